Source: an optimization exercise on an open RTL-to-GDS flow (aim: small area, a short achievable clock period and few clock cycles per item). Production flows keep margins and buffers that such runs may drop.
At most, simulation tests tie the RTL to the original design; equivalence was not proved.
Order is by start time. A run may have started before the one above it ended, and the first run may already hold edits.
Some runs may be left out. An edit can pass the tests and still lose a function that they never use.
For runs 2 to 9, 14, 16, 25 and 26, only the layout was checked, not whether the RTL still works.

`flow/design.v`:
```
module xts_lane (
  input  wire         clk,
  input  wire         rst,
  input  wire         cmd_valid,
  output wire         cmd_ready,
  input  wire [255:0] cmd_key1,    
  input  wire [255:0] cmd_key2,    
  input  wire [127:0] cmd_tweak,   
  input  wire [7:0]   cmd_nblk,    
  input  wire         in_valid,
  output wire         in_ready,
  input  wire [127:0] in_data,
  output wire         out_valid,
  input  wire         out_ready,
  output reg  [127:0] out_data
);
  function automatic [7:0] sbox(input [7:0] a);
    case (a)
      8'h00: sbox = 8'h63;
      8'h01: sbox = 8'h7C;
      8'h02: sbox = 8'h77;
      8'h03: sbox = 8'h7B;
      8'h04: sbox = 8'hF2;
      8'h05: sbox = 8'h6B;
      8'h06: sbox = 8'h6F;
      8'h07: sbox = 8'hC5;
      8'h08: sbox = 8'h30;
      8'h09: sbox = 8'h01;
      8'h0A: sbox = 8'h67;
      8'h0B: sbox = 8'h2B;
      8'h0C: sbox = 8'hFE;
      8'h0D: sbox = 8'hD7;
      8'h0E: sbox = 8'hAB;
      8'h0F: sbox = 8'h76;
      8'h10: sbox = 8'hCA;
      8'h11: sbox = 8'h82;
      8'h12: sbox = 8'hC9;
      8'h13: sbox = 8'h7D;
      8'h14: sbox = 8'hFA;
      8'h15: sbox = 8'h59;
      8'h16: sbox = 8'h47;
      8'h17: sbox = 8'hF0;
      8'h18: sbox = 8'hAD;
      8'h19: sbox = 8'hD4;
      8'h1A: sbox = 8'hA2;
      8'h1B: sbox = 8'hAF;
      8'h1C: sbox = 8'h9C;
      8'h1D: sbox = 8'hA4;
      8'h1E: sbox = 8'h72;
      8'h1F: sbox = 8'hC0;
      8'h20: sbox = 8'hB7;
      8'h21: sbox = 8'hFD;
      8'h22: sbox = 8'h93;
      8'h23: sbox = 8'h26;
      8'h24: sbox = 8'h36;
      8'h25: sbox = 8'h3F;
      8'h26: sbox = 8'hF7;
      8'h27: sbox = 8'hCC;
      8'h28: sbox = 8'h34;
      8'h29: sbox = 8'hA5;
      8'h2A: sbox = 8'hE5;
      8'h2B: sbox = 8'hF1;
      8'h2C: sbox = 8'h71;
      8'h2D: sbox = 8'hD8;
      8'h2E: sbox = 8'h31;
      8'h2F: sbox = 8'h15;
      8'h30: sbox = 8'h04;
      8'h31: sbox = 8'hC7;
      8'h32: sbox = 8'h23;
      8'h33: sbox = 8'hC3;
      8'h34: sbox = 8'h18;
      8'h35: sbox = 8'h96;
      8'h36: sbox = 8'h05;
      8'h37: sbox = 8'h9A;
      8'h38: sbox = 8'h07;
      8'h39: sbox = 8'h12;
      8'h3A: sbox = 8'h80;
      8'h3B: sbox = 8'hE2;
      8'h3C: sbox = 8'hEB;
      8'h3D: sbox = 8'h27;
      8'h3E: sbox = 8'hB2;
      8'h3F: sbox = 8'h75;
      8'h40: sbox = 8'h09;
      8'h41: sbox = 8'h83;
      8'h42: sbox = 8'h2C;
      8'h43: sbox = 8'h1A;
      8'h44: sbox = 8'h1B;
      8'h45: sbox = 8'h6E;
      8'h46: sbox = 8'h5A;
      8'h47: sbox = 8'hA0;
      8'h48: sbox = 8'h52;
      8'h49: sbox = 8'h3B;
      8'h4A: sbox = 8'hD6;
      8'h4B: sbox = 8'hB3;
      8'h4C: sbox = 8'h29;
      8'h4D: sbox = 8'hE3;
      8'h4E: sbox = 8'h2F;
      8'h4F: sbox = 8'h84;
      8'h50: sbox = 8'h53;
      8'h51: sbox = 8'hD1;
      8'h52: sbox = 8'h00;
      8'h53: sbox = 8'hED;
      8'h54: sbox = 8'h20;
      8'h55: sbox = 8'hFC;
      8'h56: sbox = 8'hB1;
      8'h57: sbox = 8'h5B;
      8'h58: sbox = 8'h6A;
      8'h59: sbox = 8'hCB;
      8'h5A: sbox = 8'hBE;
      8'h5B: sbox = 8'h39;
      8'h5C: sbox = 8'h4A;
      8'h5D: sbox = 8'h4C;
      8'h5E: sbox = 8'h58;
      8'h5F: sbox = 8'hCF;
      8'h60: sbox = 8'hD0;
      8'h61: sbox = 8'hEF;
      8'h62: sbox = 8'hAA;
      8'h63: sbox = 8'hFB;
      8'h64: sbox = 8'h43;
      8'h65: sbox = 8'h4D;
      8'h66: sbox = 8'h33;
      8'h67: sbox = 8'h85;
      8'h68: sbox = 8'h45;
      8'h69: sbox = 8'hF9;
      8'h6A: sbox = 8'h02;
      8'h6B: sbox = 8'h7F;
      8'h6C: sbox = 8'h50;
      8'h6D: sbox = 8'h3C;
      8'h6E: sbox = 8'h9F;
      8'h6F: sbox = 8'hA8;
      8'h70: sbox = 8'h51;
      8'h71: sbox = 8'hA3;
      8'h72: sbox = 8'h40;
      8'h73: sbox = 8'h8F;
      8'h74: sbox = 8'h92;
      8'h75: sbox = 8'h9D;
      8'h76: sbox = 8'h38;
      8'h77: sbox = 8'hF5;
      8'h78: sbox = 8'hBC;
      8'h79: sbox = 8'hB6;
      8'h7A: sbox = 8'hDA;
      8'h7B: sbox = 8'h21;
      8'h7C: sbox = 8'h10;
      8'h7D: sbox = 8'hFF;
      8'h7E: sbox = 8'hF3;
      8'h7F: sbox = 8'hD2;
      8'h80: sbox = 8'hCD;
      8'h81: sbox = 8'h0C;
      8'h82: sbox = 8'h13;
      8'h83: sbox = 8'hEC;
      8'h84: sbox = 8'h5F;
      8'h85: sbox = 8'h97;
      8'h86: sbox = 8'h44;
      8'h87: sbox = 8'h17;
      8'h88: sbox = 8'hC4;
      8'h89: sbox = 8'hA7;
      8'h8A: sbox = 8'h7E;
      8'h8B: sbox = 8'h3D;
      8'h8C: sbox = 8'h64;
      8'h8D: sbox = 8'h5D;
      8'h8E: sbox = 8'h19;
      8'h8F: sbox = 8'h73;
      8'h90: sbox = 8'h60;
      8'h91: sbox = 8'h81;
      8'h92: sbox = 8'h4F;
      8'h93: sbox = 8'hDC;
      8'h94: sbox = 8'h22;
      8'h95: sbox = 8'h2A;
      8'h96: sbox = 8'h90;
      8'h97: sbox = 8'h88;
      8'h98: sbox = 8'h46;
      8'h99: sbox = 8'hEE;
      8'h9A: sbox = 8'hB8;
      8'h9B: sbox = 8'h14;
      8'h9C: sbox = 8'hDE;
      8'h9D: sbox = 8'h5E;
      8'h9E: sbox = 8'h0B;
      8'h9F: sbox = 8'hDB;
      8'hA0: sbox = 8'hE0;
      8'hA1: sbox = 8'h32;
      8'hA2: sbox = 8'h3A;
      8'hA3: sbox = 8'h0A;
      8'hA4: sbox = 8'h49;
      8'hA5: sbox = 8'h06;
      8'hA6: sbox = 8'h24;
      8'hA7: sbox = 8'h5C;
      8'hA8: sbox = 8'hC2;
      8'hA9: sbox = 8'hD3;
      8'hAA: sbox = 8'hAC;
      8'hAB: sbox = 8'h62;
      8'hAC: sbox = 8'h91;
      8'hAD: sbox = 8'h95;
      8'hAE: sbox = 8'hE4;
      8'hAF: sbox = 8'h79;
      8'hB0: sbox = 8'hE7;
      8'hB1: sbox = 8'hC8;
      8'hB2: sbox = 8'h37;
      8'hB3: sbox = 8'h6D;
      8'hB4: sbox = 8'h8D;
      8'hB5: sbox = 8'hD5;
      8'hB6: sbox = 8'h4E;
      8'hB7: sbox = 8'hA9;
      8'hB8: sbox = 8'h6C;
      8'hB9: sbox = 8'h56;
      8'hBA: sbox = 8'hF4;
      8'hBB: sbox = 8'hEA;
      8'hBC: sbox = 8'h65;
      8'hBD: sbox = 8'h7A;
      8'hBE: sbox = 8'hAE;
      8'hBF: sbox = 8'h08;
      8'hC0: sbox = 8'hBA;
      8'hC1: sbox = 8'h78;
      8'hC2: sbox = 8'h25;
      8'hC3: sbox = 8'h2E;
      8'hC4: sbox = 8'h1C;
      8'hC5: sbox = 8'hA6;
      8'hC6: sbox = 8'hB4;
      8'hC7: sbox = 8'hC6;
      8'hC8: sbox = 8'hE8;
      8'hC9: sbox = 8'hDD;
      8'hCA: sbox = 8'h74;
      8'hCB: sbox = 8'h1F;
      8'hCC: sbox = 8'h4B;
      8'hCD: sbox = 8'hBD;
      8'hCE: sbox = 8'h8B;
      8'hCF: sbox = 8'h8A;
      8'hD0: sbox = 8'h70;
      8'hD1: sbox = 8'h3E;
      8'hD2: sbox = 8'hB5;
      8'hD3: sbox = 8'h66;
      8'hD4: sbox = 8'h48;
      8'hD5: sbox = 8'h03;
      8'hD6: sbox = 8'hF6;
      8'hD7: sbox = 8'h0E;
      8'hD8: sbox = 8'h61;
      8'hD9: sbox = 8'h35;
      8'hDA: sbox = 8'h57;
      8'hDB: sbox = 8'hB9;
      8'hDC: sbox = 8'h86;
      8'hDD: sbox = 8'hC1;
      8'hDE: sbox = 8'h1D;
      8'hDF: sbox = 8'h9E;
      8'hE0: sbox = 8'hE1;
      8'hE1: sbox = 8'hF8;
      8'hE2: sbox = 8'h98;
      8'hE3: sbox = 8'h11;
      8'hE4: sbox = 8'h69;
      8'hE5: sbox = 8'hD9;
      8'hE6: sbox = 8'h8E;
      8'hE7: sbox = 8'h94;
      8'hE8: sbox = 8'h9B;
      8'hE9: sbox = 8'h1E;
      8'hEA: sbox = 8'h87;
      8'hEB: sbox = 8'hE9;
      8'hEC: sbox = 8'hCE;
      8'hED: sbox = 8'h55;
      8'hEE: sbox = 8'h28;
      8'hEF: sbox = 8'hDF;
      8'hF0: sbox = 8'h8C;
      8'hF1: sbox = 8'hA1;
      8'hF2: sbox = 8'h89;
      8'hF3: sbox = 8'h0D;
      8'hF4: sbox = 8'hBF;
      8'hF5: sbox = 8'hE6;
      8'hF6: sbox = 8'h42;
      8'hF7: sbox = 8'h68;
      8'hF8: sbox = 8'h41;
      8'hF9: sbox = 8'h99;
      8'hFA: sbox = 8'h2D;
      8'hFB: sbox = 8'h0F;
      8'hFC: sbox = 8'hB0;
      8'hFD: sbox = 8'h54;
      8'hFE: sbox = 8'hBB;
      8'hFF: sbox = 8'h16;
      default: sbox = 8'h00;
    endcase
  endfunction
  function automatic [7:0] xtime(input [7:0] a);
    xtime = {a[6:0], 1'b0} ^ (a[7] ? 8'h1B : 8'h00);
  endfunction
  function automatic [31:0] mix_column(input [31:0] c);
    reg [7:0] a0, a1, a2, a3;
    begin
      a0 = c[7:0]; a1 = c[15:8]; a2 = c[23:16]; a3 = c[31:24];
      mix_column[7:0]   = xtime(a0) ^ (xtime(a1) ^ a1) ^ a2 ^ a3;
      mix_column[15:8]  = a0 ^ xtime(a1) ^ (xtime(a2) ^ a2) ^ a3;
      mix_column[23:16] = a0 ^ a1 ^ xtime(a2) ^ (xtime(a3) ^ a3);
      mix_column[31:24] = (xtime(a0) ^ a0) ^ a1 ^ a2 ^ xtime(a3);
    end
  endfunction
  function automatic [31:0] sub_word(input [31:0] w);
    sub_word = {sbox(w[31:24]), sbox(w[23:16]), sbox(w[15:8]), sbox(w[7:0])};
  endfunction
  function automatic [127:0] aes_round(input [127:0] s, input last);
    reg [127:0] sb, sr;
    integer i, r, c;
    begin
      for (i = 0; i < 16; i = i + 1)
        sb[8*i +: 8] = sbox(s[8*i +: 8]);
      for (c = 0; c < 4; c = c + 1)
        for (r = 0; r < 4; r = r + 1)
          sr[8*(r + 4*c) +: 8] = sb[8*(r + 4*((c + r) % 4)) +: 8];
      if (last)
        aes_round = sr;
      else
        for (c = 0; c < 4; c = c + 1)
          aes_round[32*c +: 32] = mix_column(sr[32*c +: 32]);
    end
  endfunction
  function automatic [127:0] next_key(input [127:0] k0, input [127:0] k1,
                                      input rot, input [7:0] rcon);
    reg [31:0] t;
    reg [127:0] k;
    begin
      if (rot)
        t = sub_word({k1[103:96], k1[127:104]}) ^ {24'd0, rcon};
      else
        t = sub_word(k1[127:96]);
      k[31:0]   = k0[31:0]   ^ t;
      k[63:32]  = k0[63:32]  ^ k[31:0];
      k[95:64]  = k0[95:64]  ^ k[63:32];
      k[127:96] = k0[127:96] ^ k[95:64];
      next_key = k;
    end
  endfunction
  function automatic [127:0] mul_alpha(input [127:0] t);
    mul_alpha = {t[126:0], 1'b0} ^ (t[127] ? 128'h87 : 128'h0);
  endfunction
  localparam S_IDLE = 3'd0, S_TWEAK = 3'd1, S_WAIT = 3'd2, S_RUN = 3'd3,
             S_OUT = 3'd4;
  reg [2:0]   state;
  reg [255:0] key1;
  reg [127:0] tweak;      
  reg [7:0]   blk_left;   
  reg [127:0] st;         
  reg [127:0] kprev, kcur;  
  reg [3:0]   round;      
  reg [7:0]   rcon;
  assign cmd_ready = (state == S_IDLE);
  assign in_ready  = (state == S_WAIT);
  assign out_valid = (state == S_OUT);
  wire         last_round = (round == 4'd14);
  wire [127:0] rnd        = aes_round(st, last_round) ^ kcur;
  wire         nk_rot     = round[0];     
  wire [127:0] nk         = next_key(kprev, kcur, nk_rot, rcon);
  always @(posedge clk) begin
    if (rst) begin
      state <= S_IDLE;
    end else begin
      case (state)
        S_IDLE: begin
          if (cmd_valid) begin
            key1     <= cmd_key1;
            blk_left <= cmd_nblk;
            st       <= cmd_tweak ^ cmd_key2[127:0];
            kprev    <= cmd_key2[127:0];
            kcur     <= cmd_key2[255:128];
            round    <= 4'd1;
            rcon     <= 8'h01;
            state    <= S_TWEAK;
          end
        end
        S_TWEAK, S_RUN: begin
          st    <= rnd;
          kprev <= kcur;
          kcur  <= nk;
          round <= round + 4'd1;
          if (nk_rot) rcon <= xtime(rcon);
          if (last_round) begin
            if (state == S_TWEAK) begin
              tweak <= rnd;
              state <= S_WAIT;
            end else begin
              out_data <= rnd ^ tweak;
              state    <= S_OUT;
            end
          end
        end
        S_WAIT: begin
          if (in_valid) begin
            st    <= in_data ^ tweak ^ key1[127:0];
            kprev <= key1[127:0];
            kcur  <= key1[255:128];
            round <= 4'd1;
            rcon  <= 8'h01;
            state <= S_RUN;
          end
        end
        S_OUT: begin
          if (out_ready) begin
            tweak <= mul_alpha(tweak);
            if (blk_left == 8'd0) begin
              state <= S_IDLE;
            end else begin
              blk_left <= blk_left - 8'd1;
              state    <= S_WAIT;
            end
          end
        end
        default: state <= S_IDLE;
      endcase
    end
  end
endmodule
```
`flow/run.sh`:
```
#!/bin/bash
# synth_recipe.tcl (not shown) runs the flow's synth.tcl, then flattens the netlist and writes it again
# the make line also repeats each setting of config.mk as NAME=value (left out here)
make -C /OpenROAD-flow-scripts/flow DESIGN_CONFIG=/design/flow/config.mk WORK_HOME=/design/flow/orfs CLKGATE_MAP_FILE= SYNTH_SCRIPT=/design/flow/synth_recipe.tcl finish
```
`flow/config.mk`:
```
export PLATFORM = sky130hd
export DESIGN_NAME = xts_lane
export DESIGN_NICKNAME = xts_lane
export VERILOG_FILES = /design/flow/design.v
export SDC_FILE = /design/flow/constraint.sdc
export NUM_CORES = 8
export LEC_CHECK = 0
export CAP_MARGIN = 20
export CORE_MARGIN = 2
export CORE_UTILIZATION = 30
export PLACE_DENSITY = 0.4
export SLEW_MARGIN = 20
```
`flow/constraint.sdc`:
```
create_clock -name core_clock -period 8.5 [get_ports {clk}]
set_input_delay 1.7000 -clock core_clock [delete_from_list [all_inputs] [get_ports {clk}]]
set_output_delay 1.7000 -clock core_clock [all_outputs]
set_load 0.01 [all_outputs]
```
==> tab_implementation.tex, run 1 <==
\begin{tabular}{lr}
\hline
Metric & Value \\
\hline
\multicolumn{2}{l}{\textbf{Outcome}} \\
\quad Result of the run & timing/DRC/antenna clean \\
\multicolumn{2}{l}{\textbf{Timing}} \\
\quad Worst hold slack after final layout & roughly 550 ps \\
\quad Slew at the pin closest to its max-slew limit & between 1000 and 1500 ps \\
\quad Max Clk Rate & approximately 150 MHz \\
\quad Setup repair after global routing missed its margin & false \\
\quad Pins over their slew limit & 0 \\
\quad Number of hold violations in the final report & 0 \\
\quad Clock Skew & 74.01 ps \\
\quad Fraction of the cycle the final worst path needs & 80.18\% \\
\quad Fin crit period & approximately 6800 ps \\
\quad Worst slew margin relative to its limit & between 9 and 10\% \\
\quad Final setup violation count & 0 \\
\multicolumn{2}{l}{\textbf{Clock tree}} \\
\quad Setup repair bufs after CTS & 0 \\
\quad Post-cts hold buffer count & 0 \\
\quad H-tree depth reported by CTS & 4 \\
\quad TritonCTS Buffers & between 150 and 200 \\
\quad Clock sink count & 1079 \\
\quad Longest Clk Path Bufs & 4 \\
\quad TritonCTS clock tree & done \\
\quad Clock slew at reported path FFs & about 60 ps \\
\quad \# resized after CTS & 0 \\
\quad Root buffer cell & sky130\_fd\_sc\_hd\_\_clkbuf\_16 \\
\quad Later-pin clock latency in the skew report & around 970 ps \\
\multicolumn{2}{l}{\textbf{Die}} \\
\quad Core Area & roughly 420000 um2 \\
\quad Vert. Die Dim & roughly 660 um \\
\quad Number of standard-cell rows in the floorplan & about 240 \\
\quad Die Outline Area & around 430000 um2 \\
\quad Initial standard-cell utilization of the core & just over 30\% \\
\quad \# IOs & about 910 \\
\quad Die Width & $\sim$660 um \\
\multicolumn{2}{l}{\textbf{Yosys}} \\
\quad Number of different library cells in the post-synthesis netlist & 140 \\
\quad Cells taking the most area after synthesis & sky130\_fd\_sc\_hd\_\_edfxtp\_1 21\%, sky130\_fd\_sc\_hd\_\_o21ai\_0 5.3\%, sky130\_fd\_sc\_hd\_\_nand2\_1 5.0\%, sky130\_fd\_sc\_hd\_\_a21oi\_1 4.9\%, sky130\_fd\_sc\_hd\_\_nor2\_1 4.2\% \\
\quad Number of enable flip-flop cells after synthesis & approximately 900 \\
\quad Post-Syn Instances & between 15k and 20k \\
\quad Adder and majority cell fraction of the synthesized area & around 2.3\% \\
\quad Multiplexer share of the synthesized area & 1.885\% \\
\quad Synthesized area & 128000 um2 \\
\quad Xor/xnor share of the synthesized area & between 10\% and 20\% \\
\quad Mean instance size in the synthesized netlist & about 7.8 um2 \\
\quad Sequential area share after synthesis & 24.04\% \\
\quad Commonest register cell after synthesis & sky130\_fd\_sc\_hd\_\_edfxtp\_1 \\
\quad Cell taking the most area after synthesis & sky130\_fd\_sc\_hd\_\_edfxtp\_1 \\
\quad Synthesis-stage register bit count & 1079 \\
\quad Syn\_nets & around 17k \\
\quad Compound-gate portion of the synthesized area & 35.51\% \\
\quad Yosys synthesis warning count & 1 \\
\quad Synth top area share & between 20\% and 30\% \\
\quad Async SR Flop Fraction & 0\% \\
\quad Dominant combinational cell family by area after synthesis & compound AO/OA/AOI/OAI gates \\
\quad Share of synthesized cell area in and, or, nand and nor gates & 18.30\% \\
\multicolumn{2}{l}{\textbf{GRT}} \\
\quad First-pass GRT wire length & between 1000000 and 1500000 um \\
\quad Vias in the first global route & 143.8k \\
\quad Largest net degree at the start of global routing & $\sim$110 \\
\quad Residual overflow from global routing & 0 \\
\quad Number of antenna violations at the first check in global routing & approximately 120 \\
\quad Global-route usage over all layers & 42.29\% \\
\multicolumn{2}{l}{\textbf{Placement}} \\
\quad HPWL Detailed & between 700000 and 800000 um \\
\quad Port-buffer cells & 911 \\
\quad Routability congestion estimate from global placement & around 1.1 \\
\quad Placed Instances & between 20k and 25k \\
\quad Placed inst area & roughly 140000 um2 \\
\multicolumn{2}{l}{\textbf{Worst setup path}} \\
\quad Cell with the biggest individual delay on the critical path & sky130\_fd\_sc\_hd\_\_a211oi\_1 \\
\quad Maximum single-stage delay on the critical path & 870 ps \\
\quad Category of the worst setup path capture point & flop \\
\quad Critical path cell sequence & clkdlybuf4s50\_1, mux2\_2, o21ai\_4, buf\_4, a2111oi\_0, a211oi\_1, o21ai\_2, inv\_2, ha\_1, nand3\_1, a32o\_1, a221oi\_1, a211oi\_1, or4\_1 \\
\quad Critical Path AT & 7630 ps \\
\quad Crit-path max FO & 32 \\
\quad Path type of the worst setup path & in2reg \\
\quad Worst R2R Setup Slack & between 1500 and 2000 ps \\
\quad Critical Path Most Common Cell & sky130\_fd\_sc\_hd\_\_a211oi\_1 \\
\quad Crit path required time & around 9300 ps \\
\quad Startpoint type of the worst setup path & input port \\
\multicolumn{2}{l}{\textbf{Layout}} \\
\quad Post-route cell area & about 150000 um2 \\
\quad Filler Cells Inserted & 45.10k \\
\quad Fraction of final layout cells with drive strength greater than 1 & under 10\% \\
\quad Area growth from synthesis to layout & 17.44\% \\
\quad Non-Filler Instances & about 23k \\
\quad Final Core Density & 35.42\% \\
\quad Net count reported at finish & 17.73k \\
\multicolumn{2}{l}{\textbf{Route}} \\
\quad Total routed wirelength & between 900000 and 1000000 um \\
\quad Iteration count of the initial detailed-routing pass & 7 \\
\quad Remaining number of nets flagged by the antenna check after routing & 0 \\
\quad Post-DR vias/cell & between 6 and 7 \\
\quad Number of vias after detailed routing & about 160k \\
\quad Wire length on met2 & roughly 400000 um \\
\quad DRC marker count from the first detailed-route iteration & $\sim$27k \\
\quad Wire length on met3 & 103600 um \\
\quad Wire length per cell after detailed routing & $\sim$43 um \\
\quad Highest routed layer & met5 \\
\quad Met1 layer wirelength in the final routing & approximately 380000 um \\
\quad Drc violations & 0 \\
\multicolumn{2}{l}{\textbf{Hold path}} \\
\quad Hold Crit Class & reg2reg \\
\multicolumn{2}{l}{\textbf{Run}} \\
\quad Number of maximum-capacitance violations & 0 \\
\hline
\end{tabular}
synthesized netlist by cell type, drive strengths merged, types with 101 or more instances:
cell / n
a211o: 102
a211oi: 398
a21oi: 1267
a221oi: 194
a22oi: 431
a311oi: 201
a31oi: 332
and2: 109
and3: 111
buf: 1031
clkbuf: 765
dfxtp: 163
edfxtp: 916
ha: 236
inv: 166
mux2i: 207
nand2: 1725
nand3: 541
nand4: 116
nor2: 1438
nor3: 598
o2111ai: 101
o211ai: 395
o21ai: 1409
o221ai: 160
o22ai: 230
o311ai: 230
o31ai: 136
xnor2: 605
xnor3: 199
xor2: 335
layer usage:
metal | track usage [%] | vias to the layer above
met4 | 27.45 | 32
met5 | 0 | -
met2 | 62.27 | 11670
li1 | - | 64170
met1 | 54.93 | 78120
met3 | 10.28 | 2146
kinds of logic after synthesis:
group,Yosys count
AOI/OAI and AO/OA,6603
DFF,1079
buffers and inverters,1972
and+or+nand+nor,5138
adders and majority gates,236
muxes,234
xor gates and xnor gates,1188
critical path, delay by kind of cell:
kind	cells	cell delay [ps]
AOI/OAI and AO/OA	7	2420
adders and majority gates	1	760
buffers and inverters	3	1340
muxes	1	460
and+or+nand+nor	2	850
stage by stage:
step / setup slack [ps] / setup TNS (ps)
floorplan: -1865 / -477570
global placement: -63.49 / -63.49
detailed placement: 910.6 / 0
CTS: 1848 / 0
global route: 1667 / 0
finish: 1684 / 0
final timing paths:
check,from,endpoint,depth (start not counted)
worst max register to register,round[0],flop,15
worst max-delay path,cmd_valid,flop,14
worst min-delay path,key1[168],kcur[40],2
worst min register to register,key1[168],kcur[40],2
layout by cell type (no fill, tap or decap), drive strengths merged, types with 101 or more instances in the layout:
cell type	n
a211o	102
a211oi	398
a21oi	1267
a221oi	194
a22oi	431
a311oi	201
a31oi	332
and2	109
and3	111
buf	980
clkbuf	205
clkdlybuf4s50	911
dfxtp	163
edfxtp	916
ha	236
inv	176
mux2i	207
nand2	1725
nand3	541
nand4	116
nor2	1438
nor3	598
o2111ai	101
o211ai	395
o21ai	1409
o221ai	160
o22ai	230
o311ai	230
o31ai	136
xnor2	605
xnor3	199
xor2	335
layout make-up:
class,instances,area [um2],area share (%)
well taps,5663,7086,4.714
repair buffers,1892,17060,11.35
diodes,90,225.2,0.1498
clock inverters,91,1001,0.6660
clock buffers,204,4345,2.891
inverters,176,693.2,0.4612
flip-flops and latches,1079,30790,20.48
multi-input cells,13400,89100,59.28
Testbench counts, summed over its fixed seeds: cycles 147,996, blocks 9,216.
Power of run 1 is not shown: the default activity estimate is doubtful for this run.
==> run 2: changes to the inputs <==
==> flow/design.v (replaced) <==
module xts_lane (
  input  wire         clk,
  input  wire         rst,
  input  wire         cmd_valid,
  output wire         cmd_ready,
  input  wire [255:0] cmd_key1,    
  input  wire [255:0] cmd_key2,    
  input  wire [127:0] cmd_tweak,   
  input  wire [7:0]   cmd_nblk,    
  input  wire         in_valid,
  output wire         in_ready,
  input  wire [127:0] in_data,
  output wire         out_valid,
  input  wire         out_ready,
  output reg  [127:0] out_data
);
  function automatic [3:0] sbox_a(input [7:0] a);
    reg U0, U1, U2, U3, U4, U5, U6, U7;
    reg T1, T2, T3, T4, T5, T6, T7, T8, T9, T10, T11, T12;
    reg T13, T14, T15, T16, T17, T18, T19, T20, T21, T22, T23, T24;
    reg T25, T26, T27, M1, M2, M3, M4, M5, M6, M7, M8, M9;
    reg M10, M11, M12, M13, M14, M15, M16, M17, M18, M19, M20, M21;
    reg M22, M23, M24, M25, M26, M27, M28, M29, M30, M31, M32, M33;
    reg M34, M35, M36, M37, M38, M39, M40;
    begin
      {U0, U1, U2, U3, U4, U5, U6, U7} = a;
      T1 = U0 ^ U3;
      T2 = U0 ^ U5;
      T3 = U0 ^ U6;
      T4 = U3 ^ U5;
      T5 = U4 ^ U6;
      T6 = T1 ^ T5;
      T7 = U1 ^ U2;
      T8 = U7 ^ T6;
      T9 = U7 ^ T7;
      T10 = T6 ^ T7;
      T11 = U1 ^ U5;
      T12 = U2 ^ U5;
      T13 = T3 ^ T4;
      T14 = T6 ^ T11;
      T15 = T5 ^ T11;
      T16 = T5 ^ T12;
      T17 = T9 ^ T16;
      T18 = U3 ^ U7;
      T19 = T7 ^ T18;
      T20 = T1 ^ T19;
      T21 = U6 ^ U7;
      T22 = T7 ^ T21;
      T23 = T2 ^ T22;
      T24 = T2 ^ T10;
      T25 = T20 ^ T17;
      T26 = T3 ^ T16;
      T27 = T1 ^ T12;
      M1 = T13 & T6;
      M2 = T23 & T8;
      M3 = T14 ^ M1;
      M4 = T19 & U7;
      M5 = M4 ^ M1;
      M6 = T3 & T16;
      M7 = T22 & T9;
      M8 = T26 ^ M6;
      M9 = T20 & T17;
      M10 = M9 ^ M6;
      M11 = T1 & T15;
      M12 = T4 & T27;
      M13 = M12 ^ M11;
      M14 = T2 & T10;
      M15 = M14 ^ M11;
      M16 = M3 ^ M2;
      M17 = M5 ^ T24;
      M18 = M8 ^ M7;
      M19 = M10 ^ M15;
      M20 = M16 ^ M13;
      M21 = M17 ^ M15;
      M22 = M18 ^ M13;
      M23 = M19 ^ T25;
      M24 = M22 ^ M23;
      M25 = M22 & M20;
      M26 = M21 ^ M25;
      M27 = M20 ^ M21;
      M28 = M23 ^ M25;
      M29 = M28 & M27;
      M30 = M26 & M24;
      M31 = M20 & M23;
      M32 = M27 & M31;
      M33 = M27 ^ M25;
      M34 = M21 & M22;
      M35 = M24 & M34;
      M36 = M24 ^ M25;
      M37 = M21 ^ M29;
      M38 = M32 ^ M33;
      M39 = M23 ^ M30;
      M40 = M35 ^ M36;
      sbox_a = {M40, M39, M38, M37};
    end
  endfunction
  function automatic [7:0] sbox_b(input [3:0] m, input [7:0] a);
    reg U0, U1, U2, U3, U4, U5, U6, U7;
    reg M37, M38, M39, M40;
    reg T1, T2, T3, T4, T5, T6, T7, T8, T9, T10, T11, T12;
    reg T13, T15, T16, T17, T18, T19, T20, T21, T22, T23, T27, M41;
    reg M42, M43, M44, M45, M46, M47, M48, M49, M50, M51, M52, M53;
    reg M54, M55, M56, M57, M58, M59, M60, M61, M62, M63, L0, L1;
    reg L2, L3, L4, L5, L6, L7, L8, L9, L10, L11, L12, L13;
    reg L14, L15, L16, L17, L18, L19, L20, L21, L22, L23, L24, L25;
    reg L26, L27, L28, L29, S0, S1, S2, S3, S4, S5, S6, S7;
    begin
      {U0, U1, U2, U3, U4, U5, U6, U7} = a;
      {M40, M39, M38, M37} = m;
      T1 = U0 ^ U3;
      T2 = U0 ^ U5;
      T3 = U0 ^ U6;
      T4 = U3 ^ U5;
      T5 = U4 ^ U6;
      T6 = T1 ^ T5;
      T7 = U1 ^ U2;
      T8 = U7 ^ T6;
      T9 = U7 ^ T7;
      T10 = T6 ^ T7;
      T11 = U1 ^ U5;
      T12 = U2 ^ U5;
      T13 = T3 ^ T4;
      T15 = T5 ^ T11;
      T16 = T5 ^ T12;
      T17 = T9 ^ T16;
      T18 = U3 ^ U7;
      T19 = T7 ^ T18;
      T20 = T1 ^ T19;
      T21 = U6 ^ U7;
      T22 = T7 ^ T21;
      T23 = T2 ^ T22;
      T27 = T1 ^ T12;
      M41 = M38 ^ M40;
      M42 = M37 ^ M39;
      M43 = M37 ^ M38;
      M44 = M39 ^ M40;
      M45 = M42 ^ M41;
      M46 = M44 & T6;
      M47 = M40 & T8;
      M48 = M39 & U7;
      M49 = M43 & T16;
      M50 = M38 & T9;
      M51 = M37 & T17;
      M52 = M42 & T15;
      M53 = M45 & T27;
      M54 = M41 & T10;
      M55 = M44 & T13;
      M56 = M40 & T23;
      M57 = M39 & T19;
      M58 = M43 & T3;
      M59 = M38 & T22;
      M60 = M37 & T20;
      M61 = M42 & T1;
      M62 = M45 & T4;
      M63 = M41 & T2;
      L0 = M61 ^ M62;
      L1 = M50 ^ M56;
      L2 = M46 ^ M48;
      L3 = M47 ^ M55;
      L4 = M54 ^ M58;
      L5 = M49 ^ M61;
      L6 = M62 ^ L5;
      L7 = M46 ^ L3;
      L8 = M51 ^ M59;
      L9 = M52 ^ M53;
      L10 = M53 ^ L4;
      L11 = M60 ^ L2;
      L12 = M48 ^ M51;
      L13 = M50 ^ L0;
      L14 = M52 ^ M61;
      L15 = M55 ^ L1;
      L16 = M56 ^ L0;
      L17 = M57 ^ L1;
      L18 = M58 ^ L8;
      L19 = M63 ^ L4;
      L20 = L0 ^ L1;
      L21 = L1 ^ L7;
      L22 = L3 ^ L12;
      L23 = L18 ^ L2;
      L24 = L15 ^ L9;
      L25 = L6 ^ L10;
      L26 = L7 ^ L9;
      L27 = L8 ^ L10;
      L28 = L11 ^ L14;
      L29 = L11 ^ L17;
      S0 = L6 ^ L24;
      S1 = ~(L16 ^ L26);
      S2 = ~(L19 ^ L28);
      S3 = L6 ^ L21;
      S4 = L20 ^ L22;
      S5 = L25 ^ L29;
      S6 = ~(L13 ^ L27);
      S7 = ~(L6 ^ L23);
      sbox_b = {S0, S1, S2, S3, S4, S5, S6, S7};
    end
  endfunction
  function automatic [7:0] xtime(input [7:0] a);
    xtime = {a[6:0], 1'b0} ^ (a[7] ? 8'h1B : 8'h00);
  endfunction
  function automatic [31:0] mix_column(input [31:0] c);
    reg [7:0] a0, a1, a2, a3;
    begin
      a0 = c[7:0]; a1 = c[15:8]; a2 = c[23:16]; a3 = c[31:24];
      mix_column[7:0]   = xtime(a0) ^ (xtime(a1) ^ a1) ^ a2 ^ a3;
      mix_column[15:8]  = a0 ^ xtime(a1) ^ (xtime(a2) ^ a2) ^ a3;
      mix_column[23:16] = a0 ^ a1 ^ xtime(a2) ^ (xtime(a3) ^ a3);
      mix_column[31:24] = (xtime(a0) ^ a0) ^ a1 ^ a2 ^ xtime(a3);
    end
  endfunction
  function automatic [191:0] stage1(input [127:0] s);
    integer i;
    for (i = 0; i < 16; i = i + 1)
      stage1[12*i +: 12] = {sbox_a(s[8*i +: 8]), s[8*i +: 8]};
  endfunction
  function automatic [127:0] stage2_sr(input [191:0] y);
    reg [127:0] sb;
    integer i, r, c;
    begin
      for (i = 0; i < 16; i = i + 1)
        sb[8*i +: 8] = sbox_b(y[12*i + 8 +: 4], y[12*i +: 8]);
      for (c = 0; c < 4; c = c + 1)
        for (r = 0; r < 4; r = r + 1)
          stage2_sr[8*(r + 4*c) +: 8] = sb[8*(r + 4*((c + r) % 4)) +: 8];
    end
  endfunction
  function automatic [127:0] mix_columns(input [127:0] s);
    integer c;
    for (c = 0; c < 4; c = c + 1)
      mix_columns[32*c +: 32] = mix_column(s[32*c +: 32]);
  endfunction
  function automatic [127:0] mul_alpha(input [127:0] t);
    mul_alpha = {t[126:0], 1'b0} ^ (t[127] ? 128'h87 : 128'h0);
  endfunction
  reg  [4:0]   g;
  reg          va, vb;      
  reg          pb;          
  reg          tw;          
  reg  [8:0]   blk_rem;     
  reg          ov;          
  reg          stall;       
  reg          ir, cr;      
  reg  [127:0] x;           
  reg  [191:0] y;           
  reg  [127:0] kp, kc;      
  reg  [15:0]  km;          
  reg  [255:0] ks;          
  reg  [127:0] tin, tout;   
  assign cmd_ready = cr;
  assign in_ready  = ir;
  assign out_valid = ov;
  wire [127:0] sr      = stage2_sr(y);
  wire [127:0] ring    = mix_columns(sr) ^ kc;
  wire [127:0] fin_val = sr ^ kc ^ (tw ? 128'd0 : tout);
  wire [31:0]  ksub = {sbox_b(km[15:12], kc[127:120]), sbox_b(km[11:8], kc[119:112]),
                       sbox_b(km[7:4], kc[111:104]), sbox_b(km[3:0], kc[103:96])};
  wire         krot = g[1];                      
  wire [7:0]   rcon = 8'd1 << g[4:2];
  wire [31:0]  kt   = krot ? ({ksub[7:0], ksub[31:8]} ^ {24'd0, rcon}) : ksub;
  wire [127:0] knew;
  assign knew[31:0]   = kp[31:0]   ^ kt;
  assign knew[63:32]  = kp[63:32]  ^ knew[31:0];
  assign knew[95:64]  = kp[95:64]  ^ knew[63:32];
  assign knew[127:96] = kp[127:96] ^ knew[95:64];
  wire finA = (g == 5'd27) & va & ~tw;
  wire finT = (g == 5'd27) & va & tw;
  wire finB = ((g == 5'd0) & pb) | ((g == 5'd28) & vb);
  wire wr   = (finA | finB) & ~stall;
  wire acc_in  = ir & in_valid;
  wire acc_cmd = cr & cmd_valid;
  reg  [4:0] g_n;
  reg        va_n, vb_n, pb_n, tw_n;
  reg  [8:0] br_n;
  reg        ov_n, stall_n, ir_n, cr_n, fin_n, slot_n;
  always @(*) begin
    g_n = g; va_n = va; vb_n = vb; pb_n = pb; tw_n = tw; br_n = blk_rem;
    if (!stall) begin
      if (acc_cmd) begin
        g_n = 5'd0; va_n = 1'b1; vb_n = 1'b0; pb_n = 1'b0; tw_n = 1'b1;
        br_n = {1'b0, cmd_nblk} + 9'd1;
      end else if (g == 5'd27) begin
        if (acc_in) begin
          g_n = 5'd0; va_n = 1'b1; vb_n = 1'b0; pb_n = vb;
        end else begin
          g_n = 5'd28; va_n = 1'b0; tw_n = 1'b0;
        end
      end else if (g == 5'd28) begin
        vb_n = 1'b0;
        if (acc_in) begin
          g_n = 5'd0; va_n = 1'b1; pb_n = 1'b0;
        end
      end else begin
        g_n = g + 5'd1;
        if (g == 5'd0) begin
          pb_n = 1'b0;
          if (acc_in) vb_n = 1'b1;
        end
      end
      if (acc_in) br_n = blk_rem - 9'd1;
    end
    ov_n    = wr | (ov & ~out_ready);
    fin_n   = ((g_n == 5'd27) & va_n & ~tw_n) | ((g_n == 5'd0) & pb_n) |
              ((g_n == 5'd28) & vb_n);
    stall_n = fin_n & ov_n;
    slot_n  = ((g_n == 5'd27) & ~tw_n) | (g_n == 5'd28) | ((g_n == 5'd0) & ~tw_n);
    ir_n    = ~stall_n & (br_n != 9'd0) & slot_n;
    cr_n    = ~stall_n & (br_n == 9'd0) & (g_n == 5'd28) & ~vb_n;
  end
  always @(posedge clk) begin
    if (rst) begin
      g <= 5'd28; va <= 1'b0; vb <= 1'b0; pb <= 1'b0; tw <= 1'b0;
      blk_rem <= 9'd0; ov <= 1'b0; stall <= 1'b0; ir <= 1'b0; cr <= 1'b1;
    end else begin
      g <= g_n; va <= va_n; vb <= vb_n; pb <= pb_n; tw <= tw_n;
      blk_rem <= br_n; ov <= ov_n; stall <= stall_n; ir <= ir_n; cr <= cr_n;
    end
  end
  always @(posedge clk) begin
    km <= {sbox_a(kc[127:120]), sbox_a(kc[119:112]), sbox_a(kc[111:104]), sbox_a(kc[103:96])};
    if (!stall) begin
      y <= stage1(x);
      if (cr)
        x <= cmd_tweak ^ cmd_key2[127:0];
      else if (ir)
        x <= in_data ^ tin ^ ks[127:0];
      else
        x <= ring;
      if (cr)
        {kc, kp} <= cmd_key2;
      else if (g == 5'd0 && !tw)
        {kc, kp} <= ks;
      else if (!g[0] && g >= 5'd2 && g <= 5'd26)
        {kp, kc} <= {kc, knew};
    end
    if (cr)
      ks <= cmd_key1;
    if (finT)
      tin <= fin_val;
    else if (acc_in)
      tin <= mul_alpha(tin);
    if (finT)
      tout <= fin_val;
    else if (wr)
      tout <= mul_alpha(tout);
    if (wr)
      out_data <= fin_val;
  end
endmodule
==> run 2 against run 1 <==
Compared with the run above:
- global-route usage is 16 points lower
- clock skew is 28 ps lower
- first-iteration DRC count is 75% lower
- non-clock buffer count is 843 lower
- cell count is 38% lower
- core utilization is 0.86 points higher
- critical path depth is 3 lower
- area after synthesis is 27% lower
- clock-buffer cell count is 14 higher
- register-to-register slack better by 1100 ps
==> tab_implementation.tex, run 2 <==
\begin{tabular}{lr}
\hline
Metric & Value \\
\hline
\multicolumn{2}{l}{\textbf{Timing}} \\
\quad Pins over their slew limit & 0 (unchanged) \\
\quad Fraction of the cycle the final worst path needs & 65.21\% (-15 points) \\
\quad Worst slew margin relative to its limit & 16.12\% (+6.3 points) \\
\quad Final setup violation count & 0 (unchanged) \\
\quad Worst hold slack after final layout & 535.8 ps (-9.214 ps) \\
\quad Setup repair after global routing missed its margin & false \\
\quad Slew at the pin closest to its max-slew limit & 1245 ps (-72.98 ps) \\
\quad Number of hold violations in the final report & 0 (unchanged) \\
\quad Max Clk Rate & 180.4 MHz (+23\%) \\
\quad Fin crit period & 5543 ps (-1273 ps) \\
\quad Setup TNS after final layout & 0 ps (unchanged) \\
\quad Clock Skew & 46.47 ps (-27.55 ps) \\
\multicolumn{2}{l}{\textbf{Yosys}} \\
\quad Synthesis-stage register bit count & 1254 (+16\%) \\
\quad Sequential area share after synthesis & 39.72\% (+16 points) \\
\quad Cells taking the most area after synthesis & sky130\_fd\_sc\_hd\_\_edfxtp\_1 39\%, sky130\_fd\_sc\_hd\_\_xnor2\_1 19\%, sky130\_fd\_sc\_hd\_\_xor2\_1 6.4\%, sky130\_fd\_sc\_hd\_\_xnor3\_1 4.5\%, sky130\_fd\_sc\_hd\_\_mux2i\_1 3.0\% \\
\quad Cell with the most instances after synthesis & sky130\_fd\_sc\_hd\_\_xnor2\_1 \\
\quad Number of different library cells in the post-synthesis netlist & 103 (-26\%) \\
\quad Post-Syn Instances & 8985 (-45\%) \\
\quad Synth top area share & 38.91\% (+17 points) \\
\quad Async SR Flop Fraction & 0\% (unchanged) \\
\quad Commonest register cell after synthesis & sky130\_fd\_sc\_hd\_\_edfxtp\_1 \\
\quad Mean instance size in the synthesized netlist & 10.44 um2 (+34\%) \\
\quad Cell taking the most area after synthesis & sky130\_fd\_sc\_hd\_\_edfxtp\_1 \\
\quad Cell types with the highest counts after synthesis & 2007 x sky130\_fd\_sc\_hd\_\_xnor2\_1, 1216 x sky130\_fd\_sc\_hd\_\_edfxtp\_1, 741 x sky130\_fd\_sc\_hd\_\_nand2\_1 \\
\quad Syn\_nets & 9811 (-44\%) \\
\quad Synthesized area & 93840 um2 (-27\%) \\
\quad Number of enable flip-flop cells after synthesis & 1216 (+33\%) \\
\quad Yosys synthesis warning count & 1 (unchanged) \\
\multicolumn{2}{l}{\textbf{Route}} \\
\quad Highest routed layer & met5 \\
\quad Drc violations & 0 (unchanged) \\
\quad Wire length per cell after detailed routing & 31.00 um (-27\%) \\
\quad DRC marker count from the first detailed-route iteration & 6793 (-75\%) \\
\quad Total routed wirelength & 433700 um (-55\%) \\
\quad Number of vias after detailed routing & 71.73k (-54\%) \\
\quad Post-DR vias/cell & 5.127 (-26\%) \\
\quad Iteration count of the initial detailed-routing pass & 8 (+1) \\
\quad Remaining number of nets flagged by the antenna check after routing & 0 (unchanged) \\
\quad Wire length on met3 & 24910 um (-76\%) \\
\quad Met1 layer wirelength in the final routing & 195400 um (-49\%) \\
\quad Wire length on met2 & 195600 um (-51\%) \\
\multicolumn{2}{l}{\textbf{Clock tree}} \\
\quad TritonCTS clock tree & done \\
\quad Later-pin clock latency in the skew report & 870 ps (-100 ps) \\
\quad Setup repair bufs after CTS & 0 (unchanged) \\
\quad Post-cts hold buffer count & 0 (unchanged) \\
\quad Clock slew at reported path FFs & 60 ps (about the same) \\
\quad Clock sink count & 1254 (+16\%) \\
\quad Root buffer cell & sky130\_fd\_sc\_hd\_\_clkbuf\_16 \\
\quad Longest Clk Path Bufs & 4 (unchanged) \\
\quad \# resized after CTS & 0 (unchanged) \\
\quad H-tree depth reported by CTS & 4 (unchanged) \\
\quad TritonCTS Buffers & 168 (+4.3\%) \\
\multicolumn{2}{l}{\textbf{Die}} \\
\quad Die Width & 563.3 um (-14\%) \\
\quad Die Outline Area & 317300 um2 (-27\%) \\
\quad Number of standard-cell rows in the floorplan & 205 (-14\%) \\
\quad Core Area & 311600 um2 (-27\%) \\
\quad \# IOs & 912 (unchanged) \\
\quad Vert. Die Dim & 563.3 um (-14\%) \\
\quad Initial standard-cell utilization of the core & 30.11\% (-0.049 points) \\
\multicolumn{2}{l}{\textbf{Worst setup path}} \\
\quad Crit path required time & 9170 ps (-140 ps) \\
\quad Startpoint type of the worst setup path & flop \\
\quad Category of the worst setup path capture point & flop \\
\quad Path type of the worst setup path & reg2reg \\
\quad Crit-path max FO & 16 (-50\%) \\
\quad Critical Path AT & 6210 ps (-1420 ps) \\
\multicolumn{2}{l}{\textbf{Layout}} \\
\quad Footprint of the flip-flops and latches & 37290 um2 (+21\%) \\
\quad Fraction of final layout cells with drive strength greater than 1 & 5.511\% (-4.4 points) \\
\quad Commonest cells after routing, fill and taps aside & 1994 x sky130\_fd\_sc\_hd\_\_xnor2\_1, 1216 x sky130\_fd\_sc\_hd\_\_edfxtp\_1, 911 x sky130\_fd\_sc\_hd\_\_clkdlybuf4s50\_1 \\
\quad Net count reported at finish & 10.53k (-41\%) \\
\quad Largest register FFs & about 260 \\
\quad Register with the highest flop count & ks \\
\quad Filler Cells Inserted & 30.96k (-31\%) \\
\quad Area growth from synthesis to layout & 20.50\% \\
\quad Area used by multi-input combinational logic & 54410 um2 (-39\%) \\
\quad Most common cell after layout, fill and taps aside & sky130\_fd\_sc\_hd\_\_xnor2\_1 \\
\quad Largest registers & ks: 256 flops, y: 192 flops \\
\multicolumn{2}{l}{\textbf{Placement}} \\
\quad HPWL Detailed & 343700 um (-53\%) \\
\quad Port-buffer cells & 911 (unchanged) \\
\quad Routability congestion estimate from global placement & 0.9156 (-13\%) \\
\multicolumn{2}{l}{\textbf{Hold path}} \\
\quad Hold Crit Class & reg2reg \\
\multicolumn{2}{l}{\textbf{GRT}} \\
\quad Number of antenna violations at the first check in global routing & 37 (-68\%) \\
\quad Global-route usage over all layers & 26.42\% (-16 points) \\
\quad Largest net degree at the start of global routing & 156 (+38\%) \\
\quad Residual overflow from global routing & 0 (unchanged) \\
\quad Vias in the first global route & 69.87k (-51\%) \\
\quad First-pass GRT wire length & 583300 um (-55\%) \\
\multicolumn{2}{l}{\textbf{Outcome}} \\
\quad Result of the run & timing/DRC/antenna clean \\
\multicolumn{2}{l}{\textbf{Run}} \\
\quad Number of maximum-capacitance violations & 0 (unchanged) \\
\hline
\end{tabular}
-- run 2: cell types whose count changed in the layout (fill, tap and decap cells not counted), moves of 300 or more --
cell                       previous run  this run
sky130_fd_sc_hd__xor2_1             332       688
sky130_fd_sc_hd__o21ai_0           1325       509
sky130_fd_sc_hd__xnor2_1            594      1994
sky130_fd_sc_hd__buf_4              930       122
sky130_fd_sc_hd__a22oi_1            431        96
sky130_fd_sc_hd__nand3_1            536        71
sky130_fd_sc_hd__a211oi_1           384        50
sky130_fd_sc_hd__edfxtp_1           916      1216
sky130_fd_sc_hd__nor3_1             577        76
sky130_fd_sc_hd__o211ai_1           395        36
sky130_fd_sc_hd__nand2_1           1714       739
sky130_fd_sc_hd__nor2_1            1408       531
sky130_fd_sc_hd__a21oi_1           1236       363
-- run 2: through the flow --
stage,setup slack (ps),cell area (um2),utilization (%),std cells
after floorplan,191.7,93850,-,8985
after global placement,2037,107500,34.49,13680
after detailed placement,2977,107600,34.52,13680
after CTS,2933,113000,36.27,13980
after global routing,2874,113000,36.27,13980
final,2957,113100,36.28,13990
-- run 2: worst paths after layout --
check	start	to	slack (ps)	cells past startpoint
max	kc[121]	kc[87]	2960	11
min	tout[94]	tout[95]	540	1
max reg2reg	kc[121]	kc[87]	2960	11
min reg2reg	tout[94]	tout[95]	540	1
-- run 2: cell families (layout without fill, tap and decap cells) --
group	Yosys count	after routing	synth area share [%]
adders and majority gates	45	45	0.6000
muxes	349	349	3.840
xor gates and xnor gates	2967	2967	31.49
AOI/OAI and AO/OA	1774	1774	11.95
buffers and inverters	595	1445	2.512
DFF	1254	1254	39.72
other	0	16	0
and+or+nand+nor	2001	2001	9.884
-- run 2: worst max-delay path, cell delays in order (launching register included) --
cell and delay, ps:
sky130_fd_sc_hd__edfxtp_1 900, sky130_fd_sc_hd__xnor2_2 270, sky130_fd_sc_hd__xnor2_1 900, sky130_fd_sc_hd__nor3_1 140, sky130_fd_sc_hd__o32ai_1 490, sky130_fd_sc_hd__xnor2_1 200, sky130_fd_sc_hd__xnor3_1 340, sky130_fd_sc_hd__mux2i_1 350
sky130_fd_sc_hd__xor2_1 260, sky130_fd_sc_hd__xnor2_1 820, sky130_fd_sc_hd__nand2_1 390, sky130_fd_sc_hd__a21oi_1 290
-- run 2: per-layer routing --
layer / vias up / track usage, %
li1: 32780 / -
met1: 35890 / 36.46
met2: 2604 / 41.92
met3: 446 / 3.588
met4: 14 / 9.864
met5: - / 0
-- run 2: final cells by class --
cell class                 instances  share of cell area [%]
timing repair buffer            1049                   9.138
clock inverter                    79                  0.7934
sequential                      1254                   32.98
clock buffer                     218                   4.019
antenna                           16                 0.03541
tap                             4140                   4.581
multi-input combinational       7136                   48.12
inverter                          99                  0.3397
Power of run 2 is left out: the tool's default activity adds up to more than one toggle a clock period on the data nets, which glitch-free logic cannot reach.
==> run 3: changes to the inputs <==
--- a/flow/config.mk
+++ b/flow/config.mk
@@ -5,8 +5,10 @@
 export SDC_FILE = /design/flow/constraint.sdc
 export NUM_CORES = 8
 export LEC_CHECK = 0
+export ABC_CLOCK_PERIOD_IN_PS = 4000
 export CAP_MARGIN = 20
 export CORE_MARGIN = 2
-export CORE_UTILIZATION = 30
-export PLACE_DENSITY = 0.4
+export CORE_UTILIZATION = 40
+export PLACE_DENSITY = 0.55
+export SETUP_SLACK_MARGIN = 3.0
 export SLEW_MARGIN = 20
==> run 3 against run 2 <==
Compared with the run above:
- via count up 1.3%
- setup slack better by 240 ps
- register-to-register slack gained 240 ps
- non-clock buffer count fell by 25
- cell area shrank 1.6%
- area after synthesis unchanged
- critical path type unchanged
==> tab_implementation.tex, run 3 <==
\begin{tabular}{lr}
\hline
Metric & Value \\
\hline
\multicolumn{2}{l}{\textbf{Timing}} \\
\quad Worst slew margin relative to its limit & 7.279\% (-8.8 points) \\
\quad Setup TNS after final layout & 0 ps (unchanged) \\
\quad Final worst setup slack & 3195 ps (+238.0 ps) \\
\quad Setup repair after global routing missed its margin & false \\
\quad Max Clk Rate & 188.5 MHz (+4.5\%) \\
\quad Fraction of the cycle the final worst path needs & 62.41\% (-2.8 points) \\
\quad Slew at the pin closest to its max-slew limit & 1388 ps (+142.8 ps) \\
\quad Number of hold violations in the final report & 0 (unchanged) \\
\quad Fin crit period & 5305 ps (-238.0 ps) \\
\quad Clock Skew & 61.88 ps (+15.41 ps) \\
\quad Pins over their slew limit & 0 (unchanged) \\
\quad Final setup violation count & 0 (unchanged) \\
\multicolumn{2}{l}{\textbf{Yosys}} \\
\quad Async SR Flop Fraction & 0\% (unchanged) \\
\quad Cell types with the highest counts after synthesis & 2007 x sky130\_fd\_sc\_hd\_\_xnor2\_1, 1216 x sky130\_fd\_sc\_hd\_\_edfxtp\_1, 741 x sky130\_fd\_sc\_hd\_\_nand2\_1 \\
\quad Mean instance size in the synthesized netlist & 10.44 um2 (unchanged) \\
\quad Yosys synthesis warning count & 1 (unchanged) \\
\quad Synthesis-stage register bit count & 1254 (unchanged) \\
\quad Cells taking the most area after synthesis & sky130\_fd\_sc\_hd\_\_edfxtp\_1 39\%, sky130\_fd\_sc\_hd\_\_xnor2\_1 19\%, sky130\_fd\_sc\_hd\_\_xor2\_1 6.4\%, sky130\_fd\_sc\_hd\_\_xnor3\_1 4.5\%, sky130\_fd\_sc\_hd\_\_mux2i\_1 3.0\% \\
\quad Number of enable flip-flop cells after synthesis & 1216 (unchanged) \\
\quad Commonest register cell after synthesis & sky130\_fd\_sc\_hd\_\_edfxtp\_1 \\
\quad Sequential area share after synthesis & 39.72\% (unchanged) \\
\quad Synth top area share & 38.91\% (unchanged) \\
\quad Synthesized area & 93840 um2 (unchanged) \\
\quad Cell with the most instances after synthesis & sky130\_fd\_sc\_hd\_\_xnor2\_1 \\
\quad Syn\_nets & 9811 (unchanged) \\
\quad Cell taking the most area after synthesis & sky130\_fd\_sc\_hd\_\_edfxtp\_1 \\
\quad Post-Syn Instances & 8985 (unchanged) \\
\quad Number of different library cells in the post-synthesis netlist & 103 (unchanged) \\
\multicolumn{2}{l}{\textbf{Placement}} \\
\quad Port-buffer cells & 911 (unchanged) \\
\quad Routability congestion estimate from global placement & 0.9643 (+5.3\%) \\
\quad Worst setup slack after placement & 3035 ps (+58.39 ps) \\
\quad HPWL Detailed & 313200 um (-8.9\%) \\
\multicolumn{2}{l}{\textbf{Route}} \\
\quad Post-DR vias/cell & 5.616 (+9.5\%) \\
\quad Total routed wirelength & 395900 um (-8.7\%) \\
\quad DRC marker count from the first detailed-route iteration & 8783 (+29\%) \\
\quad Number of vias after detailed routing & 72.68k (+1.3\%) \\
\quad Remaining number of nets flagged by the antenna check after routing & 0 (unchanged) \\
\quad Drc violations & 0 (unchanged) \\
\quad Wire length per cell after detailed routing & 30.59 um (-1.3\%) \\
\quad Iteration count of the initial detailed-routing pass & 6 (-2) \\
\multicolumn{2}{l}{\textbf{Run}} \\
\quad Number of maximum-capacitance violations & 0 (unchanged) \\
\multicolumn{2}{l}{\textbf{Worst setup path}} \\
\quad Startpoint type of the worst setup path & flop \\
\quad Critical path cell sequence & xnor2\_4, xnor3\_1, nor3\_1, a31oi\_1, xnor2\_1, xor2\_1, mux2i\_1, xor2\_2, xnor2\_1, xnor2\_1, a221o\_1 \\
\quad Maximum single-stage delay on the critical path & 820 ps (-80 ps) \\
\quad Crit-path leading delay family & XOR/XNOR gates \\
\quad Crit-path max FO & 17 (+1) \\
\quad Path type of the worst setup path & reg2reg \\
\quad Critical Path AT & 5890 ps (-320 ps) \\
\quad Cell with the biggest individual delay on the critical path & sky130\_fd\_sc\_hd\_\_edfxtp\_1 \\
\quad Critical Path Most Common Cell & sky130\_fd\_sc\_hd\_\_xnor2\_1 \\
\quad Crit path required time & 9080 ps (-90 ps) \\
\quad Worst Path Buf+Inv & 0 (unchanged) \\
\quad Category of the worst setup path capture point & flop \\
\multicolumn{2}{l}{\textbf{Outcome}} \\
\quad Result of the run & timing/DRC/antenna clean \\
\multicolumn{2}{l}{\textbf{Clock tree}} \\
\quad Later-pin clock latency in the skew report & 850 ps (-20 ps) \\
\quad TritonCTS Buffers & 156 (-7.1\%) \\
\quad Clock sink count & 1254 (unchanged) \\
\quad TritonCTS clock tree & done \\
\quad Longest Clk Path Bufs & 3 (-1) \\
\quad H-tree depth reported by CTS & 4 (unchanged) \\
\quad Root buffer cell & sky130\_fd\_sc\_hd\_\_clkbuf\_16 \\
\quad Clock slew at reported path FFs & 60 ps (about the same) \\
\multicolumn{2}{l}{\textbf{Layout}} \\
\quad Commonest cells after routing, fill and taps aside & 2000 x sky130\_fd\_sc\_hd\_\_xnor2\_1, 1216 x sky130\_fd\_sc\_hd\_\_edfxtp\_1, 911 x sky130\_fd\_sc\_hd\_\_clkdlybuf4s50\_1 \\
\quad Largest registers & ks: 256 flops, y: 192 flops \\
\quad Area growth from synthesis to layout & 18.56\% \\
\quad Register with the highest flop count & ks \\
\quad Fraction of final layout cells with drive strength greater than 1 & 5.064\% (-0.45 points) \\
\quad Net count reported at finish & 10.50k (-0.35\%) \\
\quad Largest register FFs & 256 (unchanged) \\
\quad Area used by multi-input combinational logic & 54370 um2 (about the same) \\
\quad Most common cell after layout, fill and taps aside & sky130\_fd\_sc\_hd\_\_xnor2\_1 \\
\quad Footprint of the flip-flops and latches & 37290 um2 (unchanged) \\
\quad Filler Cells Inserted & 21.61k (-30\%) \\
\multicolumn{2}{l}{\textbf{Die}} \\
\quad \# IOs & 912 (unchanged) \\
\quad Number of standard-cell rows in the floorplan & 177 (-14\%) \\
\quad Core Area & 233000 um2 (-25\%) \\
\quad Initial standard-cell utilization of the core & 40.28\% (+10 points) \\
\quad Die Width & 488.4 um (-13\%) \\
\quad Die Outline Area & 238500 um2 (-25\%) \\
\quad Vert. Die Dim & 488.4 um (-13\%) \\
\multicolumn{2}{l}{\textbf{GRT}} \\
\quad Residual overflow from global routing & 0 (unchanged) \\
\quad Largest net degree at the start of global routing & 176 (+13\%) \\
\quad First-pass GRT wire length & 540500 um (-7.4\%) \\
\quad Vias in the first global route & 69.59k (-0.40\%) \\
\quad Global-route usage over all layers & 32.19\% (+5.8 points) \\
\quad Number of antenna violations at the first check in global routing & 31 (-16\%) \\
\multicolumn{2}{l}{\textbf{Hold path}} \\
\quad Hold Crit Class & reg2reg \\
\hline
\end{tabular}
run 3: cell counts after synthesis:
Identical to the previous run, type by type.
run 3: cells by family (layout without fill, tap and decap cells):
family / Yosys count / after routing / share of synthesized area, %
xor+xnor: 2967 / 2967 / 31.49
mux: 349 / 349 / 3.840
simple gates: 2001 / 2001 / 9.884
compound gates: 1774 / 1774 / 11.95
other cells: 0 / 15 / 0
buf+inv: 595 / 1405 / 2.512
fa+ha+maj: 45 / 45 / 0.6000
flops: 1254 / 1254 / 39.72
run 3: layout make-up:
| class | instances | share of cell area (%) |
|---|---|---|
| flip-flops and latches | 1254 | 33.52 |
| diodes | 15 | 0.03374 |
| well taps | 3132 | 3.522 |
| clock buffers | 190 | 3.670 |
| multi-input cells | 7136 | 48.87 |
| inverters | 99 | 0.3441 |
| repair buffers | 1024 | 9.107 |
| clock inverters | 92 | 0.9346 |
run 3: worst reg2reg max path: stages, from the launching register on:
cell                       delay [ps]
sky130_fd_sc_hd__edfxtp_1         820
sky130_fd_sc_hd__xnor2_4          520
sky130_fd_sc_hd__xnor3_1          490
sky130_fd_sc_hd__nor3_1           220
sky130_fd_sc_hd__a31oi_1           70
sky130_fd_sc_hd__xnor2_1          470
sky130_fd_sc_hd__xor2_1           470
sky130_fd_sc_hd__mux2i_1          240
sky130_fd_sc_hd__xor2_2           660
sky130_fd_sc_hd__xnor2_1          480
sky130_fd_sc_hd__xnor2_1          260
sky130_fd_sc_hd__a221o_1          350
run 3: per-stage QoR:
stage	utilization (%)	instances	cell area (um2)	hold WS [ps]
after global routing	47.74	12930	111200	557.8
after global placement	45.46	12630	105900	524.1
after CTS	47.69	12920	111100	537.4
after detailed placement	45.49	12640	106000	520.8
final	47.75	12940	111300	533.5
after floorplan	-	8985	93900	424.4
run 3: final timing paths:
path,startpoint,endpoint,slack [ps],cells after the start
max,kc[100],kc[97],3200,11
min,tout[71],tout[72],530,1
max reg2reg,kc[100],kc[97],3200,11
min reg2reg,tout[71],tout[72],530,1
run 3: layer usage:
| layer | GRT usage (%) | routed length, um | vias up |
|---|---|---|---|
| met5 | 0 | 55 | - |
| met4 | 16.46 | 23450 | 8 |
| met3 | 5.925 | 31840 | 604 |
| met2 | 49.43 | 174800 | 3356 |
| met1 | 43.34 | 165800 | 36030 |
| li1 | - | - | 32680 |
run 3: repair_timing:
action / 4_1_cts / 5_1_grt
setup buffers: 0 / 9
setup endpoints to repair: 2 / 2
cloned: 0 / 0
gates resized for setup: 2 / 0
hold buffers: 0 / 0
Power of run 3 is left out for the same reason.
==> run 4: changes to the inputs <==
==> flow/config.mk (replaced) <==
export PLATFORM = sky130hd
export DESIGN_NAME = xts_lane
export DESIGN_NICKNAME = xts_lane
export VERILOG_FILES = /design/flow/design.v
export SDC_FILE = /design/flow/constraint.sdc
export NUM_CORES = 8
export LEC_CHECK = 0
export ABC_CLOCK_PERIOD_IN_PS = 3000
export CAP_MARGIN = 20
export CORE_MARGIN = 2
export CORE_UTILIZATION = 40
export PLACE_DENSITY = 0.55
export SETUP_SLACK_MARGIN = 5.0
export SLEW_MARGIN = 20
==> run 4 against run 3 <==
Compared with the run above:
- cell area is 26% higher
- register-to-register slack better by 1200 ps
- routed wire length rose by 9.3%
- highest routed layer unchanged
- critical path type unchanged
- critical path depth did not move
==> tab_implementation.tex, run 4 <==
\begin{tabular}{lr}
\hline
Metric & Value \\
\hline
\multicolumn{2}{l}{\textbf{Route}} \\
\quad Remaining number of nets flagged by the antenna check after routing & 0 (unchanged) \\
\quad Post-DR vias/cell & 5.637 (+0.37\%) \\
\quad Total routed wirelength & 432800 um (+9.3\%) \\
\quad Number of vias after detailed routing & 81.34k (+12\%) \\
\quad Wire length per cell after detailed routing & 29.99 um (-2.0\%) \\
\quad Drc violations & 0 (unchanged) \\
\quad Iteration count of the initial detailed-routing pass & 7 (+1) \\
\quad DRC marker count from the first detailed-route iteration & 9282 (+5.7\%) \\
\multicolumn{2}{l}{\textbf{Die}} \\
\quad Vert. Die Dim & 488.4 um (unchanged) \\
\quad Core Area & 233000 um2 (unchanged) \\
\quad Initial standard-cell utilization of the core & 40.28\% (unchanged) \\
\quad Die Outline Area & 238500 um2 (unchanged) \\
\quad \# IOs & 912 (unchanged) \\
\quad Die Width & 488.4 um (unchanged) \\
\quad Number of standard-cell rows in the floorplan & 177 (unchanged) \\
\multicolumn{2}{l}{\textbf{Clock tree}} \\
\quad Longest Clk Path Bufs & 3 (unchanged) \\
\quad Later-pin clock latency in the skew report & 890 ps (+40 ps) \\
\quad Root buffer cell & sky130\_fd\_sc\_hd\_\_clkbuf\_16 \\
\quad TritonCTS Buffers & 158 (+1.3\%) \\
\quad Clock slew at reported path FFs & 70 ps (about the same) \\
\quad Post-cts hold buffer count & 0 (unchanged) \\
\quad H-tree depth reported by CTS & 4 (unchanged) \\
\quad TritonCTS clock tree & done \\
\quad Clock sink count & 1254 (unchanged) \\
\multicolumn{2}{l}{\textbf{Yosys}} \\
\quad Synthesized area & 93840 um2 (unchanged) \\
\quad Mean instance size in the synthesized netlist & 10.44 um2 (unchanged) \\
\quad Syn\_nets & 9811 (unchanged) \\
\quad Cell types with the highest counts after synthesis & 2007 x sky130\_fd\_sc\_hd\_\_xnor2\_1, 1216 x sky130\_fd\_sc\_hd\_\_edfxtp\_1, 741 x sky130\_fd\_sc\_hd\_\_nand2\_1 \\
\quad Number of enable flip-flop cells after synthesis & 1216 (unchanged) \\
\quad Number of different library cells in the post-synthesis netlist & 103 (unchanged) \\
\quad Synthesis-stage register bit count & 1254 (unchanged) \\
\quad Async SR Flop Fraction & 0\% (unchanged) \\
\quad Commonest register cell after synthesis & sky130\_fd\_sc\_hd\_\_edfxtp\_1 \\
\quad Cell with the most instances after synthesis & sky130\_fd\_sc\_hd\_\_xnor2\_1 \\
\quad Yosys synthesis warning count & 1 (unchanged) \\
\quad Synth top area share & 38.91\% (unchanged) \\
\quad Cell taking the most area after synthesis & sky130\_fd\_sc\_hd\_\_edfxtp\_1 \\
\quad Post-Syn Instances & 8985 (unchanged) \\
\quad Cells taking the most area after synthesis & sky130\_fd\_sc\_hd\_\_edfxtp\_1 39\%, sky130\_fd\_sc\_hd\_\_xnor2\_1 19\%, sky130\_fd\_sc\_hd\_\_xor2\_1 6.4\%, sky130\_fd\_sc\_hd\_\_xnor3\_1 4.5\%, sky130\_fd\_sc\_hd\_\_mux2i\_1 3.0\% \\
\quad Sequential area share after synthesis & 39.72\% (unchanged) \\
\multicolumn{2}{l}{\textbf{Worst setup path}} \\
\quad Crit path required time & 9030 ps (-50 ps) \\
\quad Critical Path Sink & x[122] \\
\quad Category of the worst setup path capture point & flop \\
\quad Crit-path max FO & 4 (-13) \\
\quad Startpoint type of the worst setup path & flop \\
\quad Length in cells of the worst reg-to-reg path & 11 (unchanged) \\
\quad Worst r2r src & y[23] \\
\quad Path type of the worst setup path & reg2reg \\
\quad Origin of the worst setup path & y[23] \\
\quad Worst R2R End & x[122] \\
\quad Critical Path AT & 4640 ps (-1250 ps) \\
\quad Worst R2R Setup Slack & 4400 ps (+1200 ps) \\
\multicolumn{2}{l}{\textbf{Layout}} \\
\quad Fraction of final layout cells with drive strength greater than 1 & 31.21\% (+26 points) \\
\quad Largest register FFs & 256 (unchanged) \\
\quad Area growth from synthesis to layout & 48.81\% \\
\quad Most common cell after layout, fill and taps aside & sky130\_fd\_sc\_hd\_\_xnor2\_1 \\
\quad Net count reported at finish & 11.97k (+14\%) \\
\quad Commonest cells after routing, fill and taps aside & 1398 x sky130\_fd\_sc\_hd\_\_xnor2\_1, 1216 x sky130\_fd\_sc\_hd\_\_edfxtp\_1, 1118 x sky130\_fd\_sc\_hd\_\_buf\_4 \\
\quad Largest registers & ks: 256 flops, y: 192 flops \\
\quad Register with the highest flop count & ks \\
\multicolumn{2}{l}{\textbf{GRT}} \\
\quad Largest net degree at the start of global routing & 167 (-5.1\%) \\
\quad Residual overflow from global routing & 0 (unchanged) \\
\quad Vias in the first global route & 76.64k (+10\%) \\
\quad First-pass GRT wire length & 579300 um (+7.2\%) \\
\quad Global-route usage over all layers & 34.31\% (+2.1 points) \\
\quad Number of antenna violations at the first check in global routing & 41 (+32\%) \\
\multicolumn{2}{l}{\textbf{Hold path}} \\
\quad Hold Path Stages & 1 (unchanged) \\
\quad Hold Crit Class & reg2reg \\
\multicolumn{2}{l}{\textbf{Timing}} \\
\quad Number of hold violations in the final report & 0 (unchanged) \\
\quad Fin crit period & 4101 ps (-1204 ps) \\
\quad Clock Skew & 64.14 ps (+2.264 ps) \\
\quad Slew at the pin closest to its max-slew limit & 1208 ps (-179.3 ps) \\
\quad Max Clk Rate & 243.8 MHz (+29\%) \\
\quad Setup TNS after final layout & 0 ps (unchanged) \\
\quad Fraction of the cycle the final worst path needs & 48.25\% (-14 points) \\
\quad Final setup violation count & 0 (unchanged) \\
\quad Worst slew margin relative to its limit & 18.86\% (+12 points) \\
\quad Setup repair after global routing missed its margin & true \\
\quad Pins over their slew limit & 0 (unchanged) \\
\multicolumn{2}{l}{\textbf{Run}} \\
\quad Number of maximum-capacitance violations & 0 (unchanged) \\
\multicolumn{2}{l}{\textbf{Placement}} \\
\quad Routability congestion estimate from global placement & 0.9704 (+0.63\%) \\
\quad Port-buffer cells & 911 (unchanged) \\
\quad HPWL Detailed & 312900 um (about the same) \\
\multicolumn{2}{l}{\textbf{Outcome}} \\
\quad Result of the run & timing/DRC/antenna clean \\
\hline
\end{tabular}
[run 4: cell count changes in the layout (fill, tap and decap cells not counted), moves of 81 or more]
| cell | delta |
|---|---|
| sky130_fd_sc_hd__xor2_4 | +114 |
| sky130_fd_sc_hd__buf_12 | +94 |
| sky130_fd_sc_hd__buf_4 | +1018 |
| sky130_fd_sc_hd__xnor3_2 | +130 |
| sky130_fd_sc_hd__xnor2_4 | +284 |
| sky130_fd_sc_hd__xnor2_1 | -602 |
| sky130_fd_sc_hd__xnor3_1 | -128 |
| sky130_fd_sc_hd__xnor2_2 | +318 |
| sky130_fd_sc_hd__xor2_2 | +132 |
| sky130_fd_sc_hd__o21ai_0 | -177 |
| sky130_fd_sc_hd__xor2_1 | -246 |
| sky130_fd_sc_hd__o21ai_1 | +81 |
| sky130_fd_sc_hd__o21ai_2 | +86 |
| sky130_fd_sc_hd__buf_6 | +325 |
[run 4: kinds of logic (layout without fill, tap and decap cells)]
group | count (synthesis) | in the layout | share of synthesized area [%]
AND/OR/NAND/NOR | 2001 | 2003 | 9.884
flip-flops | 1254 | 1254 | 39.72
multiplexers | 349 | 349 | 3.840
buffers and inverters | 595 | 2877 | 2.512
other | 0 | 27 | 0
AO/OA/AOI/OAI | 1774 | 1774 | 11.95
XOR/XNOR | 2967 | 2969 | 31.49
adder cells (fa/ha/maj) | 45 | 45 | 0.6000
[run 4: worst min-delay path by stage]
stage | start | endpoint
global route | tout[109] | tout[110]
CTS | tout[109] | tout[110]
floorplan | x[71] | y[103]
detailed placement | tout[86] | tout[87]
finish | tout[109] | tout[110]
global placement | tout[117] | tout[118]
[run 4: worst max-delay path, cell delays in order (launching register included)]
cell and delay (ps):
sky130_fd_sc_hd__edfxtp_1 500, sky130_fd_sc_hd__xor2_2 330, sky130_fd_sc_hd__buf_4 180, sky130_fd_sc_hd__nand3_2 90
sky130_fd_sc_hd__o211ai_1 180, sky130_fd_sc_hd__xnor3_2 610, sky130_fd_sc_hd__xnor2_4 330, sky130_fd_sc_hd__xnor2_4 170
sky130_fd_sc_hd__xnor2_4 360, sky130_fd_sc_hd__xnor2_4 130, sky130_fd_sc_hd__xnor2_2 160, sky130_fd_sc_hd__a222oi_1 720
[run 4: area by class of cell]
cell class	instances	area (um2)
Sequential cell	1254	37330
Inverter	99	396.6
Fill cell	18570	93340
Timing Repair Buffer	2494	23910
Clock inverter	94	1231
Tap cell	3132	3919
Multi-Input combinational cell	7140	68690
Antenna cell	27	67.56
Clock buffer	190	4095
[run 4: layer usage]
metal	GRT usage (%)	wire (um)	vias up	share of wire (%)
met3	6.554	36770	856	8.5
li1	-	-	35510	-
met2	52.64	194600	4202	45
met4	19.76	29720	14	6.9
met1	45.28	171600	40760	40
met5	0	102	-	0.024
[run 4: through the flow]
| stage | area, um2 | instances | worst slack (ps) | hold WS [ps] | utilization [%] |
|---|---|---|---|---|---|
| detailed placement | 106100 | 12650 | 3003 | 526.0 | 45.55 |
| global route | 139600 | 14420 | 4345 | 550.4 | 59.93 |
| finish | 139600 | 14430 | 4399 | 523.6 | 59.94 |
| global placement | 106000 | 12650 | 2070 | 524.3 | 45.52 |
| floorplan | 94000 | 8985 | 843.9 | 424.4 | - |
| CTS | 129700 | 13930 | 4396 | 529.0 | 55.65 |
[run 4: repair_timing]
item / in CTS / in global routing
setup endpoints to repair: 1008 / 594
gates cloned: 10 / 0
setup buffers: 986 / 474
pin swaps: 546 / 682
gates resized for setup: 1661 / 1081
hold endpoints to repair: 0 / 0
Power of run 4 is left out for the same reason.
==> run 5: changes to the inputs <==
==> flow/config.mk (replaced) <==
export PLATFORM = sky130hd
export DESIGN_NAME = xts_lane
export DESIGN_NICKNAME = xts_lane
export VERILOG_FILES = /design/flow/design.v
export SDC_FILE = /design/flow/constraint.sdc
export NUM_CORES = 8
export LEC_CHECK = 0
export ABC_CLOCK_PERIOD_IN_PS = 4000
export CAP_MARGIN = 20
export CORE_MARGIN = 2
export CORE_UTILIZATION = 50
export PLACE_DENSITY = 0.65
export SETUP_SLACK_MARGIN = 4.0
export SLEW_MARGIN = 20
==> run 5 against run 4 <==
Compared with the run above:
- still clean on timing, DRC and antenna
- worst hold slack better by 17 ps
- maximum frequency shrank 9.0%
- critical path depth is the same
- non-clock buffer count decreased by 1362
- setup slack worse by 410 ps
- first-iteration DRC count is 1.8% lower
- cell count shrank 14%
- critical endpoint is now kc[113]
- largest cell class unchanged
==> tab_implementation.tex, run 5 <==
\begin{tabular}{lr}
\hline
Metric & Value \\
\hline
\multicolumn{2}{l}{\textbf{Yosys}} \\
\quad Cells taking the most area after synthesis & sky130\_fd\_sc\_hd\_\_edfxtp\_1 39\%, sky130\_fd\_sc\_hd\_\_xnor2\_1 19\%, sky130\_fd\_sc\_hd\_\_xor2\_1 6.4\%, sky130\_fd\_sc\_hd\_\_xnor3\_1 4.5\%, sky130\_fd\_sc\_hd\_\_mux2i\_1 3.0\% \\
\quad Multiplexer share of the synthesized area & 3.840\% (unchanged) \\
\quad Cell with the most instances after synthesis & sky130\_fd\_sc\_hd\_\_xnor2\_1 \\
\quad Adder and majority cell fraction of the synthesized area & 0.6000\% (unchanged) \\
\quad Synthesized area & 93840 um2 (unchanged) \\
\quad Dominant combinational cell family by area after synthesis & XOR/XNOR gates \\
\quad Number of different library cells in the post-synthesis netlist & 103 (unchanged) \\
\quad Synth top area share & 38.91\% (unchanged) \\
\quad Xor/xnor share of the synthesized area & 31.49\% (unchanged) \\
\quad Yosys synthesis warning count & 1 (unchanged) \\
\quad Synthesis-stage register bit count & 1254 (unchanged) \\
\quad Sequential area share after synthesis & 39.72\% (unchanged) \\
\quad Commonest register cell after synthesis & sky130\_fd\_sc\_hd\_\_edfxtp\_1 \\
\quad Cell taking the most area after synthesis & sky130\_fd\_sc\_hd\_\_edfxtp\_1 \\
\quad Number of enable flip-flop cells after synthesis & 1216 (unchanged) \\
\quad Compound-gate portion of the synthesized area & 11.95\% (unchanged) \\
\quad Post-Syn Instances & 8985 (unchanged) \\
\quad Cell types with the highest counts after synthesis & 2007 x sky130\_fd\_sc\_hd\_\_xnor2\_1, 1216 x sky130\_fd\_sc\_hd\_\_edfxtp\_1, 741 x sky130\_fd\_sc\_hd\_\_nand2\_1 \\
\quad Mean instance size in the synthesized netlist & 10.44 um2 (unchanged) \\
\quad Syn\_nets & 9811 (unchanged) \\
\quad Share of synthesized cell area in and, or, nand and nor gates & 9.884\% (unchanged) \\
\quad Async SR Flop Fraction & 0\% (unchanged) \\
\multicolumn{2}{l}{\textbf{Timing}} \\
\quad Setup TNS after final layout & 0 ps (unchanged) \\
\quad Fraction of the cycle the final worst path needs & 53.02\% (+4.8 points) \\
\quad Setup repair after global routing missed its margin & true \\
\quad Max Clk Rate & 221.9 MHz (-9.0\%) \\
\quad Pins over their slew limit & 0 (unchanged) \\
\quad Slew at the pin closest to its max-slew limit & 1188 ps (-20.55 ps) \\
\quad Worst hold slack after final layout & 540.6 ps (+16.98 ps) \\
\quad Fin crit period & 4507 ps (+405.8 ps) \\
\quad Number of hold violations in the final report & 0 (unchanged) \\
\quad Final setup violation count & 0 (unchanged) \\
\quad Clock Skew & 37.62 ps (-26.52 ps) \\
\quad Worst slew margin relative to its limit & 20.24\% (+1.4 points) \\
\multicolumn{2}{l}{\textbf{Clock tree}} \\
\quad Later-pin clock latency in the skew report & 850 ps (-40 ps) \\
\quad Longest Clk Path Bufs & 3 (unchanged) \\
\quad Clock slew at reported path FFs & 60 ps (about the same) \\
\quad TritonCTS Buffers & 153 (-3.2\%) \\
\quad Clock sink count & 1254 (unchanged) \\
\quad TritonCTS clock tree & done \\
\quad Root buffer cell & sky130\_fd\_sc\_hd\_\_clkbuf\_16 \\
\quad H-tree depth reported by CTS & 4 (unchanged) \\
\multicolumn{2}{l}{\textbf{Route}} \\
\quad Remaining number of nets flagged by the antenna check after routing & 0 (unchanged) \\
\quad Post-DR vias/cell & 6.006 (+6.6\%) \\
\quad Number of vias after detailed routing & 74.57k (-8.3\%) \\
\quad Drc violations & 0 (unchanged) \\
\quad DRC marker count from the first detailed-route iteration & 9115 (-1.8\%) \\
\quad Wire length per cell after detailed routing & 31.28 um (+4.3\%) \\
\quad Total routed wirelength & 388500 um (-10\%) \\
\quad Iteration count of the initial detailed-routing pass & 8 (+1) \\
\multicolumn{2}{l}{\textbf{Placement}} \\
\quad Placed Instances & 11.98k (-5.3\%) \\
\quad Port-buffer cells & 911 (unchanged) \\
\quad Routability congestion estimate from global placement & 1.042 (+7.4\%) \\
\quad HPWL Detailed & 302800 um (-3.2\%) \\
\multicolumn{2}{l}{\textbf{Run}} \\
\quad Number of maximum-capacitance violations & 0 (unchanged) \\
\multicolumn{2}{l}{\textbf{Worst setup path}} \\
\quad Startpoint type of the worst setup path & flop \\
\quad Critical Path Sink & kc[113] \\
\quad Crit path required time & 9130 ps (+100 ps) \\
\quad Category of the worst setup path capture point & flop \\
\quad Worst R2R End & kc[113] \\
\quad Critical Path AT & 5140 ps (+500 ps) \\
\quad Path type of the worst setup path & reg2reg \\
\quad Worst R2R Setup Slack & 3990 ps (-410 ps) \\
\quad Origin of the worst setup path & kc[114] \\
\quad Worst r2r src & kc[114] \\
\quad Crit-path max FO & 5 (+1) \\
\quad Length in cells of the worst reg-to-reg path & 11 (unchanged) \\
\multicolumn{2}{l}{\textbf{GRT}} \\
\quad Met1 Use GR & 49.11\% (+3.8 points) \\
\quad Largest net degree at the start of global routing & 178 (+6.6\%) \\
\quad GR Layer Usage met3 & 6.515\% (-0.039 points) \\
\quad Vias in the first global route & 70.57k (-7.9\%) \\
\quad Routing layer with the top usage in global route & met2 \\
\quad Residual overflow from global routing & 0 (unchanged) \\
\quad Met2 layer usage reported by global route & 60.02\% (+7.4 points) \\
\quad Number of antenna violations at the first check in global routing & 25 (-39\%) \\
\quad Global-route usage over all layers & 39.23\% (+4.9 points) \\
\quad First-pass GRT wire length & 530800 um (-8.4\%) \\
\multicolumn{2}{l}{\textbf{Layout}} \\
\quad Most common cell after layout, fill and taps aside & sky130\_fd\_sc\_hd\_\_xnor2\_1 \\
\quad Net count reported at finish & 10.61k (-11\%) \\
\quad Fraction of final layout cells with drive strength greater than 1 & 8.258\% (-23 points) \\
\quad Area growth from synthesis to layout & 20.29\% \\
\quad Largest register FFs & 256 (unchanged) \\
\quad Register with the highest flop count & ks \\
\quad Commonest cells after routing, fill and taps aside & 1892 x sky130\_fd\_sc\_hd\_\_xnor2\_1, 1216 x sky130\_fd\_sc\_hd\_\_edfxtp\_1, 911 x sky130\_fd\_sc\_hd\_\_clkdlybuf4s50\_1 \\
\quad Largest registers & ks: 256 flops, y: 192 flops \\
\quad Non-Filler Instances & 12.42k (-14\%) \\
\multicolumn{2}{l}{\textbf{Die}} \\
\quad Vert. Die Dim & 437.2 um (-10\%) \\
\quad Die Width & 437.2 um (-10\%) \\
\quad Core Area & 187200 um2 (-20\%) \\
\quad Number of standard-cell rows in the floorplan & 159 (-10\%) \\
\quad Initial standard-cell utilization of the core & 50.13\% (+9.8 points) \\
\quad Die Outline Area & 191200 um2 (-20\%) \\
\quad \# IOs & 912 (unchanged) \\
\multicolumn{2}{l}{\textbf{Hold path}} \\
\quad Hold Crit Class & reg2reg \\
\multicolumn{2}{l}{\textbf{Outcome}} \\
\quad Result of the run & timing/DRC/antenna clean \\
\hline
\end{tabular}
==> run 5: worst min path at each step <==
stage,startpoint,endpoint,slack [ps],depth (start not counted)
floorplan,x[71],y[103],420,0
global placement,tout[54],tout[55],520,1
detailed placement,tout[104],tout[105],530,1
CTS,tout[104],tout[105],530,1
global route,tout[4],tout[5],540,1
finish,tout[86],tout[87],540,1
==> run 5: critical path: stages (launching register included) <==
cell	delay (ps)
sky130_fd_sc_hd__edfxtp_1	540
sky130_fd_sc_hd__xor3_1	630
sky130_fd_sc_hd__xnor2_1	370
sky130_fd_sc_hd__nand2_1	180
sky130_fd_sc_hd__xnor2_1	370
sky130_fd_sc_hd__xnor2_1	140
sky130_fd_sc_hd__xnor2_1	260
sky130_fd_sc_hd__xnor2_2	190
sky130_fd_sc_hd__mux2i_2	590
sky130_fd_sc_hd__xor3_1	520
sky130_fd_sc_hd__mux2i_1	180
sky130_fd_sc_hd__o311a_1	330
==> run 5: layout make-up <==
cell class / instances / area (um2)
tap: 2495 / 3122
multi-input combinational: 7139 / 56070
timing repair buffer: 1132 / 10950
sequential: 1254 / 37300
antenna: 16 / 40.04
clock buffer: 181 / 4028
fill: 15550 / 74320
clock inverter: 101 / 985.9
inverter: 99 / 385.4
==> run 5: logic make-up (layout without fill, tap and decap cells) <==
logic type | count (synthesis) | in the layout
xor gates and xnor gates | 2967 | 2967
and+or+nand+nor | 2001 | 2003
AOI/OAI and AO/OA | 1774 | 1775
DFF | 1254 | 1254
buffers and inverters | 595 | 1513
muxes | 349 | 349
adders and majority gates | 45 | 45
other | 0 | 16
==> run 5: routing by layer <==
metal | part of all wire [%] | wire (um)
met5 | 0.016 | 62
met4 | 9.5 | 36980
met2 | 45 | 173300
met3 | 8.3 | 32130
met1 | 38 | 146000
==> run 5: metrics by stage <==
step	utilization [%]	worst slack [ps]	cell area (um2)
after floorplan	-	843.8	93910
after global routing	60.29	3899	112900
final	60.30	3993	112900
after CTS	59.48	3927	111400
after detailed placement	56.12	2887	105100
after global placement	56.12	2964	105100
==> run 5: what timing repair did <==
item / CTS / global route
hold buffers: 0 / 0
gates cloned: 2 / 1
setup buffers: 67 / 66
endpoints found under the setup margin: 309 / 197
pin swaps: 6 / 8
resized for setup: 106 / 146
Power of run 5 is left out for the same reason.
==> run 6: changes to the inputs <==
--- a/flow/config.mk
+++ b/flow/config.mk
@@ -10,5 +10,5 @@
 export CORE_MARGIN = 2
 export CORE_UTILIZATION = 50
 export PLACE_DENSITY = 0.65
-export SETUP_SLACK_MARGIN = 4.0
+export SETUP_SLACK_MARGIN = 4.5
 export SLEW_MARGIN = 20
==> run 6 against run 5 <==
Compared with the run above:
- still clean on timing, DRC and antenna
- maximum frequency grew 9.3%
- worst hold slack is essentially flat
- non-clock buffer count grew 400
- synthesized cell count is the same
- via count grew 3.1%
- cell count grew 3.1%
- clock-buffer cell count shrank 7
- die area is the same
- area after synthesis is the same
- critical path depth shrank 2
- clock skew shrank 8.2 ps
- critical path type unchanged
- highest routed layer unchanged
==> tab_implementation.tex, run 6 <==
\begin{tabular}{lr}
\hline
Metric & Value \\
\hline
\multicolumn{2}{l}{\textbf{Outcome}} \\
\quad Result of the run & timing/DRC/antenna clean \\
\multicolumn{2}{l}{\textbf{Clock tree}} \\
\quad Root buffer cell & sky130\_fd\_sc\_hd\_\_clkbuf\_16 \\
\quad Longest Clk Path Bufs & 3 (unchanged) \\
\quad TritonCTS Buffers & 149 (-2.6\%) \\
\quad H-tree depth reported by CTS & 4 (unchanged) \\
\quad TritonCTS clock tree & done \\
\quad Clock sink count & 1254 (unchanged) \\
\quad Later-pin clock latency in the skew report & 840 ps (about the same) \\
\quad Clock slew at reported path FFs & 60 ps (about the same) \\
\multicolumn{2}{l}{\textbf{Route}} \\
\quad Wire length per cell after detailed routing & 30.78 um (-1.6\%) \\
\quad Number of vias after detailed routing & 76.91k (+3.1\%) \\
\quad Iteration count of the initial detailed-routing pass & 6 (-2) \\
\quad Total routed wirelength & 394000 um (+1.4\%) \\
\quad DRC marker count from the first detailed-route iteration & 9537 (+4.6\%) \\
\quad Remaining number of nets flagged by the antenna check after routing & 0 (unchanged) \\
\quad Post-DR vias/cell & 6.009 (about the same) \\
\quad Drc violations & 0 (unchanged) \\
\multicolumn{2}{l}{\textbf{Hold path}} \\
\quad Hold Crit Class & reg2reg \\
\multicolumn{2}{l}{\textbf{Timing}} \\
\quad Setup TNS after final layout & 0 ps (unchanged) \\
\quad Max Clk Rate & 242.6 MHz (+9.3\%) \\
\quad Fin crit period & 4123 ps (-384.4 ps) \\
\quad Slew at the pin closest to its max-slew limit & 1143 ps (-44.63 ps) \\
\quad Final setup violation count & 0 (unchanged) \\
\quad Number of hold violations in the final report & 0 (unchanged) \\
\quad Fraction of the cycle the final worst path needs & 48.50\% (-4.5 points) \\
\quad Worst slew margin relative to its limit & 23.23\% (+3.0 points) \\
\quad Clock Skew & 29.46 ps (-8.159 ps) \\
\quad Setup repair after global routing missed its margin & true \\
\quad Pins over their slew limit & 0 (unchanged) \\
\multicolumn{2}{l}{\textbf{Yosys}} \\
\quad Mean instance size in the synthesized netlist & 10.44 um2 (unchanged) \\
\quad Synth top area share & 38.91\% (unchanged) \\
\quad Cell with the most instances after synthesis & sky130\_fd\_sc\_hd\_\_xnor2\_1 \\
\quad Post-Syn Instances & 8985 (unchanged) \\
\quad Commonest register cell after synthesis & sky130\_fd\_sc\_hd\_\_edfxtp\_1 \\
\quad Yosys synthesis warning count & 1 (unchanged) \\
\quad Cell types with the highest counts after synthesis & 2007 x sky130\_fd\_sc\_hd\_\_xnor2\_1, 1216 x sky130\_fd\_sc\_hd\_\_edfxtp\_1, 741 x sky130\_fd\_sc\_hd\_\_nand2\_1 \\
\quad Syn\_nets & 9811 (unchanged) \\
\quad Cell taking the most area after synthesis & sky130\_fd\_sc\_hd\_\_edfxtp\_1 \\
\quad Synthesized area & 93840 um2 (unchanged) \\
\quad Async SR Flop Fraction & 0\% (unchanged) \\
\quad Sequential area share after synthesis & 39.72\% (unchanged) \\
\quad Cells taking the most area after synthesis & sky130\_fd\_sc\_hd\_\_edfxtp\_1 39\%, sky130\_fd\_sc\_hd\_\_xnor2\_1 19\%, sky130\_fd\_sc\_hd\_\_xor2\_1 6.4\%, sky130\_fd\_sc\_hd\_\_xnor3\_1 4.5\%, sky130\_fd\_sc\_hd\_\_mux2i\_1 3.0\% \\
\quad Number of enable flip-flop cells after synthesis & 1216 (unchanged) \\
\quad Number of different library cells in the post-synthesis netlist & 103 (unchanged) \\
\quad Synthesis-stage register bit count & 1254 (unchanged) \\
\multicolumn{2}{l}{\textbf{Layout}} \\
\quad Largest registers & ks: 256 flops, y: 192 flops \\
\quad Area growth from synthesis to layout & 27.60\% \\
\quad Net count reported at finish & 11.00k (+3.7\%) \\
\quad Most common cell after layout, fill and taps aside & sky130\_fd\_sc\_hd\_\_xnor2\_1 \\
\quad Filler Cells Inserted & 14.93k (-4.0\%) \\
\quad Fraction of final layout cells with drive strength greater than 1 & 15.78\% (+7.5 points) \\
\quad Commonest cells after routing, fill and taps aside & 1742 x sky130\_fd\_sc\_hd\_\_xnor2\_1, 1216 x sky130\_fd\_sc\_hd\_\_edfxtp\_1, 911 x sky130\_fd\_sc\_hd\_\_clkdlybuf4s50\_1 \\
\quad Largest register FFs & 256 (unchanged) \\
\quad Register with the highest flop count & ks \\
\multicolumn{2}{l}{\textbf{Die}} \\
\quad Core Area & 187200 um2 (unchanged) \\
\quad Die Width & 437.2 um (unchanged) \\
\quad Die Outline Area & 191200 um2 (unchanged) \\
\quad \# IOs & 912 (unchanged) \\
\quad Initial standard-cell utilization of the core & 50.13\% (unchanged) \\
\quad Number of standard-cell rows in the floorplan & 159 (unchanged) \\
\quad Vert. Die Dim & 437.2 um (unchanged) \\
\multicolumn{2}{l}{\textbf{Placement}} \\
\quad HPWL Detailed & 300500 um (-0.74\%) \\
\quad Port-buffer cells & 911 (unchanged) \\
\quad Routability congestion estimate from global placement & 1.035 (-0.67\%) \\
\multicolumn{2}{l}{\textbf{GRT}} \\
\quad Largest net degree at the start of global routing & 150 (-16\%) \\
\quad Global-route usage over all layers & 39.54\% (+0.31 points) \\
\quad First-pass GRT wire length & 536600 um (+1.1\%) \\
\quad Vias in the first global route & 72.19k (+2.3\%) \\
\quad Residual overflow from global routing & 0 (unchanged) \\
\quad Number of antenna violations at the first check in global routing & 38 (+52\%) \\
\multicolumn{2}{l}{\textbf{Worst setup path}} \\
\quad Path type of the worst setup path & reg2reg \\
\quad Startpoint type of the worst setup path & flop \\
\quad Length in cells of the worst reg-to-reg path & 9 (-2) \\
\quad Worst r2r src & g[1] \\
\quad Crit path required time & 9060 ps (-70 ps) \\
\quad Crit-path max FO & 34 (+29) \\
\quad Category of the worst setup path capture point & flop \\
\quad Critical Path AT & 4680 ps (-460 ps) \\
\quad Origin of the worst setup path & g[1] \\
\quad Worst R2R Setup Slack & 4380 ps (+380 ps) \\
\quad Worst R2R End & kc[97] \\
\quad Critical Path Sink & kc[97] \\
\multicolumn{2}{l}{\textbf{Run}} \\
\quad Number of maximum-capacitance violations & 0 (unchanged) \\
\hline
\end{tabular}
-- run 6: cell counts after synthesis --
Identical to the previous run, type by type.
-- run 6: metal layers --
metal | GRT usage [%] | routed length, um | vias to the layer above
met2 | 60.87 | 176000 | 4386
met3 | 6.720 | 34420 | 1069
met1 | 49.42 | 145600 | 37810
met5 | 0 | 109 | -
li1 | - | - | 33630
met4 | 31.10 | 37870 | 16
-- run 6: stage by stage --
stage / worst slack (ps) / utilization, % / hold slack [ps] / std cells / area [um2]
after detailed placement: 2972 / 56.12 / 524.1 / 11980 / 105100
after global placement: 2376 / 56.08 / 517.5 / 11980 / 105000
after floorplan: 843.8 / - / 424.4 / 8985 / 93920
after global routing: 4367 / 63.95 / 552.6 / 12790 / 119700
final: 4377 / 63.96 / 540.5 / 12800 / 119700
after CTS: 4351 / 61.70 / 538.3 / 12510 / 115500
-- run 6: layout make-up --
class / instances / area, um2 / area share (%)
clock buffer: 174 / 3854 / 3.219
timing repair buffer: 1532 / 14270 / 11.92
tap: 2495 / 3122 / 2.607
multi-input combinational: 7137 / 59850 / 49.98
inverter: 99 / 389.1 / 0.3250
sequential: 1254 / 37310 / 31.16
clock inverter: 90 / 892.1 / 0.7451
antenna: 18 / 45.04 / 0.03762
-- run 6: kinds of logic after synthesis --
kind of cell,synth area share [%]
mux,3.840
simple gates,9.884
fa+ha+maj,0.6000
buf+inv,2.512
compound gates,11.95
xor+xnor,31.49
flops,39.72
-- run 6: timing repair --
item | 4_1_cts | 5_1_grt
gates cloned | 0 | 2
endpoints found under the setup margin | 530 | 622
resized for setup | 562 | 305
pin swaps | 96 | 122
setup buffers | 258 | 274
hold buffers | 0 | 0
-- run 6: how the worst min path moves through the flow --
stage	startpoint	endpoint	slack (ps)	cells after the start
after floorplan	x[71]	y[103]	420	0
after global placement	tout[93]	tout[94]	520	1
after detailed placement	tout[86]	tout[87]	520	1
after CTS	tout[85]	tout[86]	540	1
after global routing	tout[109]	tout[110]	550	1
final	tout[84]	tout[85]	540	1
-- run 6: critical path, stage by stage (launching register included) --
cell and delay, ps:
sky130_fd_sc_hd__dfxtp_1 300, sky130_fd_sc_hd__buf_4 260, sky130_fd_sc_hd__inv_4 470, sky130_fd_sc_hd__ha_1 380, sky130_fd_sc_hd__nand2_1 230, sky130_fd_sc_hd__nor2_4 380, sky130_fd_sc_hd__buf_6 470, sky130_fd_sc_hd__buf_6 450
sky130_fd_sc_hd__nor2_1 340, sky130_fd_sc_hd__a221o_1 480
Power of run 6 is left out for the same reason.
==> run 7: changes to the inputs <==
--- a/flow/design.v
+++ b/flow/design.v
@@ -12,7 +12,7 @@
   input  wire [127:0] in_data,
   output wire         out_valid,
   input  wire         out_ready,
-  output reg  [127:0] out_data
+  output wire [127:0] out_data
 );
   function automatic [3:0] sbox_a(input [7:0] a);
     reg U0, U1, U2, U3, U4, U5, U6, U7;
@@ -94,6 +94,121 @@
       sbox_a = {M40, M39, M38, M37};
     end
   endfunction
+  function automatic [7:0] sbox_t(input [7:0] a);
+    reg U0, U1, U2, U3, U4, U5, U6, U7;
+    reg T1, T2, T3, T5, T6, T7, T9, T12, T16, T18, T19, T20;
+    begin
+      {U0, U1, U2, U3, U4, U5, U6, U7} = a;
+      T1 = U0 ^ U3;
+      T2 = U0 ^ U5;
+      T3 = U0 ^ U6;
+      T5 = U4 ^ U6;
+      T6 = T1 ^ T5;
+      T7 = U1 ^ U2;
+      T9 = U7 ^ T7;
+      T12 = U2 ^ U5;
+      T16 = T5 ^ T12;
+      T18 = U3 ^ U7;
+      T19 = T7 ^ T18;
+      T20 = T1 ^ T19;
+      sbox_t = {T20, T16, T9, T7, T6, T3, T2, T1};
+    end
+  endfunction
+  function automatic [7:0] sbox_c(input [3:0] m, input [7:0] t);
+    reg BT1, BT2, BT3, BT6, BT7, BT9, BT16, BT20;
+    reg T1, T2, T3, T4, T6, T8, T9, T10, T13, T15, T16, T17, T19, T20, T22, T23, T27, U7;
+    reg M37, M38, M39, M40;
+    reg M41, M42, M43, M44, M45, M46, M47, M48, M49, M50, M51, M52;
+    reg M53, M54, M55, M56, M57, M58, M59, M60, M61, M62, M63, L0;
+    reg L1, L2, L3, L4, L5, L6, L7, L8, L9, L10, L11, L12;
+    reg L13, L14, L15, L16, L17, L18, L19, L20, L21, L22, L23, L24;
+    reg L25, L26, L27, L28, L29, S0, S1, S2, S3, S4, S5, S6;
+    reg S7;
+    begin
+      {BT20, BT16, BT9, BT7, BT6, BT3, BT2, BT1} = t;
+      {M40, M39, M38, M37} = m;
+      T1 = BT1;
+      T2 = BT2;
+      T3 = BT3;
+      T4 = BT1 ^ BT2;
+      T6 = BT6;
+      T8 = BT6 ^ BT7 ^ BT9;
+      T9 = BT9;
+      T10 = BT6 ^ BT7;
+      T13 = BT1 ^ BT2 ^ BT3;
+      T15 = BT7 ^ BT16;
+      T16 = BT16;
+      T17 = BT9 ^ BT16;
+      T19 = BT1 ^ BT20;
+      T20 = BT20;
+      T22 = BT3 ^ BT20;
+      T23 = BT2 ^ BT3 ^ BT20;
+      T27 = BT6 ^ BT16;
+      U7 = BT7 ^ BT9;
+      M41 = M38 ^ M40;
+      M42 = M37 ^ M39;
+      M43 = M37 ^ M38;
+      M44 = M39 ^ M40;
+      M45 = M42 ^ M41;
+      M46 = M44 & T6;
+      M47 = M40 & T8;
+      M48 = M39 & U7;
+      M49 = M43 & T16;
+      M50 = M38 & T9;
+      M51 = M37 & T17;
+      M52 = M42 & T15;
+      M53 = M45 & T27;
+      M54 = M41 & T10;
+      M55 = M44 & T13;
+      M56 = M40 & T23;
+      M57 = M39 & T19;
+      M58 = M43 & T3;
+      M59 = M38 & T22;
+      M60 = M37 & T20;
+      M61 = M42 & T1;
+      M62 = M45 & T4;
+      M63 = M41 & T2;
+      L0 = M61 ^ M62;
+      L1 = M50 ^ M56;
+      L2 = M46 ^ M48;
+      L3 = M47 ^ M55;
+      L4 = M54 ^ M58;
+      L5 = M49 ^ M61;
+      L6 = M62 ^ L5;
+      L7 = M46 ^ L3;
+      L8 = M51 ^ M59;
+      L9 = M52 ^ M53;
+      L10 = M53 ^ L4;
+      L11 = M60 ^ L2;
+      L12 = M48 ^ M51;
+      L13 = M50 ^ L0;
+      L14 = M52 ^ M61;
+      L15 = M55 ^ L1;
+      L16 = M56 ^ L0;
+      L17 = M57 ^ L1;
+      L18 = M58 ^ L8;
+      L19 = M63 ^ L4;
+      L20 = L0 ^ L1;
+      L21 = L1 ^ L7;
+      L22 = L3 ^ L12;
+      L23 = L18 ^ L2;
+      L24 = L15 ^ L9;
+      L25 = L6 ^ L10;
+      L26 = L7 ^ L9;
+      L27 = L8 ^ L10;
+      L28 = L11 ^ L14;
+      L29 = L11 ^ L17;
+      S0 = L6 ^ L24;
+      S1 = ~(L16 ^ L26);
+      S2 = ~(L19 ^ L28);
+      S3 = L6 ^ L21;
+      S4 = L20 ^ L22;
+      S5 = L25 ^ L29;
+      S6 = ~(L13 ^ L27);
+      S7 = ~(L6 ^ L23);
+      sbox_c = {S0, S1, S2, S3, S4, S5, S6, S7};
+    end
+  endfunction
   function automatic [7:0] sbox_b(input [3:0] m, input [7:0] a);
     reg U0, U1, U2, U3, U4, U5, U6, U7;
     reg M37, M38, M39, M40;
@@ -210,14 +325,14 @@
   function automatic [191:0] stage1(input [127:0] s);
     integer i;
     for (i = 0; i < 16; i = i + 1)
-      stage1[12*i +: 12] = {sbox_a(s[8*i +: 8]), s[8*i +: 8]};
+      stage1[12*i +: 12] = {sbox_a(s[8*i +: 8]), sbox_t(s[8*i +: 8])};
   endfunction
   function automatic [127:0] stage2_sr(input [191:0] y);
     reg [127:0] sb;
     integer i, r, c;
     begin
       for (i = 0; i < 16; i = i + 1)
-        sb[8*i +: 8] = sbox_b(y[12*i + 8 +: 4], y[12*i +: 8]);
+        sb[8*i +: 8] = sbox_c(y[12*i + 8 +: 4], y[12*i +: 8]);
       for (c = 0; c < 4; c = c + 1)
         for (r = 0; r < 4; r = r + 1)
           stage2_sr[8*(r + 4*c) +: 8] = sb[8*(r + 4*((c + r) % 4)) +: 8];
@@ -231,117 +346,131 @@
   function automatic [127:0] mul_alpha(input [127:0] t);
     mul_alpha = {t[126:0], 1'b0} ^ (t[127] ? 128'h87 : 128'h0);
   endfunction
-  reg  [4:0]   g;
-  reg          va, vb;      
-  reg          pb;          
-  reg          tw;          
+  localparam M_IDLE = 2'd0,    
+             M_TWLD = 2'd1,    
+             M_TW   = 2'd2,    
+             M_RUN  = 2'd3;    
+  reg  [4:0]   t;
+  reg  [3:0]   v;           
+  reg  [1:0]   mode;
   reg  [8:0]   blk_rem;     
+  reg  [1:0]   cnt;         
   reg          ov;          
   reg          stall;       
   reg          ir, cr;      
-  reg  [127:0] x;           
-  reg  [191:0] y;           
-  reg  [127:0] kp, kc;      
+  reg  [127:0] a0, a1;      
+  reg  [191:0] b0, b1;      
+  reg  [127:0] ko, ke;      
   reg  [15:0]  km;          
   reg  [255:0] ks;          
   reg  [127:0] tin, tout;   
+  reg  [127:0] qo, qs;      
   assign cmd_ready = cr;
   assign in_ready  = ir;
   assign out_valid = ov;
-  wire [127:0] sr      = stage2_sr(y);
-  wire [127:0] ring    = mix_columns(sr) ^ kc;
-  wire [127:0] fin_val = sr ^ kc ^ (tw ? 128'd0 : tout);
-  wire [31:0]  ksub = {sbox_b(km[15:12], kc[127:120]), sbox_b(km[11:8], kc[119:112]),
-                       sbox_b(km[7:4], kc[111:104]), sbox_b(km[3:0], kc[103:96])};
-  wire         krot = g[1];                      
-  wire [7:0]   rcon = 8'd1 << g[4:2];
-  wire [31:0]  kt   = krot ? ({ksub[7:0], ksub[31:8]} ^ {24'd0, rcon}) : ksub;
+  assign out_data  = qo;
+  wire [127:0] sr0     = stage2_sr(b0);
+  wire [127:0] e0_out  = mix_columns(sr0) ^ ko;
+  wire [127:0] sr1     = stage2_sr(b1);
+  wire [127:0] ring    = mix_columns(sr1) ^ ke;
+  wire [127:0] fin     = sr1 ^ ke ^ ((mode == M_TW) ? 128'd0 : tout);
+  wire         kev   = t[1];                           
+  wire [31:0]  knw   = kev ? ko[127:96] : ke[127:96];   
+  wire [127:0] kold  = kev ? ((t[4:2] == 3'd0) ? ks[127:0] : ke) : ko;
+  wire [31:0]  ksub  = {sbox_b(km[15:12], knw[31:24]), sbox_b(km[11:8], knw[23:16]),
+                        sbox_b(km[7:4], knw[15:8]), sbox_b(km[3:0], knw[7:0])};
+  wire [7:0]   rcon  = 8'd1 << t[4:2];
+  wire [31:0]  kt    = kev ? ({ksub[7:0], ksub[31:8]} ^ {24'd0, rcon}) : ksub;
   wire [127:0] knew;
-  assign knew[31:0]   = kp[31:0]   ^ kt;
-  assign knew[63:32]  = kp[63:32]  ^ knew[31:0];
-  assign knew[95:64]  = kp[95:64]  ^ knew[63:32];
-  assign knew[127:96] = kp[127:96] ^ knew[95:64];
-  wire finA = (g == 5'd27) & va & ~tw;
-  wire finT = (g == 5'd27) & va & tw;
-  wire finB = ((g == 5'd0) & pb) | ((g == 5'd28) & vb);
-  wire wr   = (finA | finB) & ~stall;
-  wire acc_in  = ir & in_valid;
-  wire acc_cmd = cr & cmd_valid;
-  reg  [4:0] g_n;
-  reg        va_n, vb_n, pb_n, tw_n;
+  assign knew[31:0]   = kold[31:0]   ^ kt;
+  assign knew[63:32]  = kold[63:32]  ^ knew[31:0];
+  assign knew[95:64]  = kold[95:64]  ^ knew[63:32];
+  assign knew[127:96] = kold[127:96] ^ knew[95:64];
+  wire ring_idle = (t == 5'd0) & (v == 4'd0);
+  wire fin_any   = (t < 5'd4) & v[3];
+  wire fin_tw    = fin_any & (mode == M_TW);
+  wire fin_d     = fin_any & (mode != M_TW);
+  wire wr        = fin_d & ~stall;
+  wire rd        = ov & out_ready;
+  wire acc       = ir & in_valid;
+  reg  [4:0] t_n;
+  reg  [3:0] v_n;
+  reg  [1:0] mode_n, cnt_n;
   reg  [8:0] br_n;
-  reg        ov_n, stall_n, ir_n, cr_n, fin_n, slot_n;
+  reg        stall_n, ir_n, cr_n, fin_n;
   always @(*) begin
-    g_n = g; va_n = va; vb_n = vb; pb_n = pb; tw_n = tw; br_n = blk_rem;
+    t_n = t; v_n = v; mode_n = mode; br_n = blk_rem;
+    cnt_n = cnt + {1'b0, wr} - {1'b0, rd};
     if (!stall) begin
-      if (acc_cmd) begin
-        g_n = 5'd0; va_n = 1'b1; vb_n = 1'b0; pb_n = 1'b0; tw_n = 1'b1;
-        br_n = {1'b0, cmd_nblk} + 9'd1;
-      end else if (g == 5'd27) begin
-        if (acc_in) begin
-          g_n = 5'd0; va_n = 1'b1; vb_n = 1'b0; pb_n = vb;
-        end else begin
-          g_n = 5'd28; va_n = 1'b0; tw_n = 1'b0;
-        end
-      end else if (g == 5'd28) begin
-        vb_n = 1'b0;
-        if (acc_in) begin
-          g_n = 5'd0; va_n = 1'b1; pb_n = 1'b0;
-        end
-      end else begin
-        g_n = g + 5'd1;
-        if (g == 5'd0) begin
-          pb_n = 1'b0;
-          if (acc_in) vb_n = 1'b1;
-        end
+      v_n = {v[2:0], (t < 5'd4) ? (acc | (mode == M_TWLD)) : v[3]};
+      if ((t == 5'd0 && v_n == 4'd0) || (t < 5'd4 && v_n == 4'd0))
+        t_n = 5'd0;
+      else
+        t_n = (t == 5'd27) ? 5'd0 : t + 5'd1;
+      case (mode)
+        M_IDLE: if (ring_idle && cmd_valid) mode_n = M_TWLD;
+        M_TWLD: mode_n = M_TW;
+        M_TW:   if (fin_tw) begin
+                  mode_n = M_RUN;
+                  br_n   = {1'b0, cmd_nblk} + 9'd1;
+                end
+        default: ;
+      endcase
+      if (acc) begin
+        br_n = blk_rem - 9'd1;
+        if (blk_rem == 9'd1) mode_n = M_IDLE;
       end
-      if (acc_in) br_n = blk_rem - 9'd1;
     end
-    ov_n    = wr | (ov & ~out_ready);
-    fin_n   = ((g_n == 5'd27) & va_n & ~tw_n) | ((g_n == 5'd0) & pb_n) |
-              ((g_n == 5'd28) & vb_n);
-    stall_n = fin_n & ov_n;
-    slot_n  = ((g_n == 5'd27) & ~tw_n) | (g_n == 5'd28) | ((g_n == 5'd0) & ~tw_n);
-    ir_n    = ~stall_n & (br_n != 9'd0) & slot_n;
-    cr_n    = ~stall_n & (br_n == 9'd0) & (g_n == 5'd28) & ~vb_n;
+    fin_n   = (t_n < 5'd4) & v_n[3] & (mode_n != M_TW);
+    stall_n = fin_n & (cnt_n == 2'd2);
+    ir_n    = ~stall_n & (t_n < 5'd4) & (mode_n == M_RUN) & (br_n != 9'd0);
+    cr_n    = (t_n < 5'd4) & v_n[3] & (mode_n == M_TW);
   end
   always @(posedge clk) begin
     if (rst) begin
-      g <= 5'd28; va <= 1'b0; vb <= 1'b0; pb <= 1'b0; tw <= 1'b0;
-      blk_rem <= 9'd0; ov <= 1'b0; stall <= 1'b0; ir <= 1'b0; cr <= 1'b1;
+      t <= 5'd0; v <= 4'd0; mode <= M_IDLE; blk_rem <= 9'd0;
+      cnt <= 2'd0; ov <= 1'b0; stall <= 1'b0; ir <= 1'b0; cr <= 1'b0;
     end else begin
-      g <= g_n; va <= va_n; vb <= vb_n; pb <= pb_n; tw <= tw_n;
-      blk_rem <= br_n; ov <= ov_n; stall <= stall_n; ir <= ir_n; cr <= cr_n;
+      t <= t_n; v <= v_n; mode <= mode_n; blk_rem <= br_n;
+      cnt <= cnt_n; ov <= (cnt_n != 2'd0); stall <= stall_n; ir <= ir_n; cr <= cr_n;
     end
   end
   always @(posedge clk) begin
-    km <= {sbox_a(kc[127:120]), sbox_a(kc[119:112]), sbox_a(kc[111:104]), sbox_a(kc[103:96])};
+    km <= {sbox_a(knw[31:24]), sbox_a(knw[23:16]), sbox_a(knw[15:8]), sbox_a(knw[7:0])};
     if (!stall) begin
-      y <= stage1(x);
-      if (cr)
-        x <= cmd_tweak ^ cmd_key2[127:0];
+      b0 <= stage1(a0);
+      a1 <= e0_out;
+      b1 <= stage1(a1);
+      if (mode == M_TWLD)
+        a0 <= cmd_tweak ^ ks[127:0];
       else if (ir)
-        x <= in_data ^ tin ^ ks[127:0];
+        a0 <= in_data ^ tin ^ ks[127:0];
       else
-        x <= ring;
-      if (cr)
-        {kc, kp} <= cmd_key2;
-      else if (g == 5'd0 && !tw)
-        {kc, kp} <= ks;
-      else if (!g[0] && g >= 5'd2 && g <= 5'd26)
-        {kp, kc} <= {kc, knew};
+        a0 <= ring;
+      if (t == 5'd1)
+        ko <= ks[255:128];
+      else if (t[0] && t >= 5'd3) begin
+        if (kev) ke <= knew;
+        else     ko <= knew;
+      end
     end
-    if (cr)
+    if (mode == M_IDLE && ring_idle)
+      ks <= cmd_key2;
+    else if (cr)
       ks <= cmd_key1;
-    if (finT)
-      tin <= fin_val;
-    else if (acc_in)
+    if (fin_tw)
+      tin <= fin;
+    else if (acc)
       tin <= mul_alpha(tin);
-    if (finT)
-      tout <= fin_val;
+    if (fin_tw)
+      tout <= fin;
     else if (wr)
       tout <= mul_alpha(tout);
-    if (wr)
-      out_data <= fin_val;
+    if (rd && cnt == 2'd2)
+      qo <= qs;
+    else if (wr && (cnt == 2'd0 || rd))
+      qo <= fin;
+    if (wr && cnt == 2'd1 && !rd)
+      qs <= fin;
   end
 endmodule
==> flow/config.mk (replaced) <==
export PLATFORM = sky130hd
export DESIGN_NAME = xts_lane
export DESIGN_NICKNAME = xts_lane
export VERILOG_FILES = /design/flow/design.v
export SDC_FILE = /design/flow/constraint.sdc
export NUM_CORES = 8
export LEC_CHECK = 0
export ABC_CLOCK_PERIOD_IN_PS = 3500
export CAP_MARGIN = 20
export CORE_MARGIN = 2
export CORE_UTILIZATION = 55
export PLACE_DENSITY = 0.7
export SETUP_SLACK_MARGIN = 5.0
export SLEW_MARGIN = 20
==> run 7 against run 6 <==
Compared with the run above:
- now fails the layout checks on capacitance limit
- area after synthesis rose by 39%
- clock skew rose by 31 ps
- critical path depth rose by 5
- cell area rose by 46%
- worst hold slack got worse by 24 ps
- maximum frequency fell by 3.4%
- core utilization rose by 10 points
- register-to-register slack got worse by 150 ps
- critical path type unchanged
- largest cell class unchanged
- highest routed layer unchanged
==> tab_implementation.tex, run 7 <==
\begin{tabular}{lr}
\hline
Metric & Value \\
\hline
\multicolumn{2}{l}{\textbf{Placement}} \\
\quad Placed inst area & 142300 um2 (+35\%) \\
\quad Routability congestion estimate from global placement & 1.079 (+4.3\%) \\
\quad Worst setup slack after placement & 2682 ps (-290.0 ps) \\
\quad HPWL Detailed & 413900 um (+38\%) \\
\quad Port-buffer cells & 911 (unchanged) \\
\multicolumn{2}{l}{\textbf{Yosys}} \\
\quad Post-Syn Instances & 13.18k (+47\%) \\
\quad Syn\_nets & 14.04k (+43\%) \\
\quad Compound-gate portion of the synthesized area & 9.297\% (-2.7 points) \\
\quad Number of enable flip-flop cells after synthesis & 1664 (+37\%) \\
\quad Mean instance size in the synthesized netlist & 9.895 um2 (-5.3\%) \\
\quad Cell taking the most area after synthesis & sky130\_fd\_sc\_hd\_\_edfxtp\_1 \\
\quad Share of synthesized cell area in and, or, nand and nor gates & 9.393\% (-0.49 points) \\
\quad Synthesis-stage register bit count & 1706 (+36\%) \\
\quad Multiplexer share of the synthesized area & 4.565\% (+0.73 points) \\
\quad Cell with the most instances after synthesis & sky130\_fd\_sc\_hd\_\_xnor2\_1 \\
\quad Xor/xnor share of the synthesized area & 33.74\% (+2.3 points) \\
\quad Number of different library cells in the post-synthesis netlist & 94 (-8.7\%) \\
\quad Yosys synthesis warning count & 1 (unchanged) \\
\quad Async SR Flop Fraction & 0\% (unchanged) \\
\quad Sequential area share after synthesis & 38.96\% (-0.77 points) \\
\quad Cell types with the highest counts after synthesis & 3208 x sky130\_fd\_sc\_hd\_\_xnor2\_1, 1664 x sky130\_fd\_sc\_hd\_\_edfxtp\_1, 1480 x sky130\_fd\_sc\_hd\_\_nand2\_1 \\
\quad Synth top area share & 38.31\% (-0.60 points) \\
\quad Cells taking the most area after synthesis & sky130\_fd\_sc\_hd\_\_edfxtp\_1 38\%, sky130\_fd\_sc\_hd\_\_xnor2\_1 22\%, sky130\_fd\_sc\_hd\_\_xor2\_1 9.9\%, sky130\_fd\_sc\_hd\_\_nand2\_1 4.3\%, sky130\_fd\_sc\_hd\_\_mux2\_2 2.8\% \\
\quad Commonest register cell after synthesis & sky130\_fd\_sc\_hd\_\_edfxtp\_1 \\
\quad Synthesized area & 130400 um2 (+39\%) \\
\quad Dominant combinational cell family by area after synthesis & XOR/XNOR gates \\
\quad Adder and majority cell fraction of the synthesized area & 0.7674\% (+0.17 points) \\
\multicolumn{2}{l}{\textbf{Timing}} \\
\quad Pins over their slew limit & 0 (unchanged) \\
\quad Setup repair after global routing missed its margin & true \\
\quad Max Clk Rate & 234.2 MHz (-3.4\%) \\
\quad Slew at the pin closest to its max-slew limit & 1484 ps (+341.1 ps) \\
\quad Fraction of the cycle the final worst path needs & 50.23\% (+1.7 points) \\
\quad Fin crit period & 4269 ps (+146.8 ps) \\
\quad Final setup violation count & 0 (unchanged) \\
\quad Worst slew margin relative to its limit & 0.1964\% (-23 points) \\
\quad Number of hold violations in the final report & 0 (unchanged) \\
\quad Clock Skew & 59.97 ps (+30.51 ps) \\
\quad Final worst setup slack & 4231 ps (-146.8 ps) \\
\quad Worst hold slack after final layout & 516.3 ps (-24.16 ps) \\
\multicolumn{2}{l}{\textbf{GRT}} \\
\quad Residual overflow from global routing & 0 (unchanged) \\
\quad Global-route usage over all layers & 43.30\% (+3.8 points) \\
\quad Vias in the first global route & 102.5k (+42\%) \\
\quad First-pass GRT wire length & 743600 um (+39\%) \\
\quad Number of antenna violations at the first check in global routing & 44 (+16\%) \\
\quad Largest net degree at the start of global routing & 154 (+2.7\%) \\
\multicolumn{2}{l}{\textbf{Route}} \\
\quad Drc violations & 0 (unchanged) \\
\quad Post-DR vias/cell & 6.052 (+0.72\%) \\
\quad Iteration count of the initial detailed-routing pass & 7 (+1) \\
\quad Wire length per cell after detailed routing & 30.28 um (-1.6\%) \\
\quad Total routed wirelength & 556000 um (+41\%) \\
\quad DRC marker count from the first detailed-route iteration & 14.89k (+56\%) \\
\quad Number of vias after detailed routing & 111.1k (+44\%) \\
\quad Remaining number of nets flagged by the antenna check after routing & 0 (unchanged) \\
\multicolumn{2}{l}{\textbf{Layout}} \\
\quad Commonest cells after routing, fill and taps aside & 2468 x sky130\_fd\_sc\_hd\_\_xnor2\_1, 1664 x sky130\_fd\_sc\_hd\_\_edfxtp\_1, 1447 x sky130\_fd\_sc\_hd\_\_nand2\_1 \\
\quad Area growth from synthesis to layout & 34.15\% \\
\quad Fraction of final layout cells with drive strength greater than 1 & 24.61\% (+8.8 points) \\
\quad Filler Cells Inserted & 15.77k (+5.6\%) \\
\quad Most common cell after layout, fill and taps aside & sky130\_fd\_sc\_hd\_\_xnor2\_1 \\
\quad Post-route cell area & 175000 um2 (+46\%) \\
\quad Register with the highest flop count & ks \\
\quad Largest register FFs & 256 (unchanged) \\
\quad Net count reported at finish & 15.89k (+44\%) \\
\quad Largest registers & ks: 256 flops, b0: 192 flops, b1: 192 flops \\
\multicolumn{2}{l}{\textbf{Worst setup path}} \\
\quad Startpoint type of the worst setup path & flop \\
\quad Crit-path max FO & 3 (-91\%) \\
\quad Critical path cell sequence & buf\_6, xor2\_2, mux2i\_2, xnor2\_2, xnor2\_2, nand2\_1, xor3\_2, xnor3\_2, xor3\_2, a221oi\_4, buf\_6, xnor2\_4, xnor2\_2, mux2\_4 \\
\quad Length in cells of the worst reg-to-reg path & 14 (+5) \\
\quad Path type of the worst setup path & reg2reg \\
\quad Cell with the biggest individual delay on the critical path & sky130\_fd\_sc\_hd\_\_edfxtp\_1 \\
\quad Crit-path leading delay family & XOR/XNOR gates \\
\quad Category of the worst setup path capture point & flop \\
\quad Critical Path Most Common Cell & sky130\_fd\_sc\_hd\_\_xnor2\_2 \\
\quad Critical Path AT & 4870 ps (+190 ps) \\
\quad Worst Path Buf+Inv & 2 (-2) \\
\quad Maximum single-stage delay on the critical path & 560 ps (+80 ps) \\
\quad Crit path required time & 9100 ps (+40 ps) \\
\quad Crit path depth & 14 (+5) \\
\multicolumn{2}{l}{\textbf{Clock tree}} \\
\quad Clock sink count & 1706 (+36\%) \\
\quad TritonCTS Buffers & 193 (+30\%) \\
\quad Longest Clk Path Bufs & 3 (unchanged) \\
\quad H-tree depth reported by CTS & 4 (unchanged) \\
\quad Later-pin clock latency in the skew report & 900 ps (+60 ps) \\
\quad TritonCTS clock tree & done \\
\quad Clock slew at reported path FFs & 70 ps (about the same) \\
\quad Root buffer cell & sky130\_fd\_sc\_hd\_\_clkbuf\_16 \\
\multicolumn{2}{l}{\textbf{Hold path}} \\
\quad Hold Path Stages & 2 (+1) \\
\quad Hold Crit Class & reg2reg \\
\multicolumn{2}{l}{\textbf{Die}} \\
\quad Vert. Die Dim & 491.0 um (+12\%) \\
\quad Die Width & 491.0 um (+12\%) \\
\quad Initial standard-cell utilization of the core & 55.41\% (+5.3 points) \\
\quad \# IOs & 912 (unchanged) \\
\quad Number of standard-cell rows in the floorplan & 178 (+12\%) \\
\quad Core Area & 235400 um2 (+26\%) \\
\quad Die Outline Area & 241100 um2 (+26\%) \\
\multicolumn{2}{l}{\textbf{Outcome}} \\
\quad Result of the run & finished with violations \\
\quad SO Viols & capacitance limit \\
\multicolumn{2}{l}{\textbf{Run}} \\
\quad Number of maximum-capacitance violations & 1 (+1) \\
\hline
\end{tabular}
-- run 7: area by class of cell --
cell class	instances	area [um2]	share of cell area (%)
Multi-Input combinational cell	10370	89550	51.18
Clock inverter	134	1762	1.007
Clock buffer	229	4995	2.855
Timing Repair Buffer	2384	22350	12.77
Antenna cell	17	42.54	0.02431
Sequential cell	1706	50830	29.05
Timing Repair inverter	5	97.59	0.05578
Inverter	366	1396	0.7981
Tap cell	3150	3941	2.253
-- run 7: per-layer routing --
layer  vias up  global-route usage, %  routed length, um
li1      47660                      -                  -
met1     53990                  55.48             196700
met2      7650                  62.32             231900
met3      1808                  11.86              73370
met4        24                  32.80              53870
met5         -                      0                154
-- run 7: worst register-to-register path, stage by stage, from the launching register on --
cell	delay, ps
sky130_fd_sc_hd__edfxtp_1	560
sky130_fd_sc_hd__buf_6	220
sky130_fd_sc_hd__xor2_2	220
sky130_fd_sc_hd__mux2i_2	130
sky130_fd_sc_hd__xnor2_2	310
sky130_fd_sc_hd__xnor2_2	180
sky130_fd_sc_hd__nand2_1	110
sky130_fd_sc_hd__xor3_2	460
sky130_fd_sc_hd__xnor3_2	460
sky130_fd_sc_hd__xor3_2	320
sky130_fd_sc_hd__a221oi_4	310
sky130_fd_sc_hd__buf_6	170
sky130_fd_sc_hd__xnor2_4	90
sky130_fd_sc_hd__xnor2_2	200
sky130_fd_sc_hd__mux2_4	280
-- run 7: path summary, 6_finish.rpt --
path | start | end | slack, ps
hold reg to reg | qs[119] | qo[119] | 520
setup reg to reg | ke[120] | ko[122] | 4230
hold / removal | qs[119] | qo[119] | 520
setup / recovery | ke[120] | ko[122] | 4230
-- run 7: what timing repair did --
action	CTS	global route
pin swaps	375	481
resized for setup	1419	999
hold buffers	0	0
endpoints found under the setup margin	1627	937
setup buffers	753	541
gates cloned	10	2
-- run 7: cells by family after synthesis --
logic type | Yosys count
simple gates | 2908
compound gates | 2026
buf+inv | 1107
xor+xnor | 4820
fa+ha+maj | 80
flops | 1706
mux | 534
-- run 7: stage by stage --
step	TNS, ps	std cells	util (%)
floorplan	-4407960	13180	-
global placement	0	16680	60.45
detailed placement	0	16680	60.46
CTS	0	17800	69.71
global route	0	18350	74.31
finish	0	18360	74.32
Power of run 7 is left out for the same reason.
==> run 8: changes to the inputs <==
==> flow/config.mk (replaced) <==
export PLATFORM = sky130hd
export DESIGN_NAME = xts_lane
export DESIGN_NICKNAME = xts_lane
export VERILOG_FILES = /design/flow/design.v
export SDC_FILE = /design/flow/constraint.sdc
export NUM_CORES = 8
export LEC_CHECK = 0
export ABC_CLOCK_PERIOD_IN_PS = 4000
export CAP_MARGIN = 20
export CORE_MARGIN = 2
export CORE_UTILIZATION = 50
export PLACE_DENSITY = 0.65
export SETUP_SLACK_MARGIN = 4.5
export SLEW_MARGIN = 20
==> run 8 against run 7 <==
Compared with the run above:
- now clean on timing, DRC and antenna
- sequential share of layout area rose by 2.7 points
- via count fell by 6.5%
- critical path depth rose by 3
- non-clock buffer count fell by 743
- cell area fell by 8.5%
- area after synthesis did not move
- global-route usage fell by 4.2 points
- first-iteration DRC count fell by 16%
- core utilization fell by 13 points
==> tab_implementation.tex, run 8 <==
\begin{tabular}{lr}
\hline
Metric & Value \\
\hline
\multicolumn{2}{l}{\textbf{Clock tree}} \\
\quad TritonCTS Buffers & 197 (+2.1\%) \\
\quad TritonCTS clock tree & done \\
\quad Clock slew at reported path FFs & 70 ps (about the same) \\
\quad H-tree depth reported by CTS & 4 (unchanged) \\
\quad Longest Clk Path Bufs & 3 (unchanged) \\
\quad Root buffer cell & sky130\_fd\_sc\_hd\_\_clkbuf\_16 \\
\quad Post-cts hold buffer count & 0 (unchanged) \\
\quad Later-pin clock latency in the skew report & 910 ps (about the same) \\
\quad Clock sink count & 1706 (unchanged) \\
\multicolumn{2}{l}{\textbf{Yosys}} \\
\quad Synth top area share & 38.31\% (unchanged) \\
\quad Syn\_nets & 14.04k (unchanged) \\
\quad Commonest register cell after synthesis & sky130\_fd\_sc\_hd\_\_edfxtp\_1 \\
\quad Sequential area share after synthesis & 38.96\% (unchanged) \\
\quad Cell types with the highest counts after synthesis & 3208 x sky130\_fd\_sc\_hd\_\_xnor2\_1, 1664 x sky130\_fd\_sc\_hd\_\_edfxtp\_1, 1480 x sky130\_fd\_sc\_hd\_\_nand2\_1 \\
\quad Synthesis-stage register bit count & 1706 (unchanged) \\
\quad Post-Syn Instances & 13.18k (unchanged) \\
\quad Cell taking the most area after synthesis & sky130\_fd\_sc\_hd\_\_edfxtp\_1 \\
\quad Mean instance size in the synthesized netlist & 9.895 um2 (unchanged) \\
\quad Number of different library cells in the post-synthesis netlist & 94 (unchanged) \\
\quad Cell with the most instances after synthesis & sky130\_fd\_sc\_hd\_\_xnor2\_1 \\
\quad Async SR Flop Fraction & 0\% (unchanged) \\
\quad Yosys synthesis warning count & 1 (unchanged) \\
\quad Cells taking the most area after synthesis & sky130\_fd\_sc\_hd\_\_edfxtp\_1 38\%, sky130\_fd\_sc\_hd\_\_xnor2\_1 22\%, sky130\_fd\_sc\_hd\_\_xor2\_1 9.9\%, sky130\_fd\_sc\_hd\_\_nand2\_1 4.3\%, sky130\_fd\_sc\_hd\_\_mux2\_2 2.8\% \\
\quad Number of enable flip-flop cells after synthesis & 1664 (unchanged) \\
\quad Synthesized area & 130400 um2 (unchanged) \\
\multicolumn{2}{l}{\textbf{Worst setup path}} \\
\quad Worst Path Buf+Inv & 6 (+4) \\
\quad Origin of the worst setup path & t[1] \\
\quad Critical path cell sequence & buf\_12, clkinv\_16, mux2i\_4, buf\_12, buf\_12, xnor2\_4, nor2\_2, o22ai\_2, xor3\_2, buf\_4, xnor3\_2, xor3\_2, a221oi\_4, buf\_6, xnor2\_4, xnor2\_2, mux2\_2 \\
\quad Critical Path Most Common Cell & sky130\_fd\_sc\_hd\_\_buf\_12 \\
\quad Crit path required time & 9120 ps (+20 ps) \\
\quad Maximum single-stage delay on the critical path & 490 ps (-70 ps) \\
\quad Length in cells of the worst reg-to-reg path & 17 (+3) \\
\quad Crit-path leading delay family & XOR/XNOR gates \\
\quad Critical Path AT & 4810 ps (-60 ps) \\
\quad Category of the worst setup path capture point & flop \\
\quad Crit-path max FO & 7 (+4) \\
\quad Worst R2R Setup Slack & 4310 ps (+80 ps) \\
\quad Cell with the biggest individual delay on the critical path & sky130\_fd\_sc\_hd\_\_xor3\_2 \\
\quad Worst r2r src & t[1] \\
\quad Startpoint type of the worst setup path & flop \\
\quad Worst R2R End & ko[122] \\
\quad Path type of the worst setup path & reg2reg \\
\multicolumn{2}{l}{\textbf{Timing}} \\
\quad Worst slew margin relative to its limit & 19.05\% (+19 points) \\
\quad Slew at the pin closest to its max-slew limit & 1202 ps (-282.8 ps) \\
\quad Clock Skew & 55.85 ps (-4.126 ps) \\
\quad Fin crit period & 4194 ps (-75.29 ps) \\
\quad Max Clk Rate & 238.4 MHz (+1.8\%) \\
\quad Final setup violation count & 0 (unchanged) \\
\quad Setup repair after global routing missed its margin & true \\
\quad Setup TNS after final layout & 0 ps (unchanged) \\
\quad Final worst setup slack & 4306 ps (+75.29 ps) \\
\quad Fraction of the cycle the final worst path needs & 49.34\% (-0.89 points) \\
\quad Number of hold violations in the final report & 0 (unchanged) \\
\quad Pins over their slew limit & 0 (unchanged) \\
\multicolumn{2}{l}{\textbf{Die}} \\
\quad Vert. Die Dim & 514.7 um (+4.8\%) \\
\quad Core Area & 259500 um2 (+10\%) \\
\quad Number of standard-cell rows in the floorplan & 187 (+5.1\%) \\
\quad Die Outline Area & 265000 um2 (+9.9\%) \\
\quad Initial standard-cell utilization of the core & 50.27\% (-5.1 points) \\
\quad Die Width & 514.7 um (+4.8\%) \\
\quad \# IOs & 912 (unchanged) \\
\multicolumn{2}{l}{\textbf{GRT}} \\
\quad First-pass GRT wire length & 729300 um (-1.9\%) \\
\quad Largest net degree at the start of global routing & 178 (+16\%) \\
\quad Vias in the first global route & 96.99k (-5.3\%) \\
\quad Global-route usage over all layers & 39.07\% (-4.2 points) \\
\quad Residual overflow from global routing & 0 (unchanged) \\
\quad Number of antenna violations at the first check in global routing & 37 (-16\%) \\
\multicolumn{2}{l}{\textbf{Route}} \\
\quad Remaining number of nets flagged by the antenna check after routing & 0 (unchanged) \\
\quad Total routed wirelength & 536100 um (-3.6\%) \\
\quad DRC marker count from the first detailed-route iteration & 12.44k (-16\%) \\
\quad Post-DR vias/cell & 5.811 (-4.0\%) \\
\quad Iteration count of the initial detailed-routing pass & 7 (unchanged) \\
\quad Wire length per cell after detailed routing & 29.99 um (-0.95\%) \\
\quad Drc violations & 0 (unchanged) \\
\quad Number of vias after detailed routing & 103.9k (-6.5\%) \\
\multicolumn{2}{l}{\textbf{Hold path}} \\
\quad Start point of the worst hold path & qs[119] \\
\quad Hold Path Stages & 2 (unchanged) \\
\quad Hold worst-path end & qo[119] \\
\quad Hold Crit Class & reg2reg \\
\multicolumn{2}{l}{\textbf{Placement}} \\
\quad HPWL Detailed & 422000 um (+2.0\%) \\
\quad Port-buffer cells & 911 (unchanged) \\
\quad Routability congestion estimate from global placement & 1.040 (-3.6\%) \\
\quad Worst setup slack after placement & 2827 ps (+144.5 ps) \\
\multicolumn{2}{l}{\textbf{Layout}} \\
\quad Most common cell after layout, fill and taps aside & sky130\_fd\_sc\_hd\_\_xnor2\_1 \\
\quad Area growth from synthesis to layout & 22.75\% \\
\quad Largest register FFs & 256 (unchanged) \\
\quad Filler Cells Inserted & 21.13k (+34\%) \\
\quad Commonest cells after routing, fill and taps aside & 2873 x sky130\_fd\_sc\_hd\_\_xnor2\_1, 1664 x sky130\_fd\_sc\_hd\_\_edfxtp\_1, 1471 x sky130\_fd\_sc\_hd\_\_nand2\_1 \\
\quad Largest registers & ks: 256 flops, b0: 192 flops, b1: 192 flops \\
\quad Net count reported at finish & 15.15k (-4.6\%) \\
\quad Fraction of final layout cells with drive strength greater than 1 & 14.89\% (-9.7 points) \\
\quad Register with the highest flop count & ks \\
\multicolumn{2}{l}{\textbf{Run}} \\
\quad Number of maximum-capacitance violations & 0 (-1) \\
\multicolumn{2}{l}{\textbf{Outcome}} \\
\quad Result of the run & timing/DRC/antenna clean \\
\hline
\end{tabular}
## run 8: cells by family (layout without fill, tap and decap cells)
logic type / count (synthesis) / count (layout) / share of synthesized area, %
simple gates: 2908 / 2910 / 9.393
other cells: 0 / 15 / 0
xor+xnor: 4820 / 4820 / 33.74
compound gates: 2026 / 2026 / 9.297
buf+inv: 1107 / 2383 / 3.282
flops: 1706 / 1706 / 38.96
fa+ha+maj: 80 / 80 / 0.7674
mux: 534 / 534 / 4.565
## run 8: per-stage QoR
stage,cells,hold WS [ps],util (%),instance area (um2)
after floorplan,13180,480.0,-,130500
after CTS,17610,502.8,59.95,155600
after global routing,17860,545.9,61.69,160100
after detailed placement,16920,502.1,54.94,142600
final,17880,505.0,61.70,160100
after global placement,16920,497.5,54.94,142600
## run 8: how the worst max path moves through the flow
stage,end,slack (ps),cells after the start
after floorplan,qs[0],-5270,4
after global placement,ko[121],2850,12
after detailed placement,ko[113],2830,12
after CTS,a1[126],4240,8
after global routing,ko[122],4250,17
final,ko[122],4310,17
## run 8: area by class of cell
cell class	instances	area [um2]	share of cell area, %
Clock buffer	226	5059	3.160
Sequential cell	1706	50830	31.75
Clock inverter	143	1370	0.8558
Multi-Input combinational cell	10370	81360	50.82
Tap cell	3402	4257	2.659
Timing Repair Buffer	1641	15650	9.776
Timing Repair inverter	7	127.6	0.07972
Inverter	366	1404	0.8769
Antenna cell	15	37.54	0.02345
## run 8: timing repair
item,in CTS,in global routing
endpoints found under the setup margin,1032,465
cloned,16,4
setup buffers,312,245
resized for setup,531,375
pin swaps,118,134
## run 8: layer usage
layer	wire length, um	share of wire (%)	vias up	global-route usage [%]
met4	40930	7.6	12	24.04
met2	231100	43	5653	58.94
met5	199	0.037	-	0
li1	-	-	46300	-
met1	208100	39	50780	50.95
met3	55800	10	1129	8.800
## run 8: tightest hold or removal path, delay by kind of cell (launching register included)
kind	cells	cell delay [ps]
simple gates	2	100
flops	1	320
Power of run 8 is left out for the same reason.
==> run 9: changes to the inputs <==
--- a/flow/config.mk
+++ b/flow/config.mk
@@ -5,7 +5,7 @@
 export SDC_FILE = /design/flow/constraint.sdc
 export NUM_CORES = 8
 export LEC_CHECK = 0
-export ABC_CLOCK_PERIOD_IN_PS = 4000
+export ABC_AREA = 1
 export CAP_MARGIN = 20
 export CORE_MARGIN = 2
 export CORE_UTILIZATION = 50
==> run 9 against run 8 <==
Compared with the run above:
- still clean
- first-iteration DRC count increased by 6.9%
- register-to-register slack better by 110 ps
- synthesized cell count is 14% higher
- sequential share of layout area rose by 1.3 points
- maximum frequency is 2.7% higher
- highest routed layer unchanged
==> tab_implementation.tex, run 9 <==
\begin{tabular}{lr}
\hline
Metric & Value \\
\hline
\multicolumn{2}{l}{\textbf{Layout}} \\
\quad Most common cell after layout, fill and taps aside & sky130\_fd\_sc\_hd\_\_nand2\_1 \\
\quad Area used by multi-input combinational logic & 74750 um2 (-8.1\%) \\
\quad Fraction of final layout cells with drive strength greater than 1 & 10.66\% (-4.2 points) \\
\quad Footprint of the flip-flops and latches & 50820 um2 (about the same) \\
\quad Filler Cells Inserted & 23.12k (+9.5\%) \\
\quad Area growth from synthesis to layout & 17.99\% \\
\quad Largest register FFs & 256 (unchanged) \\
\quad Net count reported at finish & 16.87k (+11\%) \\
\quad Largest registers & ks: 256 flops, b0: 192 flops, b1: 192 flops \\
\quad Commonest cells after routing, fill and taps aside & 3339 x sky130\_fd\_sc\_hd\_\_nand2\_1, 2504 x sky130\_fd\_sc\_hd\_\_xor2\_1, 1664 x sky130\_fd\_sc\_hd\_\_edfxtp\_1 \\
\quad Register with the highest flop count & ks \\
\multicolumn{2}{l}{\textbf{Timing}} \\
\quad Setup repair after global routing missed its margin & true \\
\quad Fraction of the cycle the final worst path needs & 48.04\% (-1.3 points) \\
\quad Setup TNS after final layout & 0 ps (unchanged) \\
\quad Worst hold slack after final layout & 510.5 ps (+5.432 ps) \\
\quad Slew at the pin closest to its max-slew limit & 1310 ps (+108.6 ps) \\
\quad Fin crit period & 4084 ps (-110.6 ps) \\
\quad Final worst setup slack & 4416 ps (+110.6 ps) \\
\quad Clock Skew & 48.49 ps (-7.359 ps) \\
\quad Number of hold violations in the final report & 0 (unchanged) \\
\quad Worst slew margin relative to its limit & 12.03\% (-7.0 points) \\
\quad Pins over their slew limit & 0 (unchanged) \\
\quad Final setup violation count & 0 (unchanged) \\
\quad Max Clk Rate & 244.9 MHz (+2.7\%) \\
\multicolumn{2}{l}{\textbf{Die}} \\
\quad Die Width & 514.4 um (about the same) \\
\quad Core Area & 259200 um2 (about the same) \\
\quad Vert. Die Dim & 514.4 um (about the same) \\
\quad Die Outline Area & 264600 um2 (-0.12\%) \\
\quad \# IOs & 912 (unchanged) \\
\quad Initial standard-cell utilization of the core & 50.25\% (about the same) \\
\quad Number of standard-cell rows in the floorplan & 187 (unchanged) \\
\multicolumn{2}{l}{\textbf{Worst setup path}} \\
\quad Worst r2r src & b0[79] \\
\quad Critical Path AT & 4650 ps (-160 ps) \\
\quad Crit path required time & 9060 ps (-60 ps) \\
\quad Category of the worst setup path capture point & flop \\
\quad Startpoint type of the worst setup path & flop \\
\quad Origin of the worst setup path & b0[79] \\
\quad Path type of the worst setup path & reg2reg \\
\quad Crit-path max FO & 4 (-3) \\
\multicolumn{2}{l}{\textbf{GRT}} \\
\quad Vias in the first global route & 98.84k (+1.9\%) \\
\quad Largest net degree at the start of global routing & 132 (-26\%) \\
\quad Number of antenna violations at the first check in global routing & 36 (-2.7\%) \\
\quad Global-route usage over all layers & 38.63\% (-0.44 points) \\
\quad Residual overflow from global routing & 0 (unchanged) \\
\quad First-pass GRT wire length & 727100 um (-0.30\%) \\
\multicolumn{2}{l}{\textbf{Clock tree}} \\
\quad Clock sink count & 1706 (unchanged) \\
\quad TritonCTS clock tree & done \\
\quad H-tree depth reported by CTS & 4 (unchanged) \\
\quad Later-pin clock latency in the skew report & 910 ps (about the same) \\
\quad Root buffer cell & sky130\_fd\_sc\_hd\_\_clkbuf\_16 \\
\quad Clock slew at reported path FFs & 60 ps (about the same) \\
\quad Longest Clk Path Bufs & 4 (+1) \\
\quad TritonCTS Buffers & 207 (+5.1\%) \\
\multicolumn{2}{l}{\textbf{Yosys}} \\
\quad Yosys synthesis warning count & 1 (unchanged) \\
\quad Number of different library cells in the post-synthesis netlist & 64 (-32\%) \\
\quad Cell with the most instances after synthesis & sky130\_fd\_sc\_hd\_\_nand2\_1 \\
\quad Mean instance size in the synthesized netlist & 8.703 um2 (-12\%) \\
\quad Post-Syn Instances & 14.97k (+14\%) \\
\quad Synthesis-stage register bit count & 1706 (unchanged) \\
\quad Synthesized area & 130300 um2 (-0.13\%) \\
\quad Syn\_nets & 15.83k (+13\%) \\
\quad Sequential area share after synthesis & 39.00\% (+0.049 points) \\
\quad Cell taking the most area after synthesis & sky130\_fd\_sc\_hd\_\_edfxtp\_1 \\
\quad Commonest register cell after synthesis & sky130\_fd\_sc\_hd\_\_edfxtp\_1 \\
\quad Async SR Flop Fraction & 0\% (unchanged) \\
\quad Number of enable flip-flop cells after synthesis & 1664 (unchanged) \\
\quad Cells taking the most area after synthesis & sky130\_fd\_sc\_hd\_\_edfxtp\_1 38\%, sky130\_fd\_sc\_hd\_\_xor2\_1 17\%, sky130\_fd\_sc\_hd\_\_nand2\_1 9.9\%, sky130\_fd\_sc\_hd\_\_xnor2\_1 9.7\%, sky130\_fd\_sc\_hd\_\_inv\_1 4.3\% \\
\quad Cell types with the highest counts after synthesis & 3437 x sky130\_fd\_sc\_hd\_\_nand2\_1, 2591 x sky130\_fd\_sc\_hd\_\_xor2\_1, 1664 x sky130\_fd\_sc\_hd\_\_edfxtp\_1 \\
\quad Synth top area share & 38.36\% (+0.048 points) \\
\multicolumn{2}{l}{\textbf{Route}} \\
\quad Post-DR vias/cell & 5.491 (-5.5\%) \\
\quad Total routed wirelength & 528000 um (-1.5\%) \\
\quad DRC marker count from the first detailed-route iteration & 13.30k (+6.9\%) \\
\quad Iteration count of the initial detailed-routing pass & 7 (unchanged) \\
\quad Remaining number of nets flagged by the antenna check after routing & 0 (unchanged) \\
\quad Wire length per cell after detailed routing & 26.97 um (-10\%) \\
\quad Drc violations & 0 (unchanged) \\
\quad Number of vias after detailed routing & 107.5k (+3.5\%) \\
\multicolumn{2}{l}{\textbf{Hold path}} \\
\quad Hold Crit Class & reg2reg \\
\quad Start point of the worst hold path & v[0] \\
\multicolumn{2}{l}{\textbf{Run}} \\
\quad Number of maximum-capacitance violations & 0 (unchanged) \\
\multicolumn{2}{l}{\textbf{Placement}} \\
\quad Worst setup slack after placement & 3705 ps (+877.8 ps) \\
\quad HPWL Detailed & 428000 um (+1.4\%) \\
\quad Port-buffer cells & 911 (unchanged) \\
\quad Routability congestion estimate from global placement & 1.056 (+1.5\%) \\
\multicolumn{2}{l}{\textbf{Outcome}} \\
\quad Result of the run & timing/DRC/antenna clean \\
\hline
\end{tabular}
-- run 9: through the flow --
stage	cells	utilization (%)	area, um2
final	19580	59.29	153700
after global routing	19570	59.29	153700
after CTS	19480	58.37	151300
after detailed placement	19080	55.41	143700
after global placement	19080	55.40	143600
after floorplan	14970	-	130400
-- run 9: logic make-up (layout without fill, tap and decap cells) --
family                   Yosys count  after routing  share of synthesized area, %
AO/OA/AOI/OAI                   1123           1123                         4.779
XOR/XNOR                        4137           4137                         28.56
adder cells (fa/ha/maj)           80             80                        0.7684
buffers and inverters           1830           3028                         5.352
flip-flops                      1706           1706                         39.00
multiplexers                     350            350                         3.026
other                              0              9                             0
AND/OR/NAND/NOR                 5741           5742                         18.51
-- run 9: timing repair --
action	4_1_cts	5_1_grt
pin swaps	7	63
setup buffers	29	84
gates resized for setup	78	302
gates cloned	6	3
endpoints found under the hold margin	0	0
hold buffers	0	0
setup endpoints to repair	490	308
-- run 9: worst paths after layout --
check,to,slack [ps],cells past startpoint
worst max-delay path,a1[123],4420,12
worst max register to register,a1[123],4420,12
worst min register to register,v[1],510,2
worst min-delay path,v[1],510,2
-- run 9: final cells by class --
cell class | instances | share of cell area (%)
antenna | 9 | 0.01465
clock buffer | 250 | 3.528
clock inverter | 120 | 0.8637
inverter | 1516 | 3.739
multi-input combinational | 11430 | 48.63
sequential | 1706 | 33.06
tap | 3402 | 2.769
timing repair buffer | 1142 | 7.394
-- run 9: critical path, cell delays in order, from the launching register on --
cell and delay [ps]:
sky130_fd_sc_hd__edfxtp_1 500, sky130_fd_sc_hd__nor2_1 130, sky130_fd_sc_hd__inv_1 70, sky130_fd_sc_hd__nand3_1 70, sky130_fd_sc_hd__nand3_1 170, sky130_fd_sc_hd__xor2_1 610
sky130_fd_sc_hd__xor2_1 210, sky130_fd_sc_hd__xnor2_2 600, sky130_fd_sc_hd__xor2_1 160, sky130_fd_sc_hd__or2_0 230, sky130_fd_sc_hd__nand2_1 100, sky130_fd_sc_hd__xor2_1 200
sky130_fd_sc_hd__xor2_1 690
-- run 9: routing by layer --
layer,wire length (um),global-route usage (%),vias to the layer above,part of all wire [%]
li1,-,-,49910,-
met1,212800,51.90,51040,40
met2,225000,58.10,5509,43
met3,51510,6.936,1035,9.8
met4,38620,23.14,10,7.3
met5,75,0,-,0.014
Power of run 9 is left out for the same reason.
==> run 10: changes to the inputs <==
--- a/flow/design.v
+++ b/flow/design.v
@@ -360,8 +360,8 @@
   reg          ir, cr;      
   reg  [127:0] a0, a1;      
   reg  [191:0] b0, b1;      
-  reg  [127:0] ko, ke;      
-  reg  [15:0]  km;          
+  reg  [127:0] kp, kn;      
+  reg  [47:0]  km;          
   reg  [255:0] ks;          
   reg  [127:0] tin, tout;   
   reg  [127:0] qo, qs;      
@@ -369,16 +369,17 @@
   assign in_ready  = ir;
   assign out_valid = ov;
   assign out_data  = qo;
+  wire [127:0] rk0     = t[1] ? kn : kp;             
+  wire [127:0] rk1     = t[1] ? kp : kn;             
   wire [127:0] sr0     = stage2_sr(b0);
-  wire [127:0] e0_out  = mix_columns(sr0) ^ ko;
+  wire [127:0] e0_out  = mix_columns(sr0) ^ rk0;
   wire [127:0] sr1     = stage2_sr(b1);
-  wire [127:0] ring    = mix_columns(sr1) ^ ke;
-  wire [127:0] fin     = sr1 ^ ke ^ ((mode == M_TW) ? 128'd0 : tout);
+  wire [127:0] ring    = mix_columns(sr1) ^ rk1;
+  wire [127:0] fin     = sr1 ^ rk1 ^ ((mode == M_TW) ? 128'd0 : tout);
   wire         kev   = t[1];                           
-  wire [31:0]  knw   = kev ? ko[127:96] : ke[127:96];   
-  wire [127:0] kold  = kev ? ((t[4:2] == 3'd0) ? ks[127:0] : ke) : ko;
-  wire [31:0]  ksub  = {sbox_b(km[15:12], knw[31:24]), sbox_b(km[11:8], knw[23:16]),
-                        sbox_b(km[7:4], knw[15:8]), sbox_b(km[3:0], knw[7:0])};
+  wire [127:0] kold  = (t[4:2] == 3'd0) ? ks[127:0] : kp;
+  wire [31:0]  ksub  = {sbox_c(km[47:44], km[43:36]), sbox_c(km[35:32], km[31:24]),
+                        sbox_c(km[23:20], km[19:12]), sbox_c(km[11:8], km[7:0])};
   wire [7:0]   rcon  = 8'd1 << t[4:2];
   wire [31:0]  kt    = kev ? ({ksub[7:0], ksub[31:8]} ^ {24'd0, rcon}) : ksub;
   wire [127:0] knew;
@@ -393,6 +394,8 @@
   wire wr        = fin_d & ~stall;
   wire rd        = ov & out_ready;
   wire acc       = ir & in_valid;
+  wire ld        = ir | (mode == M_TWLD);
+  wire [127:0] ld_mask = ks[127:0] ^ ((mode == M_TWLD) ? 128'd0 : tin);
   reg  [4:0] t_n;
   reg  [3:0] v_n;
   reg  [1:0] mode_n, cnt_n;
@@ -436,22 +439,19 @@
     end
   end
   always @(posedge clk) begin
-    km <= {sbox_a(knw[31:24]), sbox_a(knw[23:16]), sbox_a(knw[15:8]), sbox_a(knw[7:0])};
+    km <= {sbox_a(kn[127:120]), sbox_t(kn[127:120]), sbox_a(kn[119:112]), sbox_t(kn[119:112]),
+           sbox_a(kn[111:104]), sbox_t(kn[111:104]), sbox_a(kn[103:96]), sbox_t(kn[103:96])};
     if (!stall) begin
       b0 <= stage1(a0);
       a1 <= e0_out;
       b1 <= stage1(a1);
-      if (mode == M_TWLD)
-        a0 <= cmd_tweak ^ ks[127:0];
-      else if (ir)
-        a0 <= in_data ^ tin ^ ks[127:0];
+      if (ld)
+        a0 <= ((mode == M_TWLD) ? cmd_tweak : in_data) ^ ld_mask;
       else
         a0 <= ring;
-      if (t == 5'd1)
-        ko <= ks[255:128];
-      else if (t[0] && t >= 5'd3) begin
-        if (kev) ke <= knew;
-        else     ko <= knew;
+      if (t[0]) begin
+        kp <= kn;
+        kn <= (t == 5'd1) ? ks[255:128] : knew;
       end
     end
     if (mode == M_IDLE && ring_idle)
==> run 10 against run 9 <==
Compared with the run above:
- still clean
- worst hold slack got worse by 49 ps
- non-clock buffer count decreased by 130
- register-to-register slack about the same
- routed wire length increased by 9.0%
- area after synthesis increased by 6.2%
- die area increased by 6.1%
- clock skew decreased by 7.7 ps
- critical path type unchanged
- largest cell class unchanged
==> tab_implementation.tex, run 10 <==
\begin{tabular}{lr}
\hline
Metric & Value \\
\hline
\multicolumn{2}{l}{\textbf{Die}} \\
\quad \# IOs & 912 (unchanged) \\
\quad Vert. Die Dim & 530.0 um (+3.0\%) \\
\quad Die Width & 530.0 um (+3.0\%) \\
\quad Die Outline Area & 280900 um2 (+6.1\%) \\
\quad Number of standard-cell rows in the floorplan & 193 (+3.2\%) \\
\quad Initial standard-cell utilization of the core & 50.16\% (-0.091 points) \\
\quad Core Area & 275800 um2 (+6.4\%) \\
\multicolumn{2}{l}{\textbf{Yosys}} \\
\quad Sequential area share after synthesis & 37.20\% (-1.8 points) \\
\quad Compound-gate portion of the synthesized area & 4.410\% (-0.37 points) \\
\quad Adder and majority cell fraction of the synthesized area & 0.7237\% (-0.045 points) \\
\quad Multiplexer share of the synthesized area & 3.814\% (+0.79 points) \\
\quad Number of enable flip-flop cells after synthesis & 1664 (unchanged) \\
\quad Number of different library cells in the post-synthesis netlist & 58 (-9.4\%) \\
\quad Synthesis-stage register bit count & 1738 (+1.9\%) \\
\quad Share of synthesized cell area in and, or, nand and nor gates & 24.56\% (+6.0 points) \\
\quad Mean instance size in the synthesized netlist & 7.847 um2 (-9.8\%) \\
\quad Post-Syn Instances & 17.63k (+18\%) \\
\quad Synth top area share & 36.12\% (-2.2 points) \\
\quad Yosys synthesis warning count & 1 (unchanged) \\
\quad Cell types with the highest counts after synthesis & 5829 x sky130\_fd\_sc\_hd\_\_nand2\_1, 2037 x sky130\_fd\_sc\_hd\_\_xor2\_1, 2021 x sky130\_fd\_sc\_hd\_\_inv\_1 \\
\quad Cells taking the most area after synthesis & sky130\_fd\_sc\_hd\_\_edfxtp\_1 36\%, sky130\_fd\_sc\_hd\_\_nand2\_1 16\%, sky130\_fd\_sc\_hd\_\_xor2\_1 13\%, sky130\_fd\_sc\_hd\_\_xnor2\_1 8.7\%, sky130\_fd\_sc\_hd\_\_inv\_1 5.5\% \\
\quad Commonest register cell after synthesis & sky130\_fd\_sc\_hd\_\_edfxtp\_1 \\
\quad Async SR Flop Fraction & 0\% (unchanged) \\
\quad Xor/xnor share of the synthesized area & 22.72\% (-5.8 points) \\
\quad Cell with the most instances after synthesis & sky130\_fd\_sc\_hd\_\_nand2\_1 \\
\quad Dominant combinational cell family by area after synthesis & simple AND/OR/NAND/NOR gates \\
\quad Syn\_nets & 18.49k (+17\%) \\
\quad Cell taking the most area after synthesis & sky130\_fd\_sc\_hd\_\_edfxtp\_1 \\
\quad Synthesized area & 138300 um2 (+6.2\%) \\
\multicolumn{2}{l}{\textbf{Worst setup path}} \\
\quad Worst r2r src & b0[72] \\
\quad Critical path cell sequence & inv\_1, nand2\_1, nand2\_1, nand2\_1, a21oi\_1, xor2\_1, xor2\_2, xor2\_1, nand2\_1, nand2\_1, inv\_1, nand2\_1, nand2\_1, nand2\_1, nand2\_1, nand2\_1, nand2\_1 \\
\quad Critical Path AT & 4550 ps (-100 ps) \\
\quad Origin of the worst setup path & b0[72] \\
\quad Critical Path Most Common Cell & sky130\_fd\_sc\_hd\_\_nand2\_1 \\
\quad Crit-path max FO & 4 (unchanged) \\
\quad Maximum single-stage delay on the critical path & 760 ps (+70 ps) \\
\quad Cell with the biggest individual delay on the critical path & sky130\_fd\_sc\_hd\_\_xor2\_1 \\
\quad Crit path required time & 8970 ps (-90 ps) \\
\quad Category of the worst setup path capture point & flop \\
\quad Path type of the worst setup path & reg2reg \\
\quad Startpoint type of the worst setup path & flop \\
\quad Worst R2R Setup Slack & 4410 ps (about the same) \\
\multicolumn{2}{l}{\textbf{Timing}} \\
\quad Slew at the pin closest to its max-slew limit & 1293 ps (-16.89 ps) \\
\quad Setup repair after global routing missed its margin & true \\
\quad Worst hold slack after final layout & 461.6 ps (-48.88 ps) \\
\quad Number of hold violations in the final report & 0 (unchanged) \\
\quad Clock Skew & 40.79 ps (-7.696 ps) \\
\quad Final setup violation count & 0 (unchanged) \\
\quad Worst slew margin relative to its limit & 12.87\% (+0.84 points) \\
\quad Setup TNS after final layout & 0 ps (unchanged) \\
\quad Fraction of the cycle the final worst path needs & 48.10\% (+0.057 points) \\
\quad Fin crit period & 4088 ps (+4.840 ps) \\
\quad Max Clk Rate & 244.6 MHz (-0.12\%) \\
\quad Pins over their slew limit & 0 (unchanged) \\
\multicolumn{2}{l}{\textbf{Clock tree}} \\
\quad Post-cts hold buffer count & 0 (unchanged) \\
\quad Later-pin clock latency in the skew report & 930 ps (+20 ps) \\
\quad Longest Clk Path Bufs & 4 (unchanged) \\
\quad Clock sink count & 1738 (+1.9\%) \\
\quad H-tree depth reported by CTS & 4 (unchanged) \\
\quad TritonCTS clock tree & done \\
\quad Root buffer cell & sky130\_fd\_sc\_hd\_\_clkbuf\_16 \\
\quad Clock slew at reported path FFs & 60 ps (about the same) \\
\quad TritonCTS Buffers & 205 (-0.97\%) \\
\multicolumn{2}{l}{\textbf{Layout}} \\
\quad Fraction of final layout cells with drive strength greater than 1 & 6.312\% (-4.4 points) \\
\quad Largest registers & ks: 256 flops, b0: 192 flops, b1: 192 flops \\
\quad Commonest cells after routing, fill and taps aside & 5818 x sky130\_fd\_sc\_hd\_\_nand2\_1, 2022 x sky130\_fd\_sc\_hd\_\_xor2\_1, 2018 x sky130\_fd\_sc\_hd\_\_inv\_1 \\
\quad Largest register FFs & 256 (unchanged) \\
\quad Register with the highest flop count & ks \\
\quad Net count reported at finish & 19.35k (+15\%) \\
\quad Area growth from synthesis to layout & 14.82\% \\
\quad Most common cell after layout, fill and taps aside & sky130\_fd\_sc\_hd\_\_nand2\_1 \\
\multicolumn{2}{l}{\textbf{GRT}} \\
\quad Largest net degree at the start of global routing & 170 (+29\%) \\
\quad Vias in the first global route & 109.8k (+11\%) \\
\quad First-pass GRT wire length & 793300 um (+9.1\%) \\
\quad Global-route usage over all layers & 39.72\% (+1.1 points) \\
\quad Number of antenna violations at the first check in global routing & 44 (+22\%) \\
\quad Residual overflow from global routing & 0 (unchanged) \\
\multicolumn{2}{l}{\textbf{Route}} \\
\quad Wire length per cell after detailed routing & 25.69 um (-4.7\%) \\
\quad Total routed wirelength & 575300 um (+9.0\%) \\
\quad Number of vias after detailed routing & 122.1k (+14\%) \\
\quad Remaining number of nets flagged by the antenna check after routing & 0 (unchanged) \\
\quad Drc violations & 0 (unchanged) \\
\quad Iteration count of the initial detailed-routing pass & 8 (+1) \\
\quad DRC marker count from the first detailed-route iteration & 15.82k (+19\%) \\
\quad Post-DR vias/cell & 5.455 (-0.66\%) \\
\multicolumn{2}{l}{\textbf{Hold path}} \\
\quad Start point of the worst hold path & kn[15] \\
\quad Hold Crit Class & reg2reg \\
\multicolumn{2}{l}{\textbf{Placement}} \\
\quad Port-buffer cells & 911 (unchanged) \\
\quad HPWL Detailed & 472400 um (+10\%) \\
\quad Routability congestion estimate from global placement & 1.051 (-0.45\%) \\
\multicolumn{2}{l}{\textbf{Run}} \\
\quad Number of maximum-capacitance violations & 0 (unchanged) \\
\multicolumn{2}{l}{\textbf{Outcome}} \\
\quad Result of the run & timing/DRC/antenna clean \\
\hline
\end{tabular}
## run 10: layer usage
layer	GRT usage (%)	wire (um)	share of wire, %
met5	0	156	0.027
met2	59.51	244100	42
met4	20.48	36000	6.3
met1	53.81	233000	41
met3	8.554	62020	11
## run 10: layout make-up
class                   count  area (um2)
inverters                2043        7729
clock inverters           130        1333
well taps                3705        4636
repair buffers           1012       10090
clock buffers             249        5389
diodes                     22       55.05
flip-flops and latches   1738       51460
multi-input cells       13490       78140
fillers                 25460      116900
## run 10: final timing paths
check / endpoint / cells after the start
max reg2reg: a1[116] / 17
min reg2reg: kp[15] / 0
max: a1[116] / 17
min: kp[15] / 0
## run 10: worst max-delay path: cells and delay by family (launching register included)
kind | cells | cell delay, ps
XOR/XNOR | 3 | 1430
AND/OR/NAND/NOR | 11 | 1300
flip-flops | 1 | 460
AO/OA/AOI/OAI | 1 | 260
buffers and inverters | 2 | 150
## run 10: cells by family (layout without fill, tap and decap cells)
kind of cell	after synthesis	after routing
AOI/OAI and AO/OA	1154	1154
xor gates and xnor gates	3498	3498
adders and majority gates	80	80
buffers and inverters	2399	3434
DFF	1738	1738
muxes	483	483
other	0	22
and+or+nand+nor	8275	8275
## run 10: what timing repair did
| action | 4_1_cts | 5_1_grt |
|---|---|---|
| gates cloned | 1 | 0 |
| gates resized for setup | 16 | 37 |
| endpoints found under the setup margin | 891 | 194 |
| setup buffers | 1 | 3 |
| pin swaps | 1 | 0 |
## run 10: metrics by stage
step	worst slack (ps)	std cells	utilization, %	cell area (um2)
floorplan	1571	17630	-	138400
global placement	3590	21980	55.00	151700
CTS	4508	22360	57.48	158500
finish	4412	22390	57.59	158800
global route	4303	22370	57.58	158800
detailed placement	3523	21980	55.00	151700
Testbench counts for the RTL of run 10, summed over its fixed seeds: cycles 65,742, blocks 9,216.
Power of run 10 is left out for the same reason.
==> run 11: changes to the inputs <==
==> flow/flow/run.sh (new file) <==
#!/bin/bash
# The standard layout, with small plain buffers on the ports instead of the
# delay buffers buffer_ports picks by itself.
set -e
export BUFFER_PORTS_ARGS="-buffer_cell sky130_fd_sc_hd__buf_1"
bash standard.sh > standard.log 2>&1
==> flow/standard.sh (new file) <==
#!/bin/bash
# synth_recipe.tcl (not shown) runs the flow's synth.tcl, then flattens the netlist and writes it again
# the make line also repeats each setting of config.mk as NAME=value (left out here)
make -C /OpenROAD-flow-scripts/flow DESIGN_CONFIG=/design/flow/config.mk WORK_HOME=/design/flow/orfs CLKGATE_MAP_FILE= SYNTH_SCRIPT=/design/flow/synth_recipe.tcl "${@:-finish}"
removed: flow/run.sh
==> run 11 against run 10 <==
Compared with the run above:
- routed wire length shrank 6.2%
- sequential share of layout area is 1.3 points higher
- cell area shrank 3.9%
- area after synthesis did not move
- maximum frequency up 0.61%
- synthesized cell count unchanged
- clock skew rose by 26 ps
- setup slack gained 25 ps
- die area did not move
- sequential cell count unchanged
==> tab_implementation.tex, run 11 <==
\begin{tabular}{lr}
\hline
Metric & Value \\
\hline
\multicolumn{2}{l}{\textbf{Layout}} \\
\quad Non-Filler Instances & 22.37k (-0.094\%) \\
\quad Post-route cell area & 152600 um2 (-3.9\%) \\
\quad Most common cell after layout, fill and taps aside & sky130\_fd\_sc\_hd\_\_nand2\_1 \\
\quad Area growth from synthesis to layout & 10.36\% \\
\quad Commonest cells after routing, fill and taps aside & 5821 x sky130\_fd\_sc\_hd\_\_nand2\_1, 2036 x sky130\_fd\_sc\_hd\_\_xor2\_1, 2018 x sky130\_fd\_sc\_hd\_\_inv\_1 \\
\quad Register with the highest flop count & ks \\
\quad Largest register FFs & 256 (unchanged) \\
\quad Largest registers & ks: 256 flops, b0: 192 flops, b1: 192 flops \\
\quad Fraction of final layout cells with drive strength greater than 1 & 6.111\% (-0.20 points) \\
\quad Net count reported at finish & 19.34k (-0.083\%) \\
\multicolumn{2}{l}{\textbf{Die}} \\
\quad Vert. Die Dim & 530.0 um (unchanged) \\
\quad Die Width & 530.0 um (unchanged) \\
\quad Number of standard-cell rows in the floorplan & 193 (unchanged) \\
\quad \# IOs & 912 (unchanged) \\
\quad Die Outline Area & 280900 um2 (unchanged) \\
\quad Core Area & 275800 um2 (unchanged) \\
\quad Initial standard-cell utilization of the core & 50.16\% (unchanged) \\
\multicolumn{2}{l}{\textbf{GRT}} \\
\quad Residual overflow from global routing & 0 (unchanged) \\
\quad Global-route usage over all layers & 37.29\% (-2.4 points) \\
\quad Vias in the first global route & 108.4k (-1.2\%) \\
\quad Number of antenna violations at the first check in global routing & 67 (+52\%) \\
\quad Largest net degree at the start of global routing & 164 (-3.5\%) \\
\quad First-pass GRT wire length & 753100 um (-5.1\%) \\
\multicolumn{2}{l}{\textbf{Placement}} \\
\quad Routability congestion estimate from global placement & 1.065 (+1.3\%) \\
\quad Placed inst area & 145900 um2 (-3.8\%) \\
\quad HPWL Detailed & 441300 um (-6.6\%) \\
\quad Placed Instances & 21.97k (-0.045\%) \\
\quad Port-buffer cells & 911 (unchanged) \\
\multicolumn{2}{l}{\textbf{Route}} \\
\quad Highest routed layer & met5 \\
\quad Met1 layer wirelength in the final routing & 211500 um (-9.2\%) \\
\quad Number of vias after detailed routing & 122.1k (-0.00082\%) \\
\quad Drc violations & 0 (unchanged) \\
\quad Iteration count of the initial detailed-routing pass & 7 (-1) \\
\quad Wire length per cell after detailed routing & 24.12 um (-6.1\%) \\
\quad Total routed wirelength & 539600 um (-6.2\%) \\
\quad Wire length on met2 & 223700 um (-8.3\%) \\
\quad DRC marker count from the first detailed-route iteration & 16.03k (+1.3\%) \\
\quad Wire length on met3 & 62970 um (+1.5\%) \\
\quad Post-DR vias/cell & 5.460 (about the same) \\
\quad Remaining number of nets flagged by the antenna check after routing & 0 (unchanged) \\
\multicolumn{2}{l}{\textbf{Worst setup path}} \\
\quad Cell with the biggest individual delay on the critical path & sky130\_fd\_sc\_hd\_\_o21ai\_0 \\
\quad Critical Path AT & 4800 ps (+250 ps) \\
\quad Critical path cell sequence & clkinv\_2, buf\_4, o21ai\_0, xnor2\_1, xor2\_1, nand2\_1, o21ai\_0 \\
\quad Worst Path Buf+Inv & 2 (unchanged) \\
\quad Maximum single-stage delay on the critical path & 980 ps (+220 ps) \\
\quad Crit-path leading delay family & compound AO/OA/AOI/OAI gates \\
\quad Crit-path max FO & 70 (+66) \\
\quad Worst R2R Setup Slack & 4440 ps (+20 ps) \\
\quad Crit path required time & 9230 ps (+260 ps) \\
\quad Critical Path Most Common Cell & sky130\_fd\_sc\_hd\_\_o21ai\_0 \\
\quad Startpoint type of the worst setup path & flop \\
\quad Path type of the worst setup path & reg2reg \\
\quad Category of the worst setup path capture point & flop \\
\multicolumn{2}{l}{\textbf{Timing}} \\
\quad Clock Skew & 66.69 ps (+25.90 ps) \\
\quad Fin crit period & 4064 ps (-24.68 ps) \\
\quad Max Clk Rate & 246.1 MHz (+0.61\%) \\
\quad Slew at the pin closest to its max-slew limit & 1347 ps (+53.53 ps) \\
\quad Pins over their slew limit & 0 (unchanged) \\
\quad Worst slew margin relative to its limit & 9.266\% (-3.6 points) \\
\quad Fraction of the cycle the final worst path needs & 47.81\% (-0.29 points) \\
\quad Number of hold violations in the final report & 0 (unchanged) \\
\quad Setup repair after global routing missed its margin & false \\
\quad Setup TNS after final layout & 0 ps (unchanged) \\
\quad Final setup violation count & 0 (unchanged) \\
\multicolumn{2}{l}{\textbf{Yosys}} \\
\quad Yosys synthesis warning count & 1 (unchanged) \\
\quad Post-Syn Instances & 17.63k (unchanged) \\
\quad Cells taking the most area after synthesis & sky130\_fd\_sc\_hd\_\_edfxtp\_1 36\%, sky130\_fd\_sc\_hd\_\_nand2\_1 16\%, sky130\_fd\_sc\_hd\_\_xor2\_1 13\%, sky130\_fd\_sc\_hd\_\_xnor2\_1 8.7\%, sky130\_fd\_sc\_hd\_\_inv\_1 5.5\% \\
\quad Synthesized area & 138300 um2 (unchanged) \\
\quad Cell taking the most area after synthesis & sky130\_fd\_sc\_hd\_\_edfxtp\_1 \\
\quad Syn\_nets & 18.49k (unchanged) \\
\quad Synth top area share & 36.12\% (unchanged) \\
\quad Sequential area share after synthesis & 37.20\% (unchanged) \\
\quad Commonest register cell after synthesis & sky130\_fd\_sc\_hd\_\_edfxtp\_1 \\
\quad Number of different library cells in the post-synthesis netlist & 58 (unchanged) \\
\quad Number of enable flip-flop cells after synthesis & 1664 (unchanged) \\
\quad Mean instance size in the synthesized netlist & 7.847 um2 (unchanged) \\
\quad Cell with the most instances after synthesis & sky130\_fd\_sc\_hd\_\_nand2\_1 \\
\quad Synthesis-stage register bit count & 1738 (unchanged) \\
\quad Cell types with the highest counts after synthesis & 5829 x sky130\_fd\_sc\_hd\_\_nand2\_1, 2037 x sky130\_fd\_sc\_hd\_\_xor2\_1, 2021 x sky130\_fd\_sc\_hd\_\_inv\_1 \\
\quad Async SR Flop Fraction & 0\% (unchanged) \\
\multicolumn{2}{l}{\textbf{Run}} \\
\quad Number of maximum-capacitance violations & 0 (unchanged) \\
\multicolumn{2}{l}{\textbf{Clock tree}} \\
\quad Longest Clk Path Bufs & 4 (unchanged) \\
\quad Post-cts hold buffer count & 0 (unchanged) \\
\quad Later-pin clock latency in the skew report & 940 ps (about the same) \\
\quad H-tree depth reported by CTS & 4 (unchanged) \\
\quad TritonCTS Buffers & 202 (-1.5\%) \\
\quad TritonCTS clock tree & done \\
\quad Clock sink count & 1738 (unchanged) \\
\quad Clock slew at reported path FFs & 70 ps (about the same) \\
\quad Root buffer cell & sky130\_fd\_sc\_hd\_\_clkbuf\_16 \\
\multicolumn{2}{l}{\textbf{Outcome}} \\
\quad Result of the run & timing/DRC/antenna clean \\
\multicolumn{2}{l}{\textbf{Hold path}} \\
\quad Hold Crit Class & reg2reg \\
\hline
\end{tabular}
==> run 11: path summary, 6_finish.rpt <==
path	startpoint	depth (start not counted)	end
max	t[1]	7	tout[16]
min	kn[69]	0	kp[69]
max reg2reg	t[1]	7	tout[16]
min reg2reg	kn[69]	0	kp[69]
==> run 11: kinds of logic (layout without fill, tap and decap cells) <==
kind of cell | Yosys count | count (layout) | synth area share [%]
mux | 483 | 483 | 3.814
simple gates | 8275 | 8276 | 24.56
flops | 1738 | 1738 | 37.20
xor+xnor | 3498 | 3498 | 22.72
compound gates | 1154 | 1154 | 4.410
buf+inv | 2399 | 3410 | 6.586
fa+ha+maj | 80 | 80 | 0.7237
other cells | 0 | 24 | 0
==> run 11: worst reg2reg max path, cell delays in order (launching register included) <==
cell,delay [ps]
sky130_fd_sc_hd__dfxtp_4,730
sky130_fd_sc_hd__clkinv_2,520
sky130_fd_sc_hd__buf_4,510
sky130_fd_sc_hd__o21ai_0,1110
sky130_fd_sc_hd__xnor2_1,220
sky130_fd_sc_hd__xor2_1,470
sky130_fd_sc_hd__nand2_1,170
sky130_fd_sc_hd__o21ai_0,120
==> run 11: layout make-up <==
class                           instances  area (um2)
Inverter                             2043        7710
Antenna cell                           24       60.06
Clock inverter                        134        1331
Timing Repair Buffer                  998        4240
Clock buffer                          235        5243
Sequential cell                      1738       51450
Multi-Input combinational cell      13490       77970
Tap cell                             3705        4636
Fill cell                           26120      123100
==> run 11: per-stage QoR <==
step / worst slack [ps] / utilization [%] / hold slack (ps)
global placement: 4050 / 52.90 / 463.6
CTS: 4478 / 55.29 / 479.1
floorplan: 1571 / - / 420.6
finish: 4436 / 55.35 / 481.4
detailed placement: 3991 / 52.90 / 449.5
global route: 4509 / 55.34 / 489.3
==> run 11: per-layer routing <==
| metal | global-route usage (%) | vias up |
|---|---|---|
| met3 | 8.013 | 1151 |
| met4 | 24.22 | 34 |
| li1 | - | 57630 |
| met1 | 49.99 | 56660 |
| met5 | 0 | - |
| met2 | 54.24 | 6667 |
==> run 11: repair_timing <==
item                                    CTS  global route
endpoints found under the setup margin  198           355
gates resized for setup                   2            19
gates cloned                              1             0
setup buffers                             0             0
pin swaps                                 1             0
hold endpoints to repair                  0             0
Power of run 11 is left out for the same reason.
==> run 12: changes to the inputs <==
==> flow/run.sh (new file) <==
#!/bin/bash
# synth_recipe.tcl (not shown) runs the flow's synth.tcl, then flattens the netlist and writes it again
# the make line also repeats each setting of config.mk as NAME=value (left out here)
make -C /OpenROAD-flow-scripts/flow DESIGN_CONFIG=/design/flow/config.mk WORK_HOME=/design/flow/orfs CLKGATE_MAP_FILE= SYNTH_SCRIPT=/design/flow/synth_recipe.tcl finish
--- a/flow/config.mk
+++ b/flow/config.mk
@@ -5,7 +5,7 @@
 export SDC_FILE = /design/flow/constraint.sdc
 export NUM_CORES = 8
 export LEC_CHECK = 0
-export ABC_AREA = 1
+export ABC_CLOCK_PERIOD_IN_PS = 4000
 export CAP_MARGIN = 20
 export CORE_MARGIN = 2
 export CORE_UTILIZATION = 50
removed: flow/flow/run.sh
removed: flow/standard.sh
==> run 12 against run 11 <==
Compared with the run above:
- clock-buffer cell count decreased by 12
- cell area increased by 1.1%
- first-iteration DRC count decreased by 23%
- via count decreased by 17%
- register-to-register slack about the same
- setup slack got worse by 4.2 ps
- sequential cell count unchanged
- routed wire length decreased by 3.3%
- highest routed layer unchanged
==> tab_implementation.tex, run 12 <==
\begin{tabular}{lr}
\hline
Metric & Value \\
\hline
\multicolumn{2}{l}{\textbf{Yosys}} \\
\quad Number of different library cells in the post-synthesis netlist & 99 (+71\%) \\
\quad Synthesized area & 132300 um2 (-4.4\%) \\
\quad Cell taking the most area after synthesis & sky130\_fd\_sc\_hd\_\_edfxtp\_1 \\
\quad Mean instance size in the synthesized netlist & 10.17 um2 (+30\%) \\
\quad Synthesis-stage register bit count & 1738 (unchanged) \\
\quad Cells taking the most area after synthesis & sky130\_fd\_sc\_hd\_\_edfxtp\_1 38\%, sky130\_fd\_sc\_hd\_\_xnor2\_1 20\%, sky130\_fd\_sc\_hd\_\_xor2\_1 9.9\%, sky130\_fd\_sc\_hd\_\_nand2\_1 3.7\%, sky130\_fd\_sc\_hd\_\_mux2i\_1 3.5\% \\
\quad Sequential area share after synthesis & 38.89\% (+1.7 points) \\
\quad Cell types with the highest counts after synthesis & 3075 x sky130\_fd\_sc\_hd\_\_xnor2\_1, 1664 x sky130\_fd\_sc\_hd\_\_edfxtp\_1, 1491 x sky130\_fd\_sc\_hd\_\_xor2\_1 \\
\quad Synth top area share & 37.77\% (+1.6 points) \\
\quad Syn\_nets & 13.87k (-25\%) \\
\quad Async SR Flop Fraction & 0\% (unchanged) \\
\quad Cell with the most instances after synthesis & sky130\_fd\_sc\_hd\_\_xnor2\_1 \\
\quad Post-Syn Instances & 13.01k (-26\%) \\
\quad Yosys synthesis warning count & 1 (unchanged) \\
\quad Commonest register cell after synthesis & sky130\_fd\_sc\_hd\_\_edfxtp\_1 \\
\quad Number of enable flip-flop cells after synthesis & 1664 (unchanged) \\
\multicolumn{2}{l}{\textbf{Route}} \\
\quad Drc violations & 0 (unchanged) \\
\quad Total routed wirelength & 521600 um (-3.3\%) \\
\quad Post-DR vias/cell & 5.827 (+6.7\%) \\
\quad DRC marker count from the first detailed-route iteration & 12.33k (-23\%) \\
\quad Number of vias after detailed routing & 100.9k (-17\%) \\
\quad Iteration count of the initial detailed-routing pass & 8 (+1) \\
\quad Wire length per cell after detailed routing & 30.11 um (+25\%) \\
\quad Remaining number of nets flagged by the antenna check after routing & 0 (unchanged) \\
\multicolumn{2}{l}{\textbf{Clock tree}} \\
\quad TritonCTS Buffers & 201 (-0.50\%) \\
\quad Clock slew at reported path FFs & 70 ps (about the same) \\
\quad Post-cts hold buffer count & 0 (unchanged) \\
\quad H-tree depth reported by CTS & 4 (unchanged) \\
\quad Longest Clk Path Bufs & 3 (-1) \\
\quad TritonCTS clock tree & done \\
\quad Root buffer cell & sky130\_fd\_sc\_hd\_\_clkbuf\_16 \\
\quad Later-pin clock latency in the skew report & 920 ps (-20 ps) \\
\quad Clock sink count & 1738 (unchanged) \\
\multicolumn{2}{l}{\textbf{Worst setup path}} \\
\quad Crit-path max FO & 8 (-89\%) \\
\quad Worst r2r src & km[27] \\
\quad Worst R2R End & kn[117] \\
\quad Worst R2R Setup Slack & 4430 ps (about the same) \\
\quad Category of the worst setup path capture point & flop \\
\quad Length in cells of the worst reg-to-reg path & 10 (+3) \\
\quad Maximum single-stage delay on the critical path & 640 ps (-340 ps) \\
\quad Path type of the worst setup path & reg2reg \\
\quad Worst Path Buf+Inv & 0 (-2) \\
\quad Crit-path leading delay family & XOR/XNOR gates \\
\quad Critical path cell sequence & xor2\_1, nand2b\_1, a21oi\_1, a211oi\_1, xnor3\_1, mux2i\_1, xnor3\_2, xnor2\_1, nand2\_1, nand3\_1 \\
\quad Cell with the biggest individual delay on the critical path & sky130\_fd\_sc\_hd\_\_xnor3\_2 \\
\quad Crit path required time & 9160 ps (-70 ps) \\
\quad Critical Path AT & 4730 ps (-70 ps) \\
\quad Startpoint type of the worst setup path & flop \\
\multicolumn{2}{l}{\textbf{Placement}} \\
\quad Placed Instances & 16.88k (-23\%) \\
\quad HPWL Detailed & 417600 um (-5.4\%) \\
\quad Port-buffer cells & 911 (unchanged) \\
\quad Routability congestion estimate from global placement & 1.024 (-3.8\%) \\
\multicolumn{2}{l}{\textbf{Die}} \\
\quad Initial standard-cell utilization of the core & 50.35\% (+0.19 points) \\
\quad \# IOs & 912 (unchanged) \\
\quad Vert. Die Dim & 518.4 um (-2.2\%) \\
\quad Number of standard-cell rows in the floorplan & 188 (-2.6\%) \\
\quad Die Outline Area & 268700 um2 (-4.3\%) \\
\quad Die Width & 518.4 um (-2.2\%) \\
\quad Core Area & 262700 um2 (-4.7\%) \\
\multicolumn{2}{l}{\textbf{Timing}} \\
\quad Worst slew margin relative to its limit & 6.921\% (-2.3 points) \\
\quad Final setup violation count & 0 (unchanged) \\
\quad Setup repair after global routing missed its margin & true \\
\quad Clock Skew & 63.28 ps (-3.408 ps) \\
\quad Fraction of the cycle the final worst path needs & 47.86\% (+0.050 points) \\
\quad Number of hold violations in the final report & 0 (unchanged) \\
\quad Max Clk Rate & 245.8 MHz (-0.10\%) \\
\quad Pins over their slew limit & 0 (unchanged) \\
\quad Slew at the pin closest to its max-slew limit & 1386 ps (+39.44 ps) \\
\quad Fin crit period & 4068 ps (+4.220 ps) \\
\multicolumn{2}{l}{\textbf{GRT}} \\
\quad Global-route usage over all layers & 37.62\% (+0.33 points) \\
\quad Largest net degree at the start of global routing & 175 (+6.7\%) \\
\quad First-pass GRT wire length & 722500 um (-4.1\%) \\
\quad Number of antenna violations at the first check in global routing & 35 (-48\%) \\
\quad Residual overflow from global routing & 0 (unchanged) \\
\quad Vias in the first global route & 95.95k (-12\%) \\
\multicolumn{2}{l}{\textbf{Hold path}} \\
\quad Start point of the worst hold path & kn[2] \\
\quad Hold worst-path end & kp[2] \\
\quad Hold Crit Class & reg2reg \\
\quad Hold Path Stages & 0 (unchanged) \\
\multicolumn{2}{l}{\textbf{Layout}} \\
\quad Footprint of the flip-flops and latches & 51470 um2 (about the same) \\
\quad Non-Filler Instances & 17.32k (-23\%) \\
\quad Commonest cells after routing, fill and taps aside & 2888 x sky130\_fd\_sc\_hd\_\_xnor2\_1, 1664 x sky130\_fd\_sc\_hd\_\_edfxtp\_1, 1447 x sky130\_fd\_sc\_hd\_\_xor2\_1 \\
\quad Area growth from synthesis to layout & 16.61\% \\
\quad Most common cell after layout, fill and taps aside & sky130\_fd\_sc\_hd\_\_xnor2\_1 \\
\quad Fraction of final layout cells with drive strength greater than 1 & 9.046\% (+2.9 points) \\
\quad Filler Cells Inserted & 22.12k (-15\%) \\
\quad Largest register FFs & 256 (unchanged) \\
\quad Area used by multi-input combinational logic & 79000 um2 (+1.3\%) \\
\quad Largest registers & ks: 256 flops, b0: 192 flops, b1: 192 flops \\
\quad Register with the highest flop count & ks \\
\quad Net count reported at finish & 14.48k (-25\%) \\
\multicolumn{2}{l}{\textbf{Run}} \\
\quad Number of maximum-capacitance violations & 0 (unchanged) \\
\multicolumn{2}{l}{\textbf{Outcome}} \\
\quad Result of the run & timing/DRC/antenna clean \\
\hline
\end{tabular}
==> run 12: area by class of cell <==
cell class              count  area share [%]
multi-input cells       10180           51.21
inverters                 381          0.9296
repair buffers           1113           7.077
clock buffers             223           3.327
well taps                3515           2.851
diodes                     23         0.03731
clock inverters           147           1.199
flip-flops and latches   1738           33.37
==> run 12: metal layers <==
metal / routed length (um) / GRT usage, %
met5: 113 / 0
met4: 35000 / 21.12
met3: 49020 / 6.691
met2: 226600 / 56.81
met1: 210800 / 50.97
==> run 12: cells by family after synthesis <==
group                    count (synthesis)  share of synthesized area, %
XOR/XNOR                              4780                         33.66
AND/OR/NAND/NOR                       2733                         8.763
AO/OA/AOI/OAI                         1851                         8.792
flip-flops                            1738                         38.89
buffers and inverters                 1088                         3.268
multiplexers                           739                         5.865
adder cells (fa/ha/maj)                 80                        0.7567
==> run 12: worst max path at each step <==
stage                 from  endpoint  slack, ps  depth (start not counted)
floorplan            stall     qs[0]      -5240                          4
global placement    km[20]   kn[102]       3670                         10
detailed placement    t[4]   kn[114]       3820                          8
CTS                 b1[70]     a0[4]       4350                          9
global route        km[27]   kn[117]       4360                         10
finish              km[27]   kn[117]       4430                         10
==> run 12: stage by stage <==
| stage | instance area [um2] | TNS (ps) | hold WS, ps | util (%) | setup slack, ps |
|---|---|---|---|---|---|
| after floorplan | 132300 | -4174110 | 424.4 | - | -5239 |
| after global placement | 144400 | 0 | 461.3 | 54.94 | 3666 |
| after detailed placement | 144400 | 0 | 464.4 | 54.97 | 3815 |
| after CTS | 152500 | 0 | 456.5 | 58.05 | 4346 |
| after global routing | 154200 | 0 | 463.3 | 58.69 | 4358 |
| final | 154300 | 0 | 472.0 | 58.71 | 4432 |
==> run 12: what timing repair did <==
item,in CTS,in global routing
endpoints found under the setup margin,447,461
gates resized for setup,140,201
pin swaps,13,12
setup buffers,20,31
Power of run 12 is left out for the same reason.
==> run 13: changes to the inputs <==
--- a/flow/design.v
+++ b/flow/design.v
@@ -350,68 +350,62 @@
              M_TWLD = 2'd1,    
              M_TW   = 2'd2,    
              M_RUN  = 2'd3;    
-  reg  [4:0]   t;
-  reg  [3:0]   v;           
   reg  [1:0]   mode;
   reg  [8:0]   blk_rem;     
+  reg          first;       
   reg  [1:0]   cnt;         
   reg          ov;          
   reg          stall;       
   reg          ir, cr;      
-  reg  [127:0] a0, a1;      
-  reg  [191:0] b0, b1;      
+  reg  [27:0]  v;           
+  reg  [27:0]  tg;          
+  reg          wbusy;       
+  reg  [4:0]   w;           
+  reg  [14*128-1:0] a;      
+  reg  [14*192-1:0] b;      
+  reg  [14*128-1:0] rk;     
+  reg  [127:0] k0;          
   reg  [127:0] kp, kn;      
   reg  [47:0]  km;          
-  reg  [255:0] ks;          
   reg  [127:0] tin, tout;   
   reg  [127:0] qo, qs;      
   assign cmd_ready = cr;
   assign in_ready  = ir;
   assign out_valid = ov;
   assign out_data  = qo;
-  wire [127:0] rk0     = t[1] ? kn : kp;             
-  wire [127:0] rk1     = t[1] ? kp : kn;             
-  wire [127:0] sr0     = stage2_sr(b0);
-  wire [127:0] e0_out  = mix_columns(sr0) ^ rk0;
-  wire [127:0] sr1     = stage2_sr(b1);
-  wire [127:0] ring    = mix_columns(sr1) ^ rk1;
-  wire [127:0] fin     = sr1 ^ rk1 ^ ((mode == M_TW) ? 128'd0 : tout);
-  wire         kev   = t[1];                           
-  wire [127:0] kold  = (t[4:2] == 3'd0) ? ks[127:0] : kp;
+  wire         kev   = w[1];                           
   wire [31:0]  ksub  = {sbox_c(km[47:44], km[43:36]), sbox_c(km[35:32], km[31:24]),
                         sbox_c(km[23:20], km[19:12]), sbox_c(km[11:8], km[7:0])};
-  wire [7:0]   rcon  = 8'd1 << t[4:2];
+  wire [7:0]   rcon  = 8'd1 << w[4:2];
   wire [31:0]  kt    = kev ? ({ksub[7:0], ksub[31:8]} ^ {24'd0, rcon}) : ksub;
   wire [127:0] knew;
-  assign knew[31:0]   = kold[31:0]   ^ kt;
-  assign knew[63:32]  = kold[63:32]  ^ knew[31:0];
-  assign knew[95:64]  = kold[95:64]  ^ knew[63:32];
-  assign knew[127:96] = kold[127:96] ^ knew[95:64];
-  wire ring_idle = (t == 5'd0) & (v == 4'd0);
-  wire fin_any   = (t < 5'd4) & v[3];
-  wire fin_tw    = fin_any & (mode == M_TW);
-  wire fin_d     = fin_any & (mode != M_TW);
-  wire wr        = fin_d & ~stall;
-  wire rd        = ov & out_ready;
-  wire acc       = ir & in_valid;
-  wire ld        = ir | (mode == M_TWLD);
-  wire [127:0] ld_mask = ks[127:0] ^ ((mode == M_TWLD) ? 128'd0 : tin);
-  reg  [4:0] t_n;
-  reg  [3:0] v_n;
+  assign knew[31:0]   = kp[31:0]   ^ kt;
+  assign knew[63:32]  = kp[63:32]  ^ knew[31:0];
+  assign knew[95:64]  = kp[95:64]  ^ knew[63:32];
+  assign knew[127:96] = kp[127:96] ^ knew[95:64];
+  wire [127:0] sr14 = stage2_sr(b[13*192 +: 192]);
+  wire [127:0] fin  = sr14 ^ rk[13*128 +: 128] ^ (tg[27] ? 128'd0 : tout);
+  wire fin_any = v[27];
+  wire fin_tw  = v[27] & tg[27];
+  wire fin_d   = v[27] & ~tg[27];
+  wire wr      = fin_d & ~stall;
+  wire rd      = ov & out_ready;
+  wire acc     = ir & in_valid;
+  wire twld    = (mode == M_TWLD) & ~stall;
+  wire ld      = ir | (mode == M_TWLD);
+  wire wstart  = twld | (acc & first);    
   reg  [1:0] mode_n, cnt_n;
   reg  [8:0] br_n;
-  reg        stall_n, ir_n, cr_n, fin_n;
+  reg  [27:0] v_n, tg_n;
+  reg        stall_n, ir_n, cr_n;
   always @(*) begin
-    t_n = t; v_n = v; mode_n = mode; br_n = blk_rem;
+    mode_n = mode; br_n = blk_rem; v_n = v; tg_n = tg;
     cnt_n = cnt + {1'b0, wr} - {1'b0, rd};
     if (!stall) begin
-      v_n = {v[2:0], (t < 5'd4) ? (acc | (mode == M_TWLD)) : v[3]};
-      if ((t == 5'd0 && v_n == 4'd0) || (t < 5'd4 && v_n == 4'd0))
-        t_n = 5'd0;
-      else
-        t_n = (t == 5'd27) ? 5'd0 : t + 5'd1;
+      v_n  = {v[26:0], acc | twld};
+      tg_n = {tg[26:0], twld};
       case (mode)
-        M_IDLE: if (ring_idle && cmd_valid) mode_n = M_TWLD;
+        M_IDLE: if (cmd_valid && !wbusy) mode_n = M_TWLD;
         M_TWLD: mode_n = M_TW;
         M_TW:   if (fin_tw) begin
                   mode_n = M_RUN;
@@ -424,40 +418,63 @@
         if (blk_rem == 9'd1) mode_n = M_IDLE;
       end
     end
-    fin_n   = (t_n < 5'd4) & v_n[3] & (mode_n != M_TW);
-    stall_n = fin_n & (cnt_n == 2'd2);
-    ir_n    = ~stall_n & (t_n < 5'd4) & (mode_n == M_RUN) & (br_n != 9'd0);
-    cr_n    = (t_n < 5'd4) & v_n[3] & (mode_n == M_TW);
+    stall_n = v_n[27] & ~tg_n[27] & (cnt_n == 2'd2);
+    ir_n    = ~stall_n & (mode_n == M_RUN) & (br_n != 9'd0);
+    cr_n    = v_n[27] & tg_n[27];
   end
   always @(posedge clk) begin
     if (rst) begin
-      t <= 5'd0; v <= 4'd0; mode <= M_IDLE; blk_rem <= 9'd0;
-      cnt <= 2'd0; ov <= 1'b0; stall <= 1'b0; ir <= 1'b0; cr <= 1'b0;
+      mode <= M_IDLE; blk_rem <= 9'd0; first <= 1'b0; cnt <= 2'd0; ov <= 1'b0;
+      stall <= 1'b0; ir <= 1'b0; cr <= 1'b0; v <= 28'd0; tg <= 28'd0;
+      wbusy <= 1'b0; w <= 5'd0;
     end else begin
-      t <= t_n; v <= v_n; mode <= mode_n; blk_rem <= br_n;
-      cnt <= cnt_n; ov <= (cnt_n != 2'd0); stall <= stall_n; ir <= ir_n; cr <= cr_n;
+      mode <= mode_n; blk_rem <= br_n; cnt <= cnt_n; ov <= (cnt_n != 2'd0);
+      stall <= stall_n; ir <= ir_n; cr <= cr_n; v <= v_n; tg <= tg_n;
+      if (cr) first <= 1'b1;
+      else if (acc) first <= 1'b0;
+      if (!stall) begin
+        if (wstart) begin
+          wbusy <= 1'b1; w <= 5'd0;
+        end else if (wbusy) begin
+          w <= w + 5'd1;
+          if (w == 5'd26) wbusy <= 1'b0;
+        end
+      end
+    end
+  end
+  integer i;
+  always @(posedge clk) begin
+    if (!stall) begin
+      for (i = 0; i < 14; i = i + 1)
+        b[i*192 +: 192] <= stage1(a[i*128 +: 128]);
+      for (i = 0; i < 13; i = i + 1)
+        a[(i+1)*128 +: 128] <= mix_columns(stage2_sr(b[i*192 +: 192])) ^ rk[i*128 +: 128];
+      if (ld)
+        a[127:0] <= ((mode == M_TWLD) ? cmd_tweak : in_data) ^
+                    ((mode == M_TWLD) ? cmd_key2[127:0] : (tin ^ k0));
     end
   end
+  always @(posedge clk)
+    if (!stall && wbusy) begin
+      if (w == 5'd0)
+        rk[127:0] <= kn;
+      for (i = 1; i < 14; i = i + 1)
+        if (w == 2*i)
+          rk[i*128 +: 128] <= knew;
+    end
   always @(posedge clk) begin
     km <= {sbox_a(kn[127:120]), sbox_t(kn[127:120]), sbox_a(kn[119:112]), sbox_t(kn[119:112]),
            sbox_a(kn[111:104]), sbox_t(kn[111:104]), sbox_a(kn[103:96]), sbox_t(kn[103:96])};
     if (!stall) begin
-      b0 <= stage1(a0);
-      a1 <= e0_out;
-      b1 <= stage1(a1);
-      if (ld)
-        a0 <= ((mode == M_TWLD) ? cmd_tweak : in_data) ^ ld_mask;
-      else
-        a0 <= ring;
-      if (t[0]) begin
-        kp <= kn;
-        kn <= (t == 5'd1) ? ks[255:128] : knew;
-      end
+      if (twld)
+        {kn, kp} <= cmd_key2;
+      else if (wbusy && w != 5'd0 && !w[0])
+        {kp, kn} <= {kn, knew};
+    end
+    if (cr) begin
+      {kn, kp} <= cmd_key1;
+      k0 <= cmd_key1[127:0];
     end
-    if (mode == M_IDLE && ring_idle)
-      ks <= cmd_key2;
-    else if (cr)
-      ks <= cmd_key1;
     if (fin_tw)
       tin <= fin;
     else if (acc)
==> run 13 against run 12 <==
Compared with the run above:
- highest routed layer unchanged
- critical path depth fell by 9
- largest cell class unchanged
- critical path type is now reg2out
- core utilization fell by 2.6 points
- cell count rose to 4.4 times the previous value
- now fails the layout checks on antenna rules
==> tab_implementation.tex, run 13 <==
\begin{tabular}{lr}
\hline
Metric & Value \\
\hline
\multicolumn{2}{l}{\textbf{Outcome}} \\
\quad Result of the run & finished with violations \\
\quad SO Viols & antenna rules \\
\multicolumn{2}{l}{\textbf{Worst setup path}} \\
\quad Path type of the worst setup path & reg2out \\
\quad Cell with the biggest individual delay on the critical path & sky130\_fd\_sc\_hd\_\_edfxtp\_1 \\
\quad Crit-path leading delay family & flip-flops \\
\quad Crit path required time & 6800 ps (-2360 ps) \\
\quad Maximum single-stage delay on the critical path & 1010 ps (+370 ps) \\
\quad Origin of the worst setup path & qo[123] \\
\quad Category of the worst setup path capture point & output pin \\
\quad Worst Path Buf+Inv & 1 (+1) \\
\quad Length in cells of the worst reg-to-reg path & 9 (-1) \\
\quad Critical path cell sequence & buf\_2 \\
\quad Worst r2r src & km[29] \\
\quad Startpoint type of the worst setup path & flop \\
\quad Worst R2R Setup Slack & 4300 ps (-130 ps) \\
\quad Worst R2R End & rk[264] \\
\quad Critical Path AT & 2580 ps (-2150 ps) \\
\quad Crit path depth & 1 (-9) \\
\quad Critical Path Sink & out\_data[123] \\
\quad Crit-path max FO & 2 (-6) \\
\multicolumn{2}{l}{\textbf{Placement}} \\
\quad HPWL Detailed & 1670000 um (+300\%) \\
\quad Routability congestion estimate from global placement & 1.034 (+1.0\%) \\
\quad Port-buffer cells & 911 (unchanged) \\
\quad Placed inst area & 611300 um2 (+320\%) \\
\multicolumn{2}{l}{\textbf{Layout}} \\
\quad Post-route cell area & 658100 um2 (+330\%) \\
\quad Most common cell after layout, fill and taps aside & sky130\_fd\_sc\_hd\_\_xnor2\_1 \\
\quad Fraction of final layout cells with drive strength greater than 1 & 7.297\% (-1.7 points) \\
\quad Largest register FFs & 2688 (+950\%) \\
\quad Filler Cells Inserted & 102.2k (+360\%) \\
\quad Commonest cells after routing, fill and taps aside & 16.50k x sky130\_fd\_sc\_hd\_\_xnor2\_1, 7863 x sky130\_fd\_sc\_hd\_\_xor2\_1, 7168 x sky130\_fd\_sc\_hd\_\_edfxtp\_1 \\
\quad Area growth from synthesis to layout & 12.06\% \\
\quad Net count reported at finish & 61.01k (+320\%) \\
\quad Register with the highest flop count & b \\
\quad Largest registers & b: 2688 flops, a: 1792 flops, rk: 1792 flops \\
\multicolumn{2}{l}{\textbf{Route}} \\
\quad Wire length per cell after detailed routing & 28.20 um (-6.3\%) \\
\quad Remaining number of nets flagged by the antenna check after routing & 1 (+1) \\
\quad Iteration count of the initial detailed-routing pass & 7 (-1) \\
\quad DRC marker count from the first detailed-route iteration & 58.88k (+380\%) \\
\quad Drc violations & 0 (unchanged) \\
\quad Number of vias after detailed routing & 438.3k (+330\%) \\
\quad Post-DR vias/cell & 5.691 (-2.3\%) \\
\quad Total routed wirelength & 2172000 um (+320\%) \\
\multicolumn{2}{l}{\textbf{Die}} \\
\quad \# IOs & 912 (unchanged) \\
\quad Die Outline Area & 1183000 um2 (+340\%) \\
\quad Die Width & 1088 um (+110\%) \\
\quad Initial standard-cell utilization of the core & 50.08\% (-0.27 points) \\
\quad Number of standard-cell rows in the floorplan & 398 (+110\%) \\
\quad Core Area & 1173000 um2 (+350\%) \\
\quad Vert. Die Dim & 1088 um (+110\%) \\
\multicolumn{2}{l}{\textbf{Yosys}} \\
\quad Synth top area share & 36.65\% (-1.1 points) \\
\quad Commonest register cell after synthesis & sky130\_fd\_sc\_hd\_\_edfxtp\_1 \\
\quad Number of different library cells in the post-synthesis netlist & 114 (+15\%) \\
\quad Async SR Flop Fraction & 0\% (unchanged) \\
\quad Cell with the most instances after synthesis & sky130\_fd\_sc\_hd\_\_xnor2\_1 \\
\quad Post-Syn Instances & 59.97k (+360\%) \\
\quad Cell types with the highest counts after synthesis & 17.39k x sky130\_fd\_sc\_hd\_\_xnor2\_1, 8173 x sky130\_fd\_sc\_hd\_\_xor2\_1, 7168 x sky130\_fd\_sc\_hd\_\_edfxtp\_1 \\
\quad Cells taking the most area after synthesis & sky130\_fd\_sc\_hd\_\_edfxtp\_1 37\%, sky130\_fd\_sc\_hd\_\_xnor2\_1 26\%, sky130\_fd\_sc\_hd\_\_xor2\_1 12\%, sky130\_fd\_sc\_hd\_\_nand2\_1 4.0\%, sky130\_fd\_sc\_hd\_\_o21ai\_0 2.4\% \\
\quad Synthesized area & 587300 um2 (+340\%) \\
\quad Sequential area share after synthesis & 37.09\% (-1.8 points) \\
\quad Synthesis-stage register bit count & 7296 (+320\%) \\
\quad Syn\_nets & 61.21k (+340\%) \\
\quad Mean instance size in the synthesized netlist & 9.793 um2 (-3.7\%) \\
\quad Yosys synthesis warning count & 1 (unchanged) \\
\quad Cell taking the most area after synthesis & sky130\_fd\_sc\_hd\_\_edfxtp\_1 \\
\quad Number of enable flip-flop cells after synthesis & 7168 (+330\%) \\
\multicolumn{2}{l}{\textbf{Clock tree}} \\
\quad H-tree depth reported by CTS & 6 (+2) \\
\quad Longest Clk Path Bufs & 5 (+2) \\
\quad Root buffer cell & sky130\_fd\_sc\_hd\_\_clkbuf\_16 \\
\quad TritonCTS Buffers & 841 (+320\%) \\
\quad Clock sink count & 7296 (+320\%) \\
\quad Later-pin clock latency in the skew report & 1280 ps (+360 ps) \\
\quad TritonCTS clock tree & done \\
\quad Clock slew at reported path FFs & 70 ps (about the same) \\
\multicolumn{2}{l}{\textbf{Timing}} \\
\quad Fraction of the cycle the final worst path needs & 50.30\% (+2.4 points) \\
\quad Worst slew margin relative to its limit & 10.48\% (+3.6 points) \\
\quad Max Clk Rate & 233.9 MHz (-4.8\%) \\
\quad Setup repair after global routing missed its margin & true \\
\quad Fin crit period & 4275 ps (+207.3 ps) \\
\quad Final setup violation count & 0 (unchanged) \\
\quad Clock Skew & 118.2 ps (+54.95 ps) \\
\quad Number of hold violations in the final report & 0 (unchanged) \\
\quad Setup TNS after final layout & 0 ps (unchanged) \\
\quad Slew at the pin closest to its max-slew limit & 1338 ps (-48.03 ps) \\
\quad Pins over their slew limit & 0 (unchanged) \\
\multicolumn{2}{l}{\textbf{Hold path}} \\
\quad Hold Crit Class & reg2reg \\
\multicolumn{2}{l}{\textbf{GRT}} \\
\quad Residual overflow from global routing & 0 (unchanged) \\
\quad Vias in the first global route & 385.8k (+300\%) \\
\quad Largest net degree at the start of global routing & 167 (-4.6\%) \\
\quad Number of antenna violations at the first check in global routing & 382 (+990\%) \\
\quad First-pass GRT wire length & 2947000 um (+310\%) \\
\quad Global-route usage over all layers & 35.09\% (-2.5 points) \\
\multicolumn{2}{l}{\textbf{Run}} \\
\quad Number of maximum-capacitance violations & 0 (unchanged) \\
\hline
\end{tabular}
## run 13: cell count changes in the layout (fill, tap and decap cells not counted), moves of 507 or more
cell | previous run | this run
sky130_fd_sc_hd__xor2_1 | 1447 | 7863
sky130_fd_sc_hd__edfxtp_1 | 1664 | 7168
sky130_fd_sc_hd__xnor2_1 | 2888 | 16500
sky130_fd_sc_hd__nor2b_1 | 160 | 860
sky130_fd_sc_hd__a21oi_1 | 548 | 2050
sky130_fd_sc_hd__clkbuf_16 | 201 | 857
sky130_fd_sc_hd__buf_4 | 167 | 842
sky130_fd_sc_hd__xnor2_2 | 188 | 849
sky130_fd_sc_hd__nand2_1 | 1299 | 6242
sky130_fd_sc_hd__o21ai_0 | 487 | 2764
sky130_fd_sc_hd__nor2_1 | 864 | 3592
sky130_fd_sc_hd__diode_2 | 23 | 928
sky130_fd_sc_hd__mux2i_1 | 443 | 950
sky130_fd_sc_hd__inv_1 | 378 | 1653
## run 13: timing repair
action | CTS | global route
setup buffers | 184 | 288
gates resized for setup | 960 | 808
pin swaps | 85 | 114
endpoints found under the hold margin | 0 | 0
endpoints found under the setup margin | 2909 | 1549
hold buffers | 0 | 0
gates cloned | 6 | 4
## run 13: layer usage
metal,global-route usage [%],routed length [um],part of all wire (%),vias to the layer above
li1,-,-,-,198500
met1,46.14,833100,38,210800
met2,50.21,918200,42,23990
met3,7.648,239500,11,4906
met4,27.29,180700,8.3,60
met5,0,723,0.033,-
## run 13: worst min-delay path by stage
stage / from / to / cells past startpoint
after detailed placement: kn[14] / rk[14] / 0
after global routing: kn[55] / rk[55] / 0
final: kn[14] / rk[14] / 0
after floorplan: kn[100] / rk[100] / 0
after global placement: kn[14] / rk[14] / 0
after CTS: kn[14] / rk[14] / 0
## run 13: logic make-up after synthesis
logic type / count (synthesis) / share of synthesized area (%)
XOR/XNOR: 26000 / 39.71
multiplexers: 1028 / 1.770
adder cells (fa/ha/maj): 464 / 0.9886
flip-flops: 7296 / 37.09
buffers and inverters: 4710 / 3.104
AO/OA/AOI/OAI: 7651 / 7.935
AND/OR/NAND/NOR: 12810 / 9.405
## run 13: through the flow
stage	instances	hold WS, ps	worst slack, ps	utilization, %
finish	77020	448.8	4225	56.11
global route	76400	461.7	4284	55.98
CTS	75800	449.6	4206	55.20
detailed placement	74040	434.0	3016	52.12
global placement	74030	436.0	2943	52.10
floorplan	59970	424.4	-9218	-
## run 13: layout make-up
type,count,area (um2),area share (%)
repair buffers,1997,19620,2.982
clock buffers,980,21870,3.324
inverters,1669,6327,0.9615
multi-input cells,47960,363600,55.25
diodes,928,2322,0.3529
well taps,15600,19520,2.966
flip-flops and latches,7296,217900,33.12
clock inverters,591,6864,1.043
Testbench counts for the RTL of run 13, summed over its fixed seeds: cycles 10,470, blocks 9,216.
Power of run 13 is left out for the same reason.
==> run 14: changes to the inputs <==
--- a/flow/design.v
+++ b/flow/design.v
@@ -347,7 +347,6 @@
     mul_alpha = {t[126:0], 1'b0} ^ (t[127] ? 128'h87 : 128'h0);
   endfunction
   localparam M_IDLE = 2'd0,    
-             M_TWLD = 2'd1,    
              M_TW   = 2'd2,    
              M_RUN  = 2'd3;    
   reg  [1:0]   mode;
@@ -367,13 +366,14 @@
   reg  [127:0] k0;          
   reg  [127:0] kp, kn;      
   reg  [47:0]  km;          
+  reg  [127:0] kb;          
   reg  [127:0] tin, tout;   
   reg  [127:0] qo, qs;      
   assign cmd_ready = cr;
   assign in_ready  = ir;
   assign out_valid = ov;
   assign out_data  = qo;
-  wire         kev   = w[1];                           
+  wire         kev   = ~w[1];                          
   wire [31:0]  ksub  = {sbox_c(km[47:44], km[43:36]), sbox_c(km[35:32], km[31:24]),
                         sbox_c(km[23:20], km[19:12]), sbox_c(km[11:8], km[7:0])};
   wire [7:0]   rcon  = 8'd1 << w[4:2];
@@ -391,8 +391,9 @@
   wire wr      = fin_d & ~stall;
   wire rd      = ov & out_ready;
   wire acc     = ir & in_valid;
-  wire twld    = (mode == M_TWLD) & ~stall;
-  wire ld      = ir | (mode == M_TWLD);
+  wire tsel    = (mode == M_IDLE) & ~wbusy;
+  wire twld    = tsel & cmd_valid & ~stall;
+  wire ld      = ir | tsel;
   wire wstart  = twld | (acc & first);    
   reg  [1:0] mode_n, cnt_n;
   reg  [8:0] br_n;
@@ -405,8 +406,7 @@
       v_n  = {v[26:0], acc | twld};
       tg_n = {tg[26:0], twld};
       case (mode)
-        M_IDLE: if (cmd_valid && !wbusy) mode_n = M_TWLD;
-        M_TWLD: mode_n = M_TW;
+        M_IDLE: if (cmd_valid && !wbusy) mode_n = M_TW;
         M_TW:   if (fin_tw) begin
                   mode_n = M_RUN;
                   br_n   = {1'b0, cmd_nblk} + 9'd1;
@@ -450,8 +450,8 @@
       for (i = 0; i < 13; i = i + 1)
         a[(i+1)*128 +: 128] <= mix_columns(stage2_sr(b[i*192 +: 192])) ^ rk[i*128 +: 128];
       if (ld)
-        a[127:0] <= ((mode == M_TWLD) ? cmd_tweak : in_data) ^
-                    ((mode == M_TWLD) ? cmd_key2[127:0] : (tin ^ k0));
+        a[127:0] <= (tsel ? cmd_tweak : in_data) ^
+                    (tsel ? cmd_key2[127:0] : (tin ^ k0));
     end
   end
   always @(posedge clk)
@@ -460,16 +460,18 @@
         rk[127:0] <= kn;
       for (i = 1; i < 14; i = i + 1)
         if (w == 2*i)
-          rk[i*128 +: 128] <= knew;
+          rk[i*128 +: 128] <= kb;
     end
   always @(posedge clk) begin
     km <= {sbox_a(kn[127:120]), sbox_t(kn[127:120]), sbox_a(kn[119:112]), sbox_t(kn[119:112]),
            sbox_a(kn[111:104]), sbox_t(kn[111:104]), sbox_a(kn[103:96]), sbox_t(kn[103:96])};
     if (!stall) begin
-      if (twld)
+      if (tsel)
         {kn, kp} <= cmd_key2;
-      else if (wbusy && w != 5'd0 && !w[0])
+      else if (wbusy && w[0])
         {kp, kn} <= {kn, knew};
+      if (wbusy && w[0])
+        kb <= knew;
     end
     if (cr) begin
       {kn, kp} <= cmd_key1;
==> flow/flow/run.sh (new file) <==
#!/bin/bash
# The standard layout (standard.sh), with two changes to how it is made:
# small plain buffers on the ports instead of the delay buffers buffer_ports
# picks by itself, and antenna repair after detailed routing as well.
set -e
export BUFFER_PORTS_ARGS="-buffer_cell sky130_fd_sc_hd__buf_2"
export MAX_REPAIR_ANTENNAS_ITER_DRT=5
bash standard.sh > standard.log 2>&1
==> flow/standard.sh (new file) <==
#!/bin/bash
# synth_recipe.tcl (not shown) runs the flow's synth.tcl, then flattens the netlist and writes it again
# the make line also repeats each setting of config.mk as NAME=value (left out here)
make -C /OpenROAD-flow-scripts/flow DESIGN_CONFIG=/design/flow/config.mk WORK_HOME=/design/flow/orfs CLKGATE_MAP_FILE= SYNTH_SCRIPT=/design/flow/synth_recipe.tcl "${@:-finish}"
removed: flow/run.sh
==> run 14 against run 13 <==
Compared with the run above:
- still fails the layout checks on antenna rules
- area after synthesis up 0.32%
- synthesized cell count fell by 0.51%
- first-iteration DRC count decreased by 8.8%
- global-route usage is 0.22 points lower
- routed wire length decreased by 1.6%
- register-to-register slack better by 40 ps
- critical path depth rose by 4
- cell count is 0.41% lower
- clock skew is 17 ps higher
- maximum frequency increased by 2.7%
- via count down 2.6%
- cell area shrank 2.0%
==> tab_implementation.tex, run 14 <==
\begin{tabular}{lr}
\hline
Metric & Value \\
\hline
\multicolumn{2}{l}{\textbf{Clock tree}} \\
\quad TritonCTS Buffers & 863 (+2.6\%) \\
\quad Clock slew at reported path FFs & 60 ps (about the same) \\
\quad Root buffer cell & sky130\_fd\_sc\_hd\_\_clkbuf\_16 \\
\quad H-tree depth reported by CTS & 6 (unchanged) \\
\quad Later-pin clock latency in the skew report & 1290 ps (about the same) \\
\quad TritonCTS clock tree & done \\
\quad Clock sink count & 7424 (+1.8\%) \\
\quad Longest Clk Path Bufs & 5 (unchanged) \\
\multicolumn{2}{l}{\textbf{GRT}} \\
\quad Global-route usage over all layers & 34.88\% (-0.22 points) \\
\quad Routing layer with the top usage in global route & met2 \\
\quad First-pass GRT wire length & 2934000 um (-0.41\%) \\
\quad Number of antenna violations at the first check in global routing & 516 (+35\%) \\
\quad GR Layer Usage met3 & 8.046\% (+0.40 points) \\
\quad Met1 Use GR & 42.03\% (-4.1 points) \\
\quad Vias in the first global route & 383.7k (-0.54\%) \\
\quad Residual overflow from global routing & 0 (unchanged) \\
\quad Largest net degree at the start of global routing & 175 (+4.8\%) \\
\quad Met2 layer usage reported by global route & 52.67\% (+2.5 points) \\
\multicolumn{2}{l}{\textbf{Layout}} \\
\quad Area growth from synthesis to layout & 9.459\% \\
\quad Net count reported at finish & 60.42k (-0.97\%) \\
\quad Filler Cells Inserted & 103.6k (+1.4\%) \\
\quad Register with the highest flop count & b \\
\quad Non-Filler Instances & 76.70k (-0.41\%) \\
\quad Largest registers & b: 2688 flops, a: 1792 flops, rk: 1792 flops \\
\quad Most common cell after layout, fill and taps aside & sky130\_fd\_sc\_hd\_\_xnor2\_1 \\
\quad Largest register FFs & 2688 (unchanged) \\
\quad Commonest cells after routing, fill and taps aside & 17.11k x sky130\_fd\_sc\_hd\_\_xnor2\_1, 7892 x sky130\_fd\_sc\_hd\_\_xor2\_1, 7296 x sky130\_fd\_sc\_hd\_\_edfxtp\_1 \\
\quad Fraction of final layout cells with drive strength greater than 1 & 7.029\% (-0.27 points) \\
\multicolumn{2}{l}{\textbf{Timing}} \\
\quad Max Clk Rate & 240.3 MHz (+2.7\%) \\
\quad Slew at the pin closest to its max-slew limit & 1391 ps (+52.98 ps) \\
\quad Pins over their slew limit & 0 (unchanged) \\
\quad Worst slew margin relative to its limit & 6.941\% (-3.5 points) \\
\quad Number of hold violations in the final report & 0 (unchanged) \\
\quad Clock Skew & 135.2 ps (+16.92 ps) \\
\quad Final setup violation count & 0 (unchanged) \\
\quad Setup TNS after final layout & 0 ps (unchanged) \\
\quad Fin crit period & 4162 ps (-113.2 ps) \\
\quad Fraction of the cycle the final worst path needs & 48.96\% (-1.3 points) \\
\quad Setup repair after global routing missed its margin & true \\
\multicolumn{2}{l}{\textbf{Yosys}} \\
\quad Mean instance size in the synthesized netlist & 9.875 um2 (+0.83\%) \\
\quad Xor/xnor share of the synthesized area & 39.73\% (about the same) \\
\quad Cells taking the most area after synthesis & sky130\_fd\_sc\_hd\_\_edfxtp\_1 37\%, sky130\_fd\_sc\_hd\_\_xnor2\_1 26\%, sky130\_fd\_sc\_hd\_\_xor2\_1 12\%, sky130\_fd\_sc\_hd\_\_nand2\_1 4.0\%, sky130\_fd\_sc\_hd\_\_o21ai\_0 2.3\% \\
\quad Synth top area share & 37.19\% (+0.54 points) \\
\quad Yosys synthesis warning count & 1 (unchanged) \\
\quad Syn\_nets & 60.91k (-0.50\%) \\
\quad Compound-gate portion of the synthesized area & 7.716\% (-0.22 points) \\
\quad Synthesized area & 589100 um2 (+0.32\%) \\
\quad Synthesis-stage register bit count & 7424 (+1.8\%) \\
\quad Post-Syn Instances & 59.66k (-0.51\%) \\
\quad Async SR Flop Fraction & 0\% (unchanged) \\
\quad Cell with the most instances after synthesis & sky130\_fd\_sc\_hd\_\_xnor2\_1 \\
\quad Cell taking the most area after synthesis & sky130\_fd\_sc\_hd\_\_edfxtp\_1 \\
\quad Number of enable flip-flop cells after synthesis & 7296 (+1.8\%) \\
\quad Share of synthesized cell area in and, or, nand and nor gates & 9.113\% (-0.29 points) \\
\quad Sequential area share after synthesis & 37.62\% (+0.53 points) \\
\quad Dominant combinational cell family by area after synthesis & XOR/XNOR gates \\
\quad Number of different library cells in the post-synthesis netlist & 95 (-17\%) \\
\quad Adder and majority cell fraction of the synthesized area & 0.9854\% (-0.0031 points) \\
\quad Multiplexer share of the synthesized area & 1.733\% (-0.037 points) \\
\quad Cell types with the highest counts after synthesis & 17.51k x sky130\_fd\_sc\_hd\_\_xnor2\_1, 8026 x sky130\_fd\_sc\_hd\_\_xor2\_1, 7296 x sky130\_fd\_sc\_hd\_\_edfxtp\_1 \\
\quad Commonest register cell after synthesis & sky130\_fd\_sc\_hd\_\_edfxtp\_1 \\
\multicolumn{2}{l}{\textbf{Placement}} \\
\quad HPWL Detailed & 1669000 um (about the same) \\
\quad Routability congestion estimate from global placement & 1.057 (+2.2\%) \\
\quad Placed Instances & 73.84k (-0.27\%) \\
\quad Port-buffer cells & 911 (unchanged) \\
\multicolumn{2}{l}{\textbf{Route}} \\
\quad Iteration count of the initial detailed-routing pass & 9 (+2) \\
\quad Wire length per cell after detailed routing & 27.86 um (-1.2\%) \\
\quad Drc violations & 0 (unchanged) \\
\quad Post-DR vias/cell & 5.566 (-2.2\%) \\
\quad DRC marker count from the first detailed-route iteration & 53.72k (-8.8\%) \\
\quad Total routed wirelength & 2137000 um (-1.6\%) \\
\quad Number of vias after detailed routing & 426.9k (-2.6\%) \\
\quad Remaining number of nets flagged by the antenna check after routing & 1 (unchanged) \\
\multicolumn{2}{l}{\textbf{Worst setup path}} \\
\quad Critical Path AT & 5010 ps (+2430 ps) \\
\quad Crit-path max FO & 53 (+51) \\
\quad Category of the worst setup path capture point & flop \\
\quad Path type of the worst setup path & reg2reg \\
\quad Startpoint type of the worst setup path & flop \\
\quad Crit path required time & 9350 ps (+2550 ps) \\
\multicolumn{2}{l}{\textbf{Die}} \\
\quad Die Width & 1089 um (+0.16\%) \\
\quad Vert. Die Dim & 1089 um (+0.16\%) \\
\quad Core Area & 1175000 um2 (+0.17\%) \\
\quad Die Outline Area & 1187000 um2 (+0.32\%) \\
\quad Number of standard-cell rows in the floorplan & 398 (unchanged) \\
\quad Initial standard-cell utilization of the core & 50.15\% (+0.074 points) \\
\quad \# IOs & 912 (unchanged) \\
\multicolumn{2}{l}{\textbf{Outcome}} \\
\quad Result of the run & finished with violations \\
\quad SO Viols & antenna rules \\
\multicolumn{2}{l}{\textbf{Run}} \\
\quad Number of maximum-capacitance violations & 0 (unchanged) \\
\multicolumn{2}{l}{\textbf{Hold path}} \\
\quad Hold Crit Class & reg2reg \\
\hline
\end{tabular}
==> run 14: cell count changes after synthesis, sizes merged, moves of 27 or more <==
cell / change
nor3b: -30
edfxtp: +128
and3: -28
inv: +30
o21ai: -77
a211oi: -27
nor3: -35
nor2: -48
buf: +78
a21oi: +53
xor2: -108
xnor2: +172
clkbuf: -154
==> run 14: cells by family after synthesis <==
family                   count (synthesis)
AO/OA/AOI/OAI                         7496
XOR/XNOR                             26040
adder cells (fa/ha/maj)                464
buffers and inverters                 4665
flip-flops                            7424
multiplexers                          1009
AND/OR/NAND/NOR                      12560
==> run 14: area by class of cell <==
type / count / area (um2) / area share (%)
multi-input combinational: 47570 / 354300 / 54.95
sequential: 7424 / 221700 / 34.38
clock buffer: 994 / 22520 / 3.492
tap: 15600 / 19520 / 3.027
timing repair buffer: 1612 / 10580 / 1.640
clock inverter: 605 / 6850 / 1.062
inverter: 1700 / 6390 / 0.9909
antenna: 1194 / 2988 / 0.4633
==> run 14: timing repair <==
item                                    4_1_cts  5_1_grt
endpoints found under the setup margin      344      746
setup buffers                                 5       54
gates resized for setup                     144      405
hold buffers                                  0        0
pin swaps                                     1       13
gates cloned                                  0        1
==> run 14: stage by stage <==
step	util, %	hold WS [ps]	cell area (um2)	setup slack, ps
floorplan	-	424.4	589200	-67860
finish	54.89	475.3	644900	4338
global route	54.72	483.3	642900	4398
detailed placement	51.72	451.1	607500	4160
CTS	54.32	451.2	638100	4329
global placement	51.71	442.9	607400	4166
==> run 14: worst paths after layout <==
kind / start / end / slack (ps) / cells after the start
max reg2reg: wbusy / kb[124] / 4340 / 5
min reg2reg: kn[44] / rk[44] / 480 / 0
max: wbusy / kb[124] / 4340 / 5
min: kn[44] / rk[44] / 480 / 0
==> run 14: critical path: stages, from the launching register on <==
cell,delay (ps)
sky130_fd_sc_hd__dfxtp_1,690
sky130_fd_sc_hd__inv_1,190
sky130_fd_sc_hd__nor3_2,520
sky130_fd_sc_hd__buf_4,780
sky130_fd_sc_hd__buf_6,690
sky130_fd_sc_hd__buf_4,720
==> run 14: metal layers <==
layer / vias up / share of wire [%]
li1: 197200 / -
met1: 203800 / 37
met2: 21290 / 45
met5: - / 0.028
met4: 84 / 9.2
met3: 4546 / 9.5
Power of run 14 is left out for the same reason.
==> run 15: changes to the inputs <==
==> flow/design.v: back to that of run 13 <==
==> run 15 against run 14 <==
Compared with the run above:
- now clean on timing, DRC and antenna
- maximum frequency shrank 5.0%
- clock skew down 30 ps
- core utilization is 0.68 points higher
- critical path type is now reg2out
==> tab_implementation.tex, run 15 <==
\begin{tabular}{lr}
\hline
Metric & Value \\
\hline
\multicolumn{2}{l}{\textbf{Outcome}} \\
\quad Result of the run & timing/DRC/antenna clean \\
\multicolumn{2}{l}{\textbf{Timing}} \\
\quad Setup repair after global routing missed its margin & true \\
\quad Fraction of the cycle the final worst path needs & 51.57\% (+2.6 points) \\
\quad Slew at the pin closest to its max-slew limit & 1447 ps (+56.33 ps) \\
\quad Clock Skew & 105.2 ps (-29.96 ps) \\
\quad Final setup violation count & 0 (unchanged) \\
\quad Worst hold slack after final layout & 450.4 ps (-24.89 ps) \\
\quad Number of hold violations in the final report & 0 (unchanged) \\
\quad Setup TNS after final layout & 0 ps (unchanged) \\
\quad Pins over their slew limit & 0 (unchanged) \\
\quad Worst slew margin relative to its limit & 2.807\% (-4.1 points) \\
\quad Fin crit period & 4383 ps (+221.2 ps) \\
\quad Max Clk Rate & 228.1 MHz (-5.0\%) \\
\multicolumn{2}{l}{\textbf{Worst setup path}} \\
\quad Crit path required time & 6800 ps (-2550 ps) \\
\quad Worst Path Buf+Inv & 1 (-3) \\
\quad Crit-path leading delay family & flip-flops \\
\quad Critical path cell sequence & buf\_2 \\
\quad Category of the worst setup path capture point & output pin \\
\quad Startpoint type of the worst setup path & flop \\
\quad Path type of the worst setup path & reg2out \\
\quad Worst R2R Setup Slack & 4360 ps (+20 ps) \\
\quad Worst r2r src & km[11] \\
\quad Cell with the biggest individual delay on the critical path & sky130\_fd\_sc\_hd\_\_edfxtp\_1 \\
\quad Length in cells of the worst reg-to-reg path & 10 (+5) \\
\quad Critical Path AT & 2680 ps (-2330 ps) \\
\quad Worst R2R End & rk[1144] \\
\quad Maximum single-stage delay on the critical path & 1080 ps (+300 ps) \\
\quad Crit-path max FO & 12 (-77\%) \\
\multicolumn{2}{l}{\textbf{Yosys}} \\
\quad Commonest register cell after synthesis & sky130\_fd\_sc\_hd\_\_edfxtp\_1 \\
\quad Sequential area share after synthesis & 37.09\% (-0.53 points) \\
\quad Post-Syn Instances & 59.97k (+0.51\%) \\
\quad Mean instance size in the synthesized netlist & 9.793 um2 (-0.82\%) \\
\quad Cell with the most instances after synthesis & sky130\_fd\_sc\_hd\_\_xnor2\_1 \\
\quad Cells taking the most area after synthesis & sky130\_fd\_sc\_hd\_\_edfxtp\_1 37\%, sky130\_fd\_sc\_hd\_\_xnor2\_1 26\%, sky130\_fd\_sc\_hd\_\_xor2\_1 12\%, sky130\_fd\_sc\_hd\_\_nand2\_1 4.0\%, sky130\_fd\_sc\_hd\_\_o21ai\_0 2.4\% \\
\quad Cell types with the highest counts after synthesis & 17.39k x sky130\_fd\_sc\_hd\_\_xnor2\_1, 8173 x sky130\_fd\_sc\_hd\_\_xor2\_1, 7168 x sky130\_fd\_sc\_hd\_\_edfxtp\_1 \\
\quad Synthesis-stage register bit count & 7296 (-1.7\%) \\
\quad Cell taking the most area after synthesis & sky130\_fd\_sc\_hd\_\_edfxtp\_1 \\
\quad Synth top area share & 36.65\% (-0.54 points) \\
\quad Syn\_nets & 61.21k (+0.50\%) \\
\quad Number of different library cells in the post-synthesis netlist & 114 (+20\%) \\
\quad Number of enable flip-flop cells after synthesis & 7168 (-1.8\%) \\
\quad Async SR Flop Fraction & 0\% (unchanged) \\
\quad Synthesized area & 587300 um2 (-0.32\%) \\
\quad Yosys synthesis warning count & 1 (unchanged) \\
\multicolumn{2}{l}{\textbf{Die}} \\
\quad Core Area & 1173000 um2 (-0.17\%) \\
\quad Die Outline Area & 1183000 um2 (-0.32\%) \\
\quad Number of standard-cell rows in the floorplan & 398 (unchanged) \\
\quad Vert. Die Dim & 1088 um (-0.16\%) \\
\quad \# IOs & 912 (unchanged) \\
\quad Die Width & 1088 um (-0.16\%) \\
\quad Initial standard-cell utilization of the core & 50.08\% (-0.074 points) \\
\multicolumn{2}{l}{\textbf{Route}} \\
\quad Total routed wirelength & 2176000 um (+1.8\%) \\
\quad Wire length per cell after detailed routing & 28.33 um (+1.7\%) \\
\quad Iteration count of the initial detailed-routing pass & 9 (unchanged) \\
\quad Number of vias after detailed routing & 435.8k (+2.1\%) \\
\quad Drc violations & 0 (unchanged) \\
\quad Post-DR vias/cell & 5.674 (+1.9\%) \\
\quad Remaining number of nets flagged by the antenna check after routing & 0 (-1) \\
\quad DRC marker count from the first detailed-route iteration & 57.86k (+7.7\%) \\
\multicolumn{2}{l}{\textbf{Clock tree}} \\
\quad Longest Clk Path Bufs & 5 (unchanged) \\
\quad Clock slew at reported path FFs & 70 ps (about the same) \\
\quad Clock sink count & 7296 (-1.7\%) \\
\quad TritonCTS clock tree & done \\
\quad Later-pin clock latency in the skew report & 1260 ps (-30 ps) \\
\quad TritonCTS Buffers & 841 (-2.5\%) \\
\quad H-tree depth reported by CTS & 6 (unchanged) \\
\quad Root buffer cell & sky130\_fd\_sc\_hd\_\_clkbuf\_16 \\
\quad Post-cts hold buffer count & 0 (unchanged) \\
\multicolumn{2}{l}{\textbf{Placement}} \\
\quad Routability congestion estimate from global placement & 1.035 (-2.0\%) \\
\quad HPWL Detailed & 1681000 um (+0.70\%) \\
\quad Port-buffer cells & 911 (unchanged) \\
\multicolumn{2}{l}{\textbf{Hold path}} \\
\quad Hold Crit Class & reg2reg \\
\quad Start point of the worst hold path & kn[9] \\
\quad Hold worst-path end & rk[9] \\
\quad Hold Path Stages & 0 (unchanged) \\
\multicolumn{2}{l}{\textbf{GRT}} \\
\quad Vias in the first global route & 386.3k (+0.67\%) \\
\quad Residual overflow from global routing & 0 (unchanged) \\
\quad Largest net degree at the start of global routing & 176 (+0.57\%) \\
\quad Number of antenna violations at the first check in global routing & 386 (-25\%) \\
\quad Global-route usage over all layers & 35.26\% (+0.38 points) \\
\quad First-pass GRT wire length & 2962000 um (+0.92\%) \\
\multicolumn{2}{l}{\textbf{Layout}} \\
\quad Fraction of final layout cells with drive strength greater than 1 & 8.448\% (+1.4 points) \\
\quad Largest register FFs & 2688 (unchanged) \\
\quad Largest registers & b: 2688 flops, a: 1792 flops, rk: 1792 flops \\
\quad Commonest cells after routing, fill and taps aside & 16.50k x sky130\_fd\_sc\_hd\_\_xnor2\_1, 7882 x sky130\_fd\_sc\_hd\_\_xor2\_1, 7168 x sky130\_fd\_sc\_hd\_\_edfxtp\_1 \\
\quad Most common cell after layout, fill and taps aside & sky130\_fd\_sc\_hd\_\_xnor2\_1 \\
\quad Net count reported at finish & 60.85k (+0.72\%) \\
\quad Register with the highest flop count & b \\
\quad Area growth from synthesis to layout & 10.98\% \\
\quad Filler Cells Inserted & 102.7k (-0.86\%) \\
\multicolumn{2}{l}{\textbf{Run}} \\
\quad Number of maximum-capacitance violations & 0 (unchanged) \\
\hline
\end{tabular}
==> run 15: cell types whose count changed after synthesis, moves of 44 or more <==
cell and change:
sky130_fd_sc_hd__o21ai_0 +82, sky130_fd_sc_hd__a21oi_1 -54, sky130_fd_sc_hd__clkbuf_1 +163, sky130_fd_sc_hd__xnor2_2 -44
sky130_fd_sc_hd__buf_2 -87, sky130_fd_sc_hd__xnor2_1 -120, sky130_fd_sc_hd__nor2_1 +47, sky130_fd_sc_hd__xor2_1 +147
sky130_fd_sc_hd__edfxtp_1 -128
==> run 15: cell families (layout without fill, tap and decap cells) <==
| logic type | Yosys count | count (layout) | synth area share (%) |
|---|---|---|---|
| buffers and inverters | 4710 | 5064 | 3.104 |
| other | 0 | 880 | 0 |
| AND/OR/NAND/NOR | 12810 | 12810 | 9.405 |
| AO/OA/AOI/OAI | 7651 | 7651 | 7.935 |
| adder cells (fa/ha/maj) | 464 | 464 | 0.9886 |
| flip-flops | 7296 | 7296 | 37.09 |
| XOR/XNOR | 26000 | 26000 | 39.71 |
| multiplexers | 1028 | 1028 | 1.770 |
==> run 15: layout make-up <==
cell class,count,area [um2],area share (%)
inverter,1669,6315,0.9689
multi-input combinational,47960,363600,55.79
clock inverter,583,6599,1.013
timing repair buffer,1840,13770,2.114
sequential,7296,217900,33.44
antenna,880,2202,0.3379
tap,15600,19520,2.995
clock buffer,972,21800,3.344
==> run 15: worst max path at each step <==
stage	startpoint	endpoint	slack, ps	cells past startpoint
floorplan	stall	qs[0]	-9220	5
global placement	km[11]	rk[1022]	2690	11
detailed placement	km[11]	rk[1278]	2660	11
CTS	qo[8]	out_data[8]	4210	1
global route	qo[8]	out_data[8]	4250	1
finish	qo[8]	out_data[8]	4120	1
==> run 15: per-layer routing <==
metal	wire (um)	vias to the layer above	GRT usage, %
met1	839100	209800	46.43
met4	191700	84	28.01
met2	919200	23180	50.86
met5	578	-	0
li1	-	198100	-
met3	225400	4622	6.695
==> run 15: through the flow <==
step,std cells,cell area [um2],utilization (%),setup slack [ps]
finish,76800,651700,55.57,4117
global route,76270,650400,55.46,4246
CTS,75700,642000,54.74,4207
detailed placement,73990,606400,51.70,2661
global placement,73980,606100,51.69,2688
floorplan,59970,587300,-,-9218
==> run 15: what timing repair did <==
action | 4_1_cts | 5_1_grt
setup buffers | 160 | 214
cloned | 1 | 2
resized for setup | 841 | 767
endpoints found under the setup margin | 2620 | 1563
pin swaps | 72 | 86
Testbench counts for the RTL of run 15, summed over its fixed seeds: cycles 10,470, blocks 9,216.
Power of run 15 is left out for the same reason.
==> run 16: changes to the inputs <==
--- a/flow/design.v
+++ b/flow/design.v
@@ -347,7 +347,6 @@
     mul_alpha = {t[126:0], 1'b0} ^ (t[127] ? 128'h87 : 128'h0);
   endfunction
   localparam M_IDLE = 2'd0,    
-             M_TWLD = 2'd1,    
              M_TW   = 2'd2,    
              M_RUN  = 2'd3;    
   reg  [1:0]   mode;
@@ -361,19 +360,24 @@
   reg  [27:0]  tg;          
   reg          wbusy;       
   reg  [4:0]   w;           
+  reg          e_ld;        
+  reg          e_tl;        
+  reg          e_adv;       
+  reg  [13:0]  e_rk;        
   reg  [14*128-1:0] a;      
   reg  [14*192-1:0] b;      
   reg  [14*128-1:0] rk;     
   reg  [127:0] k0;          
   reg  [127:0] kp, kn;      
   reg  [47:0]  km;          
+  reg  [127:0] kb;          
   reg  [127:0] tin, tout;   
   reg  [127:0] qo, qs;      
   assign cmd_ready = cr;
   assign in_ready  = ir;
   assign out_valid = ov;
   assign out_data  = qo;
-  wire         kev   = w[1];                           
+  wire         kev   = ~w[1];                          
   wire [31:0]  ksub  = {sbox_c(km[47:44], km[43:36]), sbox_c(km[35:32], km[31:24]),
                         sbox_c(km[23:20], km[19:12]), sbox_c(km[11:8], km[7:0])};
   wire [7:0]   rcon  = 8'd1 << w[4:2];
@@ -391,13 +395,17 @@
   wire wr      = fin_d & ~stall;
   wire rd      = ov & out_ready;
   wire acc     = ir & in_valid;
-  wire twld    = (mode == M_TWLD) & ~stall;
-  wire ld      = ir | (mode == M_TWLD);
+  wire tsel    = (mode == M_IDLE) & ~wbusy;
+  wire twld    = tsel & cmd_valid & ~stall;
   wire wstart  = twld | (acc & first);    
   reg  [1:0] mode_n, cnt_n;
   reg  [8:0] br_n;
   reg  [27:0] v_n, tg_n;
   reg        stall_n, ir_n, cr_n;
+  reg        wbusy_n, tsel_n;
+  reg  [4:0] w_n;
+  reg  [13:0] e_rk_n;
+  integer j;
   always @(*) begin
     mode_n = mode; br_n = blk_rem; v_n = v; tg_n = tg;
     cnt_n = cnt + {1'b0, wr} - {1'b0, rd};
@@ -405,8 +413,7 @@
       v_n  = {v[26:0], acc | twld};
       tg_n = {tg[26:0], twld};
       case (mode)
-        M_IDLE: if (cmd_valid && !wbusy) mode_n = M_TWLD;
-        M_TWLD: mode_n = M_TW;
+        M_IDLE: if (cmd_valid && !wbusy) mode_n = M_TW;
         M_TW:   if (fin_tw) begin
                   mode_n = M_RUN;
                   br_n   = {1'b0, cmd_nblk} + 9'd1;
@@ -421,6 +428,18 @@
     stall_n = v_n[27] & ~tg_n[27] & (cnt_n == 2'd2);
     ir_n    = ~stall_n & (mode_n == M_RUN) & (br_n != 9'd0);
     cr_n    = v_n[27] & tg_n[27];
+    wbusy_n = wbusy; w_n = w;
+    if (!stall) begin
+      if (wstart) begin
+        wbusy_n = 1'b1; w_n = 5'd0;
+      end else if (wbusy) begin
+        w_n = w + 5'd1;
+        if (w == 5'd26) wbusy_n = 1'b0;
+      end
+    end
+    tsel_n = (mode_n == M_IDLE) & ~wbusy_n;
+    for (j = 0; j < 14; j = j + 1)
+      e_rk_n[j] = ~stall_n & wbusy_n & (w_n == 2*j);
   end
   always @(posedge clk) begin
     if (rst) begin
@@ -432,14 +451,15 @@
       stall <= stall_n; ir <= ir_n; cr <= cr_n; v <= v_n; tg <= tg_n;
       if (cr) first <= 1'b1;
       else if (acc) first <= 1'b0;
-      if (!stall) begin
-        if (wstart) begin
-          wbusy <= 1'b1; w <= 5'd0;
-        end else if (wbusy) begin
-          w <= w + 5'd1;
-          if (w == 5'd26) wbusy <= 1'b0;
-        end
-      end
+      wbusy <= wbusy_n; w <= w_n;
+    end
+    if (rst) begin
+      e_ld <= 1'b1; e_tl <= 1'b1; e_adv <= 1'b0; e_rk <= 14'd0;
+    end else begin
+      e_ld  <= ~stall_n & (ir_n | tsel_n);
+      e_tl  <= ~stall_n & tsel_n;
+      e_adv <= ~stall_n & wbusy_n & w_n[0];
+      e_rk  <= e_rk_n;
     end
   end
   integer i;
@@ -449,28 +469,27 @@
         b[i*192 +: 192] <= stage1(a[i*128 +: 128]);
       for (i = 0; i < 13; i = i + 1)
         a[(i+1)*128 +: 128] <= mix_columns(stage2_sr(b[i*192 +: 192])) ^ rk[i*128 +: 128];
-      if (ld)
-        a[127:0] <= ((mode == M_TWLD) ? cmd_tweak : in_data) ^
-                    ((mode == M_TWLD) ? cmd_key2[127:0] : (tin ^ k0));
     end
+    if (e_ld)
+      a[127:0] <= (tsel ? cmd_tweak : in_data) ^
+                  (tsel ? cmd_key2[127:0] : (tin ^ k0));
+  end
+  always @(posedge clk) begin
+    if (e_rk[0])
+      rk[127:0] <= kn;
+    for (i = 1; i < 14; i = i + 1)
+      if (e_rk[i])
+        rk[i*128 +: 128] <= kb;
   end
-  always @(posedge clk)
-    if (!stall && wbusy) begin
-      if (w == 5'd0)
-        rk[127:0] <= kn;
-      for (i = 1; i < 14; i = i + 1)
-        if (w == 2*i)
-          rk[i*128 +: 128] <= knew;
-    end
   always @(posedge clk) begin
     km <= {sbox_a(kn[127:120]), sbox_t(kn[127:120]), sbox_a(kn[119:112]), sbox_t(kn[119:112]),
            sbox_a(kn[111:104]), sbox_t(kn[111:104]), sbox_a(kn[103:96]), sbox_t(kn[103:96])};
-    if (!stall) begin
-      if (twld)
-        {kn, kp} <= cmd_key2;
-      else if (wbusy && w != 5'd0 && !w[0])
-        {kp, kn} <= {kn, knew};
-    end
+    if (e_tl)
+      {kn, kp} <= cmd_key2;
+    else if (e_adv)
+      {kp, kn} <= {kn, knew};
+    if (e_adv)
+      kb <= knew;
     if (cr) begin
       {kn, kp} <= cmd_key1;
       k0 <= cmd_key1[127:0];
--- a/flow/flow/run.sh
+++ b/flow/flow/run.sh
@@ -4,5 +4,5 @@
 # picks by itself, and antenna repair after detailed routing as well.
 set -e
 export BUFFER_PORTS_ARGS="-buffer_cell sky130_fd_sc_hd__buf_2"
-export MAX_REPAIR_ANTENNAS_ITER_DRT=5
+export MAX_REPAIR_ANTENNAS_ITER_DRT=15
 bash standard.sh > standard.log 2>&1
==> run 16 against run 15 <==
Compared with the run above:
- still clean on timing, DRC and antenna
- maximum frequency grew 6.6%
- first-iteration DRC count shrank 2.0%
- global-route usage shrank 0.80 points
- clock-buffer cell count grew 39
- critical path depth grew 9
- die area grew 0.14%
- register-to-register slack gained 30 ps
- worst hold slack gained 12 ps
- clock skew grew 7.9 ps
- highest routed layer unchanged
==> tab_implementation.tex, run 16 <==
\begin{tabular}{lr}
\hline
Metric & Value \\
\hline
\multicolumn{2}{l}{\textbf{Worst setup path}} \\
\quad Category of the worst setup path capture point & flop \\
\quad Crit-path max FO & 12 (unchanged) \\
\quad Crit path required time & 9490 ps (+2690 ps) \\
\quad Startpoint type of the worst setup path & flop \\
\quad Path type of the worst setup path & reg2reg \\
\quad Critical Path AT & 5100 ps (+2420 ps) \\
\multicolumn{2}{l}{\textbf{Route}} \\
\quad Drc violations & 0 (unchanged) \\
\quad Post-DR vias/cell & 5.629 (-0.81\%) \\
\quad DRC marker count from the first detailed-route iteration & 56.67k (-2.0\%) \\
\quad Wire length per cell after detailed routing & 27.61 um (-2.5\%) \\
\quad Iteration count of the initial detailed-routing pass & 7 (-2) \\
\quad Remaining number of nets flagged by the antenna check after routing & 0 (unchanged) \\
\quad Total routed wirelength & 2115000 um (-2.8\%) \\
\quad Number of vias after detailed routing & 431.2k (-1.1\%) \\
\multicolumn{2}{l}{\textbf{Layout}} \\
\quad Largest registers & b: 2688 flops, a: 1792 flops, rk: 1792 flops \\
\quad Area used by multi-input combinational logic & 354200 um2 (-2.6\%) \\
\quad Area growth from synthesis to layout & 9.649\% \\
\quad Largest register FFs & 2688 (unchanged) \\
\quad Most common cell after layout, fill and taps aside & sky130\_fd\_sc\_hd\_\_xnor2\_1 \\
\quad Fraction of final layout cells with drive strength greater than 1 & 7.038\% (-1.4 points) \\
\quad Register with the highest flop count & b \\
\quad Footprint of the flip-flops and latches & 222100 um2 (+1.9\%) \\
\quad Net count reported at finish & 60.18k (-1.1\%) \\
\quad Filler Cells Inserted & 103.3k (+0.57\%) \\
\quad Commonest cells after routing, fill and taps aside & 16.89k x sky130\_fd\_sc\_hd\_\_xnor2\_1, 8066 x sky130\_fd\_sc\_hd\_\_xor2\_1, 7296 x sky130\_fd\_sc\_hd\_\_edfxtp\_1 \\
\multicolumn{2}{l}{\textbf{GRT}} \\
\quad Global-route usage over all layers & 34.46\% (-0.80 points) \\
\quad Vias in the first global route & 382.1k (-1.1\%) \\
\quad First-pass GRT wire length & 2906000 um (-1.9\%) \\
\quad Largest net degree at the start of global routing & 169 (-4.0\%) \\
\quad Number of antenna violations at the first check in global routing & 432 (+12\%) \\
\quad Residual overflow from global routing & 0 (unchanged) \\
\multicolumn{2}{l}{\textbf{Timing}} \\
\quad Slew at the pin closest to its max-slew limit & 1344 ps (-103.4 ps) \\
\quad Final setup violation count & 0 (unchanged) \\
\quad Worst slew margin relative to its limit & 9.790\% (+7.0 points) \\
\quad Fin crit period & 4110 ps (-273.1 ps) \\
\quad Fraction of the cycle the final worst path needs & 48.35\% (-3.2 points) \\
\quad Setup repair after global routing missed its margin & true \\
\quad Number of hold violations in the final report & 0 (unchanged) \\
\quad Clock Skew & 113.1 ps (+7.943 ps) \\
\quad Max Clk Rate & 243.3 MHz (+6.6\%) \\
\quad Pins over their slew limit & 0 (unchanged) \\
\quad Setup TNS after final layout & 0 ps (unchanged) \\
\multicolumn{2}{l}{\textbf{Clock tree}} \\
\quad TritonCTS Buffers & 855 (+1.7\%) \\
\quad Longest Clk Path Bufs & 5 (unchanged) \\
\quad Clock sink count & 7441 (+2.0\%) \\
\quad Later-pin clock latency in the skew report & 1250 ps (about the same) \\
\quad TritonCTS clock tree & done \\
\quad Root buffer cell & sky130\_fd\_sc\_hd\_\_clkbuf\_16 \\
\quad Clock slew at reported path FFs & 60 ps (about the same) \\
\quad H-tree depth reported by CTS & 6 (unchanged) \\
\multicolumn{2}{l}{\textbf{Yosys}} \\
\quad Number of different library cells in the post-synthesis netlist & 95 (-17\%) \\
\quad Syn\_nets & 60.68k (-0.86\%) \\
\quad Async SR Flop Fraction & 0\% (unchanged) \\
\quad Sequential area share after synthesis & 37.75\% (+0.66 points) \\
\quad Yosys synthesis warning count & 1 (unchanged) \\
\quad Number of enable flip-flop cells after synthesis & 7296 (+1.8\%) \\
\quad Cell types with the highest counts after synthesis & 17.42k x sky130\_fd\_sc\_hd\_\_xnor2\_1, 8199 x sky130\_fd\_sc\_hd\_\_xor2\_1, 7296 x sky130\_fd\_sc\_hd\_\_edfxtp\_1 \\
\quad Cell with the most instances after synthesis & sky130\_fd\_sc\_hd\_\_xnor2\_1 \\
\quad Cell taking the most area after synthesis & sky130\_fd\_sc\_hd\_\_edfxtp\_1 \\
\quad Synthesized area & 588100 um2 (+0.14\%) \\
\quad Mean instance size in the synthesized netlist & 9.894 um2 (+1.0\%) \\
\quad Post-Syn Instances & 59.44k (-0.88\%) \\
\quad Commonest register cell after synthesis & sky130\_fd\_sc\_hd\_\_edfxtp\_1 \\
\quad Synth top area share & 37.25\% (+0.60 points) \\
\quad Synthesis-stage register bit count & 7441 (+2.0\%) \\
\quad Cells taking the most area after synthesis & sky130\_fd\_sc\_hd\_\_edfxtp\_1 37\%, sky130\_fd\_sc\_hd\_\_xnor2\_1 26\%, sky130\_fd\_sc\_hd\_\_xor2\_1 12\%, sky130\_fd\_sc\_hd\_\_nand2\_1 3.9\%, sky130\_fd\_sc\_hd\_\_nor2\_1 2.3\% \\
\multicolumn{2}{l}{\textbf{Outcome}} \\
\quad Result of the run & timing/DRC/antenna clean \\
\multicolumn{2}{l}{\textbf{Hold path}} \\
\quad Hold Crit Class & reg2reg \\
\multicolumn{2}{l}{\textbf{Die}} \\
\quad \# IOs & 912 (unchanged) \\
\quad Die Width & 1089 um (about the same) \\
\quad Initial standard-cell utilization of the core & 50.11\% (about the same) \\
\quad Vert. Die Dim & 1089 um (about the same) \\
\quad Core Area & 1174000 um2 (about the same) \\
\quad Number of standard-cell rows in the floorplan & 398 (unchanged) \\
\quad Die Outline Area & 1185000 um2 (+0.14\%) \\
\multicolumn{2}{l}{\textbf{Placement}} \\
\quad Routability congestion estimate from global placement & 1.059 (+2.3\%) \\
\quad Port-buffer cells & 911 (unchanged) \\
\quad HPWL Detailed & 1623000 um (-3.4\%) \\
\multicolumn{2}{l}{\textbf{Run}} \\
\quad Number of maximum-capacitance violations & 0 (unchanged) \\
\hline
\end{tabular}
run 16: cells by family after synthesis:
logic type	synth area share [%]
AOI/OAI and AO/OA	7.577
buffers and inverters	3.035
adders and majority gates	0.9850
muxes	1.759
DFF	37.75
xor gates and xnor gates	39.78
and+or+nand+nor	9.117
run 16: routing by layer:
layer / part of all wire (%) / vias to the layer above / GRT usage (%)
met3: 10 / 4836 / 7.946
li1: - / 196600 / -
met2: 44 / 23440 / 51.16
met4: 8.2 / 66 / 26.75
met1: 38 / 206200 / 43.49
met5: 0.040 / - / 0
run 16: final cells by class:
type | instances | area share (%)
diodes | 1342 | 0.5208
clock buffers | 1011 | 3.454
clock inverters | 573 | 1.077
inverters | 1661 | 0.9705
multi-input cells | 47400 | 54.93
flip-flops and latches | 7441 | 34.44
well taps | 15600 | 3.027
repair buffers | 1576 | 1.578
run 16: per-stage QoR:
| step | hold slack [ps] | util (%) | cell area (um2) | instances | setup WS (ps) |
|---|---|---|---|---|---|
| after floorplan | 424.4 | - | 588200 | 59440 | -9174 |
| after global placement | 443.8 | 51.63 | 605900 | 73580 | 3862 |
| after detailed placement | 447.8 | 51.64 | 606100 | 73580 | 3878 |
| after CTS | 465.8 | 54.25 | 636800 | 75170 | 4412 |
| after global routing | 468.1 | 54.74 | 642500 | 75650 | 4300 |
| final | 462.0 | 54.94 | 644900 | 76600 | 4390 |
run 16: critical path: stages, from the launching register on:
cell and delay [ps]:
sky130_fd_sc_hd__dfxtp_1 680, sky130_fd_sc_hd__xnor2_1 200, sky130_fd_sc_hd__xnor2_1 170, sky130_fd_sc_hd__nor2_1 260, sky130_fd_sc_hd__xor3_1 440, sky130_fd_sc_hd__xnor2_2 400
sky130_fd_sc_hd__nand2_1 320, sky130_fd_sc_hd__o21a_1 290, sky130_fd_sc_hd__xnor3_1 590, sky130_fd_sc_hd__mux2i_1 380, sky130_fd_sc_hd__o21ai_0 120
run 16: path summary, 6_finish.rpt:
path	cells past startpoint	startpoint	slack (ps)	end
worst max register to register	10	km[8]	4390	kn[71]
worst max-delay path	10	km[8]	4390	kn[71]
worst min register to register	0	kn[26]	460	rk[26]
worst min-delay path	0	kn[26]	460	rk[26]
run 16: repair_timing:
action / CTS / global route
setup buffers: 5 / 79
pin swaps: 3 / 21
setup endpoints to repair: 408 / 1453
hold buffers: 0 / 0
gates resized for setup: 193 / 517
Power of run 16 is left out for the same reason.
==> run 17: changes to the inputs <==
--- a/flow/design.v
+++ b/flow/design.v
@@ -364,9 +364,9 @@
   reg          e_tl;        
   reg          e_adv;       
   reg  [13:0]  e_rk;        
-  reg  [14*128-1:0] a;      
-  reg  [14*192-1:0] b;      
-  reg  [14*128-1:0] rk;     
+  wire [14*128-1:0] a;      
+  wire [14*192-1:0] b;      
+  wire [14*128-1:0] rk;     
   reg  [127:0] k0;          
   reg  [127:0] kp, kn;      
   reg  [47:0]  km;          
@@ -462,25 +462,33 @@
       e_rk  <= e_rk_n;
     end
   end
-  integer i;
-  always @(posedge clk) begin
-    if (!stall) begin
-      for (i = 0; i < 14; i = i + 1)
-        b[i*192 +: 192] <= stage1(a[i*128 +: 128]);
-      for (i = 0; i < 13; i = i + 1)
-        a[(i+1)*128 +: 128] <= mix_columns(stage2_sr(b[i*192 +: 192])) ^ rk[i*128 +: 128];
-    end
-    if (e_ld)
-      a[127:0] <= (tsel ? cmd_tweak : in_data) ^
+  genvar r;
+  generate
+    for (r = 0; r < 14; r = r + 1) begin : rnd
+      reg [127:0] ra;       
+      reg [191:0] rb;       
+      reg [127:0] rkey;     
+      assign a[r*128 +: 128]  = ra;
+      assign b[r*192 +: 192]  = rb;
+      assign rk[r*128 +: 128] = rkey;
+      always @(posedge clk)
+        if (!stall)
+          rb <= stage1(ra);
+      always @(posedge clk)
+        if (e_rk[r])
+          rkey <= (r == 0) ? kn : kb;
+      if (r == 0) begin : load
+        always @(posedge clk)
+          if (e_ld)
+            ra <= (tsel ? cmd_tweak : in_data) ^
                   (tsel ? cmd_key2[127:0] : (tin ^ k0));
-  end
-  always @(posedge clk) begin
-    if (e_rk[0])
-      rk[127:0] <= kn;
-    for (i = 1; i < 14; i = i + 1)
-      if (e_rk[i])
-        rk[i*128 +: 128] <= kb;
-  end
+      end else begin : chain
+        always @(posedge clk)
+          if (!stall)
+            ra <= mix_columns(stage2_sr(b[(r-1)*192 +: 192])) ^ rk[(r-1)*128 +: 128];
+      end
+    end
+  endgenerate
   always @(posedge clk) begin
     km <= {sbox_a(kn[127:120]), sbox_t(kn[127:120]), sbox_a(kn[119:112]), sbox_t(kn[119:112]),
            sbox_a(kn[111:104]), sbox_t(kn[111:104]), sbox_a(kn[103:96]), sbox_t(kn[103:96])};
--- a/flow/config.mk
+++ b/flow/config.mk
@@ -9,6 +9,8 @@
 export CAP_MARGIN = 20
 export CORE_MARGIN = 2
 export CORE_UTILIZATION = 50
+export CTS_CLUSTER_DIAMETER = 90
+export CTS_CLUSTER_SIZE = 18
 export PLACE_DENSITY = 0.65
 export SETUP_SLACK_MARGIN = 4.5
 export SLEW_MARGIN = 20
==> run 17 against run 16 <==
Compared with the run above:
- die area is 0.32% higher
- clock skew is 0.67 ps higher
- sequential cell count stayed put
==> tab_implementation.tex, run 17 <==
\begin{tabular}{lr}
\hline
Metric & Value \\
\hline
\multicolumn{2}{l}{\textbf{Clock tree}} \\
\quad H-tree depth reported by CTS & 6 (unchanged) \\
\quad Longest Clk Path Bufs & 5 (unchanged) \\
\quad TritonCTS Buffers & 551 (-36\%) \\
\quad TritonCTS clock tree & done \\
\quad Clock sink count & 7441 (unchanged) \\
\quad Post-cts hold buffer count & 0 (unchanged) \\
\quad Clock slew at reported path FFs & 80 ps (+20 ps) \\
\quad Later-pin clock latency in the skew report & 1230 ps (-20 ps) \\
\quad Root buffer cell & sky130\_fd\_sc\_hd\_\_clkbuf\_16 \\
\multicolumn{2}{l}{\textbf{Layout}} \\
\quad Largest register FFs & 2688 (unchanged) \\
\quad Non-Filler Instances & 76.25k (-0.46\%) \\
\quad Commonest cells after routing, fill and taps aside & 16.99k x sky130\_fd\_sc\_hd\_\_xnor2\_1, 8054 x sky130\_fd\_sc\_hd\_\_xor2\_1, 7296 x sky130\_fd\_sc\_hd\_\_edfxtp\_1 \\
\quad Largest registers & rnd.rb: 2688 flops, rnd.ra: 1792 flops, rnd.rkey: 1792 flops \\
\quad Area used by multi-input combinational logic & 355100 um2 (+0.26\%) \\
\quad Net count reported at finish & 60.15k (-0.053\%) \\
\quad Most common cell after layout, fill and taps aside & sky130\_fd\_sc\_hd\_\_xnor2\_1 \\
\quad Register with the highest flop count & rnd.rb \\
\quad Area growth from synthesis to layout & 7.481\% \\
\quad Filler Cells Inserted & 105.3k (+1.9\%) \\
\quad Footprint of the flip-flops and latches & 222100 um2 (unchanged) \\
\quad Fraction of final layout cells with drive strength greater than 1 & 6.177\% (-0.86 points) \\
\multicolumn{2}{l}{\textbf{Run}} \\
\quad Number of maximum-capacitance violations & 0 (unchanged) \\
\multicolumn{2}{l}{\textbf{Die}} \\
\quad Die Width & 1090 um (+0.16\%) \\
\quad Die Outline Area & 1189000 um2 (+0.32\%) \\
\quad Core Area & 1178000 um2 (+0.38\%) \\
\quad Initial standard-cell utilization of the core & 50.08\% (about the same) \\
\quad \# IOs & 912 (unchanged) \\
\quad Number of standard-cell rows in the floorplan & 399 (+0.25\%) \\
\quad Vert. Die Dim & 1090 um (+0.16\%) \\
\multicolumn{2}{l}{\textbf{GRT}} \\
\quad Number of antenna violations at the first check in global routing & 470 (+8.8\%) \\
\quad Global-route usage over all layers & 34.39\% (-0.066 points) \\
\quad First-pass GRT wire length & 2914000 um (+0.28\%) \\
\quad Largest net degree at the start of global routing & 175 (+3.6\%) \\
\quad Residual overflow from global routing & 0 (unchanged) \\
\quad Vias in the first global route & 379.6k (-0.67\%) \\
\multicolumn{2}{l}{\textbf{Hold path}} \\
\quad Hold Crit Class & reg2reg \\
\quad Start point of the worst hold path & kn[58] \\
\quad Hold Path Stages & 0 (unchanged) \\
\quad Hold worst-path end & rnd[0].rkey[58] \\
\multicolumn{2}{l}{\textbf{Placement}} \\
\quad HPWL Detailed & 1654000 um (+1.9\%) \\
\quad Port-buffer cells & 911 (unchanged) \\
\quad Placed Instances & 73.88k (+0.40\%) \\
\quad Routability congestion estimate from global placement & 1.058 (about the same) \\
\multicolumn{2}{l}{\textbf{Yosys}} \\
\quad Post-Syn Instances & 59.75k (+0.51\%) \\
\quad Number of different library cells in the post-synthesis netlist & 99 (+4.2\%) \\
\quad Synthesized area & 590000 um2 (+0.32\%) \\
\quad Yosys synthesis warning count & 1 (unchanged) \\
\quad Commonest register cell after synthesis & sky130\_fd\_sc\_hd\_\_edfxtp\_1 \\
\quad Synthesis-stage register bit count & 7441 (unchanged) \\
\quad Sequential area share after synthesis & 37.63\% (-0.12 points) \\
\quad Cell taking the most area after synthesis & sky130\_fd\_sc\_hd\_\_edfxtp\_1 \\
\quad Synth top area share & 37.13\% (-0.12 points) \\
\quad Cell types with the highest counts after synthesis & 17.46k x sky130\_fd\_sc\_hd\_\_xnor2\_1, 8184 x sky130\_fd\_sc\_hd\_\_xor2\_1, 7296 x sky130\_fd\_sc\_hd\_\_edfxtp\_1 \\
\quad Cell with the most instances after synthesis & sky130\_fd\_sc\_hd\_\_xnor2\_1 \\
\quad Async SR Flop Fraction & 0\% (unchanged) \\
\quad Syn\_nets & 60.99k (+0.50\%) \\
\quad Mean instance size in the synthesized netlist & 9.875 um2 (-0.19\%) \\
\quad Cells taking the most area after synthesis & sky130\_fd\_sc\_hd\_\_edfxtp\_1 37\%, sky130\_fd\_sc\_hd\_\_xnor2\_1 26\%, sky130\_fd\_sc\_hd\_\_xor2\_1 12\%, sky130\_fd\_sc\_hd\_\_nand2\_1 4.0\%, sky130\_fd\_sc\_hd\_\_nor2\_1 2.3\% \\
\quad Number of enable flip-flop cells after synthesis & 7296 (unchanged) \\
\multicolumn{2}{l}{\textbf{Worst setup path}} \\
\quad Crit-path max FO & 7 (-5) \\
\quad Worst R2R Setup Slack & 4140 ps (-250 ps) \\
\quad Category of the worst setup path capture point & flop \\
\quad Length in cells of the worst reg-to-reg path & 8 (-2) \\
\quad Critical Path AT & 5190 ps (+90 ps) \\
\quad Startpoint type of the worst setup path & flop \\
\quad Worst r2r src & rnd[0].rb[26] \\
\quad Worst R2R End & rnd[1].ra[73] \\
\quad Crit path required time & 9330 ps (-160 ps) \\
\quad Path type of the worst setup path & reg2reg \\
\multicolumn{2}{l}{\textbf{Timing}} \\
\quad Number of hold violations in the final report & 0 (unchanged) \\
\quad Final setup violation count & 0 (unchanged) \\
\quad Clock Skew & 113.8 ps (+0.6740 ps) \\
\quad Fraction of the cycle the final worst path needs & 51.31\% (+3.0 points) \\
\quad Setup repair after global routing missed its margin & true \\
\quad Setup TNS after final layout & 0 ps (unchanged) \\
\quad Fin crit period & 4361 ps (+250.8 ps) \\
\quad Pins over their slew limit & 0 (unchanged) \\
\quad Slew at the pin closest to its max-slew limit & 1488 ps (+143.8 ps) \\
\quad Worst slew margin relative to its limit & 0.8062\% (-9.0 points) \\
\quad Max Clk Rate & 229.3 MHz (-5.8\%) \\
\multicolumn{2}{l}{\textbf{Outcome}} \\
\quad Result of the run & timing/DRC/antenna clean \\
\multicolumn{2}{l}{\textbf{Route}} \\
\quad Number of vias after detailed routing & 432.1k (+0.21\%) \\
\quad Post-DR vias/cell & 5.667 (+0.68\%) \\
\quad Wire length per cell after detailed routing & 27.94 um (+1.2\%) \\
\quad Iteration count of the initial detailed-routing pass & 10 (+3) \\
\quad Total routed wirelength & 2130000 um (+0.71\%) \\
\quad Drc violations & 0 (unchanged) \\
\quad DRC marker count from the first detailed-route iteration & 60.28k (+6.4\%) \\
\quad Remaining number of nets flagged by the antenna check after routing & 0 (unchanged) \\
\hline
\end{tabular}
-- run 17: changes by cell type in the layout (fill, tap and decap cells not counted), moves of 60 or more --
cell                        change
sky130_fd_sc_hd__bufinv_16    -112
sky130_fd_sc_hd__clkbuf_1      -90
sky130_fd_sc_hd__clkbuf_16    -298
sky130_fd_sc_hd__clkinv_1     -101
sky130_fd_sc_hd__clkinv_2     -113
sky130_fd_sc_hd__diode_2       +76
sky130_fd_sc_hd__nand2_1      +112
sky130_fd_sc_hd__xnor2_1       +99
sky130_fd_sc_hd__xnor2_2       -60
-- run 17: cell families after synthesis --
logic type | after synthesis | share of synthesized area [%]
and+or+nand+nor | 12510 | 9.042
muxes | 1007 | 1.725
buffers and inverters | 4714 | 3.108
AOI/OAI and AO/OA | 7481 | 7.727
xor gates and xnor gates | 26130 | 39.79
DFF | 7441 | 37.63
adders and majority gates | 463 | 0.9819
-- run 17: worst max path at each step --
stage	slack, ps	cells after the start	start	to
floorplan	-9070	4	stall	qs[0]
global placement	3750	6	out_ready	qo[36]
detailed placement	3740	6	out_ready	qo[91]
global route	4240	1	qo[120]	out_data[120]
CTS	4180	1	qo[112]	out_data[112]
finish	4140	8	rnd[0].rb[26]	rnd[1].ra[73]
-- run 17: cell type report --
cell class	instances	area share [%]
Multi-Input combinational cell	47590	56.00
Clock buffer	617	2.270
Sequential cell	7441	35.02
Inverter	1699	1.008
Tap cell	15640	3.086
Timing Repair Buffer	1619	1.653
Antenna cell	1418	0.5596
Clock inverter	224	0.3976
-- run 17: critical path, cell delays in order (launching register included) --
cell and delay (ps):
sky130_fd_sc_hd__edfxtp_1 540, sky130_fd_sc_hd__xor3_1 420, sky130_fd_sc_hd__nand2_1 130, sky130_fd_sc_hd__xor2_1 260, sky130_fd_sc_hd__xnor2_1 250, sky130_fd_sc_hd__xor2_1 210, sky130_fd_sc_hd__xnor2_1 930, sky130_fd_sc_hd__xor2_1 260
sky130_fd_sc_hd__xnor2_1 970
-- run 17: through the flow --
stage	hold slack [ps]	worst slack, ps	area, um2	utilization [%]
after CTS	452.0	4184	626100	53.14
final	458.2	4139	634100	53.82
after floorplan	424.4	-9066	590100	-
after detailed placement	437.6	3740	608100	51.61
after global placement	431.1	3746	607900	51.60
after global routing	466.7	4245	631800	53.62
-- run 17: timing repair --
action | 4_1_cts | 5_1_grt
endpoints found under the setup margin | 234 | 1024
gates cloned | 0 | 0
hold endpoints to repair | 0 | 0
pin swaps | 1 | 17
gates resized for setup | 145 | 462
setup buffers | 1 | 104
-- run 17: layer usage --
layer	vias to the layer above	wire length [um]	global-route usage [%]
met4	70	167300	26.03
met5	-	618	0.1820
li1	196400	-	-
met2	24340	915800	49.95
met3	4333	234400	7.454
met1	207000	812400	44.93
Testbench counts for the RTL of run 17, summed over its fixed seeds: cycles 10,434, blocks 9,216.
Power of run 17 is left out for the same reason.
==> run 18: changes to the inputs <==
--- a/flow/config.mk
+++ b/flow/config.mk
@@ -9,8 +9,8 @@
 export CAP_MARGIN = 20
 export CORE_MARGIN = 2
 export CORE_UTILIZATION = 50
-export CTS_CLUSTER_DIAMETER = 90
-export CTS_CLUSTER_SIZE = 18
+export CTS_CLUSTER_DIAMETER = 110
+export CTS_CLUSTER_SIZE = 22
 export PLACE_DENSITY = 0.65
 export SETUP_SLACK_MARGIN = 4.5
 export SLEW_MARGIN = 20
==> run 18 against run 17 <==
Compared with the run above:
- largest cell class unchanged
- via count barely moved
- first-iteration DRC count rose by 3.6%
- critical endpoint is now out_data[112]
- worst hold slack got worse by 0.81 ps
- die area unchanged
==> tab_implementation.tex, run 18 <==
\begin{tabular}{lr}
\hline
Metric & Value \\
\hline
\multicolumn{2}{l}{\textbf{Yosys}} \\
\quad Post-Syn Instances & 59.75k (unchanged) \\
\quad Cell taking the most area after synthesis & sky130\_fd\_sc\_hd\_\_edfxtp\_1 \\
\quad Number of enable flip-flop cells after synthesis & 7296 (unchanged) \\
\quad Synthesized area & 590000 um2 (unchanged) \\
\quad Synth top area share & 37.13\% (unchanged) \\
\quad Synthesis-stage register bit count & 7441 (unchanged) \\
\quad Cell with the most instances after synthesis & sky130\_fd\_sc\_hd\_\_xnor2\_1 \\
\quad Cell types with the highest counts after synthesis & 17.46k x sky130\_fd\_sc\_hd\_\_xnor2\_1, 8184 x sky130\_fd\_sc\_hd\_\_xor2\_1, 7296 x sky130\_fd\_sc\_hd\_\_edfxtp\_1 \\
\quad Number of different library cells in the post-synthesis netlist & 99 (unchanged) \\
\quad Mean instance size in the synthesized netlist & 9.875 um2 (unchanged) \\
\quad Async SR Flop Fraction & 0\% (unchanged) \\
\quad Yosys synthesis warning count & 1 (unchanged) \\
\quad Sequential area share after synthesis & 37.63\% (unchanged) \\
\quad Syn\_nets & 60.99k (unchanged) \\
\quad Cells taking the most area after synthesis & sky130\_fd\_sc\_hd\_\_edfxtp\_1 37\%, sky130\_fd\_sc\_hd\_\_xnor2\_1 26\%, sky130\_fd\_sc\_hd\_\_xor2\_1 12\%, sky130\_fd\_sc\_hd\_\_nand2\_1 4.0\%, sky130\_fd\_sc\_hd\_\_nor2\_1 2.3\% \\
\quad Commonest register cell after synthesis & sky130\_fd\_sc\_hd\_\_edfxtp\_1 \\
\multicolumn{2}{l}{\textbf{Timing}} \\
\quad Worst hold slack after final layout & 457.3 ps (-0.8100 ps) \\
\quad Clock Skew & 168.8 ps (+54.99 ps) \\
\quad Fraction of the cycle the final worst path needs & 50.50\% (-0.80 points) \\
\quad Slew at the pin closest to its max-slew limit & 1490 ps (+2.426 ps) \\
\quad Worst slew margin relative to its limit & 0.6445\% (-0.16 points) \\
\quad Max Clk Rate & 233.0 MHz (+1.6\%) \\
\quad Setup TNS after final layout & 0 ps (unchanged) \\
\quad Number of hold violations in the final report & 0 (unchanged) \\
\quad Fin crit period & 4293 ps (-68.21 ps) \\
\quad Final setup violation count & 0 (unchanged) \\
\quad Setup repair after global routing missed its margin & true \\
\quad Pins over their slew limit & 0 (unchanged) \\
\multicolumn{2}{l}{\textbf{Worst setup path}} \\
\quad Critical Path AT & 2590 ps (-2600 ps) \\
\quad Maximum single-stage delay on the critical path & 1120 ps (+150 ps) \\
\quad Worst R2R Setup Slack & 4310 ps (+170 ps) \\
\quad Category of the worst setup path capture point & output pin \\
\quad Crit-path max FO & 1 (-6) \\
\quad Path type of the worst setup path & reg2out \\
\quad Critical path cell sequence & buf\_6 \\
\quad Worst R2R End & rnd[11].ra[10] \\
\quad Cell with the biggest individual delay on the critical path & sky130\_fd\_sc\_hd\_\_edfxtp\_1 \\
\quad Crit-path leading delay family & flip-flops \\
\quad Crit path required time & 6800 ps (-2530 ps) \\
\quad Length in cells of the worst reg-to-reg path & 10 (+2) \\
\quad Startpoint type of the worst setup path & flop \\
\quad Worst Path Buf+Inv & 1 (+1) \\
\quad Worst r2r src & rnd[10].rb[8] \\
\multicolumn{2}{l}{\textbf{Route}} \\
\quad Drc violations & 0 (unchanged) \\
\quad Post-DR vias/cell & 5.677 (+0.19\%) \\
\quad Wire length per cell after detailed routing & 27.95 um (about the same) \\
\quad Total routed wirelength & 2127000 um (-0.16\%) \\
\quad DRC marker count from the first detailed-route iteration & 62.42k (+3.6\%) \\
\quad Remaining number of nets flagged by the antenna check after routing & 0 (unchanged) \\
\quad Iteration count of the initial detailed-routing pass & 7 (-3) \\
\quad Number of vias after detailed routing & 432.2k (+0.014\%) \\
\multicolumn{2}{l}{\textbf{Layout}} \\
\quad Filler Cells Inserted & 105.7k (+0.38\%) \\
\quad Largest register FFs & 2688 (unchanged) \\
\quad Largest registers & rnd.rb: 2688 flops, rnd.ra: 1792 flops, rnd.rkey: 1792 flops \\
\quad Net count reported at finish & 60.04k (-0.18\%) \\
\quad Most common cell after layout, fill and taps aside & sky130\_fd\_sc\_hd\_\_xnor2\_1 \\
\quad Area growth from synthesis to layout & 6.845\% \\
\quad Register with the highest flop count & rnd.rb \\
\quad Final Core Density & 53.50\% (-0.32 points) \\
\quad Commonest cells after routing, fill and taps aside & 16.98k x sky130\_fd\_sc\_hd\_\_xnor2\_1, 8054 x sky130\_fd\_sc\_hd\_\_xor2\_1, 7296 x sky130\_fd\_sc\_hd\_\_edfxtp\_1 \\
\quad Fraction of final layout cells with drive strength greater than 1 & 5.902\% (-0.27 points) \\
\multicolumn{2}{l}{\textbf{Run}} \\
\quad Number of maximum-capacitance violations & 0 (unchanged) \\
\multicolumn{2}{l}{\textbf{Die}} \\
\quad Vert. Die Dim & 1090 um (unchanged) \\
\quad \# IOs & 912 (unchanged) \\
\quad Die Width & 1090 um (unchanged) \\
\quad Die Outline Area & 1189000 um2 (unchanged) \\
\quad Initial standard-cell utilization of the core & 50.08\% (unchanged) \\
\quad Core Area & 1178000 um2 (unchanged) \\
\quad Number of standard-cell rows in the floorplan & 399 (unchanged) \\
\multicolumn{2}{l}{\textbf{Hold path}} \\
\quad Hold Path Stages & 0 (unchanged) \\
\quad Hold Crit Class & reg2reg \\
\quad Start point of the worst hold path & kn[36] \\
\quad Hold worst-path end & rnd[0].rkey[36] \\
\multicolumn{2}{l}{\textbf{Clock tree}} \\
\quad TritonCTS Buffers & 422 (-23\%) \\
\quad Post-cts hold buffer count & 0 (unchanged) \\
\quad TritonCTS clock tree & done \\
\quad Later-pin clock latency in the skew report & 1270 ps (+40 ps) \\
\quad Clock slew at reported path FFs & 110 ps (+30 ps) \\
\quad Clock sink count & 7441 (unchanged) \\
\quad Longest Clk Path Bufs & 5 (unchanged) \\
\quad H-tree depth reported by CTS & 5 (-1) \\
\quad Root buffer cell & sky130\_fd\_sc\_hd\_\_clkbuf\_16 \\
\multicolumn{2}{l}{\textbf{Placement}} \\
\quad Port-buffer cells & 911 (unchanged) \\
\quad HPWL Detailed & 1654000 um (unchanged) \\
\quad Routability congestion estimate from global placement & 1.058 (unchanged) \\
\multicolumn{2}{l}{\textbf{GRT}} \\
\quad Global-route usage over all layers & 34.31\% (-0.077 points) \\
\quad First-pass GRT wire length & 2907000 um (-0.24\%) \\
\quad Vias in the first global route & 378.1k (-0.40\%) \\
\quad Residual overflow from global routing & 0 (unchanged) \\
\quad Number of antenna violations at the first check in global routing & 454 (-3.4\%) \\
\quad Largest net degree at the start of global routing & 175 (unchanged) \\
\multicolumn{2}{l}{\textbf{Outcome}} \\
\quad Result of the run & timing/DRC/antenna clean \\
\hline
\end{tabular}
## run 18: how the worst max path moves through the flow
stage / from / to / slack [ps] / cells after the start
3_5_place_dp: out_ready / qo[91] / 3740 / 6
6_report: qo[112] / out_data[112] / 4210 / 1
5_1_grt: rnd[7].rb[20] / rnd[8].ra[119] / 4280 / 10
4_1_cts: qo[112] / out_data[112] / 4160 / 1
3_3_place_gp: out_ready / qo[36] / 3750 / 6
2_1_floorplan: stall / qs[0] / -9070 / 4
## run 18: what timing repair did
item,4_1_cts,5_1_grt
setup endpoints to repair,242,1093
pin swaps,1,17
gates resized for setup,153,473
setup buffers,2,127
## run 18: layout make-up
| cell class | count | area [um2] | area share, % |
|---|---|---|---|
| diodes | 1501 | 3756 | 0.5958 |
| clock buffers | 471 | 10940 | 1.735 |
| clock inverters | 134 | 1748 | 0.2773 |
| inverters | 1699 | 6392 | 1.014 |
| multi-input cells | 47590 | 355200 | 56.35 |
| flip-flops and latches | 7441 | 222100 | 35.23 |
| well taps | 15640 | 19570 | 3.104 |
| repair buffers | 1642 | 10650 | 1.690 |
## run 18: per-layer routing
metal	track usage, %	vias up	share of wire (%)
met4	26.37	72	8.0
met5	0	-	0.027
met3	7.247	4310	11
li1	-	196100	-
met1	44.99	207300	38
met2	49.63	24410	43
## run 18: kinds of logic after synthesis
kind of cell    count (synthesis)  share of synthesized area, %
fa+ha+maj                     463                        0.9819
flops                        7441                         37.63
buf+inv                      4714                         3.108
simple gates                12510                         9.042
mux                          1007                         1.725
compound gates               7481                         7.727
xor+xnor                    26130                         39.79
## run 18: metrics by stage
step           instance area [um2]  std cells  worst slack [ps]
2_1_floorplan               590100      59750             -9066
3_3_place_gp                607900      73870              3746
3_5_place_dp                608100      73880              3740
4_1_cts                     621900      74480              4163
5_1_grt                     628000      75160              4276
6_report                    630400      76120              4207
Power of run 18 is left out for the same reason.
==> run 19: changes to the inputs <==
==> flow/flow/run.sh (replaced) <==
#!/bin/bash
# The standard layout (standard.sh), with these changes to how it is made:
#  - pin regions (flow/io.tcl): plaintext, tweak and tweak key on the left
#    edge, the data key on the top edge, ciphertext on the right edge;
#  - small plain buffers on the ports instead of the delay buffers
#    buffer_ports picks by itself;
#  - antenna repair after detailed routing as well.
set -e
export PRE_IO_PLACEMENT_TCL="$(pwd)/flow/io.tcl"
export BUFFER_PORTS_ARGS="-buffer_cell sky130_fd_sc_hd__buf_2"
export MAX_REPAIR_ANTENNAS_ITER_DRT=15
bash standard.sh > standard.log 2>&1
==> flow/flow/io.tcl (new file) <==
# Pin regions: plaintext, tweak and tweak key on the left edge, the data key
# and the rest of the command on the top edge, ciphertext on the right edge,
# so that the pipeline runs from left to right.
proc my_ports {pat} {
  set l {}
  foreach p [get_ports $pat] { lappend l [get_name $p] }
  return $l
}
set_io_pin_constraint -region left:* -pin_names [concat \
  [my_ports in_data*] [my_ports in_valid] [my_ports in_ready] \
  [my_ports cmd_tweak*] [my_ports cmd_key2*]]
set_io_pin_constraint -region top:* -pin_names [concat \
  [my_ports cmd_key1*] [my_ports cmd_nblk*] [my_ports cmd_valid] [my_ports cmd_ready]]
set_io_pin_constraint -region right:* -pin_names [concat \
  [my_ports out_data*] [my_ports out_valid] [my_ports out_ready]]
--- a/flow/config.mk
+++ b/flow/config.mk
@@ -9,8 +9,8 @@
 export CAP_MARGIN = 20
 export CORE_MARGIN = 2
 export CORE_UTILIZATION = 50
-export CTS_CLUSTER_DIAMETER = 110
-export CTS_CLUSTER_SIZE = 22
+export CTS_CLUSTER_DIAMETER = 100
+export CTS_CLUSTER_SIZE = 20
 export PLACE_DENSITY = 0.65
 export SETUP_SLACK_MARGIN = 4.5
 export SLEW_MARGIN = 20
==> run 19 against run 18 <==
Compared with the run above:
- the layout now fails its checks (capacitance limit, slew limit)
- via count about the same
- area after synthesis unchanged
- die area unchanged
- cell area up 2.7%
- core utilization up 1.5 points
- critical path type is now reg2reg
- largest cell class unchanged
==> tab_implementation.tex, run 19 <==
\begin{tabular}{lr}
\hline
Metric & Value \\
\hline
\multicolumn{2}{l}{\textbf{Placement}} \\
\quad HPWL Detailed & 1962000 um (+19\%) \\
\quad Placed Instances & 74.10k (+0.31\%) \\
\quad Placed inst area & 610800 um2 (+0.44\%) \\
\quad Routability congestion estimate from global placement & 1.125 (+6.3\%) \\
\quad Port-buffer cells & 911 (unchanged) \\
\multicolumn{2}{l}{\textbf{Route}} \\
\quad Met1 layer wirelength in the final routing & 740600 um (-8.9\%) \\
\quad Drc violations & 0 (unchanged) \\
\quad Wire length per cell after detailed routing & 30.69 um (+9.8\%) \\
\quad Remaining number of nets flagged by the antenna check after routing & 0 (unchanged) \\
\quad Post-DR vias/cell & 5.518 (-2.8\%) \\
\quad DRC marker count from the first detailed-route iteration & 44.56k (-29\%) \\
\quad Total routed wirelength & 2404000 um (+13\%) \\
\quad Number of vias after detailed routing & 432.3k (+0.026\%) \\
\quad Highest routed layer & met5 \\
\quad Wire length on met3 & 191600 um (-18\%) \\
\quad Iteration count of the initial detailed-routing pass & 29 (+22) \\
\quad Wire length on met2 & 1098000 um (+21\%) \\
\multicolumn{2}{l}{\textbf{Clock tree}} \\
\quad Longest Clk Path Bufs & 5 (unchanged) \\
\quad Clock sink count & 7441 (unchanged) \\
\quad TritonCTS Buffers & 482 (+14\%) \\
\quad Root buffer cell & sky130\_fd\_sc\_hd\_\_clkbuf\_16 \\
\quad TritonCTS clock tree & done \\
\quad Clock slew at reported path FFs & 100 ps (about the same) \\
\quad H-tree depth reported by CTS & 5 (unchanged) \\
\quad Later-pin clock latency in the skew report & 1320 ps (+50 ps) \\
\multicolumn{2}{l}{\textbf{Timing}} \\
\quad Max Clk Rate & 235.2 MHz (+0.95\%) \\
\quad Slew at the pin closest to its max-slew limit & 1860 ps (+369.8 ps) \\
\quad Clock Skew & 101.4 ps (-67.41 ps) \\
\quad Setup repair after global routing missed its margin & true \\
\quad Setup TNS after final layout & 0 ps (unchanged) \\
\quad Worst slew margin relative to its limit & -24.31\% (-25 points) \\
\quad Fraction of the cycle the final worst path needs & 50.03\% (-0.48 points) \\
\quad Pins over their slew limit & 41 (+41) \\
\quad Fin crit period & 4252 ps (-40.56 ps) \\
\quad Final setup violation count & 0 (unchanged) \\
\quad Number of hold violations in the final report & 0 (unchanged) \\
\multicolumn{2}{l}{\textbf{Worst setup path}} \\
\quad Worst Path Buf+Inv & 1 (unchanged) \\
\quad Crit path required time & 9520 ps (+2720 ps) \\
\quad Maximum single-stage delay on the critical path & 620 ps (-500 ps) \\
\quad Cell with the biggest individual delay on the critical path & sky130\_fd\_sc\_hd\_\_xnor2\_4 \\
\quad Critical Path Most Common Cell & sky130\_fd\_sc\_hd\_\_xnor2\_2 \\
\quad Startpoint type of the worst setup path & flop \\
\quad Critical Path AT & 5280 ps (+2690 ps) \\
\quad Path type of the worst setup path & reg2reg \\
\quad Critical path cell sequence & xnor2\_2, o21ai\_0, a31oi\_4, xnor2\_1, xnor2\_2, xnor2\_4, xnor2\_2, xnor2\_2, xnor2\_4, xnor2\_1, buf\_4 \\
\quad Crit-path leading delay family & XOR/XNOR gates \\
\quad Category of the worst setup path capture point & flop \\
\quad Crit-path max FO & 9 (+8) \\
\multicolumn{2}{l}{\textbf{Die}} \\
\quad Vert. Die Dim & 1090 um (unchanged) \\
\quad Die Width & 1090 um (unchanged) \\
\quad Initial standard-cell utilization of the core & 50.08\% (unchanged) \\
\quad Die Outline Area & 1189000 um2 (unchanged) \\
\quad Core Area & 1178000 um2 (unchanged) \\
\quad Number of standard-cell rows in the floorplan & 399 (unchanged) \\
\quad \# IOs & 912 (unchanged) \\
\multicolumn{2}{l}{\textbf{Yosys}} \\
\quad Async SR Flop Fraction & 0\% (unchanged) \\
\quad Commonest register cell after synthesis & sky130\_fd\_sc\_hd\_\_edfxtp\_1 \\
\quad Sequential area share after synthesis & 37.63\% (unchanged) \\
\quad Post-Syn Instances & 59.75k (unchanged) \\
\quad Cell with the most instances after synthesis & sky130\_fd\_sc\_hd\_\_xnor2\_1 \\
\quad Cells taking the most area after synthesis & sky130\_fd\_sc\_hd\_\_edfxtp\_1 37\%, sky130\_fd\_sc\_hd\_\_xnor2\_1 26\%, sky130\_fd\_sc\_hd\_\_xor2\_1 12\%, sky130\_fd\_sc\_hd\_\_nand2\_1 4.0\%, sky130\_fd\_sc\_hd\_\_nor2\_1 2.3\% \\
\quad Syn\_nets & 60.99k (unchanged) \\
\quad Synth top area share & 37.13\% (unchanged) \\
\quad Synthesis-stage register bit count & 7441 (unchanged) \\
\quad Synthesized area & 590000 um2 (unchanged) \\
\quad Mean instance size in the synthesized netlist & 9.875 um2 (unchanged) \\
\quad Number of different library cells in the post-synthesis netlist & 99 (unchanged) \\
\quad Cell taking the most area after synthesis & sky130\_fd\_sc\_hd\_\_edfxtp\_1 \\
\quad Cell types with the highest counts after synthesis & 17.46k x sky130\_fd\_sc\_hd\_\_xnor2\_1, 8184 x sky130\_fd\_sc\_hd\_\_xor2\_1, 7296 x sky130\_fd\_sc\_hd\_\_edfxtp\_1 \\
\quad Number of enable flip-flop cells after synthesis & 7296 (unchanged) \\
\quad Yosys synthesis warning count & 1 (unchanged) \\
\multicolumn{2}{l}{\textbf{Layout}} \\
\quad Non-Filler Instances & 78.33k (+2.9\%) \\
\quad Post-route cell area & 647700 um2 (+2.7\%) \\
\quad Net count reported at finish & 60.55k (+0.85\%) \\
\quad Commonest cells after routing, fill and taps aside & 16.44k x sky130\_fd\_sc\_hd\_\_xnor2\_1, 7930 x sky130\_fd\_sc\_hd\_\_xor2\_1, 7296 x sky130\_fd\_sc\_hd\_\_edfxtp\_1 \\
\quad Fraction of final layout cells with drive strength greater than 1 & 8.008\% (+2.1 points) \\
\quad Area growth from synthesis to layout & 9.779\% \\
\quad Largest register FFs & 2688 (unchanged) \\
\quad Largest registers & rnd.rb: 2688 flops, rnd.ra: 1792 flops, rnd.rkey: 1792 flops \\
\quad Register with the highest flop count & rnd.rb \\
\quad Most common cell after layout, fill and taps aside & sky130\_fd\_sc\_hd\_\_xnor2\_1 \\
\multicolumn{2}{l}{\textbf{Run}} \\
\quad Number of maximum-capacitance violations & 5 (+5) \\
\multicolumn{2}{l}{\textbf{Hold path}} \\
\quad Hold Crit Class & reg2reg \\
\multicolumn{2}{l}{\textbf{GRT}} \\
\quad Largest net degree at the start of global routing & 167 (-4.6\%) \\
\quad Global-route usage over all layers & 39.03\% (+4.7 points) \\
\quad Vias in the first global route & 387.8k (+2.6\%) \\
\quad Residual overflow from global routing & 0 (unchanged) \\
\quad First-pass GRT wire length & 3181000 um (+9.4\%) \\
\quad Number of antenna violations at the first check in global routing & 792 (+74\%) \\
\multicolumn{2}{l}{\textbf{Outcome}} \\
\quad SO Viols & capacitance limit, slew limit \\
\quad Result of the run & finished with violations \\
\hline
\end{tabular}
## run 19: cell type report
cell class	count	area, um2
clock buffer	540	12540
antenna	3125	7820
clock inverter	204	2584
multi-input combinational	47590	362200
tap	15640	19570
fill	105900	530500
sequential	7441	222100
timing repair buffer	2092	14490
inverter	1699	6391
## run 19: worst reg2reg max path, stage by stage, from the launching register on
cell	delay, ps
sky130_fd_sc_hd__edfxtp_1	530
sky130_fd_sc_hd__xnor2_2	440
sky130_fd_sc_hd__o21ai_0	250
sky130_fd_sc_hd__a31oi_4	310
sky130_fd_sc_hd__xnor2_1	260
sky130_fd_sc_hd__xnor2_2	180
sky130_fd_sc_hd__xnor2_4	620
sky130_fd_sc_hd__xnor2_2	260
sky130_fd_sc_hd__xnor2_2	250
sky130_fd_sc_hd__xnor2_4	500
sky130_fd_sc_hd__xnor2_1	220
sky130_fd_sc_hd__buf_4	180
## run 19: repair_timing
| action | CTS | global route |
|---|---|---|
| hold buffers | 0 | 0 |
| resized for setup | 616 | 731 |
| setup buffers | 15 | 322 |
| pin swaps | 23 | 101 |
| setup endpoints to repair | 638 | 1301 |
## run 19: logic make-up after synthesis
family / Yosys count / synth area share [%]
flip-flops: 7441 / 37.63
AO/OA/AOI/OAI: 7481 / 7.727
buffers and inverters: 4714 / 3.108
multiplexers: 1007 / 1.725
adder cells (fa/ha/maj): 463 / 0.9819
XOR/XNOR: 26130 / 39.79
AND/OR/NAND/NOR: 12510 / 9.042
## run 19: per-stage QoR
stage	hold slack [ps]	setup WS [ps]	util [%]
2_1_floorplan	424.4	-9066	-
3_3_place_gp	433.9	3249	51.83
3_5_place_dp	441.2	3266	51.84
4_1_cts	452.3	4367	53.56
5_1_grt	473.3	4254	54.81
6_report	473.5	4248	54.97
## run 19: metal layers
| layer | vias to the layer above | GRT usage [%] |
|---|---|---|
| li1 | 198800 | - |
| met5 | - | 0.09495 |
| met2 | 20120 | 61.45 |
| met3 | 7124 | 9.823 |
| met1 | 206200 | 37.46 |
| met4 | 66 | 51.41 |
## run 19: worst paths after layout
| kind | from | to | slack [ps] | depth (start not counted) |
|---|---|---|---|---|
| setup / recovery | rnd[0].rb[176] | rnd[1].ra[57] | 4250 | 11 |
| hold reg to reg | kn[68] | rnd[0].rkey[68] | 470 | 0 |
| setup reg to reg | rnd[0].rb[176] | rnd[1].ra[57] | 4250 | 11 |
| hold / removal | kn[68] | rnd[0].rkey[68] | 470 | 0 |
Power of run 19 is left out for the same reason.
==> run 20: changes to the inputs <==
--- a/flow/design.v
+++ b/flow/design.v
@@ -412,22 +412,27 @@
     if (!stall) begin
       v_n  = {v[26:0], acc | twld};
       tg_n = {tg[26:0], twld};
-      case (mode)
-        M_IDLE: if (cmd_valid && !wbusy) mode_n = M_TW;
-        M_TW:   if (fin_tw) begin
-                  mode_n = M_RUN;
-                  br_n   = {1'b0, cmd_nblk} + 9'd1;
-                end
-        default: ;
-      endcase
+      if (mode == M_IDLE && cmd_valid && !wbusy)
+        mode_n = M_TW;
       if (acc) begin
         br_n = blk_rem - 9'd1;
         if (blk_rem == 9'd1) mode_n = M_IDLE;
       end
     end
+    if (mode == M_TW) begin
+      if (cr && cmd_valid) begin
+        mode_n = M_RUN;
+        br_n   = {1'b0, cmd_nblk} + 9'd1;
+      end else if (!cmd_valid) begin
+        mode_n = M_IDLE;
+        v_n    = v_n & ~tg_n;
+        tg_n   = 28'd0;
+      end
+    end
     stall_n = v_n[27] & ~tg_n[27] & (cnt_n == 2'd2);
-    ir_n    = ~stall_n & (mode_n == M_RUN) & (br_n != 9'd0);
-    cr_n    = v_n[27] & tg_n[27];
+    ir_n    = ~stall_n & (mode_n == M_RUN) & (br_n != 9'd0) &
+              ~|(v_n[26:0] & tg_n[26:0]);
+    cr_n    = v_n[26] & tg_n[26] & (mode_n == M_TW);
     wbusy_n = wbusy; w_n = w;
     if (!stall) begin
       if (wstart) begin
@@ -449,7 +454,7 @@
     end else begin
       mode <= mode_n; blk_rem <= br_n; cnt <= cnt_n; ov <= (cnt_n != 2'd0);
       stall <= stall_n; ir <= ir_n; cr <= cr_n; v <= v_n; tg <= tg_n;
-      if (cr) first <= 1'b1;
+      if (cr && cmd_valid) first <= 1'b1;
       else if (acc) first <= 1'b0;
       wbusy <= wbusy_n; w <= w_n;
     end
@@ -481,7 +486,7 @@
         always @(posedge clk)
           if (e_ld)
             ra <= (tsel ? cmd_tweak : in_data) ^
-                  (tsel ? cmd_key2[127:0] : (tin ^ k0));
+                  (tsel ? cmd_key2[127:0] : ((fin_tw ? fin : tin) ^ k0));
       end else begin : chain
         always @(posedge clk)
           if (!stall)
@@ -498,12 +503,12 @@
       {kp, kn} <= {kn, knew};
     if (e_adv)
       kb <= knew;
-    if (cr) begin
+    if (cr && cmd_valid) begin
       {kn, kp} <= cmd_key1;
       k0 <= cmd_key1[127:0];
     end
     if (fin_tw)
-      tin <= fin;
+      tin <= acc ? mul_alpha(fin) : fin;
     else if (acc)
       tin <= mul_alpha(tin);
     if (fin_tw)
==> flow/flow/run.sh (replaced) <==
#!/bin/bash
# The standard layout (standard.sh), with two changes to how it is made:
# small plain buffers on the ports instead of the delay buffers buffer_ports
# picks by itself, and antenna repair after detailed routing as well.
set -e
export BUFFER_PORTS_ARGS="-buffer_cell sky130_fd_sc_hd__buf_2"
export MAX_REPAIR_ANTENNAS_ITER_DRT=15
bash standard.sh > standard.log 2>&1
--- a/flow/config.mk
+++ b/flow/config.mk
@@ -14,3 +14,4 @@
 export PLACE_DENSITY = 0.65
 export SETUP_SLACK_MARGIN = 4.5
 export SLEW_MARGIN = 20
+export TNS_END_PERCENT = 10
removed: flow/flow/io.tcl
==> run 20 against run 19 <==
Compared with the run above:
- now clean on timing, DRC and antenna
- non-clock buffer count is 543 lower
- global-route usage down 4.9 points
- sequential share of layout area is 1.2 points higher
- critical path depth fell by 1
- setup slack worse by 220 ps
- register-to-register slack got worse by 220 ps
- cell area fell by 3.4%
- critical path type unchanged
==> tab_implementation.tex, run 20 <==
\begin{tabular}{lr}
\hline
Metric & Value \\
\hline
\multicolumn{2}{l}{\textbf{Placement}} \\
\quad Port-buffer cells & 911 (unchanged) \\
\quad Routability congestion estimate from global placement & 1.070 (-4.9\%) \\
\quad HPWL Detailed & 1634000 um (-17\%) \\
\quad Worst setup slack after placement & 3874 ps (+608.0 ps) \\
\quad Placed Instances & 73.94k (-0.22\%) \\
\multicolumn{2}{l}{\textbf{GRT}} \\
\quad Global-route usage over all layers & 34.16\% (-4.9 points) \\
\quad Vias in the first global route & 380.2k (-2.0\%) \\
\quad First-pass GRT wire length & 2884000 um (-9.3\%) \\
\quad Residual overflow from global routing & 0 (unchanged) \\
\quad Largest net degree at the start of global routing & 183 (+9.6\%) \\
\quad Number of antenna violations at the first check in global routing & 372 (-53\%) \\
\multicolumn{2}{l}{\textbf{Run}} \\
\quad Number of maximum-capacitance violations & 0 (-5) \\
\multicolumn{2}{l}{\textbf{Layout}} \\
\quad Area growth from synthesis to layout & 6.437\% \\
\quad Commonest cells after routing, fill and taps aside & 17.36k x sky130\_fd\_sc\_hd\_\_xnor2\_1, 8161 x sky130\_fd\_sc\_hd\_\_xor2\_1, 7296 x sky130\_fd\_sc\_hd\_\_edfxtp\_1 \\
\quad Largest register FFs & 2688 (unchanged) \\
\quad Most common cell after layout, fill and taps aside & sky130\_fd\_sc\_hd\_\_xnor2\_1 \\
\quad Register with the highest flop count & rnd.rb \\
\quad Fraction of final layout cells with drive strength greater than 1 & 5.151\% (-2.9 points) \\
\quad Net count reported at finish & 60.11k (-0.73\%) \\
\quad Non-Filler Instances & 75.91k (-3.1\%) \\
\quad Largest registers & rnd.rb: 2688 flops, rnd.ra: 1792 flops, rnd.rkey: 1792 flops \\
\multicolumn{2}{l}{\textbf{Yosys}} \\
\quad Xor/xnor share of the synthesized area & 39.90\% (+0.11 points) \\
\quad Yosys synthesis warning count & 1 (unchanged) \\
\quad Dominant combinational cell family by area after synthesis & XOR/XNOR gates \\
\quad Synthesized area & 587800 um2 (-0.37\%) \\
\quad Cells taking the most area after synthesis & sky130\_fd\_sc\_hd\_\_edfxtp\_1 37\%, sky130\_fd\_sc\_hd\_\_xnor2\_1 26\%, sky130\_fd\_sc\_hd\_\_xor2\_1 12\%, sky130\_fd\_sc\_hd\_\_nand2\_1 4.1\%, sky130\_fd\_sc\_hd\_\_nor2\_1 2.3\% \\
\quad Cell types with the highest counts after synthesis & 17.58k x sky130\_fd\_sc\_hd\_\_xnor2\_1, 8247 x sky130\_fd\_sc\_hd\_\_xor2\_1, 7296 x sky130\_fd\_sc\_hd\_\_edfxtp\_1 \\
\quad Post-Syn Instances & 59.87k (+0.21\%) \\
\quad Async SR Flop Fraction & 0\% (unchanged) \\
\quad Sequential area share after synthesis & 37.77\% (+0.14 points) \\
\quad Mean instance size in the synthesized netlist & 9.818 um2 (-0.58\%) \\
\quad Number of different library cells in the post-synthesis netlist & 89 (-10\%) \\
\quad Synthesis-stage register bit count & 7441 (unchanged) \\
\quad Compound-gate portion of the synthesized area & 7.335\% (-0.39 points) \\
\quad Adder and majority cell fraction of the synthesized area & 0.9855\% (+0.0036 points) \\
\quad Cell taking the most area after synthesis & sky130\_fd\_sc\_hd\_\_edfxtp\_1 \\
\quad Synth top area share & 37.27\% (+0.14 points) \\
\quad Commonest register cell after synthesis & sky130\_fd\_sc\_hd\_\_edfxtp\_1 \\
\quad Cell with the most instances after synthesis & sky130\_fd\_sc\_hd\_\_xnor2\_1 \\
\quad Multiplexer share of the synthesized area & 1.636\% (-0.089 points) \\
\quad Number of enable flip-flop cells after synthesis & 7296 (unchanged) \\
\quad Share of synthesized cell area in and, or, nand and nor gates & 9.335\% (+0.29 points) \\
\quad Syn\_nets & 61.12k (+0.21\%) \\
\multicolumn{2}{l}{\textbf{Route}} \\
\quad Total routed wirelength & 2105000 um (-12\%) \\
\quad Number of vias after detailed routing & 429.1k (-0.74\%) \\
\quad Post-DR vias/cell & 5.653 (+2.4\%) \\
\quad Wire length per cell after detailed routing & 27.73 um (-9.7\%) \\
\quad DRC marker count from the first detailed-route iteration & 57.30k (+29\%) \\
\quad Remaining number of nets flagged by the antenna check after routing & 0 (unchanged) \\
\quad Drc violations & 0 (unchanged) \\
\quad Iteration count of the initial detailed-routing pass & 7 (-76\%) \\
\multicolumn{2}{l}{\textbf{Clock tree}} \\
\quad Clock sink count & 7441 (unchanged) \\
\quad TritonCTS clock tree & done \\
\quad Later-pin clock latency in the skew report & 1270 ps (-50 ps) \\
\quad Post-cts hold buffer count & 0 (unchanged) \\
\quad Clock slew at reported path FFs & 100 ps (about the same) \\
\quad Root buffer cell & sky130\_fd\_sc\_hd\_\_clkbuf\_16 \\
\quad Longest Clk Path Bufs & 5 (unchanged) \\
\quad H-tree depth reported by CTS & 5 (unchanged) \\
\quad TritonCTS Buffers & 467 (-3.1\%) \\
\multicolumn{2}{l}{\textbf{Outcome}} \\
\quad Result of the run & timing/DRC/antenna clean \\
\multicolumn{2}{l}{\textbf{Worst setup path}} \\
\quad Critical path cell sequence & xnor2\_1, mux2i\_1, a21oi\_1, xnor3\_1, xnor2\_1, mux2i\_1, xnor2\_2, xnor2\_1, nand2\_1, a21oi\_1 \\
\quad Path type of the worst setup path & reg2reg \\
\quad Crit path required time & 9530 ps (about the same) \\
\quad Cell with the biggest individual delay on the critical path & sky130\_fd\_sc\_hd\_\_xnor2\_2 \\
\quad Category of the worst setup path capture point & flop \\
\quad Critical Path Most Common Cell & sky130\_fd\_sc\_hd\_\_xnor2\_1 \\
\quad Crit-path max FO & 9 (unchanged) \\
\quad Startpoint type of the worst setup path & flop \\
\quad Critical Path AT & 5500 ps (+220 ps) \\
\quad Maximum single-stage delay on the critical path & 940 ps (+320 ps) \\
\multicolumn{2}{l}{\textbf{Timing}} \\
\quad Final setup violation count & 0 (unchanged) \\
\quad Fraction of the cycle the final worst path needs & 52.60\% (+2.6 points) \\
\quad Max Clk Rate & 223.7 MHz (-4.9\%) \\
\quad Slew at the pin closest to its max-slew limit & 1367 ps (-493.4 ps) \\
\quad Setup repair after global routing missed its margin & true \\
\quad Setup TNS after final layout & 0 ps (unchanged) \\
\quad Number of hold violations in the final report & 0 (unchanged) \\
\quad Pins over their slew limit & 0 (-100\%) \\
\quad Final worst setup slack & 4029 ps (-218.4 ps) \\
\quad Worst slew margin relative to its limit & 8.886\% (+33 points) \\
\quad Clock Skew & 150.3 ps (+48.93 ps) \\
\quad Fin crit period & 4471 ps (+218.4 ps) \\
\multicolumn{2}{l}{\textbf{Die}} \\
\quad Number of standard-cell rows in the floorplan & 398 (-0.25\%) \\
\quad \# IOs & 912 (unchanged) \\
\quad Die Width & 1088 um (-0.18\%) \\
\quad Die Outline Area & 1184000 um2 (-0.37\%) \\
\quad Initial standard-cell utilization of the core & 50.10\% (about the same) \\
\quad Core Area & 1173000 um2 (-0.42\%) \\
\quad Vert. Die Dim & 1088 um (-0.18\%) \\
\multicolumn{2}{l}{\textbf{Hold path}} \\
\quad Hold Crit Class & reg2reg \\
\hline
\end{tabular}
==> run 20: timing repair <==
item	CTS	global route
cloned	0	1
setup endpoints to repair	378	1371
pin swaps	11	18
resized for setup	58	237
setup buffers	5	45
==> run 20: worst max-delay path, delay by kind of cell, from the launching register on <==
kind / cells / cell delay, ps
and+or+nand+nor: 1 / 330
AOI/OAI and AO/OA: 2 / 550
muxes: 2 / 360
DFF: 1 / 560
xor gates and xnor gates: 5 / 2440
==> run 20: cell families after synthesis <==
group                      after synthesis
xor gates and xnor gates             26210
and+or+nand+nor                      12870
DFF                                   7441
adders and majority gates              463
buffers and inverters                 4664
muxes                                  951
AOI/OAI and AO/OA                     7272
==> run 20: through the flow <==
| step | hold WS (ps) | util, % | area (um2) |
|---|---|---|---|
| 2_1_floorplan | 424.4 | - | 587900 |
| 3_3_place_gp | 438.6 | 51.64 | 605900 |
| 3_5_place_dp | 437.4 | 51.66 | 606100 |
| 4_1_cts | 443.3 | 52.88 | 620400 |
| 5_1_grt | 474.6 | 53.16 | 623700 |
| 6_report | 453.3 | 53.33 | 625700 |
==> run 20: path summary, 6_finish.rpt <==
kind | from | endpoint | slack (ps) | cells past startpoint
max | km[41] | kn[61] | 4030 | 10
min | kn[1] | rnd[0].rkey[1] | 450 | 0
max reg2reg | km[41] | kn[61] | 4030 | 10
min reg2reg | kn[1] | rnd[0].rkey[1] | 450 | 0
==> run 20: area by class of cell <==
| type | count | area (um2) |
|---|---|---|
| repair buffers | 1549 | 9953 |
| fillers | 105600 | 547600 |
| well taps | 15600 | 19520 |
| clock buffers | 524 | 12050 |
| clock inverters | 158 | 1778 |
| multi-input cells | 47770 | 351100 |
| inverters | 1634 | 6150 |
| diodes | 1232 | 3083 |
| flip-flops and latches | 7441 | 222100 |
==> run 20: routing by layer <==
layer	track usage, %	wire [um]
met5	0	835
met2	50.87	920200
met1	43.48	794600
met3	6.855	212900
met4	26.89	176300
Testbench counts for the RTL of run 20, summed over its fixed seeds: cycles 10,398, blocks 9,216.
Power of run 20 is left out for the same reason.
==> run 21: changes to the inputs <==
--- a/flow/config.mk
+++ b/flow/config.mk
@@ -14,4 +14,3 @@
 export PLACE_DENSITY = 0.65
 export SETUP_SLACK_MARGIN = 4.5
 export SLEW_MARGIN = 20
-export TNS_END_PERCENT = 10
==> run 21 against run 20 <==
Compared with the run above:
- still clean on timing, DRC and antenna
- die area unchanged
- synthesized cell count unchanged
- first-iteration DRC count increased by 2.8%
- area after synthesis unchanged
- core utilization increased by 0.35 points
- worst hold slack got worse by 7.1 ps
- clock skew increased by 13 ps
- sequential share of layout area decreased by 0.23 points
- routed wire length about the same
- critical path depth increased by 1
- cell count increased by 0.16%
- critical endpoint is now rnd[0].ra[14]
==> tab_implementation.tex, run 21 <==
\begin{tabular}{lr}
\hline
Metric & Value \\
\hline
\multicolumn{2}{l}{\textbf{Die}} \\
\quad Core Area & 1173000 um2 (unchanged) \\
\quad Die Outline Area & 1184000 um2 (unchanged) \\
\quad Die Width & 1088 um (unchanged) \\
\quad Vert. Die Dim & 1088 um (unchanged) \\
\quad Number of standard-cell rows in the floorplan & 398 (unchanged) \\
\quad Initial standard-cell utilization of the core & 50.10\% (unchanged) \\
\quad \# IOs & 912 (unchanged) \\
\multicolumn{2}{l}{\textbf{Worst setup path}} \\
\quad Category of the worst setup path capture point & flop \\
\quad Worst R2R Setup Slack & 4350 ps (+320 ps) \\
\quad Crit path required time & 9460 ps (-70 ps) \\
\quad Path type of the worst setup path & reg2reg \\
\quad Critical Path AT & 5110 ps (-390 ps) \\
\quad Crit-path max FO & 5 (-4) \\
\quad Startpoint type of the worst setup path & flop \\
\multicolumn{2}{l}{\textbf{Yosys}} \\
\quad Cell types with the highest counts after synthesis & 17.58k x sky130\_fd\_sc\_hd\_\_xnor2\_1, 8247 x sky130\_fd\_sc\_hd\_\_xor2\_1, 7296 x sky130\_fd\_sc\_hd\_\_edfxtp\_1 \\
\quad Number of enable flip-flop cells after synthesis & 7296 (unchanged) \\
\quad Mean instance size in the synthesized netlist & 9.818 um2 (unchanged) \\
\quad Synth top area share & 37.27\% (unchanged) \\
\quad Cell with the most instances after synthesis & sky130\_fd\_sc\_hd\_\_xnor2\_1 \\
\quad Cells taking the most area after synthesis & sky130\_fd\_sc\_hd\_\_edfxtp\_1 37\%, sky130\_fd\_sc\_hd\_\_xnor2\_1 26\%, sky130\_fd\_sc\_hd\_\_xor2\_1 12\%, sky130\_fd\_sc\_hd\_\_nand2\_1 4.1\%, sky130\_fd\_sc\_hd\_\_nor2\_1 2.3\% \\
\quad Multiplexer share of the synthesized area & 1.636\% (unchanged) \\
\quad Syn\_nets & 61.12k (unchanged) \\
\quad Synthesis-stage register bit count & 7441 (unchanged) \\
\quad Synthesized area & 587800 um2 (unchanged) \\
\quad Yosys synthesis warning count & 1 (unchanged) \\
\quad Share of synthesized cell area in and, or, nand and nor gates & 9.335\% (unchanged) \\
\quad Compound-gate portion of the synthesized area & 7.335\% (unchanged) \\
\quad Xor/xnor share of the synthesized area & 39.90\% (unchanged) \\
\quad Cell taking the most area after synthesis & sky130\_fd\_sc\_hd\_\_edfxtp\_1 \\
\quad Sequential area share after synthesis & 37.77\% (unchanged) \\
\quad Dominant combinational cell family by area after synthesis & XOR/XNOR gates \\
\quad Number of different library cells in the post-synthesis netlist & 89 (unchanged) \\
\quad Async SR Flop Fraction & 0\% (unchanged) \\
\quad Adder and majority cell fraction of the synthesized area & 0.9855\% (unchanged) \\
\quad Commonest register cell after synthesis & sky130\_fd\_sc\_hd\_\_edfxtp\_1 \\
\quad Post-Syn Instances & 59.87k (unchanged) \\
\multicolumn{2}{l}{\textbf{GRT}} \\
\quad Vias in the first global route & 380.4k (+0.043\%) \\
\quad Global-route usage over all layers & 34.20\% (+0.038 points) \\
\quad Residual overflow from global routing & 0 (unchanged) \\
\quad Number of antenna violations at the first check in global routing & 378 (+1.6\%) \\
\quad First-pass GRT wire length & 2887000 um (+0.10\%) \\
\quad Largest net degree at the start of global routing & 183 (unchanged) \\
\multicolumn{2}{l}{\textbf{Clock tree}} \\
\quad Post-cts hold buffer count & 0 (unchanged) \\
\quad Root buffer cell & sky130\_fd\_sc\_hd\_\_clkbuf\_16 \\
\quad TritonCTS Buffers & 467 (unchanged) \\
\quad H-tree depth reported by CTS & 5 (unchanged) \\
\quad Longest Clk Path Bufs & 5 (unchanged) \\
\quad Later-pin clock latency in the skew report & 1280 ps (about the same) \\
\quad Clock slew at reported path FFs & 100 ps (about the same) \\
\quad TritonCTS clock tree & done \\
\quad Clock sink count & 7441 (unchanged) \\
\multicolumn{2}{l}{\textbf{Timing}} \\
\quad Setup repair after global routing missed its margin & true \\
\quad Fin crit period & 4149 ps (-321.2 ps) \\
\quad Fraction of the cycle the final worst path needs & 48.82\% (-3.8 points) \\
\quad Final setup violation count & 0 (unchanged) \\
\quad Clock Skew & 162.8 ps (+12.54 ps) \\
\quad Setup TNS after final layout & 0 ps (unchanged) \\
\quad Number of hold violations in the final report & 0 (unchanged) \\
\quad Worst slew margin relative to its limit & 5.909\% (-3.0 points) \\
\quad Max Clk Rate & 241.0 MHz (+7.7\%) \\
\quad Pins over their slew limit & 0 (unchanged) \\
\quad Slew at the pin closest to its max-slew limit & 1411 ps (+44.66 ps) \\
\multicolumn{2}{l}{\textbf{Layout}} \\
\quad Filler Cells Inserted & 105.1k (-0.43\%) \\
\quad Largest registers & rnd.rb: 2688 flops, rnd.ra: 1792 flops, rnd.rkey: 1792 flops \\
\quad Net count reported at finish & 60.17k (+0.11\%) \\
\quad Register with the highest flop count & rnd.rb \\
\quad Largest register FFs & 2688 (unchanged) \\
\quad Area growth from synthesis to layout & 7.144\% \\
\quad Most common cell after layout, fill and taps aside & sky130\_fd\_sc\_hd\_\_xnor2\_1 \\
\quad Commonest cells after routing, fill and taps aside & 17.08k x sky130\_fd\_sc\_hd\_\_xnor2\_1, 8065 x sky130\_fd\_sc\_hd\_\_xor2\_1, 7296 x sky130\_fd\_sc\_hd\_\_edfxtp\_1 \\
\quad Fraction of final layout cells with drive strength greater than 1 & 5.969\% (+0.82 points) \\
\multicolumn{2}{l}{\textbf{Placement}} \\
\quad Routability congestion estimate from global placement & 1.070 (unchanged) \\
\quad Port-buffer cells & 911 (unchanged) \\
\quad HPWL Detailed & 1634000 um (unchanged) \\
\multicolumn{2}{l}{\textbf{Route}} \\
\quad Remaining number of nets flagged by the antenna check after routing & 0 (unchanged) \\
\quad DRC marker count from the first detailed-route iteration & 58.91k (+2.8\%) \\
\quad Total routed wirelength & 2107000 um (about the same) \\
\quad Iteration count of the initial detailed-routing pass & 8 (+1) \\
\quad Post-DR vias/cell & 5.636 (-0.29\%) \\
\quad Drc violations & 0 (unchanged) \\
\quad Wire length per cell after detailed routing & 27.71 um (about the same) \\
\quad Number of vias after detailed routing & 428.5k (-0.13\%) \\
\multicolumn{2}{l}{\textbf{Outcome}} \\
\quad Result of the run & timing/DRC/antenna clean \\
\multicolumn{2}{l}{\textbf{Hold path}} \\
\quad Hold Crit Class & reg2reg \\
\multicolumn{2}{l}{\textbf{Run}} \\
\quad Number of maximum-capacitance violations & 0 (unchanged) \\
\hline
\end{tabular}
## run 21: cell count changes in the layout (fill, tap and decap cells not counted), sizes merged
cell / change
buf: +65
clkbuf: -1
diode: +56
## run 21: logic make-up (layout without fill, tap and decap cells)
family                     count (synthesis)  after routing
adders and majority gates                463            463
other                                      0           1288
and+or+nand+nor                        12870          12870
buffers and inverters                   4664           3929
xor gates and xnor gates               26210          26210
muxes                                    951            951
AOI/OAI and AO/OA                       7272           7272
DFF                                     7441           7441
## run 21: through the flow
stage	hold WS [ps]	instance area, um2	setup WS [ps]	instances	util [%]
2_1_floorplan	424.4	587900	-66700	59870	-
3_3_place_gp	438.6	605900	3733	73930	51.64
3_5_place_dp	437.4	606100	3874	73940	51.66
4_1_cts	443.3	621800	4229	74640	53.00
5_1_grt	475.5	627700	4363	75190	53.50
6_report	446.2	629800	4351	76030	53.68
## run 21: per-layer routing
metal | vias up | wire (um) | GRT usage, %
met2 | 22710 | 920800 | 50.91
met1 | 205600 | 795600 | 43.43
li1 | 195800 | - | -
met4 | 42 | 177900 | 26.92
met3 | 4334 | 211900 | 7.047
met5 | - | 609 | 0
## run 21: timing repair
action / in CTS / in global routing
setup buffers: 14 / 100
pin swaps: 14 / 33
endpoints found under the setup margin: 378 / 877
resized for setup: 238 / 529
## run 21: final cells by class
| cell class | instances | area, um2 | area share, % |
|---|---|---|---|
| Antenna cell | 1288 | 3223 | 0.5118 |
| Clock buffer | 524 | 12050 | 1.913 |
| Clock inverter | 158 | 1778 | 0.2823 |
| Inverter | 1634 | 6150 | 0.9764 |
| Multi-Input combinational cell | 47770 | 354500 | 56.28 |
| Sequential cell | 7441 | 222100 | 35.26 |
| Tap cell | 15600 | 19520 | 3.099 |
| Timing Repair Buffer | 1613 | 10540 | 1.673 |
## run 21: critical path: stages, from the launching register on
cell	delay [ps]
sky130_fd_sc_hd__edfxtp_1	490
sky130_fd_sc_hd__xnor3_1	440
sky130_fd_sc_hd__nor2_1	370
sky130_fd_sc_hd__xor3_1	600
sky130_fd_sc_hd__xnor2_1	240
sky130_fd_sc_hd__xnor2_1	160
sky130_fd_sc_hd__xnor2_1	150
sky130_fd_sc_hd__buf_4	220
sky130_fd_sc_hd__nor2_1	80
sky130_fd_sc_hd__a21oi_2	720
sky130_fd_sc_hd__xnor2_1	220
sky130_fd_sc_hd__o21ai_0	110
## run 21: worst paths after layout
check | to | startpoint | cells past startpoint
max | rnd[0].ra[14] | rnd[13].rb[61] | 11
min | rnd[0].rkey[1] | kn[1] | 0
max reg2reg | rnd[0].ra[14] | rnd[13].rb[61] | 11
min reg2reg | rnd[0].rkey[1] | kn[1] | 0
Power of run 21 is left out for the same reason.
==> run 22: changes to the inputs <==
--- a/flow/config.mk
+++ b/flow/config.mk
@@ -12,5 +12,5 @@
 export CTS_CLUSTER_DIAMETER = 100
 export CTS_CLUSTER_SIZE = 20
 export PLACE_DENSITY = 0.65
-export SETUP_SLACK_MARGIN = 4.5
+export SETUP_SLACK_MARGIN = 4.7
 export SLEW_MARGIN = 20
==> run 22 against run 21 <==
Compared with the run above:
- cell area grew 1.4%
- worst hold slack got worse by 0.98 ps
- area after synthesis unchanged
- setup slack better by 92 ps
- maximum frequency is 2.3% higher
- clock skew decreased by 1.5 ps
- non-clock buffer count rose by 290
- global-route usage grew 0.084 points
- core utilization is 0.77 points higher
- critical path type unchanged
- highest routed layer unchanged
==> tab_implementation.tex, run 22 <==
\begin{tabular}{lr}
\hline
Metric & Value \\
\hline
\multicolumn{2}{l}{\textbf{Outcome}} \\
\quad Result of the run & timing/DRC/antenna clean \\
\multicolumn{2}{l}{\textbf{Yosys}} \\
\quad Synthesized area & 587800 um2 (unchanged) \\
\quad Commonest register cell after synthesis & sky130\_fd\_sc\_hd\_\_edfxtp\_1 \\
\quad Cells taking the most area after synthesis & sky130\_fd\_sc\_hd\_\_edfxtp\_1 37\%, sky130\_fd\_sc\_hd\_\_xnor2\_1 26\%, sky130\_fd\_sc\_hd\_\_xor2\_1 12\%, sky130\_fd\_sc\_hd\_\_nand2\_1 4.1\%, sky130\_fd\_sc\_hd\_\_nor2\_1 2.3\% \\
\quad Synthesis-stage register bit count & 7441 (unchanged) \\
\quad Cell with the most instances after synthesis & sky130\_fd\_sc\_hd\_\_xnor2\_1 \\
\quad Sequential area share after synthesis & 37.77\% (unchanged) \\
\quad Cell types with the highest counts after synthesis & 17.58k x sky130\_fd\_sc\_hd\_\_xnor2\_1, 8247 x sky130\_fd\_sc\_hd\_\_xor2\_1, 7296 x sky130\_fd\_sc\_hd\_\_edfxtp\_1 \\
\quad Number of different library cells in the post-synthesis netlist & 89 (unchanged) \\
\quad Number of enable flip-flop cells after synthesis & 7296 (unchanged) \\
\quad Mean instance size in the synthesized netlist & 9.818 um2 (unchanged) \\
\quad Post-Syn Instances & 59.87k (unchanged) \\
\quad Synth top area share & 37.27\% (unchanged) \\
\quad Cell taking the most area after synthesis & sky130\_fd\_sc\_hd\_\_edfxtp\_1 \\
\quad Syn\_nets & 61.12k (unchanged) \\
\quad Async SR Flop Fraction & 0\% (unchanged) \\
\quad Yosys synthesis warning count & 1 (unchanged) \\
\multicolumn{2}{l}{\textbf{Worst setup path}} \\
\quad Crit path required time & 9560 ps (+100 ps) \\
\quad Crit-path max FO & 8 (+3) \\
\quad Worst r2r src & rnd[13].rb[93] \\
\quad Maximum single-stage delay on the critical path & 620 ps (-100 ps) \\
\quad Path type of the worst setup path & reg2reg \\
\quad Crit-path leading delay family & XOR/XNOR gates \\
\quad Category of the worst setup path capture point & flop \\
\quad Origin of the worst setup path & rnd[13].rb[93] \\
\quad Startpoint type of the worst setup path & flop \\
\quad Cell with the biggest individual delay on the critical path & sky130\_fd\_sc\_hd\_\_nor2\_4 \\
\quad Worst Path Buf+Inv & 1 (unchanged) \\
\quad Critical Path AT & 5120 ps (about the same) \\
\quad Critical path cell sequence & xnor2\_1, or3\_1, a32oi\_2, xnor2\_1, xnor2\_2, xnor2\_4, nor2\_1, nor2\_4, xnor2\_1, o21ai\_1, buf\_4 \\
\quad Critical Path Most Common Cell & sky130\_fd\_sc\_hd\_\_xnor2\_1 \\
\multicolumn{2}{l}{\textbf{Layout}} \\
\quad Largest registers & rnd.rb: 2688 flops, rnd.ra: 1792 flops, rnd.rkey: 1792 flops \\
\quad Filler Cells Inserted & 104.1k (-0.94\%) \\
\quad Register with the highest flop count & rnd.rb \\
\quad Commonest cells after routing, fill and taps aside & 16.55k x sky130\_fd\_sc\_hd\_\_xnor2\_1, 7867 x sky130\_fd\_sc\_hd\_\_xor2\_1, 7296 x sky130\_fd\_sc\_hd\_\_edfxtp\_1 \\
\quad Final Core Density & 54.46\% (+0.77 points) \\
\quad Area used by multi-input combinational logic & 361300 um2 (+1.9\%) \\
\quad Post-route cell area & 638900 um2 (+1.4\%) \\
\quad Area growth from synthesis to layout & 8.688\% \\
\quad Largest register FFs & 2688 (unchanged) \\
\quad Fraction of final layout cells with drive strength greater than 1 & 7.803\% (+1.8 points) \\
\quad Most common cell after layout, fill and taps aside & sky130\_fd\_sc\_hd\_\_xnor2\_1 \\
\quad Footprint of the flip-flops and latches & 222100 um2 (about the same) \\
\quad Net count reported at finish & 60.46k (+0.48\%) \\
\multicolumn{2}{l}{\textbf{Timing}} \\
\quad Max Clk Rate & 246.5 MHz (+2.3\%) \\
\quad Setup TNS after final layout & 0 ps (unchanged) \\
\quad Worst hold slack after final layout & 445.2 ps (-0.9770 ps) \\
\quad Worst slew margin relative to its limit & 2.997\% (-2.9 points) \\
\quad Final setup violation count & 0 (unchanged) \\
\quad Number of hold violations in the final report & 0 (unchanged) \\
\quad Fin crit period & 4057 ps (-92.09 ps) \\
\quad Slew at the pin closest to its max-slew limit & 1455 ps (+43.68 ps) \\
\quad Fraction of the cycle the final worst path needs & 47.73\% (-1.1 points) \\
\quad Setup repair after global routing missed its margin & true \\
\quad Pins over their slew limit & 0 (unchanged) \\
\quad Clock Skew & 161.3 ps (-1.503 ps) \\
\multicolumn{2}{l}{\textbf{Clock tree}} \\
\quad TritonCTS clock tree & done \\
\quad Longest Clk Path Bufs & 5 (unchanged) \\
\quad TritonCTS Buffers & 467 (unchanged) \\
\quad Post-cts hold buffer count & 0 (unchanged) \\
\quad Clock slew at reported path FFs & 100 ps (about the same) \\
\quad H-tree depth reported by CTS & 5 (unchanged) \\
\quad Later-pin clock latency in the skew report & 1270 ps (about the same) \\
\quad Root buffer cell & sky130\_fd\_sc\_hd\_\_clkbuf\_16 \\
\quad Clock sink count & 7441 (unchanged) \\
\multicolumn{2}{l}{\textbf{Route}} \\
\quad Number of vias after detailed routing & 430.8k (+0.54\%) \\
\quad Drc violations & 0 (unchanged) \\
\quad Wire length per cell after detailed routing & 27.79 um (+0.28\%) \\
\quad Remaining number of nets flagged by the antenna check after routing & 0 (unchanged) \\
\quad Iteration count of the initial detailed-routing pass & 9 (+1) \\
\quad Total routed wirelength & 2118000 um (+0.54\%) \\
\quad DRC marker count from the first detailed-route iteration & 57.63k (-2.2\%) \\
\quad Post-DR vias/cell & 5.652 (+0.28\%) \\
\multicolumn{2}{l}{\textbf{Hold path}} \\
\quad Hold Crit Class & reg2reg \\
\quad Start point of the worst hold path & kn[1] \\
\multicolumn{2}{l}{\textbf{GRT}} \\
\quad Residual overflow from global routing & 0 (unchanged) \\
\quad Largest net degree at the start of global routing & 161 (-12\%) \\
\quad Global-route usage over all layers & 34.28\% (+0.084 points) \\
\quad First-pass GRT wire length & 2893000 um (+0.22\%) \\
\quad Vias in the first global route & 381.4k (+0.26\%) \\
\quad Number of antenna violations at the first check in global routing & 377 (-0.26\%) \\
\multicolumn{2}{l}{\textbf{Die}} \\
\quad Core Area & 1173000 um2 (unchanged) \\
\quad Initial standard-cell utilization of the core & 50.10\% (unchanged) \\
\quad Number of standard-cell rows in the floorplan & 398 (unchanged) \\
\quad \# IOs & 912 (unchanged) \\
\quad Die Width & 1088 um (unchanged) \\
\quad Die Outline Area & 1184000 um2 (unchanged) \\
\quad Vert. Die Dim & 1088 um (unchanged) \\
\multicolumn{2}{l}{\textbf{Run}} \\
\quad Number of maximum-capacitance violations & 0 (unchanged) \\
\multicolumn{2}{l}{\textbf{Placement}} \\
\quad Routability congestion estimate from global placement & 1.070 (unchanged) \\
\quad Port-buffer cells & 911 (unchanged) \\
\quad Placed inst area & 606100 um2 (unchanged) \\
\quad HPWL Detailed & 1634000 um (unchanged) \\
\hline
\end{tabular}
==> run 22: cell counts after synthesis <==
Identical to the previous run, type by type.
==> run 22: timing repair <==
item / in CTS / in global routing
resized for setup: 675 / 1036
gates cloned: 2 / 0
pin swaps: 57 / 94
endpoints found under the setup margin: 1450 / 1739
endpoints found under the hold margin: 0 / 0
setup buffers: 77 / 326
==> run 22: path summary, 6_finish.rpt <==
kind | slack (ps) | to | depth (start not counted)
max | 4440 | rnd[0].ra[89] | 11
min | 450 | rnd[0].rkey[1] | 0
max reg2reg | 4440 | rnd[0].ra[89] | 11
min reg2reg | 450 | rnd[0].rkey[1] | 0
==> run 22: worst reg2reg max path: cells and delay by family (launching register included) <==
family                    cells  cell delay (ps)
xor gates and xnor gates      5             1280
and+or+nand+nor               3             1100
AOI/OAI and AO/OA             2              670
DFF                           1              540
buffers and inverters         1              240
==> run 22: per-layer routing <==
| layer | GRT usage [%] | vias to the layer above | part of all wire [%] |
|---|---|---|---|
| li1 | - | 196200 | - |
| met1 | 43.69 | 207200 | 38 |
| met2 | 51.12 | 23060 | 44 |
| met3 | 6.809 | 4354 | 10 |
| met4 | 26.86 | 46 | 8.4 |
| met5 | 0 | - | 0.028 |
==> run 22: per-stage QoR <==
| stage | setup WS, ps | std cells |
|---|---|---|
| 6_report | 4443 | 76220 |
| 5_1_grt | 4461 | 75490 |
| 4_1_cts | 4492 | 74700 |
| 3_3_place_gp | 3733 | 73930 |
| 3_5_place_dp | 3874 | 73940 |
| 2_1_floorplan | -66700 | 59870 |
==> run 22: layout make-up <==
cell class                 instances  share of cell area (%)
multi-input combinational      47770                   56.55
sequential                      7441                   34.76
tap                            15600                   3.055
timing repair buffer            1903                   2.039
clock buffer                     524                   1.886
inverter                        1634                  0.9635
antenna                         1192                  0.4669
clock inverter                   158                  0.2783
==> run 22: kinds of logic after synthesis <==
| group | share of synthesized area, % |
|---|---|
| DFF | 37.77 |
| and+or+nand+nor | 9.335 |
| muxes | 1.636 |
| AOI/OAI and AO/OA | 7.335 |
| buffers and inverters | 3.039 |
| xor gates and xnor gates | 39.90 |
| adders and majority gates | 0.9855 |
Power of run 22 is left out for the same reason.
==> run 23: changes to the inputs <==
--- a/flow/config.mk
+++ b/flow/config.mk
@@ -8,9 +8,9 @@
 export ABC_CLOCK_PERIOD_IN_PS = 4000
 export CAP_MARGIN = 20
 export CORE_MARGIN = 2
-export CORE_UTILIZATION = 50
+export CORE_UTILIZATION = 55
 export CTS_CLUSTER_DIAMETER = 100
 export CTS_CLUSTER_SIZE = 20
-export PLACE_DENSITY = 0.65
+export PLACE_DENSITY = 0.7
 export SETUP_SLACK_MARGIN = 4.7
 export SLEW_MARGIN = 20
==> run 23 against run 22 <==
Compared with the run above:
- largest cell class unchanged
- core utilization up 5.4 points
- clock skew down 27 ps
- cell area down 0.21%
- setup slack better by 94 ps
==> tab_implementation.tex, run 23 <==
\begin{tabular}{lr}
\hline
Metric & Value \\
\hline
\multicolumn{2}{l}{\textbf{Worst setup path}} \\
\quad Maximum single-stage delay on the critical path & 770 ps (+150 ps) \\
\quad Startpoint type of the worst setup path & flop \\
\quad Worst r2r src & rnd[13].rb[94] \\
\quad Critical Path AT & 2260 ps (-2860 ps) \\
\quad Worst R2R End & rnd[0].ra[88] \\
\quad Path type of the worst setup path & reg2out \\
\quad Category of the worst setup path capture point & output pin \\
\quad Length in cells of the worst reg-to-reg path & 9 (-2) \\
\quad Worst Path Buf+Inv & 1 (unchanged) \\
\quad Crit-path leading delay family & flip-flops \\
\quad Critical path cell sequence & buf\_2 \\
\quad Worst R2R Setup Slack & 4620 ps (+180 ps) \\
\quad Crit path required time & 6800 ps (-2760 ps) \\
\quad Cell with the biggest individual delay on the critical path & sky130\_fd\_sc\_hd\_\_edfxtp\_1 \\
\quad Crit-path max FO & 4 (-4) \\
\multicolumn{2}{l}{\textbf{Outcome}} \\
\quad Result of the run & timing/DRC/antenna clean \\
\multicolumn{2}{l}{\textbf{Layout}} \\
\quad Fraction of final layout cells with drive strength greater than 1 & 7.871\% (+0.069 points) \\
\quad Register with the highest flop count & rnd.rb \\
\quad Largest registers & rnd.rb: 2688 flops, rnd.ra: 1792 flops, rnd.rkey: 1792 flops \\
\quad Largest register FFs & 2688 (unchanged) \\
\quad Area used by multi-input combinational logic & 361700 um2 (+0.12\%) \\
\quad Commonest cells after routing, fill and taps aside & 16.51k x sky130\_fd\_sc\_hd\_\_xnor2\_1, 7833 x sky130\_fd\_sc\_hd\_\_xor2\_1, 7296 x sky130\_fd\_sc\_hd\_\_edfxtp\_1 \\
\quad Most common cell after layout, fill and taps aside & sky130\_fd\_sc\_hd\_\_xnor2\_1 \\
\quad Net count reported at finish & 60.44k (-0.030\%) \\
\quad Area growth from synthesis to layout & 8.460\% \\
\quad Footprint of the flip-flops and latches & 222100 um2 (about the same) \\
\quad Post-route cell area & 637500 um2 (-0.21\%) \\
\quad Filler Cells Inserted & 90.16k (-13\%) \\
\multicolumn{2}{l}{\textbf{Die}} \\
\quad Core Area & 1065000 um2 (-9.2\%) \\
\quad \# IOs & 912 (unchanged) \\
\quad Vert. Die Dim & 1038 um (-4.6\%) \\
\quad Die Outline Area & 1077000 um2 (-9.1\%) \\
\quad Die Width & 1038 um (-4.6\%) \\
\quad Initial standard-cell utilization of the core & 55.19\% (+5.1 points) \\
\quad Number of standard-cell rows in the floorplan & 379 (-4.8\%) \\
\multicolumn{2}{l}{\textbf{Placement}} \\
\quad Placed inst area & 603700 um2 (-0.39\%) \\
\quad Port-buffer cells & 911 (unchanged) \\
\quad HPWL Detailed & 1608000 um (-1.6\%) \\
\quad Routability congestion estimate from global placement & 1.061 (-0.81\%) \\
\multicolumn{2}{l}{\textbf{Yosys}} \\
\quad Yosys synthesis warning count & 1 (unchanged) \\
\quad Number of different library cells in the post-synthesis netlist & 89 (unchanged) \\
\quad Commonest register cell after synthesis & sky130\_fd\_sc\_hd\_\_edfxtp\_1 \\
\quad Async SR Flop Fraction & 0\% (unchanged) \\
\quad Cell types with the highest counts after synthesis & 17.58k x sky130\_fd\_sc\_hd\_\_xnor2\_1, 8247 x sky130\_fd\_sc\_hd\_\_xor2\_1, 7296 x sky130\_fd\_sc\_hd\_\_edfxtp\_1 \\
\quad Cell taking the most area after synthesis & sky130\_fd\_sc\_hd\_\_edfxtp\_1 \\
\quad Syn\_nets & 61.12k (unchanged) \\
\quad Number of enable flip-flop cells after synthesis & 7296 (unchanged) \\
\quad Synth top area share & 37.27\% (unchanged) \\
\quad Synthesized area & 587800 um2 (unchanged) \\
\quad Post-Syn Instances & 59.87k (unchanged) \\
\quad Mean instance size in the synthesized netlist & 9.818 um2 (unchanged) \\
\quad Synthesis-stage register bit count & 7441 (unchanged) \\
\quad Cell with the most instances after synthesis & sky130\_fd\_sc\_hd\_\_xnor2\_1 \\
\quad Sequential area share after synthesis & 37.77\% (unchanged) \\
\quad Cells taking the most area after synthesis & sky130\_fd\_sc\_hd\_\_edfxtp\_1 37\%, sky130\_fd\_sc\_hd\_\_xnor2\_1 26\%, sky130\_fd\_sc\_hd\_\_xor2\_1 12\%, sky130\_fd\_sc\_hd\_\_nand2\_1 4.1\%, sky130\_fd\_sc\_hd\_\_nor2\_1 2.3\% \\
\multicolumn{2}{l}{\textbf{Clock tree}} \\
\quad Clock slew at reported path FFs & 90 ps (about the same) \\
\quad TritonCTS clock tree & done \\
\quad Longest Clk Path Bufs & 5 (unchanged) \\
\quad H-tree depth reported by CTS & 5 (unchanged) \\
\quad Root buffer cell & sky130\_fd\_sc\_hd\_\_clkbuf\_16 \\
\quad Later-pin clock latency in the skew report & 1230 ps (-40 ps) \\
\quad TritonCTS Buffers & 465 (-0.43\%) \\
\quad Clock sink count & 7441 (unchanged) \\
\multicolumn{2}{l}{\textbf{Run}} \\
\quad Number of maximum-capacitance violations & 0 (unchanged) \\
\multicolumn{2}{l}{\textbf{Timing}} \\
\quad Slew at the pin closest to its max-slew limit & 1411 ps (-43.80 ps) \\
\quad Max Clk Rate & 252.3 MHz (+2.4\%) \\
\quad Fin crit period & 3963 ps (-93.91 ps) \\
\quad Worst slew margin relative to its limit & 5.917\% (+2.9 points) \\
\quad Worst hold slack after final layout & 477.7 ps (+32.47 ps) \\
\quad Number of hold violations in the final report & 0 (unchanged) \\
\quad Final setup violation count & 0 (unchanged) \\
\quad Fraction of the cycle the final worst path needs & 46.63\% (-1.1 points) \\
\quad Setup repair after global routing missed its margin & true \\
\quad Setup TNS after final layout & 0 ps (unchanged) \\
\quad Clock Skew & 134.0 ps (-27.29 ps) \\
\quad Pins over their slew limit & 0 (unchanged) \\
\multicolumn{2}{l}{\textbf{Route}} \\
\quad Total routed wirelength & 2096000 um (-1.0\%) \\
\quad Wire length per cell after detailed routing & 28.00 um (+0.77\%) \\
\quad Remaining number of nets flagged by the antenna check after routing & 0 (unchanged) \\
\quad Number of vias after detailed routing & 434.9k (+0.96\%) \\
\quad Iteration count of the initial detailed-routing pass & 7 (-2) \\
\quad Post-DR vias/cell & 5.810 (+2.8\%) \\
\quad DRC marker count from the first detailed-route iteration & 60.67k (+5.3\%) \\
\quad Drc violations & 0 (unchanged) \\
\multicolumn{2}{l}{\textbf{Hold path}} \\
\quad Hold Path Stages & 0 (unchanged) \\
\quad Hold Crit Class & reg2reg \\
\quad Start point of the worst hold path & kn[3] \\
\quad Hold worst-path end & rnd[0].rkey[3] \\
\multicolumn{2}{l}{\textbf{GRT}} \\
\quad First-pass GRT wire length & 2867000 um (-0.91\%) \\
\quad Largest net degree at the start of global routing & 163 (+1.2\%) \\
\quad Global-route usage over all layers & 37.30\% (+3.0 points) \\
\quad Residual overflow from global routing & 0 (unchanged) \\
\quad Vias in the first global route & 381.2k (-0.044\%) \\
\quad Number of antenna violations at the first check in global routing & 412 (+9.3\%) \\
\hline
\end{tabular}
==> run 23: cell type report <==
cell class / count / area share, %
Antenna cell: 1342 / 0.5267
Clock buffer: 527 / 1.903
Clock inverter: 162 / 0.2706
Inverter: 1634 / 0.9646
Multi-Input combinational cell: 47770 / 56.74
Sequential cell: 7441 / 34.84
Tap cell: 14100 / 2.767
Timing Repair Buffer: 1887 / 1.995
==> run 23: worst max path at each step <==
stage	from	endpoint	slack [ps]	cells past startpoint
after floorplan	stall	qo[0]	-66700	4
after global placement	in_valid	e_rk[6]	3780	10
after detailed placement	in_valid	e_rk[6]	3780	10
after CTS	rnd[13].rb[92]	rnd[0].ra[90]	4390	11
after global routing	rnd[6].rb[92]	rnd[7].ra[91]	4480	9
final	qo[94]	out_data[94]	4540	1
==> run 23: stage by stage <==
step	instances	setup WS, ps	utilization (%)
after global routing	73990	4482	59.65
final	74860	4537	59.86
after floorplan	59870	-66700	-
after detailed placement	72410	3780	56.68
after CTS	73170	4392	58.51
after global placement	72410	3778	56.67
==> run 23: what timing repair did <==
action	in CTS	in global routing
endpoints found under the setup margin	1547	1256
pin swaps	47	83
hold buffers	0	0
setup buffers	67	345
resized for setup	705	1096
==> run 23: metal layers <==
metal / global-route usage (%) / vias to the layer above / wire length [um] / part of all wire, %
li1: - / 196400 / - / -
met1: 47.17 / 207400 / 768500 / 37
met2: 54.79 / 25870 / 906600 / 43
met3: 8.532 / 5186 / 234400 / 11
met4: 30.38 / 59 / 186000 / 8.9
met5: 0 / - / 928 / 0.044
==> run 23: logic make-up (layout without fill, tap and decap cells) <==
family | count (synthesis) | count (layout) | synth area share [%]
compound gates | 7272 | 7272 | 7.335
xor+xnor | 26210 | 26210 | 39.90
fa+ha+maj | 463 | 463 | 0.9855
buf+inv | 4664 | 4210 | 3.039
flops | 7441 | 7441 | 37.77
mux | 951 | 951 | 1.636
other cells | 0 | 1342 | 0
simple gates | 12870 | 12870 | 9.335
Power of run 23 is left out for the same reason.
==> run 24: changes to the inputs <==
--- a/flow/config.mk
+++ b/flow/config.mk
@@ -8,9 +8,9 @@
 export ABC_CLOCK_PERIOD_IN_PS = 4000
 export CAP_MARGIN = 20
 export CORE_MARGIN = 2
-export CORE_UTILIZATION = 55
+export CORE_UTILIZATION = 60
 export CTS_CLUSTER_DIAMETER = 100
 export CTS_CLUSTER_SIZE = 20
-export PLACE_DENSITY = 0.7
-export SETUP_SLACK_MARGIN = 4.7
+export PLACE_DENSITY = 0.75
+export SETUP_SLACK_MARGIN = 4.8
 export SLEW_MARGIN = 20
==> run 24 against run 23 <==
Compared with the run above:
- still clean on timing, DRC and antenna
- sequential cell count stayed put
- area after synthesis stayed put
- critical path depth is 8 higher
- register-to-register slack hardly changed
- critical endpoint is now rnd[1].ra[29]
- highest routed layer unchanged
==> tab_implementation.tex, run 24 <==
\begin{tabular}{lr}
\hline
Metric & Value \\
\hline
\multicolumn{2}{l}{\textbf{Outcome}} \\
\quad Result of the run & timing/DRC/antenna clean \\
\multicolumn{2}{l}{\textbf{Timing}} \\
\quad Slew at the pin closest to its max-slew limit & 1378 ps (-33.04 ps) \\
\quad Setup repair after global routing missed its margin & true \\
\quad Clock Skew & 130.4 ps (-3.635 ps) \\
\quad Fin crit period & 3869 ps (-94.18 ps) \\
\quad Number of hold violations in the final report & 0 (unchanged) \\
\quad Pins over their slew limit & 0 (unchanged) \\
\quad Final setup violation count & 0 (unchanged) \\
\quad Worst slew margin relative to its limit & 8.119\% (+2.2 points) \\
\quad Setup TNS after final layout & 0 ps (unchanged) \\
\quad Max Clk Rate & 258.4 MHz (+2.4\%) \\
\quad Fraction of the cycle the final worst path needs & 45.52\% (-1.1 points) \\
\multicolumn{2}{l}{\textbf{Placement}} \\
\quad Routability congestion estimate from global placement & 1.075 (+1.4\%) \\
\quad Placed Instances & 71.27k (-1.6\%) \\
\quad Port-buffer cells & 911 (unchanged) \\
\quad Placed inst area & 602400 um2 (-0.22\%) \\
\quad HPWL Detailed & 1580000 um (-1.7\%) \\
\multicolumn{2}{l}{\textbf{Yosys}} \\
\quad Synthesis-stage register bit count & 7441 (unchanged) \\
\quad Syn\_nets & 61.12k (unchanged) \\
\quad Cells taking the most area after synthesis & sky130\_fd\_sc\_hd\_\_edfxtp\_1 37\%, sky130\_fd\_sc\_hd\_\_xnor2\_1 26\%, sky130\_fd\_sc\_hd\_\_xor2\_1 12\%, sky130\_fd\_sc\_hd\_\_nand2\_1 4.1\%, sky130\_fd\_sc\_hd\_\_nor2\_1 2.3\% \\
\quad Sequential area share after synthesis & 37.77\% (unchanged) \\
\quad Mean instance size in the synthesized netlist & 9.818 um2 (unchanged) \\
\quad Yosys synthesis warning count & 1 (unchanged) \\
\quad Synthesized area & 587800 um2 (unchanged) \\
\quad Cell taking the most area after synthesis & sky130\_fd\_sc\_hd\_\_edfxtp\_1 \\
\quad Cell types with the highest counts after synthesis & 17.58k x sky130\_fd\_sc\_hd\_\_xnor2\_1, 8247 x sky130\_fd\_sc\_hd\_\_xor2\_1, 7296 x sky130\_fd\_sc\_hd\_\_edfxtp\_1 \\
\quad Commonest register cell after synthesis & sky130\_fd\_sc\_hd\_\_edfxtp\_1 \\
\quad Cell with the most instances after synthesis & sky130\_fd\_sc\_hd\_\_xnor2\_1 \\
\quad Number of different library cells in the post-synthesis netlist & 89 (unchanged) \\
\quad Number of enable flip-flop cells after synthesis & 7296 (unchanged) \\
\quad Async SR Flop Fraction & 0\% (unchanged) \\
\quad Post-Syn Instances & 59.87k (unchanged) \\
\quad Synth top area share & 37.27\% (unchanged) \\
\multicolumn{2}{l}{\textbf{Die}} \\
\quad Initial standard-cell utilization of the core & 60.17\% (+5.0 points) \\
\quad Die Outline Area & 987600 um2 (-8.3\%) \\
\quad Number of standard-cell rows in the floorplan & 363 (-4.2\%) \\
\quad Core Area & 977000 um2 (-8.3\%) \\
\quad \# IOs & 912 (unchanged) \\
\quad Vert. Die Dim & 993.8 um (-4.2\%) \\
\quad Die Width & 993.8 um (-4.2\%) \\
\multicolumn{2}{l}{\textbf{Clock tree}} \\
\quad Clock sink count & 7441 (unchanged) \\
\quad TritonCTS clock tree & done \\
\quad Root buffer cell & sky130\_fd\_sc\_hd\_\_clkbuf\_16 \\
\quad Later-pin clock latency in the skew report & 1190 ps (-40 ps) \\
\quad TritonCTS Buffers & 463 (-0.43\%) \\
\quad H-tree depth reported by CTS & 5 (unchanged) \\
\quad Longest Clk Path Bufs & 5 (unchanged) \\
\quad Clock slew at reported path FFs & 100 ps (about the same) \\
\quad Post-cts hold buffer count & 0 (unchanged) \\
\multicolumn{2}{l}{\textbf{Hold path}} \\
\quad Start point of the worst hold path & kn[0] \\
\quad Hold Crit Class & reg2reg \\
\multicolumn{2}{l}{\textbf{Route}} \\
\quad Remaining number of nets flagged by the antenna check after routing & 0 (unchanged) \\
\quad DRC marker count from the first detailed-route iteration & 62.53k (+3.1\%) \\
\quad Total routed wirelength & 2074000 um (-1.1\%) \\
\quad Wire length per cell after detailed routing & 28.06 um (+0.21\%) \\
\quad Number of vias after detailed routing & 439.1k (+0.97\%) \\
\quad Iteration count of the initial detailed-routing pass & 8 (+1) \\
\quad Drc violations & 0 (unchanged) \\
\quad Post-DR vias/cell & 5.942 (+2.3\%) \\
\multicolumn{2}{l}{\textbf{Layout}} \\
\quad Most common cell after layout, fill and taps aside & sky130\_fd\_sc\_hd\_\_xnor2\_1 \\
\quad Largest register FFs & 2688 (unchanged) \\
\quad Non-Filler Instances & 73.91k (-1.3\%) \\
\quad Commonest cells after routing, fill and taps aside & 16.30k x sky130\_fd\_sc\_hd\_\_xnor2\_1, 7715 x sky130\_fd\_sc\_hd\_\_xor2\_1, 7296 x sky130\_fd\_sc\_hd\_\_edfxtp\_1 \\
\quad Fraction of final layout cells with drive strength greater than 1 & 8.838\% (+0.97 points) \\
\quad Register with the highest flop count & rnd.rb \\
\quad Largest registers & rnd.rb: 2688 flops, rnd.ra: 1792 flops, rnd.rkey: 1792 flops \\
\quad Area growth from synthesis to layout & 9.156\% \\
\quad Final Core Density & 65.68\% (+5.8 points) \\
\quad Post-route cell area & 641600 um2 (+0.64\%) \\
\quad Net count reported at finish & 60.70k (+0.43\%) \\
\multicolumn{2}{l}{\textbf{Worst setup path}} \\
\quad Startpoint type of the worst setup path & flop \\
\quad Critical Path AT & 4770 ps (+2510 ps) \\
\quad Path type of the worst setup path & reg2reg \\
\quad Worst r2r src & rnd[0].rb[64] \\
\quad Crit path required time & 9400 ps (+2600 ps) \\
\quad Crit-path max FO & 6 (+2) \\
\quad Origin of the worst setup path & rnd[0].rb[64] \\
\quad Category of the worst setup path capture point & flop \\
\multicolumn{2}{l}{\textbf{GRT}} \\
\quad Residual overflow from global routing & 0 (unchanged) \\
\quad Largest net degree at the start of global routing & 179 (+9.8\%) \\
\quad Vias in the first global route & 387.0k (+1.5\%) \\
\quad First-pass GRT wire length & 2845000 um (-0.76\%) \\
\quad Number of antenna violations at the first check in global routing & 418 (+1.5\%) \\
\quad Global-route usage over all layers & 40.07\% (+2.8 points) \\
\multicolumn{2}{l}{\textbf{Run}} \\
\quad Number of maximum-capacitance violations & 0 (unchanged) \\
\hline
\end{tabular}
[run 24: cell counts after synthesis]
Identical to the previous run, type by type.
[run 24: path summary, 6_finish.rpt]
check / to / cells past startpoint / slack [ps]
worst max register to register: rnd[1].ra[29] / 9 / 4630
worst min-delay path: rnd[0].rkey[0] / 0 / 460
worst min register to register: rnd[0].rkey[0] / 0 / 460
worst max-delay path: rnd[1].ra[29] / 9 / 4630
[run 24: routing by layer]
layer	up-vias	track usage, %	part of all wire [%]
li1	196800	-	-
met1	208400	48.49	35
met2	27770	58.83	43
met3	6088	10.46	12
met4	68	36.10	10
met5	-	0	0.022
[run 24: cells by family (layout without fill, tap and decap cells)]
logic type      Yosys count  in the layout  share of synthesized area (%)
other cells               0           1298                              0
simple gates          12870          12870                          9.335
flops                  7441           7441                          37.77
compound gates         7272           7272                          7.335
fa+ha+maj               463            463                         0.9855
xor+xnor              26210          26210                          39.90
buf+inv                4664           4442                          3.039
mux                     951            951                          1.636
[run 24: critical path: stages, from the launching register on]
cell	delay, ps
sky130_fd_sc_hd__edfxtp_1	550
sky130_fd_sc_hd__xor2_1	440
sky130_fd_sc_hd__o22a_1	190
sky130_fd_sc_hd__nor2_1	50
sky130_fd_sc_hd__a211oi_2	420
sky130_fd_sc_hd__xnor2_1	210
sky130_fd_sc_hd__xnor2_1	490
sky130_fd_sc_hd__xor2_1	530
sky130_fd_sc_hd__xnor2_2	290
sky130_fd_sc_hd__xnor2_4	420
[run 24: what timing repair did]
action                     in CTS  in global routing
setup buffers                 138                535
cloned                          1                  6
resized for setup             947               1320
setup endpoints to repair    2909               2987
pin swaps                      84                141
[run 24: final cells by class]
type | instances | area, um2
antenna | 1298 | 3248
fill | 76780 | 335300
inverter | 1634 | 6147
tap | 12960 | 16210
clock inverter | 125 | 1304
multi-input combinational | 47770 | 365300
clock buffer | 536 | 12070
timing repair buffer | 2147 | 15250
sequential | 7441 | 222100
[run 24: stage by stage]
stage | hold slack [ps] | worst slack [ps]
2_1_floorplan | 424.4 | -66700
3_3_place_gp | 431.9 | 3660
3_5_place_dp | 440.3 | 3608
4_1_cts | 460.5 | 4582
5_1_grt | 477.8 | 4568
6_report | 461.7 | 4631
Power of run 24 is left out for the same reason.
==> run 25: changes to the inputs <==
--- a/flow/design.v
+++ b/flow/design.v
@@ -377,10 +377,10 @@
   assign in_ready  = ir;
   assign out_valid = ov;
   assign out_data  = qo;
-  wire         kev   = ~w[1];                          
+  reg          kev;                                  
   wire [31:0]  ksub  = {sbox_c(km[47:44], km[43:36]), sbox_c(km[35:32], km[31:24]),
                         sbox_c(km[23:20], km[19:12]), sbox_c(km[11:8], km[7:0])};
-  wire [7:0]   rcon  = 8'd1 << w[4:2];
+  reg  [7:0]   rcon;                                 
   wire [31:0]  kt    = kev ? ({ksub[7:0], ksub[31:8]} ^ {24'd0, rcon}) : ksub;
   wire [127:0] knew;
   assign knew[31:0]   = kp[31:0]   ^ kt;
@@ -458,6 +458,8 @@
       else if (acc) first <= 1'b0;
       wbusy <= wbusy_n; w <= w_n;
     end
+    kev  <= ~w_n[1];
+    rcon <= 8'd1 << w_n[4:2];
     if (rst) begin
       e_ld <= 1'b1; e_tl <= 1'b1; e_adv <= 1'b0; e_rk <= 14'd0;
     end else begin
--- a/flow/config.mk
+++ b/flow/config.mk
@@ -8,9 +8,9 @@
 export ABC_CLOCK_PERIOD_IN_PS = 4000
 export CAP_MARGIN = 20
 export CORE_MARGIN = 2
-export CORE_UTILIZATION = 60
+export CORE_UTILIZATION = 55
 export CTS_CLUSTER_DIAMETER = 100
 export CTS_CLUSTER_SIZE = 20
-export PLACE_DENSITY = 0.75
+export PLACE_DENSITY = 0.7
 export SETUP_SLACK_MARGIN = 4.8
 export SLEW_MARGIN = 20
==> run 25 against run 24 <==
Compared with the run above:
- still clean
- routed wire length rose by 1.8%
- cell count rose by 3.3%
- via count rose by 1.0%
- core utilization fell by 5.3 points
- worst hold slack improved by 8.0 ps
- first-iteration DRC count fell by 0.33%
- sequential share of layout area fell by 0.55 points
- register-to-register slack improved by 40 ps
- maximum frequency fell by 0.43%
==> tab_implementation.tex, run 25 <==
\begin{tabular}{lr}
\hline
Metric & Value \\
\hline
\multicolumn{2}{l}{\textbf{Yosys}} \\
\quad Async SR Flop Fraction & 0\% (unchanged) \\
\quad Mean instance size in the synthesized netlist & 9.771 um2 (-0.48\%) \\
\quad Synth top area share & 36.79\% (-0.48 points) \\
\quad Number of enable flip-flop cells after synthesis & 7296 (unchanged) \\
\quad Syn\_nets & 62.19k (+1.8\%) \\
\quad Commonest register cell after synthesis & sky130\_fd\_sc\_hd\_\_edfxtp\_1 \\
\quad Yosys synthesis warning count & 1 (unchanged) \\
\quad Cell with the most instances after synthesis & sky130\_fd\_sc\_hd\_\_xnor2\_1 \\
\quad Number of different library cells in the post-synthesis netlist & 109 (+22\%) \\
\quad Synthesis-stage register bit count & 7450 (+0.12\%) \\
\quad Synthesized area & 595500 um2 (+1.3\%) \\
\quad Post-Syn Instances & 60.95k (+1.8\%) \\
\quad Sequential area share after synthesis & 37.31\% (-0.46 points) \\
\quad Cells taking the most area after synthesis & sky130\_fd\_sc\_hd\_\_edfxtp\_1 37\%, sky130\_fd\_sc\_hd\_\_xnor2\_1 26\%, sky130\_fd\_sc\_hd\_\_xor2\_1 12\%, sky130\_fd\_sc\_hd\_\_nand2\_1 4.0\%, sky130\_fd\_sc\_hd\_\_nor2\_1 2.4\% \\
\quad Cell types with the highest counts after synthesis & 17.51k x sky130\_fd\_sc\_hd\_\_xnor2\_1, 8028 x sky130\_fd\_sc\_hd\_\_xor2\_1, 7296 x sky130\_fd\_sc\_hd\_\_edfxtp\_1 \\
\quad Cell taking the most area after synthesis & sky130\_fd\_sc\_hd\_\_edfxtp\_1 \\
\multicolumn{2}{l}{\textbf{Die}} \\
\quad Initial standard-cell utilization of the core & 55.11\% (-5.1 points) \\
\quad Vert. Die Dim & 1045 um (+5.1\%) \\
\quad Core Area & 1081000 um2 (+11\%) \\
\quad Die Outline Area & 1091000 um2 (+10\%) \\
\quad Number of standard-cell rows in the floorplan & 382 (+5.2\%) \\
\quad Die Width & 1045 um (+5.1\%) \\
\quad \# IOs & 912 (unchanged) \\
\multicolumn{2}{l}{\textbf{Worst setup path}} \\
\quad Crit-path max FO & 1 (-5) \\
\quad Cell with the biggest individual delay on the critical path & sky130\_fd\_sc\_hd\_\_edfxtp\_1 \\
\quad Worst Path Buf+Inv & 1 (+1) \\
\quad Maximum single-stage delay on the critical path & 710 ps (+160 ps) \\
\quad Critical Path AT & 2190 ps (-2580 ps) \\
\quad Category of the worst setup path capture point & output pin \\
\quad Path type of the worst setup path & reg2out \\
\quad Startpoint type of the worst setup path & flop \\
\quad Crit-path leading delay family & flip-flops \\
\quad Crit path required time & 6800 ps (-2600 ps) \\
\quad Critical path cell sequence & buf\_2 \\
\multicolumn{2}{l}{\textbf{GRT}} \\
\quad Residual overflow from global routing & 0 (unchanged) \\
\quad Vias in the first global route & 388.6k (+0.40\%) \\
\quad Global-route usage over all layers & 36.85\% (-3.2 points) \\
\quad Largest net degree at the start of global routing & 194 (+8.4\%) \\
\quad First-pass GRT wire length & 2885000 um (+1.4\%) \\
\quad Number of antenna violations at the first check in global routing & 406 (-2.9\%) \\
\multicolumn{2}{l}{\textbf{Layout}} \\
\quad Area growth from synthesis to layout & 9.587\% \\
\quad Largest registers & rnd.rb: 2688 flops, rnd.ra: 1792 flops, rnd.rkey: 1792 flops \\
\quad Largest register FFs & 2688 (unchanged) \\
\quad Commonest cells after routing, fill and taps aside & 16.05k x sky130\_fd\_sc\_hd\_\_xnor2\_1, 7527 x sky130\_fd\_sc\_hd\_\_xor2\_1, 7296 x sky130\_fd\_sc\_hd\_\_edfxtp\_1 \\
\quad Most common cell after layout, fill and taps aside & sky130\_fd\_sc\_hd\_\_xnor2\_1 \\
\quad Filler Cells Inserted & 90.46k (+18\%) \\
\quad Register with the highest flop count & rnd.rb \\
\quad Fraction of final layout cells with drive strength greater than 1 & 9.386\% (+0.55 points) \\
\quad Net count reported at finish & 61.75k (+1.7\%) \\
\multicolumn{2}{l}{\textbf{Clock tree}} \\
\quad Longest Clk Path Bufs & 5 (unchanged) \\
\quad TritonCTS clock tree & done \\
\quad Root buffer cell & sky130\_fd\_sc\_hd\_\_clkbuf\_16 \\
\quad Clock sink count & 7450 (+0.12\%) \\
\quad Clock slew at reported path FFs & 90 ps (about the same) \\
\quad Later-pin clock latency in the skew report & 1280 ps (+90 ps) \\
\quad TritonCTS Buffers & 461 (-0.43\%) \\
\quad H-tree depth reported by CTS & 5 (unchanged) \\
\multicolumn{2}{l}{\textbf{Timing}} \\
\quad Worst hold slack after final layout & 469.6 ps (+7.972 ps) \\
\quad Number of hold violations in the final report & 0 (unchanged) \\
\quad Fin crit period & 3886 ps (+16.61 ps) \\
\quad Clock Skew & 157.1 ps (+26.69 ps) \\
\quad Setup repair after global routing missed its margin & true \\
\quad Fraction of the cycle the final worst path needs & 45.72\% (+0.20 points) \\
\quad Setup TNS after final layout & 0 ps (unchanged) \\
\quad Max Clk Rate & 257.3 MHz (-0.43\%) \\
\quad Worst slew margin relative to its limit & 8.976\% (+0.86 points) \\
\quad Slew at the pin closest to its max-slew limit & 1365 ps (-12.85 ps) \\
\quad Final setup violation count & 0 (unchanged) \\
\quad Pins over their slew limit & 0 (unchanged) \\
\multicolumn{2}{l}{\textbf{Route}} \\
\quad DRC marker count from the first detailed-route iteration & 62.33k (-0.33\%) \\
\quad Drc violations & 0 (unchanged) \\
\quad Wire length per cell after detailed routing & 27.63 um (-1.5\%) \\
\quad Total routed wirelength & 2111000 um (+1.8\%) \\
\quad Number of vias after detailed routing & 443.7k (+1.0\%) \\
\quad Iteration count of the initial detailed-routing pass & 7 (-1) \\
\quad Remaining number of nets flagged by the antenna check after routing & 0 (unchanged) \\
\quad Post-DR vias/cell & 5.809 (-2.2\%) \\
\multicolumn{2}{l}{\textbf{Placement}} \\
\quad Routability congestion estimate from global placement & 1.064 (-1.0\%) \\
\quad Port-buffer cells & 911 (unchanged) \\
\quad HPWL Detailed & 1620000 um (+2.5\%) \\
\multicolumn{2}{l}{\textbf{Outcome}} \\
\quad Result of the run & timing/DRC/antenna clean \\
\multicolumn{2}{l}{\textbf{Hold path}} \\
\quad Hold Crit Class & reg2reg \\
\multicolumn{2}{l}{\textbf{Run}} \\
\quad Number of maximum-capacitance violations & 0 (unchanged) \\
\hline
\end{tabular}
-- run 25: cell count changes after synthesis, sizes merged, moves of 85 or more --
cell	change
buf	+338
clkbuf	-229
nor2	+164
xor2	-164
a21oi	+151
o21ai	+138
nor3	+91
mux2i	+85
-- run 25: per-layer routing --
layer  up-vias  part of all wire [%]  GRT usage, %
met5         -                 0.051        0.2004
met4        92                   8.1         27.29
met3      4924                    12         9.798
met2     25830                    43         53.80
met1    211900                    37         47.01
li1     200900                     -             -
-- run 25: kinds of logic after synthesis --
group           synth area share [%]
simple gates                   9.524
fa+ha+maj                     0.9728
xor+xnor                       39.25
mux                            1.825
compound gates                 7.934
buf+inv                        3.191
flops                          37.31
-- run 25: through the flow --
step	utilization, %	instances	area (um2)	worst slack (ps)
after floorplan	-	60950	595500	-66470
after global placement	56.52	73680	610800	3350
after detailed placement	56.55	73690	611100	3302
after CTS	58.66	74540	633900	4500
after global routing	60.19	75520	650500	4624
final	60.39	76380	652600	4614
-- run 25: worst paths after layout --
kind / startpoint / endpoint / slack (ps) / cells after the start
worst max-delay path: qo[90] / out_data[90] / 4610 / 1
worst min-delay path: kn[60] / rnd[0].rkey[60] / 470 / 0
worst max register to register: tg[27] / rnd[0].ra[94] / 4670 / 13
worst min register to register: kn[60] / rnd[0].rkey[60] / 470 / 0
-- run 25: what timing repair did --
item | 4_1_cts | 5_1_grt
setup buffers | 164 | 572
hold buffers | 0 | 0
gates resized for setup | 1008 | 1416
gates cloned | 7 | 3
pin swaps | 85 | 144
setup endpoints to repair | 3342 | 3001
-- run 25: final cells by class --
cell class	count	area (um2)	share of cell area (%)
tap	14400	18020	2.761
sequential	7450	222300	34.06
clock inverter	150	1859	0.2849
timing repair buffer	2230	16180	2.480
antenna	1256	3143	0.4816
inverter	1700	6406	0.9816
multi-input combinational	48660	372700	57.11
clock buffer	528	12000	1.838
Power of run 25 is left out for the same reason.
==> run 26: changes to the inputs <==
--- a/flow/config.mk
+++ b/flow/config.mk
@@ -8,9 +8,9 @@
 export ABC_CLOCK_PERIOD_IN_PS = 4000
 export CAP_MARGIN = 20
 export CORE_MARGIN = 2
-export CORE_UTILIZATION = 55
+export CORE_UTILIZATION = 60
 export CTS_CLUSTER_DIAMETER = 100
 export CTS_CLUSTER_SIZE = 20
-export PLACE_DENSITY = 0.7
+export PLACE_DENSITY = 0.75
 export SETUP_SLACK_MARGIN = 4.8
 export SLEW_MARGIN = 20
==> run 26 against run 25 <==
Compared with the run above:
- first-iteration DRC count down 0.83%
- global-route usage up 5.0 points
- cell count down 0.88%
- maximum frequency down 1.9%
- critical endpoint is now out_data[47]
- highest routed layer unchanged
==> tab_implementation.tex, run 26 <==
\begin{tabular}{lr}
\hline
Metric & Value \\
\hline
\multicolumn{2}{l}{\textbf{Yosys}} \\
\quad Multiplexer share of the synthesized area & 1.825\% (unchanged) \\
\quad Cell with the most instances after synthesis & sky130\_fd\_sc\_hd\_\_xnor2\_1 \\
\quad Compound-gate portion of the synthesized area & 7.934\% (unchanged) \\
\quad Synthesis-stage register bit count & 7450 (unchanged) \\
\quad Dominant combinational cell family by area after synthesis & XOR/XNOR gates \\
\quad Sequential area share after synthesis & 37.31\% (unchanged) \\
\quad Cells taking the most area after synthesis & sky130\_fd\_sc\_hd\_\_edfxtp\_1 37\%, sky130\_fd\_sc\_hd\_\_xnor2\_1 26\%, sky130\_fd\_sc\_hd\_\_xor2\_1 12\%, sky130\_fd\_sc\_hd\_\_nand2\_1 4.0\%, sky130\_fd\_sc\_hd\_\_nor2\_1 2.4\% \\
\quad Commonest register cell after synthesis & sky130\_fd\_sc\_hd\_\_edfxtp\_1 \\
\quad Xor/xnor share of the synthesized area & 39.25\% (unchanged) \\
\quad Syn\_nets & 62.19k (unchanged) \\
\quad Adder and majority cell fraction of the synthesized area & 0.9728\% (unchanged) \\
\quad Post-Syn Instances & 60.95k (unchanged) \\
\quad Number of different library cells in the post-synthesis netlist & 109 (unchanged) \\
\quad Synthesized area & 595500 um2 (unchanged) \\
\quad Cell types with the highest counts after synthesis & 17.51k x sky130\_fd\_sc\_hd\_\_xnor2\_1, 8028 x sky130\_fd\_sc\_hd\_\_xor2\_1, 7296 x sky130\_fd\_sc\_hd\_\_edfxtp\_1 \\
\quad Number of enable flip-flop cells after synthesis & 7296 (unchanged) \\
\quad Synth top area share & 36.79\% (unchanged) \\
\quad Yosys synthesis warning count & 1 (unchanged) \\
\quad Share of synthesized cell area in and, or, nand and nor gates & 9.524\% (unchanged) \\
\quad Cell taking the most area after synthesis & sky130\_fd\_sc\_hd\_\_edfxtp\_1 \\
\quad Async SR Flop Fraction & 0\% (unchanged) \\
\quad Mean instance size in the synthesized netlist & 9.771 um2 (unchanged) \\
\multicolumn{2}{l}{\textbf{Layout}} \\
\quad Most common cell after layout, fill and taps aside & sky130\_fd\_sc\_hd\_\_xnor2\_1 \\
\quad Fraction of final layout cells with drive strength greater than 1 & 10.21\% (+0.82 points) \\
\quad Commonest cells after routing, fill and taps aside & 15.95k x sky130\_fd\_sc\_hd\_\_xnor2\_1, 7474 x sky130\_fd\_sc\_hd\_\_xor2\_1, 7296 x sky130\_fd\_sc\_hd\_\_edfxtp\_1 \\
\quad Largest registers & rnd.rb: 2688 flops, rnd.ra: 1792 flops, rnd.rkey: 1792 flops \\
\quad Net count reported at finish & 62.06k (+0.51\%) \\
\quad Area growth from synthesis to layout & 10.33\% \\
\quad Largest register FFs & 2688 (unchanged) \\
\quad Register with the highest flop count & rnd.rb \\
\multicolumn{2}{l}{\textbf{Timing}} \\
\quad Max Clk Rate & 252.5 MHz (-1.9\%) \\
\quad Pins over their slew limit & 0 (unchanged) \\
\quad Clock Skew & 110.3 ps (-46.78 ps) \\
\quad Worst slew margin relative to its limit & 8.133\% (-0.84 points) \\
\quad Number of hold violations in the final report & 0 (unchanged) \\
\quad Setup repair after global routing missed its margin & true \\
\quad Setup TNS after final layout & 0 ps (unchanged) \\
\quad Fraction of the cycle the final worst path needs & 46.59\% (+0.88 points) \\
\quad Slew at the pin closest to its max-slew limit & 1378 ps (+12.65 ps) \\
\quad Fin crit period & 3961 ps (+74.67 ps) \\
\quad Final setup violation count & 0 (unchanged) \\
\multicolumn{2}{l}{\textbf{Route}} \\
\quad DRC marker count from the first detailed-route iteration & 61.81k (-0.83\%) \\
\quad Total routed wirelength & 2200000 um (+4.2\%) \\
\quad Iteration count of the initial detailed-routing pass & 9 (+2) \\
\quad Drc violations & 0 (unchanged) \\
\quad Wire length per cell after detailed routing & 29.06 um (+5.2\%) \\
\quad Number of vias after detailed routing & 451.3k (+1.7\%) \\
\quad Remaining number of nets flagged by the antenna check after routing & 0 (unchanged) \\
\quad Post-DR vias/cell & 5.962 (+2.6\%) \\
\multicolumn{2}{l}{\textbf{Die}} \\
\quad Die Outline Area & 1001000 um2 (-8.3\%) \\
\quad Die Width & 1000 um (-4.2\%) \\
\quad Initial standard-cell utilization of the core & 60.07\% (+5.0 points) \\
\quad Number of standard-cell rows in the floorplan & 366 (-4.2\%) \\
\quad \# IOs & 912 (unchanged) \\
\quad Core Area & 991400 um2 (-8.3\%) \\
\quad Vert. Die Dim & 1000 um (-4.2\%) \\
\multicolumn{2}{l}{\textbf{Hold path}} \\
\quad Start point of the worst hold path & kn[40] \\
\quad Hold Path Stages & 0 (unchanged) \\
\quad Hold worst-path end & rnd[0].rkey[40] \\
\quad Hold Crit Class & reg2reg \\
\multicolumn{2}{l}{\textbf{Clock tree}} \\
\quad TritonCTS clock tree & done \\
\quad Clock slew at reported path FFs & 90 ps (about the same) \\
\quad Post-cts hold buffer count & 0 (unchanged) \\
\quad Root buffer cell & sky130\_fd\_sc\_hd\_\_clkbuf\_16 \\
\quad TritonCTS Buffers & 464 (+0.65\%) \\
\quad Clock sink count & 7450 (unchanged) \\
\quad H-tree depth reported by CTS & 5 (unchanged) \\
\quad Longest Clk Path Bufs & 5 (unchanged) \\
\quad Later-pin clock latency in the skew report & 1210 ps (-70 ps) \\
\multicolumn{2}{l}{\textbf{Worst setup path}} \\
\quad Worst R2R End & rnd[4].ra[38] \\
\quad Worst R2R Setup Slack & 4640 ps (-30 ps) \\
\quad Crit path required time & 6800 ps (about the same) \\
\quad Category of the worst setup path capture point & output pin \\
\quad Cell with the biggest individual delay on the critical path & sky130\_fd\_sc\_hd\_\_edfxtp\_1 \\
\quad Critical path cell sequence & buf\_2 \\
\quad Startpoint type of the worst setup path & flop \\
\quad Critical Path AT & 2260 ps (+70 ps) \\
\quad Worst r2r src & rnd[3].rb[109] \\
\quad Crit-path max FO & 1 (unchanged) \\
\quad Crit-path leading delay family & flip-flops \\
\quad Worst Path Buf+Inv & 1 (unchanged) \\
\quad Maximum single-stage delay on the critical path & 810 ps (+100 ps) \\
\quad Length in cells of the worst reg-to-reg path & 9 (-4) \\
\quad Path type of the worst setup path & reg2out \\
\multicolumn{2}{l}{\textbf{GRT}} \\
\quad Vias in the first global route & 392.5k (+1.0\%) \\
\quad Number of antenna violations at the first check in global routing & 426 (+4.9\%) \\
\quad Residual overflow from global routing & 0 (unchanged) \\
\quad Global-route usage over all layers & 41.81\% (+5.0 points) \\
\quad First-pass GRT wire length & 2953000 um (+2.4\%) \\
\quad Largest net degree at the start of global routing & 166 (-14\%) \\
\multicolumn{2}{l}{\textbf{Outcome}} \\
\quad Result of the run & timing/DRC/antenna clean \\
\multicolumn{2}{l}{\textbf{Placement}} \\
\quad Port-buffer cells & 911 (unchanged) \\
\quad HPWL Detailed & 1687000 um (+4.2\%) \\
\quad Routability congestion estimate from global placement & 1.066 (+0.18\%) \\
\multicolumn{2}{l}{\textbf{Run}} \\
\quad Number of maximum-capacitance violations & 0 (unchanged) \\
\hline
\end{tabular}
==> run 26: cell counts after synthesis <==
No cell type changed its count.
==> run 26: repair_timing <==
action | CTS | global route
endpoints found under the setup margin | 2899 | 2371
resized for setup | 1229 | 1530
gates cloned | 9 | 3
setup buffers | 183 | 701
pin swaps | 92 | 209
==> run 26: worst max-delay path by stage <==
stage	start	endpoint	slack, ps	depth (start not counted)
2_1_floorplan	stall	qo[0]	-66470	3
3_3_place_gp	in_valid	e_rk[10]	3580	8
3_5_place_dp	in_valid	e_rk[10]	3550	8
4_1_cts	rnd[1].rb[190]	rnd[2].ra[18]	4490	9
5_1_grt	qo[62]	out_data[62]	4600	1
6_report	qo[47]	out_data[47]	4540	1
==> run 26: worst register-to-register path: stages, from the launching register on <==
cell                       delay, ps
sky130_fd_sc_hd__edfxtp_1        480
sky130_fd_sc_hd__xnor3_1         520
sky130_fd_sc_hd__xnor2_1         160
sky130_fd_sc_hd__nand2_1          60
sky130_fd_sc_hd__o21ai_0         970
sky130_fd_sc_hd__xnor2_1         160
sky130_fd_sc_hd__buf_4           230
sky130_fd_sc_hd__xnor2_1         430
sky130_fd_sc_hd__xnor2_1         180
sky130_fd_sc_hd__xnor2_1         420
==> run 26: per-layer routing <==
layer	global-route usage (%)	wire length (um)	share of wire, %	vias up
li1	-	-	-	201700
met1	50.36	759700	35	215000
met2	59.61	941100	43	28330
met3	11.52	264100	12	6260
met4	41.12	233400	11	94
met5	0.2504	1266	0.058	-
==> run 26: cell type report <==
type                    instances  area [um2]
diodes                       1446        3618
clock buffers                 519       11950
clock inverters               133        1724
fillers                     77750      334400
inverters                    1700        6399
multi-input cells           48660      375200
flip-flops and latches       7450      222300
well taps                   13250       16580
repair buffers               2543       19290
==> run 26: through the flow <==
| stage | instance area (um2) | setup WS [ps] | hold slack (ps) | instances | util (%) |
|---|---|---|---|---|---|
| 3_3_place_gp | 610700 | 3582 | 432.6 | 72680 | 61.60 |
| 5_1_grt | 654700 | 4601 | 465.4 | 74740 | 66.03 |
| 2_1_floorplan | 595500 | -66470 | 424.4 | 60950 | - |
| 6_report | 657000 | 4539 | 456.1 | 75700 | 66.27 |
| 3_5_place_dp | 611200 | 3546 | 433.9 | 72700 | 61.65 |
| 4_1_cts | 635800 | 4494 | 454.9 | 73550 | 64.13 |
==> run 26: cells by family after synthesis <==
group                    Yosys count
flip-flops                      7450
buffers and inverters           4839
AND/OR/NAND/NOR                13250
AO/OA/AOI/OAI                   7852
multiplexers                    1070
adder cells (fa/ha/maj)          463
XOR/XNOR                       26030
Power of run 26 is left out for the same reason.

[re-timing with driven ports]
No port has a modelled driver above. Below, the same layouts with a new extraction and two added sets of constraints. Step 1 sets driving cells, clkbuf_16 on the clock port and buf_2 on the other inputs (assumed; they add their load-dependent delay and slew). Step 2 moves the port delays by t, midway between the first and last clock arrival at a register: inputs arrive t later, outputs are due t later. That takes back most of the time a late clock gives input paths. Slacks: no drivers / after step 1 / after step 2; pairs: no drivers / after step 1.
| run | t (ns) | setup slack, ns | worst hold slack (ns) | worst setup path after step 2 | worst slew at a driven data input, ns |
|---|---|---|---|---|---|
| run 1 | 1.050 | 1.684 / 1.757 / 0.706 | 0.545 / 0.545 / 0.545 | input to register | 0.48 |
| run 2 | 0.951 | 2.957 / 2.957 / 2.957 | 0.536 / 0.536 / 0.536 | register to register | 0.24 |
| run 3 | 0.919 | 3.195 / 3.195 / 3.195 | 0.533 / 0.533 / 0.533 | register to register | 0.23 |
| run 4 | 0.953 | 4.399 / 4.399 / 4.228 | 0.524 / 0.524 / 0.524 | input to register | 0.26 |
| run 5 | 0.928 | 3.993 / 3.993 / 3.825 | 0.541 / 0.541 / 0.541 | input to register | 0.28 |
| run 6 | 0.919 | 4.377 / 4.377 / 3.918 | 0.541 / 0.541 / 0.541 | input to register | 0.24 |
| run 7 | 0.982 | 4.231 / 4.231 / 4.154 | 0.516 / 0.516 / 0.516 | input to register | 0.13 |
| run 8 | 1.012 | 4.306 / 4.306 / 3.653 | 0.505 / 0.505 / 0.505 | input to register | 0.38 |
| run 9 | 1.005 | 4.416 / 4.416 / 3.865 | 0.510 / 0.510 / 0.510 | input to register | 0.15 |
| run 10 | 1.027 | 4.412 / 4.412 / 3.655 | 0.462 / 0.462 / 0.462 | input to register | 0.28 |
| run 11 | 1.015 | 4.436 / 4.436 / 3.926 | 0.481 / 0.481 / 0.481 | input to register | 0.22 |
| run 12 | 0.990 | 4.432 / 4.432 / 4.169 | 0.472 / 0.472 / 0.472 | input to register | 0.22 |
| run 13 | 1.373 | 4.225 / 4.064 / 3.600 | 0.449 / 0.449 / 0.449 | input to register | 0.36 |
| run 14 | 1.413 | 4.338 / 4.338 / 4.312 | 0.475 / 0.443 / 0.475 | input to register | 0.61 |
| run 15 | 1.373 | 4.117 / 3.953 / 3.541 | 0.450 / 0.450 / 0.450 | input to register | 0.35 |
| run 16 | 1.379 | 4.390 / 4.390 / 4.178 | 0.462 / 0.462 / 0.462 | input to register | 0.52 |
| run 17 | 1.355 | 4.139 / 3.955 / 3.593 | 0.458 / 0.458 / 0.458 | input to register | 0.85 |
| run 18 | 1.376 | 4.207 / 4.018 / 3.524 | 0.457 / 0.447 / 0.457 | input to register | 0.77 |
| run 19 | 1.444 | 4.248 / 4.128 / 3.709 | 0.474 / 0.474 / 0.474 | input to register | 1.38 |
| run 20 | 1.394 | 4.029 / 4.029 / 3.747 | 0.453 / 0.453 / 0.453 | input to register | 0.27 |
| run 21 | 1.379 | 4.351 / 4.272 / 3.751 | 0.446 / 0.446 / 0.446 | input to register | 0.33 |
| run 22 | 1.383 | 4.443 / 4.283 / 3.729 | 0.445 / 0.445 / 0.445 | input to register | 0.27 |
| run 23 | 1.368 | 4.537 / 4.345 / 3.586 | 0.478 / 0.478 / 0.478 | input to register | 0.38 |
| run 24 | 1.317 | 4.631 / 4.514 / 3.693 | 0.462 / 0.462 / 0.462 | input to register | 0.34 |
| run 25 | 1.406 | 4.614 / 4.410 / 3.562 | 0.470 / 0.448 / 0.470 | input to register | 0.28 |
| run 26 | 1.344 | 4.539 / 4.348 / 3.685 | 0.456 / 0.456 / 0.456 | input to register | 0.27 |
For run 25, which loses most, drivers alone change the setup slack by -0.204 ns; drivers and shift together by -1.052 ns.
